This is an optimization exercise on Yosys and OpenROAD, whose aim is small area, a short achievable clock period and few clock cycles per item, not a production implementation.
RTL that was checked went through simulation tests only; none was proved equivalent to the original.
The runs stand in the order in which they began. Some may have run side by side, so a run need not build on the results above it, and the first need not be the original design.
Not every run is shown, and edits may drop behaviour that the tests do not exercise.
The RTL of runs 11 to 14, 19 and 31 was laid out without a check of its function.
No activity file was given, so power comes from the tool's default toggle rates.

### run.sh
#!/bin/bash
# synth_recipe.tcl (not shown) runs the flow's synth.tcl, then flattens the netlist and writes it again
# the make line also repeats each setting of config.mk as NAME=value (left out here)
make -C /OpenROAD-flow-scripts/flow DESIGN_CONFIG=/design/flow/config.mk WORK_HOME=/design/flow/orfs CLKGATE_MAP_FILE= SYNTH_SCRIPT=/design/flow/synth_recipe.tcl finish
### config.mk
export PLATFORM = sky130hd
export DESIGN_NAME = oz_outer_fill
export DESIGN_NICKNAME = oz_outer_fill
export VERILOG_FILES = /design/flow/design.v
export SDC_FILE = /design/flow/constraint.sdc
export NUM_CORES = 4
export LEC_CHECK = 0
export CAP_MARGIN = 20
export CORE_MARGIN = 2
export CORE_UTILIZATION = 40
export SLEW_MARGIN = 20
### constraint.sdc
create_clock -name core_clock -period 15.0 [get_ports {clk}]
set_input_delay 3.0000 -clock core_clock [delete_from_list [all_inputs] [get_ports {clk}]]
set_output_delay 3.0000 -clock core_clock [all_outputs]
set_load 0.01 [all_outputs]
### design.v
module oz_outer_fill (
    input  wire        clk,
    input  wire        rst,         
    input  wire        in_valid,
    output wire        in_ready,
    input  wire [7:0]  in_data,
    input  wire        in_erase,
    output reg         out_valid,
    output reg         out_fail,
    output reg  [2:0]  out_cnt,     
    output reg  [23:0] out_pos,     
    output reg  [31:0] out_val      
);
    function automatic [7:0] gf_mul(input [7:0] a, input [7:0] b);
        reg [7:0] p;
        reg [7:0] x;
        integer   k;
        begin
            p = 8'h00;
            x = a;
            for (k = 0; k < 8; k = k + 1) begin
                if (b[k])
                    p = p ^ x;
                x = {x[6:0], 1'b0} ^ (x[7] ? 8'h1D : 8'h00);
            end
            gf_mul = p;
        end
    endfunction
    function automatic [7:0] gf_sq(input [7:0] a);
        gf_sq = gf_mul(a, a);
    endfunction
    function automatic [7:0] gf_inv(input [7:0] a);
        reg [7:0] sq;
        reg [7:0] acc;
        integer   k;
        begin
            sq  = gf_sq(a);
            acc = sq;
            for (k = 0; k < 6; k = k + 1) begin
                sq  = gf_sq(sq);
                acc = gf_mul(acc, sq);
            end
            gf_inv = acc;
        end
    endfunction
    localparam [7:0] ALPHA      = 8'h02;
    localparam [7:0] ALPHA_INV  = 8'h8E;   
    localparam [7:0] ALPHA_63   = 8'hA1;   
    localparam [7:0] ALPHA_M63  = 8'h82;   
    localparam [2:0] ST_RECV   = 3'd0,
                     ST_LAMBDA = 3'd1,
                     ST_OMEGA  = 3'd2,
                     ST_EVAL   = 3'd3,
                     ST_DIV    = 3'd4,
                     ST_CHECK  = 3'd5;
    reg  [2:0] state;
    reg  [5:0] idx;           
    reg  [2:0] nerr;          
    reg  [1:0] j;             
    reg  [7:0] xpow;          
    reg  [7:0] xipow;         
    reg  [7:0] syn [0:3];     
    reg  [7:0] xl  [0:3];     
    reg  [7:0] xil [0:3];     
    reg  [5:0] pos [0:3];     
    reg  [7:0] lam [1:3];     
    reg  [7:0] om  [0:3];     
    reg  [7:0] val [0:3];     
    reg  [7:0] num;           
    reg  [7:0] den;           
    assign in_ready = (state == ST_RECV);
    wire       accept = in_valid && in_ready;
    wire [7:0] sym    = in_erase ? 8'h00 : in_data;
    wire       first  = (idx == 6'd0);
    wire [7:0] om0 = syn[0];
    wire [7:0] om1 = syn[1] ^ gf_mul(syn[0], lam[1]);
    wire [7:0] om2 = syn[2] ^ gf_mul(syn[1], lam[1]) ^ gf_mul(syn[0], lam[2]);
    wire [7:0] om3 = syn[3] ^ gf_mul(syn[2], lam[1]) ^ gf_mul(syn[1], lam[2])
                            ^ gf_mul(syn[0], lam[3]);
    wire [7:0] xi      = xil[j];
    wire [7:0] om_eval = gf_mul(gf_mul(gf_mul(om[3], xi) ^ om[2], xi) ^ om[1], xi) ^ om[0];
    wire [7:0] dl_eval = lam[1] ^ gf_mul(lam[3], gf_sq(xi));
    wire [7:0] v_new = gf_mul(gf_mul(xl[j], num), gf_inv(den));
    reg [31:0] resid;         
    reg [7:0]  xm;
    reg        check_bad;
    integer    m, e;
    always @(*) begin
        resid = {syn[3], syn[2], syn[1], syn[0]};
        xm    = 8'h01;
        for (e = 0; e < 4; e = e + 1) begin
            if (e < nerr) begin
                xm = 8'h01;
                for (m = 0; m < 4; m = m + 1) begin
                    resid[8*m +: 8] = resid[8*m +: 8] ^ gf_mul(val[e], xm);
                    xm = gf_mul(xm, xl[e]);
                end
            end
        end
        check_bad = 1'b0;
        for (m = 0; m < 4; m = m + 1)
            if (m >= nerr && resid[8*m +: 8] != 8'h00)
                check_bad = 1'b1;
    end
    integer k;
    always @(posedge clk) begin
        if (rst) begin
            state     <= ST_RECV;
            idx       <= 6'd0;
            nerr      <= 3'd0;
            j         <= 2'd0;
            out_valid <= 1'b0;
        end else begin
            out_valid <= 1'b0;
            case (state)
                ST_RECV: begin
                    if (accept) begin
                        syn[0] <= (first ? 8'h00 : syn[0]) ^ sym;
                        syn[1] <= (first ? 8'h00 : gf_mul(syn[1], ALPHA)) ^ sym;
                        syn[2] <= (first ? 8'h00 : gf_mul(syn[2], 8'h04)) ^ sym;
                        syn[3] <= (first ? 8'h00 : gf_mul(syn[3], 8'h08)) ^ sym;
                        if (in_erase) begin
                            if (first) begin
                                xl[0]  <= ALPHA_63;
                                xil[0] <= ALPHA_M63;
                                pos[0] <= 6'd0;
                            end else if (nerr < 3'd4) begin
                                xl[nerr[1:0]]  <= xpow;
                                xil[nerr[1:0]] <= xipow;
                                pos[nerr[1:0]] <= idx;
                            end
                        end
                        if (first) begin
                            nerr  <= {2'b00, in_erase};
                            xpow  <= gf_mul(ALPHA_63, ALPHA_INV);
                            xipow <= gf_mul(ALPHA_M63, ALPHA);
                        end else begin
                            if (in_erase && nerr != 3'd5)
                                nerr <= nerr + 3'd1;
                            xpow  <= gf_mul(xpow, ALPHA_INV);
                            xipow <= gf_mul(xipow, ALPHA);
                        end
                        idx <= idx + 6'd1;
                        if (idx == 6'd63) begin
                            state  <= ST_LAMBDA;
                            j      <= 2'd0;
                            lam[1] <= 8'h00;
                            lam[2] <= 8'h00;
                            lam[3] <= 8'h00;
                        end
                    end
                end
                ST_LAMBDA: begin
                    if (nerr == 3'd0 || nerr > 3'd4) begin
                        out_valid <= 1'b1;
                        out_fail  <= (nerr != 3'd0);
                        out_cnt   <= 3'd0;
                        state     <= ST_RECV;
                    end else begin
                        lam[1] <= lam[1] ^ xl[j];
                        lam[2] <= lam[2] ^ gf_mul(xl[j], lam[1]);
                        lam[3] <= lam[3] ^ gf_mul(xl[j], lam[2]);
                        if ({1'b0, j} == nerr - 3'd1) begin
                            state <= ST_OMEGA;
                            j     <= 2'd0;
                        end else begin
                            j <= j + 2'd1;
                        end
                    end
                end
                ST_OMEGA: begin
                    om[0] <= om0;
                    om[1] <= (nerr > 3'd1) ? om1 : 8'h00;
                    om[2] <= (nerr > 3'd2) ? om2 : 8'h00;
                    om[3] <= (nerr > 3'd3) ? om3 : 8'h00;
                    state <= ST_EVAL;
                end
                ST_EVAL: begin
                    num   <= om_eval;
                    den   <= dl_eval;
                    state <= ST_DIV;
                end
                ST_DIV: begin
                    val[j] <= v_new;
                    if ({1'b0, j} == nerr - 3'd1) begin
                        state <= ST_CHECK;
                    end else begin
                        j     <= j + 2'd1;
                        state <= ST_EVAL;
                    end
                end
                ST_CHECK: begin
                    out_valid <= 1'b1;
                    out_fail  <= check_bad;
                    out_cnt   <= nerr;
                    for (k = 0; k < 4; k = k + 1) begin
                        out_pos[6*k +: 6] <= pos[k];
                        out_val[8*k +: 8] <= val[k];
                    end
                    state <= ST_RECV;
                end
                default: state <= ST_RECV;
            endcase
        end
    end
endmodule
==> results of run 1 <==
[final timing paths]
path | to | slack [ns] | cells past startpoint
setup / recovery | val[2][7]$_DFFE_PP_ | 0.59 | 56
hold / removal | out_pos[17]$_DFFE_PP_ | 0.41 | 0
setup reg to reg | val[2][7]$_DFFE_PP_ | 0.59 | 56
hold reg to reg | out_pos[17]$_DFFE_PP_ | 0.41 | 0
[report_power, final]
part | internal, mW | total (mW) | switching [mW]
combinational | 1.17 | 2.71 | 1.54
sequential | 1.09 | 1.11 | 0.0251
clock | 0.497 | 0.900 | 0.403
total | 2.75 | 4.72 | 1.97
[registers in the layout, indices dropped and copies added, names as in the netlist, 24 cells and up, named ones only]
register,flops
pos,24
syn,32
om,32
val,32
xil,32
out_pos,24
xl,32
out_val,32
lam,24
[stage by stage]
stage / instances / utilization [%] / power, mW / setup slack (ns)
2_1_floorplan: 8125 / - / 3.157 / 0.09969
3_3_place_gp: 9973 / 42.64 / 3.740 / -0.2635
3_5_place_dp: 9973 / 42.64 / 3.757 / -0.4008
4_1_cts: 10041 / 43.46 / 4.677 / 0.01001
5_1_grt: 10119 / 44.24 / 4.989 / -0.06317
6_report: 10119 / 44.24 / 4.723 / 0.5903
[worst reg2reg max path, delay by kind of cell, from the launching register on]
| family | cells | cell delay, ns |
|---|---|---|
| mux | 1 | 0.23 |
| flops | 1 | 0.46 |
| buf+inv | 7 | 0.89 |
| fa+ha+maj | 3 | 0.87 |
| simple gates | 12 | 2.05 |
| xor+xnor | 25 | 8.22 |
| compound gates | 8 | 1.52 |
[what timing repair did]
| action | 4_1_cts | 5_1_grt |
|---|---|---|
| hold buffers | 0 | 0 |
| pin swaps | 2 | 33 |
| setup buffers | 3 | 74 |
| setup endpoints to repair | 32 | 32 |
| gates cloned | 0 | 2 |
| gates resized for setup | 10 | 79 |
[final cells by class]
class,instances,area (um^2),area share [%]
Inverter,86,326.6,0.4871
Sequential cell,317,9350,13.95
Tap cell,2030,2540,3.789
Timing Repair Buffer,504,4026,6.006
Clock inverter,20,214.0,0.3192
Clock buffer,45,954.7,1.424
Multi-Input combinational cell,7116,49620,74.02
Antenna cell,1,2.502,0.003733
[synthesized netlist by cell type (10+ instances only)]
cell type  instances  share of area [%]
xnor2_1         2071                 30
xnor2_2           29               0.77
edfxtp_1         300                 15
nor3b_1           17               0.21
mux2_2            45               0.83
clkinv_1          12              0.074
xnor3_1          100                3.7
nor2b_1           66               0.68
a31oi_1           26               0.27
nand3_1           92               0.76
a221oi_1          10               0.14
nand4_1           18               0.18
inv_1             65               0.40
nor3_1           109               0.90
nor4_1            17               0.17
xnor2_4           22               0.99
nor2_1           701                4.3
dfxtp_1           17               0.56
a22oi_1          129                1.6
xor2_2            15               0.40
xnor3_2           12               0.47
o21ai_1           15               0.12
o21a_1            15               0.18
xor2_1           553                8.0
o22ai_1           52               0.53
mux2i_1           86                1.4
xor3_1            10               0.39
and2_1            56               0.58
clkbuf_1         458                2.8
a211oi_1          36               0.44
ha_1              33               0.68
nand2_1         1745                 11
buf_1             91               0.56
o221ai_1          16               0.23
buf_2             32               0.26
a32oi_1           20               0.29
o211ai_1          47               0.58
o21ai_0          347                2.9
and3_1            19               0.20
buf_4             21               0.26
nand2b_1          82               0.84
a21o_1            11               0.14
or3_1             27               0.28
a21oi_1          275                2.3
[per-layer routing]
layer | track usage, % | vias up
met1 | 36.09 | 26465
met4 | 8.628 | 0
met5 | 0 | -
met3 | 2.655 | 372
met2 | 39.90 | 2308
li1 | - | 26389
[cells by family (layout without fill, tap and decap cells)]
kind of cell | Yosys count | count (layout) | synth area share (%)
AOI/OAI and AO/OA | 1116 | 1116 | 11.47
buffers and inverters | 694 | 655 | 4.546
adders and majority gates | 33 | 33 | 0.6779
other | 0 | 1 | 0
muxes | 143 | 143 | 2.596
DFF | 317 | 317 | 15.35
xor gates and xnor gates | 2822 | 2824 | 44.88
and+or+nand+nor | 3000 | 3000 | 20.48
==> reports/results.ini, run 1 <==
[placed_design]
io_buffers=73
gp_congestion=0.9622
dpl_cell_area_um2=64620
dpl.hpwl_um=146200

[timing]
hold_viol=0
clock-skew-final_ns=0.02793
min_period_ns=14.41
setup_viol=0
fmax_mhz=69.40
slew_viol_final=0
tns_ns=0
holdWs_ns=0.4128
period_share_pct=96.06
slew_headroom_pct=21.99
worst_pin_slew_ns=1.168

[synthesis]
ys_seq_elements=317
yosysSeqAreaShare_pct=15.35
async_flop_share_pct=0
synth_area_per_cell_um2=7.497
synthesis.area_um2=60910
synth_edf_count=300
dominantRegCellSynth=edfxtp_1
ys_types=103
synthesis.nets=8170
syn_inst=8125
ys_warn_count=4

[setup_path]
path_buf_inv=7
timing.rr.start=den[7]$_DFFE_PP_
crit_type=reg -> reg
crit_top_cell=xnor3_1
slowest_delay_ns=0.59
worstPathRequired_ns=15.36
cp_slowest_cell=xnor2_1
cp-startpoint=den[7]$_DFFE_PP_
startpoint_type=register
path_max_fanout=8
critPathArrivalTime_ns=14.77
crit_family=XOR/XNOR gates
end_kind=register

[final_layout]
area_growth_pct=10.06
layout_common_cells=xnor2_1 (2030), nand2_1 (1745), nor2_1 (697)
fillers=15322
final_cell_area_um2=67040
layout.nets=8106
final_common_cell=xnor2_1
layout-drive-gt1-share_pct=9.619

[detailed_routing]
wire_per_inst_um=20.35
drc=0
antenna_left=0
vias_per_cell=5.488
first_pass_iters=6
dr_wl_met2_um=91630
drt_iter0_drc=5653
wl_met3_um=16590
top_layer=met4
wl_met1_um=90580
num_vias=55534
drt-total-wl_um=205900

[clocking]
cts_root_buf=clkbuf_16
cts_sinks=317
cts_tree=built
clock_latency_ns=0.59
cts-htree-levels=2
clkTransAtPathRegs_ns=0.06
clockBufferDepth=3
numCtsBuffers=36

[floorplan]
die-height_um=394.2
core_um2=151500
rows=143
die-width_um=394.2
pin_count=74
start_util_pct=40.19
fp.dieArea_um2=155400

[min_path]
min_from=pos[2][5]$_DFFE_PP_
hold_path_class=reg -> reg

[global_route]
overflow=0
grtUsageTotal_pct=25.40
grt_pass1_vias=51446
grt_max_degree=51
antenna_found_initial=3
grt_pass1_wl_um=315500

[status]
outcome=timing/DRC/antenna clean

[flow_run]
max_cap_viol_count=0

[power]
irDropWorstVdd_v=0.0001395
p_leak_nw=23.31
power_density_nw_per_um2=70.45

Testbench counts, summed over its fixed seeds: cycles 167,602, items 2,400.
==> run 2: changes to the inputs <==
==> design.v (replaced) <==
module oz_outer_fill (
    input  wire        clk,
    input  wire        rst,         
    input  wire        in_valid,
    output wire        in_ready,
    input  wire [7:0]  in_data,
    input  wire        in_erase,
    output reg         out_valid,
    output reg         out_fail,
    output wire [2:0]  out_cnt,
    output wire [23:0] out_pos,
    output wire [31:0] out_val
);
    function automatic [7:0] gf_mul(input [7:0] a, input [7:0] b);
        reg [7:0] p;
        reg [7:0] x;
        integer   n;
        begin
            p = 8'h00;
            x = a;
            for (n = 0; n < 8; n = n + 1) begin
                if (b[n])
                    p = p ^ x;
                x = {x[6:0], 1'b0} ^ (x[7] ? 8'h1D : 8'h00);
            end
            gf_mul = p;
        end
    endfunction
    function automatic [7:0] gf_sq(input [7:0] a);
        gf_sq = {a[6],
                 a[3] ^ a[5] ^ a[6],
                 a[5],
                 a[2] ^ a[4] ^ a[5] ^ a[7],
                 a[4] ^ a[6],
                 a[1] ^ a[4] ^ a[5] ^ a[6],
                 a[7],
                 a[0] ^ a[4] ^ a[6] ^ a[7]};
    endfunction
    function automatic [7:0] mul_a1(input [7:0] a);    
        mul_a1 = {a[6:0], 1'b0} ^ (a[7] ? 8'h1D : 8'h00);
    endfunction
    function automatic [7:0] rom_x(input [5:0] p);      
        case (p)
            6'd0: rom_x = 8'ha1;
            6'd1: rom_x = 8'hde;
            6'd2: rom_x = 8'h6f;
            6'd3: rom_x = 8'hb9;
            6'd4: rom_x = 8'hd2;
            6'd5: rom_x = 8'h69;
            6'd6: rom_x = 8'hba;
            6'd7: rom_x = 8'h5d;
            6'd8: rom_x = 8'ha0;
            6'd9: rom_x = 8'h50;
            6'd10: rom_x = 8'h28;
            6'd11: rom_x = 8'h14;
            6'd12: rom_x = 8'h0a;
            6'd13: rom_x = 8'h05;
            6'd14: rom_x = 8'h8c;
            6'd15: rom_x = 8'h46;
            6'd16: rom_x = 8'h23;
            6'd17: rom_x = 8'h9f;
            6'd18: rom_x = 8'hc1;
            6'd19: rom_x = 8'hee;
            6'd20: rom_x = 8'h77;
            6'd21: rom_x = 8'hb5;
            6'd22: rom_x = 8'hd4;
            6'd23: rom_x = 8'h6a;
            6'd24: rom_x = 8'h35;
            6'd25: rom_x = 8'h94;
            6'd26: rom_x = 8'h4a;
            6'd27: rom_x = 8'h25;
            6'd28: rom_x = 8'h9c;
            6'd29: rom_x = 8'h4e;
            6'd30: rom_x = 8'h27;
            6'd31: rom_x = 8'h9d;
            6'd32: rom_x = 8'hc0;
            6'd33: rom_x = 8'h60;
            6'd34: rom_x = 8'h30;
            6'd35: rom_x = 8'h18;
            6'd36: rom_x = 8'h0c;
            6'd37: rom_x = 8'h06;
            6'd38: rom_x = 8'h03;
            6'd39: rom_x = 8'h8f;
            6'd40: rom_x = 8'hc9;
            6'd41: rom_x = 8'hea;
            6'd42: rom_x = 8'h75;
            6'd43: rom_x = 8'hb4;
            6'd44: rom_x = 8'h5a;
            6'd45: rom_x = 8'h2d;
            6'd46: rom_x = 8'h98;
            6'd47: rom_x = 8'h4c;
            6'd48: rom_x = 8'h26;
            6'd49: rom_x = 8'h13;
            6'd50: rom_x = 8'h87;
            6'd51: rom_x = 8'hcd;
            6'd52: rom_x = 8'he8;
            6'd53: rom_x = 8'h74;
            6'd54: rom_x = 8'h3a;
            6'd55: rom_x = 8'h1d;
            6'd56: rom_x = 8'h80;
            6'd57: rom_x = 8'h40;
            6'd58: rom_x = 8'h20;
            6'd59: rom_x = 8'h10;
            6'd60: rom_x = 8'h08;
            6'd61: rom_x = 8'h04;
            6'd62: rom_x = 8'h02;
            6'd63: rom_x = 8'h01;
            default: rom_x = 8'h00;
        endcase
    endfunction
    localparam [1:0] ST_RECV = 2'd0,
                     ST_FWD  = 2'd1,
                     ST_BACK = 2'd2;
    reg  [1:0] state;
    reg  [5:0] idx;           
    reg  [2:0] nerr;          
    reg  [7:0] b  [0:3];
    reg  [5:0] pos[0:3];
    reg  [7:0] t;             
    reg        tk;            
    reg  [1:0] k;             
    reg  [1:0] i;             
    reg  [2:0] step;          
    assign in_ready = (state == ST_RECV);
    assign out_cnt  = nerr;
    assign out_pos  = {pos[3], pos[2], pos[1], pos[0]};
    assign out_val  = {b[3], b[2], b[1], b[0]};
    wire       recv   = (state == ST_RECV);
    wire       fwd    = (state == ST_FWD);
    wire       back   = (state == ST_BACK);
    wire       accept = in_valid && recv;
    wire [7:0] sym    = in_erase ? 8'h00 : in_data;
    wire       first  = (idx == 6'd0);
    wire [2:0] ncur   = first ? 3'd0 : nerr;
    wire [2:0] nnext  = (in_erase && ncur != 3'd5) ? ncur + 3'd1 : ncur;
    wire       s0     = (step == 3'd0);
    wire       s7     = (step == 3'd7);
    wire       jend   = ({1'b0, i} == nerr - 3'd1);      
    wire [1:0] jnext  = jend ? k : i + 2'd1;
    reg  [1:0] rsel;
    always @(*) begin
        if (fwd)       rsel = k;
        else if (s7)   rsel = jnext;
        else           rsel = tk ? i : k;
    end
    wire [7:0] xr = rom_x(pos[rsel]);
    wire [7:0] bop  = b[fwd ? i - 2'd1 : i];
    wire [7:0] mb   = fwd ? bop : gf_sq(bop);
    reg  [7:0] ma;
    always @(*) begin
        if (fwd)      ma = xr;
        else if (s0)  ma = t ^ xr;
        else if (s7)  ma = 8'h01;
        else          ma = t;
    end
    wire [7:0] prod = gf_mul(ma, mb);
    reg  [7:0] bn [0:3];
    reg        bad;
    integer    q;
    always @(*) begin
        for (q = 0; q < 4; q = q + 1) begin
            bn[q] = b[q];
            if (i == q) bn[q] = (fwd ? b[q] : 8'h00) ^ prod;
            if (back && s7 && k == q) bn[q] = b[q] ^ prod;
        end
        bad = 1'b0;
        for (q = 0; q < 4; q = q + 1)
            if (q >= nerr && bn[q] != 8'h00) bad = 1'b1;
    end
    wire [1:0] fm2 = nerr[1:0] - 2'd2;
    wire       fwd_end = (i == k + 2'd1) &&
                         (k == 2'd2 || {1'b0, k} == nerr - 3'd1);
    always @(posedge clk) begin
        if (rst) begin
            state     <= ST_RECV;
            idx       <= 6'd0;
            out_valid <= 1'b0;
        end else begin
            out_valid <= 1'b0;
            case (state)
                ST_RECV: begin
                    if (accept) begin
                        b[0] <= (first ? 8'h00 : b[0]) ^ sym;
                        b[1] <= (first ? 8'h00 : mul_a1(b[1])) ^ sym;
                        b[2] <= (first ? 8'h00 : mul_a1(mul_a1(b[2]))) ^ sym;
                        b[3] <= (first ? 8'h00 : mul_a1(mul_a1(mul_a1(b[3])))) ^ sym;
                        if (in_erase && ncur < 3'd4)
                            pos[ncur[1:0]] <= idx;
                        nerr <= nnext;
                        idx  <= idx + 6'd1;
                        if (idx == 6'd63) begin
                            if (nnext == 3'd0 || nnext == 3'd5) begin
                                out_valid <= 1'b1;
                                out_fail  <= (nnext != 3'd0);
                            end else begin
                                state <= ST_FWD;
                                k     <= 2'd0;
                                i     <= 2'd3;
                            end
                        end
                    end
                end
                ST_FWD: begin
                    for (q = 0; q < 4; q = q + 1) b[q] <= bn[q];
                    t <= xr;
                    if (fwd_end) begin
                        if (bad || nerr == 3'd1) begin
                            out_valid <= 1'b1;
                            out_fail  <= bad;
                            state     <= ST_RECV;
                        end else begin
                            state <= ST_BACK;
                            k     <= fm2;
                            i     <= fm2 + 2'd1;
                            step  <= 3'd0;
                            tk    <= (nerr == 3'd4);
                        end
                    end else if (i == k + 2'd1) begin
                        k <= k + 2'd1;
                        i <= 2'd3;
                    end else begin
                        i <= i - 2'd1;
                    end
                end
                ST_BACK: begin
                    for (q = 0; q < 4; q = q + 1) b[q] <= bn[q];
                    step <= step + 3'd1;
                    if (s0) t <= t ^ xr;
                    if (s7) begin
                        t  <= xr;
                        tk <= 1'b0;
                        if (jend) begin
                            if (k == 2'd0) begin
                                out_valid <= 1'b1;
                                out_fail  <= 1'b0;
                                state     <= ST_RECV;
                            end else begin
                                k <= k - 2'd1;
                                i <= k;
                            end
                        end else begin
                            i <= i + 2'd1;
                        end
                    end
                end
                default: state <= ST_RECV;
            endcase
        end
    end
endmodule
==> reports/results.ini, run 2 <==
[synthesis]
ys_warn_count=3  ; was 4
synth_top_area_share_pct=24.14  ; was 29.78%
synthesis.area_um2=9453  ; was 60910 um^2
ys_seq_elements=85  ; was 317
synth-simple-area-share_pct=20.54  ; was 20.48%
synth-xor-area-share_pct=15.47  ; was 44.88%
syn_inst=1103  ; was 8125
synth.most_common_cell=nand2_1  ; was xnor2_1
ys_types=102  ; was 103
async_flop_share_pct=0  ; unchanged
dominantRegCellSynth=edfxtp_1  ; unchanged
synth_edf_count=76  ; was 300
synthesis.nets=1148  ; was 8170
yosysSeqAreaShare_pct=26.05  ; was 15.35%
muxShareOfSynthArea_pct=5.665  ; was 2.596%
synthAdderAreaFrac_pct=4.368  ; was 0.6779%
synthTopCellsByCount=nand2_1 (131), nor2_1 (104), xnor2_1 (79)  ; was xnor2_1 (2071), nand2_1 (1745), nor2_1 (701)
synth_area_per_cell_um2=8.570  ; was 7.497 um^2
synth_top_area_cell=edfxtp_1  ; was xnor2_1
synth_compound_area_share_pct=22.26  ; was 11.47%
synth_area_leaders=edfxtp_1 (24%), xnor2_1 (7.3%), nand2_1 (5.2%)  ; was xnor2_1 (30%), edfxtp_1 (15%), nand2_1 (11%)
synth_comb_area_leader=compound AO/OA/AOI/OAI gates  ; was XOR/XNOR gates

[setup_path]
crit_type=reg -> reg  ; unchanged
path_max_fanout=14  ; was 8
crit_family=compound AO/OA/AOI/OAI gates  ; was XOR/XNOR gates
cp_slowest_cell=xnor2_1  ; unchanged
worstPathRequired_ns=15.02  ; was 15.36 ns
path_buf_inv=3  ; was 7
end_kind=register  ; unchanged
slowest_delay_ns=0.77  ; was 0.59 ns
critPathArrivalTime_ns=9.74  ; was 14.77 ns
startpoint_type=register  ; unchanged

[clocking]
ctsResizeCount=0  ; was 10
cts_sinks=85  ; was 317
postCtsSetupRepairBufs=0  ; was 3
cts_tree=built  ; unchanged
cts-htree-levels=3  ; was 2
clockBufferDepth=2  ; was 3
numCtsBuffers=9  ; was 36
cts_hold_buf=0  ; unchanged
cts_root_buf=clkbuf_16  ; unchanged
clock_latency_ns=0.36  ; was 0.59 ns
clkTransAtPathRegs_ns=0.08  ; was 0.06 ns

[detailed_routing]
top_layer=met4  ; unchanged
drt-total-wl_um=28120  ; was 205900 um
antenna_left=0  ; unchanged
wl_met3_um=1554  ; was 16590 um
vias_per_cell=5.950  ; was 5.488
num_vias=8633  ; was 55534
drc=0  ; unchanged
wl_met1_um=12930  ; was 90580 um
wire_per_inst_um=19.38  ; was 20.35 um
drt_iter0_drc=841  ; was 5653
dr_wl_met2_um=13020  ; was 91630 um
first_pass_iters=7  ; was 6

[floorplan]
core_um2=23330  ; was 151500 um^2
pin_count=74  ; unchanged
rows=56  ; was 143
die-width_um=157.7  ; was 394.2 um
fp.dieArea_um2=24880  ; was 155400 um^2
start_util_pct=40.51  ; was 40.19%
die-height_um=157.7  ; was 394.2 um

[global_route]
overflow=0  ; unchanged
grt_pass1_vias=8041  ; was 51446
antenna_found_initial=0  ; was 3
grtUsageTotal_pct=22.81  ; was 25.40%
grt_max_degree=56  ; was 51
grt_pass1_wl_um=44970  ; was 315500 um

[final_layout]
layout-drive-gt1-share_pct=8.481  ; was 9.619%
area_growth_pct=12.42  ; was 10.06%
diodes=0  ; was 1
largest_reg_flops=32
layout_common_cells=nand2_1 (131), nor2_1 (104), xnor2_1 (79)  ; was xnor2_1 (2030), nand2_1 (1745), nor2_1 (697)
layout.nets=1172  ; was 8106
largest-register=b
final_common_cell=nand2_1  ; was xnor2_1
fin_util_pct=45.54  ; was 44.24%

[power]
irDropWorstVdd_v=0.00006772  ; was 0.0001395 V
power_density_nw_per_um2=78.30  ; was 70.45 nW/um^2
p_leak_nw=3.745  ; was 23.31 nW

[placed_design]
gp_congestion=0.9000  ; was 0.9622
io_buffers=73  ; unchanged
dpl.hpwl_um=20730  ; was 146200 um

[flow_run]
max_cap_viol_count=0  ; unchanged

[status]
outcome=timing/DRC/antenna clean  ; unchanged

[min_path]
hold_path_class=reg -> reg  ; unchanged

[timing]
slew_viol_final=0  ; unchanged
period_share_pct=64.79  ; was 96.06%
hold_viol=0  ; unchanged
rsz0062_at_grt=no
fmax_mhz=102.9  ; was 69.40 MHz
slew_headroom_pct=30.62  ; was 21.99%
clock-skew-final_ns=0.01805  ; was 0.02793 ns
min_period_ns=9.718  ; was 14.41 ns
worst_pin_slew_ns=1.012  ; was 1.168 ns
tns_ns=0  ; unchanged
setup_viol=0  ; unchanged

[run 2: cell types whose count changed after synthesis, sizes merged, moves of 70 or more]
cell and delta:
xnor2 -2038, nand2 -1612, nor2 -599, xor2 -516, clkbuf -423, o21ai -315
edfxtp -224, a21oi -213, a22oi -126, buf -112, xnor3 -105, nor3 -84
nand2b -70
[run 2: cell families (layout without fill, tap and decap cells)]
group / count (synthesis) / after routing
mux: 42 / 42
buf+inv: 112 / 141
xor+xnor: 148 / 148
fa+ha+maj: 33 / 33
simple gates: 403 / 403
flops: 85 / 85
compound gates: 280 / 280
[run 2: final cells by class]
type	count	area, um^2
clock buffer	9	225.2
sequential	85	2462
multi-input combinational	906	6474
inverter	39	146.4
fill	2303	12710
tap	319	399.1
timing repair buffer	86	828.3
clock inverter	7	91.34
[run 2: final timing paths]
check                                           start               endpoint  slack, ns  cells past startpoint
worst max-delay path                nerr[0]$_DFFE_PP_         k[1]$_DFFE_PP_       5.28                     27
worst min register to register  state[1]$_SDFFE_PP0P_  state[1]$_SDFFE_PP0P_       0.53                      2
worst max register to register      nerr[0]$_DFFE_PP_         k[1]$_DFFE_PP_       5.28                     27
worst min-delay path            state[1]$_SDFFE_PP0P_  state[1]$_SDFFE_PP0P_       0.53                      2
[run 2: where the power goes]
group / internal (mW) / switching, mW / leakage [nW]
Combinational: 0.133 / 0.179 / 2.77
Sequential: 0.269 / 0.0162 / 0.821
Clock: 0.120 / 0.115 / 0.152
[run 2: worst reg2reg max path: stages (launching register included)]
cell	delay, ns
edfxtp_1	0.70
inv_1	0.19
ha_1	0.28
xnor2_1	0.41
and4_1	0.45
nor3_4	0.12
o221ai_1	0.30
nand2_1	0.34
inv_1	0.52
ha_1	0.35
inv_1	0.13
or3_1	0.38
a211oi_1	0.30
a311oi_2	0.08
a22o_1	0.26
a211oi_4	0.55
xnor2_2	0.27
xor2_1	0.35
nor2_1	0.11
xnor2_1	0.17
xnor2_1	0.77
mux2i_1	0.32
o21ai_0	0.11
or4b_1	0.56
o32a_1	0.22
o41ai_2	0.63
o21bai_1	0.12
a221oi_1	0.41
[run 2: layer usage]
layer,GRT usage (%),vias to the layer above
li1,-,4085
met1,32.89,4185
met2,35.53,319
met3,3.039,44
met4,6.753,0
met5,0,-
[run 2: through the flow]
step	hold WS, ns	cells	total power, mW	setup WS, ns	area [um^2]
floorplan	0.4871	1103	0.5193	6.843	9453
global placement	0.5120	1435	0.5952	5.746	10310
detailed placement	0.5254	1435	0.5983	5.534	10310
CTS	0.5357	1451	0.8310	5.470	10620
global route	0.5472	1451	0.8741	4.733	10630
finish	0.5342	1451	0.8321	5.282	10630
Testbench counts for the RTL of run 2, summed over its fixed seeds: cycles 182,573, items 2,400.
==> run 3: changes to the inputs <==
==> design.v (replaced) <==
module oz_outer_fill (
    input  wire        clk,
    input  wire        rst,         
    input  wire        in_valid,
    output reg         in_ready,
    input  wire [7:0]  in_data,
    input  wire        in_erase,
    output reg         out_valid,
    output reg         out_fail,
    output wire [2:0]  out_cnt,
    output wire [23:0] out_pos,
    output wire [31:0] out_val
);
    function automatic [7:0] gf_mul(input [7:0] a, input [7:0] b);
        reg [7:0] p;
        reg [7:0] x;
        integer   n;
        begin
            p = 8'h00;
            x = a;
            for (n = 0; n < 8; n = n + 1) begin
                if (b[n])
                    p = p ^ x;
                x = {x[6:0], 1'b0} ^ (x[7] ? 8'h1D : 8'h00);
            end
            gf_mul = p;
        end
    endfunction
    function automatic [7:0] gf_sq(input [7:0] a);
        gf_sq = {a[6],
                 a[3] ^ a[5] ^ a[6],
                 a[5],
                 a[2] ^ a[4] ^ a[5] ^ a[7],
                 a[4] ^ a[6],
                 a[1] ^ a[4] ^ a[5] ^ a[6],
                 a[7],
                 a[0] ^ a[4] ^ a[6] ^ a[7]};
    endfunction
    function automatic [7:0] mul_a1(input [7:0] a);    
        mul_a1 = {a[6:0], 1'b0} ^ (a[7] ? 8'h1D : 8'h00);
    endfunction
    function automatic [7:0] cm(input integer m, input [7:0] a);   
        case (m)
            0: cm = a;
            1: cm = mul_a1(a);
            2: cm = mul_a1(mul_a1(a));
            default: cm = mul_a1(mul_a1(mul_a1(a)));
        endcase
    endfunction
    function automatic [7:0] rom_x(input [5:0] p);      
        case (p)
            6'd0: rom_x = 8'ha1;
            6'd1: rom_x = 8'hde;
            6'd2: rom_x = 8'h6f;
            6'd3: rom_x = 8'hb9;
            6'd4: rom_x = 8'hd2;
            6'd5: rom_x = 8'h69;
            6'd6: rom_x = 8'hba;
            6'd7: rom_x = 8'h5d;
            6'd8: rom_x = 8'ha0;
            6'd9: rom_x = 8'h50;
            6'd10: rom_x = 8'h28;
            6'd11: rom_x = 8'h14;
            6'd12: rom_x = 8'h0a;
            6'd13: rom_x = 8'h05;
            6'd14: rom_x = 8'h8c;
            6'd15: rom_x = 8'h46;
            6'd16: rom_x = 8'h23;
            6'd17: rom_x = 8'h9f;
            6'd18: rom_x = 8'hc1;
            6'd19: rom_x = 8'hee;
            6'd20: rom_x = 8'h77;
            6'd21: rom_x = 8'hb5;
            6'd22: rom_x = 8'hd4;
            6'd23: rom_x = 8'h6a;
            6'd24: rom_x = 8'h35;
            6'd25: rom_x = 8'h94;
            6'd26: rom_x = 8'h4a;
            6'd27: rom_x = 8'h25;
            6'd28: rom_x = 8'h9c;
            6'd29: rom_x = 8'h4e;
            6'd30: rom_x = 8'h27;
            6'd31: rom_x = 8'h9d;
            6'd32: rom_x = 8'hc0;
            6'd33: rom_x = 8'h60;
            6'd34: rom_x = 8'h30;
            6'd35: rom_x = 8'h18;
            6'd36: rom_x = 8'h0c;
            6'd37: rom_x = 8'h06;
            6'd38: rom_x = 8'h03;
            6'd39: rom_x = 8'h8f;
            6'd40: rom_x = 8'hc9;
            6'd41: rom_x = 8'hea;
            6'd42: rom_x = 8'h75;
            6'd43: rom_x = 8'hb4;
            6'd44: rom_x = 8'h5a;
            6'd45: rom_x = 8'h2d;
            6'd46: rom_x = 8'h98;
            6'd47: rom_x = 8'h4c;
            6'd48: rom_x = 8'h26;
            6'd49: rom_x = 8'h13;
            6'd50: rom_x = 8'h87;
            6'd51: rom_x = 8'hcd;
            6'd52: rom_x = 8'he8;
            6'd53: rom_x = 8'h74;
            6'd54: rom_x = 8'h3a;
            6'd55: rom_x = 8'h1d;
            6'd56: rom_x = 8'h80;
            6'd57: rom_x = 8'h40;
            6'd58: rom_x = 8'h20;
            6'd59: rom_x = 8'h10;
            6'd60: rom_x = 8'h08;
            6'd61: rom_x = 8'h04;
            6'd62: rom_x = 8'h02;
            6'd63: rom_x = 8'h01;
            default: rom_x = 8'h00;
        endcase
    endfunction
    reg        fwd, back;     
    reg  [5:0] idx;           
    reg  [2:0] nerr;          
    reg  [7:0] b  [0:3];
    reg  [5:0] pos[0:3];
    reg  [7:0] t;             
    reg  [1:0] k;             
    reg  [1:0] i;             
    reg  [1:0] bs;            
    reg  [1:0] asel;          
    reg  [3:0] step;          
    reg        prep, fin;     
    reg        chk;           
    reg        flast;         
    reg        klast;         
    assign out_cnt  = nerr;
    assign out_pos  = {pos[3], pos[2], pos[1], pos[0]};
    assign out_val  = {b[3], b[2], b[1], b[0]};
    wire       accept = in_valid && in_ready;
    wire [7:0] sym    = in_erase ? 8'h00 : in_data;
    wire       first  = (idx == 6'd0);
    wire [2:0] ncur   = first ? 3'd0 : nerr;
    wire [2:0] nnext  = (in_erase && ncur != 3'd5) ? ncur + 3'd1 : ncur;
    wire [1:0] fm1    = nerr[1:0] - 2'd1;       
    wire       jend   = (i == fm1);             
    wire [7:0] xr     = rom_x(in_ready ? idx : pos[asel]);
    wire [7:0] bop  = b[bs];
    wire [7:0] mb   = fwd ? bop : gf_sq(bop);
    wire [7:0] ma   = fin ? 8'h01 : t;
    wire [7:0] prod = gf_mul(ma, mb);
    wire [7:0] add = in_ready ? sym : prod;
    reg  [7:0] base [0:3];
    reg  [3:0] ben;
    integer    q;
    always @(*) begin
        for (q = 0; q < 4; q = q + 1) begin
            ben[q] = accept || ((fwd || (back && !prep)) && i == q) ||
                     (back && fin && k == q);
            if (in_ready)
                base[q] = first ? 8'h00 : cm(q, b[q]);
            else if (fwd || k == q)
                base[q] = b[q];
            else
                base[q] = 8'h00;
        end
    end
    reg bad;
    always @(*) begin
        bad = 1'b0;
        for (q = 0; q < 4; q = q + 1)
            if (q >= nerr && b[q] != 8'h00) bad = 1'b1;
    end
    always @(posedge clk) begin
        if (rst) begin
            in_ready  <= 1'b1;
            fwd       <= 1'b0;
            back      <= 1'b0;
            idx       <= 6'd0;
            out_valid <= 1'b0;
        end else begin
            out_valid <= 1'b0;
            for (q = 0; q < 4; q = q + 1)
                if (ben[q]) b[q] <= base[q] ^ add;
            if (in_ready) begin
                if (accept) begin
                    if (in_erase && ncur < 3'd4)
                        pos[ncur[1:0]] <= idx;
                    if (in_erase && ncur == 3'd0)
                        t <= xr;
                    nerr <= nnext;
                    idx  <= idx + 6'd1;
                    if (idx == 6'd63) begin
                        if (nnext == 3'd0 || nnext == 3'd5) begin
                            out_valid <= 1'b1;
                            out_fail  <= (nnext != 3'd0);
                        end else begin
                            in_ready <= 1'b0;
                            fwd      <= 1'b1;
                            k        <= 2'd0;
                            i        <= 2'd3;
                            bs       <= 2'd2;
                            flast    <= 1'b0;
                            fin      <= 1'b0;
                            klast    <= (nnext == 3'd1);
                            asel     <= (nnext == 3'd1) ? 2'd0 : 2'd1;
                        end
                    end
                end
            end
            if (fwd) begin
                i  <= i - 2'd1;
                bs <= bs - 2'd1;
                flast <= (i == k + 2'd2);
                if (flast) begin
                    t <= xr;
                    if (klast) begin
                        fwd   <= 1'b0;
                        back  <= 1'b1;
                        k     <= fm1 - 2'd1;
                        i     <= fm1;
                        bs    <= fm1;
                        asel  <= fm1 - 2'd1;
                        step  <= 4'd0;
                        prep  <= 1'b1;
                        fin   <= 1'b0;
                        chk   <= 1'b1;
                    end else begin
                        k     <= k + 2'd1;
                        i     <= 2'd3;
                        bs    <= 2'd2;
                        flast <= (k == 2'd1);
                        klast <= (k + 2'd1 == fm1) || (k == 2'd1);
                        asel  <= ((k + 2'd1 == fm1) || (k == 2'd1)) ? fm1 : k + 2'd2;
                    end
                end
            end
            if (back) begin
                step <= step + 4'd1;
                prep <= 1'b0;
                fin  <= (step == 4'd7);
                chk  <= 1'b0;
                if (prep) begin
                    t    <= t ^ xr;
                    asel <= jend ? k : i + 2'd1;
                end
                if (chk && (bad || nerr == 3'd1)) begin
                    out_valid <= 1'b1;
                    out_fail  <= bad;
                    back      <= 1'b0;
                    in_ready  <= 1'b1;
                end
                if (fin) begin
                    t    <= xr;
                    step <= 4'd0;
                    prep <= 1'b1;
                    if (jend) begin
                        k    <= k - 2'd1;
                        i    <= k;
                        bs   <= k;
                        asel <= k - 2'd1;
                        if (k == 2'd0) begin
                            out_valid <= 1'b1;
                            out_fail  <= 1'b0;
                            back      <= 1'b0;
                            in_ready  <= 1'b1;
                        end
                    end else begin
                        i    <= i + 2'd1;
                        bs   <= i + 2'd1;
                        asel <= k;
                    end
                end
            end
        end
    end
endmodule
==> reports/results.ini, run 3 <==
[timing]
rsz0062_at_grt=no  ; unchanged
min_period_ns=5.551  ; was 9.718 ns
slew_viol_final=0  ; unchanged
clock-skew-final_ns=0.009441  ; was 0.01805 ns
hold_viol=0  ; unchanged
holdWs_ns=0.5291  ; was 0.5342 ns
tns_ns=0  ; unchanged
period_share_pct=37.01  ; was 64.79%
worst_pin_slew_ns=1.056  ; was 1.012 ns
fmax_mhz=180.1  ; was 102.9 MHz
worst_slack_ns=9.449  ; was 5.282 ns
setup_viol=0  ; unchanged
slew_headroom_pct=29.28  ; was 30.62%

[final_layout]
largest_reg_flops=32  ; unchanged
final_cells=1268  ; was 1451
largest-register=b  ; unchanged
layout_common_cells=nor2_1 (106), edfxtp_1 (85), nand2_1 (81)  ; was nand2_1 (131), nor2_1 (104), xnor2_1 (79)
layout.nets=1034  ; was 1172
final_cell_area_um2=9849  ; was 10630 um^2
diodes=0  ; unchanged
layout-drive-gt1-share_pct=6.647  ; was 8.481%
fin_util_pct=46.56  ; was 45.54%
final_common_cell=nor2_1  ; was nand2_1
area_growth_pct=13.79  ; was 12.42%

[synthesis]
synthTopCellsByCount=nor2_1 (106), edfxtp_1 (85), nand2_1 (81)  ; was nand2_1 (131), nor2_1 (104), xnor2_1 (79)
synthesis.area_um2=8656  ; was 9453 um^2
synthesis.nets=1009  ; was 1148
yosysSeqAreaShare_pct=32.26  ; was 26.05%
syn_inst=963  ; was 1103
ys_types=79  ; was 102
synth_top_area_share_pct=29.49  ; was 24.14%
synth_area_leaders=edfxtp_1 (29%), xnor2_1 (7.5%), ha_1 (4.9%)  ; was edfxtp_1 (24%), xnor2_1 (7.3%), nand2_1 (5.2%)
ys_warn_count=3  ; unchanged
synth_area_per_cell_um2=8.988  ; was 8.570 um^2
dominantRegCellSynth=edfxtp_1  ; unchanged
synth_edf_count=85  ; was 76
synth.most_common_cell=nor2_1  ; was nand2_1
ys_seq_elements=97  ; was 85
synth_top_area_cell=edfxtp_1  ; unchanged
async_flop_share_pct=0  ; unchanged

[setup_path]
path_buf_inv=1  ; was 3
worstPathRequired_ns=15.30  ; was 15.02 ns
slowest_delay_ns=0.75  ; was 0.77 ns
crit_family=buffers and inverters  ; was compound AO/OA/AOI/OAI gates
path_max_fanout=11  ; was 14
cp_slowest_cell=clkdlybuf4s50_1  ; was xnor2_1
end_kind=register  ; unchanged
crit_type=in -> reg  ; was reg -> reg
crit_top_cell=o21ai_0
cp_cell_sequence=clkdlybuf4s50_1 > nand2_1 > mux2i_1 > o31a_1 > o22ai_1 > nor2_1 > o21ai_0 > and3_1 > o21ai_0 > mux2_2
startpoint_type=input port  ; was register
critPathArrivalTime_ns=5.85  ; was 9.74 ns

[floorplan]
start_util_pct=40.92  ; was 40.51%
pin_count=74  ; unchanged
die-height_um=151.1  ; was 157.7 um
die-width_um=151.1  ; was 157.7 um
fp.dieArea_um2=22830  ; was 24880 um^2
core_um2=21150  ; was 23330 um^2
rows=53  ; was 56

[clocking]
cts_tree=built  ; unchanged
ctsResizeCount=0  ; unchanged
cts_sinks=97  ; was 85
clkTransAtPathRegs_ns=0.08  ; about the same
cts-htree-levels=3  ; unchanged
cts_hold_buf=0  ; unchanged
clock_latency_ns=0.36  ; about the same
numCtsBuffers=9  ; unchanged
clockBufferDepth=2  ; unchanged
postCtsSetupRepairBufs=0  ; unchanged
cts_root_buf=clkbuf_16  ; unchanged

[placed_design]
dp_slack_ns=9.129  ; was 5.534 ns
dp_cells=1252  ; was 1435
io_buffers=73  ; unchanged
gp_congestion=0.9008  ; was 0.9000
dpl_cell_area_um2=9517  ; was 10310 um^2
dpl.hpwl_um=18310  ; was 20730 um

[detailed_routing]
num_vias=7503  ; was 8633
wl_met1_um=11270  ; was 12930 um
antenna_left=0  ; unchanged
wl_met3_um=1812  ; was 1554 um
top_layer=met4  ; unchanged
wire_per_inst_um=19.76  ; was 19.38 um
first_pass_iters=5  ; was 7
dr_wl_met2_um=11560  ; was 13020 um
drt_iter0_drc=870  ; was 841
vias_per_cell=5.917  ; was 5.950
drt-total-wl_um=25060  ; was 28120 um
drc=0  ; unchanged

[global_route]
overflow=0  ; unchanged
grt_pass1_vias=6908  ; was 8041
antenna_found_initial=0  ; unchanged
grt_pass1_wl_um=39170  ; was 44970 um
grt_max_degree=38  ; was 56
grtUsageTotal_pct=22.21  ; was 22.81%

[power]
finalPower_uw=975.9  ; was 832.1 uW
p_leak_nw=3.588  ; was 3.745 nW
power_density_nw_per_um2=99.08  ; was 78.30 nW/um^2
irDropWorstVdd_v=0.00006519  ; was 0.00006772 V

[min_path]
hold_path_class=reg -> reg  ; unchanged

[flow_run]
max_cap_viol_count=0  ; unchanged

[status]
outcome=timing/DRC/antenna clean  ; unchanged

-- run 3: report_power, final --
| part | switching [mW] | leakage, nW | internal (mW) |
|---|---|---|---|
| registers | 0.0312 | 0.932 | 0.312 |
| logic | 0.199 | 2.50 | 0.177 |
| clock network | 0.120 | 0.160 | 0.136 |
| total | 0.351 | 3.59 | 0.625 |
-- run 3: worst paths after layout --
path	cells past startpoint	slack, ns	to	from
worst min-delay path	1	0.53	register	asel[1]$_DFFE_PN_
worst max-delay path	10	9.45	register	in_erase
worst min register to register	1	0.53	register	asel[1]$_DFFE_PN_
worst max register to register	12	10.24	b[3][1]$_DFFE_PP_	bs[1]$_DFFE_PN_
-- run 3: cells by family (layout without fill, tap and decap cells) --
group,count (synthesis),count (layout),synth area share [%]
AO/OA/AOI/OAI,259,259,20.92
XOR/XNOR,123,123,14.37
adder cells (fa/ha/maj),34,34,4.915
buffers and inverters,109,139,5.175
flip-flops,97,97,32.26
multiplexers,37,37,6.172
AND/OR/NAND/NOR,304,304,16.19
-- run 3: routing by layer --
metal / track usage, % / vias to the layer above
met1: 31.23 / 3612
met3: 4.488 / 30
li1: - / 3577
met2: 35.43 / 284
met4: 4.953 / 0
met5: 0 / -
-- run 3: final cells by class --
cell class / count / area [um^2]
Multi-Input combinational cell: 757 / 5423
Timing Repair Buffer: 83 / 805.8
Clock buffer: 9 / 225.2
Clock inverter: 7 / 107.6
Fill cell: 2013 / 11300
Sequential cell: 97 / 2794
Tap cell: 275 / 344.1
Inverter: 40 / 150.1
Testbench counts for the RTL of run 3, summed over its fixed seeds: cycles 185,935, items 2,400.
==> run 4: changes to the inputs <==
==> design.v (replaced) <==
module oz_outer_fill (
    input  wire        clk,
    input  wire        rst,         
    input  wire        in_valid,
    output reg         in_ready,
    input  wire [7:0]  in_data,
    input  wire        in_erase,
    output reg         out_valid,
    output reg         out_fail,
    output wire [2:0]  out_cnt,
    output wire [23:0] out_pos,
    output wire [31:0] out_val
);
    function automatic [7:0] mul_a1(input [7:0] a);    
        mul_a1 = {a[6:0], 1'b0} ^ (a[7] ? 8'h1D : 8'h00);
    endfunction
    function automatic [7:0] gf_mul(input [7:0] a, input [7:0] b);
        reg [7:0] p;
        reg [7:0] x;
        integer   n;
        begin
            p = 8'h00;
            x = a;
            for (n = 0; n < 8; n = n + 1) begin
                p = p ^ (x & {8{b[n]}});
                x = mul_a1(x);
            end
            gf_mul = p;
        end
    endfunction
    function automatic [7:0] gf_sq(input [7:0] a);
        gf_sq = {a[6],
                 a[3] ^ a[5] ^ a[6],
                 a[5],
                 a[2] ^ a[4] ^ a[5] ^ a[7],
                 a[4] ^ a[6],
                 a[1] ^ a[4] ^ a[5] ^ a[6],
                 a[7],
                 a[0] ^ a[4] ^ a[6] ^ a[7]};
    endfunction
    function automatic [7:0] cm(input integer m, input [7:0] a);   
        case (m)
            0: cm = a;
            1: cm = mul_a1(a);
            2: cm = mul_a1(mul_a1(a));
            default: cm = mul_a1(mul_a1(mul_a1(a)));
        endcase
    endfunction
    function automatic [7:0] rom_x(input [5:0] p);      
        case (p)
            6'd0: rom_x = 8'ha1;
            6'd1: rom_x = 8'hde;
            6'd2: rom_x = 8'h6f;
            6'd3: rom_x = 8'hb9;
            6'd4: rom_x = 8'hd2;
            6'd5: rom_x = 8'h69;
            6'd6: rom_x = 8'hba;
            6'd7: rom_x = 8'h5d;
            6'd8: rom_x = 8'ha0;
            6'd9: rom_x = 8'h50;
            6'd10: rom_x = 8'h28;
            6'd11: rom_x = 8'h14;
            6'd12: rom_x = 8'h0a;
            6'd13: rom_x = 8'h05;
            6'd14: rom_x = 8'h8c;
            6'd15: rom_x = 8'h46;
            6'd16: rom_x = 8'h23;
            6'd17: rom_x = 8'h9f;
            6'd18: rom_x = 8'hc1;
            6'd19: rom_x = 8'hee;
            6'd20: rom_x = 8'h77;
            6'd21: rom_x = 8'hb5;
            6'd22: rom_x = 8'hd4;
            6'd23: rom_x = 8'h6a;
            6'd24: rom_x = 8'h35;
            6'd25: rom_x = 8'h94;
            6'd26: rom_x = 8'h4a;
            6'd27: rom_x = 8'h25;
            6'd28: rom_x = 8'h9c;
            6'd29: rom_x = 8'h4e;
            6'd30: rom_x = 8'h27;
            6'd31: rom_x = 8'h9d;
            6'd32: rom_x = 8'hc0;
            6'd33: rom_x = 8'h60;
            6'd34: rom_x = 8'h30;
            6'd35: rom_x = 8'h18;
            6'd36: rom_x = 8'h0c;
            6'd37: rom_x = 8'h06;
            6'd38: rom_x = 8'h03;
            6'd39: rom_x = 8'h8f;
            6'd40: rom_x = 8'hc9;
            6'd41: rom_x = 8'hea;
            6'd42: rom_x = 8'h75;
            6'd43: rom_x = 8'hb4;
            6'd44: rom_x = 8'h5a;
            6'd45: rom_x = 8'h2d;
            6'd46: rom_x = 8'h98;
            6'd47: rom_x = 8'h4c;
            6'd48: rom_x = 8'h26;
            6'd49: rom_x = 8'h13;
            6'd50: rom_x = 8'h87;
            6'd51: rom_x = 8'hcd;
            6'd52: rom_x = 8'he8;
            6'd53: rom_x = 8'h74;
            6'd54: rom_x = 8'h3a;
            6'd55: rom_x = 8'h1d;
            6'd56: rom_x = 8'h80;
            6'd57: rom_x = 8'h40;
            6'd58: rom_x = 8'h20;
            6'd59: rom_x = 8'h10;
            6'd60: rom_x = 8'h08;
            6'd61: rom_x = 8'h04;
            6'd62: rom_x = 8'h02;
            6'd63: rom_x = 8'h01;
            default: rom_x = 8'h00;
        endcase
    endfunction
    reg        ir_full;
    reg  [7:0] ir_sym;        
    reg        ir_erase;
    reg        recv;          
    reg        fwd, back;     
    reg  [5:0] idx;           
    reg  [2:0] nerr;          
    reg  [7:0] b  [0:3];
    reg  [5:0] pos[0:3];
    reg  [7:0] t;             
    reg  [1:0] k;             
    reg  [1:0] i;             
    reg  [3:0] bs;            
    reg  [1:0] asel;          
    reg  [3:0] step;          
    reg        prep, fin;     
    reg        chk;           
    reg        flast;         
    reg        klast;         
    assign out_cnt  = nerr;
    assign out_pos  = {pos[3], pos[2], pos[1], pos[0]};
    assign out_val  = {b[3], b[2], b[1], b[0]};
    wire       take   = recv && ir_full;
    wire       first  = (idx == 6'd0);
    wire       lastp  = (idx == 6'd63);
    wire [2:0] ncur   = first ? 3'd0 : nerr;
    wire [2:0] nnext  = (ir_erase && ncur != 3'd5) ? ncur + 3'd1 : ncur;
    wire [1:0] fm1    = nerr[1:0] - 2'd1;       
    wire       jend   = (i == fm1);             
    wire [7:0] xr     = rom_x(recv ? idx : pos[asel]);
    wire [7:0] bop  = ({8{bs[0]}} & b[0]) | ({8{bs[1]}} & b[1]) |
                      ({8{bs[2]}} & b[2]) | ({8{bs[3]}} & b[3]);
    wire [7:0] mb   = fwd ? bop : gf_sq(bop);
    wire [7:0] ma   = {t[7:1] & {7{~fin}}, t[0] | fin};
    wire [7:0] prod = gf_mul(ma, mb);
    wire [7:0] add = recv ? ir_sym : prod;
    reg  [7:0] base [0:3];
    reg  [3:0] ben;
    integer    q;
    always @(*) begin
        for (q = 0; q < 4; q = q + 1) begin
            ben[q] = take || ((fwd || (back && !prep)) && i == q) ||
                     (back && fin && k == q);
            if (recv)
                base[q] = first ? 8'h00 : cm(q, b[q]);
            else if (fwd || k == q)
                base[q] = b[q];
            else
                base[q] = 8'h00;
        end
    end
    reg bad;
    always @(*) begin
        bad = 1'b0;
        for (q = 0; q < 4; q = q + 1)
            if (q >= nerr && b[q] != 8'h00) bad = 1'b1;
    end
    wire done_cw  = take && lastp;
    wire solve_cw = done_cw && nnext != 3'd0 && nnext != 3'd5;
    wire back_end = back && ((chk && (bad || nerr == 3'd1)) ||
                             (fin && jend && k == 2'd0));
    wire recv_nx  = (recv && !solve_cw) || back_end;
    wire full_nx  = (in_valid && in_ready) || (ir_full && !take);
    always @(posedge clk) begin
        if (rst) begin
            in_ready  <= 1'b1;
            ir_full   <= 1'b0;
            recv      <= 1'b1;
            fwd       <= 1'b0;
            back      <= 1'b0;
            idx       <= 6'd0;
            out_valid <= 1'b0;
        end else begin
            in_ready  <= recv_nx || !full_nx;
            ir_full   <= full_nx;
            out_valid <= (done_cw && !solve_cw) || back_end;
            if (take)
                idx <= idx + 6'd1;
            if (solve_cw) begin
                recv <= 1'b0;
                fwd  <= 1'b1;
            end
            if (fwd && flast && klast) begin
                fwd  <= 1'b0;
                back <= 1'b1;
            end
            if (back_end) begin
                back <= 1'b0;
                recv <= 1'b1;
            end
        end
    end
    always @(posedge clk) begin
        if (in_ready) begin
            ir_sym   <= in_erase ? 8'h00 : in_data;
            ir_erase <= in_erase;
        end
        for (q = 0; q < 4; q = q + 1)
            if (ben[q]) b[q] <= base[q] ^ add;
        if (take) begin
            if (ir_erase && ncur < 3'd4)
                pos[ncur[1:0]] <= idx;
            if (ir_erase && ncur == 3'd0)
                t <= xr;
            nerr <= nnext;
            if (done_cw)
                out_fail <= (nnext != 3'd0);
            if (solve_cw) begin
                k     <= 2'd0;
                i     <= 2'd3;
                bs    <= 4'b0100;
                flast <= 1'b0;
                fin   <= 1'b0;
                klast <= (nnext == 3'd1);
                asel  <= (nnext == 3'd1) ? 2'd0 : 2'd1;
            end
        end
        if (fwd) begin
            i     <= i - 2'd1;
            bs    <= bs >> 1;
            flast <= (i == k + 2'd2);
            if (flast) begin
                t <= xr;
                if (klast) begin
                    k     <= fm1 - 2'd1;
                    i     <= fm1;
                    bs    <= 4'b0001 << fm1;
                    asel  <= fm1 - 2'd1;
                    step  <= 4'd0;
                    prep  <= 1'b1;
                    fin   <= 1'b0;
                    chk   <= 1'b1;
                end else begin
                    k     <= k + 2'd1;
                    i     <= 2'd3;
                    bs    <= 4'b0100;
                    flast <= (k == 2'd1);
                    klast <= (k + 2'd1 == fm1) || (k == 2'd1);
                    asel  <= ((k + 2'd1 == fm1) || (k == 2'd1)) ? fm1 : k + 2'd2;
                end
            end
        end
        if (back) begin
            step <= step + 4'd1;
            prep <= 1'b0;
            fin  <= (step == 4'd7);
            chk  <= 1'b0;
            if (prep) begin
                t    <= t ^ xr;
                asel <= jend ? k : i + 2'd1;
            end
            if (fin) begin
                t    <= xr;
                step <= 4'd0;
                prep <= 1'b1;
                if (jend) begin
                    k    <= k - 2'd1;
                    i    <= k;
                    bs   <= 4'b0001 << k;
                    asel <= k - 2'd1;
                end else begin
                    i    <= i + 2'd1;
                    bs   <= bs << 1;
                    asel <= k;
                end
            end
            if (back_end)
                out_fail <= chk && bad;
        end
    end
endmodule
==> reports/results.ini, run 4 <==
[status]
outcome=timing/DRC/antenna clean  ; unchanged

[detailed_routing]
drc=0  ; unchanged
vias_per_cell=5.881  ; was 5.917
num_vias=7687  ; was 7503
wire_per_inst_um=19.31  ; was 19.76 um
drt_iter0_drc=878  ; was 870
drt-total-wl_um=25240  ; was 25060 um
antenna_left=0  ; unchanged
first_pass_iters=5  ; unchanged

[synthesis]
synth_area_per_cell_um2=8.888  ; was 8.988 um^2
synthTopCellsByCount=nand2_1 (127), nor2_1 (82), a21oi_1 (75)  ; was nor2_1 (106), edfxtp_1 (85), nand2_1 (81)
yosysSeqAreaShare_pct=32.86  ; was 32.26%
synth_area_leaders=edfxtp_1 (25%), dfxtp_1 (7.7%), xnor2_1 (5.7%)  ; was edfxtp_1 (29%), xnor2_1 (7.5%), ha_1 (4.9%)
syn_inst=994  ; was 963
ys_warn_count=3  ; unchanged
synth.most_common_cell=nand2_1  ; was nor2_1
ys_seq_elements=108  ; was 97
ys_types=81  ; was 79
synth_top_area_cell=edfxtp_1  ; unchanged
async_flop_share_pct=0  ; unchanged
synth_edf_count=74  ; was 85
dominantRegCellSynth=edfxtp_1  ; unchanged
synthesis.area_um2=8835  ; was 8656 um^2
synthesis.nets=1029  ; was 1009
synth_top_area_share_pct=25.15  ; was 29.49%

[floorplan]
pin_count=74  ; unchanged
start_util_pct=40.61  ; was 40.92%
core_um2=21760  ; was 21150 um^2
fp.dieArea_um2=23290  ; was 22830 um^2
rows=54  ; was 53
die-height_um=152.6  ; was 151.1 um
die-width_um=152.6  ; was 151.1 um

[timing]
worst_pin_slew_ns=0.9574  ; was 1.056 ns
hold_viol=0  ; unchanged
holdWs_ns=0.4740  ; was 0.5291 ns
slew_viol_final=0  ; unchanged
fmax_mhz=211.1  ; was 180.1 MHz
slew_headroom_pct=36.17  ; was 29.28%
rsz0062_at_grt=no  ; unchanged
clock-skew-final_ns=0.009936  ; was 0.009441 ns
period_share_pct=31.58  ; was 37.01%
worst_slack_ns=10.26  ; was 9.449 ns
tns_ns=0  ; unchanged
setup_viol=0  ; unchanged
min_period_ns=4.736  ; was 5.551 ns

[clocking]
cts_tree=built  ; unchanged
clkTransAtPathRegs_ns=0.07  ; was 0.08 ns
cts-htree-levels=3  ; unchanged
cts_sinks=108  ; was 97
cts_root_buf=clkbuf_16  ; unchanged
clock_latency_ns=0.35  ; was 0.36 ns
numCtsBuffers=9  ; unchanged
clockBufferDepth=2  ; unchanged
postCtsSetupRepairBufs=0  ; unchanged
ctsResizeCount=0  ; unchanged
cts_hold_buf=0  ; unchanged

[global_route]
grt_max_degree=40  ; was 38
grt_pass1_vias=7054  ; was 6908
overflow=0  ; unchanged
grtUsageTotal_pct=21.38  ; was 22.21%
grt_pass1_wl_um=40050  ; was 39170 um
antenna_found_initial=1  ; was 0

[power]
p_leak_nw=3.734  ; was 3.588 nW
finalPower_mw=1.485  ; was 975.9 uW
power_density_nw_per_um2=148.6  ; was 99.08 nW/um^2
irDropWorstVdd_v=0.0001129  ; was 0.00006519 V

[placed_design]
dp_slack_ns=10.65  ; was 9.129 ns
dpl_cell_area_um2=9703  ; was 9517 um^2
dp_cells=1291  ; was 1252
io_buffers=73  ; unchanged
dpl.hpwl_um=18450  ; was 18310 um
gp_congestion=0.9022  ; was 0.9008

[final_layout]
final_common_cell=nand2_1  ; was nor2_1
final_cell_area_um2=9993  ; was 9849 um^2
final_cells=1307  ; was 1268
largest_reg_flops=32  ; unchanged
area_growth_pct=13.11  ; was 13.79%
diodes=0  ; unchanged
fin_util_pct=45.93  ; was 46.56%
largest-register=b  ; unchanged
layout_common_cells=nand2_1 (127), nor2_1 (82), a21oi_1 (75)  ; was nor2_1 (106), edfxtp_1 (85), nand2_1 (81)
layout-drive-gt1-share_pct=6.621  ; was 6.647%
layout.nets=1057  ; was 1034

[setup_path]
cp_cell_sequence=clkdlybuf4s50_1  ; was clkdlybuf4s50_1 > nand2_1 > mux2i_1 > o31a_1 > o22ai_1 > nor2_1 > o21ai_0 > and3_1 > o21ai_0 > mux2_2
startpoint_type=register  ; was input port
path_buf_inv=1  ; unchanged
crit_type=reg -> out  ; was in -> reg
critPathArrivalTime_ns=1.74  ; was 5.85 ns
crit_family=flip-flops  ; was buffers and inverters
path_max_fanout=19  ; was 11
cp_slowest_cell=edfxtp_1  ; was clkdlybuf4s50_1
slowest_delay_ns=0.74  ; was 0.75 ns
worstPathRequired_ns=12.00  ; was 15.30 ns
end_kind=output port  ; was register

[flow_run]
max_cap_viol_count=0  ; unchanged

[min_path]
hold_path_class=reg -> reg  ; unchanged

run 4: area by class of cell:
| cell class | count | area [um^2] |
|---|---|---|
| clock buffer | 13 | 271.5 |
| clock inverter | 3 | 18.77 |
| fill | 2120 | 11760 |
| inverter | 23 | 86.33 |
| multi-input combinational | 796 | 5549 |
| sequential | 108 | 2904 |
| tap | 280 | 350.3 |
| timing repair buffer | 84 | 813.3 |
run 4: worst paths after layout:
path              slack, ns  cells past startpoint                 to               from
setup / recovery      10.26                      1         out_cnt[0]  nerr[0]$_DFFE_PP_
hold / removal         0.47                      2   chk$_SDFFE_PP0P_   chk$_SDFFE_PP0P_
setup reg to reg      10.98                     10  b[1][6]$_DFFE_PP_      bs[1]$_DFF_P_
hold reg to reg        0.47                      2   chk$_SDFFE_PP0P_   chk$_SDFFE_PP0P_
run 4: worst min-delay path, stage by stage, from the launching register on:
cell and delay [ns]:
dfxtp_1 0.32, nor2_1 0.04, nor2_1 0.07
run 4: routing by layer:
metal | GRT usage [%] | up-vias | wire, um
li1 | - | 3688 | -
met2 | 32.82 | 293 | 11350
met1 | 31.26 | 3667 | 11600
met5 | 0 | - | 13
met3 | 2.901 | 37 | 1759
met4 | 6.614 | 2 | 505
run 4: kinds of logic after synthesis:
logic type	share of synthesized area (%)
adder cells (fa/ha/maj)	3.257
flip-flops	32.86
multiplexers	5.580
buffers and inverters	4.419
AND/OR/NAND/NOR	17.52
AO/OA/AOI/OAI	22.05
XOR/XNOR	14.32
run 4: where the power goes:
group	leakage (nW)	switching [mW]	internal, mW
logic	2.60	0.480	0.377
registers	0.988	0.0539	0.340
clock network	0.147	0.107	0.128
Testbench counts for the RTL of run 4, summed over its fixed seeds: cycles 185,943, items 2,400.
==> run 5: changes to the inputs <==
==> flow/run.sh (new file) <==
#!/bin/bash
# Standard ORFS layout (standard.sh, unchanged synthesis) with two changes:
# the port buffers are buf_4 cells instead of the default delay-buffer cells, and
# the resizer's setup repair aims for a larger slack margin than the 15 ns clock needs.
set -euo pipefail
export BUFFER_PORTS_ARGS="-buffer_cell sky130_fd_sc_hd__buf_4"
export SETUP_SLACK_MARGIN=10.5
bash standard.sh > make_layout.log 2>&1
==> standard.sh (new file) <==
#!/bin/bash
# synth_recipe.tcl (not shown) runs the flow's synth.tcl, then flattens the netlist and writes it again
# the make line also repeats each setting of config.mk as NAME=value (left out here)
make -C /OpenROAD-flow-scripts/flow DESIGN_CONFIG=/design/flow/config.mk WORK_HOME=/design/flow/orfs CLKGATE_MAP_FILE= SYNTH_SCRIPT=/design/flow/synth_recipe.tcl "${@:-finish}"
removed: run.sh
==> reports/results.ini, run 5 <==
[status]
outcome=timing/DRC/antenna clean  ; unchanged

[detailed_routing]
dr_wl_met2_um=11850  ; was 11350 um
top_layer=met4  ; was met5
wl_met3_um=1782  ; was 1759 um
drt-total-wl_um=25820  ; was 25240 um
drc=0  ; unchanged
num_vias=7779  ; was 7687
wl_met1_um=11740  ; was 11600 um
drt_iter0_drc=750  ; was 878
antenna_left=0  ; unchanged
first_pass_iters=5  ; unchanged
vias_per_cell=5.956  ; was 5.881
wire_per_inst_um=19.77  ; was 19.31 um

[timing]
min_period_ns=4.354  ; was 4.736 ns
clock-skew-final_ns=0.01741  ; was 0.009936 ns
slew_viol_final=0  ; unchanged
slew_headroom_pct=31.70  ; was 36.17%
rsz0062_at_grt=no  ; unchanged
worst_pin_slew_ns=1.025  ; was 0.9574 ns
tns_ns=0  ; unchanged
fmax_mhz=229.7  ; was 211.1 MHz
period_share_pct=29.03  ; was 31.58%
setup_viol=0  ; unchanged
hold_viol=0  ; unchanged

[setup_path]
cp_cell_sequence=buf_4  ; was clkdlybuf4s50_1
end_kind=output port  ; unchanged
slowest_delay_ns=0.76  ; was 0.74 ns
cp-startpoint=nerr[0]$_DFFE_PP_  ; unchanged
path_max_fanout=19  ; unchanged
startpoint_type=register  ; unchanged
crit_family=flip-flops  ; unchanged
crit_type=reg -> out  ; unchanged
cp_slowest_cell=edfxtp_1  ; unchanged
rr_worst_depth=11  ; was 10
timing.rr.start=fwd$_SDFFE_PP0P_  ; was bs[1]$_DFF_P_
worstPathRequired_ns=12.00  ; about the same
path_buf_inv=1  ; unchanged
crit_cells=1  ; unchanged
critPathArrivalTime_ns=1.35  ; was 1.74 ns

[min_path]
min_from=chk$_SDFFE_PP0P_  ; unchanged
hold_path_class=reg -> reg  ; unchanged
worstHoldPathCells=2  ; unchanged

[clocking]
clockBufferDepth=2  ; unchanged
cts-htree-levels=3  ; unchanged
cts_root_buf=clkbuf_16  ; unchanged
clock_latency_ns=0.37  ; was 0.35 ns
cts_sinks=108  ; unchanged
numCtsBuffers=9  ; unchanged
ctsResizeCount=0  ; unchanged
clkTransAtPathRegs_ns=0.08  ; was 0.07 ns
cts_hold_buf=0  ; unchanged
cts_tree=built  ; unchanged
postCtsSetupRepairBufs=0  ; unchanged

[floorplan]
core_um2=21760  ; unchanged
start_util_pct=40.61  ; unchanged
die-width_um=152.6  ; unchanged
pin_count=74  ; unchanged
die-height_um=152.6  ; unchanged
rows=54  ; unchanged
fp.dieArea_um2=23290  ; unchanged

[power]
irDropWorstVdd_v=0.00008446  ; was 0.0001129 V
finalPower_mw=1.481  ; was 1.485 mW
power_density_nw_per_um2=150.9  ; was 148.6 nW/um^2
p_leak_nw=3.798  ; was 3.734 nW

[final_layout]
largest_reg_flops=32  ; unchanged
layout-drive-gt1-share_pct=13.94  ; was 6.621%
area_growth_pct=11.13  ; was 13.11%
fin_util_pct=45.13  ; was 45.93%
largest-register=b  ; unchanged
layout.nets=1056  ; was 1057
diodes=0  ; unchanged
final_common_cell=nand2_1  ; unchanged
layout_common_cells=nand2_1 (127), buf_4 (83), nor2_1 (82)  ; was nand2_1 (127), nor2_1 (82), a21oi_1 (75)

[synthesis]
yosysSeqAreaShare_pct=32.86  ; unchanged
synth.most_common_cell=nand2_1  ; unchanged
synth_top_area_cell=edfxtp_1  ; unchanged
synthesis.nets=1029  ; unchanged
synth_area_per_cell_um2=8.888  ; unchanged
synth_area_leaders=edfxtp_1 (25%), dfxtp_1 (7.7%), xnor2_1 (5.7%)  ; unchanged
ys_seq_elements=108  ; unchanged
synth_top_area_share_pct=25.15  ; unchanged
synthesis.area_um2=8835  ; unchanged
dominantRegCellSynth=edfxtp_1  ; unchanged
synth_edf_count=74  ; unchanged
synthTopCellsByCount=nand2_1 (127), nor2_1 (82), a21oi_1 (75)  ; unchanged
ys_types=81  ; unchanged
syn_inst=994  ; unchanged
ys_warn_count=3  ; unchanged
async_flop_share_pct=0  ; unchanged

[placed_design]
io_buffers=73  ; unchanged
dpl.hpwl_um=18610  ; was 18450 um
gp_congestion=0.8671  ; was 0.9022

[global_route]
grt_max_degree=34  ; was 40
antenna_found_initial=0  ; was 1
grtUsageTotal_pct=21.53  ; was 21.38%
grt_pass1_vias=7047  ; was 7054
grt_pass1_wl_um=40350  ; was 40050 um
overflow=0  ; unchanged

[flow_run]
max_cap_viol_count=0  ; unchanged

run 5: layer usage:
metal / vias up / GRT usage [%]
met5: - / 0
met4: 0 / 5.511
met3: 34 / 3.385
met2: 322 / 33.16
met1: 3741 / 31.57
li1: 3682 / -
run 5: metrics by stage:
step | instances | hold slack [ns] | area, um^2 | worst slack [ns]
floorplan | 994 | 0.4323 | 8835 | 11.38
global placement | 1290 | 0.4648 | 9513 | 11.04
detailed placement | 1290 | 0.4629 | 9513 | 11.03
CTS | 1306 | 0.4843 | 9818 | 10.63
global route | 1306 | 0.5039 | 9818 | 10.57
finish | 1306 | 0.4832 | 9818 | 10.65
run 5: final cells by class:
| class | count | area, um^2 |
|---|---|---|
| Clock buffer | 9 | 225.2 |
| Clock inverter | 7 | 80.08 |
| Fill cell | 2133 | 11940 |
| Inverter | 23 | 86.33 |
| Multi-Input combinational cell | 796 | 5549 |
| Sequential cell | 108 | 2904 |
| Tap cell | 280 | 350.3 |
| Timing Repair Buffer | 83 | 623.1 |
run 5: report_power, final:
group	total [mW]	internal (mW)	switching, mW
Sequential	0.396	0.340	0.0561
Combinational	0.839	0.372	0.467
Clock	0.246	0.119	0.127
Total	1.48	0.831	0.650
run 5: cells by family after synthesis:
family	Yosys count	synth area share, %
AND/OR/NAND/NOR	332	17.52
AO/OA/AOI/OAI	280	22.05
XOR/XNOR	127	14.32
flip-flops	108	32.86
buffers and inverters	90	4.419
multiplexers	34	5.580
adder cells (fa/ha/maj)	23	3.257
run 5: worst paths after layout:
path	endpoint	slack, ns
max reg2reg	b[1][5]$_DFFE_PP_	11.12
min	chk$_SDFFE_PP0P_	0.48
max	out_cnt[0]	10.65
min reg2reg	chk$_SDFFE_PP0P_	0.48
==> run 6: changes to the inputs <==
--- a/design.v
+++ b/design.v
@@ -46,74 +46,35 @@
             default: cm = mul_a1(mul_a1(mul_a1(a)));
         endcase
     endfunction
-    function automatic [7:0] rom_x(input [5:0] p);      
-        case (p)
-            6'd0: rom_x = 8'ha1;
-            6'd1: rom_x = 8'hde;
-            6'd2: rom_x = 8'h6f;
-            6'd3: rom_x = 8'hb9;
-            6'd4: rom_x = 8'hd2;
-            6'd5: rom_x = 8'h69;
-            6'd6: rom_x = 8'hba;
-            6'd7: rom_x = 8'h5d;
-            6'd8: rom_x = 8'ha0;
-            6'd9: rom_x = 8'h50;
-            6'd10: rom_x = 8'h28;
-            6'd11: rom_x = 8'h14;
-            6'd12: rom_x = 8'h0a;
-            6'd13: rom_x = 8'h05;
-            6'd14: rom_x = 8'h8c;
-            6'd15: rom_x = 8'h46;
-            6'd16: rom_x = 8'h23;
-            6'd17: rom_x = 8'h9f;
-            6'd18: rom_x = 8'hc1;
-            6'd19: rom_x = 8'hee;
-            6'd20: rom_x = 8'h77;
-            6'd21: rom_x = 8'hb5;
-            6'd22: rom_x = 8'hd4;
-            6'd23: rom_x = 8'h6a;
-            6'd24: rom_x = 8'h35;
-            6'd25: rom_x = 8'h94;
-            6'd26: rom_x = 8'h4a;
-            6'd27: rom_x = 8'h25;
-            6'd28: rom_x = 8'h9c;
-            6'd29: rom_x = 8'h4e;
-            6'd30: rom_x = 8'h27;
-            6'd31: rom_x = 8'h9d;
-            6'd32: rom_x = 8'hc0;
-            6'd33: rom_x = 8'h60;
-            6'd34: rom_x = 8'h30;
-            6'd35: rom_x = 8'h18;
-            6'd36: rom_x = 8'h0c;
-            6'd37: rom_x = 8'h06;
-            6'd38: rom_x = 8'h03;
-            6'd39: rom_x = 8'h8f;
-            6'd40: rom_x = 8'hc9;
-            6'd41: rom_x = 8'hea;
-            6'd42: rom_x = 8'h75;
-            6'd43: rom_x = 8'hb4;
-            6'd44: rom_x = 8'h5a;
-            6'd45: rom_x = 8'h2d;
-            6'd46: rom_x = 8'h98;
-            6'd47: rom_x = 8'h4c;
-            6'd48: rom_x = 8'h26;
-            6'd49: rom_x = 8'h13;
-            6'd50: rom_x = 8'h87;
-            6'd51: rom_x = 8'hcd;
-            6'd52: rom_x = 8'he8;
-            6'd53: rom_x = 8'h74;
-            6'd54: rom_x = 8'h3a;
-            6'd55: rom_x = 8'h1d;
-            6'd56: rom_x = 8'h80;
-            6'd57: rom_x = 8'h40;
-            6'd58: rom_x = 8'h20;
-            6'd59: rom_x = 8'h10;
-            6'd60: rom_x = 8'h08;
-            6'd61: rom_x = 8'h04;
-            6'd62: rom_x = 8'h02;
-            6'd63: rom_x = 8'h01;
-            default: rom_x = 8'h00;
-        endcase
+    function automatic [7:0] mul_am1(input [7:0] a);   
+        mul_am1 = {1'b0, a[7:1]} ^ (a[0] ? 8'h8E : 8'h00);
+    endfunction
+    function automatic [7:0] rom_x(input [5:0] p);
+        reg [7:0] h;
+        begin
+            case (p[5:2])
+            4'd0: h = 8'ha1;
+            4'd1: h = 8'hd2;
+            4'd2: h = 8'ha0;
+            4'd3: h = 8'h0a;
+            4'd4: h = 8'h23;
+            4'd5: h = 8'h77;
+            4'd6: h = 8'h35;
+            4'd7: h = 8'h9c;
+            4'd8: h = 8'hc0;
+            4'd9: h = 8'h0c;
+            4'd10: h = 8'hc9;
+            4'd11: h = 8'h5a;
+            4'd12: h = 8'h26;
+            4'd13: h = 8'he8;
+            4'd14: h = 8'h80;
+            4'd15: h = 8'h08;
+                default: h = 8'h00;
+            endcase
+            if (p[0]) h = mul_am1(h);
+            if (p[1]) h = mul_am1(mul_am1(h));
+            rom_x = h;
+        end
     endfunction
     reg        ir_full;
     reg  [7:0] ir_sym;        
--- a/flow/run.sh
+++ b/flow/run.sh
@@ -4,5 +4,5 @@
 # the resizer's setup repair aims for a larger slack margin than the 15 ns clock needs.
 set -euo pipefail
 export BUFFER_PORTS_ARGS="-buffer_cell sky130_fd_sc_hd__buf_4"
-export SETUP_SLACK_MARGIN=10.5
+export SETUP_SLACK_MARGIN=11.0
 bash standard.sh > make_layout.log 2>&1
--- a/config.mk
+++ b/config.mk
@@ -7,5 +7,5 @@
 export LEC_CHECK = 0
 export CAP_MARGIN = 20
 export CORE_MARGIN = 2
-export CORE_UTILIZATION = 40
+export CORE_UTILIZATION = 65
 export SLEW_MARGIN = 20
==> reports/results.ini, run 6 <==
[setup_path]
cp_cell_sequence=buf_6  ; was buf_4
worstPathRequired_ns=12.00  ; about the same
end_kind=output port  ; unchanged
path_max_fanout=2  ; was 19
path_buf_inv=1  ; unchanged
startpoint_type=register  ; unchanged
crit_type=reg -> out  ; unchanged
critPathArrivalTime_ns=1.02  ; was 1.35 ns
cp_slowest_cell=edfxtp_1  ; unchanged
slowest_delay_ns=0.49  ; was 0.76 ns
crit_family=flip-flops  ; unchanged

[final_layout]
layout-drive-gt1-share_pct=18.04  ; was 13.94%
fin_util_pct=75.08  ; was 45.13%
area_growth_pct=12.66  ; was 11.13%
largest-register=b  ; unchanged
final_common_cell=buf_4  ; was nand2_1
largest_reg_flops=32  ; unchanged
layout.nets=1059  ; was 1056
layout_common_cells=buf_4 (116), nand2_1 (93), nor2_1 (82)  ; was nand2_1 (127), buf_4 (83), nor2_1 (82)
diodes=0  ; unchanged
fillers=962  ; was 2133

[synthesis]
synthesis.area_um2=8825  ; was 8835 um^2
synthesis.nets=993  ; was 1029
ys_types=95  ; was 81
synthTopCellsByCount=nand2_1 (93), nor2_1 (82), edfxtp_1 (74)  ; was nand2_1 (127), nor2_1 (82), a21oi_1 (75)
ys_warn_count=3  ; unchanged
synth_area_per_cell_um2=9.192  ; was 8.888 um^2
synth_top_area_share_pct=25.18  ; was 25.15%
dominantRegCellSynth=edfxtp_1  ; unchanged
ys_seq_elements=108  ; unchanged
synth_top_area_cell=edfxtp_1  ; unchanged
yosysSeqAreaShare_pct=32.89  ; was 32.86%
syn_inst=960  ; was 994
synth.most_common_cell=nand2_1  ; unchanged
async_flop_share_pct=0  ; unchanged
synth_edf_count=74  ; unchanged
synth_area_leaders=edfxtp_1 (25%), dfxtp_1 (7.7%), xnor2_1 (6.2%)  ; was edfxtp_1 (25%), dfxtp_1 (7.7%), xnor2_1 (5.7%)

[power]
finalPower_uw=908.4  ; was 1.481 mW
power_density_nw_per_um2=91.37  ; was 150.9 nW/um^2
comb_power_share_pct=32.2  ; was 56.7%
swShare_pct=36.05  ; was 43.89%
irDropWorstVdd_v=0.00007957  ; was 0.00008446 V
power_frac_clock_pct=27.5  ; was 16.6%
p_switching_uw=327.5  ; was 650.2 uW
p_leak_nw=3.843  ; was 3.798 nW
power_frac_seq_pct=40.3  ; was 26.7%
intPower_uw=580.9  ; was 831.1 uW

[timing]
worst_pin_slew_ns=1.039  ; was 1.025 ns
min_period_ns=4.024  ; was 4.354 ns
period_share_pct=26.83  ; was 29.03%
clock-skew-final_ns=0.007557  ; was 0.01741 ns
slew_headroom_pct=30.47  ; was 31.70%
holdWs_ns=0.5075  ; was 0.4832 ns
hold_viol=0  ; unchanged
rsz0062_at_grt=yes  ; was no
tns_ns=0  ; unchanged
slew_viol_final=0  ; unchanged
fmax_mhz=248.5  ; was 229.7 MHz
setup_viol=0  ; unchanged

[clocking]
clkTransAtPathRegs_ns=0.08  ; about the same
cts_hold_buf=0  ; unchanged
cts_sinks=108  ; unchanged
clockBufferDepth=2  ; unchanged
cts_tree=built  ; unchanged
clock_latency_ns=0.36  ; was 0.37 ns
cts_root_buf=clkbuf_16  ; unchanged
cts-htree-levels=3  ; unchanged
numCtsBuffers=9  ; unchanged

[global_route]
grt_pass1_wl_um=39180  ; was 40350 um
overflow=0  ; unchanged
use_met2_pct=53.14  ; was 33.16%
busiest_layer=met2  ; unchanged
antenna_found_initial=0  ; unchanged
use_met1_pct=48.97  ; was 31.57%
grt_use_met3_pct=5.802  ; was 3.385%
grt_max_degree=37  ; was 34
grtUsageTotal_pct=34.59  ; was 21.53%
grt_pass1_vias=7334  ; was 7047

[placed_design]
dpl.hpwl_um=17980  ; was 18610 um
gp_congestion=1.004  ; was 0.8671
io_buffers=73  ; unchanged

[detailed_routing]
vias_per_cell=6.683  ; was 5.956
num_vias=8066  ; was 7779
drt_iter0_drc=1180  ; was 750
drt-total-wl_um=25380  ; was 25820 um
first_pass_iters=6  ; was 5
drc=0  ; unchanged
wire_per_inst_um=21.03  ; was 19.77 um
antenna_left=0  ; unchanged

[status]
outcome=timing/DRC/antenna clean  ; unchanged

[floorplan]
die-height_um=120.5  ; was 152.6 um
start_util_pct=66.64  ; was 40.61%
core_um2=13240  ; was 21760 um^2
fp.dieArea_um2=14530  ; was 23290 um^2
rows=42  ; was 54
pin_count=74  ; unchanged
die-width_um=120.5  ; was 152.6 um

[min_path]
hold_path_class=reg -> reg  ; unchanged

[flow_run]
max_cap_viol_count=0  ; unchanged

-- run 6: cell types whose count changed in the layout (fill, tap and decap cells not counted), moves of 10 or more --
| cell | delta |
|---|---|
| a211oi_1 | +10 |
| nand2_1 | -34 |
| buf_4 | +33 |
| inv_1 | +11 |
| o21ai_0 | -11 |
| a22oi_1 | +11 |
| a21oi_1 | -47 |
-- run 6: metrics by stage --
stage | worst slack (ns) | instance area [um^2] | std cells
after floorplan | 11.38 | 8825 | 960
after global placement | 11.19 | 9318 | 1154
after detailed placement | 11.15 | 9318 | 1154
after CTS | 10.98 | 9886 | 1202
after global routing | 10.97 | 9942 | 1207
final | 10.98 | 9942 | 1207
-- run 6: metal layers --
metal	vias up	wire, um
met3	87	2301
met2	474	11610
met5	-	0
met4	0	926
met1	3881	10540
li1	3624	-
-- run 6: final timing paths --
path | from | endpoint | slack, ns | cells past startpoint
max | b[3][1]$_DFFE_PP_ | out_val[25] | 10.98 | 1
min reg2reg | chk$_SDFFE_PP0P_ | chk$_SDFFE_PP0P_ | 0.51 | 2
max reg2reg | b[0][1]$_DFFE_PP_ | b[0][0]$_DFFE_PP_ | 11.24 | 12
min | chk$_SDFFE_PP0P_ | chk$_SDFFE_PP0P_ | 0.51 | 2
-- run 6: kinds of logic after synthesis --
family / synth area share, %
buf+inv: 5.331
flops: 32.89
xor+xnor: 14.97
compound gates: 19.89
simple gates: 17.48
mux: 6.451
fa+ha+maj: 2.977
-- run 6: final cells by class --
cell class / instances / area [um^2] / share of cell area [%]
multi-input combinational: 754 / 5464 / 54.96
clock inverter: 7 / 91.34 / 0.9187
clock buffer: 9 / 225.2 / 2.265
timing repair buffer: 119 / 904.6 / 9.099
inverter: 34 / 127.6 / 1.284
tap: 176 / 220.2 / 2.215
sequential: 108 / 2909 / 29.26
-- run 6: power groups by stage --
stage	Combinational [mW]	Sequential, mW	Clock [mW]
final	0.293	0.366	0.250
after CTS	0.281	0.364	0.252
after global placement	0.257	0.377	0
after floorplan	0.222	0.355	0
after global routing	0.311	0.368	0.262
after detailed placement	0.263	0.379	0
-- run 6: timing repair --
action	4_1_cts	5_1_grt
setup buffers	32	5
gates resized for setup	4	4
setup endpoints to repair	33	21
hold endpoints to repair	0	0
Testbench counts for the RTL of run 6, summed over its fixed seeds: cycles 185,943, items 2,400.
==> run 7: changes to the inputs <==
--- a/config.mk
+++ b/config.mk
@@ -7,5 +7,5 @@
 export LEC_CHECK = 0
 export CAP_MARGIN = 20
 export CORE_MARGIN = 2
-export CORE_UTILIZATION = 65
+export CORE_UTILIZATION = 40
 export SLEW_MARGIN = 20
==> reports/results.ini, run 7 <==
[final_layout]
diodes=0  ; unchanged
final_cells=1311  ; was 1207
layout_common_cells=buf_4 (116), nand2_1 (93), nor2_1 (82)  ; unchanged
area_growth_pct=14.05  ; was 12.66%
final_cell_area_um2=10060  ; was 9942 um^2
layout.nets=1059  ; unchanged
layout-drive-gt1-share_pct=17.85  ; was 18.04%
fillers=2117  ; was 962
largest_reg_flops=32  ; unchanged
largest-register=b  ; unchanged
final_common_cell=buf_4  ; unchanged

[detailed_routing]
wl_met3_um=1359  ; was 2301 um
drt_iter0_drc=549  ; was 1180
drc=0  ; unchanged
first_pass_iters=5  ; was 6
wire_per_inst_um=18.62  ; was 21.03 um
vias_per_cell=5.690  ; was 6.683
top_layer=met4  ; unchanged
dr_wl_met2_um=10980  ; was 11610 um
num_vias=7460  ; was 8066
antenna_left=0  ; unchanged
drt-total-wl_um=24410  ; was 25380 um
wl_met1_um=11570  ; was 10540 um

[synthesis]
yosysSeqAreaShare_pct=32.89  ; unchanged
synth_top_area_share_pct=25.18  ; unchanged
synthTopCellsByCount=nand2_1 (93), nor2_1 (82), edfxtp_1 (74)  ; unchanged
synthesis.nets=993  ; unchanged
synth_area_per_cell_um2=9.192  ; unchanged
ys_types=95  ; unchanged
synth_edf_count=74  ; unchanged
syn_inst=960  ; unchanged
synth.most_common_cell=nand2_1  ; unchanged
ys_warn_count=3  ; unchanged
synthesis.area_um2=8825  ; unchanged
dominantRegCellSynth=edfxtp_1  ; unchanged
ys_seq_elements=108  ; unchanged
synth_area_leaders=edfxtp_1 (25%), dfxtp_1 (7.7%), xnor2_1 (6.2%)  ; unchanged
synth_top_area_cell=edfxtp_1  ; unchanged
async_flop_share_pct=0  ; unchanged

[timing]
hold_viol=0  ; unchanged
fmax_mhz=250.6  ; was 248.5 MHz
worst_slack_ns=11.01  ; was 10.98 ns
period_share_pct=26.60  ; was 26.83%
worst_pin_slew_ns=1.016  ; was 1.039 ns
slew_headroom_pct=31.99  ; was 30.47%
clock-skew-final_ns=0.007454  ; was 0.007557 ns
min_period_ns=3.991  ; was 4.024 ns
rsz0062_at_grt=yes  ; unchanged
tns_ns=0  ; unchanged
setup_viol=0  ; unchanged
slew_viol_final=0  ; unchanged

[clocking]
cts-htree-levels=3  ; unchanged
clock_latency_ns=0.36  ; about the same
cts_hold_buf=0  ; unchanged
cts_sinks=108  ; unchanged
clkTransAtPathRegs_ns=0.08  ; about the same
numCtsBuffers=9  ; unchanged
clockBufferDepth=2  ; unchanged
cts_tree=built  ; unchanged
cts_root_buf=clkbuf_16  ; unchanged

[power]
comb_power_share_pct=31.4  ; was 32.2%
p_leak_nw=3.837  ; was 3.843 nW
power_density_nw_per_um2=89.76  ; was 91.37 nW/um^2
power_frac_clock_pct=28.1  ; was 27.5%
finalPower_uw=903.4  ; was 908.4 uW
power_frac_seq_pct=40.5  ; was 40.3%
swShare_pct=34.38  ; was 36.05%
irDropWorstVdd_v=0.00007191  ; was 0.00007957 V
intPower_uw=592.9  ; was 580.9 uW
p_switching_uw=310.6  ; was 327.5 uW

[global_route]
grt_max_degree=30  ; was 37
overflow=0  ; unchanged
antenna_found_initial=0  ; unchanged
grt_pass1_vias=6795  ; was 7334
grt_pass1_wl_um=38020  ; was 39180 um
grtUsageTotal_pct=20.35  ; was 34.59%

[placed_design]
dpl.hpwl_um=17880  ; was 17980 um
dp_cells=1259  ; was 1154
dp_slack_ns=11.16  ; was 11.15 ns
gp_congestion=0.8819  ; was 1.004
dpl_cell_area_um2=9455  ; was 9318 um^2
io_buffers=73  ; unchanged

[setup_path]
slowest_delay_ns=0.47  ; was 0.49 ns
path_buf_inv=1  ; unchanged
cp_cell_sequence=buf_6  ; unchanged
path_max_fanout=2  ; unchanged
end_kind=output port  ; unchanged
crit_family=flip-flops  ; unchanged
cp_slowest_cell=edfxtp_1  ; unchanged
crit_type=reg -> out  ; unchanged
startpoint_type=register  ; unchanged
worstPathRequired_ns=12.00  ; about the same
critPathArrivalTime_ns=0.99  ; was 1.02 ns

[min_path]
hold_path_class=reg -> reg  ; unchanged

[floorplan]
rows=54  ; was 42
start_util_pct=40.56  ; was 66.64%
fp.dieArea_um2=23270  ; was 14530 um^2
core_um2=21760  ; was 13240 um^2
pin_count=74  ; unchanged
die-width_um=152.5  ; was 120.5 um
die-height_um=152.5  ; was 120.5 um

[flow_run]
max_cap_viol_count=0  ; unchanged

[status]
outcome=timing/DRC/antenna clean  ; unchanged

[run 7: cell counts after synthesis]
No cell type changed its count.
[run 7: cells by family after synthesis]
family / count (synthesis) / share of synthesized area (%)
DFF: 108 / 32.89
adders and majority gates: 21 / 2.977
AOI/OAI and AO/OA: 240 / 19.89
buffers and inverters: 98 / 5.331
xor gates and xnor gates: 131 / 14.97
muxes: 44 / 6.451
and+or+nand+nor: 318 / 17.48
[run 7: layout make-up]
cell class | count | area, um^2 | share of cell area (%)
multi-input combinational | 754 | 5456 | 54.21
inverter | 34 | 127.6 | 1.268
clock buffer | 9 | 225.2 | 2.238
clock inverter | 7 | 92.59 | 0.9199
sequential | 108 | 2908 | 28.89
timing repair buffer | 119 | 904.6 | 8.988
tap | 280 | 350.3 | 3.481
[run 7: power by group through the flow]
stage	Combinational (mW)	Clock, mW	Sequential [mW]
3_5_place_dp	0.261	0	0.380
3_3_place_gp	0.259	0	0.380
5_1_grt	0.307	0.271	0.368
4_1_cts	0.279	0.258	0.365
6_report	0.284	0.254	0.366
2_1_floorplan	0.222	0	0.355
[run 7: metrics by stage]
stage | util (%) | hold slack [ns]
after detailed placement | 43.46 | 0.4927
after floorplan | - | 0.4552
final | 46.26 | 0.5041
after CTS | 46.15 | 0.5044
after global placement | 43.46 | 0.4754
after global routing | 46.26 | 0.5468
[run 7: repair_timing]
item / CTS / global route
setup buffers: 35 / 1
gates resized for setup: 2 / 4
endpoints found under the setup margin: 35 / 9
endpoints found under the hold margin: 0 / 0
[run 7: worst paths after layout]
kind	from	endpoint	slack (ns)	cells past startpoint
setup / recovery	b[0][5]$_DFFE_PP_	out_val[5]	11.01	1
hold / removal	chk$_SDFFE_PP0P_	chk$_SDFFE_PP0P_	0.50	2
setup reg to reg	b[0][7]$_DFFE_PP_	b[2][7]$_DFFE_PP_	11.18	11
hold reg to reg	chk$_SDFFE_PP0P_	chk$_SDFFE_PP0P_	0.50	2
[run 7: worst min-delay path, delay by kind of cell (launching register included)]
kind	cells	cell delay, ns
flops	1	0.33
simple gates	2	0.14
[run 7: layer usage]
metal,global-route usage [%],up-vias
li1,-,3627
met4,5.423,0
met5,0,-
met2,31.83,245
met3,2.759,38
met1,29.68,3550
==> run 8: changes to the inputs <==
--- a/flow/run.sh
+++ b/flow/run.sh
@@ -4,5 +4,5 @@
 # the resizer's setup repair aims for a larger slack margin than the 15 ns clock needs.
 set -euo pipefail
 export BUFFER_PORTS_ARGS="-buffer_cell sky130_fd_sc_hd__buf_4"
-export SETUP_SLACK_MARGIN=11.0
+export SETUP_SLACK_MARGIN=11.4
 bash standard.sh > make_layout.log 2>&1
==> reports/results.ini, run 8 <==
[status]
outcome=timing/DRC/antenna clean  ; unchanged

[clocking]
clock_latency_ns=0.36  ; about the same
numCtsBuffers=9  ; unchanged
cts-htree-levels=3  ; unchanged
clockBufferDepth=2  ; unchanged
cts_sinks=108  ; unchanged
cts_tree=built  ; unchanged
clkTransAtPathRegs_ns=0.08  ; about the same
cts_root_buf=clkbuf_16  ; unchanged

[synthesis]
muxShareOfSynthArea_pct=6.451  ; unchanged
syn_inst=960  ; unchanged
synthesis.nets=993  ; unchanged
yosysSeqAreaShare_pct=32.89  ; unchanged
synthAdderAreaFrac_pct=2.977  ; unchanged
ys_warn_count=3  ; unchanged
synth.most_common_cell=nand2_1  ; unchanged
synth_top_area_cell=edfxtp_1  ; unchanged
synth_area_leaders=edfxtp_1 (25%), dfxtp_1 (7.7%), xnor2_1 (6.2%)  ; unchanged
ys_types=95  ; unchanged
synthTopCellsByCount=nand2_1 (93), nor2_1 (82), edfxtp_1 (74)  ; unchanged
synth_edf_count=74  ; unchanged
synth_compound_area_share_pct=19.89  ; unchanged
async_flop_share_pct=0  ; unchanged
synth_comb_area_leader=compound AO/OA/AOI/OAI gates  ; unchanged
synth_top_area_share_pct=25.18  ; unchanged
ys_seq_elements=108  ; unchanged
synth-simple-area-share_pct=17.48  ; unchanged
dominantRegCellSynth=edfxtp_1  ; unchanged
synthesis.area_um2=8825  ; unchanged
synth_area_per_cell_um2=9.192  ; unchanged
synth-xor-area-share_pct=14.97  ; unchanged

[setup_path]
startpoint_type=register  ; unchanged
path_buf_inv=1  ; unchanged
crit_type=reg -> out  ; unchanged
critPathArrivalTime_ns=1.00  ; was 0.99 ns
cp_cell_sequence=buf_6  ; unchanged
path_max_fanout=2  ; unchanged
worstPathRequired_ns=12.00  ; about the same
end_kind=output port  ; unchanged
cp_slowest_cell=edfxtp_1  ; unchanged
ff2ff_setup_slack_ns=11.51  ; was 11.18 ns
crit_family=flip-flops  ; unchanged
slowest_delay_ns=0.47  ; about the same

[final_layout]
final_cell_area_um2=10680  ; was 10060 um^2
area_growth_pct=21.05  ; was 14.05%
final_common_cell=nand2_1  ; was buf_4
multi_input_area_um2=5650  ; was 5456 um^2
diodes=0  ; unchanged
largest_reg_flops=32  ; unchanged
fillers=2052  ; was 2117
fin_util_pct=49.10  ; was 46.26%
largest-register=b  ; unchanged
layout.nets=1084  ; was 1059
layout-drive-gt1-share_pct=23.67  ; was 17.85%
layout_common_cells=nand2_1 (91), buf_4 (82), nor2_1 (77)  ; was buf_4 (116), nand2_1 (93), nor2_1 (82)
register_area_um2=2918  ; was 2908 um^2

[timing]
slew_viol_final=0  ; unchanged
setup_viol=0  ; unchanged
tns_ns=0  ; unchanged
rsz0062_at_grt=yes  ; unchanged
min_period_ns=3.996  ; was 3.991 ns
slew_headroom_pct=31.49  ; was 31.99%
hold_viol=0  ; unchanged
worst_pin_slew_ns=1.024  ; was 1.016 ns
clock-skew-final_ns=0.009682  ; was 0.007454 ns
worst_slack_ns=11.00  ; was 11.01 ns
fmax_mhz=250.2  ; was 250.6 MHz
period_share_pct=26.64  ; was 26.60%

[min_path]
hold_path_class=reg -> reg  ; unchanged

[power]
swShare_pct=35.66  ; was 34.38%
p_switching_uw=330.1  ; was 310.6 uW
power_density_nw_per_um2=86.65  ; was 89.76 nW/um^2
irDropWorstVdd_v=0.00005339  ; was 0.00007191 V
power_frac_seq_pct=39.7  ; was 40.5%
comb_power_share_pct=33.4  ; was 31.4%
intPower_uw=595.6  ; was 592.9 uW
power_frac_clock_pct=26.8  ; was 28.1%
p_leak_nw=4.064  ; was 3.837 nW

[floorplan]
core_um2=21760  ; unchanged
die-width_um=152.5  ; unchanged
pin_count=74  ; unchanged
die-height_um=152.5  ; unchanged
start_util_pct=40.56  ; unchanged
rows=54  ; unchanged
fp.dieArea_um2=23270  ; unchanged

[flow_run]
max_cap_viol_count=0  ; unchanged

[detailed_routing]
num_vias=7627  ; was 7460
drc=0  ; unchanged
drt_iter0_drc=697  ; was 549
drt-total-wl_um=25470  ; was 24410 um
first_pass_iters=5  ; unchanged
vias_per_cell=5.709  ; was 5.690
wire_per_inst_um=19.07  ; was 18.62 um
antenna_left=0  ; unchanged

[placed_design]
gp_congestion=0.8536  ; was 0.8819
dp_slack_ns=11.16  ; about the same
dpl_cell_area_um2=9454  ; was 9455 um^2
io_buffers=73  ; unchanged
dpl.hpwl_um=18090  ; was 17880 um

[global_route]
grtUsageTotal_pct=21.47  ; was 20.35%
grt_max_degree=30  ; unchanged
grt_pass1_vias=7073  ; was 6795
grt_pass1_wl_um=40040  ; was 38020 um
overflow=0  ; unchanged
antenna_found_initial=0  ; unchanged

run 8: cell count changes in the layout (fill, tap and decap cells not counted), moves of 4 or more:
cell	change
dfxtp_1	-8
buf_4	-34
nor2_2	+4
dfxtp_2	+8
buf_6	+57
nor2_1	-5
run 8: per-layer routing:
layer | track usage (%) | wire length [um] | vias up
met2 | 33.81 | 11920 | 246
met4 | 5.511 | 418 | 0
met3 | 3.043 | 1280 | 28
met1 | 31.15 | 11850 | 3678
li1 | - | - | 3675
met5 | 0 | 0 | -
run 8: worst paths after layout:
check                          from                end  cells after the start
setup / recovery  b[0][0]$_DFFE_PP_         out_val[0]                      1
hold reg to reg    chk$_SDFFE_PP0P_   chk$_SDFFE_PP0P_                      2
setup reg to reg  b[2][6]$_DFFE_PP_  b[2][7]$_DFFE_PP_                     12
hold / removal     chk$_SDFFE_PP0P_   chk$_SDFFE_PP0P_                      2
run 8: tightest hold or removal path, delay by kind of cell (launching register included):
family | cells | cell delay (ns)
DFF | 1 | 0.35
and+or+nand+nor | 2 | 0.12
run 8: kinds of logic after synthesis:
group | count (synthesis)
DFF | 108
xor gates and xnor gates | 131
buffers and inverters | 98
adders and majority gates | 21
AOI/OAI and AO/OA | 240
and+or+nand+nor | 318
muxes | 44
run 8: final cells by class:
| type | instances | area share, % |
|---|---|---|
| multi-input cells | 754 | 52.89 |
| flip-flops and latches | 108 | 27.31 |
| repair buffers | 144 | 12.46 |
| well taps | 280 | 3.279 |
| clock buffers | 9 | 2.108 |
| inverters | 34 | 1.195 |
| clock inverters | 7 | 0.7496 |
run 8: stage by stage:
stage	hold slack [ns]	std cells	power, mW
6_report	0.5034	1336	0.9257
5_1_grt	0.5312	1336	0.9660
4_1_cts	0.5024	1318	0.9071
3_5_place_dp	0.4852	1258	0.6427
3_3_place_gp	0.4683	1258	0.6405
2_1_floorplan	0.4552	960	0.5765
run 8: repair_timing:
| action | CTS | global route |
|---|---|---|
| setup endpoints to repair | 91 | 101 |
| endpoints found under the hold margin | 0 | 0 |
| setup buffers | 44 | 18 |
| resized for setup | 64 | 47 |
| hold buffers | 0 | 0 |
| pin swaps | 0 | 4 |
run 8: power groups by stage:
stage | Sequential [mW] | Combinational [mW] | Clock, mW
floorplan | 0.355 | 0.222 | 0
global placement | 0.380 | 0.261 | 0
detailed placement | 0.380 | 0.263 | 0
CTS | 0.366 | 0.291 | 0.250
global route | 0.370 | 0.335 | 0.261
finish | 0.368 | 0.310 | 0.248
==> run 9: changes to the inputs <==
==> flow/run.sh (replaced) <==
#!/bin/bash
# The standard layout (standard.sh: ORFS synthesis with synth_recipe.tcl, then
# floorplan to finish) with three changes, none to the design's registers or constraints:
#  - ABC maps the logic with an area-oriented script (flow/abc_area.script) in place of
#    ORFS's delay-oriented abc_speed.script; ORFS's scripts are otherwise used unchanged,
#    from a copy whose abc_speed.script is replaced;
#  - the port buffers are buf_4 cells instead of the default delay-buffer cells;
#  - the resizer's setup repair aims for more slack than the 15 ns clock needs.
set -euo pipefail
here=$(pwd)
rm -rf "$here/orfs_scripts"
cp -r "$FLOW_HOME/scripts" "$here/orfs_scripts"
cp "$here/flow/abc_area.script" "$here/orfs_scripts/abc_speed.script"
export SCRIPTS_DIR="$here/orfs_scripts"
export BUFFER_PORTS_ARGS="-buffer_cell sky130_fd_sc_hd__buf_4"
export SETUP_SLACK_MARGIN=11.0
bash standard.sh > make_layout.log 2>&1
==> flow/abc_area.script (new file) <==
strash
&get -n
&fraig -x
&put
scorr
dc2
strash
&get -n
&dch -f
&nf -R 1000
&put
==> reports/results.ini, run 9 <==
[status]
outcome=timing/DRC/antenna clean  ; unchanged

[placed_design]
io_buffers=73  ; unchanged
gp_congestion=0.8838  ; was 0.8536
dpl_cell_area_um2=8090  ; was 9454 um^2
dpl.hpwl_um=14920  ; was 18090 um

[timing]
slew_viol_final=0  ; unchanged
period_share_pct=26.67  ; was 26.64%
tns_ns=0  ; unchanged
fmax_mhz=250.0  ; was 250.2 MHz
clock-skew-final_ns=0.01159  ; was 0.009682 ns
slew_headroom_pct=28.39  ; was 31.49%
hold_viol=0  ; unchanged
worst_pin_slew_ns=1.063  ; was 1.024 ns
rsz0062_at_grt=yes  ; unchanged
min_period_ns=4.001  ; was 3.996 ns
holdWs_ns=0.4809  ; was 0.5034 ns
setup_viol=0  ; unchanged

[clocking]
numCtsBuffers=9  ; unchanged
clockBufferDepth=2  ; unchanged
cts_root_buf=clkbuf_16  ; unchanged
clock_latency_ns=0.37  ; was 0.36 ns
cts-htree-levels=3  ; unchanged
cts_sinks=108  ; unchanged
cts_tree=built  ; unchanged
clkTransAtPathRegs_ns=0.08  ; about the same

[synthesis]
async_flop_share_pct=0  ; unchanged
synth_area_leaders=edfxtp_1 (31%), xnor2_1 (11%), dfxtp_1 (9.4%)  ; was edfxtp_1 (25%), dfxtp_1 (7.7%), xnor2_1 (6.2%)
synthTopCellsByCount=nor2_1 (94), xnor2_1 (89), nand2_1 (76)  ; was nand2_1 (93), nor2_1 (82), edfxtp_1 (74)
synth_edf_count=74  ; unchanged
synth_area_per_cell_um2=9.401  ; was 9.192 um^2
yosysSeqAreaShare_pct=40.26  ; was 32.89%
ys_types=44  ; was 95
ys_warn_count=3  ; unchanged
synthesis.nets=800  ; was 993
synth_top_area_share_pct=30.82  ; was 25.18%
ys_seq_elements=108  ; unchanged
synth.most_common_cell=nor2_1  ; was nand2_1
syn_inst=767  ; was 960
synthesis.area_um2=7211  ; was 8825 um^2
dominantRegCellSynth=edfxtp_1  ; unchanged
synth_top_area_cell=edfxtp_1  ; unchanged

[min_path]
min_from=chk$_SDFFE_PP0P_  ; unchanged
whs_endpoint=chk$_SDFFE_PP0P_  ; unchanged
hold_path_class=reg -> reg  ; unchanged
worstHoldPathCells=2  ; unchanged

[setup_path]
crit_type=reg -> out  ; unchanged
critPathArrivalTime_ns=1.00  ; about the same
rr_worst_depth=13  ; was 12
ff2ff_setup_slack_ns=11.20  ; was 11.51 ns
cp_cell_sequence=buf_6  ; unchanged
end_kind=output port  ; unchanged
cp_slowest_cell=edfxtp_1  ; unchanged
startpoint_type=register  ; unchanged
crit_family=flip-flops  ; unchanged
slowest_delay_ns=0.47  ; about the same
path_buf_inv=1  ; unchanged
cp-startpoint=b[0][4]$_DFFE_PP_  ; was b[0][0]$_DFFE_PP_
r2r-end=b[3][4]$_DFFE_PP_  ; was b[2][7]$_DFFE_PP_
worstPathRequired_ns=12.00  ; about the same
timing.rr.start=b[1][4]$_DFFE_PP_  ; was b[2][6]$_DFFE_PP_
path_max_fanout=3  ; was 2

[power]
power_density_nw_per_um2=126.6  ; was 86.65 nW/um^2
p_leak_nw=3.378  ; was 4.064 nW
irDropWorstVdd_v=0.00006275  ; was 0.00005339 V
p_switching_uw=429.5  ; was 330.1 uW
swShare_pct=37.92  ; was 35.66%
power_frac_seq_pct=31.7  ; was 39.7%
finalPower_mw=1.133  ; was 925.7 uW
comb_power_share_pct=45.9  ; was 33.4%
intPower_uw=703.2  ; was 595.6 uW
power_frac_clock_pct=22.4  ; was 26.8%

[global_route]
overflow=0  ; unchanged
grtUsageTotal_pct=21.70  ; was 21.47%
grt_max_degree=25  ; was 30
grt_pass1_wl_um=33150  ; was 40040 um
grt_pass1_vias=6032  ; was 7073
antenna_found_initial=0  ; unchanged

[final_layout]
final_common_cell=buf_4  ; was nand2_1
multi_input_area_um2=4333  ; was 5650 um^2
layout-drive-gt1-share_pct=19.04  ; was 23.67%
fillers=1703  ; was 2052
diodes=0  ; unchanged
layout.nets=942  ; was 1084
largest_reg_flops=32  ; unchanged
fin_util_pct=50.14  ; was 49.10%
largest-register=b  ; unchanged
layout_common_cells=buf_4 (123), nor2_1 (94), xnor2_1 (88)  ; was nand2_1 (91), buf_4 (82), nor2_1 (77)
area_growth_pct=24.05  ; was 21.05%
register_area_um2=2913  ; was 2918 um^2
final_cell_area_um2=8945  ; was 10680 um^2

[floorplan]
start_util_pct=40.42  ; was 40.56%
rows=49  ; was 54
core_um2=17840  ; was 21760 um^2
die-height_um=138.3  ; was 152.5 um
fp.dieArea_um2=19120  ; was 23270 um^2
die-width_um=138.3  ; was 152.5 um
pin_count=74  ; unchanged

[detailed_routing]
vias_per_cell=5.585  ; was 5.709
drt-total-wl_um=20900  ; was 25470 um
drc=0  ; unchanged
antenna_left=0  ; unchanged
wire_per_inst_um=18.28  ; was 19.07 um
num_vias=6384  ; was 7627
first_pass_iters=5  ; unchanged
drt_iter0_drc=611  ; was 697

[flow_run]
max_cap_viol_count=0  ; unchanged

-- run 9: power groups by stage --
stage	sequential, mW	clock [mW]	combinational, mW
2_1_floorplan	0.365	0	0.394
3_3_place_gp	0.373	0	0.479
3_5_place_dp	0.373	0	0.481
4_1_cts	0.359	0.257	0.507
5_1_grt	0.362	0.268	0.568
6_report	0.359	0.253	0.520
-- run 9: kinds of logic (layout without fill, tap and decap cells) --
kind of cell	Yosys count	in the layout	synth area share, %
buffers and inverters	22	169	1.145
AOI/OAI and AO/OA	183	183	15.93
xor gates and xnor gates	150	150	18.22
adders and majority gates	21	21	3.644
muxes	29	29	5.084
and+or+nand+nor	254	254	15.72
DFF	108	108	40.26
-- run 9: metrics by stage --
step	std cells	setup WS (ns)
global placement	1075	10.60
floorplan	767	11.21
finish	1143	11.00
global route	1143	10.97
CTS	1128	10.98
detailed placement	1075	10.37
-- run 9: worst max-delay path by stage --
stage              endpoint  slack (ns)  cells after the start
2_1_floorplan  t[0]$_DFF_P_       11.21                     16
3_3_place_gp   t[1]$_DFF_P_       10.60                     16
3_5_place_dp   t[2]$_DFF_P_       10.37                     15
4_1_cts         out_val[15]       10.98                      1
5_1_grt          out_val[4]       10.97                      1
6_report         out_val[4]       11.00                      1
-- run 9: cell type report --
class | instances | area share (%)
timing repair buffer | 131 | 11.33
clock buffer | 9 | 2.518
clock inverter | 7 | 0.9652
sequential | 108 | 32.56
inverter | 22 | 0.9792
multi-input combinational | 637 | 48.44
tap | 229 | 3.203
-- run 9: routing by layer --
| metal | GRT usage (%) | part of all wire, % |
|---|---|---|
| met2 | 33.87 | 46 |
| met3 | 3.256 | 6.1 |
| met1 | 30.79 | 45 |
| met5 | 0 | 0 |
| met4 | 7.787 | 2.6 |
-- run 9: repair_timing --
action                     4_1_cts  5_1_grt
hold endpoints to repair         0        0
setup endpoints to repair       74       50
hold buffers                     0        0
resized for setup               18       23
setup buffers                   37       15
==> run 10: changes to the inputs <==
--- a/flow/run.sh
+++ b/flow/run.sh
@@ -13,5 +13,5 @@
 cp "$here/flow/abc_area.script" "$here/orfs_scripts/abc_speed.script"
 export SCRIPTS_DIR="$here/orfs_scripts"
 export BUFFER_PORTS_ARGS="-buffer_cell sky130_fd_sc_hd__buf_4"
-export SETUP_SLACK_MARGIN=11.0
+export SETUP_SLACK_MARGIN=10.7
 bash standard.sh > make_layout.log 2>&1
==> reports/results.ini, run 10 <==
[floorplan]
rows=49  ; unchanged
pin_count=74  ; unchanged
fp.dieArea_um2=19120  ; unchanged
die-height_um=138.3  ; unchanged
die-width_um=138.3  ; unchanged
start_util_pct=40.42  ; unchanged
core_um2=17840  ; unchanged

[placed_design]
dp_cells=1075  ; unchanged
dp_slack_ns=10.37  ; unchanged
io_buffers=73  ; unchanged
gp_congestion=0.8838  ; unchanged
dpl.hpwl_um=14920  ; unchanged

[synthesis]
synthTopCellsByCount=nor2_1 (94), xnor2_1 (89), nand2_1 (76)  ; unchanged
dominantRegCellSynth=edfxtp_1  ; unchanged
synth_area_per_cell_um2=9.401  ; unchanged
yosysSeqAreaShare_pct=40.26  ; unchanged
synth_area_leaders=edfxtp_1 (31%), xnor2_1 (11%), dfxtp_1 (9.4%)  ; unchanged
synth_top_area_cell=edfxtp_1  ; unchanged
synth_edf_count=74  ; unchanged
ys_seq_elements=108  ; unchanged
synth.most_common_cell=nor2_1  ; unchanged
ys_types=44  ; unchanged
synth_top_area_share_pct=30.82  ; unchanged
ys_warn_count=3  ; unchanged
syn_inst=767  ; unchanged
synthesis.nets=800  ; unchanged
synthesis.area_um2=7211  ; unchanged
async_flop_share_pct=0  ; unchanged

[detailed_routing]
drc=0  ; unchanged
drt_iter0_drc=484  ; was 611
wire_per_inst_um=18.51  ; was 18.28 um
antenna_left=0  ; unchanged
num_vias=6203  ; was 6384
vias_per_cell=5.644  ; was 5.585
first_pass_iters=7  ; was 5
drt-total-wl_um=20340  ; was 20900 um

[power]
comb_power_share_pct=44.2  ; was 45.9%
p_leak_nw=3.148  ; was 3.378 nW
power_density_nw_per_um2=130.4  ; was 126.6 nW/um^2
swShare_pct=37.65  ; was 37.92%
power_frac_seq_pct=33.0  ; was 31.7%
p_switching_uw=418.0  ; was 429.5 uW
intPower_uw=692.3  ; was 703.2 uW
irDropWorstVdd_v=0.00006163  ; was 0.00006275 V
power_frac_clock_pct=22.8  ; was 22.4%

[setup_path]
timing.rr.start=fin$_DFF_P_  ; was b[1][4]$_DFFE_PP_
critPathArrivalTime_ns=1.15  ; was 1.00 ns
startpoint_type=register  ; unchanged
ff2ff_setup_slack_ns=10.89  ; was 11.20 ns
slowest_delay_ns=0.56  ; was 0.47 ns
cp_cell_sequence=buf_4  ; was buf_6
worstPathRequired_ns=12.00  ; about the same
r2r-end=b[3][4]$_DFFE_PP_  ; unchanged
crit_family=flip-flops  ; unchanged
path_buf_inv=1  ; unchanged
rr_worst_depth=11  ; was 13
path_max_fanout=8  ; was 3
cp_slowest_cell=edfxtp_1  ; unchanged
crit_type=reg -> out  ; unchanged
end_kind=output port  ; unchanged

[final_layout]
final_common_cell=nor2_1  ; was buf_4
final_cells=1099  ; was 1143
layout.nets=898  ; was 942
layout-drive-gt1-share_pct=14.02  ; was 19.04%
area_growth_pct=18.06  ; was 24.05%
largest_reg_flops=32  ; unchanged
layout_common_cells=nor2_1 (94), xnor2_1 (89), buf_4 (87)  ; was buf_4 (123), nor2_1 (94), xnor2_1 (88)
diodes=0  ; unchanged
largest-register=b  ; unchanged

[clocking]
numCtsBuffers=9  ; unchanged
cts_hold_buf=0  ; unchanged
clock_latency_ns=0.37  ; about the same
cts_root_buf=clkbuf_16  ; unchanged
cts_sinks=108  ; unchanged
cts_tree=built  ; unchanged
clkTransAtPathRegs_ns=0.08  ; about the same
cts-htree-levels=3  ; unchanged
clockBufferDepth=2  ; unchanged

[global_route]
grtUsageTotal_pct=21.16  ; was 21.70%
grt_pass1_wl_um=32430  ; was 33150 um
overflow=0  ; unchanged
antenna_found_initial=0  ; unchanged
grt_pass1_vias=5895  ; was 6032
grt_max_degree=25  ; unchanged

[timing]
slew_viol_final=0  ; unchanged
hold_viol=0  ; unchanged
slew_headroom_pct=28.76  ; was 28.39%
fmax_mhz=241.2  ; was 250.0 MHz
min_period_ns=4.146  ; was 4.001 ns
period_share_pct=27.64  ; was 26.67%
clock-skew-final_ns=0.01098  ; was 0.01159 ns
setup_viol=0  ; unchanged
tns_ns=0  ; unchanged
worst_slack_ns=10.85  ; was 11.00 ns
rsz0062_at_grt=yes  ; unchanged
worst_pin_slew_ns=1.057  ; was 1.063 ns

[status]
outcome=timing/DRC/antenna clean  ; unchanged

[flow_run]
max_cap_viol_count=0  ; unchanged

[min_path]
whs_endpoint=chk$_SDFFE_PP0P_  ; unchanged
hold_path_class=reg -> reg  ; unchanged
worstHoldPathCells=2  ; unchanged
min_from=chk$_SDFFE_PP0P_  ; unchanged

## run 10: cell count changes in the layout (fill, tap and decap cells not counted), moves of 2 or more
cell,change
buf_6,-8
o21ai_0,+3
o21ai_1,-3
mux2i_4,-3
mux2i_1,+4
buf_4,-36
dfxtp_4,-2
## run 10: logic make-up after synthesis
| kind of cell | synth area share, % |
|---|---|
| muxes | 5.084 |
| xor gates and xnor gates | 18.22 |
| AOI/OAI and AO/OA | 15.93 |
| DFF | 40.26 |
| adders and majority gates | 3.644 |
| buffers and inverters | 1.145 |
| and+or+nand+nor | 15.72 |
## run 10: metal layers
metal	share of wire, %	track usage, %	routed length [um]	up-vias
li1	-	-	-	2980
met2	46	33.30	9316	230
met4	2.1	7.411	435	0
met5	0	0	0	-
met1	46	30.02	9326	2956
met3	6.2	2.944	1260	37
## run 10: what timing repair did
item / 4_1_cts / 5_1_grt
gates resized for setup: 2 / 13
setup endpoints to repair: 6 / 41
setup buffers: 0 / 8
## run 10: area by class of cell
cell class	instances	area (um^2)
fill	1724	9328
clock inverter	7	86.33
multi-input combinational	637	4272
clock buffer	9	225.2
timing repair buffer	87	653.1
sequential	108	2907
inverter	22	83.83
tap	229	286.5
## run 10: worst max path at each step
stage | endpoint | slack (ns) | cells after the start | start
after floorplan | t[0]$_DFF_P_ | 11.21 | 16 | recv$_SDFFE_PP1P_
final | out_val[15] | 10.85 | 1 | b[1][7]$_DFFE_PP_
after detailed placement | t[2]$_DFF_P_ | 10.37 | 15 | recv$_SDFFE_PP1P_
after global placement | t[1]$_DFF_P_ | 10.60 | 16 | recv$_SDFFE_PP1P_
after global routing | t[2]$_DFF_P_ | 10.69 | 15 | asel[0]$_DFF_P_
after CTS | b[2][3]$_DFFE_PP_ | 10.71 | 13 | b[3][5]$_DFFE_PP_
## run 10: worst min-delay path: cells and delay by family (launching register included)
| family | cells | cell delay [ns] |
|---|---|---|
| simple gates | 2 | 0.12 |
| flops | 1 | 0.34 |
## run 10: power by group through the flow
stage	clock (mW)	combinational [mW]	sequential, mW
floorplan	0	0.394	0.365
global placement	0	0.479	0.373
detailed placement	0	0.481	0.373
CTS	0.257	0.483	0.366
global route	0.268	0.540	0.369
finish	0.253	0.491	0.366
## run 10: per-stage QoR
stage | hold slack [ns] | utilization (%) | cell area (um^2) | total power, mW
final | 0.4805 | 47.72 | 8513 | 1.110
after CTS | 0.4787 | 47.12 | 8407 | 1.106
after global placement | 0.4490 | 45.35 | 8090 | 0.8524
after detailed placement | 0.4593 | 45.35 | 8090 | 0.8538
after global routing | 0.5213 | 47.72 | 8513 | 1.177
after floorplan | 0.4323 | - | 7211 | 0.7593
==> run 11: changes to the inputs <==
--- a/design.v
+++ b/design.v
@@ -76,10 +76,6 @@
             rom_x = h;
         end
     endfunction
-    reg        ir_full;
-    reg  [7:0] ir_sym;        
-    reg        ir_erase;
-    reg        recv;          
     reg        fwd, back;     
     reg  [5:0] idx;           
     reg  [2:0] nerr;          
@@ -98,11 +94,20 @@
     assign out_cnt  = nerr;
     assign out_pos  = {pos[3], pos[2], pos[1], pos[0]};
     assign out_val  = {b[3], b[2], b[1], b[0]};
-    wire       take   = recv && ir_full;
+    wire       recv   = in_ready;
+    wire       take   = in_valid && in_ready;
+    wire [7:0] sym    = in_erase ? 8'h00 : in_data;
     wire       first  = (idx == 6'd0);
     wire       lastp  = (idx == 6'd63);
     wire [2:0] ncur   = first ? 3'd0 : nerr;
-    wire [2:0] nnext  = (ir_erase && ncur != 3'd5) ? ncur + 3'd1 : ncur;
+    wire       z0     = (ncur == 3'd0);
+    wire       z1     = (ncur == 3'd1);
+    wire       z45    = (ncur == 3'd4) || (ncur == 3'd5);
+    wire       z5     = (ncur == 3'd5);
+    wire [2:0] ninc   = z5 ? 3'd5 : ncur + 3'd1;
+    wire [2:0] nnext  = in_erase ? ninc : ncur;
+    wire       nosolve = in_erase ? z45 : (z0 || z5);    
+    wire       f_is1  = in_erase ? z0 : z1;
     wire [1:0] fm1    = nerr[1:0] - 2'd1;       
     wire       jend   = (i == fm1);             
     wire [7:0] xr     = rom_x(recv ? idx : pos[asel]);
@@ -111,7 +116,7 @@
     wire [7:0] mb   = fwd ? bop : gf_sq(bop);
     wire [7:0] ma   = {t[7:1] & {7{~fin}}, t[0] | fin};
     wire [7:0] prod = gf_mul(ma, mb);
-    wire [7:0] add = recv ? ir_sym : prod;
+    wire [7:0] add = recv ? sym : prod;
     reg  [7:0] base [0:3];
     reg  [3:0] ben;
     integer    q;
@@ -134,64 +139,52 @@
             if (q >= nerr && b[q] != 8'h00) bad = 1'b1;
     end
     wire done_cw  = take && lastp;
-    wire solve_cw = done_cw && nnext != 3'd0 && nnext != 3'd5;
+    wire solve_cw = done_cw && !nosolve;
     wire back_end = back && ((chk && (bad || nerr == 3'd1)) ||
                              (fin && jend && k == 2'd0));
     wire recv_nx  = (recv && !solve_cw) || back_end;
-    wire full_nx  = (in_valid && in_ready) || (ir_full && !take);
     always @(posedge clk) begin
         if (rst) begin
             in_ready  <= 1'b1;
-            ir_full   <= 1'b0;
-            recv      <= 1'b1;
             fwd       <= 1'b0;
             back      <= 1'b0;
             idx       <= 6'd0;
             out_valid <= 1'b0;
         end else begin
-            in_ready  <= recv_nx || !full_nx;
-            ir_full   <= full_nx;
+            in_ready  <= recv_nx;
             out_valid <= (done_cw && !solve_cw) || back_end;
             if (take)
                 idx <= idx + 6'd1;
-            if (solve_cw) begin
-                recv <= 1'b0;
-                fwd  <= 1'b1;
-            end
+            if (solve_cw)
+                fwd <= 1'b1;
             if (fwd && flast && klast) begin
                 fwd  <= 1'b0;
                 back <= 1'b1;
             end
-            if (back_end) begin
+            if (back_end)
                 back <= 1'b0;
-                recv <= 1'b1;
-            end
         end
     end
     always @(posedge clk) begin
-        if (in_ready) begin
-            ir_sym   <= in_erase ? 8'h00 : in_data;
-            ir_erase <= in_erase;
-        end
         for (q = 0; q < 4; q = q + 1)
             if (ben[q]) b[q] <= base[q] ^ add;
+        if (recv && z0)
+            t <= xr;
+        if (recv) begin
+            k     <= 2'd0;
+            i     <= 2'd3;
+            bs    <= 4'b0100;
+            flast <= 1'b0;
+            fin   <= 1'b0;
+            klast <= f_is1;
+            asel  <= f_is1 ? 2'd0 : 2'd1;
+        end
         if (take) begin
-            if (ir_erase && ncur < 3'd4)
+            if (in_erase && !ncur[2])
                 pos[ncur[1:0]] <= idx;
-            if (ir_erase && ncur == 3'd0)
-                t <= xr;
             nerr <= nnext;
             if (done_cw)
-                out_fail <= (nnext != 3'd0);
-            if (solve_cw) begin
-                k     <= 2'd0;
-                i     <= 2'd3;
-                bs    <= 4'b0100;
-                flast <= 1'b0;
-                fin   <= 1'b0;
-                klast <= (nnext == 3'd1);
-                asel  <= (nnext == 3'd1) ? 2'd0 : 2'd1;
-            end
+                out_fail <= in_erase || !z0;
         end
         if (fwd) begin
             i     <= i - 2'd1;
--- a/flow/run.sh
+++ b/flow/run.sh
@@ -13,5 +13,5 @@
 cp "$here/flow/abc_area.script" "$here/orfs_scripts/abc_speed.script"
 export SCRIPTS_DIR="$here/orfs_scripts"
 export BUFFER_PORTS_ARGS="-buffer_cell sky130_fd_sc_hd__buf_4"
-export SETUP_SLACK_MARGIN=10.7
+export SETUP_SLACK_MARGIN=11.0
 bash standard.sh > make_layout.log 2>&1
==> reports/results.ini, run 11 <==
[placed_design]
io_buffers=73  ; unchanged
gp_congestion=0.9022  ; was 0.8838
dpl.hpwl_um=15130  ; was 14920 um

[floorplan]
fp.dieArea_um2=18000  ; was 19120 um^2
rows=47  ; was 49
pin_count=74  ; unchanged
core_um2=16580  ; was 17840 um^2
start_util_pct=40.86  ; was 40.42%
die-width_um=134.2  ; was 138.3 um
die-height_um=134.2  ; was 138.3 um

[setup_path]
critical_path.endpoint=out_val[7]  ; was out_val[15]
crit_type=reg -> out  ; unchanged
slowest_delay_ns=0.51  ; was 0.56 ns
cp-startpoint=b[0][7]$_DFFE_PP_  ; was b[1][7]$_DFFE_PP_
rr_worst_depth=15  ; was 11
r2r-end=b[2][1]$_DFFE_PP_  ; was b[3][4]$_DFFE_PP_
cp_slowest_cell=edfxtp_1  ; unchanged
crit_family=flip-flops  ; unchanged
worstPathRequired_ns=12.00  ; about the same
crit_cells=1  ; unchanged
cp_cell_sequence=buf_6  ; was buf_4
path_buf_inv=1  ; unchanged
timing.rr.start=b[0][5]$_DFFE_PP_  ; was fin$_DFF_P_
startpoint_type=register  ; unchanged
path_max_fanout=4  ; was 8
critPathArrivalTime_ns=1.04  ; was 1.15 ns
end_kind=output port  ; unchanged
ff2ff_setup_slack_ns=11.23  ; was 10.89 ns

[global_route]
grt_max_degree=25  ; unchanged
grt_pass1_vias=6007  ; was 5895
overflow=0  ; unchanged
antenna_found_initial=0  ; unchanged
grtUsageTotal_pct=24.53  ; was 21.16%
grt_pass1_wl_um=34310  ; was 32430 um

[synthesis]
synth_top_area_share_pct=28.80  ; was 30.82%
synthTopCellsByCount=nor2_1 (110), xnor2_1 (83), nand2_1 (68)  ; was nor2_1 (94), xnor2_1 (89), nand2_1 (76)
yosysSeqAreaShare_pct=38.26  ; was 40.26%
synth-xor-area-share_pct=17.97  ; was 18.22%
ys_types=42  ; was 44
synth_top_area_cell=edfxtp_1  ; unchanged
synth-simple-area-share_pct=15.53  ; was 15.72%
synth_comb_area_leader=XOR/XNOR gates  ; unchanged
synth_area_per_cell_um2=9.170  ; was 9.401 um^2
synthesis.nets=773  ; was 800
ys_seq_elements=97  ; was 108
synthAdderAreaFrac_pct=4.062  ; was 3.644%
synthesis.area_um2=6776  ; was 7211 um^2
syn_inst=739  ; was 767
synth_edf_count=65  ; was 74
dominantRegCellSynth=edfxtp_1  ; unchanged
synth.most_common_cell=nor2_1  ; unchanged
muxShareOfSynthArea_pct=5.890  ; was 5.084%
async_flop_share_pct=0  ; unchanged
synth_compound_area_share_pct=17.19  ; was 15.93%
synth_area_leaders=edfxtp_1 (29%), xnor2_1 (11%), dfxtp_1 (9.5%)  ; was edfxtp_1 (31%), xnor2_1 (11%), dfxtp_1 (9.4%)
ys_warn_count=3  ; unchanged

[power]
power_density_nw_per_um2=135.4  ; was 130.4 nW/um^2
p_leak_nw=3.289  ; was 3.148 nW
intPower_uw=692.7  ; was 692.3 uW
comb_power_share_pct=50.6  ; was 44.2%
p_switching_uw=465.1  ; was 418.0 uW
irDropWorstVdd_v=0.00005915  ; was 0.00006163 V
finalPower_mw=1.158  ; was 1.110 mW
power_frac_clock_pct=20.4  ; was 22.8%
swShare_pct=40.17  ; was 37.65%
power_frac_seq_pct=29.0  ; was 33.0%

[final_layout]
layout_common_cells=buf_4 (116), nor2_1 (107), xnor2_1 (80)  ; was nor2_1 (94), xnor2_1 (89), buf_4 (87)
final_common_cell=buf_4  ; was nor2_1
diodes=0  ; unchanged
largest_reg_flops=32  ; unchanged
layout.nets=910  ; was 898
area_growth_pct=26.16  ; was 18.06%
layout-drive-gt1-share_pct=20.54  ; was 14.02%
fin_util_pct=51.55  ; was 47.72%
largest-register=b  ; unchanged

[clocking]
clkTransAtPathRegs_ns=0.08  ; about the same
cts_hold_buf=0  ; unchanged
cts_tree=built  ; unchanged
clockBufferDepth=2  ; unchanged
clock_latency_ns=0.36  ; was 0.37 ns
cts-htree-levels=3  ; unchanged
numCtsBuffers=9  ; unchanged
cts_sinks=97  ; was 108
cts_root_buf=clkbuf_16  ; unchanged

[timing]
slew_headroom_pct=39.38  ; was 28.76%
clock-skew-final_ns=0.009294  ; was 0.01098 ns
setup_viol=0  ; unchanged
fmax_mhz=247.7  ; was 241.2 MHz
period_share_pct=26.92  ; was 27.64%
slew_viol_final=0  ; unchanged
min_period_ns=4.038  ; was 4.146 ns
holdWs_ns=0.4817  ; was 0.4805 ns
worst_pin_slew_ns=0.8840  ; was 1.057 ns
hold_viol=0  ; unchanged
tns_ns=0  ; unchanged
rsz0062_at_grt=yes  ; unchanged

[detailed_routing]
num_vias=6329  ; was 6203
first_pass_iters=8  ; was 7
drt_iter0_drc=600  ; was 484
drc=0  ; unchanged
drt-total-wl_um=21730  ; was 20340 um
vias_per_cell=5.748  ; was 5.644
antenna_left=0  ; unchanged
wire_per_inst_um=19.73  ; was 18.51 um

[flow_run]
max_cap_viol_count=0  ; unchanged

[min_path]
hold_path_class=reg -> reg  ; unchanged

[status]
outcome=timing/DRC/antenna clean  ; unchanged

[run 11: area by class of cell]
class | instances | area (um^2)
Clock inverter | 7 | 76.32
Sequential cell | 97 | 2601
Multi-Input combinational cell | 622 | 4280
Inverter | 20 | 81.33
Tap cell | 220 | 275.3
Timing Repair Buffer | 126 | 1010
Fill cell | 1578 | 8034
Clock buffer | 9 | 225.2
[run 11: timing repair]
item,in CTS,in global routing
resized for setup,24,21
setup endpoints to repair,87,67
setup buffers,38,10
pin swaps,1,5
[run 11: worst min path at each step]
stage	depth (start not counted)	to	slack, ns	startpoint
3_5_place_dp	2	chk$_SDFFE_PP0P_	0.46	chk$_SDFFE_PP0P_
2_1_floorplan	2	chk$_SDFFE_PP0P_	0.44	chk$_SDFFE_PP0P_
6_report	1	fin$_DFF_P_	0.48	step[3]$_SDFFCE_PP0P_
4_1_cts	2	chk$_SDFFE_PP0P_	0.48	chk$_SDFFE_PP0P_
3_3_place_gp	2	chk$_SDFFE_PP0P_	0.46	chk$_SDFFE_PP0P_
5_1_grt	1	fin$_DFF_P_	0.51	step[3]$_SDFFCE_PP0P_
[run 11: layer usage]
metal / GRT usage [%] / part of all wire (%)
met1: 32.53 / 43
met2: 40.50 / 46
met3: 4.044 / 7.0
met4: 8.889 / 4.0
met5: 0 / 0
[run 11: kinds of logic after synthesis]
kind of cell	count (synthesis)
AOI/OAI and AO/OA	184
xor gates and xnor gates	139
adders and majority gates	22
buffers and inverters	20
DFF	97
muxes	31
and+or+nand+nor	246
[run 11: power groups by stage]
stage | clock network, mW | logic, mW | registers, mW
6_report | 0.236 | 0.586 | 0.336
5_1_grt | 0.250 | 0.638 | 0.339
4_1_cts | 0.240 | 0.569 | 0.335
3_5_place_dp | 0 | 0.525 | 0.355
3_3_place_gp | 0 | 0.521 | 0.355
2_1_floorplan | 0 | 0.401 | 0.347
[run 11: through the flow]
stage | cells | setup WS [ns] | area, um^2
after floorplan | 739 | 10.93 | 6804
after global placement | 1037 | 9.944 | 7671
after detailed placement | 1037 | 9.834 | 7671
after CTS | 1091 | 10.92 | 8382
after global routing | 1101 | 10.86 | 8549
final | 1101 | 10.96 | 8549
==> run 12: changes to the inputs <==
--- a/flow/run.sh
+++ b/flow/run.sh
@@ -12,6 +12,6 @@
 cp -r "$FLOW_HOME/scripts" "$here/orfs_scripts"
 cp "$here/flow/abc_area.script" "$here/orfs_scripts/abc_speed.script"
 export SCRIPTS_DIR="$here/orfs_scripts"
-export BUFFER_PORTS_ARGS="-buffer_cell sky130_fd_sc_hd__buf_4"
+export BUFFER_PORTS_ARGS="-buffer_cell sky130_fd_sc_hd__buf_2"
 export SETUP_SLACK_MARGIN=11.0
 bash standard.sh > make_layout.log 2>&1
==> reports/results.ini, run 12 <==
[status]
outcome=timing/DRC/antenna clean  ; unchanged

[setup_path]
slowest_delay_ns=0.49  ; was 0.51 ns
crit_family=flip-flops  ; unchanged
cp_slowest_cell=edfxtp_1  ; unchanged
timing.rr.start=b[0][5]$_DFFE_PP_  ; unchanged
path_buf_inv=1  ; unchanged
cp-startpoint=b[0][7]$_DFFE_PP_  ; unchanged
startpoint_type=register  ; unchanged
end_kind=output port  ; unchanged
crit_type=reg -> out  ; unchanged
critPathArrivalTime_ns=1.03  ; was 1.04 ns
worstPathRequired_ns=12.00  ; about the same
path_max_fanout=4  ; unchanged
cp_cell_sequence=buf_2  ; was buf_6

[global_route]
antenna_found_initial=0  ; unchanged
overflow=0  ; unchanged
grt_pass1_wl_um=33140  ; was 34310 um
grt_pass1_vias=5968  ; was 6007
grtUsageTotal_pct=23.68  ; was 24.53%
grt_max_degree=25  ; unchanged

[final_layout]
layout_common_cells=nor2_1 (107), xnor2_1 (80), buf_2 (73)  ; was buf_4 (116), nor2_1 (107), xnor2_1 (80)
area_growth_pct=22.64  ; was 26.16%
layout-drive-gt1-share_pct=20.00  ; was 20.54%
final_common_cell=nor2_1  ; was buf_4
largest_reg_flops=32  ; unchanged
final_cells=1100  ; was 1101
largest-register=b  ; unchanged
fillers=1589  ; was 1578
layout.nets=909  ; was 910
diodes=0  ; unchanged
fin_util_pct=50.11  ; was 51.55%

[placed_design]
io_buffers=73  ; unchanged
gp_congestion=0.9064  ; was 0.9022
dpl.hpwl_um=14940  ; was 15130 um
dp_cells=1036  ; was 1037

[synthesis]
ys_seq_elements=97  ; unchanged
muxShareOfSynthArea_pct=5.890  ; unchanged
synth_edf_count=65  ; unchanged
ys_warn_count=3  ; unchanged
synth_top_area_share_pct=28.80  ; unchanged
synthesis.area_um2=6776  ; unchanged
syn_inst=739  ; unchanged
synth_area_leaders=edfxtp_1 (29%), xnor2_1 (11%), dfxtp_1 (9.5%)  ; unchanged
synthesis.nets=773  ; unchanged
synth-simple-area-share_pct=15.53  ; unchanged
synth.most_common_cell=nor2_1  ; unchanged
synth_compound_area_share_pct=17.19  ; unchanged
async_flop_share_pct=0  ; unchanged
dominantRegCellSynth=edfxtp_1  ; unchanged
synthTopCellsByCount=nor2_1 (110), xnor2_1 (83), nand2_1 (68)  ; unchanged
synth-xor-area-share_pct=17.97  ; unchanged
synth_area_per_cell_um2=9.170  ; unchanged
synthAdderAreaFrac_pct=4.062  ; unchanged
synth_top_area_cell=edfxtp_1  ; unchanged
synth_comb_area_leader=XOR/XNOR gates  ; unchanged
yosysSeqAreaShare_pct=38.26  ; unchanged
ys_types=42  ; unchanged

[power]
p_leak_nw=3.200  ; was 3.289 nW
irDropWorstVdd_v=0.00007623  ; was 0.00005915 V
power_density_nw_per_um2=137.0  ; was 135.4 nW/um^2

[clocking]
clkTransAtPathRegs_ns=0.08  ; about the same
cts_tree=built  ; unchanged
cts_root_buf=clkbuf_16  ; unchanged
clock_latency_ns=0.36  ; about the same
clockBufferDepth=2  ; unchanged
cts-htree-levels=3  ; unchanged
numCtsBuffers=9  ; unchanged
cts_sinks=97  ; unchanged
cts_hold_buf=0  ; unchanged

[flow_run]
max_cap_viol_count=0  ; unchanged

[detailed_routing]
first_pass_iters=8  ; unchanged
num_vias=6348  ; was 6329
wire_per_inst_um=19.40  ; was 19.73 um
vias_per_cell=5.771  ; was 5.748
drt-total-wl_um=21340  ; was 21730 um
antenna_left=0  ; unchanged
drc=0  ; unchanged
drt_iter0_drc=718  ; was 600

[timing]
period_share_pct=26.89  ; was 26.92%
fmax_mhz=247.9  ; was 247.7 MHz
min_period_ns=4.033  ; was 4.038 ns
slew_headroom_pct=38.33  ; was 39.38%
clock-skew-final_ns=0.01156  ; was 0.009294 ns
setup_viol=0  ; unchanged
tns_ns=0  ; unchanged
holdWs_ns=0.4735  ; was 0.4817 ns
rsz0062_at_grt=yes  ; unchanged
slew_viol_final=0  ; unchanged
worst_pin_slew_ns=0.8993  ; was 0.8840 ns
hold_viol=0  ; unchanged

[min_path]
hold_path_class=reg -> reg  ; unchanged
min_from=chk$_SDFFE_PP0P_  ; was step[3]$_SDFFCE_PP0P_

[floorplan]
die-height_um=134.2  ; unchanged
start_util_pct=40.86  ; unchanged
rows=47  ; unchanged
core_um2=16580  ; unchanged
die-width_um=134.2  ; unchanged
fp.dieArea_um2=18000  ; unchanged
pin_count=74  ; unchanged

-- run 12: cells by family after synthesis --
kind of cell	Yosys count
AND/OR/NAND/NOR	246
AO/OA/AOI/OAI	184
XOR/XNOR	139
flip-flops	97
multiplexers	31
adder cells (fa/ha/maj)	22
buffers and inverters	20
-- run 12: metrics by stage --
stage	cell area (um^2)	worst slack [ns]	power, mW
6_report	8310	10.97	1.138
5_1_grt	8310	10.94	1.205
4_1_cts	8109	10.85	1.122
3_5_place_dp	7481	9.973	0.8662
3_3_place_gp	7481	10.06	0.8660
2_1_floorplan	6804	10.93	0.7484
-- run 12: path summary, 6_finish.rpt --
path	endpoint	slack (ns)	cells after the start
worst max-delay path	out_val[7]	10.97	1
worst min-delay path	chk$_SDFFE_PP0P_	0.47	2
worst max register to register	b[2][3]$_DFFE_PP_	11.19	15
worst min register to register	chk$_SDFFE_PP0P_	0.47	2
-- run 12: timing repair --
action                     4_1_cts  5_1_grt
resized for setup               16       19
setup buffers                   34       14
setup endpoints to repair       86       73
pin swaps                        1        5
-- run 12: report_power, final --
part	internal [mW]	switching (mW)	leakage, nW
sequential	0.311	0.0231	0.886
combinational	0.254	0.319	2.17
clock	0.118	0.113	0.142
-- run 12: final cells by class --
cell class	count	area, um^2	share of cell area [%]
inverters	20	77.57	0.9335
clock inverters	7	70.07	0.8431
repair buffers	125	780.7	9.395
well taps	220	275.3	3.312
multi-input cells	622	4280	51.51
flip-flops and latches	97	2601	31.30
clock buffers	9	225.2	2.710
-- run 12: per-layer routing --
metal	track usage (%)	share of wire, %	vias up
met3	3.817	6.8	55
met5	0	0	-
met2	38.49	47	304
met4	10.53	4.3	0
met1	31.17	42	3010
li1	-	-	2979
==> run 13: changes to the inputs <==
--- a/flow/run.sh
+++ b/flow/run.sh
@@ -12,6 +12,6 @@
 cp -r "$FLOW_HOME/scripts" "$here/orfs_scripts"
 cp "$here/flow/abc_area.script" "$here/orfs_scripts/abc_speed.script"
 export SCRIPTS_DIR="$here/orfs_scripts"
-export BUFFER_PORTS_ARGS="-buffer_cell sky130_fd_sc_hd__buf_2"
+export BUFFER_PORTS_ARGS="-buffer_cell sky130_fd_sc_hd__buf_1"
 export SETUP_SLACK_MARGIN=11.0
 bash standard.sh > make_layout.log 2>&1
==> reports/results.ini, run 13 <==
[timing]
clock-skew-final_ns=0.01495  ; was 0.01156 ns
tns_ns=0  ; unchanged
setup_viol=0  ; unchanged
hold_viol=0  ; unchanged
fmax_mhz=246.8  ; was 247.9 MHz
rsz0062_at_grt=yes  ; unchanged
period_share_pct=27.01  ; was 26.89%
slew_viol_final=0  ; unchanged
min_period_ns=4.052  ; was 4.033 ns
slew_headroom_pct=35.30  ; was 38.33%
worst_pin_slew_ns=0.9436  ; was 0.8993 ns

[setup_path]
critPathArrivalTime_ns=1.05  ; was 1.03 ns
crit_family=flip-flops  ; unchanged
startpoint_type=register  ; unchanged
path_max_fanout=4  ; unchanged
crit_type=reg -> out  ; unchanged
cp_cell_sequence=buf_1  ; was buf_2
worstPathRequired_ns=12.00  ; about the same
path_buf_inv=1  ; unchanged
slowest_delay_ns=0.52  ; was 0.49 ns
end_kind=output port  ; unchanged
cp_slowest_cell=edfxtp_1  ; unchanged

[clocking]
cts_hold_buf=0  ; unchanged
cts_root_buf=clkbuf_16  ; unchanged
cts_tree=built  ; unchanged
cts_sinks=97  ; unchanged
cts-htree-levels=3  ; unchanged
clockBufferDepth=2  ; unchanged
numCtsBuffers=9  ; unchanged
clkTransAtPathRegs_ns=0.08  ; about the same
clock_latency_ns=0.37  ; was 0.36 ns

[global_route]
grtUsageTotal_pct=23.57  ; was 23.68%
grt_max_degree=25  ; unchanged
grt_pass1_wl_um=32490  ; was 33140 um
grt_pass1_vias=5788  ; was 5968
overflow=0  ; unchanged
antenna_found_initial=0  ; unchanged

[detailed_routing]
antenna_left=0  ; unchanged
num_vias=6156  ; was 6348
vias_per_cell=5.612  ; was 5.771
first_pass_iters=6  ; was 8
drt_iter0_drc=521  ; was 718
wire_per_inst_um=18.98  ; was 19.40 um
drt-total-wl_um=20820  ; was 21340 um
drc=0  ; unchanged

[floorplan]
core_um2=16580  ; unchanged
fp.dieArea_um2=18000  ; unchanged
die-width_um=134.2  ; unchanged
start_util_pct=40.86  ; unchanged
pin_count=74  ; unchanged
rows=47  ; unchanged
die-height_um=134.2  ; unchanged

[synthesis]
synth-xor-area-share_pct=17.97  ; unchanged
synth_comb_area_leader=XOR/XNOR gates  ; unchanged
synth_top_area_share_pct=28.80  ; unchanged
dominantRegCellSynth=edfxtp_1  ; unchanged
synthTopCellsByCount=nor2_1 (110), xnor2_1 (83), nand2_1 (68)  ; unchanged
syn_inst=739  ; unchanged
synth_area_per_cell_um2=9.170  ; unchanged
synth_edf_count=65  ; unchanged
synthesis.area_um2=6776  ; unchanged
synth_area_leaders=edfxtp_1 (29%), xnor2_1 (11%), dfxtp_1 (9.5%)  ; unchanged
synth_top_area_cell=edfxtp_1  ; unchanged
yosysSeqAreaShare_pct=38.26  ; unchanged
synthAdderAreaFrac_pct=4.062  ; unchanged
muxShareOfSynthArea_pct=5.890  ; unchanged
synth-simple-area-share_pct=15.53  ; unchanged
synth.most_common_cell=nor2_1  ; unchanged
ys_warn_count=3  ; unchanged
synth_compound_area_share_pct=17.19  ; unchanged
synthesis.nets=773  ; unchanged
ys_types=42  ; unchanged
async_flop_share_pct=0  ; unchanged
ys_seq_elements=97  ; unchanged

[power]
p_leak_nw=3.000  ; was 3.200 nW
power_frac_clock_pct=21.0  ; was 20.2%
comb_power_share_pct=49.0  ; was 50.4%
power_density_nw_per_um2=136.2  ; was 137.0 nW/um^2
intPower_uw=672.0  ; was 683.2 uW
irDropWorstVdd_v=0.00006563  ; was 0.00007623 V
power_frac_seq_pct=29.9  ; was 29.4%
p_switching_uw=444.7  ; was 455.2 uW
swShare_pct=39.82  ; was 39.98%

[placed_design]
dp_cells=1036  ; unchanged
dpl.hpwl_um=14670  ; was 14940 um
io_buffers=73  ; unchanged
gp_congestion=0.8883  ; was 0.9064

[status]
outcome=timing/DRC/antenna clean  ; unchanged

[final_layout]
largest-register=b  ; unchanged
fillers=1638  ; was 1589
diodes=0  ; unchanged
layout_common_cells=nor2_1 (107), xnor2_1 (81), buf_1 (70)  ; was nor2_1 (107), xnor2_1 (80), buf_2 (73)
layout-drive-gt1-share_pct=11.86  ; was 20.00%
area_growth_pct=20.96  ; was 22.64%
largest_reg_flops=32  ; unchanged
final_common_cell=nor2_1  ; unchanged
layout.nets=906  ; was 909
final_cells=1097  ; was 1100

[min_path]
hold_path_class=reg -> reg  ; unchanged

[flow_run]
max_cap_viol_count=0  ; unchanged

-- run 13: power by group through the flow --
stage	clock [mW]	combinational [mW]	sequential [mW]
after floorplan	0	0.401	0.347
after global placement	0	0.500	0.355
after detailed placement	0	0.501	0.354
after CTS	0.238	0.540	0.335
after global routing	0.250	0.595	0.337
final	0.235	0.547	0.334
-- run 13: what timing repair did --
item,CTS,global route
endpoints found under the setup margin,100,73
gates resized for setup,16,23
setup buffers,35,10
pin swaps,0,4
-- run 13: layout make-up --
class                   instances  area (um^2)  share of cell area, %
clock inverters                 7        68.82                 0.8396
flip-flops and latches         97         2601                  31.74
inverters                      20        81.33                 0.9922
multi-input cells             622         4262                  51.99
clock buffers                   9        225.2                  2.748
repair buffers                122        683.2                  8.335
well taps                     220        275.3                  3.358
-- run 13: path summary, 6_finish.rpt --
path                               from                 to  slack [ns]  cells past startpoint
hold reg to reg   step[3]$_SDFFCE_PP0P_        fin$_DFF_P_        0.48                      1
setup reg to reg      b[1][5]$_DFFE_PP_  b[3][1]$_DFFE_PP_       11.21                     14
setup / recovery      b[0][7]$_DFFE_PP_         out_val[7]       10.95                      1
hold / removal    step[3]$_SDFFCE_PP0P_        fin$_DFF_P_        0.48                      1
-- run 13: cells by family after synthesis --
kind of cell / Yosys count
compound gates: 184
xor+xnor: 139
fa+ha+maj: 22
buf+inv: 20
flops: 97
mux: 31
simple gates: 246
-- run 13: through the flow --
stage / setup WS (ns) / utilization, % / hold WS, ns / power, mW / area [um^2]
final: 10.95 / 49.43 / 0.4797 / 1.117 / 8197
after global routing: 10.93 / 49.43 / 0.5009 / 1.182 / 8197
after CTS: 10.84 / 48.26 / 0.4821 / 1.113 / 8004
after detailed placement: 10.09 / 44.56 / 0.4646 / 0.8554 / 7390
after global placement: 10.24 / 44.56 / 0.4549 / 0.8543 / 7390
after floorplan: 10.93 / - / 0.4414 / 0.7484 / 6804
-- run 13: layer usage --
layer  wire [um]  vias to the layer above  share of wire [%]  GRT usage, %
met2        9617                      226                 46         37.47
met4         761                        0                3.7         10.70
met1        9230                     2918                 44         31.30
met5           0                        -                  0             0
met3        1210                       54                5.8         4.384
li1            -                     2958                  -             -
==> run 14: changes to the inputs <==
--- a/design.v
+++ b/design.v
@@ -84,9 +84,8 @@
     reg  [7:0] t;             
     reg  [1:0] k;             
     reg  [1:0] i;             
-    reg  [3:0] bs;            
+    reg  [1:0] bs;            
     reg  [1:0] asel;          
-    reg  [3:0] step;          
     reg        prep, fin;     
     reg        chk;           
     reg        flast;         
@@ -110,9 +109,11 @@
     wire       f_is1  = in_erase ? z0 : z1;
     wire [1:0] fm1    = nerr[1:0] - 2'd1;       
     wire       jend   = (i == fm1);             
+    wire [1:0] jn     = jend ? k : i + 2'd1;
+    wire [1:0] kn     = jend ? k - 2'd1 : k;
+    wire [1:0] jnn    = (jn == fm1) ? kn : jn + 2'd1;
     wire [7:0] xr     = rom_x(recv ? idx : pos[asel]);
-    wire [7:0] bop  = ({8{bs[0]}} & b[0]) | ({8{bs[1]}} & b[1]) |
-                      ({8{bs[2]}} & b[2]) | ({8{bs[3]}} & b[3]);
+    wire [7:0] bop  = b[bs];
     wire [7:0] mb   = fwd ? bop : gf_sq(bop);
     wire [7:0] ma   = {t[7:1] & {7{~fin}}, t[0] | fin};
     wire [7:0] prod = gf_mul(ma, mb);
@@ -122,7 +123,7 @@
     integer    q;
     always @(*) begin
         for (q = 0; q < 4; q = q + 1) begin
-            ben[q] = take || ((fwd || (back && !prep)) && i == q) ||
+            ben[q] = take || ((fwd || (back && (!prep || fin))) && i == q) ||
                      (back && fin && k == q);
             if (recv)
                 base[q] = first ? 8'h00 : cm(q, b[q]);
@@ -153,8 +154,9 @@
         end else begin
             in_ready  <= recv_nx;
             out_valid <= (done_cw && !solve_cw) || back_end;
-            if (take)
-                idx <= idx + 6'd1;
+            if (take || back)
+                idx <= (back && back_end) ? 6'd0 :
+                       (back && fin) ? 6'd1 : idx + 6'd1;
             if (solve_cw)
                 fwd <= 1'b1;
             if (fwd && flast && klast) begin
@@ -173,7 +175,7 @@
         if (recv) begin
             k     <= 2'd0;
             i     <= 2'd3;
-            bs    <= 4'b0100;
+            bs    <= 2'd2;
             flast <= 1'b0;
             fin   <= 1'b0;
             klast <= f_is1;
@@ -188,23 +190,22 @@
         end
         if (fwd) begin
             i     <= i - 2'd1;
-            bs    <= bs >> 1;
+            bs    <= bs - 2'd1;
             flast <= (i == k + 2'd2);
             if (flast) begin
                 t <= xr;
                 if (klast) begin
                     k     <= fm1 - 2'd1;
                     i     <= fm1;
-                    bs    <= 4'b0001 << fm1;
+                    bs    <= fm1;
                     asel  <= fm1 - 2'd1;
-                    step  <= 4'd0;
                     prep  <= 1'b1;
                     fin   <= 1'b0;
                     chk   <= 1'b1;
                 end else begin
                     k     <= k + 2'd1;
                     i     <= 2'd3;
-                    bs    <= 4'b0100;
+                    bs    <= 2'd2;
                     flast <= (k == 2'd1);
                     klast <= (k + 2'd1 == fm1) || (k == 2'd1);
                     asel  <= ((k + 2'd1 == fm1) || (k == 2'd1)) ? fm1 : k + 2'd2;
@@ -212,28 +213,22 @@
             end
         end
         if (back) begin
-            step <= step + 4'd1;
-            prep <= 1'b0;
-            fin  <= (step == 4'd7);
+            prep <= (idx[2:0] == 3'd7) && !(jend && k == 2'd0);
+            fin  <= (idx[2:0] == 3'd7);
             chk  <= 1'b0;
-            if (prep) begin
-                t    <= t ^ xr;
-                asel <= jend ? k : i + 2'd1;
-            end
+            if (prep && !fin)
+                asel <= jn;
+            if (idx[2:0] == 3'd7 && !fin) begin
+                t    <= xr;
+                asel <= kn;
+            end
+            if (prep)
+                t <= t ^ xr;
             if (fin) begin
-                t    <= xr;
-                step <= 4'd0;
-                prep <= 1'b1;
-                if (jend) begin
-                    k    <= k - 2'd1;
-                    i    <= k;
-                    bs   <= 4'b0001 << k;
-                    asel <= k - 2'd1;
-                end else begin
-                    i    <= i + 2'd1;
-                    bs   <= bs << 1;
-                    asel <= k;
-                end
+                i    <= jn;
+                k    <= kn;
+                bs   <= jn;
+                asel <= jnn;
             end
             if (back_end)
                 out_fail <= chk && bad;
--- a/config.mk
+++ b/config.mk
@@ -8,4 +8,5 @@
 export CAP_MARGIN = 20
 export CORE_MARGIN = 2
 export CORE_UTILIZATION = 40
+export CTS_BUF_LIST = sky130_fd_sc_hd__clkbuf_8
 export SLEW_MARGIN = 20
==> reports/results.ini, run 14 <==
[status]
outcome=timing/DRC/antenna clean  ; unchanged

[setup_path]
end_kind=output port  ; unchanged
startpoint_type=register  ; unchanged
crit_type=reg -> out  ; unchanged
path_max_fanout=2  ; was 4
worstPathRequired_ns=12.00  ; about the same
cp_cell_sequence=buf_1  ; unchanged
cp_slowest_cell=edfxtp_1  ; unchanged
crit_family=flip-flops  ; unchanged
slowest_delay_ns=0.52  ; about the same
critPathArrivalTime_ns=1.07  ; was 1.05 ns
path_buf_inv=1  ; unchanged

[floorplan]
die-width_um=134.5  ; was 134.2 um
rows=47  ; unchanged
core_um2=16640  ; was 16580 um^2
fp.dieArea_um2=18090  ; was 18000 um^2
die-height_um=134.5  ; was 134.2 um
pin_count=74  ; unchanged
start_util_pct=40.94  ; was 40.86%

[global_route]
grt_pass1_vias=5962  ; was 5788
grt_max_degree=31  ; was 25
antenna_found_initial=0  ; unchanged
busiest_layer=met2  ; unchanged
grt_use_met3_pct=3.641  ; was 4.384%
overflow=0  ; unchanged
use_met1_pct=30.70  ; was 31.30%
use_met2_pct=37.10  ; was 37.47%
grtUsageTotal_pct=22.96  ; was 23.57%
grt_pass1_wl_um=32640  ; was 32490 um

[clocking]
cts_sinks=91  ; was 97
cts_root_buf=clkbuf_8  ; was clkbuf_16
clockBufferDepth=2  ; unchanged
clkTransAtPathRegs_ns=0.12  ; was 0.08 ns
cts_tree=built  ; unchanged
cts-htree-levels=3  ; unchanged
numCtsBuffers=9  ; unchanged
clock_latency_ns=0.39  ; was 0.37 ns
cts_hold_buf=0  ; unchanged

[synthesis]
async_flop_share_pct=0  ; unchanged
synthTopCellsByCount=xnor2_1 (116), nand2_1 (96), nor2_1 (91)  ; was nor2_1 (110), xnor2_1 (83), nand2_1 (68)
synth.most_common_cell=xnor2_1  ; was nor2_1
ys_warn_count=3  ; unchanged
synth_area_leaders=edfxtp_1 (27%), xnor2_1 (15%), dfxtp_1 (8.8%)  ; was edfxtp_1 (29%), xnor2_1 (11%), dfxtp_1 (9.5%)
ys_types=47  ; was 42
dominantRegCellSynth=edfxtp_1  ; unchanged
syn_inst=763  ; was 739
synthesis.nets=799  ; was 773
synthesis.area_um2=6813  ; was 6776 um^2
yosysSeqAreaShare_pct=35.70  ; was 38.26%
synth_top_area_cell=edfxtp_1  ; unchanged
synth_edf_count=61  ; was 65
ys_seq_elements=91  ; was 97
synth_top_area_share_pct=26.89  ; was 28.80%
synth_area_per_cell_um2=8.929  ; was 9.170 um^2

[detailed_routing]
wire_per_inst_um=18.11  ; was 18.98 um
first_pass_iters=9  ; was 6
drt_iter0_drc=553  ; was 521
drt-total-wl_um=20700  ; was 20820 um
num_vias=6299  ; was 6156
vias_per_cell=5.511  ; was 5.612
drc=0  ; unchanged
antenna_left=0  ; unchanged

[final_layout]
final_common_cell=xnor2_1  ; was nor2_1
fin_util_pct=50.63  ; was 49.43%
layout-drive-gt1-share_pct=17.33  ; was 11.86%
largest-register=b  ; unchanged
layout.nets=954  ; was 906
diodes=0  ; unchanged
area_growth_pct=23.67  ; was 20.96%
fillers=1608  ; was 1638
multi_input_area_um2=4533  ; was 4262 um^2
layout_common_cells=xnor2_1 (113), nand2_1 (95), nor2_1 (87)  ; was nor2_1 (107), xnor2_1 (81), buf_1 (70)
largest_reg_flops=32  ; unchanged
register_area_um2=2441  ; was 2601 um^2

[min_path]
hold_path_class=reg -> reg  ; unchanged

[timing]
tns_ns=0  ; unchanged
slew_viol_final=0  ; unchanged
worst_pin_slew_ns=1.141  ; was 0.9436 ns
slew_headroom_pct=21.74  ; was 35.30%
rsz0062_at_grt=yes  ; unchanged
fmax_mhz=245.4  ; was 246.8 MHz
min_period_ns=4.074  ; was 4.052 ns
setup_viol=0  ; unchanged
clock-skew-final_ns=0.01202  ; was 0.01495 ns
period_share_pct=27.16  ; was 27.01%
hold_viol=0  ; unchanged

[placed_design]
gp_congestion=0.8339  ; was 0.8883
dpl.hpwl_um=14250  ; was 14670 um
io_buffers=73  ; unchanged

[power]
irDropWorstVdd_v=0.00005805  ; was 0.00006563 V
power_density_nw_per_um2=131.7  ; was 136.2 nW/um^2
p_leak_nw=3.084  ; was 3.000 nW
finalPower_mw=1.110  ; was 1.117 mW

[flow_run]
max_cap_viol_count=0  ; unchanged

run 14: metal layers:
layer	up-vias	wire length [um]
met5	-	0
met4	0	806
met3	55	1052
met2	204	9586
met1	2973	9254
li1	3067	-
run 14: area by class of cell:
class,instances,area share (%)
Clock inverter,7,0.9059
Clock buffer,9,1.470
Multi-Input combinational cell,655,53.80
Inverter,17,0.8168
Sequential cell,91,28.97
Tap cell,220,3.267
Timing Repair Buffer,144,10.77
run 14: logic make-up after synthesis:
| kind of cell | count (synthesis) | synth area share (%) |
|---|---|---|
| compound gates | 189 | 17.61 |
| xor+xnor | 153 | 19.67 |
| fa+ha+maj | 24 | 4.408 |
| buf+inv | 17 | 0.9366 |
| flops | 91 | 35.70 |
| mux | 25 | 4.812 |
| simple gates | 264 | 16.86 |
run 14: repair_timing:
| item | CTS | global route |
|---|---|---|
| gates cloned | 1 | 0 |
| pin swaps | 1 | 5 |
| setup buffers | 43 | 20 |
| gates resized for setup | 30 | 53 |
| setup endpoints to repair | 75 | 68 |
run 14: tightest hold or removal path: cells and delay by family, from the launching register on:
family | cells | cell delay (ns)
DFF | 1 | 0.35
and+or+nand+nor | 2 | 0.14
run 14: report_power, final:
| group | leakage (nW) | switching, mW | total (mW) | internal, mW |
|---|---|---|---|---|
| registers | 0.844 | 0.0237 | 0.317 | 0.293 |
| logic | 2.14 | 0.329 | 0.612 | 0.283 |
| clock network | 0.103 | 0.115 | 0.181 | 0.0668 |
run 14: worst paths after layout:
path                                   startpoint           endpoint  depth (start not counted)  slack, ns
worst min-delay path             chk$_SDFFE_PP0P_   chk$_SDFFE_PP0P_                          2       0.52
worst max register to register      bs[0]$_DFF_P_  b[0][3]$_DFFE_PP_                         14      11.27
worst min register to register   chk$_SDFFE_PP0P_   chk$_SDFFE_PP0P_                          2       0.52
worst max-delay path            b[1][4]$_DFFE_PP_        out_val[12]                          1      10.93
run 14: stage by stage:
stage	instance area, um^2	cells	setup slack (ns)	hold slack [ns]
after global routing	8426	1143	10.90	0.5621
after floorplan	6870	763	10.92	0.4545
after detailed placement	7478	1063	10.43	0.4993
after global placement	7478	1063	10.49	0.4884
after CTS	8140	1123	10.92	0.5146
final	8426	1143	10.93	0.5164
==> run 15: changes to the inputs <==
--- a/design.v
+++ b/design.v
@@ -109,9 +109,6 @@
     wire       f_is1  = in_erase ? z0 : z1;
     wire [1:0] fm1    = nerr[1:0] - 2'd1;       
     wire       jend   = (i == fm1);             
-    wire [1:0] jn     = jend ? k : i + 2'd1;
-    wire [1:0] kn     = jend ? k - 2'd1 : k;
-    wire [1:0] jnn    = (jn == fm1) ? kn : jn + 2'd1;
     wire [7:0] xr     = rom_x(recv ? idx : pos[asel]);
     wire [7:0] bop  = b[bs];
     wire [7:0] mb   = fwd ? bop : gf_sq(bop);
@@ -123,7 +120,7 @@
     integer    q;
     always @(*) begin
         for (q = 0; q < 4; q = q + 1) begin
-            ben[q] = take || ((fwd || (back && (!prep || fin))) && i == q) ||
+            ben[q] = take || ((fwd || (back && !prep)) && i == q) ||
                      (back && fin && k == q);
             if (recv)
                 base[q] = first ? 8'h00 : cm(q, b[q]);
@@ -155,8 +152,7 @@
             in_ready  <= recv_nx;
             out_valid <= (done_cw && !solve_cw) || back_end;
             if (take || back)
-                idx <= (back && back_end) ? 6'd0 :
-                       (back && fin) ? 6'd1 : idx + 6'd1;
+                idx <= (back && (fin || back_end)) ? 6'd0 : idx + 6'd1;
             if (solve_cw)
                 fwd <= 1'b1;
             if (fwd && flast && klast) begin
@@ -213,22 +209,26 @@
             end
         end
         if (back) begin
-            prep <= (idx[2:0] == 3'd7) && !(jend && k == 2'd0);
+            prep <= 1'b0;
             fin  <= (idx[2:0] == 3'd7);
             chk  <= 1'b0;
-            if (prep && !fin)
-                asel <= jn;
-            if (idx[2:0] == 3'd7 && !fin) begin
+            if (prep) begin
+                t    <= t ^ xr;
+                asel <= jend ? k : i + 2'd1;
+            end
+            if (fin) begin
                 t    <= xr;
-                asel <= kn;
-            end
-            if (prep)
-                t <= t ^ xr;
-            if (fin) begin
-                i    <= jn;
-                k    <= kn;
-                bs   <= jn;
-                asel <= jnn;
+                prep <= 1'b1;
+                if (jend) begin
+                    k    <= k - 2'd1;
+                    i    <= k;
+                    bs   <= k;
+                    asel <= k - 2'd1;
+                end else begin
+                    i    <= i + 2'd1;
+                    bs   <= bs + 2'd1;
+                    asel <= k;
+                end
             end
             if (back_end)
                 out_fail <= chk && bad;
--- a/flow/run.sh
+++ b/flow/run.sh
@@ -4,8 +4,10 @@
 #  - ABC maps the logic with an area-oriented script (flow/abc_area.script) in place of
 #    ORFS's delay-oriented abc_speed.script; ORFS's scripts are otherwise used unchanged,
 #    from a copy whose abc_speed.script is replaced;
-#  - the port buffers are buf_4 cells instead of the default delay-buffer cells;
+#  - every port still gets a buffer, but a buf_1 cell instead of the default delay-buffer
+#    cell (the resizer may upsize it);
 #  - the resizer's setup repair aims for more slack than the 15 ns clock needs.
+# The whole make output goes to make_layout.log; ORFS keeps each step's log under orfs/logs.
 set -euo pipefail
 here=$(pwd)
 rm -rf "$here/orfs_scripts"
--- a/config.mk
+++ b/config.mk
@@ -8,5 +8,4 @@
 export CAP_MARGIN = 20
 export CORE_MARGIN = 2
 export CORE_UTILIZATION = 40
-export CTS_BUF_LIST = sky130_fd_sc_hd__clkbuf_8
 export SLEW_MARGIN = 20
==> reports/results.ini, run 15 <==
[synthesis]
ys_types=49  ; was 47
synth_top_area_cell=edfxtp_1  ; unchanged
yosysSeqAreaShare_pct=36.38  ; was 35.70%
synthTopCellsByCount=xnor2_1 (116), nor2_1 (94), nand2_1 (75)  ; was xnor2_1 (116), nand2_1 (96), nor2_1 (91)
dominantRegCellSynth=edfxtp_1  ; unchanged
async_flop_share_pct=0  ; unchanged
synth_area_per_cell_um2=9.083  ; was 8.929 um^2
synth_top_area_share_pct=27.40  ; was 26.89%
synth_area_leaders=edfxtp_1 (27%), xnor2_1 (15%), dfxtp_1 (9.0%)  ; was edfxtp_1 (27%), xnor2_1 (15%), dfxtp_1 (8.8%)
syn_inst=736  ; was 763
ys_seq_elements=91  ; unchanged
synth_edf_count=61  ; unchanged
synthesis.area_um2=6685  ; was 6813 um^2
ys_warn_count=3  ; unchanged
synth.most_common_cell=xnor2_1  ; unchanged
synthesis.nets=771  ; was 799

[global_route]
grt_pass1_wl_um=31640  ; was 32640 um
grtUsageTotal_pct=22.35  ; was 22.96%
antenna_found_initial=0  ; unchanged
grt_max_degree=28  ; was 31
overflow=0  ; unchanged
grt_pass1_vias=5807  ; was 5962

[timing]
worst_slack_ns=11.00  ; was 10.93 ns
worst_pin_slew_ns=1.068  ; was 1.141 ns
fmax_mhz=249.7  ; was 245.4 MHz
setup_viol=0  ; unchanged
period_share_pct=26.70  ; was 27.16%
min_period_ns=4.005  ; was 4.074 ns
slew_headroom_pct=28.73  ; was 21.74%
tns_ns=0  ; unchanged
clock-skew-final_ns=0.01006  ; was 0.01202 ns
rsz0062_at_grt=yes  ; unchanged
hold_viol=0  ; unchanged
slew_viol_final=0  ; unchanged

[final_layout]
diodes=0  ; unchanged
largest_reg_flops=32  ; unchanged
largest-register=b  ; unchanged
layout_common_cells=xnor2_1 (111), nor2_1 (89), nand2_1 (74)  ; was xnor2_1 (113), nand2_1 (95), nor2_1 (87)
layout-drive-gt1-share_pct=14.42  ; was 17.33%
layout.nets=911  ; was 954
final_common_cell=xnor2_1  ; unchanged
area_growth_pct=23.19  ; was 23.67%

[floorplan]
pin_count=74  ; unchanged
rows=47  ; unchanged
die-width_um=133.3  ; was 134.5 um
fp.dieArea_um2=17760  ; was 18090 um^2
core_um2=16470  ; was 16640 um^2
start_util_pct=40.60  ; was 40.94%
die-height_um=133.3  ; was 134.5 um

[setup_path]
startpoint_type=register  ; unchanged
r2r-end=b[3][2]$_DFFE_PP_  ; was b[0][3]$_DFFE_PP_
path_max_fanout=4  ; was 2
critPathArrivalTime_ns=1.00  ; was 1.07 ns
crit_cells=1  ; unchanged
cp_slowest_cell=edfxtp_1  ; unchanged
rr_worst_depth=16  ; was 14
critical_path.endpoint=out_val[4]  ; was out_val[12]
worstPathRequired_ns=12.00  ; about the same
ff2ff_setup_slack_ns=11.25  ; was 11.27 ns
cp_cell_sequence=clkbuf_2  ; was buf_1
path_buf_inv=1  ; unchanged
timing.rr.start=bs[1]$_DFF_P_  ; was bs[0]$_DFF_P_
crit_type=reg -> out  ; unchanged
crit_family=flip-flops  ; unchanged
slowest_delay_ns=0.48  ; was 0.52 ns
cp-startpoint=b[0][4]$_DFFE_PP_  ; was b[1][4]$_DFFE_PP_
end_kind=output port  ; unchanged

[detailed_routing]
drc=0  ; unchanged
wire_per_inst_um=17.90  ; was 18.11 um
antenna_left=0  ; unchanged
num_vias=6173  ; was 6299
drt-total-wl_um=19710  ; was 20700 um
first_pass_iters=6  ; was 9
vias_per_cell=5.607  ; was 5.511
drt_iter0_drc=564  ; was 553

[clocking]
clockBufferDepth=2  ; unchanged
clock_latency_ns=0.35  ; was 0.39 ns
cts-htree-levels=3  ; unchanged
cts_hold_buf=0  ; unchanged
cts_root_buf=clkbuf_16  ; was clkbuf_8
clkTransAtPathRegs_ns=0.07  ; was 0.12 ns
cts_tree=built  ; unchanged
cts_sinks=91  ; unchanged
numCtsBuffers=9  ; unchanged

[min_path]
hold_path_class=reg -> reg  ; unchanged

[placed_design]
dp_slack_ns=10.10  ; was 10.43 ns
gp_congestion=0.8849  ; was 0.8339
io_buffers=73  ; unchanged
dpl.hpwl_um=13780  ; was 14250 um

[power]
power_density_nw_per_um2=129.7  ; was 131.7 nW/um^2
irDropWorstVdd_v=0.00007901  ; was 0.00005805 V
p_leak_nw=2.913  ; was 3.084 nW

[status]
outcome=timing/DRC/antenna clean  ; unchanged

[flow_run]
max_cap_viol_count=0  ; unchanged

==> run 15: changes by cell type in the layout (fill, tap and decap cells not counted), sizes merged, moves of 3 or more <==
cell | before | now
nor4 | 9 | 6
buf | 122 | 127
nor2 | 91 | 94
a21oi | 48 | 38
nand2 | 96 | 75
o221ai | 1 | 4
o211ai | 6 | 2
xor2 | 37 | 32
o311ai | 5 | 1
nand3 | 20 | 28
clkinv | 17 | 21
clkbuf | 30 | 11
mux2i | 17 | 22
==> run 15: through the flow <==
| stage | power [mW] | hold WS (ns) | std cells | instance area (um^2) | util, % |
|---|---|---|---|---|---|
| 2_1_floorplan | 0.6895 | 0.4414 | 736 | 6744 | - |
| 3_3_place_gp | 0.7853 | 0.4514 | 1033 | 7330 | 44.51 |
| 3_5_place_dp | 0.7851 | 0.4853 | 1033 | 7330 | 44.51 |
| 4_1_cts | 1.043 | 0.4964 | 1080 | 7984 | 48.49 |
| 5_1_grt | 1.127 | 0.5125 | 1101 | 8235 | 50.02 |
| 6_report | 1.068 | 0.5047 | 1101 | 8235 | 50.02 |
==> run 15: worst min-delay path by stage <==
stage	from	endpoint	cells after the start	slack (ns)
2_1_floorplan	chk$_SDFFE_PP0P_	chk$_SDFFE_PP0P_	2	0.44
4_1_cts	chk$_SDFFE_PP0P_	chk$_SDFFE_PP0P_	2	0.50
3_5_place_dp	chk$_SDFFE_PP0P_	chk$_SDFFE_PP0P_	2	0.49
3_3_place_gp	chk$_SDFFE_PP0P_	chk$_SDFFE_PP0P_	2	0.45
6_report	chk$_SDFFE_PP0P_	chk$_SDFFE_PP0P_	2	0.50
5_1_grt	chk$_SDFFE_PP0P_	chk$_SDFFE_PP0P_	2	0.51
==> run 15: kinds of logic (layout without fill, tap and decap cells) <==
kind of cell               count (synthesis)  count (layout)  synth area share, %
and+or+nand+nor                          252             252                16.64
AOI/OAI and AO/OA                        170             170                16.40
xor gates and xnor gates                 148             148                19.39
DFF                                       91              91                36.38
muxes                                     30              30                5.652
adders and majority gates                 23              23                4.305
buffers and inverters                     22             167                1.235
==> run 15: layer usage <==
layer,up-vias,share of wire [%],track usage (%),routed length [um]
met5,-,0,0,0
met1,2918,47,32.45,9229
met4,0,2.1,6.738,422
met2,257,45,34.31,8815
met3,36,6.3,3.577,1244
li1,2962,-,-,-
==> run 15: report_power, final <==
part	switching (mW)	internal (mW)	leakage, nW
sequential	0.0183	0.289	0.833
combinational	0.284	0.247	1.94
clock	0.108	0.121	0.144
total	0.411	0.657	2.91
==> run 15: what timing repair did <==
item	CTS	global route
setup buffers	30	21
resized for setup	36	24
setup endpoints to repair	63	53
gates cloned	1	0
pin swaps	0	6
==> run 15: layout make-up <==
cell class / instances / area, um^2
clock buffers: 10 / 239.0
fillers: 1560 / 8230
inverters: 22 / 85.08
clock inverters: 6 / 56.30
multi-input cells: 623 / 4402
well taps: 220 / 275.3
flip-flops and latches: 91 / 2442
repair buffers: 129 / 735.7
Testbench counts for the RTL of run 15, summed over its fixed seeds: cycles 185,935, items 2,400.
==> run 16: changes to the inputs <==
--- a/config.mk
+++ b/config.mk
@@ -8,4 +8,6 @@
 export CAP_MARGIN = 20
 export CORE_MARGIN = 2
 export CORE_UTILIZATION = 40
+export CTS_CLUSTER_DIAMETER = 100
+export CTS_CLUSTER_SIZE = 30
 export SLEW_MARGIN = 20
==> reports/results.ini, run 16 <==
[timing]
slew_viol_final=0  ; unchanged
clock-skew-final_ns=0.01006  ; unchanged
tns_ns=0  ; unchanged
slew_headroom_pct=28.73  ; unchanged
min_period_ns=4.005  ; unchanged
period_share_pct=26.70  ; unchanged
fmax_mhz=249.7  ; unchanged
hold_viol=0  ; unchanged
worst_pin_slew_ns=1.068  ; unchanged
rsz0062_at_grt=yes  ; unchanged
setup_viol=0  ; unchanged

[min_path]
worstHoldPathCells=2  ; unchanged
whs_endpoint=chk$_SDFFE_PP0P_  ; unchanged
hold_path_class=reg -> reg  ; unchanged
min_from=chk$_SDFFE_PP0P_  ; unchanged

[final_layout]
fillers=1560  ; unchanged
area_growth_pct=23.19  ; unchanged
layout.nets=911  ; unchanged
diodes=0  ; unchanged
fin_util_pct=50.02  ; unchanged
final_common_cell=xnor2_1  ; unchanged
largest-register=b  ; unchanged
layout_common_cells=xnor2_1 (111), nor2_1 (89), nand2_1 (74)  ; unchanged
final_cell_area_um2=8235  ; unchanged
layout-drive-gt1-share_pct=14.42  ; unchanged
largest_reg_flops=32  ; unchanged

[setup_path]
cp_slowest_cell=edfxtp_1  ; unchanged
r2r-end=b[3][2]$_DFFE_PP_  ; unchanged
path_max_fanout=4  ; unchanged
crit_type=reg -> out  ; unchanged
critPathArrivalTime_ns=1.00  ; about the same
end_kind=output port  ; unchanged
rr_worst_depth=16  ; unchanged
cp_cell_sequence=clkbuf_2  ; unchanged
ff2ff_setup_slack_ns=11.25  ; about the same
timing.rr.start=bs[1]$_DFF_P_  ; unchanged
startpoint_type=register  ; unchanged
crit_family=flip-flops  ; unchanged
cp-startpoint=b[0][4]$_DFFE_PP_  ; unchanged
worstPathRequired_ns=12.00  ; about the same
slowest_delay_ns=0.48  ; about the same
path_buf_inv=1  ; unchanged

[power]
irDropWorstVdd_v=0.00007901  ; unchanged
power_frac_clock_pct=21.5  ; about the same
intPower_uw=657.3  ; unchanged
power_density_nw_per_um2=129.7  ; unchanged
comb_power_share_pct=49.8  ; about the same
swShare_pct=38.47  ; unchanged
p_switching_uw=410.9  ; unchanged
p_leak_nw=2.913  ; unchanged
power_frac_seq_pct=28.8  ; about the same

[detailed_routing]
drt-total-wl_um=19710  ; unchanged
antenna_left=0  ; unchanged
wire_per_inst_um=17.90  ; unchanged
drt_iter0_drc=564  ; unchanged
vias_per_cell=5.607  ; unchanged
num_vias=6173  ; unchanged
first_pass_iters=6  ; unchanged
drc=0  ; unchanged

[floorplan]
fp.dieArea_um2=17760  ; unchanged
core_um2=16470  ; unchanged
start_util_pct=40.60  ; unchanged
pin_count=74  ; unchanged
die-width_um=133.3  ; unchanged
rows=47  ; unchanged
die-height_um=133.3  ; unchanged

[global_route]
overflow=0  ; unchanged
grt_pass1_vias=5807  ; unchanged
grt_use_met3_pct=3.577  ; unchanged
grtUsageTotal_pct=22.35  ; unchanged
busiest_layer=met2  ; unchanged
grt_pass1_wl_um=31640  ; unchanged
antenna_found_initial=0  ; unchanged
grt_max_degree=28  ; unchanged
use_met1_pct=32.45  ; unchanged
use_met2_pct=34.31  ; unchanged

[clocking]
clkTransAtPathRegs_ns=0.07  ; about the same
clockBufferDepth=2  ; unchanged
cts_root_buf=clkbuf_16  ; unchanged
cts-htree-levels=3  ; unchanged
numCtsBuffers=9  ; unchanged
cts_sinks=91  ; unchanged
clock_latency_ns=0.35  ; about the same
cts_tree=built  ; unchanged

[synthesis]
async_flop_share_pct=0  ; unchanged
synth.most_common_cell=xnor2_1  ; unchanged
synth_top_area_cell=edfxtp_1  ; unchanged
synth_edf_count=61  ; unchanged
ys_warn_count=3  ; unchanged
ys_seq_elements=91  ; unchanged
synthTopCellsByCount=xnor2_1 (116), nor2_1 (94), nand2_1 (75)  ; unchanged
synth_area_per_cell_um2=9.083  ; unchanged
syn_inst=736  ; unchanged
synthesis.area_um2=6685  ; unchanged
synth_area_leaders=edfxtp_1 (27%), xnor2_1 (15%), dfxtp_1 (9.0%)  ; unchanged
synthesis.nets=771  ; unchanged
ys_types=49  ; unchanged
synth_top_area_share_pct=27.40  ; unchanged
dominantRegCellSynth=edfxtp_1  ; unchanged
yosysSeqAreaShare_pct=36.38  ; unchanged

[placed_design]
dpl_cell_area_um2=7330  ; unchanged
io_buffers=73  ; unchanged
gp_congestion=0.8849  ; unchanged
dpl.hpwl_um=13780  ; unchanged

[status]
outcome=timing/DRC/antenna clean  ; unchanged

[flow_run]
max_cap_viol_count=0  ; unchanged

==> run 16: cell counts after synthesis <==
Identical to the previous run, type by type.
==> run 16: worst max-delay path by stage <==
stage / to / slack (ns) / cells past startpoint
2_1_floorplan: b[0][3]$_DFFE_PP_ / 11.01 / 4
3_3_place_gp: b[1][4]$_DFFE_PP_ / 10.33 / 14
3_5_place_dp: b[0][4]$_DFFE_PP_ / 10.10 / 14
4_1_cts: out_val[28] / 11.00 / 1
5_1_grt: out_val[4] / 10.99 / 1
6_report: out_val[4] / 11.00 / 1
==> run 16: area by class of cell <==
type / count / area, um^2 / share of cell area, %
sequential: 91 / 2442 / 29.66
timing repair buffer: 129 / 735.7 / 8.933
clock buffer: 10 / 239.0 / 2.902
clock inverter: 6 / 56.30 / 0.6837
tap: 220 / 275.3 / 3.342
multi-input combinational: 623 / 4402 / 53.45
inverter: 22 / 85.08 / 1.033
==> run 16: kinds of logic (layout without fill, tap and decap cells) <==
family,count (synthesis),count (layout),synth area share (%)
DFF,91,91,36.38
buffers and inverters,22,167,1.235
and+or+nand+nor,252,252,16.64
adders and majority gates,23,23,4.305
muxes,30,30,5.652
xor gates and xnor gates,148,148,19.39
AOI/OAI and AO/OA,170,170,16.40
==> run 16: routing by layer <==
metal,vias to the layer above,routed length [um]
met2,257,8815
met3,36,1244
li1,2962,-
met5,-,0
met1,2918,9229
met4,0,422
==> run 16: metrics by stage <==
stage / hold WS [ns] / setup slack (ns) / instances / total power [mW]
6_report: 0.5047 / 11.00 / 1101 / 1.068
5_1_grt: 0.5125 / 10.99 / 1101 / 1.127
4_1_cts: 0.4964 / 11.00 / 1080 / 1.043
3_5_place_dp: 0.4853 / 10.10 / 1033 / 0.7851
3_3_place_gp: 0.4514 / 10.33 / 1033 / 0.7853
2_1_floorplan: 0.4414 / 11.01 / 736 / 0.6895
==> run 16: worst reg2reg max path, delay by kind of cell, from the launching register on <==
| family | cells | cell delay, ns |
|---|---|---|
| AOI/OAI and AO/OA | 4 | 1.20 |
| xor gates and xnor gates | 5 | 0.82 |
| buffers and inverters | 4 | 0.56 |
| DFF | 1 | 0.40 |
| adders and majority gates | 1 | 0.29 |
| and+or+nand+nor | 2 | 0.21 |
==> run 16: power groups by stage <==
stage,Clock (mW),Sequential [mW],Combinational [mW]
global placement,0,0.326,0.460
global route,0.242,0.309,0.576
floorplan,0,0.320,0.369
detailed placement,0,0.326,0.459
CTS,0.231,0.308,0.504
finish,0.229,0.307,0.532
==> run 16: what timing repair did <==
| item | 4_1_cts | 5_1_grt |
|---|---|---|
| hold buffers | 0 | 0 |
| hold endpoints to repair | 0 | 0 |
| gates resized for setup | 36 | 24 |
| pin swaps | 0 | 6 |
| gates cloned | 1 | 0 |
| setup buffers | 30 | 21 |
| endpoints found under the setup margin | 63 | 53 |
==> run 17: changes to the inputs <==
==> flow/abc_area.script (replaced) <==
strash
&get -n
&fraig -x
&put
scorr
dc2
strash
&get -n
&dch -f
&nf -R 1000
&put
strash
&get -n
&dch -f
&nf -R 1000
&put
--- a/config.mk
+++ b/config.mk
@@ -8,6 +8,4 @@
 export CAP_MARGIN = 20
 export CORE_MARGIN = 2
 export CORE_UTILIZATION = 40
-export CTS_CLUSTER_DIAMETER = 100
-export CTS_CLUSTER_SIZE = 30
 export SLEW_MARGIN = 20
==> reports/results.ini, run 17 <==
[status]
outcome=timing/DRC/antenna clean  ; unchanged

[final_layout]
layout-drive-gt1-share_pct=12.93  ; was 14.42%
largest-register=b  ; unchanged
final_common_cell=xnor2_1  ; unchanged
largest_reg_flops=32  ; unchanged
area_growth_pct=22.33  ; was 23.19%
layout.nets=896  ; was 911
final_cell_area_um2=8095  ; was 8235 um^2
layout_common_cells=xnor2_1 (109), nand2_1 (99), nor2_1 (71)  ; was xnor2_1 (111), nor2_1 (89), nand2_1 (74)

[floorplan]
rows=47  ; unchanged
pin_count=74  ; unchanged
die-width_um=132.6  ; was 133.3 um
fp.dieArea_um2=17590  ; was 17760 um^2
start_util_pct=40.48  ; was 40.60%
core_um2=16350  ; was 16470 um^2
die-height_um=132.6  ; was 133.3 um

[global_route]
overflow=0  ; unchanged
grt_pass1_wl_um=30390  ; was 31640 um
grtUsageTotal_pct=22.18  ; was 22.35%
grt_pass1_vias=5513  ; was 5807
antenna_found_initial=0  ; unchanged
grt_max_degree=27  ; was 28

[clocking]
clockBufferDepth=2  ; unchanged
clock_latency_ns=0.36  ; was 0.35 ns
cts_hold_buf=0  ; unchanged
cts_root_buf=clkbuf_16  ; unchanged
numCtsBuffers=9  ; unchanged
cts_sinks=91  ; unchanged
cts_tree=built  ; unchanged
clkTransAtPathRegs_ns=0.07  ; about the same
cts-htree-levels=3  ; unchanged

[detailed_routing]
wire_per_inst_um=18.23  ; was 17.90 um
vias_per_cell=5.579  ; was 5.607
drt-total-wl_um=19820  ; was 19710 um
first_pass_iters=8  ; was 6
num_vias=6064  ; was 6173
drc=0  ; unchanged
antenna_left=0  ; unchanged
drt_iter0_drc=675  ; was 564

[setup_path]
crit_family=flip-flops  ; unchanged
cp_cell_sequence=clkbuf_2  ; unchanged
end_kind=output port  ; unchanged
slowest_delay_ns=0.49  ; was 0.48 ns
timing.rr.start=bs[0]$_DFF_P_  ; was bs[1]$_DFF_P_
crit_type=reg -> out  ; unchanged
critPathArrivalTime_ns=1.02  ; was 1.00 ns
startpoint_type=register  ; unchanged
path_buf_inv=1  ; unchanged
path_max_fanout=2  ; was 4
cp_slowest_cell=edfxtp_1  ; unchanged
worstPathRequired_ns=12.00  ; about the same
cp-startpoint=b[1][6]$_DFFE_PP_  ; was b[0][4]$_DFFE_PP_

[timing]
slew_headroom_pct=33.62  ; was 28.73%
hold_viol=0  ; unchanged
slew_viol_final=0  ; unchanged
min_period_ns=4.018  ; was 4.005 ns
worst_pin_slew_ns=0.9681  ; was 1.068 ns
clock-skew-final_ns=0.01105  ; was 0.01006 ns
period_share_pct=26.79  ; was 26.70%
fmax_mhz=248.9  ; was 249.7 MHz
rsz0062_at_grt=yes  ; unchanged
tns_ns=0  ; unchanged
setup_viol=0  ; unchanged

[placed_design]
dpl_cell_area_um2=7274  ; was 7330 um^2
gp_congestion=0.8727  ; was 0.8849
io_buffers=73  ; unchanged
dpl.hpwl_um=13730  ; was 13780 um

[synthesis]
synthesis.nets=764  ; was 771
async_flop_share_pct=0  ; unchanged
ys_seq_elements=91  ; unchanged
synthTopCellsByCount=xnor2_1 (115), nand2_1 (100), nor2_1 (75)  ; was xnor2_1 (116), nor2_1 (94), nand2_1 (75)
ys_types=48  ; was 49
synth_top_area_share_pct=27.68  ; was 27.40%
yosysSeqAreaShare_pct=36.76  ; was 36.38%
dominantRegCellSynth=edfxtp_1  ; unchanged
synth_edf_count=61  ; unchanged
synth.most_common_cell=xnor2_1  ; unchanged
syn_inst=729  ; was 736
synthesis.area_um2=6618  ; was 6685 um^2
synth_top_area_cell=edfxtp_1  ; unchanged
synth_area_per_cell_um2=9.078  ; was 9.083 um^2
ys_warn_count=3  ; unchanged
synth_area_leaders=edfxtp_1 (28%), xnor2_1 (15%), dfxtp_1 (9.1%)  ; was edfxtp_1 (27%), xnor2_1 (15%), dfxtp_1 (9.0%)

[flow_run]
max_cap_viol_count=0  ; unchanged

[min_path]
hold_path_class=reg -> reg  ; unchanged
min_from=chk$_SDFFE_PP0P_  ; unchanged

[power]
p_leak_nw=2.895  ; was 2.913 nW
irDropWorstVdd_v=0.00007581  ; was 0.00007901 V
power_density_nw_per_um2=143.1  ; was 129.7 nW/um^2

==> run 17: changes by cell type after synthesis, moves of 4 or more <==
| cell | previous run | this run |
|---|---|---|
| o221ai_1 | 4 | 0 |
| nor2_1 | 94 | 75 |
| mux2i_1 | 22 | 17 |
| clkinv_1 | 22 | 18 |
| nand2b_1 | 11 | 15 |
| nand3_1 | 28 | 21 |
| nand2_1 | 75 | 100 |
| o22ai_1 | 2 | 8 |
==> run 17: logic make-up after synthesis <==
group                    Yosys count  synth area share [%]
buffers and inverters             18                 1.021
AND/OR/NAND/NOR                  252                 16.70
AO/OA/AOI/OAI                    174                 16.94
XOR/XNOR                         147                 19.46
multiplexers                      24                 4.783
adder cells (fa/ha/maj)           23                 4.349
flip-flops                        91                 36.76
==> run 17: worst paths after layout <==
check,end,slack (ns),cells after the start
worst max register to register,b[0][2]$_DFFE_PP_,11.24,15
worst min-delay path,chk$_SDFFE_PP0P_,0.49,2
worst max-delay path,out_val[14],10.98,1
worst min register to register,chk$_SDFFE_PP0P_,0.49,2
==> run 17: what timing repair did <==
action,4_1_cts,5_1_grt
cloned,1,0
gates resized for setup,15,36
setup endpoints to repair,65,57
setup buffers,30,12
pin swaps,0,3
==> run 17: final cells by class <==
cell class | instances | area (um^2)
multi-input cells | 620 | 4312
repair buffers | 121 | 676.9
well taps | 220 | 275.3
fillers | 1622 | 8253
diodes | 1 | 2.502
clock buffers | 9 | 225.2
clock inverters | 7 | 87.58
inverters | 18 | 76.32
flip-flops and latches | 91 | 2440
==> run 17: routing by layer <==
| metal | vias up | track usage, % | share of wire (%) |
|---|---|---|---|
| li1 | 2913 | - | - |
| met1 | 2871 | 30.00 | 44 |
| met2 | 240 | 35.15 | 46 |
| met3 | 40 | 4.483 | 6.7 |
| met4 | 0 | 8.363 | 2.9 |
| met5 | - | 0 | 0 |
==> run 17: through the flow <==
step	hold slack (ns)	util, %	power (mW)	std cells	setup WS, ns
2_1_floorplan	0.4414	-	0.7389	729	11.01
3_3_place_gp	0.4532	44.50	0.8655	1027	10.24
3_5_place_dp	0.4716	44.50	0.8632	1027	10.23
4_1_cts	0.4876	48.28	1.120	1074	10.84
5_1_grt	0.5136	49.50	1.215	1086	10.95
6_report	0.4909	49.52	1.158	1087	10.98
==> run 17: power breakdown <==
group | internal (mW) | switching, mW
Combinational | 0.271 | 0.337
Sequential | 0.291 | 0.0197
Clock | 0.132 | 0.106
Total | 0.695 | 0.463
==> run 18: changes to the inputs <==
--- a/flow/run.sh
+++ b/flow/run.sh
@@ -15,5 +15,5 @@
 cp "$here/flow/abc_area.script" "$here/orfs_scripts/abc_speed.script"
 export SCRIPTS_DIR="$here/orfs_scripts"
 export BUFFER_PORTS_ARGS="-buffer_cell sky130_fd_sc_hd__buf_1"
-export SETUP_SLACK_MARGIN=11.0
+export SETUP_SLACK_MARGIN=10.9
 bash standard.sh > make_layout.log 2>&1
==> reports/results.ini, run 18 <==
[timing]
slew_viol_final=0  ; unchanged
worst_pin_slew_ns=0.8561  ; was 0.9681 ns
setup_viol=0  ; unchanged
slew_headroom_pct=41.29  ; was 33.62%
hold_viol=0  ; unchanged
period_share_pct=27.01  ; was 26.79%
clock-skew-final_ns=0.009154  ; was 0.01105 ns
rsz0062_at_grt=yes  ; unchanged
fmax_mhz=246.8  ; was 248.9 MHz
min_period_ns=4.052  ; was 4.018 ns
tns_ns=0  ; unchanged

[status]
outcome=timing/DRC/antenna clean  ; unchanged

[global_route]
grtUsageTotal_pct=21.42  ; was 22.18%
grt_max_degree=25  ; was 27
grt_pass1_wl_um=29930  ; was 30390 um
grt_pass1_vias=5463  ; was 5513
antenna_found_initial=0  ; unchanged
overflow=0  ; unchanged

[power]
p_switching_uw=436.7  ; was 463.4 uW
power_frac_seq_pct=28.4  ; was 26.9%
swShare_pct=38.98  ; was 40.01%
p_leak_nw=2.762  ; was 2.895 nW
finalPower_mw=1.120  ; was 1.158 mW
power_frac_clock_pct=21.2  ; was 20.6%
power_density_nw_per_um2=142.1  ; was 143.1 nW/um^2
irDropWorstVdd_v=0.00006770  ; was 0.00007581 V
intPower_uw=683.7  ; was 694.9 uW
comb_power_share_pct=50.4  ; was 52.5%

[synthesis]
synth_edf_count=61  ; unchanged
synthesis.area_um2=6618  ; unchanged
dominantRegCellSynth=edfxtp_1  ; unchanged
ys_warn_count=3  ; unchanged
async_flop_share_pct=0  ; unchanged
yosysSeqAreaShare_pct=36.76  ; unchanged
ys_seq_elements=91  ; unchanged
syn_inst=729  ; unchanged
synthesis.nets=764  ; unchanged
ys_types=48  ; unchanged
synth_area_leaders=edfxtp_1 (28%), xnor2_1 (15%), dfxtp_1 (9.1%)  ; unchanged
synth_top_area_cell=edfxtp_1  ; unchanged
synth.most_common_cell=xnor2_1  ; unchanged
synthTopCellsByCount=xnor2_1 (115), nand2_1 (100), nor2_1 (75)  ; unchanged
synth_top_area_share_pct=27.68  ; unchanged
synth_area_per_cell_um2=9.078  ; unchanged

[detailed_routing]
drc=0  ; unchanged
drt-total-wl_um=19060  ; was 19820 um
first_pass_iters=8  ; unchanged
antenna_left=0  ; unchanged
drt_iter0_drc=649  ; was 675
wire_per_inst_um=17.88  ; was 18.23 um
vias_per_cell=5.560  ; was 5.579
num_vias=5927  ; was 6064

[final_layout]
layout.nets=876  ; was 896
layout_common_cells=xnor2_1 (109), nand2_1 (100), buf_1 (72)  ; was xnor2_1 (109), nand2_1 (99), nor2_1 (71)
layout-drive-gt1-share_pct=10.05  ; was 12.93%
register_area_um2=2440  ; unchanged
final_common_cell=xnor2_1  ; unchanged
area_growth_pct=19.12  ; was 22.33%
largest_reg_flops=32  ; unchanged
fillers=1626  ; was 1622
largest-register=b  ; unchanged
fin_util_pct=48.22  ; was 49.52%
multi_input_area_um2=4269  ; was 4312 um^2
diodes=0  ; was 1

[placed_design]
dpl.hpwl_um=13720  ; was 13730 um
io_buffers=73  ; unchanged
gp_congestion=0.8452  ; was 0.8727

[clocking]
cts_hold_buf=0  ; unchanged
clkTransAtPathRegs_ns=0.06  ; was 0.07 ns
cts_sinks=91  ; unchanged
clock_latency_ns=0.36  ; about the same
numCtsBuffers=9  ; unchanged
cts_tree=built  ; unchanged
cts_root_buf=clkbuf_16  ; unchanged
cts-htree-levels=3  ; unchanged
clockBufferDepth=2  ; unchanged

[setup_path]
path_max_fanout=10  ; was 2
crit_type=in -> reg  ; was reg -> out
critPathArrivalTime_ns=4.04  ; was 1.02 ns
worstPathRequired_ns=14.99  ; was 12.00 ns
crit_cells=3  ; was 1
end_kind=register  ; was output port
startpoint_type=input port  ; was register
cp_slowest_cell=nor3_2  ; was edfxtp_1
ff2ff_setup_slack_ns=11.14  ; was 11.24 ns
path_buf_inv=1  ; unchanged
rr_worst_depth=17  ; was 15
crit_family=simple AND/OR/NAND/NOR gates  ; was flip-flops
slowest_delay_ns=0.45  ; was 0.49 ns
cp_cell_sequence=buf_1 > nand3_1 > nor3_2  ; was clkbuf_2

[floorplan]
pin_count=74  ; unchanged
fp.dieArea_um2=17590  ; unchanged
die-width_um=132.6  ; unchanged
rows=47  ; unchanged
start_util_pct=40.48  ; unchanged
core_um2=16350  ; unchanged
die-height_um=132.6  ; unchanged

[min_path]
worstHoldPathCells=2  ; unchanged
hold_path_class=reg -> reg  ; unchanged

[flow_run]
max_cap_viol_count=0  ; unchanged

[run 18: cell counts after synthesis]
No cell type changed its count.
[run 18: what timing repair did]
action,in CTS,in global routing
cloned,1,0
gates resized for setup,18,31
pin swaps,0,3
setup buffers,5,16
setup endpoints to repair,64,54
[run 18: power groups by stage]
stage / clock [mW] / sequential [mW] / combinational [mW]
after floorplan: 0 / 0.323 / 0.414
after global placement: 0 / 0.329 / 0.519
after detailed placement: 0 / 0.329 / 0.519
after CTS: 0.242 / 0.320 / 0.534
after global routing: 0.250 / 0.321 / 0.614
final: 0.237 / 0.318 / 0.565
[run 18: path summary, 6_finish.rpt]
path / to / startpoint
setup / recovery: pos[1][1]$_DFFE_PP_ / in_erase
hold / removal: chk$_SDFFE_PP0P_ / chk$_SDFFE_PP0P_
setup reg to reg: b[3][4]$_DFFE_PP_ / bs[0]$_DFF_P_
hold reg to reg: chk$_SDFFE_PP0P_ / chk$_SDFFE_PP0P_
[run 18: layout make-up]
class	count	share of cell area (%)
clock buffer	11	3.079
clock inverter	5	0.7937
inverter	18	0.9206
multi-input combinational	620	54.16
sequential	91	30.95
tap	220	3.492
timing repair buffer	101	6.603
[run 18: kinds of logic after synthesis]
family,share of synthesized area (%)
buf+inv,1.021
simple gates,16.70
flops,36.76
fa+ha+maj,4.349
xor+xnor,19.46
mux,4.783
compound gates,16.94
[run 18: worst register-to-register path: cells and delay by family, from the launching register on]
kind                       cells  cell delay (ns)
buffers and inverters          4             0.60
AOI/OAI and AO/OA              5             1.08
and+or+nand+nor                1             0.14
DFF                            1             0.40
adders and majority gates      1             0.34
xor gates and xnor gates       6             1.06
[run 18: metrics by stage]
| stage | hold slack, ns | instance area, um^2 | std cells | setup slack [ns] |
|---|---|---|---|---|
| after floorplan | 0.4414 | 6625 | 729 | 10.75 |
| after global placement | 0.4564 | 7218 | 1027 | 10.39 |
| after detailed placement | 0.4661 | 7218 | 1027 | 10.34 |
| after CTS | 0.4809 | 7639 | 1049 | 10.73 |
| after global routing | 0.5034 | 7883 | 1066 | 10.81 |
| final | 0.4825 | 7883 | 1066 | 10.95 |
[run 18: routing by layer]
metal  part of all wire (%)  up-vias  GRT usage [%]
met4                   0.74        0          4.241
met5                      0        -              0
li1                       -     2878              -
met1                     47     2836          30.43
met2                     46      200          34.25
met3                    6.1       13          4.023
==> run 19: changes to the inputs <==
--- a/design.v
+++ b/design.v
@@ -88,8 +88,6 @@
     reg  [1:0] asel;          
     reg        prep, fin;     
     reg        chk;           
-    reg        flast;         
-    reg        klast;         
     assign out_cnt  = nerr;
     assign out_pos  = {pos[3], pos[2], pos[1], pos[0]};
     assign out_val  = {b[3], b[2], b[1], b[0]};
@@ -109,6 +107,8 @@
     wire       f_is1  = in_erase ? z0 : z1;
     wire [1:0] fm1    = nerr[1:0] - 2'd1;       
     wire       jend   = (i == fm1);             
+    wire       flast  = (i == k + 2'd1);        
+    wire       klast  = (k == 2'd2) || (k == fm1);   
     wire [7:0] xr     = rom_x(recv ? idx : pos[asel]);
     wire [7:0] bop  = b[bs];
     wire [7:0] mb   = fwd ? bop : gf_sq(bop);
@@ -172,9 +172,7 @@
             k     <= 2'd0;
             i     <= 2'd3;
             bs    <= 2'd2;
-            flast <= 1'b0;
             fin   <= 1'b0;
-            klast <= f_is1;
             asel  <= f_is1 ? 2'd0 : 2'd1;
         end
         if (take) begin
@@ -187,7 +185,6 @@
         if (fwd) begin
             i     <= i - 2'd1;
             bs    <= bs - 2'd1;
-            flast <= (i == k + 2'd2);
             if (flast) begin
                 t <= xr;
                 if (klast) begin
@@ -202,8 +199,6 @@
                     k     <= k + 2'd1;
                     i     <= 2'd3;
                     bs    <= 2'd2;
-                    flast <= (k == 2'd1);
-                    klast <= (k + 2'd1 == fm1) || (k == 2'd1);
                     asel  <= ((k + 2'd1 == fm1) || (k == 2'd1)) ? fm1 : k + 2'd2;
                 end
             end
==> reports/results.ini, run 19 <==
[status]
outcome=timing/DRC/antenna clean  ; unchanged

[global_route]
grtUsageTotal_pct=22.44  ; was 21.42%
grt_max_degree=25  ; unchanged
grt_pass1_vias=5410  ; was 5463
antenna_found_initial=0  ; unchanged
overflow=0  ; unchanged
grt_pass1_wl_um=30880  ; was 29930 um

[setup_path]
timing.rr.start=bs[0]$_DFF_P_  ; unchanged
startpoint_type=input port  ; unchanged
path_max_fanout=7  ; was 10
rr_worst_depth=15  ; was 17
r2r-end=b[1][3]$_DFFE_PP_  ; was b[3][4]$_DFFE_PP_
ff2ff_setup_slack_ns=11.24  ; was 11.14 ns
cp_cell_sequence=buf_1 > nand2_1 > clkinv_1 > nand3_1 > nor3_2  ; was buf_1 > nand3_1 > nor3_2
end_kind=register  ; unchanged
cp_slowest_cell=nor3_2  ; unchanged
crit_type=in -> reg  ; unchanged
slowest_delay_ns=0.45  ; about the same
cp-startpoint=in_valid  ; was in_erase
critPathArrivalTime_ns=4.09  ; was 4.04 ns
worstPathRequired_ns=15.00  ; was 14.99 ns

[timing]
hold_viol=0  ; unchanged
setup_viol=0  ; unchanged
worst_pin_slew_ns=0.9220  ; was 0.8561 ns
clock-skew-final_ns=0.01217  ; was 0.009154 ns
period_share_pct=27.27  ; was 27.01%
slew_headroom_pct=36.78  ; was 41.29%
min_period_ns=4.091  ; was 4.052 ns
slew_viol_final=0  ; unchanged
tns_ns=0  ; unchanged
worst_slack_ns=10.91  ; was 10.95 ns
rsz0062_at_grt=yes  ; unchanged
fmax_mhz=244.4  ; was 246.8 MHz

[floorplan]
start_util_pct=41.12  ; was 40.48%
die-width_um=132.0  ; was 132.6 um
core_um2=15940  ; was 16350 um^2
pin_count=74  ; unchanged
rows=46  ; was 47
die-height_um=132.0  ; was 132.6 um
fp.dieArea_um2=17430  ; was 17590 um^2

[min_path]
whs_endpoint=chk$_SDFFE_PP0P_  ; unchanged
worstHoldPathCells=2  ; unchanged
min_from=chk$_SDFFE_PP0P_  ; unchanged
hold_path_class=reg -> reg  ; unchanged

[clocking]
numCtsBuffers=9  ; unchanged
cts_tree=built  ; unchanged
clockBufferDepth=2  ; unchanged
cts-htree-levels=3  ; unchanged
clkTransAtPathRegs_ns=0.08  ; was 0.06 ns
cts_hold_buf=0  ; unchanged
clock_latency_ns=0.36  ; about the same
cts_sinks=89  ; was 91
cts_root_buf=clkbuf_16  ; unchanged

[synthesis]
synth_top_area_cell=edfxtp_1  ; unchanged
ys_types=43  ; was 48
synthTopCellsByCount=xnor2_1 (110), nand2_1 (85), nor2_1 (85)  ; was xnor2_1 (115), nand2_1 (100), nor2_1 (75)
ys_seq_elements=89  ; was 91
syn_inst=727  ; was 729
async_flop_share_pct=0  ; unchanged
synthesis.nets=762  ; was 764
synth_area_per_cell_um2=9.018  ; was 9.078 um^2
synth.most_common_cell=xnor2_1  ; unchanged
synth_area_leaders=edfxtp_1 (27%), xnor2_1 (15%), dfxtp_1 (8.9%)  ; was edfxtp_1 (28%), xnor2_1 (15%), dfxtp_1 (9.1%)
synthesis.area_um2=6556  ; was 6618 um^2
dominantRegCellSynth=edfxtp_1  ; unchanged
ys_warn_count=3  ; unchanged
synth_edf_count=60  ; was 61
synth_top_area_share_pct=27.48  ; was 27.68%
yosysSeqAreaShare_pct=36.34  ; was 36.76%

[final_layout]
final_common_cell=xnor2_1  ; unchanged
layout-drive-gt1-share_pct=8.582  ; was 10.05%
multi_input_area_um2=4214  ; was 4269 um^2
largest_reg_flops=32  ; unchanged
largest-register=b  ; unchanged
layout.nets=869  ; was 876
layout_common_cells=xnor2_1 (107), nand2_1 (85), nor2_1 (84)  ; was xnor2_1 (109), nand2_1 (100), buf_1 (72)
register_area_um2=2386  ; was 2440 um^2
diodes=0  ; unchanged
fillers=1566  ; was 1626
final_cells=1055  ; was 1066
fin_util_pct=48.56  ; was 48.22%
area_growth_pct=18.07  ; was 19.12%

[detailed_routing]
drt_iter0_drc=571  ; was 649
vias_per_cell=5.553  ; was 5.560
wire_per_inst_um=18.36  ; was 17.88 um
antenna_left=0  ; unchanged
drt-total-wl_um=19370  ; was 19060 um
first_pass_iters=6  ; was 8
num_vias=5858  ; was 5927
drc=0  ; unchanged

[placed_design]
gp_congestion=0.8844  ; was 0.8452
dp_slack_ns=10.29  ; was 10.34 ns
dp_cells=1022  ; was 1027
io_buffers=73  ; unchanged
dpl.hpwl_um=13790  ; was 13720 um

[power]
p_leak_nw=2.764  ; was 2.762 nW
power_density_nw_per_um2=164.1  ; was 142.1 nW/um^2
irDropWorstVdd_v=0.00007486  ; was 0.00006770 V
finalPower_mw=1.270  ; was 1.120 mW

[flow_run]
max_cap_viol_count=0  ; unchanged

[run 19: cell types whose count changed in the layout (fill, tap and decap cells not counted), moves of 5 or more]
cell	before	now
nand2_1	100	85
a21oi_1	31	44
nor2_1	71	84
xor2_1	31	37
o21ai_0	44	39
o21ai_2	10	5
[run 19: cell families after synthesis]
logic type               after synthesis  synth area share (%)
AO/OA/AOI/OAI                        169                 16.01
AND/OR/NAND/NOR                      249                 16.77
adder cells (fa/ha/maj)               23                 4.389
XOR/XNOR                             148                 19.77
buffers and inverters                 21                 1.202
multiplexers                          28                 5.515
flip-flops                            89                 36.34
[run 19: critical path, delay by kind of cell]
| kind | cells | cell delay [ns] |
|---|---|---|
| buffers and inverters | 2 | 0.31 |
| and+or+nand+nor | 3 | 0.78 |
[run 19: cell type report]
cell class	instances	share of cell area, %
clock buffers	9	2.909
clock inverters	7	1.051
inverters	21	1.018
multi-input cells	617	54.44
flip-flops and latches	89	30.82
well taps	216	3.491
repair buffers	96	6.271
[run 19: how the worst max path moves through the flow]
stage                           to  slack [ns]  depth (start not counted)
5_1_grt        pos[1][0]$_DFFE_PP_       10.83                          5
4_1_cts               t[2]$_DFF_P_       10.83                         16
3_5_place_dp     b[1][4]$_DFFE_PP_       10.29                          5
3_3_place_gp   pos[2][0]$_DFFE_PP_       10.30                          5
2_1_floorplan  pos[1][0]$_DFFE_PP_       10.72                          4
6_report       pos[2][2]$_DFFE_PP_       10.91                          5
[run 19: layer usage]
metal | up-vias | GRT usage (%) | wire (um)
met2 | 241 | 35.85 | 8870
met1 | 2749 | 31.49 | 8763
met5 | - | 0 | 0
met3 | 30 | 3.576 | 1400
met4 | 0 | 6.341 | 338
li1 | 2838 | - | -
[run 19: repair_timing]
| action | CTS | global route |
|---|---|---|
| cloned | 1 | 0 |
| pin swaps | 1 | 3 |
| setup buffers | 10 | 6 |
| endpoints found under the setup margin | 65 | 54 |
| gates resized for setup | 20 | 22 |
[run 19: power by group]
part | switching, mW | internal (mW)
Clock | 0.111 | 0.119
Combinational | 0.386 | 0.325
Sequential | 0.0351 | 0.293
Total | 0.533 | 0.738
[run 19: through the flow]
stage          instance area [um^2]  hold WS [ns]
2_1_floorplan                  6556        0.4551
3_3_place_gp                   7146        0.4791
3_5_place_dp                   7146        0.4910
4_1_cts                        7627        0.5045
5_1_grt                        7741        0.5352
6_report                       7741        0.5043
==> run 20: changes to the inputs <==
--- a/design.v
+++ b/design.v
@@ -84,7 +84,6 @@
     reg  [7:0] t;             
     reg  [1:0] k;             
     reg  [1:0] i;             
-    reg  [1:0] bs;            
     reg  [1:0] asel;          
     reg        prep, fin;     
     reg        chk;           
@@ -110,6 +109,7 @@
     wire       flast  = (i == k + 2'd1);        
     wire       klast  = (k == 2'd2) || (k == fm1);   
     wire [7:0] xr     = rom_x(recv ? idx : pos[asel]);
+    wire [1:0] bs   = fwd ? i - 2'd1 : i;      
     wire [7:0] bop  = b[bs];
     wire [7:0] mb   = fwd ? bop : gf_sq(bop);
     wire [7:0] ma   = {t[7:1] & {7{~fin}}, t[0] | fin};
@@ -171,7 +171,6 @@
         if (recv) begin
             k     <= 2'd0;
             i     <= 2'd3;
-            bs    <= 2'd2;
             fin   <= 1'b0;
             asel  <= f_is1 ? 2'd0 : 2'd1;
         end
@@ -184,13 +183,11 @@
         end
         if (fwd) begin
             i     <= i - 2'd1;
-            bs    <= bs - 2'd1;
             if (flast) begin
                 t <= xr;
                 if (klast) begin
                     k     <= fm1 - 2'd1;
                     i     <= fm1;
-                    bs    <= fm1;
                     asel  <= fm1 - 2'd1;
                     prep  <= 1'b1;
                     fin   <= 1'b0;
@@ -198,7 +195,6 @@
                 end else begin
                     k     <= k + 2'd1;
                     i     <= 2'd3;
-                    bs    <= 2'd2;
                     asel  <= ((k + 2'd1 == fm1) || (k == 2'd1)) ? fm1 : k + 2'd2;
                 end
             end
@@ -217,11 +213,9 @@
                 if (jend) begin
                     k    <= k - 2'd1;
                     i    <= k;
-                    bs   <= k;
                     asel <= k - 2'd1;
                 end else begin
                     i    <= i + 2'd1;
-                    bs   <= bs + 2'd1;
                     asel <= k;
                 end
             end
==> reports/results.ini, run 20 <==
[placed_design]
dpl_cell_area_um2=7017  ; was 7146 um^2
io_buffers=73  ; unchanged
dpl.hpwl_um=13710  ; was 13790 um
dp_slack_ns=9.762  ; was 10.29 ns
gp_congestion=0.9645  ; was 0.8844

[final_layout]
final_cell_area_um2=7749  ; was 7741 um^2
largest_reg_flops=32  ; unchanged
fillers=1505  ; was 1566
area_growth_pct=21.03  ; was 18.07%
layout_common_cells=xnor2_1 (111), nor2_1 (81), nand2_1 (77)  ; was xnor2_1 (107), nand2_1 (85), nor2_1 (84)
fin_util_pct=49.14  ; was 48.56%
largest-register=b  ; unchanged
diodes=0  ; unchanged
final_common_cell=xnor2_1  ; unchanged
multi_input_area_um2=4257  ; was 4214 um^2
layout-drive-gt1-share_pct=11.49  ; was 8.582%
layout.nets=843  ; was 869
register_area_um2=2360  ; was 2386 um^2

[synthesis]
synthesis.nets=734  ; was 762
synthesis.area_um2=6402  ; was 6556 um^2
synth_top_area_share_pct=28.14  ; was 27.48%
async_flop_share_pct=0  ; unchanged
synth_top_area_cell=edfxtp_1  ; unchanged
synth.most_common_cell=xnor2_1  ; unchanged
synth_edf_count=60  ; unchanged
synth_area_leaders=edfxtp_1 (28%), xnor2_1 (16%), dfxtp_1 (8.4%)  ; was edfxtp_1 (27%), xnor2_1 (15%), dfxtp_1 (8.9%)
ys_types=43  ; unchanged
synth_area_per_cell_um2=9.094  ; was 9.018 um^2
ys_warn_count=3  ; unchanged
ys_seq_elements=87  ; was 89
dominantRegCellSynth=edfxtp_1  ; unchanged
syn_inst=704  ; was 727
synthTopCellsByCount=xnor2_1 (115), nor2_1 (85), nand2_1 (79)  ; was xnor2_1 (110), nand2_1 (85), nor2_1 (85)
yosysSeqAreaShare_pct=36.58  ; was 36.34%

[floorplan]
core_um2=15770  ; was 15940 um^2
pin_count=74  ; unchanged
fp.dieArea_um2=17030  ; was 17430 um^2
die-width_um=130.5  ; was 132.0 um
die-height_um=130.5  ; was 132.0 um
rows=46  ; unchanged
start_util_pct=40.60  ; was 41.12%

[setup_path]
crit_type=reg -> out  ; was in -> reg
timing.rr.start=i[0]$_DFF_P_  ; was bs[0]$_DFF_P_
startpoint_type=register  ; was input port
slowest_delay_ns=0.39  ; was 0.45 ns
cp_slowest_cell=dfxtp_4  ; was nor3_2
end_kind=output port  ; was register
cp-startpoint=in_ready$_SDFF_PP1_  ; was in_valid
cp_cell_sequence=buf_12 > buf_1  ; was buf_1 > nand2_1 > clkinv_1 > nand3_1 > nor3_2
worstPathRequired_ns=12.00  ; was 15.00 ns
critPathArrivalTime_ns=1.08  ; was 4.09 ns
path_max_fanout=12  ; was 7

[flow_run]
max_cap_viol_count=0  ; unchanged

[power]
swShare_pct=40.03  ; was 41.92%
comb_power_share_pct=53.0  ; was 56.0%
power_frac_seq_pct=26.6  ; was 25.8%
p_switching_uw=463.8  ; was 532.5 uW
intPower_uw=694.9  ; was 737.7 uW
irDropWorstVdd_v=0.00008704  ; was 0.00007486 V
power_frac_clock_pct=20.4  ; was 18.2%
power_density_nw_per_um2=149.5  ; was 164.1 nW/um^2
p_leak_nw=2.718  ; was 2.764 nW
finalPower_mw=1.159  ; was 1.270 mW

[detailed_routing]
num_vias=5878  ; was 5858
wire_per_inst_um=18.37  ; was 18.36 um
vias_per_cell=5.685  ; was 5.553
first_pass_iters=6  ; unchanged
drc=0  ; unchanged
antenna_left=0  ; unchanged
drt_iter0_drc=533  ; was 571
drt-total-wl_um=19000  ; was 19370 um

[timing]
slew_viol_final=0  ; unchanged
fmax_mhz=245.0  ; was 244.4 MHz
worst_slack_ns=10.92  ; was 10.91 ns
hold_viol=0  ; unchanged
setup_viol=0  ; unchanged
min_period_ns=4.082  ; was 4.091 ns
slew_headroom_pct=39.82  ; was 36.78%
clock-skew-final_ns=0.01073  ; was 0.01217 ns
tns_ns=0  ; unchanged
period_share_pct=27.21  ; was 27.27%
worst_pin_slew_ns=0.8776  ; was 0.9220 ns
rsz0062_at_grt=yes  ; unchanged

[clocking]
cts-htree-levels=3  ; unchanged
clock_latency_ns=0.36  ; about the same
clockBufferDepth=2  ; unchanged
cts_sinks=87  ; was 89
clkTransAtPathRegs_ns=0.07  ; was 0.08 ns
cts_tree=built  ; unchanged
numCtsBuffers=9  ; unchanged
cts_root_buf=clkbuf_16  ; unchanged

[status]
outcome=timing/DRC/antenna clean  ; unchanged

[min_path]
hold_path_class=reg -> reg  ; unchanged
min_from=chk$_SDFFE_PP0P_  ; unchanged

[global_route]
grt_pass1_vias=5624  ; was 5410
grt_max_degree=26  ; was 25
antenna_found_initial=0  ; unchanged
grt_pass1_wl_um=29990  ; was 30880 um
grtUsageTotal_pct=22.70  ; was 22.44%
overflow=0  ; unchanged

-- run 20: layer usage --
metal / vias up / track usage, % / share of wire (%)
met2: 249 / 37.44 / 47
li1: 2773 / - / -
met5: - / 0 / 0
met4: 0 / 6.070 / 1.7
met3: 30 / 4.845 / 7.5
met1: 2826 / 30.41 / 44
-- run 20: cells by family after synthesis --
| logic type | after synthesis | share of synthesized area, % |
|---|---|---|
| fa+ha+maj | 18 | 3.518 |
| mux | 24 | 5.140 |
| flops | 87 | 36.58 |
| xor+xnor | 152 | 20.79 |
| compound gates | 165 | 16.14 |
| buf+inv | 14 | 0.8208 |
| simple gates | 244 | 17.00 |
-- run 20: power by group through the flow --
stage | sequential (mW) | clock [mW] | combinational (mW)
4_1_cts | 0.309 | 0.240 | 0.606
3_3_place_gp | 0.318 | 0 | 0.571
2_1_floorplan | 0.312 | 0 | 0.474
3_5_place_dp | 0.319 | 0 | 0.574
5_1_grt | 0.310 | 0.249 | 0.669
6_report | 0.308 | 0.236 | 0.615
-- run 20: layout make-up --
cell class                 instances  area share (%)
multi-input combinational        603           54.93
sequential                        87           30.45
timing repair buffer              98           6.443
tap                              216           3.488
clock buffer                      10           2.955
clock inverter                     6          0.9527
inverter                          14          0.7751
-- run 20: final timing paths --
kind / endpoint / slack (ns) / depth (start not counted)
setup reg to reg: b[1][2]$_DFFE_PP_ / 11.10 / 20
hold reg to reg: chk$_SDFFE_PP0P_ / 0.50 / 2
setup / recovery: in_ready / 10.92 / 2
hold / removal: chk$_SDFFE_PP0P_ / 0.50 / 2
-- run 20: metrics by stage --
stage	instances	hold slack (ns)
after floorplan	704	0.4551
after global placement	995	0.4816
after detailed placement	995	0.4873
after CTS	1022	0.5024
after global routing	1034	0.5496
final	1034	0.5050
-- run 20: repair_timing --
action / 4_1_cts / 5_1_grt
gates resized for setup: 36 / 20
setup buffers: 10 / 12
pin swaps: 5 / 6
endpoints found under the hold margin: 0 / 0
setup endpoints to repair: 44 / 50
hold buffers: 0 / 0
cloned: 1 / 0
-- run 20: worst max-delay path, delay by kind of cell (launching register included) --
family / cells / cell delay, ns
flops: 1 / 0.39
buf+inv: 2 / 0.33
Testbench counts for the RTL of run 20, summed over its fixed seeds: cycles 185,935, items 2,400.
==> run 21: changes to the inputs <==
--- a/flow/run.sh
+++ b/flow/run.sh
@@ -15,5 +15,5 @@
 cp "$here/flow/abc_area.script" "$here/orfs_scripts/abc_speed.script"
 export SCRIPTS_DIR="$here/orfs_scripts"
 export BUFFER_PORTS_ARGS="-buffer_cell sky130_fd_sc_hd__buf_1"
-export SETUP_SLACK_MARGIN=10.9
+export SETUP_SLACK_MARGIN=10.8
 bash standard.sh > make_layout.log 2>&1
==> reports/results.ini, run 21 <==
[global_route]
overflow=0  ; unchanged
grt_pass1_wl_um=28580  ; was 29990 um
grt_pass1_vias=5353  ; was 5624
antenna_found_initial=0  ; unchanged
grt_max_degree=26  ; unchanged
grtUsageTotal_pct=21.76  ; was 22.70%

[floorplan]
pin_count=74  ; unchanged
start_util_pct=40.60  ; unchanged
fp.dieArea_um2=17030  ; unchanged
core_um2=15770  ; unchanged
die-height_um=130.5  ; unchanged
die-width_um=130.5  ; unchanged
rows=46  ; unchanged

[detailed_routing]
drt-total-wl_um=17960  ; was 19000 um
drc=0  ; unchanged
num_vias=5669  ; was 5878
antenna_left=0  ; unchanged
vias_per_cell=5.531  ; was 5.685
wire_per_inst_um=17.52  ; was 18.37 um
first_pass_iters=5  ; was 6
drt_iter0_drc=473  ; was 533

[timing]
slew_headroom_pct=32.33  ; was 39.82%
min_period_ns=4.138  ; was 4.082 ns
worst_pin_slew_ns=1.006  ; was 0.8776 ns
hold_viol=0  ; unchanged
slew_viol_final=0  ; unchanged
tns_ns=0  ; unchanged
fmax_mhz=241.6  ; was 245.0 MHz
clock-skew-final_ns=0.009986  ; was 0.01073 ns
rsz0062_at_grt=yes  ; unchanged
setup_viol=0  ; unchanged
period_share_pct=27.59  ; was 27.21%

[synthesis]
synthTopCellsByCount=xnor2_1 (115), nor2_1 (85), nand2_1 (79)  ; unchanged
synthesis.nets=734  ; unchanged
ys_seq_elements=87  ; unchanged
synth_top_area_cell=edfxtp_1  ; unchanged
dominantRegCellSynth=edfxtp_1  ; unchanged
synth_top_area_share_pct=28.14  ; unchanged
synth.most_common_cell=xnor2_1  ; unchanged
synth_area_per_cell_um2=9.094  ; unchanged
ys_warn_count=3  ; unchanged
async_flop_share_pct=0  ; unchanged
synth_area_leaders=edfxtp_1 (28%), xnor2_1 (16%), dfxtp_1 (8.4%)  ; unchanged
synthesis.area_um2=6402  ; unchanged
synth_edf_count=60  ; unchanged
syn_inst=704  ; unchanged
ys_types=43  ; unchanged
yosysSeqAreaShare_pct=36.58  ; unchanged

[final_layout]
final_cells=1025  ; was 1034
layout_common_cells=xnor2_1 (111), nor2_1 (81), nand2_1 (78)  ; was xnor2_1 (111), nor2_1 (81), nand2_1 (77)
layout.nets=834  ; was 843
layout-drive-gt1-share_pct=10.26  ; was 11.49%
area_growth_pct=19.52  ; was 21.03%
largest-register=b  ; unchanged
final_cell_area_um2=7652  ; was 7749 um^2
final_common_cell=xnor2_1  ; unchanged
multi_input_area_um2=4252  ; was 4257 um^2
register_area_um2=2355  ; was 2360 um^2
diodes=0  ; unchanged
fillers=1543  ; was 1505
largest_reg_flops=32  ; unchanged

[setup_path]
critPathArrivalTime_ns=1.14  ; was 1.08 ns
ff2ff_setup_slack_ns=10.98  ; was 11.10 ns
path_max_fanout=8  ; was 12
end_kind=output port  ; unchanged
cp_cell_sequence=buf_1  ; was buf_12 > buf_1
rr_worst_depth=20  ; unchanged
r2r-end=b[2][2]$_DFFE_PP_  ; was b[1][2]$_DFFE_PP_
crit_family=flip-flops  ; unchanged
startpoint_type=register  ; unchanged
timing.rr.start=i[0]$_DFF_P_  ; unchanged
cp_slowest_cell=edfxtp_1  ; was dfxtp_4
worstPathRequired_ns=12.00  ; about the same
crit_type=reg -> out  ; unchanged
slowest_delay_ns=0.58  ; was 0.39 ns
path_buf_inv=1  ; was 2

[clocking]
cts_tree=built  ; unchanged
cts_sinks=87  ; unchanged
cts_root_buf=clkbuf_16  ; unchanged
clock_latency_ns=0.36  ; about the same
clockBufferDepth=2  ; unchanged
clkTransAtPathRegs_ns=0.07  ; about the same
numCtsBuffers=9  ; unchanged
cts-htree-levels=3  ; unchanged

[min_path]
hold_path_class=reg -> reg  ; unchanged
worstHoldPathCells=2  ; unchanged
min_from=chk$_SDFFE_PP0P_  ; unchanged
whs_endpoint=chk$_SDFFE_PP0P_  ; unchanged

[power]
comb_power_share_pct=52.9  ; was 53.0%
irDropWorstVdd_v=0.00007263  ; was 0.00008704 V
swShare_pct=40.53  ; was 40.03%
power_density_nw_per_um2=150.0  ; was 149.5 nW/um^2
p_leak_nw=2.669  ; was 2.718 nW
intPower_uw=682.7  ; was 694.9 uW
p_switching_uw=465.2  ; was 463.8 uW
power_frac_clock_pct=19.9  ; was 20.4%
power_frac_seq_pct=27.2  ; was 26.6%

[placed_design]
dp_cells=994  ; was 995
io_buffers=73  ; unchanged
dpl_cell_area_um2=6987  ; was 7017 um^2
dpl.hpwl_um=13020  ; was 13710 um
gp_congestion=0.8985  ; was 0.9645

[flow_run]
max_cap_viol_count=0  ; unchanged

[status]
outcome=timing/DRC/antenna clean  ; unchanged

## run 21: cell counts after synthesis
No cell type changed its count.
## run 21: area by class of cell
cell class	count	area share [%]
Multi-Input combinational cell	603	55.56
Sequential cell	87	30.77
Timing Repair Buffer	89	5.477
Tap cell	216	3.532
Clock buffer	9	2.943
Clock inverter	7	0.9810
Inverter	14	0.7358
## run 21: what timing repair did
| item | 4_1_cts | 5_1_grt |
|---|---|---|
| hold buffers | 0 | 0 |
| resized for setup | 39 | 23 |
| setup buffers | 12 | 3 |
| pin swaps | 7 | 8 |
| endpoints found under the setup margin | 62 | 39 |
## run 21: power groups by stage
| stage | sequential [mW] | combinational [mW] | clock, mW |
|---|---|---|---|
| floorplan | 0.312 | 0.469 | 0 |
| global route | 0.315 | 0.664 | 0.241 |
| CTS | 0.312 | 0.602 | 0.232 |
| finish | 0.312 | 0.607 | 0.228 |
| detailed placement | 0.319 | 0.564 | 0 |
| global placement | 0.319 | 0.563 | 0 |
## run 21: how the worst max path moves through the flow
stage          cells past startpoint                start  slack, ns             endpoint
2_1_floorplan                      3             in_valid      10.78  pos[0][0]$_DFFE_PP_
3_3_place_gp                      17         i[0]$_DFF_P_       9.87    b[1][4]$_DFFE_PP_
3_5_place_dp                      17         i[0]$_DFF_P_       9.74    b[0][4]$_DFFE_PP_
4_1_cts                            2  in_ready$_SDFF_PP1_      10.78             in_ready
5_1_grt                           15      asel[0]$_DFF_P_      10.79         t[3]$_DFF_P_
6_report                           1    b[1][7]$_DFFE_PP_      10.86          out_val[15]
## run 21: per-layer routing
layer / share of wire (%) / routed length (um) / track usage (%) / vias up
met2: 45 / 8092 / 34.38 / 212
li1: - / - / - / 2745
met5: 0 / 0 / 0 / -
met4: 2.6 / 467 / 7.635 / 0
met3: 6.3 / 1131 / 4.520 / 37
met1: 46 / 8271 / 29.76 / 2675
## run 21: kinds of logic after synthesis
logic type                 synth area share, %
and+or+nand+nor                          17.00
AOI/OAI and AO/OA                        16.14
xor gates and xnor gates                 20.79
DFF                                      36.58
muxes                                    5.140
adders and majority gates                3.518
buffers and inverters                   0.8208
## run 21: stage by stage
step / setup WS [ns] / total power [mW] / utilization [%] / hold WS (ns)
floorplan: 10.78 / 0.7813 / - / 0.4551
global placement: 9.872 / 0.8823 / 44.30 / 0.4772
detailed placement: 9.739 / 0.8825 / 44.30 / 0.4884
CTS: 10.78 / 1.145 / 47.70 / 0.5004
global route: 10.79 / 1.221 / 48.52 / 0.5443
finish: 10.86 / 1.148 / 48.52 / 0.4927
==> run 22: changes to the inputs <==
--- a/flow/run.sh
+++ b/flow/run.sh
@@ -15,5 +15,5 @@
 cp "$here/flow/abc_area.script" "$here/orfs_scripts/abc_speed.script"
 export SCRIPTS_DIR="$here/orfs_scripts"
 export BUFFER_PORTS_ARGS="-buffer_cell sky130_fd_sc_hd__buf_1"
-export SETUP_SLACK_MARGIN=10.8
+export SETUP_SLACK_MARGIN=10.9
 bash standard.sh > make_layout.log 2>&1
--- a/config.mk
+++ b/config.mk
@@ -8,4 +8,5 @@
 export CAP_MARGIN = 20
 export CORE_MARGIN = 2
 export CORE_UTILIZATION = 40
+export CTS_BUF_LIST = sky130_fd_sc_hd__clkbuf_8 sky130_fd_sc_hd__clkbuf_16
 export SLEW_MARGIN = 20
==> reports/results.ini, run 22 <==
[global_route]
grt_pass1_wl_um=29990  ; was 28580 um
grtUsageTotal_pct=22.70  ; was 21.76%
overflow=0  ; unchanged
grt_pass1_vias=5624  ; was 5353
antenna_found_initial=0  ; unchanged
grt_max_degree=26  ; unchanged

[synthesis]
synth_top_area_cell=edfxtp_1  ; unchanged
synth_area_leaders=edfxtp_1 (28%), xnor2_1 (16%), dfxtp_1 (8.4%)  ; unchanged
synth_top_area_share_pct=28.14  ; unchanged
synthTopCellsByCount=xnor2_1 (115), nor2_1 (85), nand2_1 (79)  ; unchanged
ys_types=43  ; unchanged
synth_edf_count=60  ; unchanged
synth.most_common_cell=xnor2_1  ; unchanged
synth_area_per_cell_um2=9.094  ; unchanged
ys_seq_elements=87  ; unchanged
synthesis.area_um2=6402  ; unchanged
synthesis.nets=734  ; unchanged
ys_warn_count=3  ; unchanged
syn_inst=704  ; unchanged
yosysSeqAreaShare_pct=36.58  ; unchanged
async_flop_share_pct=0  ; unchanged
dominantRegCellSynth=edfxtp_1  ; unchanged

[placed_design]
dpl.hpwl_um=13710  ; was 13020 um
io_buffers=73  ; unchanged
gp_congestion=0.9645  ; was 0.8985
dp_slack_ns=9.762  ; was 9.739 ns
dpl_cell_area_um2=7017  ; was 6987 um^2

[final_layout]
fillers=1505  ; was 1543
diodes=0  ; unchanged
final_cell_area_um2=7749  ; was 7652 um^2
largest_reg_flops=32  ; unchanged
area_growth_pct=21.03  ; was 19.52%
largest-register=b  ; unchanged
layout_common_cells=xnor2_1 (111), nor2_1 (81), nand2_1 (77)  ; was xnor2_1 (111), nor2_1 (81), nand2_1 (78)
layout.nets=843  ; was 834
layout-drive-gt1-share_pct=11.49  ; was 10.26%
final_common_cell=xnor2_1  ; unchanged

[setup_path]
slowest_delay_ns=0.39  ; was 0.58 ns
crit_type=reg -> out  ; unchanged
path_max_fanout=12  ; was 8
critPathArrivalTime_ns=1.08  ; was 1.14 ns
crit_family=flip-flops  ; unchanged
startpoint_type=register  ; unchanged
path_buf_inv=2  ; was 1
cp_cell_sequence=buf_12 > buf_1  ; was buf_1
worstPathRequired_ns=12.00  ; about the same
cp_slowest_cell=dfxtp_4  ; was edfxtp_1
end_kind=output port  ; unchanged

[timing]
setup_viol=0  ; unchanged
period_share_pct=27.21  ; was 27.59%
worst_pin_slew_ns=0.8776  ; was 1.006 ns
hold_viol=0  ; unchanged
fmax_mhz=245.0  ; was 241.6 MHz
rsz0062_at_grt=yes  ; unchanged
min_period_ns=4.081  ; was 4.138 ns
clock-skew-final_ns=0.01104  ; was 0.009986 ns
tns_ns=0  ; unchanged
slew_headroom_pct=39.82  ; was 32.33%
worst_slack_ns=10.92  ; was 10.86 ns
slew_viol_final=0  ; unchanged

[detailed_routing]
vias_per_cell=5.669  ; was 5.531
num_vias=5862  ; was 5669
wire_per_inst_um=18.35  ; was 17.52 um
drt_iter0_drc=533  ; was 473
antenna_left=0  ; unchanged
drt-total-wl_um=18970  ; was 17960 um
first_pass_iters=5  ; unchanged
drc=0  ; unchanged

[floorplan]
start_util_pct=40.60  ; unchanged
die-width_um=130.5  ; unchanged
pin_count=74  ; unchanged
rows=46  ; unchanged
die-height_um=130.5  ; unchanged
fp.dieArea_um2=17030  ; unchanged
core_um2=15770  ; unchanged

[power]
irDropWorstVdd_v=0.00008704  ; was 0.00007263 V
p_leak_nw=2.722  ; was 2.669 nW
power_density_nw_per_um2=149.5  ; was 150.0 nW/um^2

[clocking]
clock_latency_ns=0.36  ; about the same
cts_hold_buf=0  ; unchanged
cts-htree-levels=3  ; unchanged
cts_root_buf=clkbuf_16  ; unchanged
cts_tree=built  ; unchanged
clockBufferDepth=2  ; unchanged
clkTransAtPathRegs_ns=0.07  ; about the same
cts_sinks=87  ; unchanged
numCtsBuffers=9  ; unchanged

[flow_run]
max_cap_viol_count=0  ; unchanged

[min_path]
hold_path_class=reg -> reg  ; unchanged

[status]
outcome=timing/DRC/antenna clean  ; unchanged

[run 22: cell types whose count changed in the layout (fill, tap and decap cells not counted), sizes merged]
cell      delta
buf          +8
bufbuf       +1
bufinv       +1
clkinv       -4
clkinvlp     +2
inv          +1
[run 22: kinds of logic after synthesis]
| kind of cell | after synthesis | synth area share (%) |
|---|---|---|
| AOI/OAI and AO/OA | 165 | 16.14 |
| xor gates and xnor gates | 152 | 20.79 |
| adders and majority gates | 18 | 3.518 |
| buffers and inverters | 14 | 0.8208 |
| DFF | 87 | 36.58 |
| muxes | 24 | 5.140 |
| and+or+nand+nor | 244 | 17.00 |
[run 22: layout make-up]
class	count	area, um^2	share of cell area, %
repair buffers	98	499.2	6.443
clock inverters	7	77.57	1.001
inverters	14	60.06	0.7751
flip-flops and latches	87	2360	30.45
clock buffers	9	225.2	2.907
well taps	216	270.3	3.488
multi-input cells	603	4257	54.93
[run 22: worst paths after layout]
kind	start	endpoint	slack, ns	depth (start not counted)
hold / removal	chk$_SDFFE_PP0P_	chk$_SDFFE_PP0P_	0.50	2
hold reg to reg	chk$_SDFFE_PP0P_	chk$_SDFFE_PP0P_	0.50	2
setup reg to reg	i[0]$_DFF_P_	b[1][2]$_DFFE_PP_	11.10	20
setup / recovery	in_ready$_SDFF_PP1_	in_ready	10.92	2
[run 22: stage by stage]
step | std cells | hold slack [ns] | total power [mW] | utilization, %
6_report | 1034 | 0.5050 | 1.158 | 49.14
2_1_floorplan | 704 | 0.4551 | 0.7858 | -
5_1_grt | 1034 | 0.5496 | 1.227 | 49.14
4_1_cts | 1022 | 0.5024 | 1.154 | 47.94
3_5_place_dp | 995 | 0.4873 | 0.8930 | 44.49
3_3_place_gp | 995 | 0.4816 | 0.8887 | 44.49
[run 22: timing repair]
action                                  4_1_cts  5_1_grt
setup buffers                                10       12
pin swaps                                     5        6
resized for setup                            36       20
endpoints found under the setup margin       44       50
cloned                                        1        0
endpoints found under the hold margin         0        0
[run 22: power breakdown]
group,switching [mW],internal [mW]
registers,0.0281,0.280
logic,0.331,0.283
clock network,0.105,0.131
total,0.464,0.694
[run 22: metal layers]
metal	share of wire, %	routed length, um	up-vias	track usage (%)
li1	-	-	2774	-
met3	7.2	1368	24	4.845
met1	44	8414	2830	30.41
met2	47	8887	234	37.44
met4	1.6	299	0	6.070
met5	0	0	-	0
[run 22: worst reg2reg max path: cells and delay by family (launching register included)]
family          cells  cell delay [ns]
compound gates      6             0.98
simple gates        4             0.54
flops               1             0.36
xor+xnor            6             1.01
buf+inv             3             0.47
fa+ha+maj           1             0.26
==> run 23: changes to the inputs <==
--- a/config.mk
+++ b/config.mk
@@ -7,6 +7,5 @@
 export LEC_CHECK = 0
 export CAP_MARGIN = 20
 export CORE_MARGIN = 2
-export CORE_UTILIZATION = 40
-export CTS_BUF_LIST = sky130_fd_sc_hd__clkbuf_8 sky130_fd_sc_hd__clkbuf_16
+export CORE_UTILIZATION = 55
 export SLEW_MARGIN = 20
==> reports/results.ini, run 23 <==
[clocking]
cts_hold_buf=0  ; unchanged
numCtsBuffers=9  ; unchanged
cts_tree=built  ; unchanged
cts_sinks=87  ; unchanged
cts_root_buf=clkbuf_16  ; unchanged
clkTransAtPathRegs_ns=0.07  ; about the same
cts-htree-levels=3  ; unchanged
clockBufferDepth=2  ; unchanged
clock_latency_ns=0.35  ; was 0.36 ns

[placed_design]
io_buffers=73  ; unchanged
gp_congestion=0.9247  ; was 0.9645
dp_cells=922  ; was 995
dpl.hpwl_um=13200  ; was 13710 um
dp_slack_ns=9.760  ; was 9.762 ns

[synthesis]
synthesis.area_um2=6402  ; unchanged
synth_top_area_share_pct=28.14  ; unchanged
synth_top_area_cell=edfxtp_1  ; unchanged
ys_types=43  ; unchanged
ys_warn_count=3  ; unchanged
syn_inst=704  ; unchanged
synth_area_per_cell_um2=9.094  ; unchanged
dominantRegCellSynth=edfxtp_1  ; unchanged
synthTopCellsByCount=xnor2_1 (115), nor2_1 (85), nand2_1 (79)  ; unchanged
synth.most_common_cell=xnor2_1  ; unchanged
synth_edf_count=60  ; unchanged
yosysSeqAreaShare_pct=36.58  ; unchanged
synthesis.nets=734  ; unchanged
ys_seq_elements=87  ; unchanged
synth_area_leaders=edfxtp_1 (28%), xnor2_1 (16%), dfxtp_1 (8.4%)  ; unchanged
async_flop_share_pct=0  ; unchanged

[final_layout]
multi_input_area_um2=4278  ; was 4257 um^2
largest-register=b  ; unchanged
layout-drive-gt1-share_pct=12.42  ; was 11.49%
final_cells=964  ; was 1034
diodes=0  ; unchanged
layout.nets=846  ; was 843
largest_reg_flops=32  ; unchanged
area_growth_pct=20.32  ; was 21.03%
register_area_um2=2357  ; was 2360 um^2
final_common_cell=xnor2_1  ; unchanged
layout_common_cells=xnor2_1 (111), nor2_1 (80), nand2_1 (77)  ; was xnor2_1 (111), nor2_1 (81), nand2_1 (77)
fillers=929  ; was 1505

[power]
power_density_nw_per_um2=153.0  ; was 149.5 nW/um^2
finalPower_mw=1.179  ; was 1.158 mW
p_leak_nw=2.735  ; was 2.722 nW
irDropWorstVdd_v=0.0001776  ; was 0.00008704 V

[setup_path]
end_kind=register  ; was output port
rr_worst_depth=20  ; unchanged
crit_type=in -> reg  ; was reg -> out
path_max_fanout=8  ; was 12
critPathArrivalTime_ns=4.10  ; was 1.08 ns
worstPathRequired_ns=15.01  ; was 12.00 ns
startpoint_type=input port  ; was register

[timing]
clock-skew-final_ns=0.006105  ; was 0.01104 ns
worst_slack_ns=10.91  ; was 10.92 ns
tns_ns=0  ; unchanged
slew_viol_final=0  ; unchanged
worst_pin_slew_ns=1.096  ; was 0.8776 ns
period_share_pct=27.25  ; was 27.21%
slew_headroom_pct=26.90  ; was 39.82%
hold_viol=0  ; unchanged
fmax_mhz=244.6  ; was 245.0 MHz
rsz0062_at_grt=yes  ; unchanged
min_period_ns=4.088  ; was 4.081 ns
setup_viol=0  ; unchanged

[detailed_routing]
first_pass_iters=5  ; unchanged
drt_iter0_drc=396  ; was 533
wire_per_inst_um=18.93  ; was 18.35 um
drt-total-wl_um=18250  ; was 18970 um
drc=0  ; unchanged
num_vias=5847  ; was 5862
vias_per_cell=6.065  ; was 5.669
antenna_left=0  ; unchanged

[floorplan]
start_util_pct=56.31  ; was 40.60%
rows=39  ; was 46
pin_count=74  ; unchanged
die-height_um=111.9  ; was 130.5 um
die-width_um=111.9  ; was 130.5 um
fp.dieArea_um2=12520  ; was 17030 um^2
core_um2=11370  ; was 15770 um^2

[flow_run]
max_cap_viol_count=0  ; unchanged

[global_route]
grt_pass1_wl_um=28970  ; was 29990 um
overflow=0  ; unchanged
grt_max_degree=26  ; unchanged
antenna_found_initial=0  ; unchanged
grt_pass1_vias=5573  ; was 5624
grtUsageTotal_pct=29.16  ; was 22.70%

[min_path]
worstHoldPathCells=2  ; unchanged
hold_path_class=reg -> reg  ; unchanged

[status]
outcome=timing/DRC/antenna clean  ; unchanged

==> run 23: layout make-up <==
type / instances / area share, %
multi-input cells: 603 / 55.53
flip-flops and latches: 87 / 30.60
well taps: 143 / 2.323
clock buffers: 9 / 2.924
clock inverters: 7 / 1.023
inverters: 14 / 0.8283
repair buffers: 101 / 6.773
==> run 23: cells by family (layout without fill, tap and decap cells) <==
logic type,after synthesis,count (layout),synth area share [%]
xor gates and xnor gates,152,152,20.79
DFF,87,87,36.58
adders and majority gates,18,18,3.518
muxes,24,24,5.140
and+or+nand+nor,244,244,17.00
buffers and inverters,14,131,0.8208
AOI/OAI and AO/OA,165,165,16.14
==> run 23: layer usage <==
metal  global-route usage (%)  wire length (um)  up-vias
met3                    6.151              1220       32
li1                         -                 -     2782
met4                    10.53               419        0
met1                    39.17              7877     2807
met2                    46.87              8733      226
met5                        0                 0        -
==> run 23: critical path, stage by stage <==
cell and delay [ns]:
buf_1 0.39, nand3_2 0.32, nor3_4 0.39
==> run 23: power breakdown <==
part | internal (mW) | total, mW | switching (mW)
Sequential | 0.280 | 0.306 | 0.0264
Combinational | 0.288 | 0.638 | 0.350
Clock | 0.131 | 0.235 | 0.104
Total | 0.699 | 1.18 | 0.480
==> run 23: repair_timing <==
action,in CTS,in global routing
setup buffers,9,16
pin swaps,5,10
resized for setup,33,27
gates cloned,1,0
setup endpoints to repair,42,49
==> run 23: worst paths after layout <==
check	from	to	slack, ns
worst max-delay path	in_erase	pos[1][0]$_DFFE_PP_	10.91
worst max register to register	i[0]$_DFF_P_	b[1][2]$_DFFE_PP_	11.08
worst min-delay path	chk$_SDFFE_PP0P_	chk$_SDFFE_PP0P_	0.52
worst min register to register	chk$_SDFFE_PP0P_	chk$_SDFFE_PP0P_	0.52
==> run 23: through the flow <==
stage          cell area, um^2  hold WS [ns]  utilization, %
3_3_place_gp              6929        0.4756           60.94
4_1_cts                   7448        0.5145           65.51
3_5_place_dp              6929        0.5038           60.94
2_1_floorplan             6457        0.4551               -
5_1_grt                   7704        0.5420           67.76
6_report                  7704        0.5153           67.76
==> run 24: changes to the inputs <==
--- a/config.mk
+++ b/config.mk
@@ -7,5 +7,6 @@
 export LEC_CHECK = 0
 export CAP_MARGIN = 20
 export CORE_MARGIN = 2
-export CORE_UTILIZATION = 55
+export CORE_UTILIZATION = 40
+export GPL_TIMING_DRIVEN = 0
 export SLEW_MARGIN = 20
==> reports/results.ini, run 24 <==
[status]
outcome=timing/DRC/antenna clean  ; unchanged

[setup_path]
critPathArrivalTime_ns=1.06  ; was 4.10 ns
slowest_delay_ns=0.50  ; was 0.39 ns
crit_family=flip-flops  ; was simple AND/OR/NAND/NOR gates
cp_slowest_cell=dfxtp_4  ; was buf_1
ff2ff_setup_slack_ns=11.04  ; was 11.08 ns
startpoint_type=register  ; was input port
cp-startpoint=in_ready$_SDFF_PP1_  ; was in_erase
crit_type=reg -> out  ; was in -> reg
end_kind=output port  ; was register
path_max_fanout=13  ; was 8
worstPathRequired_ns=12.00  ; was 15.01 ns
cp_cell_sequence=buf_1  ; was buf_1 > nand3_2 > nor3_4
rr_worst_depth=20  ; unchanged
timing.rr.start=i[1]$_DFF_P_  ; was i[0]$_DFF_P_
r2r-end=b[2][3]$_DFFE_PP_  ; was b[1][2]$_DFFE_PP_
path_buf_inv=1  ; unchanged

[min_path]
min_from=chk$_SDFFE_PP0P_  ; unchanged
whs_endpoint=chk$_SDFFE_PP0P_  ; unchanged
hold_path_class=reg -> reg  ; unchanged
worstHoldPathCells=2  ; unchanged

[timing]
clock-skew-final_ns=0.007799  ; was 0.006105 ns
worst_pin_slew_ns=0.8979  ; was 1.096 ns
setup_viol=0  ; unchanged
slew_viol_final=0  ; unchanged
period_share_pct=27.05  ; was 27.25%
hold_viol=0  ; unchanged
holdWs_ns=0.5244  ; was 0.5153 ns
fmax_mhz=246.4  ; was 244.6 MHz
min_period_ns=4.058  ; was 4.088 ns
slew_headroom_pct=39.59  ; was 26.90%
worst_slack_ns=10.94  ; was 10.91 ns
rsz0062_at_grt=yes  ; unchanged
tns_ns=0  ; unchanged

[clocking]
cts_root_buf=clkbuf_16  ; unchanged
cts-htree-levels=3  ; unchanged
cts_sinks=87  ; unchanged
clockBufferDepth=2  ; unchanged
clkTransAtPathRegs_ns=0.07  ; about the same
cts_tree=built  ; unchanged
cts_hold_buf=0  ; unchanged
clock_latency_ns=0.35  ; about the same
numCtsBuffers=9  ; unchanged

[placed_design]
io_buffers=73  ; unchanged
dpl.hpwl_um=13090  ; was 13200 um
gp_congestion=0.8956  ; was 0.9247
dp_slack_ns=9.859  ; was 9.760 ns

[power]
intPower_uw=684.5  ; was 698.9 uW
power_density_nw_per_um2=147.6  ; was 153.0 nW/um^2
irDropWorstVdd_v=0.00007791  ; was 0.0001776 V
p_leak_nw=2.731  ; was 2.735 nW
power_frac_clock_pct=18.2  ; was 19.9%
power_frac_seq_pct=26.8  ; was 26.0%
finalPower_mw=1.146  ; was 1.179 mW
p_switching_uw=461.1  ; was 479.9 uW
comb_power_share_pct=55.0  ; was 54.1%
swShare_pct=40.25  ; was 40.71%

[floorplan]
rows=46  ; was 39
start_util_pct=40.60  ; was 56.31%
die-height_um=130.5  ; was 111.9 um
die-width_um=130.5  ; was 111.9 um
fp.dieArea_um2=17030  ; was 12520 um^2
core_um2=15770  ; was 11370 um^2
pin_count=74  ; unchanged

[global_route]
grt_pass1_wl_um=28580  ; was 28970 um
overflow=0  ; unchanged
grt_max_degree=26  ; unchanged
grtUsageTotal_pct=21.44  ; was 29.16%
antenna_found_initial=0  ; unchanged
grt_pass1_vias=5538  ; was 5573

[flow_run]
max_cap_viol_count=0  ; unchanged

[final_layout]
diodes=0  ; unchanged
area_growth_pct=21.22  ; was 20.32%
final_common_cell=xnor2_1  ; unchanged
fin_util_pct=49.21  ; was 67.76%
layout-drive-gt1-share_pct=12.27  ; was 12.42%
largest_reg_flops=32  ; unchanged
layout_common_cells=xnor2_1 (110), nor2_1 (82), nand2_1 (77)  ; was xnor2_1 (111), nor2_1 (80), nand2_1 (77)
layout.nets=848  ; was 846
largest-register=b  ; unchanged

[detailed_routing]
dr_wl_met2_um=8383  ; was 8733 um
drt-total-wl_um=18120  ; was 18250 um
wl_met1_um=8143  ; was 7877 um
antenna_left=0  ; unchanged
first_pass_iters=7  ; was 5
wl_met3_um=1261  ; was 1220 um
drc=0  ; unchanged
num_vias=5785  ; was 5847
drt_iter0_drc=727  ; was 396
vias_per_cell=5.568  ; was 6.065
top_layer=met4  ; unchanged
wire_per_inst_um=17.44  ; was 18.93 um

[synthesis]
syn_inst=704  ; unchanged
yosysSeqAreaShare_pct=36.58  ; unchanged
ys_types=43  ; unchanged
async_flop_share_pct=0  ; unchanged
synth_area_leaders=edfxtp_1 (28%), xnor2_1 (16%), dfxtp_1 (8.4%)  ; unchanged
ys_warn_count=3  ; unchanged
dominantRegCellSynth=edfxtp_1  ; unchanged
synth_top_area_share_pct=28.14  ; unchanged
synthesis.nets=734  ; unchanged
synthesis.area_um2=6402  ; unchanged
synth_top_area_cell=edfxtp_1  ; unchanged
synth_edf_count=60  ; unchanged
synthTopCellsByCount=xnor2_1 (115), nor2_1 (85), nand2_1 (79)  ; unchanged
synth_area_per_cell_um2=9.094  ; unchanged
synth.most_common_cell=xnor2_1  ; unchanged
ys_seq_elements=87  ; unchanged

## run 24: cell counts after synthesis
Identical to the previous run, type by type.
## run 24: kinds of logic (layout without fill, tap and decap cells)
logic type                 count (synthesis)  in the layout  share of synthesized area, %
xor gates and xnor gates                 152            152                         20.79
buffers and inverters                     14            133                        0.8208
DFF                                       87             87                         36.58
AOI/OAI and AO/OA                        165            165                         16.14
muxes                                     24             24                         5.140
and+or+nand+nor                          244            244                         17.00
adders and majority gates                 18             18                         3.518
## run 24: timing repair
action | CTS | global route
gates cloned | 0 | 0
setup buffers | 11 | 18
setup endpoints to repair | 45 | 65
pin swaps | 5 | 9
resized for setup | 32 | 24
## run 24: how the worst max path moves through the flow
stage,slack [ns],end,depth (start not counted)
after floorplan,10.91,b[0][2]$_DFFE_PP_,17
after global placement,9.88,b[1][2]$_DFFE_PP_,17
after detailed placement,9.86,b[1][2]$_DFFE_PP_,17
after CTS,10.87,b[1][4]$_DFFE_PP_,17
after global routing,10.91,b[2][3]$_DFFE_PP_,20
final,10.94,in_ready,1
## run 24: routing by layer
layer  GRT usage [%]  up-vias
li1                -     2775
met1           29.24     2730
met2           34.01      252
met3           4.479       28
met4           7.384        0
met5               0        -
## run 24: area by class of cell
cell class              instances  area, um^2
fillers                      1521        8009
clock buffers                  10       229.0
clock inverters                 6       45.04
flip-flops and latches         87        2360
inverters                      14       57.56
multi-input cells             603        4279
repair buffers                103       520.5
well taps                     216       270.3
## run 24: through the flow
step	instance area, um^2	instances
5_1_grt	7761	1039
2_1_floorplan	6457	704
6_report	7761	1039
3_5_place_dp	7017	994
3_3_place_gp	7002	993
4_1_cts	7487	1021
## run 24: power by group through the flow
stage	Sequential, mW	Combinational (mW)	Clock (mW)
CTS	0.309	0.615	0.213
global placement	0.316	0.569	0
global route	0.310	0.683	0.222
finish	0.307	0.630	0.209
detailed placement	0.317	0.580	0
floorplan	0.312	0.474	0
==> run 25: changes to the inputs <==
==> flow/run.sh (replaced) <==
#!/bin/bash
# The standard layout (standard.sh: ORFS synthesis with synth_recipe.tcl, then floorplan,
# place, cts, route and finish) with three changes, none to the design's registers or to its
# constraints:
#  - ABC maps the logic with an area-oriented script (flow/abc_area.script) in place of ORFS's
#    delay-oriented abc_speed.script; ORFS's scripts are otherwise used unchanged, from a copy
#    whose abc_speed.script is replaced;
#  - every port still gets its buffer, but a buf_1 cell instead of the default delay-buffer
#    cell (the resizer may still upsize it);
#  - the resizer's setup repair aims for more slack than the 15 ns clock needs.
# Each make target's full output goes to its own log_<target>.log here; ORFS also keeps each
# tool's log under orfs/logs.
set -euo pipefail
here=$(pwd)
rm -rf "$here/orfs_scripts"
cp -r "$FLOW_HOME/scripts" "$here/orfs_scripts"
cp "$here/flow/abc_area.script" "$here/orfs_scripts/abc_speed.script"
export SCRIPTS_DIR="$here/orfs_scripts"
export BUFFER_PORTS_ARGS="-buffer_cell sky130_fd_sc_hd__buf_1"
export SETUP_SLACK_MARGIN=10.9
for target in synth floorplan place cts route finish; do
  bash standard.sh "$target" > "log_${target}.log" 2>&1
done
--- a/config.mk
+++ b/config.mk
@@ -8,5 +8,7 @@
 export CAP_MARGIN = 20
 export CORE_MARGIN = 2
 export CORE_UTILIZATION = 40
+export CTS_BUF_LIST = sky130_fd_sc_hd__clkbuf_8
+export CTS_CLUSTER_SIZE = 12
 export GPL_TIMING_DRIVEN = 0
 export SLEW_MARGIN = 20
==> reports/results.ini, run 25 <==
[final_layout]
diodes=0  ; unchanged
fillers=1526  ; was 1521
final_cell_area_um2=7769  ; was 7761 um^2
layout_common_cells=xnor2_1 (112), nor2_1 (81), nand2_1 (77)  ; was xnor2_1 (110), nor2_1 (82), nand2_1 (77)
layout-drive-gt1-share_pct=14.05  ; was 12.27%
area_growth_pct=21.34  ; was 21.22%
largest_reg_flops=32  ; unchanged
final_common_cell=xnor2_1  ; unchanged
layout.nets=865  ; was 848
largest-register=b  ; unchanged

[detailed_routing]
antenna_left=0  ; unchanged
drt_iter0_drc=703  ; was 727
wl_met3_um=1357  ; was 1261 um
dr_wl_met2_um=8494  ; was 8383 um
vias_per_cell=5.537  ; was 5.568
num_vias=5847  ; was 5785
drc=0  ; unchanged
wire_per_inst_um=17.41  ; was 17.44 um
first_pass_iters=6  ; was 7
wl_met1_um=8189  ; was 8143 um
drt-total-wl_um=18390  ; was 18120 um
top_layer=met4  ; unchanged

[floorplan]
start_util_pct=40.60  ; unchanged
fp.dieArea_um2=17030  ; unchanged
core_um2=15770  ; unchanged
die-height_um=130.5  ; unchanged
pin_count=74  ; unchanged
rows=46  ; unchanged
die-width_um=130.5  ; unchanged

[timing]
rsz0062_at_grt=no  ; was yes
period_share_pct=27.08  ; was 27.05%
slew_headroom_pct=40.27  ; was 39.59%
clock-skew-final_ns=0.01266  ; was 0.007799 ns
fmax_mhz=246.2  ; was 246.4 MHz
slew_viol_final=0  ; unchanged
worst_pin_slew_ns=0.8710  ; was 0.8979 ns
setup_viol=0  ; unchanged
hold_viol=0  ; unchanged
tns_ns=0  ; unchanged
min_period_ns=4.061  ; was 4.058 ns

[setup_path]
crit_family=flip-flops  ; unchanged
end_kind=output port  ; unchanged
startpoint_type=register  ; unchanged
cp_cell_sequence=buf_1  ; unchanged
path_buf_inv=1  ; unchanged
slowest_delay_ns=0.51  ; was 0.50 ns
ff2ff_setup_slack_ns=11.03  ; was 11.04 ns
critPathArrivalTime_ns=1.06  ; about the same
crit_type=reg -> out  ; unchanged
cp_slowest_cell=edfxtp_1  ; was dfxtp_4
worstPathRequired_ns=12.00  ; about the same
path_max_fanout=5  ; was 13

[status]
outcome=timing/DRC/antenna clean  ; unchanged

[synthesis]
ys_types=43  ; unchanged
synth_top_area_cell=edfxtp_1  ; unchanged
synth_area_per_cell_um2=9.094  ; unchanged
async_flop_share_pct=0  ; unchanged
synth.most_common_cell=xnor2_1  ; unchanged
synth_edf_count=60  ; unchanged
synth_area_leaders=edfxtp_1 (28%), xnor2_1 (16%), dfxtp_1 (8.4%)  ; unchanged
dominantRegCellSynth=edfxtp_1  ; unchanged
synth_top_area_share_pct=28.14  ; unchanged
synthesis.area_um2=6402  ; unchanged
yosysSeqAreaShare_pct=36.58  ; unchanged
synthTopCellsByCount=xnor2_1 (115), nor2_1 (85), nand2_1 (79)  ; unchanged
synthesis.nets=734  ; unchanged
ys_warn_count=3  ; unchanged
syn_inst=704  ; unchanged
ys_seq_elements=87  ; unchanged

[power]
p_switching_uw=455.9  ; was 461.1 uW
finalPower_mw=1.090  ; was 1.146 mW
power_frac_clock_pct=13.7  ; was 18.2%
comb_power_share_pct=58.5  ; was 55.0%
p_leak_nw=2.755  ; was 2.731 nW
irDropWorstVdd_v=0.00006962  ; was 0.00007791 V
power_density_nw_per_um2=140.4  ; was 147.6 nW/um^2
swShare_pct=41.81  ; was 40.25%
intPower_uw=634.5  ; was 684.5 uW
power_frac_seq_pct=27.8  ; was 26.8%

[clocking]
clkTransAtPathRegs_ns=0.09  ; was 0.07 ns
clock_latency_ns=0.38  ; was 0.35 ns
cts_sinks=87  ; unchanged
cts_root_buf=clkbuf_8  ; was clkbuf_16
cts_tree=built  ; unchanged
cts-htree-levels=3  ; unchanged
numCtsBuffers=9  ; unchanged
clockBufferDepth=2  ; unchanged

[global_route]
grtUsageTotal_pct=21.73  ; was 21.44%
grt_max_degree=26  ; unchanged
grt_pass1_wl_um=28880  ; was 28580 um
grt_pass1_vias=5545  ; was 5538
antenna_found_initial=0  ; unchanged
overflow=0  ; unchanged

[min_path]
hold_path_class=reg -> reg  ; unchanged

[placed_design]
io_buffers=73  ; unchanged
gp_congestion=0.8956  ; unchanged
dpl_cell_area_um2=7017  ; unchanged
dpl.hpwl_um=13090  ; unchanged

[flow_run]
max_cap_viol_count=0  ; unchanged

==> run 25: cell count changes in the layout (fill, tap and decap cells not counted), sizes merged <==
cell      previous run  this run
buf                102       119
clkbuf              11        10
clkinv              16        15
clkinvlp             2         3
inv                  2         3
==> run 25: logic make-up (layout without fill, tap and decap cells) <==
| group | Yosys count | after routing | synth area share, % |
|---|---|---|---|
| simple gates | 244 | 244 | 17.00 |
| compound gates | 165 | 165 | 16.14 |
| xor+xnor | 152 | 152 | 20.79 |
| flops | 87 | 87 | 36.58 |
| mux | 24 | 24 | 5.140 |
| fa+ha+maj | 18 | 18 | 3.518 |
| buf+inv | 14 | 150 | 0.8208 |
==> run 25: final cells by class <==
class | instances | area, um^2 | share of cell area, %
multi-input cells | 603 | 4257 | 54.79
flip-flops and latches | 87 | 2360 | 30.38
repair buffers | 120 | 648.1 | 8.343
well taps | 216 | 270.3 | 3.479
clock buffers | 9 | 123.9 | 1.594
inverters | 14 | 61.31 | 0.7892
clock inverters | 7 | 48.80 | 0.6281
==> run 25: path summary, 6_finish.rpt <==
kind / from / to / cells past startpoint
min reg2reg: chk$_SDFFE_PP0P_ / chk$_SDFFE_PP0P_ / 2
max reg2reg: i[0]$_DFF_P_ / b[2][3]$_DFFE_PP_ / 20
max: b[3][2]$_DFFE_PP_ / out_val[26] / 1
min: chk$_SDFFE_PP0P_ / chk$_SDFFE_PP0P_ / 2
==> run 25: metrics by stage <==
step / cells / utilization [%] / hold WS (ns) / worst slack (ns)
after floorplan: 704 / - / 0.4551 / 10.91
after global placement: 993 / 44.40 / 0.4770 / 9.876
after detailed placement: 994 / 44.49 / 0.5033 / 9.859
after CTS: 1028 / 47.15 / 0.5188 / 10.81
after global routing: 1056 / 49.26 / 0.5750 / 10.89
final: 1056 / 49.26 / 0.5304 / 10.94
==> run 25: power groups by stage <==
stage	combinational (mW)	sequential (mW)	clock (mW)
floorplan	0.474	0.312	0
global placement	0.569	0.316	0
detailed placement	0.580	0.317	0
CTS	0.621	0.306	0.153
global route	0.692	0.306	0.161
finish	0.638	0.303	0.149
==> run 25: routing by layer <==
layer	track usage, %	up-vias
li1	-	2804
met2	34.56	254
met3	4.845	28
met5	0	-
met1	29.70	2761
met4	6.696	0
==> run 25: timing repair <==
item | in CTS | in global routing
gates cloned | 0 | 0
pin swaps | 4 | 9
setup buffers | 18 | 28
hold buffers | 0 | 0
resized for setup | 31 | 25
endpoints found under the setup margin | 48 | 57
endpoints found under the hold margin | 0 | 0
==> run 26: changes to the inputs <==
--- a/config.mk
+++ b/config.mk
@@ -8,7 +8,5 @@
 export CAP_MARGIN = 20
 export CORE_MARGIN = 2
 export CORE_UTILIZATION = 40
-export CTS_BUF_LIST = sky130_fd_sc_hd__clkbuf_8
-export CTS_CLUSTER_SIZE = 12
 export GPL_TIMING_DRIVEN = 0
 export SLEW_MARGIN = 20
==> reports/results.ini, run 26 <==
[flow_run]
max_cap_viol_count=0  ; unchanged

[clocking]
cts-htree-levels=3  ; unchanged
cts_tree=built  ; unchanged
clockBufferDepth=2  ; unchanged
numCtsBuffers=9  ; unchanged
cts_root_buf=clkbuf_16  ; was clkbuf_8
clock_latency_ns=0.35  ; was 0.38 ns
cts_sinks=87  ; unchanged
clkTransAtPathRegs_ns=0.07  ; was 0.09 ns

[final_layout]
layout.nets=848  ; was 865
final_cells=1039  ; was 1056
diodes=0  ; unchanged
layout-drive-gt1-share_pct=12.27  ; was 14.05%
fin_util_pct=49.21  ; was 49.26%
final_common_cell=xnor2_1  ; unchanged
multi_input_area_um2=4279  ; was 4257 um^2
layout_common_cells=xnor2_1 (110), nor2_1 (82), nand2_1 (77)  ; was xnor2_1 (112), nor2_1 (81), nand2_1 (77)
fillers=1521  ; was 1526
largest_reg_flops=32  ; unchanged
register_area_um2=2360  ; unchanged
largest-register=b  ; unchanged
final_cell_area_um2=7761  ; was 7769 um^2
area_growth_pct=21.22  ; was 21.34%

[placed_design]
dpl.hpwl_um=13090  ; unchanged
dp_slack_ns=9.859  ; unchanged
dpl_cell_area_um2=7017  ; unchanged
io_buffers=73  ; unchanged
gp_congestion=0.8956  ; unchanged
dp_cells=994  ; unchanged

[global_route]
grt_pass1_wl_um=28580  ; was 28880 um
antenna_found_initial=0  ; unchanged
grt_max_degree=26  ; unchanged
grtUsageTotal_pct=21.44  ; was 21.73%
overflow=0  ; unchanged
grt_pass1_vias=5538  ; was 5545

[power]
power_density_nw_per_um2=147.6  ; was 140.4 nW/um^2
p_leak_nw=2.731  ; was 2.755 nW
finalPower_mw=1.146  ; was 1.090 mW
irDropWorstVdd_v=0.00007791  ; was 0.00006962 V

[setup_path]
crit_type=reg -> out  ; unchanged
startpoint_type=register  ; unchanged
end_kind=output port  ; unchanged
critPathArrivalTime_ns=1.06  ; about the same
slowest_delay_ns=0.50  ; was 0.51 ns
worstPathRequired_ns=12.00  ; about the same
cp_slowest_cell=dfxtp_4  ; was edfxtp_1
cp_cell_sequence=buf_1  ; unchanged
path_max_fanout=13  ; was 5
path_buf_inv=1  ; unchanged
crit_family=flip-flops  ; unchanged

[detailed_routing]
antenna_left=0  ; unchanged
num_vias=5785  ; was 5847
drt-total-wl_um=18120  ; was 18390 um
first_pass_iters=7  ; was 6
wire_per_inst_um=17.44  ; was 17.41 um
drt_iter0_drc=727  ; was 703
vias_per_cell=5.568  ; was 5.537
drc=0  ; unchanged

[synthesis]
synth.most_common_cell=xnor2_1  ; unchanged
ys_warn_count=3  ; unchanged
async_flop_share_pct=0  ; unchanged
synth_top_area_share_pct=28.14  ; unchanged
dominantRegCellSynth=edfxtp_1  ; unchanged
ys_types=43  ; unchanged
yosysSeqAreaShare_pct=36.58  ; unchanged
synth_top_area_cell=edfxtp_1  ; unchanged
synth_area_leaders=edfxtp_1 (28%), xnor2_1 (16%), dfxtp_1 (8.4%)  ; unchanged
ys_seq_elements=87  ; unchanged
synth_area_per_cell_um2=9.094  ; unchanged
synth_edf_count=60  ; unchanged
synthTopCellsByCount=xnor2_1 (115), nor2_1 (85), nand2_1 (79)  ; unchanged
synthesis.area_um2=6402  ; unchanged
syn_inst=704  ; unchanged
synthesis.nets=734  ; unchanged

[timing]
slew_viol_final=0  ; unchanged
tns_ns=0  ; unchanged
period_share_pct=27.05  ; was 27.08%
worst_slack_ns=10.94  ; about the same
fmax_mhz=246.4  ; was 246.2 MHz
min_period_ns=4.058  ; was 4.061 ns
clock-skew-final_ns=0.007799  ; was 0.01266 ns
setup_viol=0  ; unchanged
holdWs_ns=0.5244  ; was 0.5304 ns
rsz0062_at_grt=yes  ; was no
slew_headroom_pct=39.59  ; was 40.27%
hold_viol=0  ; unchanged
worst_pin_slew_ns=0.8979  ; was 0.8710 ns

[floorplan]
start_util_pct=40.60  ; unchanged
die-width_um=130.5  ; unchanged
core_um2=15770  ; unchanged
rows=46  ; unchanged
pin_count=74  ; unchanged
die-height_um=130.5  ; unchanged
fp.dieArea_um2=17030  ; unchanged

[min_path]
hold_path_class=reg -> reg  ; unchanged

[status]
outcome=timing/DRC/antenna clean  ; unchanged

[run 26: cell counts after synthesis]
No cell type changed its count.
[run 26: layout make-up]
type	count	share of cell area (%)
multi-input combinational	603	55.13
timing repair buffer	103	6.706
sequential	87	30.40
inverter	14	0.7416
tap	216	3.482
clock buffer	10	2.950
clock inverter	6	0.5804
[run 26: timing repair]
item,CTS,global route
setup endpoints to repair,45,65
setup buffers,11,18
pin swaps,5,9
hold buffers,0,0
endpoints found under the hold margin,0,0
gates resized for setup,32,24
[run 26: worst register-to-register path, cell delays in order (launching register included)]
cell and delay [ns]:
dfxtp_4 0.37, clkinv_1 0.13, ha_4 0.30, nand2_2 0.07, o21ai_4 0.14, nor2_2 0.12, a22oi_1 0.28, a21oi_2 0.08
buf_4 0.17, xnor2_2 0.16, nor2_1 0.26, o22ai_1 0.17, xnor2_2 0.19, buf_4 0.20, nor2_1 0.07, xnor2_1 0.20
xnor2_1 0.12, xnor2_1 0.28, o21ai_2 0.12, buf_4 0.17, xnor2_1 0.12
[run 26: worst paths after layout]
path                            depth (start not counted)  slack (ns)                end           startpoint
worst max register to register                         20       11.04  b[2][3]$_DFFE_PP_         i[1]$_DFF_P_
worst max-delay path                                    1       10.94           in_ready  in_ready$_SDFF_PP1_
worst min-delay path                                    2        0.52   chk$_SDFFE_PP0P_     chk$_SDFFE_PP0P_
worst min register to register                          2        0.52   chk$_SDFFE_PP0P_     chk$_SDFFE_PP0P_
[run 26: per-layer routing]
metal	track usage, %	part of all wire (%)	vias to the layer above
li1	-	-	2775
met1	29.24	45	2730
met2	34.01	46	252
met3	4.479	7.0	28
met4	7.384	1.8	0
met5	0	0	-
[run 26: cells by family (layout without fill, tap and decap cells)]
kind of cell	count (synthesis)	in the layout	share of synthesized area (%)
and+or+nand+nor	244	244	17.00
AOI/OAI and AO/OA	165	165	16.14
xor gates and xnor gates	152	152	20.79
DFF	87	87	36.58
muxes	24	24	5.140
adders and majority gates	18	18	3.518
buffers and inverters	14	133	0.8208
[run 26: where the power goes]
group          switching, mW  internal [mW]  total (mW)
clock                 0.0957          0.113       0.209
sequential            0.0268          0.280       0.307
combinational          0.339          0.291       0.630
total                  0.461          0.685        1.15
==> run 27: changes to the inputs <==
--- a/design.v
+++ b/design.v
@@ -108,12 +108,11 @@
     wire       jend   = (i == fm1);             
     wire       flast  = (i == k + 2'd1);        
     wire       klast  = (k == 2'd2) || (k == fm1);   
+    wire [1:0] jn     = jend ? k : i + 2'd1;       
+    wire [1:0] kn     = jend ? k - 2'd1 : k;
     wire [7:0] xr     = rom_x(recv ? idx : pos[asel]);
     wire [1:0] bs   = fwd ? i - 2'd1 : i;      
-    wire [7:0] bop  = b[bs];
-    wire [7:0] mb   = fwd ? bop : gf_sq(bop);
-    wire [7:0] ma   = {t[7:1] & {7{~fin}}, t[0] | fin};
-    wire [7:0] prod = gf_mul(ma, mb);
+    wire [7:0] prod = gf_mul(t, b[bs]);
     wire [7:0] add = recv ? sym : prod;
     reg  [7:0] base [0:3];
     reg  [3:0] ben;
@@ -200,24 +199,19 @@
             end
         end
         if (back) begin
-            prep <= 1'b0;
-            fin  <= (idx[2:0] == 3'd7);
+            prep <= fin;
+            fin  <= (idx[2:0] == 3'd6);
             chk  <= 1'b0;
             if (prep) begin
-                t    <= t ^ xr;
-                asel <= jend ? k : i + 2'd1;
-            end
+                t    <= gf_sq(t ^ xr);   
+                asel <= jn;
+            end else
+                t    <= gf_sq(t);
             if (fin) begin
-                t    <= xr;
-                prep <= 1'b1;
-                if (jend) begin
-                    k    <= k - 2'd1;
-                    i    <= k;
-                    asel <= k - 2'd1;
-                end else begin
-                    i    <= i + 2'd1;
-                    asel <= k;
-                end
+                t    <= xr;              
+                asel <= kn;
+                i    <= jn;
+                k    <= kn;
             end
             if (back_end)
                 out_fail <= chk && bad;
==> reports/results.ini, run 27 <==
[status]
outcome=timing/DRC/antenna clean  ; unchanged

[timing]
clock-skew-final_ns=0.007170  ; was 0.007799 ns
holdWs_ns=0.4959  ; was 0.5244 ns
slew_headroom_pct=33.47  ; was 39.59%
period_share_pct=27.02  ; was 27.05%
min_period_ns=4.053  ; was 4.058 ns
tns_ns=0  ; unchanged
slew_viol_final=0  ; unchanged
worst_slack_ns=10.95  ; was 10.94 ns
worst_pin_slew_ns=0.9702  ; was 0.8979 ns
fmax_mhz=246.8  ; was 246.4 MHz
hold_viol=0  ; unchanged
setup_viol=0  ; unchanged
rsz0062_at_grt=no  ; was yes

[synthesis]
synth_top_area_cell=edfxtp_1  ; unchanged
synthesis.area_um2=6487  ; was 6402 um^2
synth_edf_count=61  ; was 60
syn_inst=723  ; was 704
dominantRegCellSynth=edfxtp_1  ; unchanged
ys_seq_elements=87  ; unchanged
synth_area_leaders=edfxtp_1 (28%), xnor2_1 (13%), xor2_1 (10%)  ; was edfxtp_1 (28%), xnor2_1 (16%), dfxtp_1 (8.4%)
ys_types=41  ; was 43
ys_warn_count=3  ; unchanged
yosysSeqAreaShare_pct=36.26  ; was 36.58%
synthesis.nets=755  ; was 734
async_flop_share_pct=0  ; unchanged
synth_top_area_share_pct=28.24  ; was 28.14%
synthTopCellsByCount=nand2_1 (107), xnor2_1 (98), xor2_1 (74)  ; was xnor2_1 (115), nor2_1 (85), nand2_1 (79)
synth.most_common_cell=nand2_1  ; was xnor2_1
synth_area_per_cell_um2=8.973  ; was 9.094 um^2

[floorplan]
rows=46  ; unchanged
start_util_pct=40.84  ; was 40.60%
core_um2=15890  ; was 15770 um^2
die-width_um=131.4  ; was 130.5 um
pin_count=74  ; unchanged
fp.dieArea_um2=17250  ; was 17030 um^2
die-height_um=131.4  ; was 130.5 um

[setup_path]
crit_family=flip-flops  ; unchanged
crit_type=reg -> out  ; unchanged
cp_cell_sequence=buf_1  ; unchanged
path_buf_inv=1  ; unchanged
path_max_fanout=7  ; was 13
critPathArrivalTime_ns=1.05  ; was 1.06 ns
cp_slowest_cell=edfxtp_1  ; was dfxtp_4
startpoint_type=register  ; unchanged
slowest_delay_ns=0.51  ; was 0.50 ns
end_kind=output port  ; unchanged
worstPathRequired_ns=12.00  ; about the same

[final_layout]
layout-drive-gt1-share_pct=10.61  ; was 12.27%
final_cells=1055  ; was 1039
fillers=1588  ; was 1521
largest_reg_flops=32  ; unchanged
layout_common_cells=nand2_1 (106), xnor2_1 (98), xor2_1 (73)  ; was xnor2_1 (110), nor2_1 (82), nand2_1 (77)
largest-register=b  ; unchanged
area_growth_pct=20.31  ; was 21.22%
diodes=0  ; unchanged
final_common_cell=nand2_1  ; was xnor2_1
layout.nets=866  ; was 848
fin_util_pct=49.13  ; was 49.21%
final_cell_area_um2=7805  ; was 7761 um^2

[power]
power_density_nw_per_um2=135.3  ; was 147.6 nW/um^2
intPower_uw=644.7  ; was 684.5 uW
power_frac_clock_pct=21.4  ; was 18.2%
p_leak_nw=2.713  ; was 2.731 nW
comb_power_share_pct=47.9  ; was 55.0%
irDropWorstVdd_v=0.00008892  ; was 0.00007791 V
power_frac_seq_pct=30.6  ; was 26.8%
finalPower_mw=1.056  ; was 1.146 mW
swShare_pct=38.96  ; was 40.25%
p_switching_uw=411.6  ; was 461.1 uW

[clocking]
clkTransAtPathRegs_ns=0.07  ; about the same
cts_hold_buf=0  ; unchanged
clockBufferDepth=2  ; unchanged
cts_sinks=87  ; unchanged
numCtsBuffers=9  ; unchanged
cts_root_buf=clkbuf_16  ; unchanged
cts-htree-levels=3  ; unchanged
clock_latency_ns=0.35  ; about the same
cts_tree=built  ; unchanged

[detailed_routing]
num_vias=5649  ; was 5785
antenna_left=0  ; unchanged
drc=0  ; unchanged
drt-total-wl_um=17580  ; was 18120 um
wire_per_inst_um=16.66  ; was 17.44 um
drt_iter0_drc=395  ; was 727
vias_per_cell=5.355  ; was 5.568
first_pass_iters=5  ; was 7

[global_route]
grt_pass1_vias=5234  ; was 5538
use_met2_pct=32.75  ; was 34.01%
grt_max_degree=26  ; unchanged
grt_use_met3_pct=3.704  ; was 4.479%
overflow=0  ; unchanged
grt_pass1_wl_um=27950  ; was 28580 um
busiest_layer=met2  ; unchanged
use_met1_pct=27.80  ; was 29.24%
antenna_found_initial=0  ; unchanged
grtUsageTotal_pct=20.20  ; was 21.44%

[placed_design]
gp_congestion=0.8826  ; was 0.8956
dpl_cell_area_um2=7033  ; was 7017 um^2
io_buffers=73  ; unchanged
dpl.hpwl_um=12500  ; was 13090 um
dp_slack_ns=10.05  ; was 9.859 ns
dp_cells=1012  ; was 994

[flow_run]
max_cap_viol_count=0  ; unchanged

[min_path]
hold_path_class=reg -> reg  ; unchanged

run 27: changes by cell type in the layout (fill, tap and decap cells not counted), moves of 12 or more:
cell | previous run | this run
nand2b_1 | 15 | 2
o21ai_0 | 31 | 47
nor2_1 | 82 | 68
xor2_1 | 36 | 73
nand2_1 | 77 | 106
xnor2_1 | 110 | 98
run 27: power groups by stage:
stage | Clock (mW) | Combinational, mW | Sequential (mW)
floorplan | 0 | 0.404 | 0.323
global placement | 0 | 0.483 | 0.331
detailed placement | 0 | 0.485 | 0.331
CTS | 0.230 | 0.499 | 0.323
global route | 0.236 | 0.558 | 0.327
finish | 0.226 | 0.506 | 0.324
run 27: layout make-up:
type	count	area (um^2)	area share, %
multi-input cells	615	4275	54.78
well taps	216	270.3	3.463
repair buffers	100	519.2	6.653
clock inverters	7	75.07	0.9618
inverters	21	78.83	1.010
clock buffers	9	225.2	2.886
flip-flops and latches	87	2361	30.25
run 27: final timing paths:
kind                       endpoint  depth (start not counted)         startpoint  slack (ns)
setup / recovery        out_val[22]                          1  b[2][6]$_DFFE_PP_       10.95
hold / removal     out_fail$_DFF_P_                          2   out_fail$_DFF_P_        0.50
setup reg to reg  b[3][1]$_DFFE_PP_                         12   fwd$_SDFFE_PP0P_       11.12
hold reg to reg    out_fail$_DFF_P_                          2   out_fail$_DFF_P_        0.50
run 27: metal layers:
metal  vias up  wire length [um]
li1       2805                 -
met1      2668              8057
met2       156              8372
met3        20               837
met4         0               310
met5         -                 0
run 27: kinds of logic after synthesis:
| group | share of synthesized area (%) |
|---|---|
| buffers and inverters | 1.215 |
| adder cells (fa/ha/maj) | 3.857 |
| multiplexers | 4.301 |
| AND/OR/NAND/NOR | 15.49 |
| AO/OA/AOI/OAI | 15.66 |
| XOR/XNOR | 23.22 |
| flip-flops | 36.26 |
run 27: repair_timing:
item,4_1_cts,5_1_grt
endpoints found under the setup margin,68,47
gates resized for setup,40,15
hold endpoints to repair,0,0
pin swaps,6,1
setup buffers,12,15
Testbench counts for the RTL of run 27, summed over its fixed seeds: cycles 183,209, items 2,400.
==> run 28: changes to the inputs <==
--- a/flow/run.sh
+++ b/flow/run.sh
@@ -17,7 +17,7 @@
 cp "$here/flow/abc_area.script" "$here/orfs_scripts/abc_speed.script"
 export SCRIPTS_DIR="$here/orfs_scripts"
 export BUFFER_PORTS_ARGS="-buffer_cell sky130_fd_sc_hd__buf_1"
-export SETUP_SLACK_MARGIN=10.9
+export SETUP_SLACK_MARGIN=11.0
 for target in synth floorplan place cts route finish; do
   bash standard.sh "$target" > "log_${target}.log" 2>&1
 done
==> reports/results.ini, run 28 <==
[clocking]
cts-htree-levels=3  ; unchanged
cts_tree=built  ; unchanged
clockBufferDepth=2  ; unchanged
cts_hold_buf=0  ; unchanged
clkTransAtPathRegs_ns=0.07  ; about the same
cts_root_buf=clkbuf_16  ; unchanged
clock_latency_ns=0.36  ; was 0.35 ns
cts_sinks=87  ; unchanged
numCtsBuffers=9  ; unchanged

[synthesis]
ys_warn_count=3  ; unchanged
synthesis.area_um2=6487  ; unchanged
dominantRegCellSynth=edfxtp_1  ; unchanged
synth_area_leaders=edfxtp_1 (28%), xnor2_1 (13%), xor2_1 (10%)  ; unchanged
synthesis.nets=755  ; unchanged
syn_inst=723  ; unchanged
synth.most_common_cell=nand2_1  ; unchanged
async_flop_share_pct=0  ; unchanged
ys_types=41  ; unchanged
ys_seq_elements=87  ; unchanged
synthTopCellsByCount=nand2_1 (107), xnor2_1 (98), xor2_1 (74)  ; unchanged
yosysSeqAreaShare_pct=36.26  ; unchanged
synth_edf_count=61  ; unchanged
synth_area_per_cell_um2=8.973  ; unchanged
synth_top_area_share_pct=28.24  ; unchanged
synth_top_area_cell=edfxtp_1  ; unchanged

[power]
comb_power_share_pct=49.5  ; was 47.9%
intPower_uw=657.1  ; was 644.7 uW
power_frac_seq_pct=28.9  ; was 30.6%
irDropWorstVdd_v=0.00007121  ; was 0.00008892 V
power_frac_clock_pct=21.6  ; was 21.4%
p_leak_nw=2.876  ; was 2.713 nW
swShare_pct=39.00  ; was 38.96%
power_density_nw_per_um2=134.3  ; was 135.3 nW/um^2
p_switching_uw=420.2  ; was 411.6 uW

[final_layout]
largest_reg_flops=32  ; unchanged
diodes=0  ; unchanged
largest-register=b  ; unchanged
area_growth_pct=23.66  ; was 20.31%
final_cells=1082  ; was 1055
fin_util_pct=50.50  ; was 49.13%
layout_common_cells=nand2_1 (106), xnor2_1 (96), xor2_1 (72)  ; was nand2_1 (106), xnor2_1 (98), xor2_1 (73)
fillers=1517  ; was 1588
layout.nets=893  ; was 866
layout-drive-gt1-share_pct=14.32  ; was 10.61%
final_common_cell=nand2_1  ; unchanged

[timing]
min_period_ns=3.985  ; was 4.053 ns
tns_ns=0  ; unchanged
rsz0062_at_grt=yes  ; was no
setup_viol=0  ; unchanged
slew_headroom_pct=29.98  ; was 33.47%
hold_viol=0  ; unchanged
slew_viol_final=0  ; unchanged
period_share_pct=26.56  ; was 27.02%
holdWs_ns=0.4926  ; was 0.4959 ns
worst_pin_slew_ns=1.021  ; was 0.9702 ns
fmax_mhz=251.0  ; was 246.8 MHz
clock-skew-final_ns=0.01031  ; was 0.007170 ns

[min_path]
hold_path_class=reg -> reg  ; unchanged

[placed_design]
dpl.hpwl_um=12870  ; was 12500 um
dp_cells=1012  ; unchanged
gp_congestion=0.8528  ; was 0.8826
io_buffers=73  ; unchanged

[floorplan]
pin_count=74  ; unchanged
core_um2=15890  ; unchanged
rows=46  ; unchanged
die-height_um=131.4  ; unchanged
die-width_um=131.4  ; unchanged
start_util_pct=40.84  ; unchanged
fp.dieArea_um2=17250  ; unchanged

[setup_path]
critPathArrivalTime_ns=0.98  ; was 1.05 ns
cp_cell_sequence=clkbuf_2  ; was buf_1
worstPathRequired_ns=12.00  ; about the same
crit_type=reg -> out  ; unchanged
end_kind=output port  ; unchanged
crit_family=flip-flops  ; unchanged
path_buf_inv=1  ; unchanged
cp_slowest_cell=edfxtp_1  ; unchanged
path_max_fanout=4  ; was 7
slowest_delay_ns=0.46  ; was 0.51 ns
startpoint_type=register  ; unchanged

[flow_run]
max_cap_viol_count=0  ; unchanged

[detailed_routing]
wire_per_inst_um=16.76  ; was 16.66 um
drc=0  ; unchanged
drt-total-wl_um=18130  ; was 17580 um
first_pass_iters=6  ; was 5
num_vias=5812  ; was 5649
vias_per_cell=5.372  ; was 5.355
antenna_left=0  ; unchanged
drt_iter0_drc=442  ; was 395

[global_route]
grtUsageTotal_pct=21.13  ; was 20.20%
grt_pass1_vias=5434  ; was 5234
overflow=0  ; unchanged
grt_pass1_wl_um=29170  ; was 27950 um
grt_max_degree=26  ; unchanged
antenna_found_initial=0  ; unchanged

[status]
outcome=timing/DRC/antenna clean  ; unchanged

run 28: power by group through the flow:
stage | clock network (mW) | logic [mW] | registers [mW]
after floorplan | 0 | 0.405 | 0.323
after global placement | 0 | 0.480 | 0.331
after detailed placement | 0 | 0.482 | 0.332
after CTS | 0.238 | 0.521 | 0.313
after global routing | 0.249 | 0.585 | 0.315
final | 0.233 | 0.533 | 0.312
run 28: per-layer routing:
metal	global-route usage, %	vias up	part of all wire (%)
li1	-	2857	-
met1	28.23	2760	45
met2	34.30	157	47
met3	3.241	38	4.3
met4	8.696	0	3.4
met5	0	-	0
run 28: stage by stage:
| stage | power, mW | instance area (um^2) | setup WS (ns) |
|---|---|---|---|
| 6_report | 1.077 | 8023 | 11.02 |
| 5_1_grt | 1.149 | 8023 | 10.92 |
| 2_1_floorplan | 0.7282 | 6544 | 11.00 |
| 4_1_cts | 1.072 | 7805 | 10.76 |
| 3_5_place_dp | 0.8135 | 7089 | 10.09 |
| 3_3_place_gp | 0.8112 | 7088 | 10.08 |
run 28: worst paths after layout:
kind	cells past startpoint	to	start	slack, ns
setup reg to reg	16	t[4]$_DFF_P_	asel[0]$_DFF_P_	11.24
setup / recovery	1	out_val[1]	b[0][1]$_DFFE_PP_	11.02
hold reg to reg	2	out_fail$_DFF_P_	out_fail$_DFF_P_	0.49
hold / removal	2	out_fail$_DFF_P_	out_fail$_DFF_P_	0.49
run 28: cells by family (layout without fill, tap and decap cells):
kind of cell               Yosys count  in the layout  synth area share, %
adders and majority gates           20             20                3.857
and+or+nand+nor                    237            237                15.49
AOI/OAI and AO/OA                  166            166                15.66
buffers and inverters               21            164                1.215
muxes                               20             20                4.301
DFF                                 87             87                36.26
xor gates and xnor gates           172            172                23.22
run 28: cell type report:
cell class	count	area, um^2	share of cell area [%]
multi-input cells	615	4304	53.65
flip-flops and latches	87	2364	29.46
repair buffers	127	695.7	8.671
well taps	216	270.3	3.369
clock buffers	9	225.2	2.807
clock inverters	7	83.83	1.045
inverters	21	80.08	0.9981
run 28: what timing repair did:
action,4_1_cts,5_1_grt
gates resized for setup,35,17
setup buffers,35,18
endpoints found under the setup margin,90,45
pin swaps,4,1
==> run 29: changes to the inputs <==
--- a/flow/run.sh
+++ b/flow/run.sh
@@ -17,7 +17,7 @@
 cp "$here/flow/abc_area.script" "$here/orfs_scripts/abc_speed.script"
 export SCRIPTS_DIR="$here/orfs_scripts"
 export BUFFER_PORTS_ARGS="-buffer_cell sky130_fd_sc_hd__buf_1"
-export SETUP_SLACK_MARGIN=11.0
+export SETUP_SLACK_MARGIN=10.9
 for target in synth floorplan place cts route finish; do
   bash standard.sh "$target" > "log_${target}.log" 2>&1
 done
--- a/config.mk
+++ b/config.mk
@@ -5,8 +5,8 @@
 export SDC_FILE = /design/flow/constraint.sdc
 export NUM_CORES = 4
 export LEC_CHECK = 0
-export CAP_MARGIN = 20
+export CAP_MARGIN = 5
 export CORE_MARGIN = 2
 export CORE_UTILIZATION = 40
 export GPL_TIMING_DRIVEN = 0
-export SLEW_MARGIN = 20
+export SLEW_MARGIN = 5
==> reports/results.ini, run 29 <==
[floorplan]
rows=46  ; unchanged
die-height_um=131.4  ; unchanged
fp.dieArea_um2=17250  ; unchanged
die-width_um=131.4  ; unchanged
core_um2=15890  ; unchanged
start_util_pct=40.84  ; unchanged
pin_count=74  ; unchanged

[placed_design]
gp_congestion=0.8826  ; was 0.8528
dpl.hpwl_um=12530  ; was 12870 um
io_buffers=73  ; unchanged
dpl_cell_area_um2=7032  ; was 7089 um^2

[detailed_routing]
drt-total-wl_um=17530  ; was 18130 um
vias_per_cell=5.334  ; was 5.372
wire_per_inst_um=16.63  ; was 16.76 um
antenna_left=0  ; unchanged
num_vias=5622  ; was 5812
drt_iter0_drc=436  ; was 442
first_pass_iters=5  ; was 6
drc=0  ; unchanged

[clocking]
cts-htree-levels=3  ; unchanged
clockBufferDepth=2  ; unchanged
cts_root_buf=clkbuf_16  ; unchanged
cts_sinks=87  ; unchanged
cts_tree=built  ; unchanged
clkTransAtPathRegs_ns=0.07  ; about the same
numCtsBuffers=9  ; unchanged
clock_latency_ns=0.35  ; was 0.36 ns

[global_route]
overflow=0  ; unchanged
grt_pass1_vias=5168  ; was 5434
grtUsageTotal_pct=20.22  ; was 21.13%
grt_pass1_wl_um=27880  ; was 29170 um
antenna_found_initial=0  ; unchanged
grt_max_degree=26  ; unchanged

[setup_path]
path_max_fanout=7  ; was 4
worstPathRequired_ns=12.00  ; about the same
slowest_delay_ns=0.51  ; was 0.46 ns
crit_type=reg -> out  ; unchanged
ff2ff_setup_slack_ns=11.14  ; was 11.24 ns
cp_slowest_cell=edfxtp_1  ; unchanged
crit_family=flip-flops  ; unchanged
path_buf_inv=1  ; unchanged
cp_cell_sequence=buf_1  ; was clkbuf_2
end_kind=output port  ; unchanged
critPathArrivalTime_ns=1.05  ; was 0.98 ns
startpoint_type=register  ; unchanged

[synthesis]
synth_edf_count=61  ; unchanged
synthesis.nets=755  ; unchanged
synthTopCellsByCount=nand2_1 (107), xnor2_1 (98), xor2_1 (74)  ; unchanged
dominantRegCellSynth=edfxtp_1  ; unchanged
yosysSeqAreaShare_pct=36.26  ; unchanged
synth_area_leaders=edfxtp_1 (28%), xnor2_1 (13%), xor2_1 (10%)  ; unchanged
ys_warn_count=3  ; unchanged
syn_inst=723  ; unchanged
ys_types=41  ; unchanged
synth_top_area_cell=edfxtp_1  ; unchanged
ys_seq_elements=87  ; unchanged
synth_top_area_share_pct=28.24  ; unchanged
synth.most_common_cell=nand2_1  ; unchanged
async_flop_share_pct=0  ; unchanged
synthesis.area_um2=6487  ; unchanged
synth_area_per_cell_um2=8.973  ; unchanged

[power]
irDropWorstVdd_v=0.00006588  ; was 0.00007121 V
power_density_nw_per_um2=135.8  ; was 134.3 nW/um^2
power_frac_clock_pct=21.4  ; was 21.6%
intPower_uw=645.6  ; was 657.1 uW
p_leak_nw=2.727  ; was 2.876 nW
power_frac_seq_pct=30.6  ; was 28.9%
comb_power_share_pct=48.0  ; was 49.5%
finalPower_mw=1.057  ; was 1.077 mW
p_switching_uw=411.9  ; was 420.2 uW
swShare_pct=38.95  ; was 39.00%

[timing]
hold_viol=0  ; unchanged
tns_ns=0  ; unchanged
period_share_pct=27.01  ; was 26.56%
worst_pin_slew_ns=1.239  ; was 1.021 ns
holdWs_ns=0.5033  ; was 0.4926 ns
slew_viol_final=0  ; unchanged
fmax_mhz=246.8  ; was 251.0 MHz
min_period_ns=4.052  ; was 3.985 ns
setup_viol=0  ; unchanged
rsz0062_at_grt=yes  ; unchanged
clock-skew-final_ns=0.007994  ; was 0.01031 ns
slew_headroom_pct=17.33  ; was 29.98%

[final_layout]
layout.nets=865  ; was 893
final_common_cell=nand2_1  ; unchanged
diodes=0  ; unchanged
area_growth_pct=20.00  ; was 23.66%
largest-register=b  ; unchanged
final_cell_area_um2=7785  ; was 8023 um^2
largest_reg_flops=32  ; unchanged
layout_common_cells=nand2_1 (106), xnor2_1 (96), xor2_1 (73)  ; was nand2_1 (106), xnor2_1 (96), xor2_1 (72)
fillers=1571  ; was 1517
layout-drive-gt1-share_pct=10.74  ; was 14.32%

[flow_run]
max_cap_viol_count=0  ; unchanged

[status]
outcome=timing/DRC/antenna clean  ; unchanged

[min_path]
hold_path_class=reg -> reg  ; unchanged

==> run 29: final cells by class <==
class	count	area, um^2	share of cell area, %
Clock inverter	7	72.57	0.9322
Inverter	21	78.83	1.013
Sequential cell	87	2362	30.34
Clock buffer	9	225.2	2.893
Tap cell	216	270.3	3.472
Multi-Input combinational cell	615	4264	54.77
Timing Repair Buffer	99	511.7	6.573
==> run 29: metrics by stage <==
step | std cells | util (%) | setup WS (ns)
final | 1054 | 49.01 | 10.95
after global routing | 1054 | 49.01 | 10.82
after floorplan | 723 | - | 10.75
after global placement | 1012 | 44.27 | 9.935
after detailed placement | 1012 | 44.27 | 9.921
after CTS | 1041 | 47.87 | 10.83
==> run 29: power by group through the flow <==
stage	logic [mW]	clock network, mW	registers (mW)
floorplan	0.404	0	0.323
global placement	0.483	0	0.331
detailed placement	0.484	0	0.331
CTS	0.500	0.230	0.323
global route	0.559	0.236	0.327
finish	0.507	0.226	0.324
==> run 29: what timing repair did <==
action | in CTS | in global routing
hold buffers | 0 | 0
setup buffers | 13 | 13
setup endpoints to repair | 68 | 53
resized for setup | 40 | 16
pin swaps | 2 | 3
==> run 29: worst paths after layout <==
| check | startpoint | end | cells past startpoint |
|---|---|---|---|
| worst max-delay path | b[2][6]$_DFFE_PP_ | out_val[22] | 1 |
| worst min-delay path | chk$_SDFFE_PP0P_ | chk$_SDFFE_PP0P_ | 2 |
| worst max register to register | asel[0]$_DFF_P_ | t[4]$_DFF_P_ | 13 |
| worst min register to register | chk$_SDFFE_PP0P_ | chk$_SDFFE_PP0P_ | 2 |
==> run 29: routing by layer <==
layer  GRT usage [%]  share of wire, %
met4           5.495               1.8
met2           32.69                47
met1           27.76                47
met5               0                 0
met3           3.897               4.8
==> run 29: kinds of logic (layout without fill, tap and decap cells) <==
family	Yosys count	count (layout)	share of synthesized area, %
AOI/OAI and AO/OA	166	166	15.66
xor gates and xnor gates	172	172	23.22
adders and majority gates	20	20	3.857
buffers and inverters	21	136	1.215
DFF	87	87	36.26
muxes	20	20	4.301
and+or+nand+nor	237	237	15.49
==> run 29: worst reg2reg max path, stage by stage, from the launching register on <==
cell and delay (ns):
dfxtp_4 0.45, mux4_2 0.55, mux2i_4 0.36, clkinv_1 0.23, a21oi_1 0.23, a32o_2 0.26
xnor2_1 0.16, o21ai_2 0.12, mux2_1 0.40, xor2_1 0.18, xnor2_1 0.33, a21oi_1 0.12
a211oi_1 0.21, o32ai_1 0.11
==> run 30: changes to the inputs <==
--- a/config.mk
+++ b/config.mk
@@ -5,8 +5,9 @@
 export SDC_FILE = /design/flow/constraint.sdc
 export NUM_CORES = 4
 export LEC_CHECK = 0
-export CAP_MARGIN = 5
+export CAP_MARGIN = 20
 export CORE_MARGIN = 2
 export CORE_UTILIZATION = 40
 export GPL_TIMING_DRIVEN = 0
-export SLEW_MARGIN = 5
+export SLEW_MARGIN = 20
+export TNS_END_PERCENT = 5
==> reports/results.ini, run 30 <==
[detailed_routing]
num_vias=5601  ; was 5622
first_pass_iters=5  ; unchanged
wire_per_inst_um=16.63  ; about the same
vias_per_cell=5.386  ; was 5.334
drc=0  ; unchanged
drt-total-wl_um=17300  ; was 17530 um
drt_iter0_drc=405  ; was 436
antenna_left=0  ; unchanged

[synthesis]
ys_warn_count=3  ; unchanged
ys_seq_elements=87  ; unchanged
dominantRegCellSynth=edfxtp_1  ; unchanged
synth_area_per_cell_um2=8.973  ; unchanged
muxShareOfSynthArea_pct=4.301  ; unchanged
ys_types=41  ; unchanged
synth-xor-area-share_pct=23.22  ; unchanged
synth_top_area_share_pct=28.24  ; unchanged
synth_comb_area_leader=XOR/XNOR gates  ; unchanged
synth_edf_count=61  ; unchanged
synth_compound_area_share_pct=15.66  ; unchanged
async_flop_share_pct=0  ; unchanged
synthTopCellsByCount=nand2_1 (107), xnor2_1 (98), xor2_1 (74)  ; unchanged
synth.most_common_cell=nand2_1  ; unchanged
yosysSeqAreaShare_pct=36.26  ; unchanged
synth-simple-area-share_pct=15.49  ; unchanged
synthesis.area_um2=6487  ; unchanged
synthAdderAreaFrac_pct=3.857  ; unchanged
synthesis.nets=755  ; unchanged
synth_top_area_cell=edfxtp_1  ; unchanged
syn_inst=723  ; unchanged
synth_area_leaders=edfxtp_1 (28%), xnor2_1 (13%), xor2_1 (10%)  ; unchanged

[floorplan]
fp.dieArea_um2=17250  ; unchanged
die-width_um=131.4  ; unchanged
core_um2=15890  ; unchanged
die-height_um=131.4  ; unchanged
start_util_pct=40.84  ; unchanged
pin_count=74  ; unchanged
rows=46  ; unchanged

[setup_path]
cp_slowest_cell=edfxtp_1  ; unchanged
end_kind=output port  ; unchanged
path_max_fanout=8  ; was 7
crit_type=reg -> out  ; unchanged
path_buf_inv=1  ; unchanged
critPathArrivalTime_ns=1.14  ; was 1.05 ns
ff2ff_setup_slack_ns=11.11  ; was 11.14 ns
crit_family=flip-flops  ; unchanged
rr_worst_depth=16  ; was 13
worstPathRequired_ns=12.00  ; about the same
timing.rr.start=i[1]$_DFF_P_  ; was asel[0]$_DFF_P_
slowest_delay_ns=0.59  ; was 0.51 ns
r2r-end=b[0][6]$_DFFE_PP_  ; was t[4]$_DFF_P_
cp_cell_sequence=buf_1  ; unchanged
startpoint_type=register  ; unchanged
cp-startpoint=b[3][5]$_DFFE_PP_  ; was b[2][6]$_DFFE_PP_

[final_layout]
layout_common_cells=nand2_1 (106), xnor2_1 (98), xor2_1 (73)  ; was nand2_1 (106), xnor2_1 (96), xor2_1 (73)
layout.nets=851  ; was 865
largest_reg_flops=32  ; unchanged
area_growth_pct=17.96  ; was 20.00%
layout-drive-gt1-share_pct=8.981  ; was 10.74%
final_cell_area_um2=7652  ; was 7785 um^2
fillers=1594  ; was 1571
largest-register=b  ; unchanged
fin_util_pct=48.17  ; was 49.01%
diodes=0  ; unchanged
final_common_cell=nand2_1  ; unchanged

[global_route]
antenna_found_initial=0  ; unchanged
grt_max_degree=35  ; was 26
grt_pass1_wl_um=27670  ; was 27880 um
grtUsageTotal_pct=19.95  ; was 20.22%
grt_pass1_vias=5199  ; was 5168
overflow=0  ; unchanged

[power]
power_density_nw_per_um2=137.2  ; was 135.8 nW/um^2
p_leak_nw=2.629  ; was 2.727 nW
finalPower_mw=1.050  ; was 1.057 mW
irDropWorstVdd_v=0.00008729  ; was 0.00006588 V

[timing]
rsz0062_at_grt=yes  ; unchanged
slew_viol_final=0  ; unchanged
worst_pin_slew_ns=0.9710  ; was 1.239 ns
hold_viol=0  ; unchanged
fmax_mhz=241.8  ; was 246.8 MHz
tns_ns=0  ; unchanged
slew_headroom_pct=33.41  ; was 17.33%
setup_viol=0  ; unchanged
clock-skew-final_ns=0.007026  ; was 0.007994 ns
period_share_pct=27.57  ; was 27.01%
min_period_ns=4.135  ; was 4.052 ns

[min_path]
worstHoldPathCells=2  ; unchanged
hold_path_class=reg -> reg  ; unchanged
whs_endpoint=chk$_SDFFE_PP0P_  ; unchanged
min_from=chk$_SDFFE_PP0P_  ; unchanged

[clocking]
cts-htree-levels=3  ; unchanged
cts_hold_buf=0  ; unchanged
numCtsBuffers=9  ; unchanged
clockBufferDepth=2  ; unchanged
cts_root_buf=clkbuf_16  ; unchanged
clock_latency_ns=0.35  ; about the same
cts_sinks=87  ; unchanged
clkTransAtPathRegs_ns=0.07  ; about the same
cts_tree=built  ; unchanged

[flow_run]
max_cap_viol_count=0  ; unchanged

[placed_design]
dpl.hpwl_um=12500  ; was 12530 um
dpl_cell_area_um2=7033  ; was 7032 um^2
gp_congestion=0.8826  ; unchanged
io_buffers=73  ; unchanged

[status]
outcome=timing/DRC/antenna clean  ; unchanged

==> run 30: cells by family (layout without fill, tap and decap cells) <==
family,Yosys count,after routing
AO/OA/AOI/OAI,166,166
XOR/XNOR,172,172
adder cells (fa/ha/maj),20,20
buffers and inverters,21,122
flip-flops,87,87
multiplexers,20,20
AND/OR/NAND/NOR,237,237
==> run 30: metrics by stage <==
stage | worst slack [ns] | hold slack (ns) | cells
after global placement | 9.935 | 0.4734 | 1012
final | 10.86 | 0.4952 | 1040
after global routing | 10.82 | 0.5441 | 1040
after detailed placement | 10.05 | 0.4752 | 1012
after CTS | 10.77 | 0.4970 | 1034
after floorplan | 10.75 | 0.4555 | 723
==> run 30: worst max-delay path by stage <==
stage	to	slack, ns	depth (start not counted)
after global routing	pos[3][0]$_DFFE_PP_	10.82	5
final	out_val[29]	10.86	1
after floorplan	pos[1][0]$_DFFE_PP_	10.75	4
after global placement	t[4]$_DFF_P_	9.93	13
after detailed placement	pos[1][1]$_DFFE_PP_	10.05	3
after CTS	in_ready	10.77	1
==> run 30: power breakdown <==
part	internal, mW	total (mW)	switching (mW)
Sequential	0.282	0.327	0.0444
Clock	0.118	0.226	0.108
Combinational	0.239	0.497	0.258
Total	0.640	1.05	0.410
==> run 30: what timing repair did <==
| item | CTS | global route |
|---|---|---|
| resized for setup | 39 | 14 |
| pin swaps | 6 | 1 |
| endpoints found under the setup margin | 68 | 56 |
| setup buffers | 6 | 6 |
==> run 30: final cells by class <==
type | count | area [um^2] | area share (%)
clock buffers | 9 | 225.2 | 2.943
clock inverters | 7 | 75.07 | 0.9810
multi-input cells | 615 | 4260 | 55.67
inverters | 21 | 78.83 | 1.030
repair buffers | 85 | 381.6 | 4.987
flip-flops and latches | 87 | 2361 | 30.85
well taps | 216 | 270.3 | 3.532
==> run 30: metal layers <==
layer | track usage, % | share of wire [%] | wire [um] | vias to the layer above
met4 | 5.435 | 2.1 | 359 | 0
met2 | 32.28 | 47 | 8142 | 168
met3 | 3.549 | 5.0 | 871 | 27
li1 | - | - | - | 2772
met1 | 27.57 | 46 | 7922 | 2634
met5 | 0 | 0 | 0 | -
==> run 31: changes to the inputs <==
--- a/design.v
+++ b/design.v
@@ -85,7 +85,6 @@
     reg  [1:0] k;             
     reg  [1:0] i;             
     reg  [1:0] asel;          
-    reg        prep, fin;     
     reg        chk;           
     assign out_cnt  = nerr;
     assign out_pos  = {pos[3], pos[2], pos[1], pos[0]};
@@ -108,6 +107,8 @@
     wire       jend   = (i == fm1);             
     wire       flast  = (i == k + 2'd1);        
     wire       klast  = (k == 2'd2) || (k == fm1);   
+    wire       prep   = back && (idx == 6'd0);
+    wire       fin    = back && (idx[2:0] == 3'd7);
     wire [1:0] jn     = jend ? k : i + 2'd1;       
     wire [1:0] kn     = jend ? k - 2'd1 : k;
     wire [7:0] xr     = rom_x(recv ? idx : pos[asel]);
@@ -170,7 +171,6 @@
         if (recv) begin
             k     <= 2'd0;
             i     <= 2'd3;
-            fin   <= 1'b0;
             asel  <= f_is1 ? 2'd0 : 2'd1;
         end
         if (take) begin
@@ -188,8 +188,6 @@
                     k     <= fm1 - 2'd1;
                     i     <= fm1;
                     asel  <= fm1 - 2'd1;
-                    prep  <= 1'b1;
-                    fin   <= 1'b0;
                     chk   <= 1'b1;
                 end else begin
                     k     <= k + 2'd1;
@@ -199,8 +197,6 @@
             end
         end
         if (back) begin
-            prep <= fin;
-            fin  <= (idx[2:0] == 3'd6);
             chk  <= 1'b0;
             if (prep) begin
                 t    <= gf_sq(t ^ xr);   
--- a/config.mk
+++ b/config.mk
@@ -10,4 +10,3 @@
 export CORE_UTILIZATION = 40
 export GPL_TIMING_DRIVEN = 0
 export SLEW_MARGIN = 20
-export TNS_END_PERCENT = 5
==> reports/results.ini, run 31 <==
[status]
outcome=timing/DRC/antenna clean  ; unchanged

[power]
irDropWorstVdd_v=0.00007702  ; was 0.00008729 V
power_density_nw_per_um2=145.5  ; was 137.2 nW/um^2
p_leak_nw=2.704  ; was 2.629 nW

[clocking]
cts_tree=built  ; unchanged
cts_sinks=85  ; was 87
cts_root_buf=clkbuf_16  ; unchanged
cts-htree-levels=3  ; unchanged
clock_latency_ns=0.35  ; about the same
clockBufferDepth=2  ; unchanged
cts_hold_buf=0  ; unchanged
clkTransAtPathRegs_ns=0.06  ; was 0.07 ns
numCtsBuffers=9  ; unchanged

[synthesis]
synth_area_per_cell_um2=9.052  ; was 8.973 um^2
synthTopCellsByCount=xnor2_1 (120), nand2_1 (95), nor2_1 (67)  ; was nand2_1 (107), xnor2_1 (98), xor2_1 (74)
async_flop_share_pct=0  ; unchanged
synth.most_common_cell=xnor2_1  ; was nand2_1
synth_area_leaders=edfxtp_1 (28%), xnor2_1 (16%), dfxtp_1 (7.8%)  ; was edfxtp_1 (28%), xnor2_1 (13%), xor2_1 (10%)
dominantRegCellSynth=edfxtp_1  ; unchanged
synth_top_area_cell=edfxtp_1  ; unchanged
synth_edf_count=60  ; was 61
ys_seq_elements=85  ; was 87
ys_warn_count=3  ; unchanged
synthesis.nets=743  ; was 755
yosysSeqAreaShare_pct=35.77  ; was 36.26%
ys_types=43  ; was 41
synth_top_area_share_pct=27.99  ; was 28.24%
syn_inst=711  ; was 723
synthesis.area_um2=6436  ; was 6487 um^2

[detailed_routing]
vias_per_cell=5.433  ; was 5.386
drc=0  ; unchanged
antenna_left=0  ; unchanged
drt-total-wl_um=17920  ; was 17300 um
drt_iter0_drc=520  ; was 405
num_vias=5672  ; was 5601
wire_per_inst_um=17.16  ; was 16.63 um
first_pass_iters=7  ; was 5

[timing]
slew_headroom_pct=27.06  ; was 33.41%
rsz0062_at_grt=yes  ; unchanged
min_period_ns=4.121  ; was 4.135 ns
tns_ns=0  ; unchanged
clock-skew-final_ns=0.009009  ; was 0.007026 ns
fmax_mhz=242.7  ; was 241.8 MHz
worst_pin_slew_ns=1.064  ; was 0.9710 ns
slew_viol_final=0  ; unchanged
hold_viol=0  ; unchanged
setup_viol=0  ; unchanged
period_share_pct=27.47  ; was 27.57%

[global_route]
overflow=0  ; unchanged
busiest_layer=met2  ; unchanged
grt_max_degree=25  ; was 35
use_met2_pct=35.23  ; was 32.28%
grt_pass1_vias=5261  ; was 5199
grtUsageTotal_pct=21.49  ; was 19.95%
grt_use_met3_pct=4.438  ; was 3.549%
use_met1_pct=29.55  ; was 27.57%
antenna_found_initial=0  ; unchanged
grt_pass1_wl_um=28450  ; was 27670 um

[setup_path]
timing.rr.start=asel[0]$_DFF_P_  ; was i[1]$_DFF_P_
path_max_fanout=9  ; was 8
r2r-end=t[0]$_DFF_P_  ; was b[0][6]$_DFFE_PP_
startpoint_type=input port  ; was register
end_kind=register  ; was output port
crit_type=in -> reg  ; was reg -> out
worstPathRequired_ns=15.00  ; was 12.00 ns
critPathArrivalTime_ns=4.12  ; was 1.14 ns
rr_worst_depth=15  ; was 16
ff2ff_setup_slack_ns=11.15  ; was 11.11 ns

[floorplan]
core_um2=15830  ; was 15890 um^2
die-height_um=130.9  ; was 131.4 um
die-width_um=130.9  ; was 131.4 um
rows=46  ; unchanged
start_util_pct=40.66  ; was 40.84%
fp.dieArea_um2=17120  ; was 17250 um^2
pin_count=74  ; unchanged

[final_layout]
layout_common_cells=xnor2_1 (120), nand2_1 (94), buf_1 (72)  ; was nand2_1 (106), xnor2_1 (98), xor2_1 (73)
final_cell_area_um2=7691  ; was 7652 um^2
diodes=0  ; unchanged
layout-drive-gt1-share_pct=10.27  ; was 8.981%
area_growth_pct=19.50  ; was 17.96%
largest-register=b  ; unchanged
layout.nets=855  ; was 851
register_area_um2=2311  ; was 2361 um^2
largest_reg_flops=32  ; unchanged
final_common_cell=xnor2_1  ; was nand2_1
fillers=1531  ; was 1594
multi_input_area_um2=4247  ; was 4260 um^2

[placed_design]
io_buffers=73  ; unchanged
dpl_cell_area_um2=6988  ; was 7033 um^2
dpl.hpwl_um=12680  ; was 12500 um
gp_congestion=0.8888  ; was 0.8826

[min_path]
hold_path_class=reg -> reg  ; unchanged
worstHoldPathCells=2  ; unchanged
min_from=chk$_SDFFE_PP0P_  ; unchanged
whs_endpoint=chk$_SDFFE_PP0P_  ; unchanged

[flow_run]
max_cap_viol_count=0  ; unchanged

run 31: changes by cell type in the layout (fill, tap and decap cells not counted), moves of 4 or more:
cell     previous run  this run
xor2_1             73        47
nor2_1             68        63
a21oi_2            13         9
xnor2_1            98       120
mux2i_1             5        11
buf_4              10        27
o21ai_2             1         7
nand2_1           106        94
run 31: report_power, final:
part / internal [mW] / switching, mW / leakage [nW]
Combinational: 0.267 / 0.303 / 1.76
Sequential: 0.277 / 0.0428 / 0.800
Clock: 0.130 / 0.0982 / 0.139
run 31: worst max path at each step:
stage                         from                  end  slack [ns]  cells past startpoint
2_1_floorplan             in_valid  pos[1][0]$_DFFE_PP_       10.78                      4
3_3_place_gp   in_ready$_SDFF_PP1_         t[0]$_DFF_P_        10.0                     15
3_5_place_dp          i[0]$_DFF_P_    b[0][2]$_DFFE_PP_       10.08                     14
4_1_cts                   in_valid  pos[2][0]$_DFFE_PP_       10.84                      5
5_1_grt           fwd$_SDFFE_PP0P_    b[0][2]$_DFFE_PP_       10.79                     11
6_report                  in_valid  pos[1][0]$_DFFE_PP_       10.88                      5
run 31: worst max-delay path: stages:
cell      delay (ns)
buf_1           0.11
nand2_1         0.07
clkinv_1        0.22
nand3_1         0.32
nor3_4          0.41
run 31: layout make-up:
type | count | area share, %
clock inverter | 6 | 0.9273
tap | 216 | 3.514
sequential | 85 | 30.05
timing repair buffer | 101 | 6.361
clock buffer | 10 | 2.977
inverter | 19 | 0.9598
multi-input combinational | 607 | 55.21
run 31: repair_timing:
action	in CTS	in global routing
resized for setup	42	16
setup buffers	9	19
pin swaps	2	4
endpoints found under the setup margin	67	67
run 31: per-layer routing:
layer  part of all wire, %  routed length [um]  vias to the layer above
met2                    46                8315                      186
met3                   6.0                1083                       15
met1                    47                8333                     2678
li1                      -                   -                     2793
met5                     0                   0                        -
met4                   1.0                 187                        0
run 31: cell families after synthesis:
family,synth area share [%]
XOR/XNOR,22.86
buffers and inverters,1.108
adder cells (fa/ha/maj),3.888
AND/OR/NAND/NOR,14.48
AO/OA/AOI/OAI,16.60
flip-flops,35.77
multiplexers,5.288
run 31: through the flow:
step / power, mW / hold slack [ns] / util (%) / setup slack [ns] / cells
after floorplan: 0.7653 / 0.4414 / - / 10.78 / 711
after global placement: 0.8638 / 0.4612 / 44.14 / 10.00 / 1000
after detailed placement: 0.8680 / 0.4756 / 44.15 / 10.08 / 1000
after CTS: 1.114 / 0.4901 / 47.38 / 10.84 / 1025
after global routing: 1.195 / 0.5103 / 48.59 / 10.79 / 1044
final: 1.119 / 0.4841 / 48.59 / 10.88 / 1044
==> run 32: changes to the inputs <==
--- a/design.v
+++ b/design.v
@@ -85,6 +85,7 @@
     reg  [1:0] k;             
     reg  [1:0] i;             
     reg  [1:0] asel;          
+    reg        prep, fin;     
     reg        chk;           
     assign out_cnt  = nerr;
     assign out_pos  = {pos[3], pos[2], pos[1], pos[0]};
@@ -107,8 +108,6 @@
     wire       jend   = (i == fm1);             
     wire       flast  = (i == k + 2'd1);        
     wire       klast  = (k == 2'd2) || (k == fm1);   
-    wire       prep   = back && (idx == 6'd0);
-    wire       fin    = back && (idx[2:0] == 3'd7);
     wire [1:0] jn     = jend ? k : i + 2'd1;       
     wire [1:0] kn     = jend ? k - 2'd1 : k;
     wire [7:0] xr     = rom_x(recv ? idx : pos[asel]);
@@ -171,6 +170,7 @@
         if (recv) begin
             k     <= 2'd0;
             i     <= 2'd3;
+            fin   <= 1'b0;
             asel  <= f_is1 ? 2'd0 : 2'd1;
         end
         if (take) begin
@@ -188,6 +188,8 @@
                     k     <= fm1 - 2'd1;
                     i     <= fm1;
                     asel  <= fm1 - 2'd1;
+                    prep  <= 1'b1;
+                    fin   <= 1'b0;
                     chk   <= 1'b1;
                 end else begin
                     k     <= k + 2'd1;
@@ -197,6 +199,8 @@
             end
         end
         if (back) begin
+            prep <= fin;
+            fin  <= (idx[2:0] == 3'd6);
             chk  <= 1'b0;
             if (prep) begin
                 t    <= gf_sq(t ^ xr);   
--- a/config.mk
+++ b/config.mk
@@ -8,5 +8,7 @@
 export CAP_MARGIN = 20
 export CORE_MARGIN = 2
 export CORE_UTILIZATION = 40
+export CTS_CLUSTER_DIAMETER = 500
+export CTS_CLUSTER_SIZE = 64
 export GPL_TIMING_DRIVEN = 0
 export SLEW_MARGIN = 20
==> reports/results.ini, run 32 <==
[synthesis]
ys_warn_count=3  ; unchanged
synth_area_leaders=edfxtp_1 (28%), xnor2_1 (13%), xor2_1 (10%)  ; was edfxtp_1 (28%), xnor2_1 (16%), dfxtp_1 (7.8%)
synth_comb_area_leader=XOR/XNOR gates  ; unchanged
ys_types=41  ; was 43
synthTopCellsByCount=nand2_1 (107), xnor2_1 (98), xor2_1 (74)  ; was xnor2_1 (120), nand2_1 (95), nor2_1 (67)
async_flop_share_pct=0  ; unchanged
synthAdderAreaFrac_pct=3.857  ; was 3.888%
dominantRegCellSynth=edfxtp_1  ; unchanged
synth.most_common_cell=nand2_1  ; was xnor2_1
synth_compound_area_share_pct=15.66  ; was 16.60%
ys_seq_elements=87  ; was 85
synth_top_area_share_pct=28.24  ; was 27.99%
synth-xor-area-share_pct=23.22  ; was 22.86%
synth_area_per_cell_um2=8.973  ; was 9.052 um^2
synthesis.nets=755  ; was 743
syn_inst=723  ; was 711
synth_edf_count=61  ; was 60
synthesis.area_um2=6487  ; was 6436 um^2
muxShareOfSynthArea_pct=4.301  ; was 5.288%
synth-simple-area-share_pct=15.49  ; was 14.48%
synth_top_area_cell=edfxtp_1  ; unchanged
yosysSeqAreaShare_pct=36.26  ; was 35.77%

[power]
intPower_uw=644.7  ; was 674.8 uW
power_frac_seq_pct=30.6  ; was 28.6%
power_density_nw_per_um2=135.3  ; was 145.5 nW/um^2
p_switching_uw=411.6  ; was 444.4 uW
comb_power_share_pct=47.9  ; was 51.0%
p_leak_nw=2.713  ; was 2.704 nW
power_frac_clock_pct=21.4  ; was 20.4%
irDropWorstVdd_v=0.00008892  ; was 0.00007702 V
swShare_pct=38.96  ; was 39.71%
finalPower_mw=1.056  ; was 1.119 mW

[setup_path]
timing.rr.start=fwd$_SDFFE_PP0P_  ; was asel[0]$_DFF_P_
worstPathRequired_ns=12.00  ; was 15.00 ns
end_kind=output port  ; was register
critPathArrivalTime_ns=1.05  ; was 4.12 ns
ff2ff_setup_slack_ns=11.12  ; was 11.15 ns
path_buf_inv=1  ; was 2
crit_type=reg -> out  ; was in -> reg
path_max_fanout=7  ; was 9
slowest_delay_ns=0.51  ; was 0.41 ns
r2r-end=b[3][1]$_DFFE_PP_  ; was t[0]$_DFF_P_
rr_worst_depth=12  ; was 15
cp_cell_sequence=buf_1  ; was buf_1 > nand2_1 > clkinv_1 > nand3_1 > nor3_4
startpoint_type=register  ; was input port
crit_family=flip-flops  ; was simple AND/OR/NAND/NOR gates
cp_slowest_cell=edfxtp_1  ; was nor3_4

[timing]
setup_viol=0  ; unchanged
hold_viol=0  ; unchanged
fmax_mhz=246.8  ; was 242.7 MHz
clock-skew-final_ns=0.007170  ; was 0.009009 ns
slew_viol_final=0  ; unchanged
worst_pin_slew_ns=0.9702  ; was 1.064 ns
rsz0062_at_grt=no  ; was yes
period_share_pct=27.02  ; was 27.47%
min_period_ns=4.053  ; was 4.121 ns
slew_headroom_pct=33.47  ; was 27.06%
holdWs_ns=0.4959  ; was 0.4841 ns
tns_ns=0  ; unchanged

[min_path]
hold_path_class=reg -> reg  ; unchanged
whs_endpoint=out_fail$_DFF_P_  ; was chk$_SDFFE_PP0P_
min_from=out_fail$_DFF_P_  ; was chk$_SDFFE_PP0P_
worstHoldPathCells=2  ; unchanged

[clocking]
clockBufferDepth=2  ; unchanged
cts_hold_buf=0  ; unchanged
clock_latency_ns=0.35  ; about the same
cts_sinks=87  ; was 85
cts_root_buf=clkbuf_16  ; unchanged
cts_tree=built  ; unchanged
cts-htree-levels=3  ; unchanged
numCtsBuffers=9  ; unchanged
clkTransAtPathRegs_ns=0.07  ; was 0.06 ns

[floorplan]
die-width_um=131.4  ; was 130.9 um
core_um2=15890  ; was 15830 um^2
pin_count=74  ; unchanged
start_util_pct=40.84  ; was 40.66%
fp.dieArea_um2=17250  ; was 17120 um^2
rows=46  ; unchanged
die-height_um=131.4  ; was 130.9 um

[detailed_routing]
wire_per_inst_um=16.66  ; was 17.16 um
drt_iter0_drc=395  ; was 520
drt-total-wl_um=17580  ; was 17920 um
wl_met1_um=8057  ; was 8333 um
first_pass_iters=5  ; was 7
drc=0  ; unchanged
dr_wl_met2_um=8372  ; was 8315 um
antenna_left=0  ; unchanged
num_vias=5649  ; was 5672
vias_per_cell=5.355  ; was 5.433
wl_met3_um=837  ; was 1083 um
top_layer=met4  ; unchanged

[final_layout]
final_common_cell=nand2_1  ; was xnor2_1
multi_input_area_um2=4275  ; was 4247 um^2
layout_common_cells=nand2_1 (106), xnor2_1 (98), xor2_1 (73)  ; was xnor2_1 (120), nand2_1 (94), buf_1 (72)
layout-drive-gt1-share_pct=10.61  ; was 10.27%
register_area_um2=2361  ; was 2311 um^2
layout.nets=866  ; was 855
final_cells=1055  ; was 1044
fillers=1588  ; was 1531
diodes=0  ; unchanged
largest-register=b  ; unchanged
area_growth_pct=20.31  ; was 19.50%
largest_reg_flops=32  ; unchanged

[placed_design]
dp_cells=1012  ; was 1000
io_buffers=73  ; unchanged
gp_congestion=0.8826  ; was 0.8888
dpl.hpwl_um=12500  ; was 12680 um

[status]
outcome=timing/DRC/antenna clean  ; unchanged

[global_route]
grt_pass1_vias=5234  ; was 5261
antenna_found_initial=0  ; unchanged
grtUsageTotal_pct=20.20  ; was 21.49%
overflow=0  ; unchanged
grt_pass1_wl_um=27950  ; was 28450 um
grt_max_degree=26  ; was 25

[flow_run]
max_cap_viol_count=0  ; unchanged

## run 32: cell types whose count changed after synthesis, moves of 3 or more
| cell | change |
|---|---|
| o22ai_1 | +3 |
| nand2_1 | +12 |
| o21ai_0 | -6 |
| mux2i_1 | -5 |
| xor2_1 | +26 |
| nor2_1 | +3 |
| xnor2_1 | -22 |
| nor2b_1 | +3 |
## run 32: what timing repair did
item                                    CTS  global route
resized for setup                        40            15
pin swaps                                 6             1
setup buffers                            12            15
endpoints found under the setup margin   68            47
## run 32: area by class of cell
type                    instances  area share (%)
flip-flops and latches         87           30.25
inverters                      21           1.010
repair buffers                100           6.653
clock inverters                 7          0.9618
multi-input cells             615           54.78
well taps                     216           3.463
clock buffers                   9           2.886
## run 32: tightest hold or removal path, delay by kind of cell (launching register included)
family | cells | cell delay (ns)
DFF | 1 | 0.33
and+or+nand+nor | 1 | 0.06
AOI/OAI and AO/OA | 1 | 0.08
## run 32: logic make-up (layout without fill, tap and decap cells)
kind of cell	count (synthesis)	in the layout
muxes	20	20
xor gates and xnor gates	172	172
buffers and inverters	21	137
and+or+nand+nor	237	237
AOI/OAI and AO/OA	166	166
adders and majority gates	20	20
DFF	87	87
## run 32: metrics by stage
step	worst slack (ns)	utilization, %	instance area, um^2
after floorplan	10.75	-	6487
after global placement	9.935	44.27	7032
after detailed placement	10.05	44.27	7033
after CTS	10.80	47.97	7620
after global routing	10.87	49.13	7805
final	10.95	49.13	7805
## run 32: power groups by stage
stage | Combinational (mW) | Clock, mW | Sequential [mW]
after floorplan | 0.404 | 0 | 0.323
after global placement | 0.483 | 0 | 0.331
after detailed placement | 0.485 | 0 | 0.331
after CTS | 0.499 | 0.230 | 0.323
after global routing | 0.558 | 0.236 | 0.327
final | 0.506 | 0.226 | 0.324
## run 32: how the worst max path moves through the flow
stage                     slack (ns)  depth (start not counted)           startpoint                  end
after floorplan                10.75                          4             in_valid  pos[1][0]$_DFFE_PP_
after global placement          9.93                         13  in_ready$_SDFF_PP1_         t[4]$_DFF_P_
after detailed placement       10.05                          3             in_erase  pos[1][1]$_DFFE_PP_
after CTS                      10.80                         14      asel[0]$_DFF_P_         t[4]$_DFF_P_
after global routing           10.87                         12     fwd$_SDFFE_PP0P_    b[3][1]$_DFFE_PP_
final                          10.95                          1    b[2][6]$_DFFE_PP_          out_val[22]
## run 32: per-layer routing
layer	GRT usage (%)	vias up
li1	-	2805
met1	27.80	2668
met2	32.75	156
met3	3.704	20
met4	5.495	0
met5	0	-
Testbench counts for the RTL of run 32, summed over its fixed seeds: cycles 183,209, items 2,400.
==> run 33: changes to the inputs <==
==> flow/abc_area.script (replaced) <==
strash
&get -n
&fraig -x
&put
scorr
dc2
strash
&get -n
&dch -f
&nf -R 1000
&put
--- a/config.mk
+++ b/config.mk
@@ -8,7 +8,5 @@
 export CAP_MARGIN = 20
 export CORE_MARGIN = 2
 export CORE_UTILIZATION = 40
-export CTS_CLUSTER_DIAMETER = 500
-export CTS_CLUSTER_SIZE = 64
 export GPL_TIMING_DRIVEN = 0
 export SLEW_MARGIN = 20
==> reports/results.ini, run 33 <==
[status]
outcome=timing/DRC/antenna clean  ; unchanged

[global_route]
antenna_found_initial=1  ; was 0
grt_use_met3_pct=3.922  ; was 3.704%
use_met1_pct=29.00  ; was 27.80%
overflow=0  ; unchanged
grt_max_degree=26  ; unchanged
grtUsageTotal_pct=20.97  ; was 20.20%
busiest_layer=met2  ; unchanged
use_met2_pct=33.10  ; was 32.75%
grt_pass1_vias=5407  ; was 5234
grt_pass1_wl_um=29150  ; was 27950 um

[synthesis]
synth_area_per_cell_um2=9.028  ; was 8.973 um^2
synth_top_area_share_pct=27.99  ; was 28.24%
synthesis.nets=757  ; was 755
ys_types=42  ; was 41
syn_inst=725  ; was 723
ys_warn_count=3  ; unchanged
synth_edf_count=61  ; unchanged
synthTopCellsByCount=xnor2_1 (103), nor2_1 (96), nand2_1 (74)  ; was nand2_1 (107), xnor2_1 (98), xor2_1 (74)
synthesis.area_um2=6545  ; was 6487 um^2
synth_top_area_cell=edfxtp_1  ; unchanged
dominantRegCellSynth=edfxtp_1  ; unchanged
yosysSeqAreaShare_pct=35.94  ; was 36.26%
ys_seq_elements=87  ; unchanged
synth_area_leaders=edfxtp_1 (28%), xnor2_1 (14%), xor2_1 (9.2%)  ; was edfxtp_1 (28%), xnor2_1 (13%), xor2_1 (10%)
async_flop_share_pct=0  ; unchanged
synth.most_common_cell=xnor2_1  ; was nand2_1

[power]
power_density_nw_per_um2=122.6  ; was 135.3 nW/um^2
irDropWorstVdd_v=0.00005931  ; was 0.00008892 V
p_leak_nw=2.728  ; was 2.713 nW

[floorplan]
rows=46  ; unchanged
pin_count=74  ; unchanged
fp.dieArea_um2=17400  ; was 17250 um^2
core_um2=15940  ; was 15890 um^2
die-width_um=131.9  ; was 131.4 um
die-height_um=131.9  ; was 131.4 um
start_util_pct=41.05  ; was 40.84%

[min_path]
hold_path_class=reg -> reg  ; unchanged
min_from=chk$_SDFFE_PP0P_  ; was out_fail$_DFF_P_
whs_endpoint=out_fail$_DFF_P_  ; unchanged
worstHoldPathCells=2  ; unchanged

[setup_path]
critPathArrivalTime_ns=1.06  ; was 1.05 ns
timing.rr.start=asel[0]$_DFF_P_  ; was fwd$_SDFFE_PP0P_
crit_family=flip-flops  ; unchanged
cp_slowest_cell=edfxtp_1  ; unchanged
end_kind=output port  ; unchanged
ff2ff_setup_slack_ns=11.12  ; about the same
cp_cell_sequence=buf_1  ; unchanged
path_buf_inv=1  ; unchanged
r2r-end=t[4]$_DFF_P_  ; was b[3][1]$_DFFE_PP_
rr_worst_depth=17  ; was 12
path_max_fanout=5  ; was 7
crit_type=reg -> out  ; unchanged
slowest_delay_ns=0.51  ; about the same
worstPathRequired_ns=12.00  ; about the same
startpoint_type=register  ; unchanged

[clocking]
cts_sinks=87  ; unchanged
clock_latency_ns=0.35  ; about the same
cts_root_buf=clkbuf_16  ; unchanged
cts_hold_buf=0  ; unchanged
clkTransAtPathRegs_ns=0.07  ; about the same
clockBufferDepth=2  ; unchanged
cts_tree=built  ; unchanged
numCtsBuffers=9  ; unchanged
cts-htree-levels=3  ; unchanged

[final_layout]
largest_reg_flops=32  ; unchanged
area_growth_pct=20.36  ; was 20.31%
layout_common_cells=xnor2_1 (102), nor2_1 (93), nand2_1 (73)  ; was nand2_1 (106), xnor2_1 (98), xor2_1 (73)
largest-register=b  ; unchanged
layout.nets=872  ; was 866
layout-drive-gt1-share_pct=11.36  ; was 10.61%
final_common_cell=xnor2_1  ; was nand2_1

[detailed_routing]
wire_per_inst_um=17.13  ; was 16.66 um
drt_iter0_drc=457  ; was 395
drt-total-wl_um=18200  ; was 17580 um
drc=0  ; unchanged
antenna_left=0  ; unchanged
first_pass_iters=5  ; unchanged
vias_per_cell=5.406  ; was 5.355
num_vias=5741  ; was 5649

[timing]
worst_pin_slew_ns=0.9064  ; was 0.9702 ns
hold_viol=0  ; unchanged
fmax_mhz=246.6  ; was 246.8 MHz
holdWs_ns=0.5063  ; was 0.4959 ns
rsz0062_at_grt=yes  ; was no
setup_viol=0  ; unchanged
clock-skew-final_ns=0.008520  ; was 0.007170 ns
slew_headroom_pct=37.84  ; was 33.47%
tns_ns=0  ; unchanged
min_period_ns=4.055  ; was 4.053 ns
slew_viol_final=0  ; unchanged
period_share_pct=27.03  ; was 27.02%

[flow_run]
max_cap_viol_count=0  ; unchanged

[placed_design]
gp_congestion=0.8646  ; was 0.8826
io_buffers=73  ; unchanged
dpl.hpwl_um=12820  ; was 12500 um

==> run 33: power breakdown <==
group	internal [mW]	total (mW)	switching (mW)
combinational	0.204	0.429	0.225
clock	0.119	0.224	0.105
sequential	0.279	0.313	0.0340
total	0.602	0.966	0.364
==> run 33: layout make-up <==
type / count / area [um^2]
inverter: 23 / 88.84
antenna: 1 / 2.502
clock inverter: 6 / 50.05
timing repair buffer: 104 / 536.8
multi-input combinational: 615 / 4328
sequential: 87 / 2362
clock buffer: 10 / 239.0
fill: 1591 / 8065
tap: 216 / 270.3
==> run 33: what timing repair did <==
item / in CTS / in global routing
gates cloned: 0 / 0
setup buffers: 10 / 21
endpoints found under the setup margin: 68 / 43
pin swaps: 3 / 2
gates resized for setup: 41 / 15
==> run 33: worst max-delay path by stage <==
stage                              startpoint                  end  cells past startpoint  slack [ns]
after floorplan                      in_valid  pos[2][0]$_DFFE_PP_                      4       10.73
after global placement    in_ready$_SDFF_PP1_         t[2]$_DFF_P_                     13        9.82
after detailed placement      asel[0]$_DFF_P_         t[2]$_DFF_P_                     14       10.04
after CTS                     asel[0]$_DFF_P_         t[4]$_DFF_P_                     16       10.82
after global routing          asel[0]$_DFF_P_         t[2]$_DFF_P_                     17       10.83
final                       b[2][0]$_DFFE_PP_          out_val[16]                      1       10.95
==> run 33: cell families after synthesis <==
kind of cell / synth area share [%]
AO/OA/AOI/OAI: 15.60
XOR/XNOR: 23.02
adder cells (fa/ha/maj): 3.823
buffers and inverters: 1.319
flip-flops: 35.94
multiplexers: 4.894
AND/OR/NAND/NOR: 15.41
==> run 33: tightest hold or removal path, stage by stage, from the launching register on <==
cell and delay, ns:
dfxtp_1 0.33, clkinv_1 0.05, o41ai_1 0.07
==> run 33: per-stage QoR <==
stage / setup slack [ns] / area (um^2) / total power, mW / util [%] / instances
6_report: 10.95 / 7878 / 0.9655 / 49.41 / 1062
4_1_cts: 10.82 / 7651 / 0.9598 / 47.99 / 1040
2_1_floorplan: 10.73 / 6545 / 0.6534 / - / 725
3_5_place_dp: 10.04 / 7101 / 0.7273 / 44.54 / 1014
5_1_grt: 10.83 / 7875 / 1.033 / 49.40 / 1061
3_3_place_gp: 9.817 / 7089 / 0.7238 / 44.47 / 1014
==> run 33: per-layer routing <==
layer / up-vias / part of all wire, %
li1: 2827 / -
met1: 2739 / 47
met2: 156 / 45
met3: 19 / 5.8
met4: 0 / 1.7
met5: - / 0
==> run 34: changes to the inputs <==
==> flow/abc_area.script (replaced) <==
strash
&get -n
&fraig -x
&put
scorr
dc2
strash
&get -n
&dch -f
&nf -R 1000
&put
strash
&get -n
&dch -f
&nf -R 1000
&put
strash
&get -n
&dch -f
&nf -R 1000
&put
==> reports/results.ini, run 34 <==
[detailed_routing]
antenna_left=0  ; unchanged
drt-total-wl_um=17880  ; was 18200 um
first_pass_iters=5  ; unchanged
num_vias=5711  ; was 5741
vias_per_cell=5.413  ; was 5.406
drc=0  ; unchanged
drt_iter0_drc=444  ; was 457
wire_per_inst_um=16.95  ; was 17.13 um

[final_layout]
final_common_cell=xnor2_1  ; unchanged
final_cell_area_um2=7770  ; was 7878 um^2
layout-drive-gt1-share_pct=10.01  ; was 11.36%
layout_common_cells=xnor2_1 (126), nor2_1 (81), nand2_1 (81)  ; was xnor2_1 (102), nor2_1 (93), nand2_1 (73)
multi_input_area_um2=4284  ; was 4328 um^2
register_area_um2=2362  ; unchanged
area_growth_pct=19.31  ; was 20.36%
fillers=1590  ; was 1591
diodes=0  ; was 1
largest-register=b  ; unchanged
layout.nets=866  ; was 872
largest_reg_flops=32  ; unchanged
fin_util_pct=48.91  ; was 49.41%

[setup_path]
crit_family=flip-flops  ; unchanged
worstPathRequired_ns=12.00  ; about the same
crit_type=reg -> out  ; unchanged
end_kind=output port  ; unchanged
critPathArrivalTime_ns=1.06  ; about the same
startpoint_type=register  ; unchanged
cp_cell_sequence=buf_1  ; unchanged
path_max_fanout=7  ; was 5
cp_slowest_cell=edfxtp_1  ; unchanged
slowest_delay_ns=0.53  ; was 0.51 ns
path_buf_inv=1  ; unchanged

[timing]
setup_viol=0  ; unchanged
period_share_pct=27.06  ; was 27.03%
rsz0062_at_grt=no  ; was yes
slew_headroom_pct=26.81  ; was 37.84%
worst_pin_slew_ns=1.067  ; was 0.9064 ns
slew_viol_final=0  ; unchanged
clock-skew-final_ns=0.01048  ; was 0.008520 ns
tns_ns=0  ; unchanged
worst_slack_ns=10.94  ; was 10.95 ns
fmax_mhz=246.4  ; was 246.6 MHz
hold_viol=0  ; unchanged
min_period_ns=4.059  ; was 4.055 ns

[clocking]
numCtsBuffers=9  ; unchanged
clockBufferDepth=2  ; unchanged
clkTransAtPathRegs_ns=0.07  ; about the same
cts_tree=built  ; unchanged
cts-htree-levels=3  ; unchanged
cts_root_buf=clkbuf_16  ; unchanged
cts_sinks=87  ; unchanged
clock_latency_ns=0.35  ; about the same

[global_route]
overflow=0  ; unchanged
antenna_found_initial=0  ; was 1
grtUsageTotal_pct=20.30  ; was 20.97%
grt_pass1_wl_um=28230  ; was 29150 um
grt_max_degree=28  ; was 26
grt_pass1_vias=5297  ; was 5407

[synthesis]
synth_area_per_cell_um2=8.946  ; was 9.028 um^2
synth_edf_count=61  ; unchanged
synthesis.area_um2=6512  ; was 6545 um^2
synth_top_area_cell=edfxtp_1  ; unchanged
ys_seq_elements=87  ; unchanged
async_flop_share_pct=0  ; unchanged
syn_inst=728  ; was 725
ys_warn_count=3  ; unchanged
synthTopCellsByCount=xnor2_1 (130), nor2_1 (84), nand2_1 (82)  ; was xnor2_1 (103), nor2_1 (96), nand2_1 (74)
synthesis.nets=760  ; was 757
ys_types=40  ; was 42
dominantRegCellSynth=edfxtp_1  ; unchanged
synth_top_area_share_pct=28.13  ; was 27.99%
synth_area_leaders=edfxtp_1 (28%), xnor2_1 (17%), dfxtp_1 (8.0%)  ; was edfxtp_1 (28%), xnor2_1 (14%), xor2_1 (9.2%)
yosysSeqAreaShare_pct=36.12  ; was 35.94%
synth.most_common_cell=xnor2_1  ; unchanged

[min_path]
hold_path_class=reg -> reg  ; unchanged

[placed_design]
gp_congestion=0.8339  ; was 0.8646
dpl.hpwl_um=12890  ; was 12820 um
dp_slack_ns=9.725  ; was 10.04 ns
io_buffers=73  ; unchanged
dpl_cell_area_um2=7077  ; was 7101 um^2

[floorplan]
pin_count=74  ; unchanged
die-width_um=131.6  ; was 131.9 um
die-height_um=131.6  ; was 131.9 um
core_um2=15890  ; was 15940 um^2
start_util_pct=41.00  ; was 41.05%
rows=46  ; unchanged
fp.dieArea_um2=17320  ; was 17400 um^2

[power]
power_density_nw_per_um2=140.6  ; was 122.6 nW/um^2
p_leak_nw=2.723  ; was 2.728 nW
irDropWorstVdd_v=0.00006989  ; was 0.00005931 V

[status]
outcome=timing/DRC/antenna clean  ; unchanged

[flow_run]
max_cap_viol_count=0  ; unchanged

[run 34: layer usage]
layer | global-route usage (%) | part of all wire (%) | vias up
li1 | - | - | 2827
met4 | 5.978 | 1.6 | 0
met3 | 3.897 | 6.2 | 21
met2 | 32.14 | 46 | 215
met1 | 28.17 | 46 | 2648
met5 | 0 | 0 | -
[run 34: through the flow]
step / total power, mW / std cells / hold WS, ns
after floorplan: 0.7421 / 728 / 0.4323
after global placement: 0.8349 / 1017 / 0.4521
after detailed placement: 0.8399 / 1017 / 0.4749
after CTS: 1.081 / 1038 / 0.4912
after global routing: 1.159 / 1055 / 0.5281
final: 1.092 / 1055 / 0.4890
[run 34: final cells by class]
class	instances	area share (%)
Clock buffer	13	3.543
Clock inverter	3	0.3060
Inverter	22	1.095
Multi-Input combinational cell	619	55.14
Sequential cell	87	30.40
Tap cell	216	3.478
Timing Repair Buffer	95	6.039
[run 34: power by group]
| part | internal (mW) | switching, mW |
|---|---|---|
| clock network | 0.130 | 0.0950 |
| logic | 0.254 | 0.290 |
| registers | 0.283 | 0.0401 |
[run 34: worst paths after layout]
kind                                        start                to  slack, ns  cells after the start
worst min-delay path             chk$_SDFFE_PP0P_  chk$_SDFFE_PP0P_       0.49                      2
worst min register to register   chk$_SDFFE_PP0P_  chk$_SDFFE_PP0P_       0.49                      2
worst max register to register    asel[0]$_DFF_P_      t[4]$_DFF_P_      11.17                     18
worst max-delay path            b[2][6]$_DFFE_PP_       out_val[22]      10.94                      1
[run 34: cells by family (layout without fill, tap and decap cells)]
group                    count (synthesis)  in the layout  share of synthesized area (%)
XOR/XNOR                               170            170                          22.86
AO/OA/AOI/OAI                          181            181                          17.02
multiplexers                            18             18                          3.727
AND/OR/NAND/NOR                        230            230                          15.16
flip-flops                              87             87                          36.12
adder cells (fa/ha/maj)                 20             20                          3.842
buffers and inverters                   22            133                          1.268
[run 34: timing repair]
item	CTS	global route
hold endpoints to repair	0	0
resized for setup	38	26
hold buffers	0	0
setup buffers	5	17
pin swaps	1	11
cloned	0	0
setup endpoints to repair	69	68
[run 34: worst register-to-register path, cell delays in order (launching register included)]
cell,delay (ns)
dfxtp_4,0.42
mux4_2,0.52
nand2_1,0.08
and2_4,0.19
clkinv_1,0.14
ha_1,0.28
clkinv_1,0.05
o21ai_0,0.12
o22ai_2,0.32
buf_4,0.17
xnor2_1,0.08
o21ai_2,0.25
mux2i_1,0.17
xnor2_1,0.30
xnor2_1,0.22
o21ai_0,0.12
a21oi_1,0.14
o211ai_1,0.10
nand2_1,0.09
==> run 35: changes to the inputs <==
--- a/design.v
+++ b/design.v
@@ -174,7 +174,7 @@
             asel  <= f_is1 ? 2'd0 : 2'd1;
         end
         if (take) begin
-            if (in_erase && !ncur[2])
+            if (!ncur[2])
                 pos[ncur[1:0]] <= idx;
             nerr <= nnext;
             if (done_cw)
==> flow/abc_area.script (replaced) <==
strash
&get -n
&fraig -x
&put
scorr
dc2
strash
&get -n
&dch -f
&nf -R 1000
&put
strash
&get -n
&dch -f
&nf -R 1000
&put
==> reports/results.ini, run 35 <==
[synthesis]
async_flop_share_pct=0  ; unchanged
synth_area_per_cell_um2=8.993  ; was 8.946 um^2
syn_inst=725  ; was 728
synth_top_area_share_pct=28.09  ; was 28.13%
yosysSeqAreaShare_pct=36.08  ; was 36.12%
ys_warn_count=3  ; unchanged
ys_types=45  ; was 40
synthesis.area_um2=6520  ; was 6512 um^2
synth_edf_count=61  ; unchanged
synthesis.nets=757  ; was 760
synth_top_area_cell=edfxtp_1  ; unchanged
dominantRegCellSynth=edfxtp_1  ; unchanged
synthTopCellsByCount=xnor2_1 (121), nand2_1 (108), nor2_1 (70)  ; was xnor2_1 (130), nor2_1 (84), nand2_1 (82)
ys_seq_elements=87  ; unchanged
synth_area_leaders=edfxtp_1 (28%), xnor2_1 (16%), dfxtp_1 (8.0%)  ; was edfxtp_1 (28%), xnor2_1 (17%), dfxtp_1 (8.0%)
synth.most_common_cell=xnor2_1  ; unchanged

[global_route]
overflow=0  ; unchanged
grtUsageTotal_pct=20.46  ; was 20.30%
grt_pass1_wl_um=28000  ; was 28230 um
grt_pass1_vias=5228  ; was 5297
grt_max_degree=28  ; unchanged
antenna_found_initial=0  ; unchanged

[power]
p_leak_nw=2.607  ; was 2.723 nW
irDropWorstVdd_v=0.00005870  ; was 0.00006989 V
power_density_nw_per_um2=140.3  ; was 140.6 nW/um^2

[final_layout]
multi_input_area_um2=4268  ; was 4284 um^2
layout_common_cells=xnor2_1 (120), nand2_1 (108), buf_1 (73)  ; was xnor2_1 (126), nor2_1 (81), nand2_1 (81)
layout-drive-gt1-share_pct=9.322  ; was 10.01%
layout.nets=853  ; was 866
final_cell_area_um2=7657  ; was 7770 um^2
largest_reg_flops=32  ; unchanged
fillers=1559  ; was 1590
largest-register=b  ; unchanged
final_common_cell=xnor2_1  ; unchanged
area_growth_pct=17.44  ; was 19.31%
diodes=0  ; unchanged
fin_util_pct=48.20  ; was 48.91%
register_area_um2=2361  ; was 2362 um^2

[floorplan]
die-width_um=131.7  ; was 131.6 um
rows=46  ; unchanged
pin_count=74  ; unchanged
die-height_um=131.7  ; was 131.6 um
fp.dieArea_um2=17340  ; was 17320 um^2
start_util_pct=41.04  ; was 41.00%
core_um2=15890  ; unchanged

[placed_design]
io_buffers=73  ; unchanged
dpl.hpwl_um=12870  ; was 12890 um
dpl_cell_area_um2=7087  ; was 7077 um^2
gp_congestion=0.8957  ; was 0.8339

[timing]
period_share_pct=27.15  ; was 27.06%
slew_viol_final=0  ; unchanged
tns_ns=0  ; unchanged
setup_viol=0  ; unchanged
hold_viol=0  ; unchanged
slew_headroom_pct=33.72  ; was 26.81%
fmax_mhz=245.6  ; was 246.4 MHz
holdWs_ns=0.5100  ; was 0.4890 ns
rsz0062_at_grt=no  ; unchanged
worst_pin_slew_ns=0.9666  ; was 1.067 ns
min_period_ns=4.072  ; was 4.059 ns
clock-skew-final_ns=0.009896  ; was 0.01048 ns

[detailed_routing]
antenna_left=0  ; unchanged
drc=0  ; unchanged
num_vias=5681  ; was 5711
drt_iter0_drc=518  ; was 444
vias_per_cell=5.452  ; was 5.413
wire_per_inst_um=17.20  ; was 16.95 um
drt-total-wl_um=17920  ; was 17880 um
first_pass_iters=5  ; unchanged

[clocking]
numCtsBuffers=9  ; unchanged
cts_sinks=87  ; unchanged
cts-htree-levels=3  ; unchanged
cts_root_buf=clkbuf_16  ; unchanged
clock_latency_ns=0.36  ; was 0.35 ns
cts_hold_buf=0  ; unchanged
clockBufferDepth=2  ; unchanged
cts_tree=built  ; unchanged
clkTransAtPathRegs_ns=0.07  ; about the same

[setup_path]
worstPathRequired_ns=12.00  ; about the same
critPathArrivalTime_ns=1.07  ; was 1.06 ns
end_kind=output port  ; unchanged
cp_cell_sequence=buf_1  ; unchanged
crit_family=flip-flops  ; unchanged
slowest_delay_ns=0.53  ; about the same
crit_type=reg -> out  ; unchanged
startpoint_type=register  ; unchanged
path_max_fanout=7  ; unchanged
cp_slowest_cell=edfxtp_1  ; unchanged
path_buf_inv=1  ; unchanged

[flow_run]
max_cap_viol_count=0  ; unchanged

[status]
outcome=timing/DRC/antenna clean  ; unchanged

[min_path]
hold_path_class=reg -> reg  ; unchanged

run 35: cell types whose count changed after synthesis, sizes merged, moves of 5 or more:
cell,before,now
nor3,14,4
xnor2,130,121
a21oi,43,35
nor2,84,70
nand2,82,108
xor2,40,48
a22oi,27,32
run 35: path summary, 6_finish.rpt:
path,startpoint,endpoint,slack [ns],cells after the start
worst max-delay path,b[3][6]$_DFFE_PP_,out_val[30],10.93,1
worst min-delay path,chk$_SDFFE_PP0P_,chk$_SDFFE_PP0P_,0.51,2
worst max register to register,asel[0]$_DFF_P_,t[2]$_DFF_P_,11.10,19
worst min register to register,chk$_SDFFE_PP0P_,chk$_SDFFE_PP0P_,0.51,2
run 35: final cells by class:
class	instances	share of cell area (%)
Multi-Input combinational cell	619	55.74
Timing Repair Buffer	85	4.804
Clock buffer	9	2.941
Tap cell	216	3.529
Sequential cell	87	30.83
Clock inverter	7	1.062
Inverter	19	1.095
run 35: logic make-up after synthesis:
| group | synth area share (%) |
|---|---|
| AO/OA/AOI/OAI | 16.50 |
| XOR/XNOR | 22.70 |
| adder cells (fa/ha/maj) | 3.838 |
| buffers and inverters | 1.094 |
| flip-flops | 36.08 |
| multiplexers | 4.126 |
| AND/OR/NAND/NOR | 15.66 |
run 35: per-layer routing:
metal	vias to the layer above	share of wire, %	track usage (%)
li1	2789	-	-
met1	2704	46	27.38
met2	165	48	33.92
met3	23	4.4	2.971
met4	0	1.9	6.884
met5	-	0	0
run 35: per-stage QoR:
step | instances | power, mW | setup WS (ns)
2_1_floorplan | 725 | 0.7291 | 10.92
4_1_cts | 1035 | 1.077 | 10.91
5_1_grt | 1042 | 1.139 | 10.87
3_5_place_dp | 1014 | 0.8283 | 9.723
3_3_place_gp | 1014 | 0.8231 | 9.751
6_report | 1042 | 1.074 | 10.93
run 35: where the power goes:
| part | switching (mW) | internal, mW | leakage [nW] | total [mW] |
|---|---|---|---|---|
| clock network | 0.111 | 0.119 | 0.150 | 0.230 |
| logic | 0.275 | 0.243 | 1.65 | 0.518 |
| registers | 0.0432 | 0.283 | 0.806 | 0.327 |
run 35: what timing repair did:
action | CTS | global route
pin swaps | 0 | 4
setup endpoints to repair | 52 | 65
resized for setup | 41 | 17
gates cloned | 0 | 0
setup buffers | 5 | 7
run 35: tightest hold or removal path: stages (launching register included):
cell	delay, ns
dfxtp_1	0.33
nor2_1	0.10
nor2_1	0.04
Testbench counts for the RTL of run 35, summed over its fixed seeds: cycles 183,209, items 2,400.
==> run 36: changes to the inputs <==
--- a/design.v
+++ b/design.v
@@ -97,13 +97,11 @@
     wire       lastp  = (idx == 6'd63);
     wire [2:0] ncur   = first ? 3'd0 : nerr;
     wire       z0     = (ncur == 3'd0);
-    wire       z1     = (ncur == 3'd1);
     wire       z45    = (ncur == 3'd4) || (ncur == 3'd5);
     wire       z5     = (ncur == 3'd5);
     wire [2:0] ninc   = z5 ? 3'd5 : ncur + 3'd1;
     wire [2:0] nnext  = in_erase ? ninc : ncur;
     wire       nosolve = in_erase ? z45 : (z0 || z5);    
-    wire       f_is1  = in_erase ? z0 : z1;
     wire [1:0] fm1    = nerr[1:0] - 2'd1;       
     wire       jend   = (i == fm1);             
     wire       flast  = (i == k + 2'd1);        
@@ -171,7 +169,7 @@
             k     <= 2'd0;
             i     <= 2'd3;
             fin   <= 1'b0;
-            asel  <= f_is1 ? 2'd0 : 2'd1;
+            asel  <= 2'd1;             
         end
         if (take) begin
             if (!ncur[2])
==> reports/results.ini, run 36 <==
[status]
outcome=timing/DRC/antenna clean  ; unchanged

[synthesis]
synth_top_area_cell=edfxtp_1  ; unchanged
synthAdderAreaFrac_pct=3.871  ; was 3.838%
synth_edf_count=61  ; unchanged
dominantRegCellSynth=edfxtp_1  ; unchanged
ys_types=46  ; was 45
synthTopCellsByCount=xnor2_1 (106), nor2_1 (85), nand2_1 (70)  ; was xnor2_1 (121), nand2_1 (108), nor2_1 (70)
muxShareOfSynthArea_pct=4.626  ; was 4.126%
synth_compound_area_share_pct=16.14  ; was 16.50%
synth_area_per_cell_um2=9.155  ; was 8.993 um^2
ys_seq_elements=87  ; unchanged
synth_top_area_share_pct=28.34  ; was 28.09%
synth-xor-area-share_pct=22.49  ; was 22.70%
synth.most_common_cell=xnor2_1  ; unchanged
yosysSeqAreaShare_pct=36.39  ; was 36.08%
async_flop_share_pct=0  ; unchanged
ys_warn_count=3  ; unchanged
syn_inst=706  ; was 725
synthesis.area_um2=6464  ; was 6520 um^2
synth_area_leaders=edfxtp_1 (28%), xnor2_1 (14%), xor2_1 (8.1%)  ; was edfxtp_1 (28%), xnor2_1 (16%), dfxtp_1 (8.0%)
synth_comb_area_leader=XOR/XNOR gates  ; unchanged
synthesis.nets=738  ; was 757
synth-simple-area-share_pct=15.49  ; was 15.66%

[floorplan]
pin_count=74  ; unchanged
fp.dieArea_um2=17190  ; was 17340 um^2
die-width_um=131.1  ; was 131.7 um
die-height_um=131.1  ; was 131.7 um
rows=46  ; unchanged
core_um2=15830  ; was 15890 um^2
start_util_pct=40.84  ; was 41.04%

[setup_path]
slowest_delay_ns=0.52  ; was 0.53 ns
crit_family=flip-flops  ; unchanged
cp_slowest_cell=edfxtp_1  ; unchanged
ff2ff_setup_slack_ns=11.12  ; was 11.10 ns
timing.rr.start=asel[0]$_DFF_P_  ; unchanged
r2r-end=t[2]$_DFF_P_  ; unchanged
crit_type=reg -> out  ; unchanged
startpoint_type=register  ; unchanged
rr_worst_depth=17  ; was 19
path_max_fanout=7  ; unchanged
worstPathRequired_ns=12.00  ; about the same
critPathArrivalTime_ns=1.06  ; was 1.07 ns
path_buf_inv=1  ; unchanged
end_kind=output port  ; unchanged
cp_cell_sequence=buf_1  ; unchanged

[global_route]
grt_pass1_vias=5298  ; was 5228
overflow=0  ; unchanged
grt_max_degree=25  ; was 28
antenna_found_initial=0  ; unchanged
grt_pass1_wl_um=27830  ; was 28000 um
grtUsageTotal_pct=20.20  ; was 20.46%

[placed_design]
dp_cells=998  ; was 1014
io_buffers=73  ; unchanged
dpl.hpwl_um=12550  ; was 12870 um
dpl_cell_area_um2=7039  ; was 7087 um^2
dp_slack_ns=10.20  ; was 9.723 ns
gp_congestion=0.8814  ; was 0.8957

[clocking]
cts_sinks=87  ; unchanged
numCtsBuffers=9  ; unchanged
cts_hold_buf=0  ; unchanged
clkTransAtPathRegs_ns=0.06  ; was 0.07 ns
clock_latency_ns=0.36  ; about the same
clockBufferDepth=2  ; unchanged
cts-htree-levels=3  ; unchanged
cts_tree=built  ; unchanged
cts_root_buf=clkbuf_16  ; unchanged

[final_layout]
fin_util_pct=48.29  ; was 48.20%
final_cells=1035  ; was 1042
layout.nets=846  ; was 853
multi_input_area_um2=4217  ; was 4268 um^2
largest-register=b  ; unchanged
fillers=1552  ; was 1559
final_cell_area_um2=7644  ; was 7657 um^2
final_common_cell=xnor2_1  ; unchanged
area_growth_pct=18.25  ; was 17.44%
layout-drive-gt1-share_pct=10.62  ; was 9.322%
register_area_um2=2365  ; was 2361 um^2
layout_common_cells=xnor2_1 (102), nor2_1 (84), buf_1 (73)  ; was xnor2_1 (120), nand2_1 (108), buf_1 (73)
diodes=0  ; unchanged
largest_reg_flops=32  ; unchanged

[power]
p_leak_nw=2.637  ; was 2.607 nW
power_density_nw_per_um2=129.7  ; was 140.3 nW/um^2
irDropWorstVdd_v=0.00007624  ; was 0.00005870 V
finalPower_uw=991.6  ; was 1.074 mW

[min_path]
hold_path_class=reg -> reg  ; unchanged
worstHoldPathCells=2  ; unchanged
min_from=chk$_SDFFE_PP0P_  ; unchanged
whs_endpoint=chk$_SDFFE_PP0P_  ; unchanged

[flow_run]
max_cap_viol_count=0  ; unchanged

[timing]
worst_slack_ns=10.94  ; was 10.93 ns
setup_viol=0  ; unchanged
slew_headroom_pct=21.66  ; was 33.72%
min_period_ns=4.056  ; was 4.072 ns
period_share_pct=27.04  ; was 27.15%
tns_ns=0  ; unchanged
worst_pin_slew_ns=1.142  ; was 0.9666 ns
rsz0062_at_grt=yes  ; was no
clock-skew-final_ns=0.009844  ; was 0.009896 ns
holdWs_ns=0.4715  ; was 0.5100 ns
hold_viol=0  ; unchanged
fmax_mhz=246.5  ; was 245.6 MHz
slew_viol_final=0  ; unchanged

[detailed_routing]
drt-total-wl_um=17620  ; was 17920 um
num_vias=5563  ; was 5681
antenna_left=0  ; unchanged
first_pass_iters=6  ; was 5
vias_per_cell=5.375  ; was 5.452
drt_iter0_drc=518  ; unchanged
wire_per_inst_um=17.03  ; was 17.20 um
drc=0  ; unchanged

run 36: cell types whose count changed after synthesis, moves of 4 or more:
cell	change
nor2b_1	+5
o21a_1	+4
a22oi_1	-4
nor2_1	+15
nor3_1	+4
xnor2_1	-15
xor2_1	+12
a21oi_1	+14
nand2_1	-38
o21ai_0	-13
run 36: cells by family after synthesis:
group           Yosys count
fa+ha+maj                20
buf+inv                  17
simple gates            226
xor+xnor                166
flops                    87
mux                      22
compound gates          168
run 36: worst max-delay path by stage:
stage,start,end,slack [ns],cells past startpoint
3_5_place_dp,asel[0]$_DFF_P_,t[2]$_DFF_P_,10.20,16
2_1_floorplan,in_valid,pos[2][0]$_DFFE_PP_,10.79,2
4_1_cts,asel[0]$_DFF_P_,t[2]$_DFF_P_,10.74,17
3_3_place_gp,in_ready$_SDFF_PP1_,t[2]$_DFF_P_,10.03,15
6_report,b[3][7]$_DFFE_PP_,out_val[31],10.94,1
5_1_grt,asel[0]$_DFF_P_,t[2]$_DFF_P_,10.84,17
run 36: what timing repair did:
action                                  in CTS  in global routing
cloned                                       0                  0
pin swaps                                    0                  4
resized for setup                           30                 23
setup buffers                               10                 11
endpoints found under the setup margin      78                 39
run 36: metal layers:
| layer | track usage [%] | up-vias | routed length, um |
|---|---|---|---|
| li1 | - | 2768 | - |
| met1 | 27.27 | 2619 | 8342 |
| met2 | 33.30 | 156 | 8188 |
| met3 | 4.012 | 20 | 843 |
| met4 | 5.193 | 0 | 248 |
| met5 | 0 | - | 0 |
run 36: layout make-up:
class	count	share of cell area (%)
flip-flops and latches	87	30.94
repair buffers	97	5.926
clock buffers	10	2.996
clock inverters	6	0.5893
multi-input cells	602	55.16
inverters	17	0.8512
well taps	216	3.536
run 36: report_power, final:
group	switching [mW]	total, mW	internal, mW	leakage (nW)
Sequential	0.0359	0.318	0.282	0.813
Clock	0.0991	0.212	0.113	0.137
Combinational	0.239	0.462	0.223	1.69
Testbench counts for the RTL of run 36, summed over its fixed seeds: cycles 183,209, items 2,400.
==> run 37: changes to the inputs <==
==> run.sh (new file) <==
#!/bin/bash
# synth_recipe.tcl (not shown) runs the flow's synth.tcl, then flattens the netlist and writes it again
# the make line also repeats each setting of config.mk as NAME=value (left out here)
make -C /OpenROAD-flow-scripts/flow DESIGN_CONFIG=/design/flow/config.mk WORK_HOME=/design/flow/orfs CLKGATE_MAP_FILE= SYNTH_SCRIPT=/design/flow/synth_recipe.tcl finish
--- a/config.mk
+++ b/config.mk
@@ -8,5 +8,4 @@
 export CAP_MARGIN = 20
 export CORE_MARGIN = 2
 export CORE_UTILIZATION = 40
-export GPL_TIMING_DRIVEN = 0
 export SLEW_MARGIN = 20
removed: flow/run.sh
removed: flow/abc_area.script
removed: standard.sh
==> reports/results.ini, run 37 <==
[status]
outcome=timing/DRC/antenna clean  ; unchanged

[synthesis]
synth_area_leaders=edfxtp_1 (25%), xnor2_1 (11%), xor2_1 (8.3%)  ; was edfxtp_1 (28%), xnor2_1 (14%), xor2_1 (8.1%)
synthesis.nets=862  ; was 738
ys_seq_elements=87  ; unchanged
synth_top_area_cell=edfxtp_1  ; unchanged
synth.most_common_cell=nand2_1  ; was xnor2_1
ys_warn_count=3  ; unchanged
syn_inst=830  ; was 706
yosysSeqAreaShare_pct=31.46  ; was 36.39%
synthesis.area_um2=7476  ; was 6464 um^2
dominantRegCellSynth=edfxtp_1  ; unchanged
ys_types=79  ; was 46
synth_area_per_cell_um2=9.007  ; was 9.155 um^2
async_flop_share_pct=0  ; unchanged
synth_top_area_share_pct=24.50  ; was 28.34%
synth_edf_count=61  ; unchanged
synthTopCellsByCount=nand2_1 (102), xnor2_1 (90), xor2_1 (71)  ; was xnor2_1 (106), nor2_1 (85), nand2_1 (70)

[clocking]
cts-htree-levels=3  ; unchanged
cts_tree=built  ; unchanged
clockBufferDepth=2  ; unchanged
ctsResizeCount=0  ; was 30
cts_sinks=87  ; unchanged
cts_hold_buf=0  ; unchanged
cts_root_buf=clkbuf_16  ; unchanged
numCtsBuffers=9  ; unchanged
postCtsSetupRepairBufs=0  ; was 10
clkTransAtPathRegs_ns=0.07  ; was 0.06 ns
clock_latency_ns=0.35  ; was 0.36 ns

[setup_path]
crit_type=in -> reg  ; was reg -> out
cp_cell_sequence=clkdlybuf4s50_1 > nor2_1 > a22oi_1 > xor2_1  ; was buf_1
critPathArrivalTime_ns=4.90  ; was 1.06 ns
critical_path.endpoint=b[3][3]$_DFFE_PP_  ; was out_val[31]
timing.rr.start=in_ready$_SDFF_PP1_  ; was asel[0]$_DFF_P_
cp-startpoint=in_erase  ; was b[3][7]$_DFFE_PP_
slowest_delay_ns=0.70  ; was 0.52 ns
rr_worst_depth=15  ; was 17
path_max_fanout=8  ; was 7
end_kind=register  ; was output port
ff2ff_setup_slack_ns=10.42  ; was 11.12 ns
cp_slowest_cell=nor2_1  ; was edfxtp_1
r2r-end=t[4]$_DFF_P_  ; was t[2]$_DFF_P_
startpoint_type=input port  ; was register
worstPathRequired_ns=15.07  ; was 12.00 ns

[power]
p_leak_nw=2.926  ; was 2.637 nW
power_density_nw_per_um2=118.4  ; was 129.7 nW/um^2
irDropWorstVdd_v=0.00005810  ; was 0.00007624 V

[placed_design]
dpl_cell_area_um2=8299  ; was 7039 um^2
io_buffers=73  ; unchanged
dpl.hpwl_um=15500  ; was 12550 um
dp_cells=1086  ; was 998
gp_congestion=0.8694  ; was 0.8814

[timing]
tns_ns=0  ; unchanged
rsz0062_at_grt=no  ; was yes
worst_pin_slew_ns=1.032  ; was 1.142 ns
hold_viol=0  ; unchanged
period_share_pct=32.18  ; was 27.04%
clock-skew-final_ns=0.006275  ; was 0.009844 ns
setup_viol=0  ; unchanged
slew_headroom_pct=29.23  ; was 21.66%
fmax_mhz=207.2  ; was 246.5 MHz
slew_viol_final=0  ; unchanged
min_period_ns=4.827  ; was 4.056 ns

[detailed_routing]
first_pass_iters=5  ; was 6
num_vias=6380  ; was 5563
drt-total-wl_um=21200  ; was 17620 um
wire_per_inst_um=19.22  ; was 17.03 um
antenna_left=0  ; unchanged
vias_per_cell=5.784  ; was 5.375
drc=0  ; unchanged
drt_iter0_drc=586  ; was 518

[global_route]
grt_pass1_wl_um=33340  ; was 27830 um
antenna_found_initial=0  ; unchanged
grtUsageTotal_pct=21.23  ; was 20.20%
grt_max_degree=25  ; unchanged
overflow=0  ; unchanged
grt_pass1_vias=5886  ; was 5298

[floorplan]
die-width_um=140.7  ; was 131.1 um
pin_count=74  ; unchanged
die-height_um=140.7  ; was 131.1 um
core_um2=18150  ; was 15830 um^2
rows=49  ; was 46
fp.dieArea_um2=19800  ; was 17190 um^2
start_util_pct=41.20  ; was 40.84%

[min_path]
hold_path_class=reg -> reg  ; unchanged

[final_layout]
final_cell_area_um2=8596  ; was 7644 um^2
final_common_cell=nand2_1  ; was xnor2_1
layout_common_cells=nand2_1 (102), xnor2_1 (90), clkdlybuf4s50_1 (73)  ; was xnor2_1 (102), nor2_1 (84), buf_1 (73)
layout-drive-gt1-share_pct=7.094  ; was 10.62%
final_cells=1103  ; was 1035
area_growth_pct=14.98  ; was 18.25%
fillers=1744  ; was 1552
layout.nets=901  ; was 846
largest-register=b  ; unchanged
largest_reg_flops=32  ; unchanged
diodes=0  ; unchanged

[flow_run]
max_cap_viol_count=0  ; unchanged

run 37: cell types whose count changed after synthesis, sizes merged, moves of 12 or more:
cell,previous run,this run
xnor2,106,91
clkbuf,0,29
inv,0,23
nand2,70,102
nor2,85,64
buf,0,23
mux2i,13,27
o21ai,49,37
clkinv,17,1
xor2,60,72
run 37: worst min-delay path by stage:
stage	start	end	slack (ns)	cells after the start
finish	chk$_SDFFE_PP0P_	chk$_SDFFE_PP0P_	0.47	2
CTS	chk$_SDFFE_PP0P_	chk$_SDFFE_PP0P_	0.48	2
floorplan	chk$_SDFFE_PP0P_	chk$_SDFFE_PP0P_	0.44	2
global placement	chk$_SDFFE_PP0P_	chk$_SDFFE_PP0P_	0.46	2
detailed placement	chk$_SDFFE_PP0P_	chk$_SDFFE_PP0P_	0.47	2
global route	chk$_SDFFE_PP0P_	chk$_SDFFE_PP0P_	0.50	2
run 37: through the flow:
stage | utilization (%) | setup slack [ns] | hold WS (ns) | power, mW
6_report | 47.37 | 10.17 | 0.4739 | 1.018
5_1_grt | 47.37 | 9.977 | 0.4953 | 1.076
4_1_cts | 47.32 | 10.22 | 0.4806 | 1.023
3_5_place_dp | 45.73 | 9.892 | 0.4651 | 0.8045
3_3_place_gp | 45.73 | 9.923 | 0.4562 | 0.8038
2_1_floorplan | - | 10.73 | 0.4403 | 0.6814
run 37: where the power goes:
part           switching [mW]  internal, mW
logic                   0.253         0.217
registers              0.0474         0.283
clock network           0.102         0.116
total                   0.402         0.616
run 37: cell type report:
| type | count | area, um^2 | area share, % |
|---|---|---|---|
| clock buffers | 9 | 225.2 | 2.620 |
| clock inverters | 7 | 63.81 | 0.7424 |
| inverters | 24 | 90.09 | 1.048 |
| multi-input cells | 667 | 4795 | 55.78 |
| flip-flops and latches | 87 | 2352 | 27.37 |
| well taps | 229 | 286.5 | 3.333 |
| repair buffers | 80 | 783.3 | 9.112 |
run 37: worst max-delay path, delay by kind of cell:
kind	cells	cell delay, ns
AOI/OAI and AO/OA	1	0.39
xor gates and xnor gates	1	0.25
buffers and inverters	1	0.56
and+or+nand+nor	1	0.70
run 37: kinds of logic after synthesis:
group           after synthesis  synth area share [%]
simple gates                245                 14.49
xor+xnor                    163                 19.30
flops                        87                 31.46
buf+inv                      76                 4.401
fa+ha+maj                    20                 3.347
compound gates              197                 19.41
mux                          42                 7.582
run 37: metal layers:
layer,up-vias,share of wire (%),track usage (%)
li1,3073,-,-
met1,3064,45,28.52
met2,221,48,36.35
met3,22,5.8,3.227
met4,0,1.2,4.632
met5,-,0,0

## what the ideal ports hide
The flow's constraints put no driver on any port. The routed layouts listed below were extracted and timed again, unchanged, in two steps. Step 1, drivers: a clkbuf_16 drives clk and a buf_2 each remaining input, both assumed. Step 2, shift: input delay + t, output delay - t, t = (earliest + latest rising clock arrival at the registers) / 2. This alone moves slack from input paths to output paths. Three values: ideal, step 1, step 2; two values: the first two.
run	t (ns)	setup slack, ns	hold slack, ns	clock arrival spread, ns
run 1	0.665	0.590 / 0.590 / 0.590	0.413 / 0.413 / 0.413	0.029 / 0.029
run 2	0.392	5.282 / 5.282 / 5.282	0.534 / 0.534 / 0.534	0.018 / 0.018
run 3	0.400	9.449 / 9.470 / 9.071	0.529 / 0.529 / 0.529	0.012 / 0.013
run 4	0.392	10.264 / 10.220 / 10.612	0.474 / 0.474 / 0.474	0.010 / 0.010
run 5	0.408	10.646 / 10.599 / 11.008	0.483 / 0.483 / 0.483	0.018 / 0.017
run 6	0.405	10.976 / 10.930 / 11.227	0.507 / 0.507 / 0.507	0.010 / 0.010
run 7	0.396	11.009 / 10.968 / 11.181	0.504 / 0.504 / 0.504	0.008 / 0.008
run 8	0.403	11.004 / 10.960 / 11.346	0.503 / 0.503 / 0.503	0.009 / 0.009
run 9	0.399	10.999 / 10.962 / 11.200	0.481 / 0.481 / 0.481	0.012 / 0.011
run 10	0.401	10.854 / 10.817 / 10.889	0.481 / 0.481 / 0.481	0.011 / 0.011
run 11	0.392	10.962 / 10.921 / 10.712	0.482 / 0.482 / 0.482	0.009 / 0.009
run 12	0.392	10.967 / 10.927 / 10.673	0.474 / 0.474 / 0.474	0.012 / 0.011
run 13	0.402	10.948 / 10.905 / 10.682	0.480 / 0.480 / 0.480	0.015 / 0.015
run 14	0.423	10.926 / 10.891 / 10.670	0.516 / 0.516 / 0.516	0.013 / 0.012
run 15	0.390	10.995 / 10.954 / 10.740	0.505 / 0.505 / 0.505	0.010 / 0.011
run 16	0.390	10.995 / 10.954 / 10.740	0.505 / 0.505 / 0.505	0.010 / 0.011
run 17	0.398	10.982 / 10.939 / 10.724	0.491 / 0.491 / 0.491	0.012 / 0.011
run 18	0.394	10.948 / 10.911 / 10.558	0.483 / 0.483 / 0.483	0.010 / 0.009
run 19	0.393	10.909 / 10.887 / 10.527	0.504 / 0.504 / 0.504	0.014 / 0.014
run 20	0.395	10.918 / 10.875 / 10.533	0.505 / 0.505 / 0.505	0.011 / 0.011
run 21	0.394	10.862 / 10.821 / 10.493	0.493 / 0.493 / 0.493	0.010 / 0.010
run 22	0.395	10.919 / 10.876 / 10.533	0.505 / 0.505 / 0.505	0.011 / 0.011
run 23	0.393	10.912 / 10.881 / 10.539	0.515 / 0.515 / 0.515	0.007 / 0.006
run 24	0.389	10.942 / 10.901 / 10.586	0.524 / 0.524 / 0.524	0.007 / 0.008
run 25	0.414	10.939 / 10.899 / 10.601	0.530 / 0.530 / 0.530	0.012 / 0.013
run 26	0.389	10.942 / 10.901 / 10.586	0.524 / 0.524 / 0.524	0.007 / 0.008
run 27	0.389	10.947 / 10.907 / 10.606	0.496 / 0.496 / 0.496	0.008 / 0.008
run 28	0.394	11.015 / 10.973 / 10.696	0.493 / 0.493 / 0.493	0.010 / 0.010
run 29	0.391	10.948 / 10.906 / 10.624	0.503 / 0.503 / 0.503	0.008 / 0.008
run 30	0.388	10.865 / 10.824 / 10.549	0.495 / 0.495 / 0.495	0.009 / 0.009
run 31	0.384	10.879 / 10.896 / 10.512	0.484 / 0.484 / 0.484	0.009 / 0.009
run 32	0.389	10.947 / 10.907 / 10.606	0.496 / 0.496 / 0.496	0.008 / 0.008
run 33	0.390	10.945 / 10.905 / 10.578	0.506 / 0.506 / 0.506	0.009 / 0.009
run 34	0.384	10.941 / 10.901 / 10.634	0.489 / 0.489 / 0.489	0.011 / 0.011
run 35	0.396	10.928 / 10.885 / 10.606	0.510 / 0.510 / 0.510	0.010 / 0.011
run 36	0.391	10.944 / 10.904 / 10.624	0.471 / 0.471 / 0.471	0.010 / 0.010
run 37	0.389	10.173 / 10.191 / 9.803	0.474 / 0.474 / 0.474	0.008 / 0.009
After both steps every run listed still meets setup and hold. For run 18, which loses most, drivers alone change the setup slack by -0.037 ns; drivers and shift together by -0.390 ns.
